This is an optimization exercise on Yosys and OpenROAD, whose aim is small area, a short achievable clock period and few clock cycles per item, not a production implementation.
At most, simulation tests tie the RTL to the original design; equivalence was not proved.
The runs stand in the order in which they began. Some may have run side by side, so a run need not build on the results above it, and the first need not be the original design.
The series may have gaps, and a smaller design here may also do less where the tests do not look.
Only the layout flow was run in runs 11, 17 and 29; the RTL was not checked for function there.
Power figures rest on the tool's default switching activity, not on a simulated workload.

### config.mk
export PLATFORM = sky130hd
export DESIGN_NAME = sha384
export DESIGN_NICKNAME = sha384
export VERILOG_FILES = /design/flow/design.v
export SDC_FILE = /design/flow/constraint.sdc
export NUM_CORES = 8
export LEC_CHECK = 0
export CAP_MARGIN = 20
export CORE_MARGIN = 2
export CORE_UTILIZATION = 40
export SLEW_MARGIN = 20
export SYNTH_MEMORY_MAX_BITS = 16384
### constraint.sdc
create_clock -name core_clock -period 12.0 [get_ports {clk}]
set_input_delay 2.4000 -clock core_clock [delete_from_list [all_inputs] [get_ports {clk}]]
set_output_delay 2.4000 -clock core_clock [all_outputs]
set_load 0.01 [all_outputs]
### design.v
module sha384 (
    input  wire         clk,
    input  wire         rst,            
    input  wire         in_valid,
    output wire         in_ready,
    input  wire [63:0]  in_data,        
    input  wire         in_first,       
    input  wire         in_last,        
    output reg  [383:0] digest,         
    output reg          digest_valid
);
    localparam S_LOAD = 2'd0, S_ROUND = 2'd1, S_FINAL = 2'd2;
    reg [1:0]  state;
    reg [3:0]  word_cnt;
    reg [6:0]  round;
    reg        blk_last;
    reg [63:0] w [0:15];                
    reg [63:0] hv [0:7];                
    reg [63:0] a, b, c, d, e, f, g, h;  
    integer i;
    assign in_ready = (state == S_LOAD);
    wire accept = in_valid && in_ready;
    reg [63:0] k_t;
    always @(*) begin
        case (round)
            7'd0: k_t = 64'h428a2f98d728ae22;
            7'd1: k_t = 64'h7137449123ef65cd;
            7'd2: k_t = 64'hb5c0fbcfec4d3b2f;
            7'd3: k_t = 64'he9b5dba58189dbbc;
            7'd4: k_t = 64'h3956c25bf348b538;
            7'd5: k_t = 64'h59f111f1b605d019;
            7'd6: k_t = 64'h923f82a4af194f9b;
            7'd7: k_t = 64'hab1c5ed5da6d8118;
            7'd8: k_t = 64'hd807aa98a3030242;
            7'd9: k_t = 64'h12835b0145706fbe;
            7'd10: k_t = 64'h243185be4ee4b28c;
            7'd11: k_t = 64'h550c7dc3d5ffb4e2;
            7'd12: k_t = 64'h72be5d74f27b896f;
            7'd13: k_t = 64'h80deb1fe3b1696b1;
            7'd14: k_t = 64'h9bdc06a725c71235;
            7'd15: k_t = 64'hc19bf174cf692694;
            7'd16: k_t = 64'he49b69c19ef14ad2;
            7'd17: k_t = 64'hefbe4786384f25e3;
            7'd18: k_t = 64'h0fc19dc68b8cd5b5;
            7'd19: k_t = 64'h240ca1cc77ac9c65;
            7'd20: k_t = 64'h2de92c6f592b0275;
            7'd21: k_t = 64'h4a7484aa6ea6e483;
            7'd22: k_t = 64'h5cb0a9dcbd41fbd4;
            7'd23: k_t = 64'h76f988da831153b5;
            7'd24: k_t = 64'h983e5152ee66dfab;
            7'd25: k_t = 64'ha831c66d2db43210;
            7'd26: k_t = 64'hb00327c898fb213f;
            7'd27: k_t = 64'hbf597fc7beef0ee4;
            7'd28: k_t = 64'hc6e00bf33da88fc2;
            7'd29: k_t = 64'hd5a79147930aa725;
            7'd30: k_t = 64'h06ca6351e003826f;
            7'd31: k_t = 64'h142929670a0e6e70;
            7'd32: k_t = 64'h27b70a8546d22ffc;
            7'd33: k_t = 64'h2e1b21385c26c926;
            7'd34: k_t = 64'h4d2c6dfc5ac42aed;
            7'd35: k_t = 64'h53380d139d95b3df;
            7'd36: k_t = 64'h650a73548baf63de;
            7'd37: k_t = 64'h766a0abb3c77b2a8;
            7'd38: k_t = 64'h81c2c92e47edaee6;
            7'd39: k_t = 64'h92722c851482353b;
            7'd40: k_t = 64'ha2bfe8a14cf10364;
            7'd41: k_t = 64'ha81a664bbc423001;
            7'd42: k_t = 64'hc24b8b70d0f89791;
            7'd43: k_t = 64'hc76c51a30654be30;
            7'd44: k_t = 64'hd192e819d6ef5218;
            7'd45: k_t = 64'hd69906245565a910;
            7'd46: k_t = 64'hf40e35855771202a;
            7'd47: k_t = 64'h106aa07032bbd1b8;
            7'd48: k_t = 64'h19a4c116b8d2d0c8;
            7'd49: k_t = 64'h1e376c085141ab53;
            7'd50: k_t = 64'h2748774cdf8eeb99;
            7'd51: k_t = 64'h34b0bcb5e19b48a8;
            7'd52: k_t = 64'h391c0cb3c5c95a63;
            7'd53: k_t = 64'h4ed8aa4ae3418acb;
            7'd54: k_t = 64'h5b9cca4f7763e373;
            7'd55: k_t = 64'h682e6ff3d6b2b8a3;
            7'd56: k_t = 64'h748f82ee5defb2fc;
            7'd57: k_t = 64'h78a5636f43172f60;
            7'd58: k_t = 64'h84c87814a1f0ab72;
            7'd59: k_t = 64'h8cc702081a6439ec;
            7'd60: k_t = 64'h90befffa23631e28;
            7'd61: k_t = 64'ha4506cebde82bde9;
            7'd62: k_t = 64'hbef9a3f7b2c67915;
            7'd63: k_t = 64'hc67178f2e372532b;
            7'd64: k_t = 64'hca273eceea26619c;
            7'd65: k_t = 64'hd186b8c721c0c207;
            7'd66: k_t = 64'heada7dd6cde0eb1e;
            7'd67: k_t = 64'hf57d4f7fee6ed178;
            7'd68: k_t = 64'h06f067aa72176fba;
            7'd69: k_t = 64'h0a637dc5a2c898a6;
            7'd70: k_t = 64'h113f9804bef90dae;
            7'd71: k_t = 64'h1b710b35131c471b;
            7'd72: k_t = 64'h28db77f523047d84;
            7'd73: k_t = 64'h32caab7b40c72493;
            7'd74: k_t = 64'h3c9ebe0a15c9bebc;
            7'd75: k_t = 64'h431d67c49c100d4c;
            7'd76: k_t = 64'h4cc5d4becb3e42b6;
            7'd77: k_t = 64'h597f299cfc657e2a;
            7'd78: k_t = 64'h5fcb6fab3ad6faec;
            7'd79: k_t = 64'h6c44198c4a475817;
            default: k_t = 64'h0;
        endcase
    end
    wire [63:0] big_sigma0 = {a[27:0], a[63:28]} ^ {a[33:0], a[63:34]} ^ {a[38:0], a[63:39]};
    wire [63:0] big_sigma1 = {e[13:0], e[63:14]} ^ {e[17:0], e[63:18]} ^ {e[40:0], e[63:41]};
    wire [63:0] ch         = (e & f) ^ (~e & g);
    wire [63:0] maj        = (a & b) ^ (a & c) ^ (b & c);
    wire [63:0] t1 = h + big_sigma1 + ch + k_t + w[0];
    wire [63:0] t2 = big_sigma0 + maj;
    wire [63:0] w1  = w[1];
    wire [63:0] w14 = w[14];
    wire [63:0] small_sigma0 = {w1[0], w1[63:1]} ^ {w1[7:0], w1[63:8]} ^ (w1 >> 7);
    wire [63:0] small_sigma1 = {w14[18:0], w14[63:19]} ^ {w14[60:0], w14[63:61]} ^ (w14 >> 6);
    wire [63:0] w_next = small_sigma1 + w[9] + small_sigma0 + w[0];
    wire [63:0] iv [0:7];
    assign iv[0] = 64'hcbbb9d5dc1059ed8;
    assign iv[1] = 64'h629a292a367cd507;
    assign iv[2] = 64'h9159015a3070dd17;
    assign iv[3] = 64'h152fecd8f70e5939;
    assign iv[4] = 64'h67332667ffc00b31;
    assign iv[5] = 64'h8eb44a8768581511;
    assign iv[6] = 64'hdb0c2e0d64f98fa7;
    assign iv[7] = 64'h47b5481dbefa4fa4;
    always @(posedge clk) begin
        if (rst) begin
            state        <= S_LOAD;
            word_cnt     <= 4'd0;
            round        <= 7'd0;
            blk_last     <= 1'b0;
            digest       <= 384'd0;
            digest_valid <= 1'b0;
            a <= 64'd0; b <= 64'd0; c <= 64'd0; d <= 64'd0;
            e <= 64'd0; f <= 64'd0; g <= 64'd0; h <= 64'd0;
            for (i = 0; i < 8; i = i + 1)
                hv[i] <= 64'd0;
            for (i = 0; i < 16; i = i + 1)
                w[i] <= 64'd0;
        end else begin
            digest_valid <= 1'b0;
            case (state)
                S_LOAD: begin
                    if (accept) begin
                        for (i = 0; i < 15; i = i + 1)
                            w[i] <= w[i + 1];
                        w[15] <= in_data;
                        if (word_cnt == 4'd0) begin
                            blk_last  <= in_last;
                            if (in_first)
                                for (i = 0; i < 8; i = i + 1)
                                    hv[i] <= iv[i];
                        end
                        word_cnt <= word_cnt + 4'd1;
                        if (word_cnt == 4'd15) begin
                            a <= hv[0]; b <= hv[1]; c <= hv[2]; d <= hv[3];
                            e <= hv[4]; f <= hv[5]; g <= hv[6]; h <= hv[7];
                            round <= 7'd0;
                            state <= S_ROUND;
                        end
                    end
                end
                S_ROUND: begin
                    h <= g;
                    g <= f;
                    f <= e;
                    e <= d + t1;
                    d <= c;
                    c <= b;
                    b <= a;
                    a <= t1 + t2;
                    for (i = 0; i < 15; i = i + 1)
                        w[i] <= w[i + 1];
                    w[15] <= w_next;
                    round <= round + 7'd1;
                    if (round == 7'd79)
                        state <= S_FINAL;
                end
                default: begin  
                    hv[0] <= hv[0] + a;
                    hv[1] <= hv[1] + b;
                    hv[2] <= hv[2] + c;
                    hv[3] <= hv[3] + d;
                    hv[4] <= hv[4] + e;
                    hv[5] <= hv[5] + f;
                    hv[6] <= hv[6] + g;
                    hv[7] <= hv[7] + h;
                    if (blk_last) begin
                        digest       <= {hv[0] + a, hv[1] + b, hv[2] + c, hv[3] + d, hv[4] + e, hv[5] + f};
                        digest_valid <= 1'b1;
                    end
                    word_cnt <= 4'd0;
                    state    <= S_LOAD;
                end
            endcase
        end
    end
endmodule
### run.sh
#!/bin/bash
# synth_recipe.tcl (not shown) runs the flow's synth.tcl, then flattens the netlist and writes it again
# the make line also repeats each setting of config.mk as NAME=value (left out here)
make -C /OpenROAD-flow-scripts/flow DESIGN_CONFIG=/design/flow/config.mk WORK_HOME=/design/flow/orfs CLKGATE_MAP_FILE= SYNTH_SCRIPT=/design/flow/synth_recipe.tcl finish
==> impl_metrics.csv, run 1 <==
group,metric,value,unit
global_routing,first_global_vias,133000,
cts,clkSinkCount,2511,
route,wl_met1,302000,µm
setup_path,cp-startpoint,"e[53]$_SDFFE_PP0P_",
cts,cts_tree,"built",
floorplan,initial_core_util,40.2,%
finish,layout.nets,20200,
sta,fin_crit_sh,87.6,%
placement,place_inst,23700,
synthesis,seq_area_frac_synth,33.2,%
route,drt-pass1-iter-count,8,
cts,postCtsHoldBufs,0,
cts,clk_pin_slew_worst_paths,0.06,ns
pwr,max-vdd-ir-drop,105,µV
synthesis,yosysUniqueCellTypes,88,
global_routing,grt_max_degree,215,
finish,drive_gt1_share,4.85,%
pwr,seq_power_share,44.8,%
setup_path,r2r_start,"e[53]$_SDFFE_PP0P_",
route,drt_wl_total,726000,µm
cts,cts_buffer_depth,4,
sta,rsz0062_at_grt,"no",
route,dr.first_iter.drc_count,18400,
job,maxCapViolations,0,
sta,fmax,95.1,MHz
setup_path,critPathRequiredTime,12.84,ns
cts,cts_root_buffer,"clkbuf_16",
setup_path,critPathArrivalTime,11.35,ns
finish,synthToLayoutAreaGrowth,11.8,%
route,wl_met3,68800,µm
sta,timing_hold_violations_final,0,
setup_path,crit_path_max_fanout,7,
global_routing,track_usage,36.5,%
global_routing,overflow,0,
floorplan,coreArea,0.376,mm²
finish,final_common_cell,"nand2_1",
route,wl_per_cell,30.0,µm
placement,pre_cts_slack,1.77,ns
sta,setup_ws,1.49,ns
finish,postLayoutCellArea,0.169,mm²
setup_path,crit_type,"reg2reg",
synthesis,yosys_warnings,3,
setup_path,cp_top_family,"compound AO/OA/AOI/OAI gates",
setup_path,cp_num_buf_inv,3,
min_path,holdCritStartpoint,"w[10][48]$_SDFFE_PP0P_",
floorplan,placementRows,225,
outcome,status,"timing/DRC/antenna clean",
setup_path,cp_common_cell,"fa_1",
route,top_layer,"met5",
pwr,switchingPower,4.89,mW
finish,finalNonFillerCells,24200,
global_routing,antenna_found_initial,47,
cts,cts_buffers,299,
setup_path,reg2reg_depth,30,
finish,layout_common_cells,"3711 x nand2_1, 2510 x dfxtp_1, 2267 x a21oi_1, 1519 x nor2_1, 832 x xnor2_1",
sta,worst_pin_slew,1.41,ns
sta,fin_tns_setup,0,ns
route,vias,146000,
min_path,hp-class,"reg2reg",
cts,cts_resized,0,
route,drcViolationCount,0,
route,postRouteAntennaNets,0,
placement,place.gp.congestion,1.10,
pwr,p_int,14.2,mW
pwr,power_frac_comb,5.5,%
synthesis,async_flop_share,0,%
route,dr_wl_met2,297000,µm
pwr,p_sw_share,25.6,%
setup_path,cp.depth,30,
cts,post_cts_buffers,0,
synthesis,synth_seq_cells,2511,
pwr,cellLeakagePower,66.0,nW
setup_path,worst_path_largest_cell_delay,0.89,ns
sta,slew_headroom,6.25,%
placement,hpwl,549000,µm
synthesis,synthFlopType,"dfxtp_1",
placement,placed_area,0.159,mm²
synthesis,syn_inst,19400,
min_path,min_path_cells,2,
pwr,p_clk_share,49.7,%
pwr,p_total,19.1,mW
floorplan,die-area,0.383,mm²
route,vias_per_cell,6.04,
floorplan,io-pin-count,455,
pwr,power_density,113,mW/mm²
cts,htreeDepth,5,
global_routing,grt_pass1_wl,1010000,µm
sta,min_period,10.51,ns
sta,setup_viol,0,
setup_path,worst_setup_path_end_kind,"flip-flop",
floorplan,die_w,619,µm
setup_path,slowest_stage,"a211oi_1",
setup_path,cp-start-kind,"flip-flop",
sta,drv_slew,0,
floorplan,die-height,619,µm
synthesis,synth-edff-count,0,
synthesis,synth_area,0.151,mm²
cts,worst_skew_pair.late_latency,0.99,ns
finish,fillerInstances,38000,
placement,portBuffers,454,
sta,fin_skew,0.0715,ns
synthesis,syn_area_per_cell,7.78,µm²
[through the flow]
step           hold slack, ns  util, %
3_3_place_gp            0.436     42.3
6_report                0.398     45.0
4_1_cts                 0.435     45.0
5_1_grt                 0.438     45.0
2_1_floorplan           0.429        -
3_5_place_dp            0.440     42.3
[final timing paths]
kind | to | slack [ns]
hold / removal | w[9][48]$_SDFFE_PP0P_ | 0.40
setup reg to reg | a[63]$_SDFFE_PP0P_ | 1.49
setup / recovery | a[63]$_SDFFE_PP0P_ | 1.49
hold reg to reg | w[9][48]$_SDFFE_PP0P_ | 0.40
[cell usage after synthesis, drive strengths merged, types with 24 or more instances]
cell | count | area share, %
a2111oi | 25 | 0.15
o221ai | 25 | 0.14
xnor2 | 832 | 4.8
a211oi | 361 | 1.8
a311oi | 446 | 2.6
nor3 | 367 | 1.2
and3 | 204 | 0.84
o311ai | 31 | 0.18
a31oi | 137 | 0.57
and2 | 89 | 0.37
clkbuf | 1433 | 3.6
mux2 | 62 | 0.46
a21oi | 2269 | 7.5
a22o | 97 | 0.56
nand2b | 101 | 0.42
maj3 | 44 | 0.29
o211ai | 75 | 0.37
and4 | 24 | 0.14
inv | 734 | 1.8
a21boi | 32 | 0.16
fa | 391 | 5.2
nor4 | 27 | 0.11
o21bai | 132 | 0.66
nand4 | 126 | 0.52
buf | 64 | 0.16
xor2 | 389 | 2.3
a211o | 33 | 0.19
nand2 | 3720 | 9.2
dfxtp | 2511 | 33
nor2b | 107 | 0.44
a221oi | 159 | 0.93
ha | 778 | 6.4
or2 | 27 | 0.11
o31ai | 50 | 0.25
a22oi | 48 | 0.24
nand3 | 202 | 0.67
o21ai | 726 | 2.4
a21o | 474 | 2.4
nor2 | 1532 | 3.8
o22ai | 121 | 0.50
o21a | 115 | 0.57
or3 | 43 | 0.18
[cells by family after synthesis]
family	count (synthesis)	synth area share, %
and+or+nand+nor	6611	18.3
DFF	2511	33.2
adders and majority gates	1213	11.9
xor gates and xnor gates	1222	7.09
AOI/OAI and AO/OA	5564	23.4
muxes	71	0.521
buffers and inverters	2234	5.55
[area by class of cell]
type / count / area, µm² / area share [%]
clock buffer: 419 / 8630 / 5.10
tap: 4994 / 6250 / 3.70
inverter: 737 / 2780 / 1.64
clock inverter: 112 / 1430 / 0.845
multi-input combinational: 14700 / 92800 / 54.9
timing repair buffer: 730 / 6850 / 4.05
sequential: 2511 / 50300 / 29.7
antenna: 31 / 77.6 / 0.0459
[sequential cells by signal, summed over array words and instances (netlist names)]
name,cells
g,64
state,2
w,1024
digest_valid,1
round,7
hv,512
a,64
e,64
b,64
word_cnt,4
blk_last,1
h,64
c,64
f,64
digest,384
d,64
k_t,64
[layer usage]
metal	vias up	global-route usage, %
li1	66400	-
met1	71100	48.7
met2	7105	52.6
met3	1644	8.16
met4	32	24.3
met5	-	0
[power by group through the flow]
stage | Combinational [mW] | Clock (mW) | Sequential [mW]
6_report | 1.06 | 9.50 | 8.57
5_1_grt | 1.13 | 9.93 | 8.57
4_1_cts | 1.04 | 9.61 | 8.56
3_5_place_dp | 1.03 | 0 | 8.74
3_3_place_gp | 1.04 | 0 | 8.74
2_1_floorplan | 0.710 | 0 | 8.67
[tightest hold or removal path, delay by kind of cell (launching register included)]
family / cells / cell delay [ns]
DFF: 1 / 0.31
and+or+nand+nor: 1 / 0.05
AOI/OAI and AO/OA: 1 / 0.05
Testbench counts, summed over its fixed seeds: cycles 232,412, blocks 2,396.
--- run 2: outline of the changes from run 1 ---
design.v: 201 -> 1780 lines; modules unchanged: 0
  sha384: edited, 201 -> 1780 lines, shown in part
==> module sha384, changes in run 2, first 44 of 1956 lines <==
@@ -6,196 +6,1775 @@
     input  wire [63:0]  in_data,        
     input  wire         in_first,       
     input  wire         in_last,        
-    output reg  [383:0] digest,         
+    output wire [383:0] digest,         
     output reg          digest_valid
 );
-    localparam S_LOAD = 2'd0, S_ROUND = 2'd1, S_FINAL = 2'd2;
-    reg [1:0]  state;
-    reg [3:0]  word_cnt;
-    reg [6:0]  round;
-    reg        blk_last;
-    reg [63:0] w [0:15];                
-    reg [63:0] hv [0:7];                
-    reg [63:0] a, b, c, d, e, f, g, h;  
-    integer i;
-    assign in_ready = (state == S_LOAD);
+    localparam [63:0] IV0 = 64'hcbbb9d5dc1059ed8;
+    localparam [63:0] IV1 = 64'h629a292a367cd507;
+    localparam [63:0] IV2 = 64'h9159015a3070dd17;
+    localparam [63:0] IV3 = 64'h152fecd8f70e5939;
+    localparam [63:0] IV4 = 64'h67332667ffc00b31;
+    localparam [63:0] IV5 = 64'h8eb44a8768581511;
+    localparam [63:0] IV6 = 64'hdb0c2e0d64f98fa7;
+    localparam [63:0] IV7 = 64'h47b5481dbefa4fa4;
+    reg  [3:0]  ph;           
+    reg  [4:0]  wc;           
+    reg         ld_first, ld_last;
+    reg         run;          
+    reg  [6:0]  rc;           
+    reg         run_first, run_last;
+    reg         q77, q78, q79;    
+    wire fin = q77 | q78 | q79;   
+    wire [4:0] wc_base = q78 ? 5'd0 : wc;    
+    assign in_ready = !wc_base[4] && (ph == wc_base[3:0]);
     wire accept = in_valid && in_ready;
+    wire start = (ph == 4'd1) && (rc == 7'd79) && (wc != 5'd0);
+    wire abort = run && (rc <= 7'd14) && ({2'b00, wc} < rc + 7'd2);
+    wire sched = run && (rc >= 7'd14) && (rc <= 7'd77) && wc[4];
+    always @(posedge clk) begin
+        if (rst) begin
+            ph           <= 4'd0;
+            wc           <= 5'd0;
--- a/config.mk
+++ b/config.mk
@@ -5,8 +5,9 @@
 export SDC_FILE = /design/flow/constraint.sdc
 export NUM_CORES = 8
 export LEC_CHECK = 0
-export CAP_MARGIN = 20
+export CAP_MARGIN = 40
 export CORE_MARGIN = 2
 export CORE_UTILIZATION = 40
-export SLEW_MARGIN = 20
+export SETUP_SLACK_MARGIN = 5
+export SLEW_MARGIN = 40
 export SYNTH_MEMORY_MAX_BITS = 16384
==> run 2 against run 1 <==
  * Count of clock-buffer cells in the layout down 134
  * Area after synthesis is 36% lower
  * Sequential share of layout area rose by 7.2 points
  * Critical path depth shrank 8
  * Cell area shrank 33%
  * Synthesized cell count shrank 49%
  * First-iteration DRC count down 55%
  * Maximum frequency grew 51%
==> impl_metrics.csv, run 2 <==
group,metric,value,unit
outcome,status,"timing/DRC/antenna clean",
floorplan,die_w,494,µm
floorplan,initial_core_util,40.3,%
synthesis,syn_area_per_cell,9.75,µm²
placement,portBuffers,454,
floorplan,die-area,0.244,mm²
setup_path,cp_num_buf_inv,6,
cts,clk_pin_slew_worst_paths,0.07,ns
route,postRouteAntennaNets,0,
synthesis,yosysTopAreaCell,"dfxtp_1",
synthesis,syn_inst,9859,
synthesis,synth_comb_area_leader,"adder cells",
sta,fin_skew,0.130,ns
setup_path,path_cells,"buf_4 > buf_6 > inv_1 > nor2_4 > buf_4 > o21a_1 > ha_1 > inv_1 > fa_1 > nor2b_1 > o31a_1 > o21a_1 > o2111ai_1 > a211oi_1 > nor3_1 > buf_4 > o21ai_0 > nand4_1 > nand4b_1 > a21oi_1 > xor2_1 > o22a_1",
cts,postCtsHoldBufs,0,
global_routing,antenna_found_initial,25,
global_routing,overflow,0,
setup_path,cp_top_family,"compound AO/OA/AOI/OAI gates",
route,wl_per_cell,33.1,µm
cts,cts_buffers,214,
sta,slew_headroom,36.4,%
finish,final_common_cell,"dfxtp_1",
synthesis,synth-simple-area-share,11.5,%
synthesis,synth_seq_cells,2073,
setup_path,cp.depth,22,
floorplan,coreArea,0.239,mm²
synthesis,synth_common_cells,"2069 x dfxtp_1, 994 x nand2_1, 695 x xnor2_1",
synthesis,synth_top_area_share,43.1,%
setup_path,reg2reg_depth,22,
setup_path,critPathArrivalTime,7.66,ns
synthesis,synth_compound_area_share,13.6,%
sta,setup_viol,0,
cts,htreeDepth,4,
route,drt_wl_total,447000,µm
sta,min_period,6.98,ns
global_routing,track_usage,35.8,%
global_routing,grt_max_degree,148,
cts,clkSinkCount,2073,
route,vias_per_cell,5.67,
synthesis,synthFlopType,"dfxtp_1",
synthesis,yosys_warnings,3,
sta,drv_slew,0,
route,vias,76600,
sta,worst_pin_slew,0.954,ns
sta,fin_tns_setup,0,ns
min_path,min_path_cells,0,
setup_path,r2r_slack,5.02,ns
setup_path,worst_path_largest_cell_delay,0.81,ns
synthesis,synth.mux.area_fraction,2.22,%
placement,hpwl,346000,µm
synthesis,synthTopCellsByArea,"dfxtp_1 43%, fa_1 11%, xnor2_1 6.3%",
global_routing,first_global_vias,75200,
finish,regMostFlops,"w",
placement,place.gp.congestion,0.989,
synthesis,yosysMostFrequentCell,"dfxtp_1",
route,drcViolationCount,0,
sta,timing_hold_violations_final,0,
setup_path,cp_common_cell,"buf_4",
synthesis,synth_area,0.0962,mm²
finish,largest_reg_flops,1024,
floorplan,die-height,494,µm
route,drt-pass1-iter-count,8,
finish,synthToLayoutAreaGrowth,17.0,%
finish,layout.nets,11200,
floorplan,placementRows,179,
cts,cts_root_buffer,"clkbuf_16",
cts,cts_buffer_depth,3,
sta,rsz0062_at_grt,"yes",
route,dr.first_iter.drc_count,8277,
sta,fin_crit_sh,58.1,%
synthesis,yosys.area_share.adder,16.7,%
min_path,hp-class,"reg2reg",
setup_path,cp-start-kind,"flip-flop",
finish,drive_gt1_share,8.35,%
sta,fmax,143,MHz
synthesis,yosysUniqueCellTypes,85,
finish,top_regs,"w x1024, r x512",
setup_path,crit_type,"reg2reg",
synthesis,async_flop_share,0,%
synthesis,synth-edff-count,4,
job,maxCapViolations,0,
cts,cts_tree,"built",
global_routing,grt_pass1_wl,610000,µm
setup_path,slowest_stage,"a211oi_1",
finish,layout_common_cells,"2056 x dfxtp_1, 982 x nand2_1, 676 x xnor2_1, 647 x nor2_1, 582 x o21ai_0",
floorplan,io-pin-count,455,
cts,worst_skew_pair.late_latency,0.92,ns
synthesis,seq_area_frac_synth,43.2,%
setup_path,crit_path_max_fanout,41,
setup_path,critPathRequiredTime,12.68,ns
synthesis,synthXorXnorAreaFrac,8.61,%
setup_path,worst_setup_path_end_kind,"flip-flop",
[run 2: cell types whose count changed after synthesis, sizes merged, moves of 170 or more]
cell	before	now
a21o	474	236
inv	734	523
a21oi	2269	579
and3	204	34
ha	778	408
a211oi	361	40
nand2	3720	995
nor2	1532	662
a311oi	446	30
dfxtp	2511	2069
clkbuf	1433	505
[run 2: metrics by stage]
stage               hold slack, ns  std cells  util [%]  cell area (µm²)  setup slack (ns)
floorplan                    0.310       9859         -            96200              6.15
CTS                          0.192      13500      47.1           112000              5.01
finish                       0.203      13500      47.2           113000              5.02
detailed placement           0.312      13100      43.8           104000              4.07
global placement             0.310      13100      43.6           104000              3.91
global route                 0.216      13500      47.2           113000              4.94
[run 2: layout make-up]
cell class	count	area, µm²
diodes	6	15.0
fillers	22400	126000
inverters	525	1980
multi-input cells	6700	51300
repair buffers	632	6060
well taps	3167	3960
clock buffers	285	6050
clock inverters	113	1630
flip-flops and latches	2073	41600
[run 2: logic make-up (layout without fill, tap and decap cells)]
family          Yosys count  after routing
compound gates         2095           2095
xor+xnor                944            944
fa+ha+maj               974            974
buf+inv                1088           1555
flops                  2073           2073
mux                     192            192
other cells               0              6
simple gates           2493           2495
[run 2: final timing paths]
check	startpoint	end
min	w[13][29]$_DFF_P_	w[12][29]$_DFF_P_
min reg2reg	w[13][29]$_DFF_P_	w[12][29]$_DFF_P_
max	run_first$_DFFE_PN_	f[63]$_DFF_P_
max reg2reg	run_first$_DFFE_PN_	f[63]$_DFF_P_
[run 2: worst reg2reg max path: cells and delay by family, from the launching register on]
| kind | cells | cell delay (ns) |
|---|---|---|
| adders and majority gates | 2 | 0.60 |
| buffers and inverters | 6 | 1.95 |
| and+or+nand+nor | 5 | 0.88 |
| DFF | 1 | 0.32 |
| xor gates and xnor gates | 1 | 0.19 |
| AOI/OAI and AO/OA | 8 | 2.87 |
[run 2: repair_timing]
action | in CTS | in global routing
gates cloned | 2 | 1
gates resized for setup | 51 | 41
hold endpoints to repair | 0 | 0
pin swaps | 2 | 1
setup endpoints to repair | 72 | 33
setup buffers | 2 | 3
[run 2: layer usage]
metal	global-route usage (%)	part of all wire, %
met5	0	0.012
met4	22.9	7.6
met3	6.58	7.9
met2	53.6	43
met1	47.6	42
Testbench counts for the RTL of run 2, summed over its fixed seeds: cycles 191,696, blocks 2,396.
Power of run 2 is not shown: default switching activity piles up to over one toggle a cycle in this logic, so the estimate is an artifact.
==> inputs of run 3 (changes only) <==
--- a/config.mk
+++ b/config.mk
@@ -8,6 +8,6 @@
 export CAP_MARGIN = 40
 export CORE_MARGIN = 2
 export CORE_UTILIZATION = 40
-export SETUP_SLACK_MARGIN = 5
+export SETUP_SLACK_MARGIN = 3
 export SLEW_MARGIN = 40
 export SYNTH_MEMORY_MAX_BITS = 16384
==> run 3 against run 2 <==
  * Still clean on timing, DRC and antenna
  * Area after synthesis is the same
  * Setup slack lost 1.1 ns
  * Maximum frequency shrank 14%
  * Flip-flop and latch count is the same
  * Clock skew grew 0.0046 ns
  * Final cell count is essentially flat
  * Global-route usage shrank 0.12 points
  * Critical path depth is the same
  * Die area is the same
  * Worst hold slack is essentially flat
  * Largest cell class unchanged
  * Highest routed layer unchanged
==> impl_metrics.csv, run 3 <==
group,metric,value,unit
floorplan,die_w,494,µm
synthesis,yosys_warnings,3,
route,drcViolationCount,0,
placement,pre_cts_slack,4.07,ns
setup_path,crit_type,"reg2reg",
synthesis,synth_top_area_share,43.1,%
outcome,status,"timing/DRC/antenna clean",
floorplan,die-height,494,µm
sta,fin_tns_setup,0,ns
cts,cts_tree,"built",
synthesis,yosysTopAreaCell,"dfxtp_1",
setup_path,crit_path_max_fanout,45,
finish,fillerInstances,22400,
sta,drv_slew,0,
sta,min_period,8.09,ns
route,drt_wl_total,445000,µm
global_routing,grt_max_degree,148,
floorplan,placementRows,179,
sta,setup_viol,0,
finish,layout_common_cells,"2062 x dfxtp_1, 988 x nand2_1, 683 x xnor2_1, 648 x nor2_1, 597 x o21ai_0",
finish,multi_input_area,0.0510,mm²
finish,regMostFlops,"w",
placement,portBuffers,454,
finish,top_regs,"w x1024, r x512",
synthesis,synthFlopType,"dfxtp_1",
global_routing,overflow,0,
cts,cts_resized,0,
sta,fmax,124,MHz
setup_path,cp-start-kind,"flip-flop",
setup_path,reg2reg_depth,22,
cts,cts_buffer_depth,3,
finish,drive_gt1_share,7.82,%
finish,fin_util,47.0,%
setup_path,critPathRequiredTime,12.77,ns
cts,clk_pin_slew_worst_paths,0.07,ns
global_routing,first_global_vias,75200,
finish,ff_latch_area,0.0416,mm²
cts,worst_skew_pair.late_latency,0.93,ns
cts,cts_root_buffer,"clkbuf_16",
min_path,min_path_cells,0,
finish,layout.nets,11100,
sta,slew_headroom,35.2,%
route,vias,76600,
sta,timing_hold_violations_final,0,
synthesis,synth_area,0.0962,mm²
synthesis,synthTopCellsByArea,"dfxtp_1 43%, fa_1 11%, xnor2_1 6.3%",
sta,worst_pin_slew,0.972,ns
cts,clkSinkCount,2073,
synthesis,syn_inst,9859,
floorplan,io-pin-count,455,
sta,fin_skew,0.135,ns
synthesis,seq_area_frac_synth,43.2,%
route,wl_per_cell,33.0,µm
finish,final_common_cell,"dfxtp_1",
route,postRouteAntennaNets,0,
job,maxCapViolations,0,
sta,fin_crit_sh,67.4,%
setup_path,critPathArrivalTime,8.86,ns
cts,cts_buffers,214,
sta,setup_ws,3.91,ns
synthesis,yosysUniqueCellTypes,85,
cts,post_cts_buffers,0,
placement,place.gp.congestion,0.989,
synthesis,syn_area_per_cell,9.75,µm²
min_path,hp-class,"reg2reg",
placement,hpwl,346000,µm
global_routing,grt_pass1_wl,608000,µm
setup_path,worst_setup_path_end_kind,"flip-flop",
sta,rsz0062_at_grt,"no",
route,vias_per_cell,5.67,
floorplan,initial_core_util,40.3,%
floorplan,coreArea,0.239,mm²
cts,htreeDepth,4,
route,dr.first_iter.drc_count,8501,
global_routing,track_usage,35.7,%
synthesis,synth_seq_cells,2073,
synthesis,async_flop_share,0,%
route,drt-pass1-iter-count,8,
finish,largest_reg_flops,1024,
synthesis,synth_common_cells,"2069 x dfxtp_1, 994 x nand2_1, 695 x xnor2_1",
floorplan,die-area,0.244,mm²
synthesis,yosysMostFrequentCell,"dfxtp_1",
sta,whs,0.203,ns
global_routing,antenna_found_initial,32,
synthesis,synth-edff-count,4,
cts,postCtsHoldBufs,0,
finish,synthToLayoutAreaGrowth,16.6,%
-- run 3: path summary, 6_finish.rpt --
kind                                    startpoint           endpoint  slack, ns
worst min-delay path             w[13][29]$_DFF_P_  w[12][29]$_DFF_P_       0.20
worst max-delay path            rc[0]$_SDFFE_PP1P_      x[63]$_DFF_P_       3.91
worst min register to register   w[13][29]$_DFF_P_  w[12][29]$_DFF_P_       0.20
worst max register to register  rc[0]$_SDFFE_PP1P_      x[63]$_DFF_P_       3.91
-- run 3: worst max-delay path: stages, from the launching register on --
cell and delay [ns]:
dfxtp_1 0.34, buf_4 0.34, buf_4 0.33, ha_1 0.64
nand3_1 0.45, nor4_2 0.51, buf_4 0.65, buf_4 0.62
buf_4 0.51, nor2_1 0.08, nor2_1 0.47, fa_1 0.53
ha_1 0.34, and3_1 0.22, nand2_1 0.08, nor2_1 0.05
a21oi_1 0.41, o31ai_1 0.22, a41o_1 0.30, o21ai_0 0.28
o2bb2ai_1 0.20, o21bai_1 0.11, xnor2_1 0.13
-- run 3: through the flow --
step | std cells | cell area (µm²)
3_3_place_gp | 13100 | 104000
4_1_cts | 13500 | 112000
6_report | 13500 | 112000
5_1_grt | 13500 | 112000
3_5_place_dp | 13100 | 104000
2_1_floorplan | 9859 | 96200
-- run 3: area by class of cell --
type	count	share of cell area (%)
multi-input combinational	6698	45.5
sequential	2073	37.1
clock buffer	285	5.40
timing repair buffer	627	5.30
tap	3167	3.53
inverter	525	1.76
clock inverter	113	1.45
antenna	18	0.0402
-- run 3: per-layer routing --
layer	GRT usage, %	up-vias	wire (µm)
met5	0	-	40
met3	6.41	903	35000
met4	22.4	6	32700
met1	47.3	38100	186000
met2	53.9	4007	192000
li1	-	33600	-
-- run 3: logic make-up after synthesis --
| kind of cell | Yosys count | share of synthesized area (%) |
|---|---|---|
| adders and majority gates | 974 | 16.7 |
| and+or+nand+nor | 2493 | 11.5 |
| AOI/OAI and AO/OA | 2095 | 13.6 |
| DFF | 2073 | 43.2 |
| xor gates and xnor gates | 944 | 8.61 |
| buffers and inverters | 1088 | 4.25 |
| muxes | 192 | 2.22 |
Power of run 3 is left out for the same reason.
==> inputs of run 4 (changes only) <==
--- a/design.v
+++ b/design.v
@@ -24,11 +24,14 @@
     reg  [6:0]  rc;           
     reg         run_first, run_last;
     reg         q77, q78, q79;    
-    wire fin = q77 | q78 | q79;   
+    reg         fin;              
+    reg         u77, u78, u79;    
+    reg         nuiv;             
+    reg         hr79;             
     wire [4:0] wc_base = q78 ? 5'd0 : wc;    
     assign in_ready = !wc_base[4] && (ph == wc_base[3:0]);
     wire accept = in_valid && in_ready;
-    wire start = (ph == 4'd1) && (rc == 7'd79) && (wc != 5'd0);
+    reg  start, start_iv, start_h;
     wire abort = run && (rc <= 7'd14) && ({2'b00, wc} < rc + 7'd2);
     wire sched = run && (rc >= 7'd14) && (rc <= 7'd77) && wc[4];
     always @(posedge clk) begin
@@ -40,25 +43,34 @@
             q77          <= 1'b0;
             q78          <= 1'b0;
             q79          <= 1'b0;
+            fin          <= 1'b0;
+            u77          <= 1'b0;
+            u78          <= 1'b0;
+            u79          <= 1'b0;
+            nuiv         <= 1'b1;
+            hr79         <= 1'b0;
             digest_valid <= 1'b0;
+            start        <= 1'b0;
+            start_iv     <= 1'b0;
+            start_h      <= 1'b0;
         end else begin
+            start    <= start_next;
+            start_iv <= start_next && ldf_next;
+            start_h  <= start_next && !run_next;
             ph <= ph + 4'd1;
-            wc <= wc_base + {4'd0, accept};
+            wc <= wc_next;
             digest_valid <= q79 && run_last;
             q77 <= run && (rc == 7'd76);
             q78 <= q77;
             q79 <= q78;
-            if (start) begin
-                run <= 1'b1;
-                rc  <= 7'd0;
-            end else if (run) begin
-                if (abort || rc == 7'd79) begin
-                    run <= 1'b0;
-                    rc  <= 7'd79;
-                end else begin
-                    rc  <= rc + 7'd1;
-                end
-            end
+            fin <= (run && (rc == 7'd76)) || q77 || q78;
+            u77 <= run && (rc == 7'd76) && run_first;
+            u78 <= u77;
+            u79 <= u78;
+            nuiv <= !((run && (rc == 7'd76) && run_first) || u77 || u78);
+            hr79 <= q78 && !run_first;
+            rc <= rc_next;
+            run <= run_next;
         end
     end
     always @(posedge clk) begin
@@ -71,92 +83,100 @@
             run_last  <= ld_last;
         end
     end
-    reg [63:0] k_t;
+    wire [6:0] rc_next = start ? 7'd0 :
+                         (!run || abort || rc == 7'd79) ? 7'd79 : rc + 7'd1;
+    wire       run_next = start || (run && !abort && rc != 7'd79);
+    wire [4:0] wc_next  = wc_base + {4'd0, accept};
+    wire       ldf_next = (accept && wc_base == 5'd0) ? in_first : ld_first;
+    wire       start_next = (ph == 4'd0) && (rc_next == 7'd79) && (wc_next != 5'd0);
+    reg [63:0] k_n, k_t;
     always @(*) begin
-        case (rc)
-            7'd0: k_t = 64'h7137449123ef65cd;
-            7'd1: k_t = 64'hb5c0fbcfec4d3b2f;
-            7'd2: k_t = 64'he9b5dba58189dbbc;
-            7'd3: k_t = 64'h3956c25bf348b538;
-            7'd4: k_t = 64'h59f111f1b605d019;
-            7'd5: k_t = 64'h923f82a4af194f9b;
-            7'd6: k_t = 64'hab1c5ed5da6d8118;
-            7'd7: k_t = 64'hd807aa98a3030242;
-            7'd8: k_t = 64'h12835b0145706fbe;
-            7'd9: k_t = 64'h243185be4ee4b28c;
-            7'd10: k_t = 64'h550c7dc3d5ffb4e2;
-            7'd11: k_t = 64'h72be5d74f27b896f;
-            7'd12: k_t = 64'h80deb1fe3b1696b1;
-            7'd13: k_t = 64'h9bdc06a725c71235;
-            7'd14: k_t = 64'hc19bf174cf692694;
-            7'd15: k_t = 64'he49b69c19ef14ad2;
-            7'd16: k_t = 64'hefbe4786384f25e3;
-            7'd17: k_t = 64'h0fc19dc68b8cd5b5;
-            7'd18: k_t = 64'h240ca1cc77ac9c65;
-            7'd19: k_t = 64'h2de92c6f592b0275;
-            7'd20: k_t = 64'h4a7484aa6ea6e483;
-            7'd21: k_t = 64'h5cb0a9dcbd41fbd4;
-            7'd22: k_t = 64'h76f988da831153b5;
-            7'd23: k_t = 64'h983e5152ee66dfab;
-            7'd24: k_t = 64'ha831c66d2db43210;
-            7'd25: k_t = 64'hb00327c898fb213f;
-            7'd26: k_t = 64'hbf597fc7beef0ee4;
-            7'd27: k_t = 64'hc6e00bf33da88fc2;
-            7'd28: k_t = 64'hd5a79147930aa725;
-            7'd29: k_t = 64'h06ca6351e003826f;
-            7'd30: k_t = 64'h142929670a0e6e70;
-            7'd31: k_t = 64'h27b70a8546d22ffc;
-            7'd32: k_t = 64'h2e1b21385c26c926;
-            7'd33: k_t = 64'h4d2c6dfc5ac42aed;
-            7'd34: k_t = 64'h53380d139d95b3df;
-            7'd35: k_t = 64'h650a73548baf63de;
-            7'd36: k_t = 64'h766a0abb3c77b2a8;
-            7'd37: k_t = 64'h81c2c92e47edaee6;
-            7'd38: k_t = 64'h92722c851482353b;
-            7'd39: k_t = 64'ha2bfe8a14cf10364;
-            7'd40: k_t = 64'ha81a664bbc423001;
-            7'd41: k_t = 64'hc24b8b70d0f89791;
-            7'd42: k_t = 64'hc76c51a30654be30;
-            7'd43: k_t = 64'hd192e819d6ef5218;
-            7'd44: k_t = 64'hd69906245565a910;
-            7'd45: k_t = 64'hf40e35855771202a;
-            7'd46: k_t = 64'h106aa07032bbd1b8;
-            7'd47: k_t = 64'h19a4c116b8d2d0c8;
-            7'd48: k_t = 64'h1e376c085141ab53;
-            7'd49: k_t = 64'h2748774cdf8eeb99;
-            7'd50: k_t = 64'h34b0bcb5e19b48a8;
-            7'd51: k_t = 64'h391c0cb3c5c95a63;
-            7'd52: k_t = 64'h4ed8aa4ae3418acb;
-            7'd53: k_t = 64'h5b9cca4f7763e373;
-            7'd54: k_t = 64'h682e6ff3d6b2b8a3;
-            7'd55: k_t = 64'h748f82ee5defb2fc;
-            7'd56: k_t = 64'h78a5636f43172f60;
-            7'd57: k_t = 64'h84c87814a1f0ab72;
-            7'd58: k_t = 64'h8cc702081a6439ec;
-            7'd59: k_t = 64'h90befffa23631e28;
-            7'd60: k_t = 64'ha4506cebde82bde9;
-            7'd61: k_t = 64'hbef9a3f7b2c67915;
-            7'd62: k_t = 64'hc67178f2e372532b;
-            7'd63: k_t = 64'hca273eceea26619c;
-            7'd64: k_t = 64'hd186b8c721c0c207;
-            7'd65: k_t = 64'heada7dd6cde0eb1e;
-            7'd66: k_t = 64'hf57d4f7fee6ed178;
-            7'd67: k_t = 64'h06f067aa72176fba;
-            7'd68: k_t = 64'h0a637dc5a2c898a6;
-            7'd69: k_t = 64'h113f9804bef90dae;
-            7'd70: k_t = 64'h1b710b35131c471b;
-            7'd71: k_t = 64'h28db77f523047d84;
-            7'd72: k_t = 64'h32caab7b40c72493;
-            7'd73: k_t = 64'h3c9ebe0a15c9bebc;
-            7'd74: k_t = 64'h431d67c49c100d4c;
-            7'd75: k_t = 64'h4cc5d4becb3e42b6;
-            7'd76: k_t = 64'h597f299cfc657e2a;
-            7'd77: k_t = 64'h5fcb6fab3ad6faec;
-            7'd78: k_t = 64'h6c44198c4a475817;
-            7'd79: k_t = 64'h428a2f98d728ae22;
-            default: k_t = 64'h0;
+        case (rc_next)
+            7'd0: k_n = 64'h7137449123ef65cd;
+            7'd1: k_n = 64'hb5c0fbcfec4d3b2f;
+            7'd2: k_n = 64'he9b5dba58189dbbc;
+            7'd3: k_n = 64'h3956c25bf348b538;
+            7'd4: k_n = 64'h59f111f1b605d019;
+            7'd5: k_n = 64'h923f82a4af194f9b;
+            7'd6: k_n = 64'hab1c5ed5da6d8118;
+            7'd7: k_n = 64'hd807aa98a3030242;
+            7'd8: k_n = 64'h12835b0145706fbe;
+            7'd9: k_n = 64'h243185be4ee4b28c;
+            7'd10: k_n = 64'h550c7dc3d5ffb4e2;
+            7'd11: k_n = 64'h72be5d74f27b896f;
+            7'd12: k_n = 64'h80deb1fe3b1696b1;
+            7'd13: k_n = 64'h9bdc06a725c71235;
+            7'd14: k_n = 64'hc19bf174cf692694;
+            7'd15: k_n = 64'he49b69c19ef14ad2;
+            7'd16: k_n = 64'hefbe4786384f25e3;
+            7'd17: k_n = 64'h0fc19dc68b8cd5b5;
+            7'd18: k_n = 64'h240ca1cc77ac9c65;
+            7'd19: k_n = 64'h2de92c6f592b0275;
+            7'd20: k_n = 64'h4a7484aa6ea6e483;
+            7'd21: k_n = 64'h5cb0a9dcbd41fbd4;
+            7'd22: k_n = 64'h76f988da831153b5;
+            7'd23: k_n = 64'h983e5152ee66dfab;
+            7'd24: k_n = 64'ha831c66d2db43210;
+            7'd25: k_n = 64'hb00327c898fb213f;
+            7'd26: k_n = 64'hbf597fc7beef0ee4;
+            7'd27: k_n = 64'hc6e00bf33da88fc2;
+            7'd28: k_n = 64'hd5a79147930aa725;
+            7'd29: k_n = 64'h06ca6351e003826f;
+            7'd30: k_n = 64'h142929670a0e6e70;
+            7'd31: k_n = 64'h27b70a8546d22ffc;
+            7'd32: k_n = 64'h2e1b21385c26c926;
+            7'd33: k_n = 64'h4d2c6dfc5ac42aed;
+            7'd34: k_n = 64'h53380d139d95b3df;
+            7'd35: k_n = 64'h650a73548baf63de;
+            7'd36: k_n = 64'h766a0abb3c77b2a8;
+            7'd37: k_n = 64'h81c2c92e47edaee6;
+            7'd38: k_n = 64'h92722c851482353b;
+            7'd39: k_n = 64'ha2bfe8a14cf10364;
+            7'd40: k_n = 64'ha81a664bbc423001;
+            7'd41: k_n = 64'hc24b8b70d0f89791;
+            7'd42: k_n = 64'hc76c51a30654be30;
+            7'd43: k_n = 64'hd192e819d6ef5218;
+            7'd44: k_n = 64'hd69906245565a910;
+            7'd45: k_n = 64'hf40e35855771202a;
+            7'd46: k_n = 64'h106aa07032bbd1b8;
+            7'd47: k_n = 64'h19a4c116b8d2d0c8;
+            7'd48: k_n = 64'h1e376c085141ab53;
+            7'd49: k_n = 64'h2748774cdf8eeb99;
+            7'd50: k_n = 64'h34b0bcb5e19b48a8;
+            7'd51: k_n = 64'h391c0cb3c5c95a63;
+            7'd52: k_n = 64'h4ed8aa4ae3418acb;
+            7'd53: k_n = 64'h5b9cca4f7763e373;
+            7'd54: k_n = 64'h682e6ff3d6b2b8a3;
+            7'd55: k_n = 64'h748f82ee5defb2fc;
+            7'd56: k_n = 64'h78a5636f43172f60;
+            7'd57: k_n = 64'h84c87814a1f0ab72;
+            7'd58: k_n = 64'h8cc702081a6439ec;
+            7'd59: k_n = 64'h90befffa23631e28;
+            7'd60: k_n = 64'ha4506cebde82bde9;
+            7'd61: k_n = 64'hbef9a3f7b2c67915;
+            7'd62: k_n = 64'hc67178f2e372532b;
+            7'd63: k_n = 64'hca273eceea26619c;
+            7'd64: k_n = 64'hd186b8c721c0c207;
+            7'd65: k_n = 64'heada7dd6cde0eb1e;
+            7'd66: k_n = 64'hf57d4f7fee6ed178;
+            7'd67: k_n = 64'h06f067aa72176fba;
+            7'd68: k_n = 64'h0a637dc5a2c898a6;
+            7'd69: k_n = 64'h113f9804bef90dae;
+            7'd70: k_n = 64'h1b710b35131c471b;
+            7'd71: k_n = 64'h28db77f523047d84;
+            7'd72: k_n = 64'h32caab7b40c72493;
+            7'd73: k_n = 64'h3c9ebe0a15c9bebc;
+            7'd74: k_n = 64'h431d67c49c100d4c;
+            7'd75: k_n = 64'h4cc5d4becb3e42b6;
+            7'd76: k_n = 64'h597f299cfc657e2a;
+            7'd77: k_n = 64'h5fcb6fab3ad6faec;
+            7'd78: k_n = 64'h6c44198c4a475817;
+            7'd79: k_n = 64'h428a2f98d728ae22;
+            default: k_n = 64'h0;
         endcase
     end
+    always @(posedge clk)
+        k_t <= k_n;
     reg [63:0] w [0:15];
     wire [63:0] w0  = w[0];
     wire [63:0] w1  = w[1];
@@ -563,11 +583,10 @@
     end
     reg [63:0] r [0:7];
     reg [63:0] a, b, c, d, e, f, g, x;
-    wire [63:0] iva = q77 ? IV3 : (q78 ? IV2 : IV1);
-    wire [63:0] ive = q77 ? IV7 : (q78 ? IV6 : IV5);
-    wire        use_iv = fin && run_first;
-    wire [63:0] ha  = use_iv ? iva : r[0];
-    wire [63:0] he  = use_iv ? ive : r[4];
+    wire [63:0] ha = ({64{u77}} & IV3) | ({64{u78}} & IV2) | ({64{u79}} & IV1) |
+                     ({64{nuiv}} & r[0]);
+    wire [63:0] he = ({64{u77}} & IV7) | ({64{u78}} & IV6) | ({64{u79}} & IV5) |
+                     ({64{nuiv}} & r[4]);
     wire [63:0] am  = a & {64{fin}};
     wire [63:0] em  = e & {64{fin}};
     wire [63:0] ha_p = ha ^ am;
@@ -1344,8 +1363,8 @@
     wire he_g6_63 = he_g5_63 | (he_p5_63 & he_g5_31);
     wire he_p6_63 = he_p5_63 & he_p5_31;
     wire [63:0] sum_e = he_p ^ {he_g6_62, he_g6_61, he_g6_60, he_g6_59, he_g6_58, he_g6_57, he_g6_56, he_g6_55, he_g6_54, he_g6_53, he_g6_52, he_g6_51, he_g6_50, he_g6_49, he_g6_48, he_g6_47, he_g6_46, he_g6_45, he_g6_44, he_g6_43, he_g6_42, he_g6_41, he_g6_40, he_g6_39, he_g6_38, he_g6_37, he_g6_36, he_g6_35, he_g6_34, he_g6_33, he_g6_32, he_g5_31, he_g5_30, he_g5_29, he_g5_28, he_g5_27, he_g5_26, he_g5_25, he_g5_24, he_g5_23, he_g5_22, he_g5_21, he_g5_20, he_g5_19, he_g5_18, he_g5_17, he_g5_16, he_g4_15, he_g4_14, he_g4_13, he_g4_12, he_g4_11, he_g4_10, he_g4_9, he_g4_8, he_g3_7, he_g3_6, he_g3_5, he_g3_4, he_g2_3, he_g2_2, he_g1_1, he_g[0], 1'b0};
-    wire [63:0] h0g = q79 ? (run_first ? IV0 : r[1]) : 64'd0;
-    wire [63:0] h4g = q79 ? (run_first ? IV4 : r[5]) : 64'd0;
+    wire [63:0] h0g = ({64{u79}} & IV0) | ({64{hr79}} & r[1]);
+    wire [63:0] h4g = ({64{u79}} & IV4) | ({64{hr79}} & r[5]);
     wire [63:0] bs0 = {a[27:0], a[63:28]} ^ {a[33:0], a[63:34]} ^ {a[38:0], a[63:39]};
     wire [63:0] bs1 = {e[13:0], e[63:14]} ^ {e[17:0], e[63:18]} ^ {e[40:0], e[63:41]};
     wire [63:0] ch  = (e & f) ^ (~e & g);
@@ -1756,8 +1775,8 @@
     wire xk_p6_63 = xk_p5_63 & xk_p5_31;
     wire [63:0] x_next = xk_p ^ {xk_g6_62, xk_g6_61, xk_g6_60, xk_g6_59, xk_g6_58, xk_g6_57, xk_g6_56, xk_g6_55, xk_g6_54, xk_g6_53, xk_g6_52, xk_g6_51, xk_g6_50, xk_g6_49, xk_g6_48, xk_g6_47, xk_g6_46, xk_g6_45, xk_g6_44, xk_g6_43, xk_g6_42, xk_g6_41, xk_g6_40, xk_g6_39, xk_g6_38, xk_g6_37, xk_g6_36, xk_g6_35, xk_g6_34, xk_g6_33, xk_g6_32, xk_g5_31, xk_g5_30, xk_g5_29, xk_g5_28, xk_g5_27, xk_g5_26, xk_g5_25, xk_g5_24, xk_g5_23, xk_g5_22, xk_g5_21, xk_g5_20, xk_g5_19, xk_g5_18, xk_g5_17, xk_g5_16, xk_g4_15, xk_g4_14, xk_g4_13, xk_g4_12, xk_g4_11, xk_g4_10, xk_g4_9, xk_g4_8, xk_g3_7, xk_g3_6, xk_g3_5, xk_g3_4, xk_g2_3, xk_g2_2, xk_g1_1, xk_g[0], 1'b0};
     wire init    = start;
-    wire init_iv = start && ld_first;
-    wire init_h  = start && !run;
+    wire init_iv = start_iv;      
+    wire init_h  = start_h;       
     always @(posedge clk) begin
         r[0] <= q79 ? a_rnd : r[1];
         r[1] <= r[2];
--- a/config.mk
+++ b/config.mk
@@ -8,6 +8,6 @@
 export CAP_MARGIN = 40
 export CORE_MARGIN = 2
 export CORE_UTILIZATION = 40
-export SETUP_SLACK_MARGIN = 3
+export SETUP_SLACK_MARGIN = 5
 export SLEW_MARGIN = 40
 export SYNTH_MEMORY_MAX_BITS = 16384
==> run 4 against run 3 <==
  * Still clean
  * Cell area is 2.7% higher
  * Final cell count up 0.38%
  * Area after synthesis is 2.3% higher
  * Flip-flop and latch count up 73
  * Clock skew up 0.0069 ns
  * Count of clock-buffer cells in the layout up 6
  * Synthesized cell count fell by 0.51%
  * Via count increased by 2.3%
  * Maximum frequency grew 17%
  * Critical path depth stayed put
==> impl_metrics.csv, run 4 <==
group,metric,value,unit
outcome,status,"timing/DRC/antenna clean",
placement,hpwl,372000,µm
finish,fillerInstances,22900,
sta,drv_slew,0,
min_path,min_path_cells,0,
cts,cts_root_buffer,"clkbuf_16",
floorplan,placementRows,182,
sta,fin_crit_sh,57.6,%
synthesis,synth-simple-area-share,8.94,%
route,drcViolationCount,0,
cts,cts_tree,"built",
floorplan,io-pin-count,455,
finish,layout.nets,11100,
setup_path,crit_path_max_fanout,6,
sta,min_period,6.91,ns
setup_path,slowest_stage,"fa_1",
global_routing,grt_pass1_wl,637000,µm
sta,slew_headroom,27.8,%
setup_path,cp_num_buf_inv,3,
synthesis,synthTopCellsByArea,"dfxtp_1 44%, fa_1 11%, xnor2_1 6.4%",
setup_path,cp.depth,22,
route,drt-pass1-iter-count,11,
global_routing,grt_max_degree,118,
sta,fmax,145,MHz
synthesis,yosys_warnings,3,
setup_path,cp_common_cell,"xnor2_1",
route,drt_wl_total,473000,µm
synthesis,synth_top_area_share,43.6,%
global_routing,track_usage,36.8,%
synthesis,syn_inst,9809,
synthesis,syn_area_per_cell,10.0,µm²
global_routing,first_global_vias,76100,
route,vias,78300,
finish,regMostFlops,"w",
setup_path,crit_type,"reg2reg",
finish,layout_common_cells,"2108 x dfxtp_1, 821 x inv_1, 818 x nand2_1, 673 x xnor2_1, 554 x a21oi_1",
cts,cts_buffer_depth,3,
setup_path,cp_top_family,"compound AO/OA/AOI/OAI gates",
setup_path,worst_path_largest_cell_delay,0.62,ns
global_routing,overflow,0,
sta,fin_tns_setup,0,ns
placement,portBuffers,454,
floorplan,die-area,0.250,mm²
floorplan,coreArea,0.245,mm²
synthesis,synthFlopType,"dfxtp_1",
synthesis,synth_common_cells,"2143 x dfxtp_1, 824 x inv_1, 824 x nand2_1",
route,dr.first_iter.drc_count,9216,
synthesis,async_flop_share,0,%
route,postRouteAntennaNets,0,
finish,final_common_cell,"dfxtp_1",
cts,cts_buffers,217,
setup_path,critPathRequiredTime,12.70,ns
synthesis,synth_area,0.0984,mm²
placement,place.gp.congestion,1.01,
finish,top_regs,"w x1024, r x512",
synthesis,synth.mux.area_fraction,2.36,%
setup_path,cp-start-kind,"flip-flop",
sta,worst_pin_slew,1.08,ns
route,wl_per_cell,34.9,µm
synthesis,seq_area_frac_synth,43.7,%
finish,largest_reg_flops,1024,
finish,synthToLayoutAreaGrowth,17.0,%
sta,fin_skew,0.141,ns
synthesis,synth_compound_area_share,15.1,%
sta,rsz0062_at_grt,"yes",
floorplan,initial_core_util,40.1,%
synthesis,yosysTopAreaCell,"dfxtp_1",
setup_path,critPathArrivalTime,7.61,ns
min_path,hp-class,"reg2reg",
cts,htreeDepth,4,
route,vias_per_cell,5.78,
cts,clk_pin_slew_worst_paths,0.07,ns
sta,timing_hold_violations_final,0,
synthesis,yosys.area_share.adder,16.4,%
setup_path,worst_setup_path_end_kind,"flip-flop",
floorplan,die-height,500,µm
synthesis,yosysMostFrequentCell,"dfxtp_1",
cts,worst_skew_pair.late_latency,0.96,ns
synthesis,synth_seq_cells,2146,
job,maxCapViolations,0,
synthesis,yosysUniqueCellTypes,91,
synthesis,synth-edff-count,3,
synthesis,synth_comb_area_leader,"adder cells",
finish,drive_gt1_share,8.55,%
synthesis,synthXorXnorAreaFrac,8.38,%
setup_path,path_cells,"xnor2_1 > xnor2_2 > fa_1 > xor2_2 > xnor2_1 > fa_1 > inv_1 > ha_1 > a21o_1 > a21o_1 > a21oi_1 > o22a_1 > o21ai_2 > a31oi_1 > buf_4 > a2bb2oi_2 > buf_4 > o22ai_1 > or4b_1 > a31oi_2 > xnor2_1 > o21ai_1",
floorplan,die_w,500,µm
cts,clkSinkCount,2146,
sta,setup_viol,0,
global_routing,antenna_found_initial,43,
setup_path,reg2reg_depth,22,
==> run 4: kinds of logic after synthesis <==
logic type / Yosys count
AOI/OAI and AO/OA: 2248
DFF: 2146
and+or+nand+nor: 1941
buffers and inverters: 1334
adders and majority gates: 985
xor gates and xnor gates: 941
muxes: 214
==> run 4: repair_timing <==
action	CTS	global route
setup buffers	1	5
resized for setup	33	40
cloned	0	1
hold endpoints to repair	0	0
setup endpoints to repair	37	36
pin swaps	0	3
hold buffers	0	0
==> run 4: routing by layer <==
metal / vias to the layer above / wire length, µm / GRT usage [%] / part of all wire [%]
met5: - / 96 / 0 / 0.020
met4: 14 / 23600 / 15.7 / 5.0
met3: 877 / 45000 / 8.97 / 9.5
met2: 4102 / 199000 / 54.3 / 42
met1: 39700 / 205000 / 51.2 / 43
li1: 33600 / - / - / -
==> run 4: through the flow <==
stage	setup WS, ns	cells	hold slack, ns	util (%)	cell area [µm²]
floorplan	6.18	9809	0.310	-	98400
global placement	4.07	13100	0.310	43.4	106000
detailed placement	4.30	13100	0.312	43.5	107000
CTS	4.94	13500	0.240	46.8	115000
global route	4.98	13500	0.245	46.9	115000
finish	5.09	13600	0.231	47.0	115000
==> run 4: worst paths after layout <==
path / endpoint / startpoint / slack [ns]
hold / removal: w[5][40]$_DFF_P_ / w[6][40]$_DFF_P_ / 0.23
setup reg to reg: e[63]$_SDFF_PP0_ / e[51]$_SDFF_PP0_ / 5.09
setup / recovery: e[63]$_SDFF_PP0_ / e[51]$_SDFF_PP0_ / 5.09
hold reg to reg: w[5][40]$_DFF_P_ / w[6][40]$_DFF_P_ / 0.23
==> run 4: area by class of cell <==
| cell class | count | area [µm²] | area share [%] |
|---|---|---|---|
| Inverter | 826 | 3110 | 2.70 |
| Antenna cell | 18 | 45.0 | 0.0391 |
| Tap cell | 3220 | 4030 | 3.50 |
| Sequential cell | 2146 | 43100 | 37.4 |
| Timing Repair Buffer | 609 | 5860 | 5.09 |
| Multi-Input combinational cell | 6329 | 51200 | 44.4 |
| Clock buffer | 291 | 6110 | 5.30 |
| Clock inverter | 118 | 1780 | 1.55 |
Testbench counts for the RTL of run 4, summed over its fixed seeds: cycles 191,696, blocks 2,396.
Power of run 4 is left out for the same reason.
==> inputs of run 5 (changes only) <==
==> flow/run.sh (new file) <==
#!/bin/bash
set -euo pipefail
export SETUP_SLACK_MARGIN=${MARGIN:-8.5}
bash standard.sh > layout.log 2>&1
==> standard.sh (new file) <==
#!/bin/bash
# synth_recipe.tcl (not shown) runs the flow's synth.tcl, then flattens the netlist and writes it again
# the make line also repeats each setting of config.mk as NAME=value (left out here)
make -C /OpenROAD-flow-scripts/flow DESIGN_CONFIG=/design/flow/config.mk WORK_HOME=/design/flow/orfs CLKGATE_MAP_FILE= SYNTH_SCRIPT=/design/flow/synth_recipe.tcl "${@:-finish}"
--- a/config.mk
+++ b/config.mk
@@ -8,6 +8,5 @@
 export CAP_MARGIN = 40
 export CORE_MARGIN = 2
 export CORE_UTILIZATION = 40
-export SETUP_SLACK_MARGIN = 5
 export SLEW_MARGIN = 40
 export SYNTH_MEMORY_MAX_BITS = 16384
removed: run.sh
==> run 5 against run 4 <==
  * Setup slack improved by 0.93 ns
  * Area after synthesis is the same
  * Register-to-register slack better by 0.93 ns
  * Global-route usage grew 0.70 points
  * Final cell count is 8.2% higher
==> impl_metrics.csv, run 5 <==
group,metric,value,unit
outcome,status,"timing/DRC/antenna clean",
global_routing,first_global_vias,82700,
synthesis,synthFlopType,"dfxtp_1",
floorplan,initial_core_util,40.1,%
synthesis,synth_area,0.0984,mm²
cts,cts_buffer_depth,3,
sta,timing_hold_violations_final,0,
finish,postLayoutCellArea,0.141,mm²
global_routing,grt_pass1_wl,654000,µm
cts,worst_skew_pair.late_latency,0.93,ns
synthesis,synth-edff-count,3,
global_routing,grt_max_degree,77,
placement,place.gp.congestion,1.01,
route,wl_per_cell,33.2,µm
global_routing,track_usage,37.5,%
sta,fin_skew,0.0879,ns
sta,setup_viol,0,
finish,fillerInstances,20300,
setup_path,reg2reg_depth,24,
floorplan,placementRows,182,
sta,min_period,5.98,ns
finish,fin_util,57.6,%
sta,rsz0062_at_grt,"yes",
finish,layout_common_cells,"1553 x dfxtp_1, 790 x buf_4, 782 x inv_1, 723 x nand2_1, 669 x buf_6",
route,postRouteAntennaNets,0,
synthesis,syn_inst,9809,
finish,synthToLayoutAreaGrowth,43.7,%
cts,postCtsHoldBufs,0,
route,vias,84100,
route,drt-pass1-iter-count,5,
sta,drv_slew,0,
setup_path,cp-endpoint,"r[4][63]$_DFF_P_",
finish,drive_gt1_share,39.3,%
cts,cts_tree,"built",
floorplan,io-pin-count,455,
sta,fmax,167,MHz
setup_path,crit_type,"reg2reg",
floorplan,coreArea,0.245,mm²
finish,layout.nets,12300,
floorplan,die-height,500,µm
sta,setup_ws,6.02,ns
placement,pre_cts_slack,4.90,ns
finish,final_common_cell,"dfxtp_1",
route,vias_per_cell,5.74,
route,drcViolationCount,0,
placement,hpwl,344000,µm
setup_path,critPathRequiredTime,12.70,ns
setup_path,r2r-end,"r[4][63]$_DFF_P_",
finish,multi_input_area,0.0637,mm²
synthesis,synth_top_area_share,43.6,%
synthesis,syn_area_per_cell,10.0,µm²
cts,cts_buffers,216,
setup_path,r2r_start,"e[41]$_SDFF_PP1_",
placement,placed_area,0.108,mm²
cts,clk_pin_slew_worst_paths,0.06,ns
synthesis,yosysTopAreaCell,"dfxtp_1",
global_routing,antenna_found_initial,33,
floorplan,die-area,0.250,mm²
setup_path,cp-start-kind,"flip-flop",
synthesis,yosys_warnings,3,
synthesis,async_flop_share,0,%
sta,slew_headroom,33.7,%
sta,fin_crit_sh,49.8,%
route,drt_wl_total,487000,µm
finish,ff_latch_area,0.0446,mm²
setup_path,r2r_slack,6.02,ns
setup_path,critPathArrivalTime,6.68,ns
setup_path,crit_path_max_fanout,4,
global_routing,overflow,0,
job,maxCapViolations,0,
synthesis,synth_seq_cells,2146,
cts,clkSinkCount,2146,
route,dr.first_iter.drc_count,8489,
sta,worst_pin_slew,0.994,ns
floorplan,die_w,500,µm
min_path,hp-class,"reg2reg",
sta,fin_tns_setup,0,ns
finish,regMostFlops,"w",
synthesis,seq_area_frac_synth,43.7,%
finish,top_regs,"w x1024, r x512",
synthesis,yosysMostFrequentCell,"dfxtp_1",
synthesis,synthTopCellsByArea,"dfxtp_1 44%, fa_1 11%, xnor2_1 6.4%",
placement,portBuffers,454,
synthesis,yosysUniqueCellTypes,91,
cts,htreeDepth,4,
setup_path,cp-startpoint,"e[41]$_SDFF_PP1_",
synthesis,synth_common_cells,"2143 x dfxtp_1, 824 x inv_1, 824 x nand2_1",
cts,cts_root_buffer,"clkbuf_16",
finish,largest_reg_flops,1024,
setup_path,worst_setup_path_end_kind,"flip-flop",
## run 5: cell counts after synthesis
Identical to the previous run, type by type.
## run 5: worst min path at each step
stage / endpoint / cells past startpoint / slack (ns) / start
after CTS: w[9][56]$_DFF_P_ / 0 / 0.27 / w[10][56]$_DFF_P_
after floorplan: w[1][28]$_DFF_P_ / 0 / 0.31 / w[2][28]$_DFF_P_
after global routing: w[7][60]$_DFF_P_ / 0 / 0.27 / w[8][60]$_DFF_P_
after global placement: w[9][55]$_DFF_P_ / 0 / 0.31 / w[10][55]$_DFF_P_
final: w[12][57]$_DFF_P_ / 0 / 0.27 / w[13][57]$_DFF_P_
after detailed placement: w[10][13]$_DFF_P_ / 0 / 0.31 / w[11][13]$_DFF_P_
## run 5: timing repair
item | in CTS | in global routing
gates cloned | 35 | 3
setup endpoints to repair | 1046 | 1011
setup buffers | 847 | 273
gates resized for setup | 4651 | 880
pin swaps | 628 | 550
## run 5: worst max-delay path, cell delays in order, from the launching register on
cell	delay, ns
dfxtp_4	0.40
buf_12	0.15
xnor2_1	0.22
xnor2_1	0.12
fa_1	0.50
fa_1	0.54
inv_1	0.05
fa_2	0.52
inv_2	0.04
ha_4	0.16
inv_2	0.05
fa_2	0.22
nand2b_4	0.17
a21oi_4	0.07
o211ai_1	0.24
a211o_1	0.24
buf_6	0.13
o21ai_4	0.08
a31oi_4	0.43
a2bb2oi_4	0.32
o22ai_4	0.14
or4b_4	0.52
a31oi_4	0.19
xnor2_2	0.16
a21oi_1	0.09
## run 5: logic make-up after synthesis
logic type	synth area share (%)
buffers and inverters	5.11
XOR/XNOR	8.38
AND/OR/NAND/NOR	8.94
adder cells (fa/ha/maj)	16.4
AO/OA/AOI/OAI	15.1
multiplexers	2.36
flip-flops	43.7
## run 5: layout make-up
cell class / instances / area share [%]
multi-input combinational: 6337 / 45.1
sequential: 2146 / 31.5
timing repair buffer: 1725 / 12.9
clock buffer: 299 / 4.34
tap: 3220 / 2.85
inverter: 826 / 2.25
clock inverter: 94 / 1.06
antenna: 12 / 0.0212
timing repair inverter: 3 / 0.0186
## run 5: through the flow
| stage | hold WS (ns) | instances |
|---|---|---|
| final | 0.265 | 14700 |
| after global routing | 0.270 | 14700 |
| after CTS | 0.268 | 14400 |
| after detailed placement | 0.312 | 13100 |
| after global placement | 0.310 | 13100 |
| after floorplan | 0.309 | 9809 |
## run 5: metal layers
layer / part of all wire, % / vias to the layer above / track usage (%)
li1: - / 35800 / -
met1: 40 / 42400 / 49.1
met2: 42 / 4569 / 55.9
met3: 10 / 1288 / 10.1
met4: 7.3 / 16 / 21.4
met5: 0.020 / - / 0
Power of run 5 is left out for the same reason.
==> inputs of run 6 (changes only) <==
==> flow/run.sh (replaced) <==
#!/bin/bash
set -euo pipefail
export SETUP_SLACK_MARGIN=${MARGIN:-7.5}
bash standard.sh > layout.log 2>&1
==> run 6 against run 5 <==
  * Via count fell by 3.3%
  * Non-clock buffer count is 643 lower
  * Critical endpoint is now r[0][62]$_DFF_P_
  * Area after synthesis is the same
  * Global-route usage about the same
  * Cell area decreased by 8.4%
  * Clock skew is 0.025 ns higher
  * Critical path depth is 5 lower
  * Routed wire length fell by 0.26%
  * First-iteration DRC count rose by 8.9%
  * Still clean
  * Die area unchanged
  * Synthesized cell count unchanged
  * Setup slack worse by 0.045 ns
==> impl_metrics.csv, run 6 <==
group,metric,value,unit
outcome,status,"timing/DRC/antenna clean",
finish,synthToLayoutAreaGrowth,31.6,%
finish,drive_gt1_share,23.8,%
sta,rsz0062_at_grt,"yes",
cts,worst_skew_pair.late_latency,0.94,ns
sta,fin_crit_sh,50.2,%
synthesis,yosysTopAreaCell,"dfxtp_1",
min_path,hp-class,"reg2reg",
floorplan,io-pin-count,455,
floorplan,coreArea,0.245,mm²
synthesis,synth_top_area_share,43.6,%
synthesis,yosysUniqueCellTypes,91,
cts,cts_buffers,217,
global_routing,grt_max_degree,95,
setup_path,cp-startpoint,"e[27]$_SDFF_PP1_",
floorplan,placementRows,182,
setup_path,crit_path_max_fanout,5,
cts,cts_root_buffer,"clkbuf_16",
route,postRouteAntennaNets,0,
placement,portBuffers,454,
finish,final_common_cell,"dfxtp_1",
sta,timing_hold_violations_final,0,
synthesis,seq_area_frac_synth,43.7,%
sta,setup_viol,0,
setup_path,critPathArrivalTime,6.79,ns
sta,fin_tns_setup,0,ns
finish,regMostFlops,"w",
global_routing,first_global_vias,79700,
synthesis,synth_common_cells,"2143 x dfxtp_1, 824 x inv_1, 824 x nand2_1",
route,dr.first_iter.drc_count,9247,
route,wl_per_cell,34.6,µm
min_path,worstHoldEndpoint,"w[9][25]$_DFF_P_",
synthesis,synthFlopType,"dfxtp_1",
setup_path,critPathRequiredTime,12.76,ns
setup_path,worst_setup_path_end_kind,"flip-flop",
global_routing,antenna_found_initial,62,
placement,place.gp.congestion,1.01,
cts,htreeDepth,4,
sta,drv_slew,0,
cts,postCtsHoldBufs,0,
route,vias,81400,
min_path,min_path_cells,0,
setup_path,r2r_slack,5.97,ns
setup_path,cp-start-kind,"flip-flop",
global_routing,track_usage,37.5,%
route,drcViolationCount,0,
finish,layout.nets,11600,
floorplan,initial_core_util,40.1,%
global_routing,grt_pass1_wl,650000,µm
sta,worst_pin_slew,0.978,ns
cts,cts_buffer_depth,3,
synthesis,yosysMostFrequentCell,"dfxtp_1",
finish,postLayoutCellArea,0.130,mm²
route,vias_per_cell,5.80,
synthesis,synthTopCellsByArea,"dfxtp_1 44%, fa_1 11%, xnor2_1 6.4%",
finish,top_regs,"w x1024, r x512",
finish,largest_reg_flops,1024,
setup_path,reg2reg_depth,19,
synthesis,async_flop_share,0,%
cts,clk_pin_slew_worst_paths,0.07,ns
setup_path,r2r-end,"r[0][62]$_DFF_P_",
floorplan,die-area,0.250,mm²
min_path,holdCritStartpoint,"w[10][25]$_DFF_P_",
cts,cts_tree,"built",
global_routing,overflow,0,
placement,placed_area,0.108,mm²
sta,min_period,6.03,ns
placement,pre_cts_slack,5.19,ns
setup_path,crit_type,"reg2reg",
route,drt-pass1-iter-count,7,
route,drt_wl_total,486000,µm
sta,slew_headroom,34.8,%
finish,layout_common_cells,"1904 x dfxtp_1, 791 x inv_1, 761 x nand2_1, 492 x xnor2_1, 475 x fa_1",
setup_path,r2r_start,"e[27]$_SDFF_PP1_",
finish,fillerInstances,21600,
floorplan,die-height,500,µm
sta,setup_ws,5.97,ns
job,maxCapViolations,0,
placement,hpwl,362000,µm
synthesis,synth_seq_cells,2146,
cts,clkSinkCount,2146,
synthesis,synth_area,0.0984,mm²
sta,fin_skew,0.113,ns
floorplan,die_w,500,µm
synthesis,syn_inst,9809,
synthesis,syn_area_per_cell,10.0,µm²
synthesis,yosys_warnings,3,
sta,fmax,166,MHz
synthesis,synth-edff-count,3,
## run 6: cell counts after synthesis
Identical to the previous run, type by type.
## run 6: logic make-up after synthesis
family / count (synthesis) / share of synthesized area [%]
muxes: 214 / 2.36
DFF: 2146 / 43.7
xor gates and xnor gates: 941 / 8.38
and+or+nand+nor: 1941 / 8.94
AOI/OAI and AO/OA: 2248 / 15.1
adders and majority gates: 985 / 16.4
buffers and inverters: 1334 / 5.11
## run 6: per-layer routing
| layer | share of wire [%] | global-route usage (%) |
|---|---|---|
| met2 | 42 | 55.8 |
| met4 | 6.4 | 19.1 |
| met3 | 9.8 | 9.13 |
| met5 | 0.077 | 0.675 |
| met1 | 41 | 50.6 |
## run 6: worst max path at each step
| stage | endpoint | slack [ns] | cells after the start |
|---|---|---|---|
| 5_1_grt | r[0][62]$_DFF_P_ | 5.91 | 20 |
| 2_1_floorplan | r[0][56]$_DFF_P_ | 6.90 | 21 |
| 3_5_place_dp | r[0][63]$_DFF_P_ | 5.19 | 19 |
| 3_3_place_gp | r[4][61]$_DFF_P_ | 5.16 | 20 |
| 4_1_cts | r[0][56]$_DFF_P_ | 5.97 | 22 |
| 6_report | r[0][62]$_DFF_P_ | 5.97 | 19 |
## run 6: timing repair
item	in CTS	in global routing
setup buffers	308	152
gates resized for setup	1393	669
endpoints found under the setup margin	626	403
gates cloned	20	6
pin swaps	348	387
## run 6: cell type report
cell class                 instances  area, µm²  area share, %
tap                             3220       4030           3.11
multi-input combinational       6332      59200           45.7
inverter                         826       3170           2.45
clock buffer                     280       6100           4.71
clock inverter                   132       1890           1.46
antenna                           26       65.1         0.0502
sequential                      2146      43600           33.6
timing repair buffer            1082      11500           8.87
## run 6: stage by stage
stage | hold slack [ns] | cells | util (%)
2_1_floorplan | 0.310 | 9809 | -
3_3_place_gp | 0.310 | 13100 | 43.7
3_5_place_dp | 0.312 | 13100 | 43.9
4_1_cts | 0.240 | 13900 | 50.9
5_1_grt | 0.252 | 14000 | 52.8
6_report | 0.242 | 14000 | 52.8
## run 6: critical path, cell delays in order (launching register included)
cell and delay, ns:
dfxtp_4 0.38, xor2_1 0.17, xnor2_2 0.43, fa_2 0.62, maj3_2 0.37, fa_1 0.51
inv_1 0.06, ha_4 0.29, nand4_1 0.19, o31ai_1 0.33, a31oi_2 0.11, a21oi_4 0.24
nor3b_4 0.11, or3_4 0.42, a211o_4 0.37, a211o_4 0.37, a31oi_4 0.34, a221oi_2 0.13
xnor2_1 0.17, mux2_4 0.27
Power of run 6 is left out for the same reason.
==> inputs of run 7 (changes only) <==
==> flow/run.sh (replaced) <==
#!/bin/bash
set -euo pipefail
export SETUP_SLACK_MARGIN=${MARGIN:-6.5}
bash standard.sh > layout.log 2>&1
==> run 7 against run 6 <==
  * Critical endpoint is now e[63]$_SDFF_PP0_
  * Setup slack improved by 0.17 ns
  * Largest cell class unchanged
  * Global-route usage decreased by 1.5 points
  * Routed wire length decreased by 4.4%
  * Non-clock buffer count decreased by 257
  * Utilization decreased by 3.3 points
  * Flip-flop and latch count unchanged
  * First-iteration DRC count about the same
  * Highest routed layer unchanged
  * Cell area decreased by 6.2%
  * Clock skew increased by 0.011 ns
  * Still clean on timing, DRC and antenna
  * Area after synthesis unchanged
  * Synthesized cell count unchanged
==> impl_metrics.csv, run 7 <==
group,metric,value,unit
sta,min_period,5.86,ns
setup_path,cp-startpoint,"e[40]$_SDFF_PP0_",
global_routing,grt_pass1_wl,627000,µm
sta,drv_slew,0,
setup_path,critPathRequiredTime,12.70,ns
job,maxCapViolations,0,
setup_path,r2r_start,"e[40]$_SDFF_PP0_",
route,wl_per_cell,33.7,µm
sta,fin_crit_sh,48.8,%
placement,portBuffers,454,
finish,layout.nets,11300,
route,vias_per_cell,5.78,
setup_path,path_cells,"xor2_2 > xnor2_2 > fa_2 > inv_1 > maj3_1 > fa_1 > ha_2 > a21o_4 > a21oi_2 > o21ai_0 > o211ai_1 > o221ai_2 > a31oi_4 > buf_6 > a2bb2oi_4 > o22ai_1 > or4b_4 > a31oi_4 > xnor2_2 > o21ai_1",
cts,cts_tree,"built",
synthesis,synthFlopType,"dfxtp_1",
placement,placed_area,0.107,mm²
global_routing,track_usage,36.0,%
sta,timing_hold_violations_final,0,
floorplan,die_w,500,µm
placement,place_inst,13100,
cts,cts_root_buffer,"clkbuf_16",
sta,fmax,171,MHz
setup_path,critPathArrivalTime,6.56,ns
cts,clkSinkCount,2146,
finish,top_regs,"w x1024, r x512",
finish,finalNonFillerCells,13800,
finish,drive_gt1_share,15.7,%
global_routing,grt_max_degree,95,
min_path,holdCritStartpoint,"w[5][27]$_DFF_P_",
route,drt_wl_total,464000,µm
cts,cts_buffer_depth,3,
synthesis,yosysTopAreaCell,"dfxtp_1",
setup_path,worst_setup_path_end_kind,"flip-flop",
synthesis,seq_area_frac_synth,43.7,%
setup_path,cp-start-kind,"flip-flop",
synthesis,synthTopCellsByArea,"dfxtp_1 44%, fa_1 11%, xnor2_1 6.4%",
finish,largest_reg_flops,1024,
floorplan,initial_core_util,40.1,%
setup_path,r2r_slack,6.14,ns
min_path,worstHoldEndpoint,"w[4][27]$_DFF_P_",
synthesis,yosysUniqueCellTypes,91,
route,drt-pass1-iter-count,6,
placement,hpwl,360000,µm
cts,htreeDepth,4,
sta,fin_skew,0.124,ns
finish,final_common_cell,"dfxtp_1",
synthesis,yosysMostFrequentCell,"dfxtp_1",
setup_path,reg2reg_depth,20,
synthesis,synth_common_cells,"2143 x dfxtp_1, 824 x inv_1, 824 x nand2_1",
global_routing,overflow,0,
route,vias,79500,
finish,postLayoutCellArea,0.122,mm²
sta,rsz0062_at_grt,"yes",
finish,layout_common_cells,"2014 x dfxtp_1, 809 x nand2_1, 801 x inv_1, 563 x xnor2_1, 513 x a21oi_1",
synthesis,synth_seq_cells,2146,
finish,synthToLayoutAreaGrowth,23.5,%
finish,multi_input_area,0.0552,mm²
floorplan,die-area,0.250,mm²
placement,place.gp.congestion,1.05,
floorplan,die-height,500,µm
cts,cts_buffers,214,
setup_path,slowest_stage,"fa_2",
synthesis,yosys_warnings,3,
setup_path,r2r-end,"e[63]$_SDFF_PP0_",
synthesis,syn_area_per_cell,10.0,µm²
cts,worst_skew_pair.late_latency,0.94,ns
finish,ff_latch_area,0.0434,mm²
cts,postCtsHoldBufs,0,
route,postRouteAntennaNets,0,
synthesis,synth-edff-count,3,
synthesis,async_flop_share,0,%
sta,whs,0.246,ns
min_path,min_path_cells,0,
outcome,status,"timing/DRC/antenna clean",
setup_path,crit_path_max_fanout,6,
sta,worst_pin_slew,0.940,ns
setup_path,worst_path_largest_cell_delay,0.79,ns
floorplan,io-pin-count,455,
setup_path,crit_type,"reg2reg",
finish,fillerInstances,22300,
route,dr.first_iter.drc_count,9250,
setup_path,cp_num_buf_inv,2,
setup_path,cp_top_family,"adder cells",
sta,fin_tns_setup,0,ns
cts,clk_pin_slew_worst_paths,0.07,ns
min_path,hp-class,"reg2reg",
sta,setup_viol,0,
global_routing,antenna_found_initial,52,
floorplan,coreArea,0.245,mm²
finish,regMostFlops,"w",
global_routing,first_global_vias,77200,
synthesis,synth_area,0.0984,mm²
sta,slew_headroom,36.4,%
route,drcViolationCount,0,
synthesis,synth_top_area_share,43.6,%
floorplan,placementRows,182,
synthesis,syn_inst,9809,
[run 7: cell count changes in the layout (fill, tap and decap cells not counted), moves of 57 or more]
cell,change
a21oi_1,+96
a21oi_2,-68
buf_4,-97
buf_6,-102
dfxtp_1,+110
dfxtp_2,-84
mux2_2,+57
mux2_4,-57
o21ai_0,+70
xnor2_1,+71
xnor2_2,-62
[run 7: repair_timing]
| action | CTS | global route |
|---|---|---|
| hold endpoints to repair | 0 | 0 |
| setup buffers | 150 | 64 |
| resized for setup | 730 | 307 |
| pin swaps | 150 | 155 |
| gates cloned | 3 | 3 |
| endpoints found under the setup margin | 354 | 180 |
[run 7: layout make-up]
class,count,area share (%)
multi-input cells,6330,45.4
flip-flops and latches,2146,35.7
repair buffers,825,6.75
clock buffers,294,5.01
well taps,3220,3.31
inverters,826,2.59
clock inverters,107,1.22
diodes,13,0.0268
[run 7: stage by stage]
step	worst slack [ns]	utilization, %
after floorplan	6.47	-
after global placement	3.96	43.4
after detailed placement	4.34	43.5
after CTS	6.09	48.6
after global routing	6.04	49.6
final	6.14	49.6
[run 7: metal layers]
layer / share of wire, % / vias up / wire, µm / track usage (%)
li1: - / 34000 / - / -
met1: 43 / 40100 / 198000 / 49.9
met2: 42 / 4434 / 195000 / 53.0
met3: 10 / 891 / 46500 / 8.98
met4: 5.4 / 28 / 25100 / 15.7
met5: 0.047 / - / 218 / 0
[run 7: cells by family after synthesis]
group / count (synthesis) / share of synthesized area (%)
compound gates: 2248 / 15.1
xor+xnor: 941 / 8.38
fa+ha+maj: 985 / 16.4
buf+inv: 1334 / 5.11
flops: 2146 / 43.7
mux: 214 / 2.36
simple gates: 1941 / 8.94
[run 7: how the worst max path moves through the flow]
stage	endpoint	slack, ns	depth (start not counted)
6_report	e[63]$_SDFF_PP0_	6.14	20
5_1_grt	r[0][62]$_DFF_P_	6.04	21
4_1_cts	r[0][56]$_DFF_P_	6.09	21
3_5_place_dp	e[63]$_SDFF_PP0_	4.34	20
3_3_place_gp	a[60]$_SDFF_PP0_	3.96	20
2_1_floorplan	r[0][63]$_DFF_P_	6.47	21
Power of run 7 is left out for the same reason.
==> inputs of run 8 (changes only) <==
--- a/config.mk
+++ b/config.mk
@@ -8,5 +8,7 @@
 export CAP_MARGIN = 40
 export CORE_MARGIN = 2
 export CORE_UTILIZATION = 40
+export CTS_BUF_LIST = sky130_fd_sc_hd__clkbuf_8
+export CTS_CLUSTER_SIZE = 24
 export SLEW_MARGIN = 40
 export SYNTH_MEMORY_MAX_BITS = 16384
==> run 8 against run 7 <==
  * Utilization decreased by 0.36 points
  * Area after synthesis is the same
  * Global-route usage about the same
  * Routed wire length rose by 0.36%
  * Flip-flop and latch count is the same
  * Worst hold slack worse by 0.040 ns
  * Die area stayed put
  * Register-to-register slack worse by 0.10 ns
  * Count of clock-buffer cells in the layout increased by 152
  * Setup slack lost 0.10 ns
  * Synthesized cell count is the same
==> impl_metrics.csv, run 8 <==
group,metric,value,unit
cts,clkSinkCount,2146,
sta,fin_crit_sh,49.7,%
finish,fillerInstances,22500,
finish,synthToLayoutAreaGrowth,22.6,%
cts,cts_root_buffer,"clkbuf_8",
global_routing,track_usage,36.0,%
sta,min_period,5.96,ns
route,vias,80300,
sta,timing_hold_violations_final,0,
cts,htreeDepth,5,
min_path,min_path_cells,0,
route,drt-pass1-iter-count,5,
synthesis,syn_inst,9809,
synthesis,synth-edff-count,3,
route,wl_per_cell,33.4,µm
placement,pre_cts_slack,4.34,ns
cts,worst_skew_pair.late_latency,1.13,ns
setup_path,worst_setup_path_end_kind,"flip-flop",
floorplan,die-height,500,µm
finish,final_common_cell,"dfxtp_1",
sta,setup_viol,0,
sta,slew_headroom,37.1,%
floorplan,placementRows,182,
route,postRouteAntennaNets,0,
outcome,status,"timing/DRC/antenna clean",
job,maxCapViolations,0,
setup_path,crit_path_max_fanout,6,
sta,drv_slew,0,
sta,whs,0.206,ns
synthesis,synth_compound_area_share,15.1,%
global_routing,first_global_vias,78400,
sta,rsz0062_at_grt,"yes",
setup_path,crit_type,"reg2reg",
synthesis,yosys_warnings,3,
setup_path,critPathArrivalTime,6.82,ns
synthesis,syn_area_per_cell,10.0,µm²
setup_path,slowest_stage,"fa_2",
placement,place.gp.congestion,1.05,
sta,fin_skew,0.169,ns
synthesis,yosysTopAreaCell,"dfxtp_1",
placement,hpwl,360000,µm
synthesis,yosys.area_share.adder,16.4,%
finish,top_regs,"w x1024, r x512",
finish,layout_common_cells,"2018 x dfxtp_1, 900 x inv_1, 803 x nand2_1, 569 x xnor2_1, 516 x a21oi_1",
synthesis,synthTopCellsByArea,"dfxtp_1 44%, fa_1 11%, xnor2_1 6.4%",
global_routing,grt_max_degree,95,
synthesis,synth_area,0.0984,mm²
finish,regMostFlops,"w",
floorplan,coreArea,0.245,mm²
placement,portBuffers,454,
floorplan,die-area,0.250,mm²
finish,largest_reg_flops,1024,
floorplan,initial_core_util,40.1,%
synthesis,synth_seq_cells,2146,
finish,layout.nets,11500,
synthesis,async_flop_share,0,%
finish,ff_latch_area,0.0433,mm²
synthesis,yosysUniqueCellTypes,91,
setup_path,r2r_slack,6.04,ns
synthesis,synth.mux.area_fraction,2.36,%
synthesis,synth_common_cells,"2143 x dfxtp_1, 824 x inv_1, 824 x nand2_1",
route,vias_per_cell,5.75,
synthesis,yosysMostFrequentCell,"dfxtp_1",
finish,drive_gt1_share,16.3,%
floorplan,io-pin-count,455,
synthesis,synth-simple-area-share,8.94,%
sta,worst_pin_slew,0.944,ns
setup_path,worst_path_largest_cell_delay,0.61,ns
global_routing,grt_pass1_wl,628000,µm
global_routing,overflow,0,
finish,multi_input_area,0.0550,mm²
setup_path,reg2reg_depth,24,
sta,fin_tns_setup,0,ns
setup_path,cp-start-kind,"flip-flop",
floorplan,die_w,500,µm
route,drt_wl_total,466000,µm
global_routing,antenna_found_initial,56,
synthesis,synth_top_area_share,43.6,%
cts,cts_buffer_depth,4,
sta,setup_ws,6.04,ns
setup_path,path_cells,"xnor2_4 > xnor2_2 > fa_2 > fa_2 > inv_4 > fa_1 > inv_1 > ha_2 > inv_2 > fa_2 > nand2b_4 > a21oi_4 > o211ai_1 > a211o_2 > o211ai_1 > buf_4 > a21o_4 > a31oi_4 > o2111ai_2 > a31oi_2 > o21ai_1 > xor2_1 > buf_4 > mux2_2",
cts,clk_pin_slew_worst_paths,0.07,ns
setup_path,cp_common_cell,"fa_2",
synthesis,synthFlopType,"dfxtp_1",
sta,fmax,168,MHz
route,dr.first_iter.drc_count,9407,
finish,fin_util,49.2,%
synthesis,synth_comb_area_leader,"adder cells",
synthesis,synthXorXnorAreaFrac,8.38,%
cts,cts_tree,"built",
min_path,hp-class,"reg2reg",
cts,cts_buffers,358,
synthesis,seq_area_frac_synth,43.7,%
route,drcViolationCount,0,
setup_path,critPathRequiredTime,12.86,ns
==> run 8: cells by family after synthesis <==
family                   Yosys count
XOR/XNOR                         941
flip-flops                      2146
adder cells (fa/ha/maj)          985
AO/OA/AOI/OAI                   2248
buffers and inverters           1334
multiplexers                     214
AND/OR/NAND/NOR                 1941
==> run 8: repair_timing <==
action	4_1_cts	5_1_grt
setup buffers	120	63
hold endpoints to repair	0	0
setup endpoints to repair	360	176
resized for setup	637	357
hold buffers	0	0
pin swaps	151	156
gates cloned	2	3
==> run 8: cell type report <==
type / count / share of cell area, %
clock buffers: 446 / 5.09
repair buffers: 793 / 6.56
multi-input cells: 6330 / 45.6
clock inverters: 165 / 0.886
well taps: 3220 / 3.34
inverters: 826 / 2.61
diodes: 24 / 0.0498
flip-flops and latches: 2146 / 35.9
==> run 8: final timing paths <==
| check | startpoint | endpoint |
|---|---|---|
| worst min-delay path | w[10][28]$_DFF_P_ | w[9][28]$_DFF_P_ |
| worst max-delay path | e[42]$_SDFF_PP1_ | r[4][61]$_DFF_P_ |
| worst max register to register | e[42]$_SDFF_PP1_ | r[4][61]$_DFF_P_ |
| worst min register to register | w[10][28]$_DFF_P_ | w[9][28]$_DFF_P_ |
==> run 8: per-stage QoR <==
stage               area, µm²  std cells
finish                 121000      14000
global route           121000      13900
CTS                    118000      13900
detailed placement     107000      13100
global placement       106000      13100
floorplan               98400       9809
==> run 8: critical path, delay by kind of cell (launching register included) <==
| family | cells | cell delay (ns) |
|---|---|---|
| and+or+nand+nor | 1 | 0.16 |
| buffers and inverters | 5 | 0.51 |
| adders and majority gates | 5 | 2.12 |
| xor gates and xnor gates | 3 | 0.36 |
| AOI/OAI and AO/OA | 9 | 1.85 |
| muxes | 1 | 0.27 |
| DFF | 1 | 0.45 |
==> run 8: per-layer routing <==
metal	vias to the layer above	wire, µm	share of wire [%]	global-route usage (%)
met4	32	25900	5.6	16.8
met3	1042	47900	10	9.23
li1	34300	-	-	-
met1	40300	197000	42	49.6
met2	4587	195000	42	52.8
met5	-	206	0.044	0
Power of run 8 is left out for the same reason.
==> inputs of run 9 (changes only) <==
--- a/config.mk
+++ b/config.mk
@@ -7,8 +7,7 @@
 export LEC_CHECK = 0
 export CAP_MARGIN = 40
 export CORE_MARGIN = 2
-export CORE_UTILIZATION = 40
-export CTS_BUF_LIST = sky130_fd_sc_hd__clkbuf_8
-export CTS_CLUSTER_SIZE = 24
+export CORE_UTILIZATION = 60
+export PLACE_DENSITY = 0.7
 export SLEW_MARGIN = 40
 export SYNTH_MEMORY_MAX_BITS = 16384
==> run 9 against run 8 <==
  * The flow now stops in 5_1_grt
  * Area after synthesis unchanged
  * Synthesized cell count is the same
==> impl_metrics.csv, run 9 <==
group,metric,value,unit
outcome,status,"did not finish",
synthesis,synth-edff-count,3,
cts,cts_buffers,201,
global_routing,overflow,80,
cts,cts_root_buffer,"clkbuf_16",
synthesis,async_flop_share,0,%
synthesis,synth_top_area_share,43.6,%
synthesis,yosysTopAreaCell,"dfxtp_1",
synthesis,syn_inst,9809,
placement,hpwl,330000,µm
placement,pre_cts_slack,4.49,ns
synthesis,yosysMostFrequentCell,"dfxtp_1",
global_routing,track_usage,64.1,%
global_routing,grt_max_degree,77,
synthesis,synth_area,0.0984,mm²
synthesis,seq_area_frac_synth,43.7,%
cts,htreeDepth,4,
outcome,error,"[ERROR GRT-0232] Routing congestion too high. Check the congestion heatmap in the GUI.",
outcome,haltStage,"5_1_grt",
synthesis,yosys_warnings,3,
floorplan,die-height,409,µm
synthesis,yosysUniqueCellTypes,91,
placement,portBuffers,454,
floorplan,initial_core_util,60.5,%
synthesis,synthFlopType,"dfxtp_1",
placement,place.gp.congestion,1.09,
cts,postCtsHoldBufs,0,
synthesis,synth_seq_cells,2146,
synthesis,synthTopCellsByArea,"dfxtp_1 44%, fa_1 11%, xnor2_1 6.4%",
synthesis,synth_common_cells,"2143 x dfxtp_1, 824 x inv_1, 824 x nand2_1",
cts,clkSinkCount,2146,
floorplan,die_w,409,µm
floorplan,io-pin-count,455,
floorplan,placementRows,148,
synthesis,syn_area_per_cell,10.0,µm²
cts,cts_buffer_depth,3,
## run 9: cell counts after synthesis
Identical to the previous run, type by type.
## run 9: how the worst min path moves through the flow
stage	start	to	slack (ns)	cells past startpoint
after floorplan	w[11][0]$_DFF_P_	w[10][0]$_DFF_P_	0.31	0
after global placement	w[6][11]$_DFF_P_	w[5][11]$_DFF_P_	0.31	0
after detailed placement	w[2][54]$_DFF_P_	w[1][54]$_DFF_P_	0.31	0
after CTS	w[2][23]$_DFF_P_	w[1][23]$_DFF_P_	0.28	0
## run 9: repair_timing
action	CTS
pin swaps	131
setup endpoints to repair	372
gates cloned	9
hold endpoints to repair	0
setup buffers	113
resized for setup	634
## run 9: routing by layer
metal  overflow  GRT usage [%]
met5          1           19.6
met4         39           56.2
met3          3           41.5
met2         34           83.1
met1          3           69.4
## run 9: stage by stage
| stage | instances | hold slack, ns | util (%) | instance area (µm²) |
|---|---|---|---|---|
| global placement | 12100 | 0.310 | 64.5 | 105000 |
| detailed placement | 12100 | 0.312 | 64.6 | 105000 |
| CTS | 12600 | 0.277 | 71.6 | 117000 |
| floorplan | 9809 | 0.310 | - | 98400 |
## run 9: logic make-up after synthesis
kind of cell / synth area share [%]
flip-flops: 43.7
XOR/XNOR: 8.38
AO/OA/AOI/OAI: 15.1
buffers and inverters: 5.11
AND/OR/NAND/NOR: 8.94
multiplexers: 2.36
adder cells (fa/ha/maj): 16.4
==> inputs of run 10 (changes only) <==
==> flow/run.sh (replaced) <==
#!/bin/bash
set -euo pipefail
export SETUP_SLACK_MARGIN=${MARGIN:-6.0}
bash standard.sh > layout.log 2>&1
--- a/config.mk
+++ b/config.mk
@@ -7,7 +7,6 @@
 export LEC_CHECK = 0
 export CAP_MARGIN = 40
 export CORE_MARGIN = 2
-export CORE_UTILIZATION = 60
-export PLACE_DENSITY = 0.7
+export CORE_UTILIZATION = 40
 export SLEW_MARGIN = 40
 export SYNTH_MEMORY_MAX_BITS = 16384
==> run 10 against run 9 <==
  * Now clean on timing, DRC and antenna
  * Synthesized cell count did not move
  * Area after synthesis unchanged
==> impl_metrics.csv, run 10 <==
group,metric,value,unit
synthesis,syn_area_per_cell,10.0,µm²
global_routing,track_usage,37.1,%
cts,cts_tree,"built",
sta,fin_crit_sh,50.9,%
min_path,worstHoldEndpoint,"w[5][40]$_DFF_P_",
outcome,status,"timing/DRC/antenna clean",
sta,setup_viol,0,
setup_path,crit_path_max_fanout,7,
synthesis,synth-edff-count,3,
route,vias,79100,
finish,synthToLayoutAreaGrowth,20.9,%
sta,worst_pin_slew,1.09,ns
cts,htreeDepth,4,
route,drt-pass1-iter-count,5,
setup_path,critPathRequiredTime,12.74,ns
floorplan,die-height,500,µm
global_routing,first_global_vias,76800,
synthesis,synth_top_area_share,43.6,%
global_routing,antenna_found_initial,49,
finish,top_regs,"w x1024, r x512",
synthesis,synth_common_cells,"2143 x dfxtp_1, 824 x inv_1, 824 x nand2_1",
finish,largest_reg_flops,1024,
synthesis,syn_inst,9809,
setup_path,cp-start-kind,"flip-flop",
finish,layout_common_cells,"2038 x dfxtp_1, 815 x nand2_1, 812 x inv_1, 600 x xnor2_1, 538 x a21oi_1",
finish,finalNonFillerCells,13700,
job,maxCapViolations,0,
sta,fmax,164,MHz
route,vias_per_cell,5.78,
synthesis,yosysMostFrequentCell,"dfxtp_1",
cts,cts_buffer_depth,3,
route,dr.first_iter.drc_count,9467,
cts,clk_pin_slew_worst_paths,0.07,ns
synthesis,synthFlopType,"dfxtp_1",
placement,hpwl,372000,µm
global_routing,grt_pass1_wl,642000,µm
sta,whs,0.228,ns
synthesis,synth_area,0.0984,mm²
floorplan,placementRows,182,
min_path,holdCritStartpoint,"w[6][40]$_DFF_P_",
setup_path,reg2reg_depth,20,
setup_path,worst_setup_path_end_kind,"flip-flop",
setup_path,worst_path_largest_cell_delay,0.53,ns
route,postRouteAntennaNets,0,
placement,place_inst,13100,
finish,multi_input_area,0.0535,mm²
synthesis,seq_area_frac_synth,43.7,%
floorplan,die_w,500,µm
finish,final_common_cell,"dfxtp_1",
global_routing,overflow,0,
placement,portBuffers,454,
min_path,hp-class,"reg2reg",
finish,fillerInstances,22600,
setup_path,critPathArrivalTime,6.84,ns
setup_path,slowest_stage,"xnor2_2",
cts,worst_skew_pair.late_latency,0.96,ns
placement,place.gp.congestion,1.01,
synthesis,synthTopCellsByArea,"dfxtp_1 44%, fa_1 11%, xnor2_1 6.4%",
route,drt_wl_total,477000,µm
sta,slew_headroom,27.0,%
floorplan,die-area,0.250,mm²
sta,min_period,6.10,ns
route,wl_per_cell,34.9,µm
synthesis,yosysUniqueCellTypes,91,
floorplan,initial_core_util,40.1,%
sta,fin_skew,0.141,ns
synthesis,async_flop_share,0,%
floorplan,coreArea,0.245,mm²
sta,timing_hold_violations_final,0,
finish,regMostFlops,"w",
synthesis,synth_seq_cells,2146,
setup_path,r2r-end,"r[0][62]$_DFF_P_",
min_path,min_path_cells,0,
finish,layout.nets,11200,
sta,rsz0062_at_grt,"yes",
setup_path,crit_type,"reg2reg",
route,drcViolationCount,0,
sta,fin_tns_setup,0,ns
cts,clkSinkCount,2146,
sta,drv_slew,0,
global_routing,grt_max_degree,118,
setup_path,path_cells,"xor2_1 > xnor2_2 > fa_1 > maj3_1 > fa_1 > inv_1 > ha_4 > nand4_1 > a211oi_2 > o311ai_2 > a21oi_2 > nor3b_4 > buf_12 > or3_4 > a211o_1 > a211o_1 > a31oi_4 > a221oi_2 > xnor2_1 > mux2_2",
floorplan,io-pin-count,455,
cts,cts_root_buffer,"clkbuf_16",
cts,cts_buffers,217,
finish,ff_latch_area,0.0433,mm²
setup_path,r2r_slack,5.90,ns
synthesis,yosysTopAreaCell,"dfxtp_1",
finish,drive_gt1_share,12.9,%
setup_path,r2r_start,"a[38]$_SDFF_PP1_",
synthesis,yosys_warnings,3,
run 10: cell counts after synthesis:
Identical to the previous run, type by type.
run 10: layout make-up:
| type | instances | area share [%] |
|---|---|---|
| diodes | 18 | 0.0379 |
| clock buffers | 291 | 5.13 |
| clock inverters | 118 | 1.50 |
| inverters | 826 | 2.63 |
| multi-input cells | 6329 | 45.0 |
| flip-flops and latches | 2146 | 36.4 |
| well taps | 3220 | 3.39 |
| repair buffers | 721 | 6.00 |
run 10: what timing repair did:
action                     4_1_cts  5_1_grt
gates cloned                     3        1
setup buffers                   63       51
resized for setup              404      221
setup endpoints to repair      222      106
hold buffers                     0        0
pin swaps                       81       93
run 10: stage by stage:
step | cell area (µm²) | utilization (%) | setup WS [ns]
global placement | 106000 | 43.4 | 4.07
global route | 119000 | 48.5 | 5.80
detailed placement | 107000 | 43.5 | 4.30
floorplan | 98400 | - | 6.18
finish | 119000 | 48.5 | 5.90
CTS | 117000 | 47.8 | 5.91
run 10: routing by layer:
| layer | track usage, % | up-vias | share of wire (%) | wire length, µm |
|---|---|---|---|---|
| li1 | - | 33800 | - | - |
| met1 | 51.5 | 40000 | 43 | 205000 |
| met2 | 54.5 | 4268 | 42 | 200000 |
| met3 | 9.29 | 930 | 9.8 | 46500 |
| met4 | 16.5 | 22 | 5.4 | 25500 |
| met5 | 0 | - | 0.029 | 140 |
run 10: kinds of logic after synthesis:
family / count (synthesis) / synth area share (%)
compound gates: 2248 / 15.1
xor+xnor: 941 / 8.38
fa+ha+maj: 985 / 16.4
buf+inv: 1334 / 5.11
flops: 2146 / 43.7
mux: 214 / 2.36
simple gates: 1941 / 8.94
run 10: how the worst max path moves through the flow:
stage / startpoint / endpoint / slack [ns] / cells past startpoint
floorplan: u79$_SDFF_PP0_ / r[0][63]$_DFF_P_ / 6.18 / 21
global placement: e[51]$_SDFF_PP0_ / e[63]$_SDFF_PP0_ / 4.07 / 22
detailed placement: e[51]$_SDFF_PP0_ / e[63]$_SDFF_PP0_ / 4.30 / 22
CTS: e[49]$_SDFF_PP1_ / e[63]$_SDFF_PP0_ / 5.91 / 22
global route: a[38]$_SDFF_PP1_ / r[0][62]$_DFF_P_ / 5.80 / 20
finish: a[38]$_SDFF_PP1_ / r[0][62]$_DFF_P_ / 5.90 / 20
run 10: worst max-delay path: cells and delay by family, from the launching register on:
family | cells | cell delay, ns
AO/OA/AOI/OAI | 7 | 1.80
XOR/XNOR | 3 | 0.84
adder cells (fa/ha/maj) | 4 | 1.74
buffers and inverters | 2 | 0.23
flip-flops | 1 | 0.45
multiplexers | 1 | 0.27
AND/OR/NAND/NOR | 3 | 0.64
Power of run 10 is left out for the same reason.
==> inputs of run 11 (changes only) <==
--- a/design.v
+++ b/design.v
@@ -89,94 +89,92 @@
     wire [4:0] wc_next  = wc_base + {4'd0, accept};
     wire       ldf_next = (accept && wc_base == 5'd0) ? in_first : ld_first;
     wire       start_next = (ph == 4'd0) && (rc_next == 7'd79) && (wc_next != 5'd0);
-    reg [63:0] k_n, k_t;
+    reg [63:0] k_t;
     always @(*) begin
-        case (rc_next)
-            7'd0: k_n = 64'h7137449123ef65cd;
-            7'd1: k_n = 64'hb5c0fbcfec4d3b2f;
-            7'd2: k_n = 64'he9b5dba58189dbbc;
-            7'd3: k_n = 64'h3956c25bf348b538;
-            7'd4: k_n = 64'h59f111f1b605d019;
-            7'd5: k_n = 64'h923f82a4af194f9b;
-            7'd6: k_n = 64'hab1c5ed5da6d8118;
-            7'd7: k_n = 64'hd807aa98a3030242;
-            7'd8: k_n = 64'h12835b0145706fbe;
-            7'd9: k_n = 64'h243185be4ee4b28c;
-            7'd10: k_n = 64'h550c7dc3d5ffb4e2;
-            7'd11: k_n = 64'h72be5d74f27b896f;
-            7'd12: k_n = 64'h80deb1fe3b1696b1;
-            7'd13: k_n = 64'h9bdc06a725c71235;
-            7'd14: k_n = 64'hc19bf174cf692694;
-            7'd15: k_n = 64'he49b69c19ef14ad2;
-            7'd16: k_n = 64'hefbe4786384f25e3;
-            7'd17: k_n = 64'h0fc19dc68b8cd5b5;
-            7'd18: k_n = 64'h240ca1cc77ac9c65;
-            7'd19: k_n = 64'h2de92c6f592b0275;
-            7'd20: k_n = 64'h4a7484aa6ea6e483;
-            7'd21: k_n = 64'h5cb0a9dcbd41fbd4;
-            7'd22: k_n = 64'h76f988da831153b5;
-            7'd23: k_n = 64'h983e5152ee66dfab;
-            7'd24: k_n = 64'ha831c66d2db43210;
-            7'd25: k_n = 64'hb00327c898fb213f;
-            7'd26: k_n = 64'hbf597fc7beef0ee4;
-            7'd27: k_n = 64'hc6e00bf33da88fc2;
-            7'd28: k_n = 64'hd5a79147930aa725;
-            7'd29: k_n = 64'h06ca6351e003826f;
-            7'd30: k_n = 64'h142929670a0e6e70;
-            7'd31: k_n = 64'h27b70a8546d22ffc;
-            7'd32: k_n = 64'h2e1b21385c26c926;
-            7'd33: k_n = 64'h4d2c6dfc5ac42aed;
-            7'd34: k_n = 64'h53380d139d95b3df;
-            7'd35: k_n = 64'h650a73548baf63de;
-            7'd36: k_n = 64'h766a0abb3c77b2a8;
-            7'd37: k_n = 64'h81c2c92e47edaee6;
-            7'd38: k_n = 64'h92722c851482353b;
-            7'd39: k_n = 64'ha2bfe8a14cf10364;
-            7'd40: k_n = 64'ha81a664bbc423001;
-            7'd41: k_n = 64'hc24b8b70d0f89791;
-            7'd42: k_n = 64'hc76c51a30654be30;
-            7'd43: k_n = 64'hd192e819d6ef5218;
-            7'd44: k_n = 64'hd69906245565a910;
-            7'd45: k_n = 64'hf40e35855771202a;
-            7'd46: k_n = 64'h106aa07032bbd1b8;
-            7'd47: k_n = 64'h19a4c116b8d2d0c8;
-            7'd48: k_n = 64'h1e376c085141ab53;
-            7'd49: k_n = 64'h2748774cdf8eeb99;
-            7'd50: k_n = 64'h34b0bcb5e19b48a8;
-            7'd51: k_n = 64'h391c0cb3c5c95a63;
-            7'd52: k_n = 64'h4ed8aa4ae3418acb;
-            7'd53: k_n = 64'h5b9cca4f7763e373;
-            7'd54: k_n = 64'h682e6ff3d6b2b8a3;
-            7'd55: k_n = 64'h748f82ee5defb2fc;
-            7'd56: k_n = 64'h78a5636f43172f60;
-            7'd57: k_n = 64'h84c87814a1f0ab72;
-            7'd58: k_n = 64'h8cc702081a6439ec;
-            7'd59: k_n = 64'h90befffa23631e28;
-            7'd60: k_n = 64'ha4506cebde82bde9;
-            7'd61: k_n = 64'hbef9a3f7b2c67915;
-            7'd62: k_n = 64'hc67178f2e372532b;
-            7'd63: k_n = 64'hca273eceea26619c;
-            7'd64: k_n = 64'hd186b8c721c0c207;
-            7'd65: k_n = 64'heada7dd6cde0eb1e;
-            7'd66: k_n = 64'hf57d4f7fee6ed178;
-            7'd67: k_n = 64'h06f067aa72176fba;
-            7'd68: k_n = 64'h0a637dc5a2c898a6;
-            7'd69: k_n = 64'h113f9804bef90dae;
-            7'd70: k_n = 64'h1b710b35131c471b;
-            7'd71: k_n = 64'h28db77f523047d84;
-            7'd72: k_n = 64'h32caab7b40c72493;
-            7'd73: k_n = 64'h3c9ebe0a15c9bebc;
-            7'd74: k_n = 64'h431d67c49c100d4c;
-            7'd75: k_n = 64'h4cc5d4becb3e42b6;
-            7'd76: k_n = 64'h597f299cfc657e2a;
-            7'd77: k_n = 64'h5fcb6fab3ad6faec;
-            7'd78: k_n = 64'h6c44198c4a475817;
-            7'd79: k_n = 64'h428a2f98d728ae22;
-            default: k_n = 64'h0;
+        case (rc)
+            7'd0: k_t = 64'h7137449123ef65cd;
+            7'd1: k_t = 64'hb5c0fbcfec4d3b2f;
+            7'd2: k_t = 64'he9b5dba58189dbbc;
+            7'd3: k_t = 64'h3956c25bf348b538;
+            7'd4: k_t = 64'h59f111f1b605d019;
+            7'd5: k_t = 64'h923f82a4af194f9b;
+            7'd6: k_t = 64'hab1c5ed5da6d8118;
+            7'd7: k_t = 64'hd807aa98a3030242;
+            7'd8: k_t = 64'h12835b0145706fbe;
+            7'd9: k_t = 64'h243185be4ee4b28c;
+            7'd10: k_t = 64'h550c7dc3d5ffb4e2;
+            7'd11: k_t = 64'h72be5d74f27b896f;
+            7'd12: k_t = 64'h80deb1fe3b1696b1;
+            7'd13: k_t = 64'h9bdc06a725c71235;
+            7'd14: k_t = 64'hc19bf174cf692694;
+            7'd15: k_t = 64'he49b69c19ef14ad2;
+            7'd16: k_t = 64'hefbe4786384f25e3;
+            7'd17: k_t = 64'h0fc19dc68b8cd5b5;
+            7'd18: k_t = 64'h240ca1cc77ac9c65;
+            7'd19: k_t = 64'h2de92c6f592b0275;
+            7'd20: k_t = 64'h4a7484aa6ea6e483;
+            7'd21: k_t = 64'h5cb0a9dcbd41fbd4;
+            7'd22: k_t = 64'h76f988da831153b5;
+            7'd23: k_t = 64'h983e5152ee66dfab;
+            7'd24: k_t = 64'ha831c66d2db43210;
+            7'd25: k_t = 64'hb00327c898fb213f;
+            7'd26: k_t = 64'hbf597fc7beef0ee4;
+            7'd27: k_t = 64'hc6e00bf33da88fc2;
+            7'd28: k_t = 64'hd5a79147930aa725;
+            7'd29: k_t = 64'h06ca6351e003826f;
+            7'd30: k_t = 64'h142929670a0e6e70;
+            7'd31: k_t = 64'h27b70a8546d22ffc;
+            7'd32: k_t = 64'h2e1b21385c26c926;
+            7'd33: k_t = 64'h4d2c6dfc5ac42aed;
+            7'd34: k_t = 64'h53380d139d95b3df;
+            7'd35: k_t = 64'h650a73548baf63de;
+            7'd36: k_t = 64'h766a0abb3c77b2a8;
+            7'd37: k_t = 64'h81c2c92e47edaee6;
+            7'd38: k_t = 64'h92722c851482353b;
+            7'd39: k_t = 64'ha2bfe8a14cf10364;
+            7'd40: k_t = 64'ha81a664bbc423001;
+            7'd41: k_t = 64'hc24b8b70d0f89791;
+            7'd42: k_t = 64'hc76c51a30654be30;
+            7'd43: k_t = 64'hd192e819d6ef5218;
+            7'd44: k_t = 64'hd69906245565a910;
+            7'd45: k_t = 64'hf40e35855771202a;
+            7'd46: k_t = 64'h106aa07032bbd1b8;
+            7'd47: k_t = 64'h19a4c116b8d2d0c8;
+            7'd48: k_t = 64'h1e376c085141ab53;
+            7'd49: k_t = 64'h2748774cdf8eeb99;
+            7'd50: k_t = 64'h34b0bcb5e19b48a8;
+            7'd51: k_t = 64'h391c0cb3c5c95a63;
+            7'd52: k_t = 64'h4ed8aa4ae3418acb;
+            7'd53: k_t = 64'h5b9cca4f7763e373;
+            7'd54: k_t = 64'h682e6ff3d6b2b8a3;
+            7'd55: k_t = 64'h748f82ee5defb2fc;
+            7'd56: k_t = 64'h78a5636f43172f60;
+            7'd57: k_t = 64'h84c87814a1f0ab72;
+            7'd58: k_t = 64'h8cc702081a6439ec;
+            7'd59: k_t = 64'h90befffa23631e28;
+            7'd60: k_t = 64'ha4506cebde82bde9;
+            7'd61: k_t = 64'hbef9a3f7b2c67915;
+            7'd62: k_t = 64'hc67178f2e372532b;
+            7'd63: k_t = 64'hca273eceea26619c;
+            7'd64: k_t = 64'hd186b8c721c0c207;
+            7'd65: k_t = 64'heada7dd6cde0eb1e;
+            7'd66: k_t = 64'hf57d4f7fee6ed178;
+            7'd67: k_t = 64'h06f067aa72176fba;
+            7'd68: k_t = 64'h0a637dc5a2c898a6;
+            7'd69: k_t = 64'h113f9804bef90dae;
+            7'd70: k_t = 64'h1b710b35131c471b;
+            7'd71: k_t = 64'h28db77f523047d84;
+            7'd72: k_t = 64'h32caab7b40c72493;
+            7'd73: k_t = 64'h3c9ebe0a15c9bebc;
+            7'd74: k_t = 64'h431d67c49c100d4c;
+            7'd75: k_t = 64'h4cc5d4becb3e42b6;
+            7'd76: k_t = 64'h597f299cfc657e2a;
+            7'd77: k_t = 64'h5fcb6fab3ad6faec;
+            7'd78: k_t = 64'h6c44198c4a475817;
+            7'd79: k_t = 64'h428a2f98d728ae22;
+            default: k_t = 64'h0;
         endcase
     end
-    always @(posedge clk)
-        k_t <= k_n;
     reg [63:0] w [0:15];
     wire [63:0] w0  = w[0];
     wire [63:0] w1  = w[1];
==> flow/run.sh (replaced) <==
#!/bin/bash
set -euo pipefail
export SETUP_SLACK_MARGIN=${MARGIN:-6.5}
bash standard.sh > layout.log 2>&1
==> run 11 against run 10 <==
  * Still clean
  * Register-to-register slack improved by 0.04 ns
  * First-iteration DRC count down 7.9%
  * Routed wire length fell by 5.2%
  * Area after synthesis shrank 0.14%
  * Clock skew down 0.032 ns
  * Flip-flop and latch count did not move
  * Non-clock buffer count is 76 higher
  * Critical path depth unchanged
  * Critical endpoint is now e[63]$_SDFF_PP0_
  * Highest routed layer unchanged
==> impl_metrics.csv, run 11 <==
group,metric,value,unit
synthesis,synth-edff-count,3,
cts,cts_buffer_depth,3,
cts,cts_root_buffer,"clkbuf_16",
setup_path,cp-start-kind,"flip-flop",
sta,timing_hold_violations_final,0,
placement,place_inst,13100,
global_routing,track_usage,35.2,%
cts,worst_skew_pair.late_latency,0.93,ns
cts,cts_buffers,217,
cts,postCtsHoldBufs,0,
floorplan,placementRows,181,
finish,fillerInstances,22200,
floorplan,die-area,0.250,mm²
placement,hpwl,342000,µm
route,postRouteAntennaNets,0,
finish,layout.nets,11300,
synthesis,yosys_warnings,3,
sta,worst_pin_slew,1.00,ns
placement,pre_cts_slack,4.18,ns
cts,clk_pin_slew_worst_paths,0.06,ns
sta,fin_tns_setup,0,ns
synthesis,synth_area,0.0983,mm²
synthesis,syn_area_per_cell,10.0,µm²
outcome,status,"timing/DRC/antenna clean",
route,drt_wl_total,452000,µm
synthesis,synth_seq_cells,2146,
sta,min_period,6.06,ns
synthesis,synth_top_area_share,43.7,%
route,wl_per_cell,33.0,µm
synthesis,synthFlopType,"dfxtp_1",
synthesis,synth_common_cells,"2143 x dfxtp_1, 839 x inv_1, 836 x nand2_1",
floorplan,die_w,500,µm
finish,synthToLayoutAreaGrowth,22.6,%
floorplan,coreArea,0.244,mm²
sta,fin_crit_sh,50.5,%
floorplan,die-height,500,µm
placement,portBuffers,454,
sta,setup_viol,0,
floorplan,io-pin-count,455,
synthesis,async_flop_share,0,%
finish,final_common_cell,"dfxtp_1",
sta,drv_slew,0,
finish,layout_common_cells,"2015 x dfxtp_1, 813 x inv_1, 812 x nand2_1, 586 x xnor2_1, 528 x a21oi_1",
setup_path,critPathArrivalTime,6.73,ns
route,vias,78700,
min_path,min_path_cells,0,
finish,top_regs,"w x1024, r x512",
setup_path,slowest_stage,"fa_2",
job,maxCapViolations,0,
cts,clkSinkCount,2146,
synthesis,yosysMostFrequentCell,"dfxtp_1",
finish,drive_gt1_share,15.0,%
synthesis,yosysUniqueCellTypes,100,
finish,regMostFlops,"w",
global_routing,grt_max_degree,100,
cts,htreeDepth,4,
synthesis,yosysTopAreaCell,"dfxtp_1",
floorplan,initial_core_util,40.3,%
setup_path,worst_setup_path_end_kind,"flip-flop",
route,dr.first_iter.drc_count,8715,
route,drcViolationCount,0,
global_routing,first_global_vias,76900,
finish,largest_reg_flops,1024,
placement,place.gp.congestion,1.01,
cts,cts_tree,"built",
sta,setup_ws,5.94,ns
global_routing,overflow,0,
sta,slew_headroom,32.8,%
global_routing,grt_pass1_wl,612000,µm
global_routing,antenna_found_initial,32,
setup_path,crit_type,"reg2reg",
route,vias_per_cell,5.74,
sta,fin_skew,0.108,ns
synthesis,seq_area_frac_synth,43.8,%
synthesis,syn_inst,9787,
setup_path,reg2reg_depth,20,
finish,finalNonFillerCells,13700,
min_path,hp-class,"reg2reg",
sta,fmax,165,MHz
setup_path,worst_path_largest_cell_delay,0.62,ns
sta,rsz0062_at_grt,"yes",
route,drt-pass1-iter-count,7,
setup_path,critPathRequiredTime,12.67,ns
setup_path,path_cells,"clkinvlp_4 > xnor2_4 > fa_2 > xor2_2 > xnor2_2 > fa_1 > inv_2 > ha_4 > a21o_1 > a21oi_2 > nor2b_1 > o221a_1 > or3_4 > a2111o_2 > nand2_4 > o211ai_4 > o41ai_4 > o211ai_1 > xnor2_1 > a211oi_2",
synthesis,synthTopCellsByArea,"dfxtp_1 44%, fa_1 11%, xnor2_1 6.4%",
setup_path,crit_path_max_fanout,4,
==> run 11: kinds of logic after synthesis <==
group                      after synthesis  share of synthesized area [%]
AOI/OAI and AO/OA                     2226                           15.0
DFF                                   2146                           43.8
and+or+nand+nor                       1940                           8.89
buffers and inverters                 1346                           5.22
adders and majority gates              985                           16.5
xor gates and xnor gates               932                           8.32
muxes                                  212                           2.34
==> run 11: worst paths after layout <==
path	startpoint	endpoint	slack (ns)
worst max-delay path	e[51]$_SDFF_PP0_	e[63]$_SDFF_PP0_	5.94
worst min-delay path	w[3][21]$_DFF_P_	w[2][21]$_DFF_P_	0.24
worst max register to register	e[51]$_SDFF_PP0_	e[63]$_SDFF_PP0_	5.94
worst min register to register	w[3][21]$_DFF_P_	w[2][21]$_DFF_P_	0.24
==> run 11: critical path: cells and delay by family, from the launching register on <==
| kind | cells | cell delay, ns |
|---|---|---|
| adders and majority gates | 3 | 1.37 |
| DFF | 1 | 0.37 |
| xor gates and xnor gates | 4 | 1.11 |
| AOI/OAI and AO/OA | 8 | 2.03 |
| buffers and inverters | 2 | 0.28 |
| and+or+nand+nor | 3 | 0.66 |
==> run 11: per-layer routing <==
layer / global-route usage, % / share of wire [%]
met5: 0 / 0.018
met4: 19.8 / 7.1
met1: 46.6 / 41
met2: 53.3 / 43
met3: 7.45 / 8.8
==> run 11: stage by stage <==
step / hold slack (ns) / util (%) / area [µm²]
finish: 0.240 / 49.4 / 120000
global route: 0.236 / 49.4 / 120000
CTS: 0.240 / 48.5 / 118000
detailed placement: 0.312 / 43.6 / 106000
global placement: 0.310 / 43.6 / 106000
floorplan: 0.310 / - / 98300
==> run 11: final cells by class <==
class | count | area [µm²] | area share, %
antenna | 12 | 30.0 | 0.0249
clock buffer | 284 | 6030 | 5.01
clock inverter | 127 | 1850 | 1.53
inverter | 845 | 3250 | 2.70
multi-input combinational | 6297 | 54000 | 44.8
sequential | 2146 | 43300 | 36.0
tap | 3202 | 4010 | 3.33
timing repair buffer | 797 | 7970 | 6.62
==> run 11: timing repair <==
item / 4_1_cts / 5_1_grt
setup buffers: 114 / 79
pin swaps: 134 / 158
setup endpoints to repair: 405 / 233
resized for setup: 614 / 315
cloned: 9 / 1
Power of run 11 is left out for the same reason.
==> inputs of run 12 (changes only) <==
==> design.v: back to that of run 4 <==
--- a/config.mk
+++ b/config.mk
@@ -8,5 +8,6 @@
 export CAP_MARGIN = 40
 export CORE_MARGIN = 2
 export CORE_UTILIZATION = 40
+export CTS_BUF_LIST = sky130_fd_sc_hd__clkbuf_4
 export SLEW_MARGIN = 40
 export SYNTH_MEMORY_MAX_BITS = 16384
==> run 12 against run 11 <==
  * Global-route usage increased by 1.3 points
  * Die area increased by 0.14%
  * Synthesized cell count increased by 0.22%
  * Count of clock-buffer cells in the layout increased by 497
  * Sequential share of layout area decreased by 0.082 points
  * Routed wire length increased by 3.8%
  * Non-clock buffer count increased by 39
  * Final cell count increased by 4.5%
  * Flip-flop and latch count unchanged
  * Critical path depth increased by 2
  * Area after synthesis increased by 0.14%
  * Critical path type unchanged
  * Critical endpoint is now r[0][56]$_DFF_P_
  * Largest cell class unchanged
  * Highest routed layer unchanged
==> impl_metrics.csv, run 12 <==
group,metric,value,unit
sta,min_period,5.96,ns
setup_path,slowest_stage,"xnor2_2",
setup_path,cp-start-kind,"flip-flop",
setup_path,r2r_start,"a[44]$_SDFF_PP1_",
placement,portBuffers,454,
synthesis,synth_compound_area_share,15.1,%
cts,worst_skew_pair.late_latency,1.48,ns
global_routing,grt_max_degree,95,
cts,cts_tree,"built",
setup_path,crit_path_max_fanout,6,
synthesis,yosys.area_share.adder,16.4,%
finish,top_regs,"w x1024, r x512",
finish,finalNonFillerCells,14300,
cts,cts_buffer_depth,4,
synthesis,synth_comb_area_leader,"adder cells",
finish,largest_reg_flops,1024,
sta,setup_viol,0,
synthesis,async_flop_share,0,%
min_path,hp-class,"reg2reg",
global_routing,overflow,0,
finish,layout.nets,11700,
synthesis,synth-simple-area-share,8.94,%
finish,layout_common_cells,"2017 x dfxtp_1, 806 x nand2_1, 804 x inv_1, 781 x clkbuf_4, 567 x xnor2_1",
floorplan,coreArea,0.245,mm²
synthesis,yosysMostFrequentCell,"dfxtp_1",
cts,clk_pin_slew_worst_paths,0.07,ns
synthesis,synth.mux.area_fraction,2.36,%
synthesis,synth_top_area_share,43.6,%
sta,whs,0.252,ns
synthesis,syn_inst,9809,
setup_path,worst_setup_path_end_kind,"flip-flop",
global_routing,first_global_vias,80700,
placement,place.gp.congestion,1.05,
route,postRouteAntennaNets,0,
synthesis,synthFlopType,"dfxtp_1",
sta,fmax,168,MHz
route,drcViolationCount,0,
floorplan,die-area,0.250,mm²
placement,place_inst,13100,
route,vias_per_cell,5.73,
job,maxCapViolations,0,
cts,cts_root_buffer,"clkbuf_4",
sta,worst_pin_slew,0.960,ns
global_routing,track_usage,36.5,%
floorplan,io-pin-count,455,
synthesis,synth-edff-count,3,
cts,cts_buffers,569,
synthesis,yosys_warnings,3,
floorplan,die_w,500,µm
setup_path,critPathRequiredTime,13.28,ns
global_routing,grt_pass1_wl,636000,µm
setup_path,r2r_slack,6.04,ns
route,vias,82000,
synthesis,yosysUniqueCellTypes,91,
finish,regMostFlops,"w",
finish,drive_gt1_share,19.3,%
sta,fin_tns_setup,0,ns
floorplan,placementRows,182,
setup_path,reg2reg_depth,22,
cts,clkSinkCount,2146,
synthesis,synth_seq_cells,2146,
floorplan,initial_core_util,40.1,%
placement,hpwl,360000,µm
route,drt-pass1-iter-count,7,
setup_path,worst_path_largest_cell_delay,0.55,ns
sta,rsz0062_at_grt,"yes",
synthesis,synth_common_cells,"2143 x dfxtp_1, 824 x inv_1, 824 x nand2_1",
setup_path,critPathArrivalTime,7.23,ns
synthesis,synthXorXnorAreaFrac,8.38,%
setup_path,r2r-end,"r[0][56]$_DFF_P_",
route,drt_wl_total,470000,µm
sta,drv_slew,0,
route,wl_per_cell,32.8,µm
finish,final_common_cell,"dfxtp_1",
floorplan,die-height,500,µm
finish,fillerInstances,22700,
synthesis,seq_area_frac_synth,43.7,%
global_routing,antenna_found_initial,58,
setup_path,path_cells,"xor2_2 > xnor2_2 > fa_1 > maj3_2 > fa_1 > inv_1 > ha_4 > nand4_1 > buf_4 > o31ai_4 > a31oi_2 > a21oi_2 > nor3b_4 > buf_12 > or3_4 > a211o_1 > a211o_1 > a31oi_4 > buf_12 > a31oi_4 > xnor2_1 > mux2_4",
sta,slew_headroom,36.0,%
sta,timing_hold_violations_final,0,
synthesis,synth_area,0.0984,mm²
route,dr.first_iter.drc_count,9621,
setup_path,crit_type,"reg2reg",
synthesis,synthTopCellsByArea,"dfxtp_1 44%, fa_1 11%, xnor2_1 6.4%",
finish,synthToLayoutAreaGrowth,22.7,%
cts,htreeDepth,6,
outcome,status,"timing/DRC/antenna clean",
synthesis,yosysTopAreaCell,"dfxtp_1",
setup_path,cp-endpoint,"r[0][56]$_DFF_P_",
sta,fin_skew,0.186,ns
sta,fin_crit_sh,49.6,%
synthesis,syn_area_per_cell,10.0,µm²
setup_path,cp-startpoint,"a[44]$_SDFF_PP1_",
## run 12: repair_timing
action	4_1_cts	5_1_grt
setup endpoints to repair	358	178
setup buffers	152	73
pin swaps	199	152
gates cloned	4	2
gates resized for setup	713	309
hold endpoints to repair	0	0
hold buffers	0	0
## run 12: worst min-delay path by stage
stage                       from                 to  slack (ns)  depth (start not counted)
2_1_floorplan   w[11][0]$_DFF_P_   w[10][0]$_DFF_P_        0.31                          0
3_3_place_gp   w[10][59]$_DFF_P_   w[9][59]$_DFF_P_        0.31                          0
3_5_place_dp    w[2][38]$_DFF_P_   w[1][38]$_DFF_P_        0.31                          0
4_1_cts         w[2][12]$_DFF_P_   w[1][12]$_DFF_P_        0.23                          0
5_1_grt        w[11][28]$_DFF_P_  w[10][28]$_DFF_P_        0.23                          0
6_report        w[2][12]$_DFF_P_   w[1][12]$_DFF_P_        0.25                          0
## run 12: layout make-up
class	count	area, µm²	area share [%]
Clock buffer	781	5860	4.86
Antenna cell	30	75.1	0.0622
Tap cell	3220	4030	3.34
Inverter	826	3140	2.60
Multi-Input combinational cell	6330	55000	45.5
Sequential cell	2146	43300	35.9
Timing Repair Buffer	836	8290	6.87
Clock inverter	156	1040	0.861
## run 12: per-stage QoR
step	instance area (µm²)	worst slack, ns	util, %
CTS	119000	6.06	48.3
floorplan	98400	6.47	-
finish	121000	6.04	49.2
global placement	106000	3.96	43.4
global route	121000	6.01	49.2
detailed placement	107000	4.34	43.5
## run 12: critical path: cells and delay by family (launching register included)
family | cells | cell delay, ns
DFF | 1 | 0.36
xor gates and xnor gates | 3 | 0.87
AOI/OAI and AO/OA | 7 | 1.46
and+or+nand+nor | 3 | 0.64
adders and majority gates | 4 | 1.65
buffers and inverters | 4 | 0.61
muxes | 1 | 0.26
## run 12: cells by family (layout without fill, tap and decap cells)
logic type                 count (synthesis)  count (layout)
AOI/OAI and AO/OA                       2248            2248
xor gates and xnor gates                 941             941
adders and majority gates                985             985
buffers and inverters                   1334            2599
DFF                                     2146            2146
muxes                                    214             214
other                                      0              30
and+or+nand+nor                         1941            1942
## run 12: routing by layer
metal  vias to the layer above  track usage (%)  share of wire, %
li1                      35100                -                 -
met1                     40900             49.8                42
met2                      4943             52.9                42
met3                      1110             10.0                10
met4                        36             17.9               5.8
met5                         -                0             0.051
Testbench counts for the RTL of run 12, summed over its fixed seeds: cycles 191,696, blocks 2,396.
Power of run 12 is left out for the same reason.
==> inputs of run 13 (changes only) <==
--- a/config.mk
+++ b/config.mk
@@ -8,6 +8,6 @@
 export CAP_MARGIN = 40
 export CORE_MARGIN = 2
 export CORE_UTILIZATION = 40
-export CTS_BUF_LIST = sky130_fd_sc_hd__clkbuf_4
+export PLACE_DENSITY = 0.72
 export SLEW_MARGIN = 40
 export SYNTH_MEMORY_MAX_BITS = 16384
==> run 13 against run 12 <==
  * Non-clock buffer count down 5
  * Utilization increased by 0.40 points
  * Flip-flop and latch count did not move
  * Setup slack worse by 0.031 ns
  * Worst hold slack better by 0.024 ns
  * Final cell count decreased by 4.0%
  * Global-route usage decreased by 0.46 points
==> impl_metrics.csv, run 13 <==
group,metric,value,unit
outcome,status,"timing/DRC/antenna clean",
global_routing,grt_pass1_wl,631000,µm
route,vias_per_cell,5.93,
finish,layout.nets,11400,
global_routing,overflow,0,
sta,fin_tns_setup,0,ns
setup_path,r2r-end,"r[0][63]$_DFF_P_",
route,drt_wl_total,464000,µm
finish,layout_common_cells,"2020 x dfxtp_1, 808 x nand2_1, 797 x inv_1, 567 x xnor2_1, 506 x a21oi_1",
finish,finalNonFillerCells,13800,
synthesis,async_flop_share,0,%
global_routing,track_usage,36.0,%
sta,drv_slew,0,
floorplan,coreArea,0.245,mm²
sta,whs,0.276,ns
min_path,min_path_cells,0,
sta,fin_crit_sh,49.9,%
synthesis,yosysMostFrequentCell,"dfxtp_1",
route,dr.first_iter.drc_count,10600,
synthesis,synth_seq_cells,2146,
floorplan,die-height,500,µm
min_path,worstHoldEndpoint,"w[5][29]$_DFF_P_",
route,drt-pass1-iter-count,7,
synthesis,seq_area_frac_synth,43.7,%
synthesis,synth_top_area_share,43.6,%
sta,setup_viol,0,
cts,cts_root_buffer,"clkbuf_16",
route,drcViolationCount,0,
min_path,hp-class,"reg2reg",
synthesis,yosysUniqueCellTypes,91,
setup_path,r2r_slack,6.01,ns
cts,cts_buffer_depth,3,
placement,place_inst,13100,
synthesis,yosysTopAreaCell,"dfxtp_1",
synthesis,synthFlopType,"dfxtp_1",
synthesis,synthXorXnorAreaFrac,8.38,%
cts,clk_pin_slew_worst_paths,0.07,ns
synthesis,syn_area_per_cell,10.0,µm²
cts,worst_skew_pair.late_latency,0.91,ns
global_routing,antenna_found_initial,43,
synthesis,yosys.area_share.adder,16.4,%
cts,cts_buffers,212,
floorplan,placementRows,182,
placement,portBuffers,454,
floorplan,io-pin-count,455,
sta,min_period,5.99,ns
setup_path,cp-startpoint,"a[5]$_SDFF_PP0_",
sta,timing_hold_violations_final,0,
finish,regMostFlops,"w",
synthesis,synth.mux.area_fraction,2.36,%
setup_path,cp-start-kind,"flip-flop",
floorplan,initial_core_util,40.1,%
setup_path,crit_path_max_fanout,7,
job,maxCapViolations,0,
setup_path,reg2reg_depth,19,
finish,fin_util,49.6,%
global_routing,first_global_vias,79200,
setup_path,worst_setup_path_end_kind,"flip-flop",
finish,synthToLayoutAreaGrowth,23.7,%
placement,hpwl,349000,µm
sta,worst_pin_slew,1.10,ns
cts,cts_tree,"built",
synthesis,synthTopCellsByArea,"dfxtp_1 44%, fa_1 11%, xnor2_1 6.4%",
synthesis,synth_comb_area_leader,"adder cells",
min_path,holdCritStartpoint,"w[6][29]$_DFF_P_",
synthesis,synth-simple-area-share,8.94,%
setup_path,crit_type,"reg2reg",
finish,final_common_cell,"dfxtp_1",
placement,place.gp.congestion,1.07,
sta,fmax,167,MHz
sta,fin_skew,0.0788,ns
cts,clkSinkCount,2146,
cts,htreeDepth,4,
sta,rsz0062_at_grt,"yes",
synthesis,yosys_warnings,3,
floorplan,die-area,0.250,mm²
synthesis,synth-edff-count,3,
synthesis,synth_compound_area_share,15.1,%
global_routing,grt_max_degree,109,
floorplan,die_w,500,µm
synthesis,synth_common_cells,"2143 x dfxtp_1, 824 x inv_1, 824 x nand2_1",
synthesis,synth_area,0.0984,mm²
route,wl_per_cell,33.8,µm
route,postRouteAntennaNets,0,
sta,slew_headroom,26.4,%
route,vias,81700,
finish,drive_gt1_share,15.7,%
finish,top_regs,"w x1024, r x512",
setup_path,critPathArrivalTime,6.78,ns
finish,largest_reg_flops,1024,
synthesis,syn_inst,9809,
setup_path,r2r_start,"a[5]$_SDFF_PP0_",
setup_path,critPathRequiredTime,12.79,ns
[run 13: changes by cell type in the layout (fill, tap and decap cells not counted), sizes merged]
cell,before,now
buf,377,370
bufbuf,4,5
bufinv,13,33
clkbuf,783,280
clkdlybuf4s50,453,454
clkinv,121,48
clkinvlp,10,22
diode,30,13
inv,838,837
nand2,825,826
[run 13: worst max-delay path by stage]
stage | end | cells past startpoint
2_1_floorplan | r[0][63]$_DFF_P_ | 21
5_1_grt | r[0][56]$_DFF_P_ | 20
3_3_place_gp | e[60]$_SDFF_PP0_ | 19
3_5_place_dp | e[60]$_SDFF_PP0_ | 19
6_report | r[0][63]$_DFF_P_ | 19
4_1_cts | r[0][56]$_DFF_P_ | 21
[run 13: repair_timing]
item | in CTS | in global routing
hold buffers | 0 | 0
gates resized for setup | 757 | 284
pin swaps | 174 | 172
cloned | 7 | 1
setup endpoints to repair | 423 | 181
setup buffers | 158 | 78
[run 13: kinds of logic after synthesis]
| logic type | Yosys count |
|---|---|
| AND/OR/NAND/NOR | 1941 |
| XOR/XNOR | 941 |
| flip-flops | 2146 |
| AO/OA/AOI/OAI | 2248 |
| adder cells (fa/ha/maj) | 985 |
| multiplexers | 214 |
| buffers and inverters | 1334 |
[run 13: per-layer routing]
metal	part of all wire (%)	track usage (%)
met1	39	47.0
met2	42	53.0
met3	11	9.59
met4	7.8	22.1
met5	0.028	0
[run 13: critical path, cell delays in order, from the launching register on]
cell,delay (ns)
dfxtp_4,0.50
xnor2_1,0.15
xnor2_2,0.59
fa_1,0.52
inv_1,0.08
fa_1,0.44
fa_1,0.54
ha_4,0.32
nand2_4,0.06
or3_4,0.33
or4_4,0.51
a21o_1,0.21
o211ai_4,0.13
o31ai_4,0.12
o41ai_4,0.44
o221ai_2,0.20
o221ai_2,0.22
a21oi_2,0.09
xnor2_1,0.14
mux2_2,0.27
[run 13: final cells by class]
cell class | count | area (µm²)
timing repair buffer | 831 | 8280
sequential | 2146 | 43400
antenna | 13 | 32.5
multi-input combinational | 6331 | 55100
inverter | 826 | 3150
clock buffer | 278 | 5950
tap | 3220 | 4030
clock inverter | 114 | 1880
fill | 21800 | 124000
[run 13: per-stage QoR]
| stage | setup slack, ns | cell area [µm²] |
|---|---|---|
| 6_report | 6.01 | 122000 |
| 5_1_grt | 6.00 | 122000 |
| 4_1_cts | 6.02 | 120000 |
| 3_5_place_dp | 4.53 | 107000 |
| 3_3_place_gp | 4.51 | 106000 |
| 2_1_floorplan | 6.47 | 98400 |
Power of run 13 is left out for the same reason.
==> inputs of run 14 (changes only) <==
==> flow/run.sh (replaced) <==
#!/bin/bash
set -euo pipefail
export SETUP_SLACK_MARGIN=${MARGIN:-7.0}
bash standard.sh > layout.log 2>&1
--- a/config.mk
+++ b/config.mk
@@ -8,6 +8,5 @@
 export CAP_MARGIN = 40
 export CORE_MARGIN = 2
 export CORE_UTILIZATION = 40
-export PLACE_DENSITY = 0.72
 export SLEW_MARGIN = 40
 export SYNTH_MEMORY_MAX_BITS = 16384
==> run 14 against run 13 <==
  * Still clean
  * Non-clock buffer count grew 155
  * Register-to-register slack gained 0.03 ns
  * Synthesized cell count is the same
  * Worst hold slack gained 0.0024 ns
  * Maximum frequency grew 0.55%
==> impl_metrics.csv, run 14 <==
group,metric,value,unit
outcome,status,"timing/DRC/antenna clean",
placement,portBuffers,454,
synthesis,seq_area_frac_synth,43.7,%
synthesis,yosys_warnings,3,
sta,rsz0062_at_grt,"yes",
synthesis,synth-edff-count,3,
floorplan,placementRows,182,
route,vias_per_cell,5.80,
setup_path,crit_type,"reg2reg",
floorplan,coreArea,0.245,mm²
setup_path,critPathArrivalTime,6.67,ns
cts,clkSinkCount,2146,
cts,clk_pin_slew_worst_paths,0.07,ns
cts,cts_buffer_depth,3,
sta,fin_skew,0.127,ns
route,drt_wl_total,487000,µm
synthesis,synth_seq_cells,2146,
route,drt-pass1-iter-count,6,
route,drcViolationCount,0,
placement,place.gp.congestion,0.990,
synthesis,synthTopCellsByArea,"dfxtp_1 44%, fa_1 11%, xnor2_1 6.4%",
route,vias,80800,
floorplan,io-pin-count,455,
global_routing,grt_max_degree,116,
setup_path,cp-start-kind,"flip-flop",
placement,placed_area,0.107,mm²
route,wl_per_cell,34.9,µm
sta,slew_headroom,33.4,%
finish,regMostFlops,"w",
synthesis,synth_top_area_share,43.6,%
synthesis,yosysUniqueCellTypes,91,
sta,fin_tns_setup,0,ns
floorplan,die-height,500,µm
sta,drv_slew,0,
min_path,hp-class,"reg2reg",
setup_path,path_cells,"xnor2_4 > xnor2_2 > fa_2 > fa_1 > inv_2 > fa_2 > inv_2 > ha_4 > inv_2 > fa_2 > nand2b_4 > a21oi_4 > o211ai_1 > buf_4 > a211o_4 > o211ai_1 > a21o_2 > a31oi_4 > o2111ai_2 > a31oi_4 > o21ai_2 > xor2_1 > mux2_4",
setup_path,worst_path_largest_cell_delay,0.68,ns
finish,drive_gt1_share,19.3,%
sta,timing_hold_violations_final,0,
cts,cts_tree,"built",
floorplan,die_w,500,µm
sta,fmax,168,MHz
global_routing,antenna_found_initial,60,
synthesis,syn_inst,9809,
global_routing,grt_pass1_wl,654000,µm
synthesis,synthFlopType,"dfxtp_1",
route,dr.first_iter.drc_count,9006,
cts,worst_skew_pair.late_latency,0.96,ns
cts,htreeDepth,4,
setup_path,worst_setup_path_end_kind,"flip-flop",
global_routing,overflow,0,
placement,pre_cts_slack,4.86,ns
finish,fin_util,51.1,%
setup_path,r2r_slack,6.05,ns
finish,layout_common_cells,"1965 x dfxtp_1, 794 x inv_1, 786 x nand2_1, 558 x xnor2_1, 481 x fa_1",
setup_path,slowest_stage,"fa_2",
cts,cts_buffers,216,
job,maxCapViolations,0,
finish,final_common_cell,"dfxtp_1",
global_routing,first_global_vias,79000,
synthesis,async_flop_share,0,%
finish,synthToLayoutAreaGrowth,27.5,%
floorplan,die-area,0.250,mm²
placement,hpwl,371000,µm
sta,setup_viol,0,
cts,postCtsHoldBufs,0,
sta,setup_ws,6.05,ns
sta,worst_pin_slew,0.984,ns
sta,fin_crit_sh,49.6,%
finish,largest_reg_flops,1024,
synthesis,synth_common_cells,"2143 x dfxtp_1, 824 x inv_1, 824 x nand2_1",
synthesis,yosysMostFrequentCell,"dfxtp_1",
cts,cts_root_buffer,"clkbuf_16",
finish,top_regs,"w x1024, r x512",
finish,layout.nets,11500,
synthesis,synth_area,0.0984,mm²
setup_path,critPathRequiredTime,12.72,ns
sta,min_period,5.95,ns
route,postRouteAntennaNets,0,
setup_path,crit_path_max_fanout,3,
synthesis,yosysTopAreaCell,"dfxtp_1",
synthesis,syn_area_per_cell,10.0,µm²
finish,postLayoutCellArea,0.125,mm²
global_routing,track_usage,37.8,%
floorplan,initial_core_util,40.1,%
[run 14: cell type report]
class                   instances  area (µm²)
fillers                     22000      120000
multi-input cells            6333       56700
flip-flops and latches       2146       43400
repair buffers                986        9970
clock buffers                 291        6100
well taps                    3220        4030
inverters                     826        3170
clock inverters               119        1930
diodes                         22        55.1
repair inverters                1        11.3
[run 14: what timing repair did]
action,CTS,global route
hold endpoints to repair,0,0
setup endpoints to repair,489,314
setup buffers,233,128
resized for setup,1049,410
pin swaps,276,187
cloned,10,7
[run 14: logic make-up after synthesis]
family                     share of synthesized area [%]
adders and majority gates                           16.4
xor gates and xnor gates                            8.38
and+or+nand+nor                                     8.94
buffers and inverters                               5.11
muxes                                               2.36
DFF                                                 43.7
AOI/OAI and AO/OA                                   15.1
[run 14: critical path: cells and delay by family, from the launching register on]
kind | cells | cell delay [ns]
and+or+nand+nor | 1 | 0.17
adders and majority gates | 5 | 2.07
xor gates and xnor gates | 3 | 0.43
buffers and inverters | 4 | 0.36
DFF | 1 | 0.37
AOI/OAI and AO/OA | 9 | 2.06
muxes | 1 | 0.27
[run 14: layer usage]
| layer | wire [µm] | track usage, % | up-vias |
|---|---|---|---|
| met1 | 210000 | 53.4 | 40900 |
| met4 | 24500 | 15.7 | 28 |
| met2 | 199000 | 53.9 | 4573 |
| met3 | 52300 | 10.3 | 919 |
| met5 | 241 | 0.289 | - |
| li1 | - | - | 34400 |
[run 14: worst paths after layout]
path,end,startpoint,depth (start not counted)
worst max-delay path,r[4][61]$_DFF_P_,e[15]$_SDFF_PP0_,23
worst min-delay path,w[9][43]$_DFF_P_,w[10][43]$_DFF_P_,0
worst max register to register,r[4][61]$_DFF_P_,e[15]$_SDFF_PP0_,23
worst min register to register,w[9][43]$_DFF_P_,w[10][43]$_DFF_P_,0
[run 14: metrics by stage]
step,hold slack (ns),instances
after floorplan,0.310,9809
after global placement,0.309,13100
after detailed placement,0.312,13100
after CTS,0.260,13800
after global routing,0.277,13900
final,0.279,13900
Power of run 14 is left out for the same reason.
==> inputs of run 15 (changes only) <==
==> flow/run.sh (replaced) <==
#!/bin/bash
set -euo pipefail
export SETUP_SLACK_MARGIN=${MARGIN:-6.5}
bash standard.sh > layout.log 2>&1
--- a/config.mk
+++ b/config.mk
@@ -5,8 +5,8 @@
 export SDC_FILE = /design/flow/constraint.sdc
 export NUM_CORES = 8
 export LEC_CHECK = 0
-export CAP_MARGIN = 40
+export CAP_MARGIN = 20
 export CORE_MARGIN = 2
 export CORE_UTILIZATION = 40
-export SLEW_MARGIN = 40
+export SLEW_MARGIN = 20
 export SYNTH_MEMORY_MAX_BITS = 16384
==> run 15 against run 14 <==
  * Flip-flop and latch count unchanged
  * Critical path type unchanged
  * Synthesized cell count stayed put
  * Critical endpoint unchanged
  * Count of clock-buffer cells in the layout up 3
==> impl_metrics.csv, run 15 <==
group,metric,value,unit
finish,layout.nets,11300,
synthesis,async_flop_share,0,%
synthesis,synth-simple-area-share,8.94,%
cts,cts_buffer_depth,3,
synthesis,syn_inst,9809,
synthesis,syn_area_per_cell,10.0,µm²
synthesis,seq_area_frac_synth,43.7,%
synthesis,synth_comb_area_leader,"adder cells",
floorplan,die-height,500,µm
sta,slew_headroom,7.62,%
placement,hpwl,360000,µm
finish,largest_reg_flops,1024,
floorplan,coreArea,0.245,mm²
finish,final_common_cell,"dfxtp_1",
sta,rsz0062_at_grt,"yes",
global_routing,overflow,0,
cts,cts_root_buffer,"clkbuf_16",
synthesis,synth_top_area_share,43.6,%
finish,fillerInstances,22200,
setup_path,crit_path_max_fanout,4,
synthesis,synth_common_cells,"2143 x dfxtp_1, 824 x inv_1, 824 x nand2_1",
sta,fin_crit_sh,49.2,%
placement,pre_cts_slack,4.36,ns
synthesis,synth.mux.area_fraction,2.36,%
placement,place.gp.congestion,1.05,
setup_path,r2r_start,"e[42]$_SDFF_PP1_",
min_path,holdCritStartpoint,"w[6][30]$_DFF_P_",
floorplan,initial_core_util,40.1,%
finish,top_regs,"w x1024, r x512",
sta,drv_slew,0,
route,drt_wl_total,464000,µm
global_routing,track_usage,36.0,%
setup_path,critPathRequiredTime,12.73,ns
setup_path,worst_setup_path_end_kind,"flip-flop",
cts,worst_skew_pair.late_latency,0.94,ns
sta,fin_tns_setup,0,ns
cts,cts_buffers,214,
sta,min_period,5.90,ns
synthesis,synthFlopType,"dfxtp_1",
finish,regMostFlops,"w",
sta,fin_skew,0.127,ns
synthesis,synth_compound_area_share,15.1,%
route,wl_per_cell,33.7,µm
outcome,status,"timing/DRC/antenna clean",
synthesis,yosysTopAreaCell,"dfxtp_1",
global_routing,antenna_found_initial,62,
synthesis,synthXorXnorAreaFrac,8.38,%
finish,drive_gt1_share,15.5,%
route,drt-pass1-iter-count,6,
floorplan,die-area,0.250,mm²
min_path,hp-class,"reg2reg",
setup_path,cp-start-kind,"flip-flop",
setup_path,critPathArrivalTime,6.63,ns
floorplan,placementRows,182,
route,wl_met1,198000,µm
synthesis,yosysUniqueCellTypes,91,
cts,clk_pin_slew_worst_paths,0.07,ns
floorplan,io-pin-count,455,
synthesis,synth_seq_cells,2146,
route,wl_met3,45400,µm
floorplan,die_w,500,µm
synthesis,yosysMostFrequentCell,"dfxtp_1",
job,maxCapViolations,0,
synthesis,synth-edff-count,3,
cts,cts_tree,"built",
synthesis,yosys_warnings,3,
finish,layout_common_cells,"2015 x dfxtp_1, 808 x nand2_1, 801 x inv_1, 573 x xnor2_1, 517 x a21oi_1",
sta,fmax,170,MHz
synthesis,yosys.area_share.adder,16.4,%
route,dr.first_iter.drc_count,9014,
route,vias_per_cell,5.79,
sta,timing_hold_violations_final,0,
setup_path,cp_common_cell,"fa_2",
sta,setup_viol,0,
global_routing,grt_max_degree,95,
route,dr_wl_met2,195000,µm
route,vias,79700,
sta,setup_ws,6.10,ns
setup_path,cp-startpoint,"e[42]$_SDFF_PP1_",
route,postRouteAntennaNets,0,
global_routing,first_global_vias,77400,
cts,htreeDepth,4,
sta,worst_pin_slew,1.38,ns
synthesis,synthTopCellsByArea,"dfxtp_1 44%, fa_1 11%, xnor2_1 6.4%",
route,top_layer,"met5",
setup_path,slowest_stage,"fa_2",
synthesis,synth_area,0.0984,mm²
cts,clkSinkCount,2146,
setup_path,worst_path_largest_cell_delay,0.58,ns
placement,portBuffers,454,
global_routing,grt_pass1_wl,627000,µm
finish,synthToLayoutAreaGrowth,23.2,%
setup_path,path_cells,"xnor2_4 > xnor2_2 > fa_2 > fa_2 > inv_4 > fa_1 > inv_2 > ha_4 > inv_2 > fa_2 > nand2b_4 > a21oi_4 > o211ai_1 > a211o_2 > o211ai_1 > buf_4 > a21o_4 > a31oi_4 > o2111ai_2 > a31oi_2 > o21ai_1 > xor2_1 > buf_4 > mux2_2",
setup_path,crit_type,"reg2reg",
route,drcViolationCount,0,
==> run 15: cell type report <==
class                      count  area [µm²]  area share [%]
multi-input combinational   6330       55000            45.3
sequential                  2146       43400            35.8
timing repair buffer         824        8070            6.66
clock buffer                 294        6120            5.05
tap                         3220        4030            3.32
inverter                     826        3140            2.59
clock inverter               103        1500            1.24
antenna                       23        57.6          0.0475
==> run 15: what timing repair did <==
| action | in CTS | in global routing |
|---|---|---|
| cloned | 4 | 1 |
| pin swaps | 162 | 160 |
| endpoints found under the setup margin | 432 | 172 |
| hold buffers | 0 | 0 |
| setup buffers | 139 | 77 |
| resized for setup | 726 | 329 |
==> run 15: critical path, delay by kind of cell (launching register included) <==
family / cells / cell delay, ns
fa+ha+maj: 5 / 2.07
compound gates: 9 / 1.86
buf+inv: 5 / 0.54
flops: 1 / 0.45
xor+xnor: 3 / 0.38
mux: 1 / 0.27
simple gates: 1 / 0.17
==> run 15: per-layer routing <==
layer,vias to the layer above,track usage (%)
met2,4426,53.0
met4,34,16.4
met3,970,8.81
met1,40300,49.7
met5,-,0
li1,34000,-
==> run 15: worst paths after layout <==
check | cells past startpoint | to | slack (ns)
worst min-delay path | 0 | w[5][30]$_DFF_P_ | 0.25
worst max register to register | 24 | r[4][61]$_DFF_P_ | 6.10
worst min register to register | 0 | w[5][30]$_DFF_P_ | 0.25
worst max-delay path | 24 | r[4][61]$_DFF_P_ | 6.10
==> run 15: per-stage QoR <==
step / hold slack (ns) / instance area, µm² / util (%) / instances
after floorplan: 0.310 / 98400 / - / 9809
after detailed placement: 0.312 / 106000 / 43.4 / 13100
final: 0.246 / 121000 / 49.4 / 13800
after global routing: 0.234 / 121000 / 49.4 / 13700
after global placement: 0.310 / 106000 / 43.4 / 13100
after CTS: 0.234 / 119000 / 48.5 / 13700
==> run 15: kinds of logic (layout without fill, tap and decap cells) <==
family,Yosys count,count (layout)
AOI/OAI and AO/OA,2248,2248
adders and majority gates,985,985
xor gates and xnor gates,941,941
DFF,2146,2146
other,0,23
buffers and inverters,1334,2047
muxes,214,214
and+or+nand+nor,1941,1942
Power of run 15 is left out for the same reason.
==> inputs of run 16 (changes only) <==
==> design.v: back to that of run 2 <==
--- a/config.mk
+++ b/config.mk
@@ -5,8 +5,8 @@
 export SDC_FILE = /design/flow/constraint.sdc
 export NUM_CORES = 8
 export LEC_CHECK = 0
-export CAP_MARGIN = 20
+export CAP_MARGIN = 40
 export CORE_MARGIN = 2
 export CORE_UTILIZATION = 40
-export SLEW_MARGIN = 20
+export SLEW_MARGIN = 40
 export SYNTH_MEMORY_MAX_BITS = 16384
==> run 16 against run 15 <==
  * Sequential share of layout area is 1.2 points lower
  * Count of clock-buffer cells in the layout is 20 lower
  * Critical path depth is 2 lower
  * Via count is 0.76% lower
  * First-iteration DRC count is 5.8% lower
  * Cell area is 0.17% lower
  * Critical endpoint is now e[62]$_SDFF_PP1_
==> impl_metrics.csv, run 16 <==
group,metric,value,unit
synthesis,synth-edff-count,4,
setup_path,critPathRequiredTime,12.78,ns
setup_path,cp-startpoint,"e[52]$_SDFF_PP1_",
cts,cts_buffers,210,
setup_path,crit_path_max_fanout,6,
cts,clk_pin_slew_worst_paths,0.06,ns
synthesis,yosysTopAreaCell,"dfxtp_1",
placement,place.gp.congestion,1.00,
synthesis,seq_area_frac_synth,43.2,%
finish,finalNonFillerCells,13800,
cts,htreeDepth,4,
route,drcViolationCount,0,
route,wl_per_cell,33.9,µm
sta,setup_ws,6.29,ns
cts,postCtsHoldBufs,0,
sta,fin_crit_sh,47.6,%
route,postRouteAntennaNets,0,
cts,worst_skew_pair.late_latency,0.93,ns
synthesis,syn_inst,9859,
synthesis,synthFlopType,"dfxtp_1",
finish,top_regs,"w x1024, r x512",
sta,worst_pin_slew,0.967,ns
finish,layout.nets,11400,
route,drt-pass1-iter-count,9,
global_routing,first_global_vias,76800,
sta,rsz0062_at_grt,"yes",
floorplan,io-pin-count,455,
finish,drive_gt1_share,17.9,%
route,dr.first_iter.drc_count,8492,
synthesis,synth_comb_area_leader,"adder cells",
synthesis,yosysUniqueCellTypes,85,
synthesis,synth_seq_cells,2073,
floorplan,die-area,0.244,mm²
min_path,hp-class,"reg2reg",
sta,fmax,175,MHz
job,maxCapViolations,0,
synthesis,yosys.area_share.adder,16.7,%
setup_path,critPathArrivalTime,6.49,ns
finish,synthToLayoutAreaGrowth,25.9,%
synthesis,synth-simple-area-share,11.5,%
finish,layout_common_cells,"1930 x dfxtp_1, 942 x nand2_1, 608 x nor2_1, 588 x xnor2_1, 507 x inv_1",
synthesis,synth_common_cells,"2069 x dfxtp_1, 994 x nand2_1, 695 x xnor2_1",
setup_path,crit_type,"reg2reg",
synthesis,synth_compound_area_share,13.6,%
synthesis,syn_area_per_cell,9.75,µm²
floorplan,placementRows,179,
setup_path,r2r_start,"e[52]$_SDFF_PP1_",
synthesis,synthXorXnorAreaFrac,8.61,%
sta,timing_hold_violations_final,0,
placement,portBuffers,454,
sta,drv_slew,0,
floorplan,die_w,494,µm
finish,largest_reg_flops,1024,
sta,fin_tns_setup,0,ns
cts,cts_buffer_depth,3,
synthesis,yosys_warnings,3,
sta,min_period,5.71,ns
min_path,holdCritStartpoint,"w[4][25]$_DFF_P_",
placement,place_inst,13100,
synthesis,synth_top_area_share,43.1,%
floorplan,coreArea,0.239,mm²
global_routing,antenna_found_initial,43,
sta,setup_viol,0,
route,drt_wl_total,466000,µm
cts,cts_root_buffer,"clkbuf_16",
cts,clkSinkCount,2073,
floorplan,die-height,494,µm
cts,cts_tree,"built",
global_routing,grt_pass1_wl,624000,µm
floorplan,initial_core_util,40.3,%
setup_path,worst_setup_path_end_kind,"flip-flop",
setup_path,cp-start-kind,"flip-flop",
finish,regMostFlops,"w",
synthesis,synthTopCellsByArea,"dfxtp_1 43%, fa_1 11%, xnor2_1 6.3%",
synthesis,yosysMostFrequentCell,"dfxtp_1",
placement,placed_area,0.104,mm²
finish,postLayoutCellArea,0.121,mm²
placement,pre_cts_slack,3.93,ns
placement,hpwl,344000,µm
finish,final_common_cell,"dfxtp_1",
global_routing,overflow,0,
global_routing,grt_max_degree,122,
global_routing,track_usage,36.8,%
sta,fin_skew,0.0823,ns
sta,slew_headroom,35.3,%
synthesis,async_flop_share,0,%
synthesis,synth.mux.area_fraction,2.22,%
outcome,status,"timing/DRC/antenna clean",
synthesis,synth_area,0.0962,mm²
route,vias_per_cell,5.75,
route,vias,79100,
==> run 16: cell count changes in the layout (fill, tap and decap cells not counted), moves of 28 or more <==
cell	delta
inv_1	-294
nor3_1	+134
o21ai_1	+28
a22oi_1	-33
o21ai_2	+38
o21ai_0	+85
a21o_1	-78
a22o_1	-49
o22a_1	-101
o22ai_1	-35
nor2_1	+186
dfxtp_1	-85
nand2_1	+134
==> run 16: cell type report <==
type | instances | area [µm²]
multi-input combinational | 6703 | 56000
tap | 3167 | 3960
antenna | 14 | 35.0
sequential | 2073 | 41900
inverter | 525 | 2020
timing repair buffer | 894 | 9410
clock buffer | 274 | 5880
fill | 21700 | 117000
clock inverter | 119 | 1850
==> run 16: worst paths after layout <==
check,to,slack [ns],depth (start not counted)
max,e[62]$_SDFF_PP1_,6.29,22
min,w[3][25]$_DFF_P_,0.26,0
max reg2reg,e[62]$_SDFF_PP1_,6.29,22
min reg2reg,w[3][25]$_DFF_P_,0.26,0
==> run 16: timing repair <==
action | in CTS | in global routing
gates cloned | 21 | 12
pin swaps | 211 | 195
setup buffers | 164 | 85
resized for setup | 910 | 456
setup endpoints to repair | 352 | 155
==> run 16: metrics by stage <==
step / utilization (%) / hold slack [ns]
finish: 50.7 / 0.257
detailed placement: 43.7 / 0.312
global route: 50.7 / 0.267
floorplan: - / 0.310
CTS: 49.3 / 0.260
global placement: 43.6 / 0.310
==> run 16: kinds of logic after synthesis <==
group / Yosys count
AOI/OAI and AO/OA: 2095
DFF: 2073
muxes: 192
and+or+nand+nor: 2493
xor gates and xnor gates: 944
buffers and inverters: 1088
adders and majority gates: 974
==> run 16: layer usage <==
layer  track usage, %  routed length, µm
met1             47.5             186000
met2             55.3             199000
met3             8.10              42500
met4             24.3              39100
met5                0                114
==> run 16: critical path, cell delays in order (launching register included) <==
cell      delay, ns
dfxtp_4        0.43
xor2_2         0.21
xnor2_2        0.34
fa_2           0.57
xor2_4         0.20
xnor2_2        0.16
fa_1           0.53
inv_2          0.05
ha_4           0.24
a211oi_2       0.23
o211ai_1       0.19
a21oi_4        0.25
nand4b_1       0.25
a221o_2        0.51
a21oi_4        0.21
o31a_1         0.17
buf_6          0.12
o21ai_4        0.07
a21oi_4        0.16
buf_12         0.16
o21ai_4        0.06
xor2_2         0.17
a211o_1        0.29
Testbench counts for the RTL of run 16, summed over its fixed seeds: cycles 191,696, blocks 2,396.
Power of run 16 is left out for the same reason.
==> inputs of run 17 (changes only) <==
--- a/design.v
+++ b/design.v
@@ -1358,12 +1358,784 @@
     wire [63:0] v_c = {(t_s[62:0] & t_c[62:0]) | (t_s[62:0] & u_s[62:0]) | (t_c[62:0] & u_s[62:0]), 1'b0};
     wire [63:0] y_s = v_s ^ v_c ^ u_c;
     wire [63:0] y_c = {(v_s[62:0] & v_c[62:0]) | (v_s[62:0] & u_c[62:0]) | (v_c[62:0] & u_c[62:0]), 1'b0};
-    wire [63:0] a_rnd = y_s + y_c;
+    wire [63:0] ar_p = y_s ^ y_c;
+    wire [63:0] ar_g = y_s & y_c;
+    wire ar_g1_1 = ar_g[1] | (ar_p[1] & ar_g[0]);
+    wire ar_p1_1 = ar_p[1] & ar_p[0];
+    wire ar_g1_3 = ar_g[3] | (ar_p[3] & ar_g[2]);
+    wire ar_p1_3 = ar_p[3] & ar_p[2];
+    wire ar_g1_5 = ar_g[5] | (ar_p[5] & ar_g[4]);
+    wire ar_p1_5 = ar_p[5] & ar_p[4];
+    wire ar_g1_7 = ar_g[7] | (ar_p[7] & ar_g[6]);
+    wire ar_p1_7 = ar_p[7] & ar_p[6];
+    wire ar_g1_9 = ar_g[9] | (ar_p[9] & ar_g[8]);
+    wire ar_p1_9 = ar_p[9] & ar_p[8];
+    wire ar_g1_11 = ar_g[11] | (ar_p[11] & ar_g[10]);
+    wire ar_p1_11 = ar_p[11] & ar_p[10];
+    wire ar_g1_13 = ar_g[13] | (ar_p[13] & ar_g[12]);
+    wire ar_p1_13 = ar_p[13] & ar_p[12];
+    wire ar_g1_15 = ar_g[15] | (ar_p[15] & ar_g[14]);
+    wire ar_p1_15 = ar_p[15] & ar_p[14];
+    wire ar_g1_17 = ar_g[17] | (ar_p[17] & ar_g[16]);
+    wire ar_p1_17 = ar_p[17] & ar_p[16];
+    wire ar_g1_19 = ar_g[19] | (ar_p[19] & ar_g[18]);
+    wire ar_p1_19 = ar_p[19] & ar_p[18];
+    wire ar_g1_21 = ar_g[21] | (ar_p[21] & ar_g[20]);
+    wire ar_p1_21 = ar_p[21] & ar_p[20];
+    wire ar_g1_23 = ar_g[23] | (ar_p[23] & ar_g[22]);
+    wire ar_p1_23 = ar_p[23] & ar_p[22];
+    wire ar_g1_25 = ar_g[25] | (ar_p[25] & ar_g[24]);
+    wire ar_p1_25 = ar_p[25] & ar_p[24];
+    wire ar_g1_27 = ar_g[27] | (ar_p[27] & ar_g[26]);
+    wire ar_p1_27 = ar_p[27] & ar_p[26];
+    wire ar_g1_29 = ar_g[29] | (ar_p[29] & ar_g[28]);
+    wire ar_p1_29 = ar_p[29] & ar_p[28];
+    wire ar_g1_31 = ar_g[31] | (ar_p[31] & ar_g[30]);
+    wire ar_p1_31 = ar_p[31] & ar_p[30];
+    wire ar_g1_33 = ar_g[33] | (ar_p[33] & ar_g[32]);
+    wire ar_p1_33 = ar_p[33] & ar_p[32];
+    wire ar_g1_35 = ar_g[35] | (ar_p[35] & ar_g[34]);
+    wire ar_p1_35 = ar_p[35] & ar_p[34];
+    wire ar_g1_37 = ar_g[37] | (ar_p[37] & ar_g[36]);
+    wire ar_p1_37 = ar_p[37] & ar_p[36];
+    wire ar_g1_39 = ar_g[39] | (ar_p[39] & ar_g[38]);
+    wire ar_p1_39 = ar_p[39] & ar_p[38];
+    wire ar_g1_41 = ar_g[41] | (ar_p[41] & ar_g[40]);
+    wire ar_p1_41 = ar_p[41] & ar_p[40];
+    wire ar_g1_43 = ar_g[43] | (ar_p[43] & ar_g[42]);
+    wire ar_p1_43 = ar_p[43] & ar_p[42];
+    wire ar_g1_45 = ar_g[45] | (ar_p[45] & ar_g[44]);
+    wire ar_p1_45 = ar_p[45] & ar_p[44];
+    wire ar_g1_47 = ar_g[47] | (ar_p[47] & ar_g[46]);
+    wire ar_p1_47 = ar_p[47] & ar_p[46];
+    wire ar_g1_49 = ar_g[49] | (ar_p[49] & ar_g[48]);
+    wire ar_p1_49 = ar_p[49] & ar_p[48];
+    wire ar_g1_51 = ar_g[51] | (ar_p[51] & ar_g[50]);
+    wire ar_p1_51 = ar_p[51] & ar_p[50];
+    wire ar_g1_53 = ar_g[53] | (ar_p[53] & ar_g[52]);
+    wire ar_p1_53 = ar_p[53] & ar_p[52];
+    wire ar_g1_55 = ar_g[55] | (ar_p[55] & ar_g[54]);
+    wire ar_p1_55 = ar_p[55] & ar_p[54];
+    wire ar_g1_57 = ar_g[57] | (ar_p[57] & ar_g[56]);
+    wire ar_p1_57 = ar_p[57] & ar_p[56];
+    wire ar_g1_59 = ar_g[59] | (ar_p[59] & ar_g[58]);
+    wire ar_p1_59 = ar_p[59] & ar_p[58];
+    wire ar_g1_61 = ar_g[61] | (ar_p[61] & ar_g[60]);
+    wire ar_p1_61 = ar_p[61] & ar_p[60];
+    wire ar_g1_63 = ar_g[63] | (ar_p[63] & ar_g[62]);
+    wire ar_p1_63 = ar_p[63] & ar_p[62];
+    wire ar_g2_2 = ar_g[2] | (ar_p[2] & ar_g1_1);
+    wire ar_p2_2 = ar_p[2] & ar_p1_1;
+    wire ar_g2_3 = ar_g1_3 | (ar_p1_3 & ar_g1_1);
+    wire ar_p2_3 = ar_p1_3 & ar_p1_1;
+    wire ar_g2_6 = ar_g[6] | (ar_p[6] & ar_g1_5);
+    wire ar_p2_6 = ar_p[6] & ar_p1_5;
+    wire ar_g2_7 = ar_g1_7 | (ar_p1_7 & ar_g1_5);
+    wire ar_p2_7 = ar_p1_7 & ar_p1_5;
+    wire ar_g2_10 = ar_g[10] | (ar_p[10] & ar_g1_9);
+    wire ar_p2_10 = ar_p[10] & ar_p1_9;
+    wire ar_g2_11 = ar_g1_11 | (ar_p1_11 & ar_g1_9);
+    wire ar_p2_11 = ar_p1_11 & ar_p1_9;
+    wire ar_g2_14 = ar_g[14] | (ar_p[14] & ar_g1_13);
+    wire ar_p2_14 = ar_p[14] & ar_p1_13;
+    wire ar_g2_15 = ar_g1_15 | (ar_p1_15 & ar_g1_13);
+    wire ar_p2_15 = ar_p1_15 & ar_p1_13;
+    wire ar_g2_18 = ar_g[18] | (ar_p[18] & ar_g1_17);
+    wire ar_p2_18 = ar_p[18] & ar_p1_17;
+    wire ar_g2_19 = ar_g1_19 | (ar_p1_19 & ar_g1_17);
+    wire ar_p2_19 = ar_p1_19 & ar_p1_17;
+    wire ar_g2_22 = ar_g[22] | (ar_p[22] & ar_g1_21);
+    wire ar_p2_22 = ar_p[22] & ar_p1_21;
+    wire ar_g2_23 = ar_g1_23 | (ar_p1_23 & ar_g1_21);
+    wire ar_p2_23 = ar_p1_23 & ar_p1_21;
+    wire ar_g2_26 = ar_g[26] | (ar_p[26] & ar_g1_25);
+    wire ar_p2_26 = ar_p[26] & ar_p1_25;
+    wire ar_g2_27 = ar_g1_27 | (ar_p1_27 & ar_g1_25);
+    wire ar_p2_27 = ar_p1_27 & ar_p1_25;
+    wire ar_g2_30 = ar_g[30] | (ar_p[30] & ar_g1_29);
+    wire ar_p2_30 = ar_p[30] & ar_p1_29;
+    wire ar_g2_31 = ar_g1_31 | (ar_p1_31 & ar_g1_29);
+    wire ar_p2_31 = ar_p1_31 & ar_p1_29;
+    wire ar_g2_34 = ar_g[34] | (ar_p[34] & ar_g1_33);
+    wire ar_p2_34 = ar_p[34] & ar_p1_33;
+    wire ar_g2_35 = ar_g1_35 | (ar_p1_35 & ar_g1_33);
+    wire ar_p2_35 = ar_p1_35 & ar_p1_33;
+    wire ar_g2_38 = ar_g[38] | (ar_p[38] & ar_g1_37);
+    wire ar_p2_38 = ar_p[38] & ar_p1_37;
+    wire ar_g2_39 = ar_g1_39 | (ar_p1_39 & ar_g1_37);
+    wire ar_p2_39 = ar_p1_39 & ar_p1_37;
+    wire ar_g2_42 = ar_g[42] | (ar_p[42] & ar_g1_41);
+    wire ar_p2_42 = ar_p[42] & ar_p1_41;
+    wire ar_g2_43 = ar_g1_43 | (ar_p1_43 & ar_g1_41);
+    wire ar_p2_43 = ar_p1_43 & ar_p1_41;
+    wire ar_g2_46 = ar_g[46] | (ar_p[46] & ar_g1_45);
+    wire ar_p2_46 = ar_p[46] & ar_p1_45;
+    wire ar_g2_47 = ar_g1_47 | (ar_p1_47 & ar_g1_45);
+    wire ar_p2_47 = ar_p1_47 & ar_p1_45;
+    wire ar_g2_50 = ar_g[50] | (ar_p[50] & ar_g1_49);
+    wire ar_p2_50 = ar_p[50] & ar_p1_49;
+    wire ar_g2_51 = ar_g1_51 | (ar_p1_51 & ar_g1_49);
+    wire ar_p2_51 = ar_p1_51 & ar_p1_49;
+    wire ar_g2_54 = ar_g[54] | (ar_p[54] & ar_g1_53);
+    wire ar_p2_54 = ar_p[54] & ar_p1_53;
+    wire ar_g2_55 = ar_g1_55 | (ar_p1_55 & ar_g1_53);
+    wire ar_p2_55 = ar_p1_55 & ar_p1_53;
+    wire ar_g2_58 = ar_g[58] | (ar_p[58] & ar_g1_57);
+    wire ar_p2_58 = ar_p[58] & ar_p1_57;
+    wire ar_g2_59 = ar_g1_59 | (ar_p1_59 & ar_g1_57);
+    wire ar_p2_59 = ar_p1_59 & ar_p1_57;
+    wire ar_g2_62 = ar_g[62] | (ar_p[62] & ar_g1_61);
+    wire ar_p2_62 = ar_p[62] & ar_p1_61;
+    wire ar_g2_63 = ar_g1_63 | (ar_p1_63 & ar_g1_61);
+    wire ar_p2_63 = ar_p1_63 & ar_p1_61;
+    wire ar_g3_4 = ar_g[4] | (ar_p[4] & ar_g2_3);
+    wire ar_p3_4 = ar_p[4] & ar_p2_3;
+    wire ar_g3_5 = ar_g1_5 | (ar_p1_5 & ar_g2_3);
+    wire ar_p3_5 = ar_p1_5 & ar_p2_3;
+    wire ar_g3_6 = ar_g2_6 | (ar_p2_6 & ar_g2_3);
+    wire ar_p3_6 = ar_p2_6 & ar_p2_3;
+    wire ar_g3_7 = ar_g2_7 | (ar_p2_7 & ar_g2_3);
+    wire ar_p3_7 = ar_p2_7 & ar_p2_3;
+    wire ar_g3_12 = ar_g[12] | (ar_p[12] & ar_g2_11);
+    wire ar_p3_12 = ar_p[12] & ar_p2_11;
+    wire ar_g3_13 = ar_g1_13 | (ar_p1_13 & ar_g2_11);
+    wire ar_p3_13 = ar_p1_13 & ar_p2_11;
+    wire ar_g3_14 = ar_g2_14 | (ar_p2_14 & ar_g2_11);
+    wire ar_p3_14 = ar_p2_14 & ar_p2_11;
+    wire ar_g3_15 = ar_g2_15 | (ar_p2_15 & ar_g2_11);
+    wire ar_p3_15 = ar_p2_15 & ar_p2_11;
+    wire ar_g3_20 = ar_g[20] | (ar_p[20] & ar_g2_19);
+    wire ar_p3_20 = ar_p[20] & ar_p2_19;
+    wire ar_g3_21 = ar_g1_21 | (ar_p1_21 & ar_g2_19);
+    wire ar_p3_21 = ar_p1_21 & ar_p2_19;
+    wire ar_g3_22 = ar_g2_22 | (ar_p2_22 & ar_g2_19);
+    wire ar_p3_22 = ar_p2_22 & ar_p2_19;
+    wire ar_g3_23 = ar_g2_23 | (ar_p2_23 & ar_g2_19);
+    wire ar_p3_23 = ar_p2_23 & ar_p2_19;
+    wire ar_g3_28 = ar_g[28] | (ar_p[28] & ar_g2_27);
+    wire ar_p3_28 = ar_p[28] & ar_p2_27;
+    wire ar_g3_29 = ar_g1_29 | (ar_p1_29 & ar_g2_27);
+    wire ar_p3_29 = ar_p1_29 & ar_p2_27;
+    wire ar_g3_30 = ar_g2_30 | (ar_p2_30 & ar_g2_27);
+    wire ar_p3_30 = ar_p2_30 & ar_p2_27;
+    wire ar_g3_31 = ar_g2_31 | (ar_p2_31 & ar_g2_27);
+    wire ar_p3_31 = ar_p2_31 & ar_p2_27;
+    wire ar_g3_36 = ar_g[36] | (ar_p[36] & ar_g2_35);
+    wire ar_p3_36 = ar_p[36] & ar_p2_35;
+    wire ar_g3_37 = ar_g1_37 | (ar_p1_37 & ar_g2_35);
+    wire ar_p3_37 = ar_p1_37 & ar_p2_35;
+    wire ar_g3_38 = ar_g2_38 | (ar_p2_38 & ar_g2_35);
+    wire ar_p3_38 = ar_p2_38 & ar_p2_35;
+    wire ar_g3_39 = ar_g2_39 | (ar_p2_39 & ar_g2_35);
+    wire ar_p3_39 = ar_p2_39 & ar_p2_35;
+    wire ar_g3_44 = ar_g[44] | (ar_p[44] & ar_g2_43);
+    wire ar_p3_44 = ar_p[44] & ar_p2_43;
+    wire ar_g3_45 = ar_g1_45 | (ar_p1_45 & ar_g2_43);
+    wire ar_p3_45 = ar_p1_45 & ar_p2_43;
+    wire ar_g3_46 = ar_g2_46 | (ar_p2_46 & ar_g2_43);
+    wire ar_p3_46 = ar_p2_46 & ar_p2_43;
+    wire ar_g3_47 = ar_g2_47 | (ar_p2_47 & ar_g2_43);
+    wire ar_p3_47 = ar_p2_47 & ar_p2_43;
+    wire ar_g3_52 = ar_g[52] | (ar_p[52] & ar_g2_51);
+    wire ar_p3_52 = ar_p[52] & ar_p2_51;
+    wire ar_g3_53 = ar_g1_53 | (ar_p1_53 & ar_g2_51);
+    wire ar_p3_53 = ar_p1_53 & ar_p2_51;
+    wire ar_g3_54 = ar_g2_54 | (ar_p2_54 & ar_g2_51);
+    wire ar_p3_54 = ar_p2_54 & ar_p2_51;
+    wire ar_g3_55 = ar_g2_55 | (ar_p2_55 & ar_g2_51);
+    wire ar_p3_55 = ar_p2_55 & ar_p2_51;
+    wire ar_g3_60 = ar_g[60] | (ar_p[60] & ar_g2_59);
+    wire ar_p3_60 = ar_p[60] & ar_p2_59;
+    wire ar_g3_61 = ar_g1_61 | (ar_p1_61 & ar_g2_59);
+    wire ar_p3_61 = ar_p1_61 & ar_p2_59;
+    wire ar_g3_62 = ar_g2_62 | (ar_p2_62 & ar_g2_59);
+    wire ar_p3_62 = ar_p2_62 & ar_p2_59;
+    wire ar_g3_63 = ar_g2_63 | (ar_p2_63 & ar_g2_59);
+    wire ar_p3_63 = ar_p2_63 & ar_p2_59;
+    wire ar_g4_8 = ar_g[8] | (ar_p[8] & ar_g3_7);
+    wire ar_p4_8 = ar_p[8] & ar_p3_7;
+    wire ar_g4_9 = ar_g1_9 | (ar_p1_9 & ar_g3_7);
+    wire ar_p4_9 = ar_p1_9 & ar_p3_7;
+    wire ar_g4_10 = ar_g2_10 | (ar_p2_10 & ar_g3_7);
+    wire ar_p4_10 = ar_p2_10 & ar_p3_7;
+    wire ar_g4_11 = ar_g2_11 | (ar_p2_11 & ar_g3_7);
+    wire ar_p4_11 = ar_p2_11 & ar_p3_7;
+    wire ar_g4_12 = ar_g3_12 | (ar_p3_12 & ar_g3_7);
+    wire ar_p4_12 = ar_p3_12 & ar_p3_7;
+    wire ar_g4_13 = ar_g3_13 | (ar_p3_13 & ar_g3_7);
+    wire ar_p4_13 = ar_p3_13 & ar_p3_7;
+    wire ar_g4_14 = ar_g3_14 | (ar_p3_14 & ar_g3_7);
+    wire ar_p4_14 = ar_p3_14 & ar_p3_7;
+    wire ar_g4_15 = ar_g3_15 | (ar_p3_15 & ar_g3_7);
+    wire ar_p4_15 = ar_p3_15 & ar_p3_7;
+    wire ar_g4_24 = ar_g[24] | (ar_p[24] & ar_g3_23);
+    wire ar_p4_24 = ar_p[24] & ar_p3_23;
+    wire ar_g4_25 = ar_g1_25 | (ar_p1_25 & ar_g3_23);
+    wire ar_p4_25 = ar_p1_25 & ar_p3_23;
+    wire ar_g4_26 = ar_g2_26 | (ar_p2_26 & ar_g3_23);
+    wire ar_p4_26 = ar_p2_26 & ar_p3_23;
+    wire ar_g4_27 = ar_g2_27 | (ar_p2_27 & ar_g3_23);
+    wire ar_p4_27 = ar_p2_27 & ar_p3_23;
+    wire ar_g4_28 = ar_g3_28 | (ar_p3_28 & ar_g3_23);
+    wire ar_p4_28 = ar_p3_28 & ar_p3_23;
+    wire ar_g4_29 = ar_g3_29 | (ar_p3_29 & ar_g3_23);
+    wire ar_p4_29 = ar_p3_29 & ar_p3_23;
+    wire ar_g4_30 = ar_g3_30 | (ar_p3_30 & ar_g3_23);
+    wire ar_p4_30 = ar_p3_30 & ar_p3_23;
+    wire ar_g4_31 = ar_g3_31 | (ar_p3_31 & ar_g3_23);
+    wire ar_p4_31 = ar_p3_31 & ar_p3_23;
+    wire ar_g4_40 = ar_g[40] | (ar_p[40] & ar_g3_39);
+    wire ar_p4_40 = ar_p[40] & ar_p3_39;
+    wire ar_g4_41 = ar_g1_41 | (ar_p1_41 & ar_g3_39);
+    wire ar_p4_41 = ar_p1_41 & ar_p3_39;
+    wire ar_g4_42 = ar_g2_42 | (ar_p2_42 & ar_g3_39);
+    wire ar_p4_42 = ar_p2_42 & ar_p3_39;
+    wire ar_g4_43 = ar_g2_43 | (ar_p2_43 & ar_g3_39);
+    wire ar_p4_43 = ar_p2_43 & ar_p3_39;
+    wire ar_g4_44 = ar_g3_44 | (ar_p3_44 & ar_g3_39);
+    wire ar_p4_44 = ar_p3_44 & ar_p3_39;
+    wire ar_g4_45 = ar_g3_45 | (ar_p3_45 & ar_g3_39);
+    wire ar_p4_45 = ar_p3_45 & ar_p3_39;
+    wire ar_g4_46 = ar_g3_46 | (ar_p3_46 & ar_g3_39);
+    wire ar_p4_46 = ar_p3_46 & ar_p3_39;
+    wire ar_g4_47 = ar_g3_47 | (ar_p3_47 & ar_g3_39);
+    wire ar_p4_47 = ar_p3_47 & ar_p3_39;
+    wire ar_g4_56 = ar_g[56] | (ar_p[56] & ar_g3_55);
+    wire ar_p4_56 = ar_p[56] & ar_p3_55;
+    wire ar_g4_57 = ar_g1_57 | (ar_p1_57 & ar_g3_55);
+    wire ar_p4_57 = ar_p1_57 & ar_p3_55;
+    wire ar_g4_58 = ar_g2_58 | (ar_p2_58 & ar_g3_55);
+    wire ar_p4_58 = ar_p2_58 & ar_p3_55;
+    wire ar_g4_59 = ar_g2_59 | (ar_p2_59 & ar_g3_55);
+    wire ar_p4_59 = ar_p2_59 & ar_p3_55;
+    wire ar_g4_60 = ar_g3_60 | (ar_p3_60 & ar_g3_55);
+    wire ar_p4_60 = ar_p3_60 & ar_p3_55;
+    wire ar_g4_61 = ar_g3_61 | (ar_p3_61 & ar_g3_55);
+    wire ar_p4_61 = ar_p3_61 & ar_p3_55;
+    wire ar_g4_62 = ar_g3_62 | (ar_p3_62 & ar_g3_55);
+    wire ar_p4_62 = ar_p3_62 & ar_p3_55;
+    wire ar_g4_63 = ar_g3_63 | (ar_p3_63 & ar_g3_55);
+    wire ar_p4_63 = ar_p3_63 & ar_p3_55;
+    wire ar_g5_16 = ar_g[16] | (ar_p[16] & ar_g4_15);
+    wire ar_p5_16 = ar_p[16] & ar_p4_15;
+    wire ar_g5_17 = ar_g1_17 | (ar_p1_17 & ar_g4_15);
+    wire ar_p5_17 = ar_p1_17 & ar_p4_15;
+    wire ar_g5_18 = ar_g2_18 | (ar_p2_18 & ar_g4_15);
+    wire ar_p5_18 = ar_p2_18 & ar_p4_15;
+    wire ar_g5_19 = ar_g2_19 | (ar_p2_19 & ar_g4_15);
+    wire ar_p5_19 = ar_p2_19 & ar_p4_15;
+    wire ar_g5_20 = ar_g3_20 | (ar_p3_20 & ar_g4_15);
+    wire ar_p5_20 = ar_p3_20 & ar_p4_15;
+    wire ar_g5_21 = ar_g3_21 | (ar_p3_21 & ar_g4_15);
+    wire ar_p5_21 = ar_p3_21 & ar_p4_15;
+    wire ar_g5_22 = ar_g3_22 | (ar_p3_22 & ar_g4_15);
+    wire ar_p5_22 = ar_p3_22 & ar_p4_15;
+    wire ar_g5_23 = ar_g3_23 | (ar_p3_23 & ar_g4_15);
+    wire ar_p5_23 = ar_p3_23 & ar_p4_15;
+    wire ar_g5_24 = ar_g4_24 | (ar_p4_24 & ar_g4_15);
+    wire ar_p5_24 = ar_p4_24 & ar_p4_15;
+    wire ar_g5_25 = ar_g4_25 | (ar_p4_25 & ar_g4_15);
+    wire ar_p5_25 = ar_p4_25 & ar_p4_15;
+    wire ar_g5_26 = ar_g4_26 | (ar_p4_26 & ar_g4_15);
+    wire ar_p5_26 = ar_p4_26 & ar_p4_15;
+    wire ar_g5_27 = ar_g4_27 | (ar_p4_27 & ar_g4_15);
+    wire ar_p5_27 = ar_p4_27 & ar_p4_15;
+    wire ar_g5_28 = ar_g4_28 | (ar_p4_28 & ar_g4_15);
+    wire ar_p5_28 = ar_p4_28 & ar_p4_15;
+    wire ar_g5_29 = ar_g4_29 | (ar_p4_29 & ar_g4_15);
+    wire ar_p5_29 = ar_p4_29 & ar_p4_15;
+    wire ar_g5_30 = ar_g4_30 | (ar_p4_30 & ar_g4_15);
+    wire ar_p5_30 = ar_p4_30 & ar_p4_15;
+    wire ar_g5_31 = ar_g4_31 | (ar_p4_31 & ar_g4_15);
+    wire ar_p5_31 = ar_p4_31 & ar_p4_15;
+    wire ar_g5_48 = ar_g[48] | (ar_p[48] & ar_g4_47);
+    wire ar_p5_48 = ar_p[48] & ar_p4_47;
+    wire ar_g5_49 = ar_g1_49 | (ar_p1_49 & ar_g4_47);
+    wire ar_p5_49 = ar_p1_49 & ar_p4_47;
+    wire ar_g5_50 = ar_g2_50 | (ar_p2_50 & ar_g4_47);
+    wire ar_p5_50 = ar_p2_50 & ar_p4_47;
+    wire ar_g5_51 = ar_g2_51 | (ar_p2_51 & ar_g4_47);
+    wire ar_p5_51 = ar_p2_51 & ar_p4_47;
+    wire ar_g5_52 = ar_g3_52 | (ar_p3_52 & ar_g4_47);
+    wire ar_p5_52 = ar_p3_52 & ar_p4_47;
+    wire ar_g5_53 = ar_g3_53 | (ar_p3_53 & ar_g4_47);
+    wire ar_p5_53 = ar_p3_53 & ar_p4_47;
+    wire ar_g5_54 = ar_g3_54 | (ar_p3_54 & ar_g4_47);
+    wire ar_p5_54 = ar_p3_54 & ar_p4_47;
+    wire ar_g5_55 = ar_g3_55 | (ar_p3_55 & ar_g4_47);
+    wire ar_p5_55 = ar_p3_55 & ar_p4_47;
+    wire ar_g5_56 = ar_g4_56 | (ar_p4_56 & ar_g4_47);
+    wire ar_p5_56 = ar_p4_56 & ar_p4_47;
+    wire ar_g5_57 = ar_g4_57 | (ar_p4_57 & ar_g4_47);
+    wire ar_p5_57 = ar_p4_57 & ar_p4_47;
+    wire ar_g5_58 = ar_g4_58 | (ar_p4_58 & ar_g4_47);
+    wire ar_p5_58 = ar_p4_58 & ar_p4_47;
+    wire ar_g5_59 = ar_g4_59 | (ar_p4_59 & ar_g4_47);
+    wire ar_p5_59 = ar_p4_59 & ar_p4_47;
+    wire ar_g5_60 = ar_g4_60 | (ar_p4_60 & ar_g4_47);
+    wire ar_p5_60 = ar_p4_60 & ar_p4_47;
+    wire ar_g5_61 = ar_g4_61 | (ar_p4_61 & ar_g4_47);
+    wire ar_p5_61 = ar_p4_61 & ar_p4_47;
+    wire ar_g5_62 = ar_g4_62 | (ar_p4_62 & ar_g4_47);
+    wire ar_p5_62 = ar_p4_62 & ar_p4_47;
+    wire ar_g5_63 = ar_g4_63 | (ar_p4_63 & ar_g4_47);
+    wire ar_p5_63 = ar_p4_63 & ar_p4_47;
+    wire ar_g6_32 = ar_g[32] | (ar_p[32] & ar_g5_31);
+    wire ar_p6_32 = ar_p[32] & ar_p5_31;
+    wire ar_g6_33 = ar_g1_33 | (ar_p1_33 & ar_g5_31);
+    wire ar_p6_33 = ar_p1_33 & ar_p5_31;
+    wire ar_g6_34 = ar_g2_34 | (ar_p2_34 & ar_g5_31);
+    wire ar_p6_34 = ar_p2_34 & ar_p5_31;
+    wire ar_g6_35 = ar_g2_35 | (ar_p2_35 & ar_g5_31);
+    wire ar_p6_35 = ar_p2_35 & ar_p5_31;
+    wire ar_g6_36 = ar_g3_36 | (ar_p3_36 & ar_g5_31);
+    wire ar_p6_36 = ar_p3_36 & ar_p5_31;
+    wire ar_g6_37 = ar_g3_37 | (ar_p3_37 & ar_g5_31);
+    wire ar_p6_37 = ar_p3_37 & ar_p5_31;
+    wire ar_g6_38 = ar_g3_38 | (ar_p3_38 & ar_g5_31);
+    wire ar_p6_38 = ar_p3_38 & ar_p5_31;
+    wire ar_g6_39 = ar_g3_39 | (ar_p3_39 & ar_g5_31);
+    wire ar_p6_39 = ar_p3_39 & ar_p5_31;
+    wire ar_g6_40 = ar_g4_40 | (ar_p4_40 & ar_g5_31);
+    wire ar_p6_40 = ar_p4_40 & ar_p5_31;
+    wire ar_g6_41 = ar_g4_41 | (ar_p4_41 & ar_g5_31);
+    wire ar_p6_41 = ar_p4_41 & ar_p5_31;
+    wire ar_g6_42 = ar_g4_42 | (ar_p4_42 & ar_g5_31);
+    wire ar_p6_42 = ar_p4_42 & ar_p5_31;
+    wire ar_g6_43 = ar_g4_43 | (ar_p4_43 & ar_g5_31);
+    wire ar_p6_43 = ar_p4_43 & ar_p5_31;
+    wire ar_g6_44 = ar_g4_44 | (ar_p4_44 & ar_g5_31);
+    wire ar_p6_44 = ar_p4_44 & ar_p5_31;
+    wire ar_g6_45 = ar_g4_45 | (ar_p4_45 & ar_g5_31);
+    wire ar_p6_45 = ar_p4_45 & ar_p5_31;
+    wire ar_g6_46 = ar_g4_46 | (ar_p4_46 & ar_g5_31);
+    wire ar_p6_46 = ar_p4_46 & ar_p5_31;
+    wire ar_g6_47 = ar_g4_47 | (ar_p4_47 & ar_g5_31);
+    wire ar_p6_47 = ar_p4_47 & ar_p5_31;
+    wire ar_g6_48 = ar_g5_48 | (ar_p5_48 & ar_g5_31);
+    wire ar_p6_48 = ar_p5_48 & ar_p5_31;
+    wire ar_g6_49 = ar_g5_49 | (ar_p5_49 & ar_g5_31);
+    wire ar_p6_49 = ar_p5_49 & ar_p5_31;
+    wire ar_g6_50 = ar_g5_50 | (ar_p5_50 & ar_g5_31);
+    wire ar_p6_50 = ar_p5_50 & ar_p5_31;
+    wire ar_g6_51 = ar_g5_51 | (ar_p5_51 & ar_g5_31);
+    wire ar_p6_51 = ar_p5_51 & ar_p5_31;
+    wire ar_g6_52 = ar_g5_52 | (ar_p5_52 & ar_g5_31);
+    wire ar_p6_52 = ar_p5_52 & ar_p5_31;
+    wire ar_g6_53 = ar_g5_53 | (ar_p5_53 & ar_g5_31);
+    wire ar_p6_53 = ar_p5_53 & ar_p5_31;
+    wire ar_g6_54 = ar_g5_54 | (ar_p5_54 & ar_g5_31);
+    wire ar_p6_54 = ar_p5_54 & ar_p5_31;
+    wire ar_g6_55 = ar_g5_55 | (ar_p5_55 & ar_g5_31);
+    wire ar_p6_55 = ar_p5_55 & ar_p5_31;
+    wire ar_g6_56 = ar_g5_56 | (ar_p5_56 & ar_g5_31);
+    wire ar_p6_56 = ar_p5_56 & ar_p5_31;
+    wire ar_g6_57 = ar_g5_57 | (ar_p5_57 & ar_g5_31);
+    wire ar_p6_57 = ar_p5_57 & ar_p5_31;
+    wire ar_g6_58 = ar_g5_58 | (ar_p5_58 & ar_g5_31);
+    wire ar_p6_58 = ar_p5_58 & ar_p5_31;
+    wire ar_g6_59 = ar_g5_59 | (ar_p5_59 & ar_g5_31);
+    wire ar_p6_59 = ar_p5_59 & ar_p5_31;
+    wire ar_g6_60 = ar_g5_60 | (ar_p5_60 & ar_g5_31);
+    wire ar_p6_60 = ar_p5_60 & ar_p5_31;
+    wire ar_g6_61 = ar_g5_61 | (ar_p5_61 & ar_g5_31);
+    wire ar_p6_61 = ar_p5_61 & ar_p5_31;
+    wire ar_g6_62 = ar_g5_62 | (ar_p5_62 & ar_g5_31);
+    wire ar_p6_62 = ar_p5_62 & ar_p5_31;
+    wire ar_g6_63 = ar_g5_63 | (ar_p5_63 & ar_g5_31);
+    wire ar_p6_63 = ar_p5_63 & ar_p5_31;
+    wire [63:0] a_rnd = ar_p ^ {ar_g6_62, ar_g6_61, ar_g6_60, ar_g6_59, ar_g6_58, ar_g6_57, ar_g6_56, ar_g6_55, ar_g6_54, ar_g6_53, ar_g6_52, ar_g6_51, ar_g6_50, ar_g6_49, ar_g6_48, ar_g6_47, ar_g6_46, ar_g6_45, ar_g6_44, ar_g6_43, ar_g6_42, ar_g6_41, ar_g6_40, ar_g6_39, ar_g6_38, ar_g6_37, ar_g6_36, ar_g6_35, ar_g6_34, ar_g6_33, ar_g6_32, ar_g5_31, ar_g5_30, ar_g5_29, ar_g5_28, ar_g5_27, ar_g5_26, ar_g5_25, ar_g5_24, ar_g5_23, ar_g5_22, ar_g5_21, ar_g5_20, ar_g5_19, ar_g5_18, ar_g5_17, ar_g5_16, ar_g4_15, ar_g4_14, ar_g4_13, ar_g4_12, ar_g4_11, ar_g4_10, ar_g4_9, ar_g4_8, ar_g3_7, ar_g3_6, ar_g3_5, ar_g3_4, ar_g2_3, ar_g2_2, ar_g1_1, ar_g[0], 1'b0};
     wire [63:0] p_s = t_s ^ t_c ^ d;
     wire [63:0] p_c = {(t_s[62:0] & t_c[62:0]) | (t_s[62:0] & d[62:0]) | (t_c[62:0] & d[62:0]), 1'b0};
     wire [63:0] z_s = p_s ^ p_c ^ h4g;
     wire [63:0] z_c = {(p_s[62:0] & p_c[62:0]) | (p_s[62:0] & h4g[62:0]) | (p_c[62:0] & h4g[62:0]), 1'b0};
-    wire [63:0] e_rnd = z_s + z_c;
+    wire [63:0] er_p = z_s ^ z_c;
+    wire [63:0] er_g = z_s & z_c;
+    wire er_g1_1 = er_g[1] | (er_p[1] & er_g[0]);
+    wire er_p1_1 = er_p[1] & er_p[0];
+    wire er_g1_3 = er_g[3] | (er_p[3] & er_g[2]);
+    wire er_p1_3 = er_p[3] & er_p[2];
+    wire er_g1_5 = er_g[5] | (er_p[5] & er_g[4]);
+    wire er_p1_5 = er_p[5] & er_p[4];
+    wire er_g1_7 = er_g[7] | (er_p[7] & er_g[6]);
+    wire er_p1_7 = er_p[7] & er_p[6];
+    wire er_g1_9 = er_g[9] | (er_p[9] & er_g[8]);
+    wire er_p1_9 = er_p[9] & er_p[8];
+    wire er_g1_11 = er_g[11] | (er_p[11] & er_g[10]);
+    wire er_p1_11 = er_p[11] & er_p[10];
+    wire er_g1_13 = er_g[13] | (er_p[13] & er_g[12]);
+    wire er_p1_13 = er_p[13] & er_p[12];
+    wire er_g1_15 = er_g[15] | (er_p[15] & er_g[14]);
+    wire er_p1_15 = er_p[15] & er_p[14];
+    wire er_g1_17 = er_g[17] | (er_p[17] & er_g[16]);
+    wire er_p1_17 = er_p[17] & er_p[16];
+    wire er_g1_19 = er_g[19] | (er_p[19] & er_g[18]);
+    wire er_p1_19 = er_p[19] & er_p[18];
+    wire er_g1_21 = er_g[21] | (er_p[21] & er_g[20]);
+    wire er_p1_21 = er_p[21] & er_p[20];
+    wire er_g1_23 = er_g[23] | (er_p[23] & er_g[22]);
+    wire er_p1_23 = er_p[23] & er_p[22];
+    wire er_g1_25 = er_g[25] | (er_p[25] & er_g[24]);
+    wire er_p1_25 = er_p[25] & er_p[24];
+    wire er_g1_27 = er_g[27] | (er_p[27] & er_g[26]);
+    wire er_p1_27 = er_p[27] & er_p[26];
+    wire er_g1_29 = er_g[29] | (er_p[29] & er_g[28]);
+    wire er_p1_29 = er_p[29] & er_p[28];
+    wire er_g1_31 = er_g[31] | (er_p[31] & er_g[30]);
+    wire er_p1_31 = er_p[31] & er_p[30];
+    wire er_g1_33 = er_g[33] | (er_p[33] & er_g[32]);
+    wire er_p1_33 = er_p[33] & er_p[32];
+    wire er_g1_35 = er_g[35] | (er_p[35] & er_g[34]);
+    wire er_p1_35 = er_p[35] & er_p[34];
+    wire er_g1_37 = er_g[37] | (er_p[37] & er_g[36]);
+    wire er_p1_37 = er_p[37] & er_p[36];
+    wire er_g1_39 = er_g[39] | (er_p[39] & er_g[38]);
+    wire er_p1_39 = er_p[39] & er_p[38];
+    wire er_g1_41 = er_g[41] | (er_p[41] & er_g[40]);
+    wire er_p1_41 = er_p[41] & er_p[40];
+    wire er_g1_43 = er_g[43] | (er_p[43] & er_g[42]);
+    wire er_p1_43 = er_p[43] & er_p[42];
+    wire er_g1_45 = er_g[45] | (er_p[45] & er_g[44]);
+    wire er_p1_45 = er_p[45] & er_p[44];
+    wire er_g1_47 = er_g[47] | (er_p[47] & er_g[46]);
+    wire er_p1_47 = er_p[47] & er_p[46];
+    wire er_g1_49 = er_g[49] | (er_p[49] & er_g[48]);
+    wire er_p1_49 = er_p[49] & er_p[48];
+    wire er_g1_51 = er_g[51] | (er_p[51] & er_g[50]);
+    wire er_p1_51 = er_p[51] & er_p[50];
+    wire er_g1_53 = er_g[53] | (er_p[53] & er_g[52]);
+    wire er_p1_53 = er_p[53] & er_p[52];
+    wire er_g1_55 = er_g[55] | (er_p[55] & er_g[54]);
+    wire er_p1_55 = er_p[55] & er_p[54];
+    wire er_g1_57 = er_g[57] | (er_p[57] & er_g[56]);
+    wire er_p1_57 = er_p[57] & er_p[56];
+    wire er_g1_59 = er_g[59] | (er_p[59] & er_g[58]);
+    wire er_p1_59 = er_p[59] & er_p[58];
+    wire er_g1_61 = er_g[61] | (er_p[61] & er_g[60]);
+    wire er_p1_61 = er_p[61] & er_p[60];
+    wire er_g1_63 = er_g[63] | (er_p[63] & er_g[62]);
+    wire er_p1_63 = er_p[63] & er_p[62];
+    wire er_g2_2 = er_g[2] | (er_p[2] & er_g1_1);
+    wire er_p2_2 = er_p[2] & er_p1_1;
+    wire er_g2_3 = er_g1_3 | (er_p1_3 & er_g1_1);
+    wire er_p2_3 = er_p1_3 & er_p1_1;
+    wire er_g2_6 = er_g[6] | (er_p[6] & er_g1_5);
+    wire er_p2_6 = er_p[6] & er_p1_5;
+    wire er_g2_7 = er_g1_7 | (er_p1_7 & er_g1_5);
+    wire er_p2_7 = er_p1_7 & er_p1_5;
+    wire er_g2_10 = er_g[10] | (er_p[10] & er_g1_9);
+    wire er_p2_10 = er_p[10] & er_p1_9;
+    wire er_g2_11 = er_g1_11 | (er_p1_11 & er_g1_9);
+    wire er_p2_11 = er_p1_11 & er_p1_9;
+    wire er_g2_14 = er_g[14] | (er_p[14] & er_g1_13);
+    wire er_p2_14 = er_p[14] & er_p1_13;
+    wire er_g2_15 = er_g1_15 | (er_p1_15 & er_g1_13);
+    wire er_p2_15 = er_p1_15 & er_p1_13;
+    wire er_g2_18 = er_g[18] | (er_p[18] & er_g1_17);
+    wire er_p2_18 = er_p[18] & er_p1_17;
+    wire er_g2_19 = er_g1_19 | (er_p1_19 & er_g1_17);
+    wire er_p2_19 = er_p1_19 & er_p1_17;
+    wire er_g2_22 = er_g[22] | (er_p[22] & er_g1_21);
+    wire er_p2_22 = er_p[22] & er_p1_21;
+    wire er_g2_23 = er_g1_23 | (er_p1_23 & er_g1_21);
+    wire er_p2_23 = er_p1_23 & er_p1_21;
+    wire er_g2_26 = er_g[26] | (er_p[26] & er_g1_25);
+    wire er_p2_26 = er_p[26] & er_p1_25;
+    wire er_g2_27 = er_g1_27 | (er_p1_27 & er_g1_25);
+    wire er_p2_27 = er_p1_27 & er_p1_25;
+    wire er_g2_30 = er_g[30] | (er_p[30] & er_g1_29);
+    wire er_p2_30 = er_p[30] & er_p1_29;
+    wire er_g2_31 = er_g1_31 | (er_p1_31 & er_g1_29);
+    wire er_p2_31 = er_p1_31 & er_p1_29;
+    wire er_g2_34 = er_g[34] | (er_p[34] & er_g1_33);
+    wire er_p2_34 = er_p[34] & er_p1_33;
+    wire er_g2_35 = er_g1_35 | (er_p1_35 & er_g1_33);
+    wire er_p2_35 = er_p1_35 & er_p1_33;
+    wire er_g2_38 = er_g[38] | (er_p[38] & er_g1_37);
+    wire er_p2_38 = er_p[38] & er_p1_37;
+    wire er_g2_39 = er_g1_39 | (er_p1_39 & er_g1_37);
+    wire er_p2_39 = er_p1_39 & er_p1_37;
+    wire er_g2_42 = er_g[42] | (er_p[42] & er_g1_41);
+    wire er_p2_42 = er_p[42] & er_p1_41;
+    wire er_g2_43 = er_g1_43 | (er_p1_43 & er_g1_41);
+    wire er_p2_43 = er_p1_43 & er_p1_41;
+    wire er_g2_46 = er_g[46] | (er_p[46] & er_g1_45);
+    wire er_p2_46 = er_p[46] & er_p1_45;
+    wire er_g2_47 = er_g1_47 | (er_p1_47 & er_g1_45);
+    wire er_p2_47 = er_p1_47 & er_p1_45;
+    wire er_g2_50 = er_g[50] | (er_p[50] & er_g1_49);
+    wire er_p2_50 = er_p[50] & er_p1_49;
+    wire er_g2_51 = er_g1_51 | (er_p1_51 & er_g1_49);
+    wire er_p2_51 = er_p1_51 & er_p1_49;
+    wire er_g2_54 = er_g[54] | (er_p[54] & er_g1_53);
+    wire er_p2_54 = er_p[54] & er_p1_53;
+    wire er_g2_55 = er_g1_55 | (er_p1_55 & er_g1_53);
+    wire er_p2_55 = er_p1_55 & er_p1_53;
+    wire er_g2_58 = er_g[58] | (er_p[58] & er_g1_57);
+    wire er_p2_58 = er_p[58] & er_p1_57;
+    wire er_g2_59 = er_g1_59 | (er_p1_59 & er_g1_57);
+    wire er_p2_59 = er_p1_59 & er_p1_57;
+    wire er_g2_62 = er_g[62] | (er_p[62] & er_g1_61);
+    wire er_p2_62 = er_p[62] & er_p1_61;
+    wire er_g2_63 = er_g1_63 | (er_p1_63 & er_g1_61);
+    wire er_p2_63 = er_p1_63 & er_p1_61;
+    wire er_g3_4 = er_g[4] | (er_p[4] & er_g2_3);
+    wire er_p3_4 = er_p[4] & er_p2_3;
+    wire er_g3_5 = er_g1_5 | (er_p1_5 & er_g2_3);
+    wire er_p3_5 = er_p1_5 & er_p2_3;
+    wire er_g3_6 = er_g2_6 | (er_p2_6 & er_g2_3);
+    wire er_p3_6 = er_p2_6 & er_p2_3;
+    wire er_g3_7 = er_g2_7 | (er_p2_7 & er_g2_3);
+    wire er_p3_7 = er_p2_7 & er_p2_3;
+    wire er_g3_12 = er_g[12] | (er_p[12] & er_g2_11);
+    wire er_p3_12 = er_p[12] & er_p2_11;
+    wire er_g3_13 = er_g1_13 | (er_p1_13 & er_g2_11);
+    wire er_p3_13 = er_p1_13 & er_p2_11;
+    wire er_g3_14 = er_g2_14 | (er_p2_14 & er_g2_11);
+    wire er_p3_14 = er_p2_14 & er_p2_11;
+    wire er_g3_15 = er_g2_15 | (er_p2_15 & er_g2_11);
+    wire er_p3_15 = er_p2_15 & er_p2_11;
+    wire er_g3_20 = er_g[20] | (er_p[20] & er_g2_19);
+    wire er_p3_20 = er_p[20] & er_p2_19;
+    wire er_g3_21 = er_g1_21 | (er_p1_21 & er_g2_19);
+    wire er_p3_21 = er_p1_21 & er_p2_19;
+    wire er_g3_22 = er_g2_22 | (er_p2_22 & er_g2_19);
+    wire er_p3_22 = er_p2_22 & er_p2_19;
+    wire er_g3_23 = er_g2_23 | (er_p2_23 & er_g2_19);
+    wire er_p3_23 = er_p2_23 & er_p2_19;
+    wire er_g3_28 = er_g[28] | (er_p[28] & er_g2_27);
+    wire er_p3_28 = er_p[28] & er_p2_27;
+    wire er_g3_29 = er_g1_29 | (er_p1_29 & er_g2_27);
+    wire er_p3_29 = er_p1_29 & er_p2_27;
+    wire er_g3_30 = er_g2_30 | (er_p2_30 & er_g2_27);
+    wire er_p3_30 = er_p2_30 & er_p2_27;
+    wire er_g3_31 = er_g2_31 | (er_p2_31 & er_g2_27);
+    wire er_p3_31 = er_p2_31 & er_p2_27;
+    wire er_g3_36 = er_g[36] | (er_p[36] & er_g2_35);
+    wire er_p3_36 = er_p[36] & er_p2_35;
+    wire er_g3_37 = er_g1_37 | (er_p1_37 & er_g2_35);
+    wire er_p3_37 = er_p1_37 & er_p2_35;
+    wire er_g3_38 = er_g2_38 | (er_p2_38 & er_g2_35);
+    wire er_p3_38 = er_p2_38 & er_p2_35;
+    wire er_g3_39 = er_g2_39 | (er_p2_39 & er_g2_35);
+    wire er_p3_39 = er_p2_39 & er_p2_35;
+    wire er_g3_44 = er_g[44] | (er_p[44] & er_g2_43);
+    wire er_p3_44 = er_p[44] & er_p2_43;
+    wire er_g3_45 = er_g1_45 | (er_p1_45 & er_g2_43);
+    wire er_p3_45 = er_p1_45 & er_p2_43;
+    wire er_g3_46 = er_g2_46 | (er_p2_46 & er_g2_43);
+    wire er_p3_46 = er_p2_46 & er_p2_43;
+    wire er_g3_47 = er_g2_47 | (er_p2_47 & er_g2_43);
+    wire er_p3_47 = er_p2_47 & er_p2_43;
+    wire er_g3_52 = er_g[52] | (er_p[52] & er_g2_51);
+    wire er_p3_52 = er_p[52] & er_p2_51;
+    wire er_g3_53 = er_g1_53 | (er_p1_53 & er_g2_51);
+    wire er_p3_53 = er_p1_53 & er_p2_51;
+    wire er_g3_54 = er_g2_54 | (er_p2_54 & er_g2_51);
+    wire er_p3_54 = er_p2_54 & er_p2_51;
+    wire er_g3_55 = er_g2_55 | (er_p2_55 & er_g2_51);
+    wire er_p3_55 = er_p2_55 & er_p2_51;
+    wire er_g3_60 = er_g[60] | (er_p[60] & er_g2_59);
+    wire er_p3_60 = er_p[60] & er_p2_59;
+    wire er_g3_61 = er_g1_61 | (er_p1_61 & er_g2_59);
+    wire er_p3_61 = er_p1_61 & er_p2_59;
+    wire er_g3_62 = er_g2_62 | (er_p2_62 & er_g2_59);
+    wire er_p3_62 = er_p2_62 & er_p2_59;
+    wire er_g3_63 = er_g2_63 | (er_p2_63 & er_g2_59);
+    wire er_p3_63 = er_p2_63 & er_p2_59;
+    wire er_g4_8 = er_g[8] | (er_p[8] & er_g3_7);
+    wire er_p4_8 = er_p[8] & er_p3_7;
+    wire er_g4_9 = er_g1_9 | (er_p1_9 & er_g3_7);
+    wire er_p4_9 = er_p1_9 & er_p3_7;
+    wire er_g4_10 = er_g2_10 | (er_p2_10 & er_g3_7);
+    wire er_p4_10 = er_p2_10 & er_p3_7;
+    wire er_g4_11 = er_g2_11 | (er_p2_11 & er_g3_7);
+    wire er_p4_11 = er_p2_11 & er_p3_7;
+    wire er_g4_12 = er_g3_12 | (er_p3_12 & er_g3_7);
+    wire er_p4_12 = er_p3_12 & er_p3_7;
+    wire er_g4_13 = er_g3_13 | (er_p3_13 & er_g3_7);
+    wire er_p4_13 = er_p3_13 & er_p3_7;
+    wire er_g4_14 = er_g3_14 | (er_p3_14 & er_g3_7);
+    wire er_p4_14 = er_p3_14 & er_p3_7;
+    wire er_g4_15 = er_g3_15 | (er_p3_15 & er_g3_7);
+    wire er_p4_15 = er_p3_15 & er_p3_7;
+    wire er_g4_24 = er_g[24] | (er_p[24] & er_g3_23);
+    wire er_p4_24 = er_p[24] & er_p3_23;
+    wire er_g4_25 = er_g1_25 | (er_p1_25 & er_g3_23);
+    wire er_p4_25 = er_p1_25 & er_p3_23;
+    wire er_g4_26 = er_g2_26 | (er_p2_26 & er_g3_23);
+    wire er_p4_26 = er_p2_26 & er_p3_23;
+    wire er_g4_27 = er_g2_27 | (er_p2_27 & er_g3_23);
+    wire er_p4_27 = er_p2_27 & er_p3_23;
+    wire er_g4_28 = er_g3_28 | (er_p3_28 & er_g3_23);
+    wire er_p4_28 = er_p3_28 & er_p3_23;
+    wire er_g4_29 = er_g3_29 | (er_p3_29 & er_g3_23);
+    wire er_p4_29 = er_p3_29 & er_p3_23;
+    wire er_g4_30 = er_g3_30 | (er_p3_30 & er_g3_23);
+    wire er_p4_30 = er_p3_30 & er_p3_23;
+    wire er_g4_31 = er_g3_31 | (er_p3_31 & er_g3_23);
+    wire er_p4_31 = er_p3_31 & er_p3_23;
+    wire er_g4_40 = er_g[40] | (er_p[40] & er_g3_39);
+    wire er_p4_40 = er_p[40] & er_p3_39;
+    wire er_g4_41 = er_g1_41 | (er_p1_41 & er_g3_39);
+    wire er_p4_41 = er_p1_41 & er_p3_39;
+    wire er_g4_42 = er_g2_42 | (er_p2_42 & er_g3_39);
+    wire er_p4_42 = er_p2_42 & er_p3_39;
+    wire er_g4_43 = er_g2_43 | (er_p2_43 & er_g3_39);
+    wire er_p4_43 = er_p2_43 & er_p3_39;
+    wire er_g4_44 = er_g3_44 | (er_p3_44 & er_g3_39);
+    wire er_p4_44 = er_p3_44 & er_p3_39;
+    wire er_g4_45 = er_g3_45 | (er_p3_45 & er_g3_39);
+    wire er_p4_45 = er_p3_45 & er_p3_39;
+    wire er_g4_46 = er_g3_46 | (er_p3_46 & er_g3_39);
+    wire er_p4_46 = er_p3_46 & er_p3_39;
+    wire er_g4_47 = er_g3_47 | (er_p3_47 & er_g3_39);
+    wire er_p4_47 = er_p3_47 & er_p3_39;
+    wire er_g4_56 = er_g[56] | (er_p[56] & er_g3_55);
+    wire er_p4_56 = er_p[56] & er_p3_55;
+    wire er_g4_57 = er_g1_57 | (er_p1_57 & er_g3_55);
+    wire er_p4_57 = er_p1_57 & er_p3_55;
+    wire er_g4_58 = er_g2_58 | (er_p2_58 & er_g3_55);
+    wire er_p4_58 = er_p2_58 & er_p3_55;
+    wire er_g4_59 = er_g2_59 | (er_p2_59 & er_g3_55);
+    wire er_p4_59 = er_p2_59 & er_p3_55;
+    wire er_g4_60 = er_g3_60 | (er_p3_60 & er_g3_55);
+    wire er_p4_60 = er_p3_60 & er_p3_55;
+    wire er_g4_61 = er_g3_61 | (er_p3_61 & er_g3_55);
+    wire er_p4_61 = er_p3_61 & er_p3_55;
+    wire er_g4_62 = er_g3_62 | (er_p3_62 & er_g3_55);
+    wire er_p4_62 = er_p3_62 & er_p3_55;
+    wire er_g4_63 = er_g3_63 | (er_p3_63 & er_g3_55);
+    wire er_p4_63 = er_p3_63 & er_p3_55;
+    wire er_g5_16 = er_g[16] | (er_p[16] & er_g4_15);
+    wire er_p5_16 = er_p[16] & er_p4_15;
+    wire er_g5_17 = er_g1_17 | (er_p1_17 & er_g4_15);
+    wire er_p5_17 = er_p1_17 & er_p4_15;
+    wire er_g5_18 = er_g2_18 | (er_p2_18 & er_g4_15);
+    wire er_p5_18 = er_p2_18 & er_p4_15;
+    wire er_g5_19 = er_g2_19 | (er_p2_19 & er_g4_15);
+    wire er_p5_19 = er_p2_19 & er_p4_15;
+    wire er_g5_20 = er_g3_20 | (er_p3_20 & er_g4_15);
+    wire er_p5_20 = er_p3_20 & er_p4_15;
+    wire er_g5_21 = er_g3_21 | (er_p3_21 & er_g4_15);
+    wire er_p5_21 = er_p3_21 & er_p4_15;
+    wire er_g5_22 = er_g3_22 | (er_p3_22 & er_g4_15);
+    wire er_p5_22 = er_p3_22 & er_p4_15;
+    wire er_g5_23 = er_g3_23 | (er_p3_23 & er_g4_15);
+    wire er_p5_23 = er_p3_23 & er_p4_15;
+    wire er_g5_24 = er_g4_24 | (er_p4_24 & er_g4_15);
+    wire er_p5_24 = er_p4_24 & er_p4_15;
+    wire er_g5_25 = er_g4_25 | (er_p4_25 & er_g4_15);
+    wire er_p5_25 = er_p4_25 & er_p4_15;
+    wire er_g5_26 = er_g4_26 | (er_p4_26 & er_g4_15);
+    wire er_p5_26 = er_p4_26 & er_p4_15;
+    wire er_g5_27 = er_g4_27 | (er_p4_27 & er_g4_15);
+    wire er_p5_27 = er_p4_27 & er_p4_15;
+    wire er_g5_28 = er_g4_28 | (er_p4_28 & er_g4_15);
+    wire er_p5_28 = er_p4_28 & er_p4_15;
+    wire er_g5_29 = er_g4_29 | (er_p4_29 & er_g4_15);
+    wire er_p5_29 = er_p4_29 & er_p4_15;
+    wire er_g5_30 = er_g4_30 | (er_p4_30 & er_g4_15);
+    wire er_p5_30 = er_p4_30 & er_p4_15;
+    wire er_g5_31 = er_g4_31 | (er_p4_31 & er_g4_15);
+    wire er_p5_31 = er_p4_31 & er_p4_15;
+    wire er_g5_48 = er_g[48] | (er_p[48] & er_g4_47);
+    wire er_p5_48 = er_p[48] & er_p4_47;
+    wire er_g5_49 = er_g1_49 | (er_p1_49 & er_g4_47);
+    wire er_p5_49 = er_p1_49 & er_p4_47;
+    wire er_g5_50 = er_g2_50 | (er_p2_50 & er_g4_47);
+    wire er_p5_50 = er_p2_50 & er_p4_47;
+    wire er_g5_51 = er_g2_51 | (er_p2_51 & er_g4_47);
+    wire er_p5_51 = er_p2_51 & er_p4_47;
+    wire er_g5_52 = er_g3_52 | (er_p3_52 & er_g4_47);
+    wire er_p5_52 = er_p3_52 & er_p4_47;
+    wire er_g5_53 = er_g3_53 | (er_p3_53 & er_g4_47);
+    wire er_p5_53 = er_p3_53 & er_p4_47;
+    wire er_g5_54 = er_g3_54 | (er_p3_54 & er_g4_47);
+    wire er_p5_54 = er_p3_54 & er_p4_47;
+    wire er_g5_55 = er_g3_55 | (er_p3_55 & er_g4_47);
+    wire er_p5_55 = er_p3_55 & er_p4_47;
+    wire er_g5_56 = er_g4_56 | (er_p4_56 & er_g4_47);
+    wire er_p5_56 = er_p4_56 & er_p4_47;
+    wire er_g5_57 = er_g4_57 | (er_p4_57 & er_g4_47);
+    wire er_p5_57 = er_p4_57 & er_p4_47;
+    wire er_g5_58 = er_g4_58 | (er_p4_58 & er_g4_47);
+    wire er_p5_58 = er_p4_58 & er_p4_47;
+    wire er_g5_59 = er_g4_59 | (er_p4_59 & er_g4_47);
+    wire er_p5_59 = er_p4_59 & er_p4_47;
+    wire er_g5_60 = er_g4_60 | (er_p4_60 & er_g4_47);
+    wire er_p5_60 = er_p4_60 & er_p4_47;
+    wire er_g5_61 = er_g4_61 | (er_p4_61 & er_g4_47);
+    wire er_p5_61 = er_p4_61 & er_p4_47;
+    wire er_g5_62 = er_g4_62 | (er_p4_62 & er_g4_47);
+    wire er_p5_62 = er_p4_62 & er_p4_47;
+    wire er_g5_63 = er_g4_63 | (er_p4_63 & er_g4_47);
+    wire er_p5_63 = er_p4_63 & er_p4_47;
+    wire er_g6_32 = er_g[32] | (er_p[32] & er_g5_31);
+    wire er_p6_32 = er_p[32] & er_p5_31;
+    wire er_g6_33 = er_g1_33 | (er_p1_33 & er_g5_31);
+    wire er_p6_33 = er_p1_33 & er_p5_31;
+    wire er_g6_34 = er_g2_34 | (er_p2_34 & er_g5_31);
+    wire er_p6_34 = er_p2_34 & er_p5_31;
+    wire er_g6_35 = er_g2_35 | (er_p2_35 & er_g5_31);
+    wire er_p6_35 = er_p2_35 & er_p5_31;
+    wire er_g6_36 = er_g3_36 | (er_p3_36 & er_g5_31);
+    wire er_p6_36 = er_p3_36 & er_p5_31;
+    wire er_g6_37 = er_g3_37 | (er_p3_37 & er_g5_31);
+    wire er_p6_37 = er_p3_37 & er_p5_31;
+    wire er_g6_38 = er_g3_38 | (er_p3_38 & er_g5_31);
+    wire er_p6_38 = er_p3_38 & er_p5_31;
+    wire er_g6_39 = er_g3_39 | (er_p3_39 & er_g5_31);
+    wire er_p6_39 = er_p3_39 & er_p5_31;
+    wire er_g6_40 = er_g4_40 | (er_p4_40 & er_g5_31);
+    wire er_p6_40 = er_p4_40 & er_p5_31;
+    wire er_g6_41 = er_g4_41 | (er_p4_41 & er_g5_31);
+    wire er_p6_41 = er_p4_41 & er_p5_31;
+    wire er_g6_42 = er_g4_42 | (er_p4_42 & er_g5_31);
+    wire er_p6_42 = er_p4_42 & er_p5_31;
+    wire er_g6_43 = er_g4_43 | (er_p4_43 & er_g5_31);
+    wire er_p6_43 = er_p4_43 & er_p5_31;
+    wire er_g6_44 = er_g4_44 | (er_p4_44 & er_g5_31);
+    wire er_p6_44 = er_p4_44 & er_p5_31;
+    wire er_g6_45 = er_g4_45 | (er_p4_45 & er_g5_31);
+    wire er_p6_45 = er_p4_45 & er_p5_31;
+    wire er_g6_46 = er_g4_46 | (er_p4_46 & er_g5_31);
+    wire er_p6_46 = er_p4_46 & er_p5_31;
+    wire er_g6_47 = er_g4_47 | (er_p4_47 & er_g5_31);
+    wire er_p6_47 = er_p4_47 & er_p5_31;
+    wire er_g6_48 = er_g5_48 | (er_p5_48 & er_g5_31);
+    wire er_p6_48 = er_p5_48 & er_p5_31;
+    wire er_g6_49 = er_g5_49 | (er_p5_49 & er_g5_31);
+    wire er_p6_49 = er_p5_49 & er_p5_31;
+    wire er_g6_50 = er_g5_50 | (er_p5_50 & er_g5_31);
+    wire er_p6_50 = er_p5_50 & er_p5_31;
+    wire er_g6_51 = er_g5_51 | (er_p5_51 & er_g5_31);
+    wire er_p6_51 = er_p5_51 & er_p5_31;
+    wire er_g6_52 = er_g5_52 | (er_p5_52 & er_g5_31);
+    wire er_p6_52 = er_p5_52 & er_p5_31;
+    wire er_g6_53 = er_g5_53 | (er_p5_53 & er_g5_31);
+    wire er_p6_53 = er_p5_53 & er_p5_31;
+    wire er_g6_54 = er_g5_54 | (er_p5_54 & er_g5_31);
+    wire er_p6_54 = er_p5_54 & er_p5_31;
+    wire er_g6_55 = er_g5_55 | (er_p5_55 & er_g5_31);
+    wire er_p6_55 = er_p5_55 & er_p5_31;
+    wire er_g6_56 = er_g5_56 | (er_p5_56 & er_g5_31);
+    wire er_p6_56 = er_p5_56 & er_p5_31;
+    wire er_g6_57 = er_g5_57 | (er_p5_57 & er_g5_31);
+    wire er_p6_57 = er_p5_57 & er_p5_31;
+    wire er_g6_58 = er_g5_58 | (er_p5_58 & er_g5_31);
+    wire er_p6_58 = er_p5_58 & er_p5_31;
+    wire er_g6_59 = er_g5_59 | (er_p5_59 & er_g5_31);
+    wire er_p6_59 = er_p5_59 & er_p5_31;
+    wire er_g6_60 = er_g5_60 | (er_p5_60 & er_g5_31);
+    wire er_p6_60 = er_p5_60 & er_p5_31;
+    wire er_g6_61 = er_g5_61 | (er_p5_61 & er_g5_31);
+    wire er_p6_61 = er_p5_61 & er_p5_31;
+    wire er_g6_62 = er_g5_62 | (er_p5_62 & er_g5_31);
+    wire er_p6_62 = er_p5_62 & er_p5_31;
+    wire er_g6_63 = er_g5_63 | (er_p5_63 & er_g5_31);
+    wire er_p6_63 = er_p5_63 & er_p5_31;
+    wire [63:0] e_rnd = er_p ^ {er_g6_62, er_g6_61, er_g6_60, er_g6_59, er_g6_58, er_g6_57, er_g6_56, er_g6_55, er_g6_54, er_g6_53, er_g6_52, er_g6_51, er_g6_50, er_g6_49, er_g6_48, er_g6_47, er_g6_46, er_g6_45, er_g6_44, er_g6_43, er_g6_42, er_g6_41, er_g6_40, er_g6_39, er_g6_38, er_g6_37, er_g6_36, er_g6_35, er_g6_34, er_g6_33, er_g6_32, er_g5_31, er_g5_30, er_g5_29, er_g5_28, er_g5_27, er_g5_26, er_g5_25, er_g5_24, er_g5_23, er_g5_22, er_g5_21, er_g5_20, er_g5_19, er_g5_18, er_g5_17, er_g5_16, er_g4_15, er_g4_14, er_g4_13, er_g4_12, er_g4_11, er_g4_10, er_g4_9, er_g4_8, er_g3_7, er_g3_6, er_g3_5, er_g3_4, er_g2_3, er_g2_2, er_g1_1, er_g[0], 1'b0};
     wire [63:0] hn  = start ? (ld_first ? IV7 : r[2]) : g;
     wire [63:0] w15 = w[15];
     wire [63:0] xk_s = hn ^ k_t ^ w15;
==> run 17 against run 16 <==
  * Setup slack lost 0.14 ns
  * Cell area is 2.1% lower
  * Non-clock buffer count down 13
  * Synthesized cell count down 2.7%
  * Via count decreased by 4.3%
  * Highest routed layer unchanged
  * Worst hold slack better by 0.018 ns
  * First-iteration DRC count decreased by 4.1%
  * Sequential share of layout area increased by 0.71 points
  * Critical path depth unchanged
  * Still clean
  * Die area is 1.3% lower
  * Routed wire length shrank 3.3%
  * Final cell count down 1.8%
==> impl_metrics.csv, run 17 <==
group,metric,value,unit
setup_path,critPathRequiredTime,12.75,ns
sta,min_period,5.85,ns
sta,timing_hold_violations_final,0,
sta,slew_headroom,37.0,%
synthesis,async_flop_share,0,%
route,dr.first_iter.drc_count,8143,
sta,drv_slew,0,
floorplan,io-pin-count,455,
sta,setup_viol,0,
sta,whs,0.275,ns
cts,worst_skew_pair.late_latency,0.92,ns
synthesis,synth_seq_cells,2073,
cts,cts_buffers,212,
floorplan,initial_core_util,40.3,%
sta,fmax,171,MHz
cts,cts_tree,"built",
setup_path,cp-start-kind,"flip-flop",
setup_path,r2r-end,"e[42]$_SDFF_PP1_",
synthesis,synth_area,0.0949,mm²
placement,place_inst,12800,
route,wl_per_cell,33.3,µm
floorplan,coreArea,0.236,mm²
global_routing,first_global_vias,73200,
global_routing,grt_pass1_wl,610000,µm
global_routing,track_usage,36.3,%
synthesis,seq_area_frac_synth,43.8,%
synthesis,yosysUniqueCellTypes,96,
global_routing,overflow,0,
finish,finalNonFillerCells,13500,
setup_path,cp-endpoint,"e[42]$_SDFF_PP1_",
setup_path,crit_path_max_fanout,6,
synthesis,yosysMostFrequentCell,"dfxtp_1",
outcome,status,"timing/DRC/antenna clean",
finish,largest_reg_flops,1024,
finish,layout.nets,11200,
synthesis,synthTopCellsByArea,"dfxtp_1 44%, fa_1 13%, xnor2_1 5.8%",
setup_path,crit_type,"reg2reg",
floorplan,die-height,491,µm
route,vias_per_cell,5.60,
cts,cts_root_buffer,"clkbuf_16",
finish,final_common_cell,"dfxtp_1",
finish,top_regs,"w x1024, r x512",
setup_path,r2r_slack,6.15,ns
cts,clk_pin_slew_worst_paths,0.07,ns
placement,place.gp.congestion,1.03,
finish,drive_gt1_share,17.2,%
setup_path,reg2reg_depth,22,
synthesis,syn_area_per_cell,9.89,µm²
synthesis,yosys.area_share.adder,17.9,%
sta,fin_skew,0.110,ns
route,drt-pass1-iter-count,6,
cts,clkSinkCount,2073,
floorplan,die-area,0.241,mm²
setup_path,r2r_start,"e[56]$_SDFF_PP1_",
finish,layout_common_cells,"1942 x dfxtp_1, 998 x nand2_1, 632 x nor2_1, 597 x inv_1, 557 x fa_1",
route,vias,75700,
placement,portBuffers,454,
route,drt_wl_total,451000,µm
synthesis,synth_compound_area_share,12.8,%
floorplan,placementRows,178,
synthesis,synth-edff-count,4,
floorplan,die_w,491,µm
cts,cts_buffer_depth,3,
finish,regMostFlops,"w",
placement,hpwl,340000,µm
synthesis,synthXorXnorAreaFrac,7.73,%
synthesis,yosys_warnings,3,
setup_path,critPathArrivalTime,6.60,ns
global_routing,grt_max_degree,104,
global_routing,antenna_found_initial,42,
synthesis,syn_inst,9597,
synthesis,synth_top_area_share,43.6,%
route,drcViolationCount,0,
synthesis,synth-simple-area-share,11.0,%
job,maxCapViolations,0,
min_path,hp-class,"reg2reg",
finish,synthToLayoutAreaGrowth,24.9,%
synthesis,synth.mux.area_fraction,2.23,%
sta,rsz0062_at_grt,"yes",
synthesis,synth_comb_area_leader,"adder cells",
synthesis,synthFlopType,"dfxtp_1",
setup_path,worst_setup_path_end_kind,"flip-flop",
route,postRouteAntennaNets,0,
sta,fin_crit_sh,48.8,%
sta,fin_tns_setup,0,ns
sta,worst_pin_slew,0.943,ns
cts,htreeDepth,4,
setup_path,cp-startpoint,"e[56]$_SDFF_PP1_",
synthesis,synth_common_cells,"2069 x dfxtp_1, 1047 x nand2_1, 691 x nor2_1",
synthesis,yosysTopAreaCell,"dfxtp_1",
==> run 17: cell count changes after synthesis, sizes merged, moves of 52 or more <==
cell | previous run | this run
fa | 528 | 594
inv | 523 | 614
nand2 | 995 | 1047
xnor2 | 696 | 633
nor3 | 221 | 94
o21ai | 627 | 533
==> run 17: routing by layer <==
| metal | track usage, % | wire (µm) | share of wire, % |
|---|---|---|---|
| met1 | 48.7 | 186000 | 41 |
| met2 | 52.8 | 188000 | 42 |
| met3 | 7.37 | 38700 | 8.6 |
| met4 | 24.5 | 37400 | 8.3 |
| met5 | 0 | 111 | 0.025 |
==> run 17: worst min path at each step <==
stage / start / end / depth (start not counted)
floorplan: w[11][0]$_DFF_P_ / w[10][0]$_DFF_P_ / 0
global placement: w[7][24]$_DFF_P_ / w[6][24]$_DFF_P_ / 0
detailed placement: w[2][58]$_DFF_P_ / w[1][58]$_DFF_P_ / 0
CTS: w[12][6]$_DFF_P_ / w[11][6]$_DFF_P_ / 0
global route: w[12][6]$_DFF_P_ / w[11][6]$_DFF_P_ / 0
finish: w[12][6]$_DFF_P_ / w[11][6]$_DFF_P_ / 0
==> run 17: timing repair <==
item / in CTS / in global routing
setup buffers: 149 / 100
resized for setup: 783 / 424
pin swaps: 169 / 250
endpoints found under the setup margin: 391 / 177
hold buffers: 0 / 0
gates cloned: 16 / 4
==> run 17: cell type report <==
cell class,instances,area (µm²)
fill,21500,117000
multi-input combinational,6380,53500
sequential,2073,41800
timing repair buffer,881,9260
clock buffer,286,6040
tap,3150,3940
inverter,616,2350
clock inverter,107,1480
antenna,27,67.6
==> run 17: stage by stage <==
stage / cell area [µm²] / setup WS [ns] / util (%)
2_1_floorplan: 95000 / 6.49 / -
3_5_place_dp: 103000 / 4.25 / 43.7
5_1_grt: 118000 / 6.05 / 50.3
4_1_cts: 116000 / 6.24 / 49.0
6_report: 118000 / 6.15 / 50.3
3_3_place_gp: 103000 / 3.99 / 43.6
==> run 17: worst max-delay path, cell delays in order (launching register included) <==
cell	delay [ns]
dfxtp_4	0.47
xnor2_1	0.13
xnor2_2	0.38
fa_2	0.60
inv_1	0.10
fa_1	0.45
fa_1	0.50
inv_1	0.04
ha_1	0.34
nand4_1	0.22
or4_4	0.59
a2111oi_4	0.38
buf_6	0.19
buf_6	0.14
o21ai_4	0.06
o21bai_2	0.15
buf_6	0.16
buf_12	0.11
a21oi_4	0.05
nor2b_1	0.13
nor2_1	0.08
xnor2_1	0.16
a211o_1	0.28
==> run 17: cell families after synthesis <==
| group | count (synthesis) |
|---|---|
| DFF | 2073 |
| muxes | 188 |
| AOI/OAI and AO/OA | 1946 |
| xor gates and xnor gates | 838 |
| adders and majority gates | 1005 |
| buffers and inverters | 1144 |
| and+or+nand+nor | 2403 |
Power of run 17 is left out for the same reason.
==> inputs of run 18 (changes only) <==
==> design.v: back to that of run 2 <==
--- a/config.mk
+++ b/config.mk
@@ -10,3 +10,4 @@
 export CORE_UTILIZATION = 40
 export SLEW_MARGIN = 40
 export SYNTH_MEMORY_MAX_BITS = 16384
+export TNS_END_PERCENT = 10
==> run 18 against run 17 <==
  * Still clean
  * Critical path depth down 1
  * Cell area up 0.74%
  * Clock skew down 0.021 ns
==> impl_metrics.csv, run 18 <==
group,metric,value,unit
outcome,status,"timing/DRC/antenna clean",
synthesis,async_flop_share,0,%
synthesis,synth_seq_cells,2073,
finish,top_regs,"w x1024, r x512",
floorplan,die-area,0.244,mm²
sta,timing_hold_violations_final,0,
finish,ff_latch_area,0.0419,mm²
finish,multi_input_area,0.0549,mm²
finish,layout_common_cells,"1940 x dfxtp_1, 948 x nand2_1, 613 x xnor2_1, 613 x nor2_1, 511 x inv_1",
cts,cts_buffers,210,
setup_path,critPathArrivalTime,6.56,ns
sta,min_period,5.80,ns
synthesis,synth-edff-count,4,
sta,fin_skew,0.0890,ns
floorplan,coreArea,0.239,mm²
finish,drive_gt1_share,16.2,%
finish,regMostFlops,"w",
global_routing,track_usage,36.7,%
cts,cts_root_buffer,"clkbuf_16",
sta,fin_crit_sh,48.3,%
setup_path,worst_setup_path_end_kind,"flip-flop",
setup_path,critPathRequiredTime,12.76,ns
route,vias,78200,
route,wl_per_cell,33.6,µm
floorplan,die-height,494,µm
sta,slew_headroom,32.4,%
route,drt_wl_total,461000,µm
synthesis,syn_area_per_cell,9.75,µm²
synthesis,yosysTopAreaCell,"dfxtp_1",
cts,postCtsHoldBufs,0,
global_routing,overflow,0,
route,postRouteAntennaNets,0,
job,maxCapViolations,0,
setup_path,crit_path_max_fanout,18,
finish,fillerInstances,21900,
floorplan,placementRows,179,
sta,setup_viol,0,
global_routing,antenna_found_initial,36,
global_routing,first_global_vias,76500,
sta,fin_tns_setup,0,ns
placement,hpwl,344000,µm
synthesis,synthFlopType,"dfxtp_1",
synthesis,yosysMostFrequentCell,"dfxtp_1",
floorplan,initial_core_util,40.3,%
finish,largest_reg_flops,1024,
synthesis,yosys_warnings,3,
floorplan,die_w,494,µm
sta,worst_pin_slew,1.01,ns
route,drcViolationCount,0,
min_path,hp-class,"reg2reg",
synthesis,synth_area,0.0962,mm²
floorplan,io-pin-count,455,
finish,synthToLayoutAreaGrowth,24.1,%
placement,portBuffers,454,
route,drt-pass1-iter-count,6,
synthesis,yosysUniqueCellTypes,85,
cts,cts_tree,"built",
cts,worst_skew_pair.late_latency,0.91,ns
setup_path,crit_type,"reg2reg",
synthesis,synth_common_cells,"2069 x dfxtp_1, 994 x nand2_1, 695 x xnor2_1",
route,dr.first_iter.drc_count,8045,
finish,layout.nets,11400,
synthesis,synthTopCellsByArea,"dfxtp_1 43%, fa_1 11%, xnor2_1 6.3%",
sta,fmax,173,MHz
synthesis,synth_top_area_share,43.1,%
sta,drv_slew,0,
route,vias_per_cell,5.70,
cts,cts_buffer_depth,3,
global_routing,grt_max_degree,122,
setup_path,cp-start-kind,"flip-flop",
finish,final_common_cell,"dfxtp_1",
synthesis,seq_area_frac_synth,43.2,%
cts,htreeDepth,4,
sta,rsz0062_at_grt,"yes",
global_routing,grt_pass1_wl,622000,µm
cts,clk_pin_slew_worst_paths,0.07,ns
synthesis,syn_inst,9859,
placement,place.gp.congestion,1.00,
cts,clkSinkCount,2073,
-- run 18: area by class of cell --
| class | instances | share of cell area (%) |
|---|---|---|
| clock inverters | 119 | 1.55 |
| diodes | 13 | 0.0273 |
| repair buffers | 852 | 7.40 |
| well taps | 3167 | 3.32 |
| multi-input cells | 6702 | 46.0 |
| inverters | 525 | 1.68 |
| clock buffers | 274 | 4.92 |
| flip-flops and latches | 2073 | 35.1 |
-- run 18: path summary, 6_finish.rpt --
| path | endpoint | depth (start not counted) | start | slack, ns |
|---|---|---|---|---|
| setup / recovery | f[63]$_DFF_P_ | 21 | run_first$_DFFE_PN_ | 6.20 |
| hold / removal | w[3][25]$_DFF_P_ | 0 | w[4][25]$_DFF_P_ | 0.26 |
| setup reg to reg | f[63]$_DFF_P_ | 21 | run_first$_DFFE_PN_ | 6.20 |
| hold reg to reg | w[3][25]$_DFF_P_ | 0 | w[4][25]$_DFF_P_ | 0.26 |
-- run 18: metrics by stage --
| step | setup slack (ns) | utilization, % | cells | hold slack, ns | instance area (µm²) |
|---|---|---|---|---|---|
| 2_1_floorplan | 6.48 | - | 9859 | 0.310 | 96200 |
| 3_3_place_gp | 3.61 | 43.6 | 13100 | 0.310 | 104000 |
| 3_5_place_dp | 3.93 | 43.7 | 13100 | 0.312 | 104000 |
| 4_1_cts | 6.30 | 49.1 | 13600 | 0.260 | 117000 |
| 5_1_grt | 6.23 | 50.0 | 13700 | 0.265 | 119000 |
| 6_report | 6.20 | 50.0 | 13700 | 0.258 | 119000 |
-- run 18: repair_timing --
action                                  4_1_cts  5_1_grt
resized for setup                           818      318
pin swaps                                   183      161
setup buffers                               143       69
endpoints found under the setup margin      352      172
cloned                                       20        7
-- run 18: routing by layer --
layer  track usage, %  vias to the layer above  part of all wire, %
li1                 -                    34100                    -
met1             47.7                    38700                   40
met2             55.0                     4396                   42
met3             7.64                     1095                  9.0
met4             24.4                        8                  8.6
met5                0                        -               0.0082
-- run 18: cells by family (layout without fill, tap and decap cells) --
logic type | count (synthesis) | count (layout) | share of synthesized area [%]
flip-flops | 2073 | 2073 | 43.2
XOR/XNOR | 944 | 944 | 8.61
multiplexers | 192 | 192 | 2.22
AND/OR/NAND/NOR | 2493 | 2497 | 11.5
AO/OA/AOI/OAI | 2095 | 2095 | 13.6
buffers and inverters | 1088 | 1770 | 4.25
adder cells (fa/ha/maj) | 974 | 974 | 16.7
other | 0 | 13 | 0
-- run 18: worst max-delay path, cell delays in order (launching register included) --
cell and delay (ns):
edfxtp_1 0.43, buf_12 0.18, bufbuf_16 0.32, nand2_1 0.21, buf_6 0.40, o21a_1 0.21, ha_1 0.14, inv_1 0.05
fa_1 0.49, nor2b_1 0.20, o31a_1 0.17, o21a_1 0.35, o2111ai_1 0.33, a211oi_2 0.55, nor3_1 0.09, buf_4 0.21
o21ai_1 0.34, nand4_1 0.15, nand4b_1 0.26, a21oi_1 0.17, xor2_1 0.18, o22a_1 0.18
Testbench counts for the RTL of run 18, summed over its fixed seeds: cycles 191,696, blocks 2,396.
Power of run 18 is left out for the same reason.
==> inputs of run 19 (changes only) <==
==> flow/run.sh (replaced) <==
#!/bin/bash
# The standard layout (standard.sh) with timing repair aimed below the
# clock period (SETUP_SLACK_MARGIN ns of slack), and without the full-adder
# cells, so the carry-save trees are built from faster gates.
set -euo pipefail
export SETUP_SLACK_MARGIN=${MARGIN:-6.5}
export DONT_USE_CELLS="sky130_fd_sc_hd__fa_1 sky130_fd_sc_hd__fa_2 sky130_fd_sc_hd__fa_4"
bash standard.sh > layout.log 2>&1
--- a/config.mk
+++ b/config.mk
@@ -10,4 +10,3 @@
 export CORE_UTILIZATION = 40
 export SLEW_MARGIN = 40
 export SYNTH_MEMORY_MAX_BITS = 16384
-export TNS_END_PERCENT = 10
==> run 19 against run 18 <==
  * Still clean on timing, DRC and antenna
  * Area after synthesis unchanged
  * Utilization up 0.70 points
  * Cell area up 1.4%
==> impl_metrics.csv, run 19 <==
group,metric,value,unit
outcome,status,"timing/DRC/antenna clean",
synthesis,synthXorXnorAreaFrac,8.61,%
job,maxCapViolations,0,
synthesis,synth_compound_area_share,13.6,%
finish,largest_reg_flops,1024,
global_routing,first_global_vias,76800,
setup_path,crit_type,"reg2reg",
synthesis,synth-edff-count,4,
route,drt_wl_total,466000,µm
global_routing,overflow,0,
route,wl_per_cell,33.9,µm
floorplan,coreArea,0.239,mm²
synthesis,yosys_warnings,3,
synthesis,synth_common_cells,"2069 x dfxtp_1, 994 x nand2_1, 695 x xnor2_1",
setup_path,critPathArrivalTime,6.49,ns
setup_path,cp-start-kind,"flip-flop",
min_path,hp-class,"reg2reg",
synthesis,yosys.area_share.adder,16.7,%
global_routing,grt_pass1_wl,624000,µm
finish,drive_gt1_share,17.9,%
finish,fillerInstances,21700,
setup_path,r2r_slack,6.29,ns
sta,drv_slew,0,
floorplan,io-pin-count,455,
synthesis,synthFlopType,"dfxtp_1",
synthesis,yosysMostFrequentCell,"dfxtp_1",
synthesis,syn_inst,9859,
finish,synthToLayoutAreaGrowth,25.9,%
sta,setup_viol,0,
cts,clkSinkCount,2073,
sta,fmax,175,MHz
cts,postCtsHoldBufs,0,
sta,fin_tns_setup,0,ns
synthesis,synth_top_area_share,43.1,%
sta,timing_hold_violations_final,0,
synthesis,synth_area,0.0962,mm²
synthesis,synth-simple-area-share,11.5,%
synthesis,seq_area_frac_synth,43.2,%
synthesis,synth_comb_area_leader,"adder cells",
cts,htreeDepth,4,
route,vias,79100,
synthesis,async_flop_share,0,%
cts,cts_tree,"built",
global_routing,track_usage,36.8,%
finish,regMostFlops,"w",
finish,top_regs,"w x1024, r x512",
finish,final_common_cell,"dfxtp_1",
finish,multi_input_area,0.0560,mm²
finish,layout.nets,11400,
cts,clk_pin_slew_worst_paths,0.06,ns
placement,hpwl,344000,µm
floorplan,initial_core_util,40.3,%
finish,postLayoutCellArea,0.121,mm²
finish,ff_latch_area,0.0419,mm²
route,drt-pass1-iter-count,9,
placement,portBuffers,454,
sta,rsz0062_at_grt,"yes",
synthesis,synth_seq_cells,2073,
cts,cts_root_buffer,"clkbuf_16",
route,vias_per_cell,5.75,
sta,slew_headroom,35.3,%
floorplan,die-area,0.244,mm²
sta,worst_pin_slew,0.967,ns
placement,placed_area,0.104,mm²
synthesis,yosysUniqueCellTypes,85,
floorplan,placementRows,179,
sta,min_period,5.71,ns
global_routing,antenna_found_initial,43,
finish,layout_common_cells,"1930 x dfxtp_1, 942 x nand2_1, 608 x nor2_1, 588 x xnor2_1, 507 x inv_1",
floorplan,die-height,494,µm
placement,place.gp.congestion,1.00,
synthesis,synth.mux.area_fraction,2.22,%
route,drcViolationCount,0,
cts,cts_buffer_depth,3,
sta,fin_crit_sh,47.6,%
sta,fin_skew,0.0823,ns
floorplan,die_w,494,µm
route,postRouteAntennaNets,0,
cts,worst_skew_pair.late_latency,0.93,ns
synthesis,synthTopCellsByArea,"dfxtp_1 43%, fa_1 11%, xnor2_1 6.3%",
global_routing,grt_max_degree,122,
setup_path,crit_path_max_fanout,6,
setup_path,worst_setup_path_end_kind,"flip-flop",
synthesis,yosysTopAreaCell,"dfxtp_1",
cts,cts_buffers,210,
synthesis,syn_area_per_cell,9.75,µm²
setup_path,critPathRequiredTime,12.78,ns
route,dr.first_iter.drc_count,8492,
## run 19: cell types whose count changed in the layout (fill, tap and decap cells not counted), sizes merged
cell,before,now
inv,536,535
clkbuf,281,286
or4,9,10
buf,377,414
dlymetal6s2s,0,1
clkdlybuf4s50,454,453
clkinvlp,14,15
diode,13,14
## run 19: worst max-delay path, cell delays in order, from the launching register on
cell and delay (ns):
dfxtp_4 0.43, xor2_2 0.21, xnor2_2 0.34, fa_2 0.57, xor2_4 0.20, xnor2_2 0.16
fa_1 0.53, inv_2 0.05, ha_4 0.24, a211oi_2 0.23, o211ai_1 0.19, a21oi_4 0.25
nand4b_1 0.25, a221o_2 0.51, a21oi_4 0.21, o31a_1 0.17, buf_6 0.12, o21ai_4 0.07
a21oi_4 0.16, buf_12 0.16, o21ai_4 0.06, xor2_2 0.17, a211o_1 0.29
## run 19: cell type report
cell class	count	area share (%)
inverters	525	1.67
clock inverters	119	1.52
repair buffers	894	7.78
diodes	14	0.0289
well taps	3167	3.27
flip-flops and latches	2073	34.6
multi-input cells	6703	46.3
clock buffers	274	4.86
## run 19: path summary, 6_finish.rpt
path / from / cells past startpoint / endpoint
setup / recovery: e[52]$_SDFF_PP1_ / 22 / e[62]$_SDFF_PP1_
hold / removal: w[4][25]$_DFF_P_ / 0 / w[3][25]$_DFF_P_
setup reg to reg: e[52]$_SDFF_PP1_ / 22 / e[62]$_SDFF_PP1_
hold reg to reg: w[4][25]$_DFF_P_ / 0 / w[3][25]$_DFF_P_
## run 19: through the flow
step	hold WS (ns)	setup slack [ns]	cells	utilization, %
4_1_cts	0.260	6.30	13700	49.3
3_3_place_gp	0.310	3.61	13100	43.6
2_1_floorplan	0.310	6.48	9859	-
6_report	0.257	6.29	13800	50.7
5_1_grt	0.267	6.25	13800	50.7
3_5_place_dp	0.312	3.93	13100	43.7
## run 19: routing by layer
layer / vias up / track usage [%] / wire, µm
met5: - / 0 / 114
met4: 18 / 24.3 / 39100
met3: 1143 / 8.10 / 42500
met2: 4533 / 55.3 / 199000
met1: 39300 / 47.5 / 186000
li1: 34100 / - / -
## run 19: logic make-up after synthesis
family	count (synthesis)
flip-flops	2073
AND/OR/NAND/NOR	2493
XOR/XNOR	944
buffers and inverters	1088
multiplexers	192
adder cells (fa/ha/maj)	974
AO/OA/AOI/OAI	2095
## run 19: what timing repair did
action / 4_1_cts / 5_1_grt
setup buffers: 164 / 85
setup endpoints to repair: 352 / 155
cloned: 21 / 12
gates resized for setup: 910 / 456
pin swaps: 211 / 195
Power of run 19 is left out for the same reason.
==> inputs of run 20 (changes only) <==
==> flow/run.sh (replaced) <==
#!/bin/bash
# The standard layout (standard.sh) with timing repair aimed below the
# clock period (SETUP_SLACK_MARGIN ns of slack), and with the full-adder cells
# added to the platform's don't-use list, so the carry-save trees are built
# from faster gates.
set -euo pipefail
export SETUP_SLACK_MARGIN=${MARGIN:-6.5}
DONT_USE="sky130_fd_sc_hd__probe_p_8 sky130_fd_sc_hd__probec_p_8 sky130_fd_sc_hd__lpflow_bleeder_1 sky130_fd_sc_hd__lpflow_clkbufkapwr_1 sky130_fd_sc_hd__lpflow_clkbufkapwr_16 sky130_fd_sc_hd__lpflow_clkbufkapwr_2 sky130_fd_sc_hd__lpflow_clkbufkapwr_4 sky130_fd_sc_hd__lpflow_clkbufkapwr_8 sky130_fd_sc_hd__lpflow_clkinvkapwr_1 sky130_fd_sc_hd__lpflow_clkinvkapwr_16 sky130_fd_sc_hd__lpflow_clkinvkapwr_2 sky130_fd_sc_hd__lpflow_clkinvkapwr_4 sky130_fd_sc_hd__lpflow_clkinvkapwr_8 sky130_fd_sc_hd__lpflow_decapkapwr_12 sky130_fd_sc_hd__lpflow_decapkapwr_3 sky130_fd_sc_hd__lpflow_decapkapwr_4 sky130_fd_sc_hd__lpflow_decapkapwr_6 sky130_fd_sc_hd__lpflow_decapkapwr_8 sky130_fd_sc_hd__lpflow_inputiso0n_1 sky130_fd_sc_hd__lpflow_inputiso0p_1 sky130_fd_sc_hd__lpflow_inputiso1n_1 sky130_fd_sc_hd__lpflow_inputiso1p_1 sky130_fd_sc_hd__lpflow_inputisolatch_1 sky130_fd_sc_hd__lpflow_isobufsrc_1 sky130_fd_sc_hd__lpflow_isobufsrc_16 sky130_fd_sc_hd__lpflow_isobufsrc_2 sky130_fd_sc_hd__lpflow_isobufsrc_4 sky130_fd_sc_hd__lpflow_isobufsrc_8 sky130_fd_sc_hd__lpflow_isobufsrckapwr_16 sky130_fd_sc_hd__lpflow_lsbuf_lh_hl_isowell_tap_1 sky130_fd_sc_hd__lpflow_lsbuf_lh_hl_isowell_tap_2 sky130_fd_sc_hd__lpflow_lsbuf_lh_hl_isowell_tap_4 sky130_fd_sc_hd__lpflow_lsbuf_lh_isowell_4 sky130_fd_sc_hd__lpflow_lsbuf_lh_isowell_tap_1 sky130_fd_sc_hd__lpflow_lsbuf_lh_isowell_tap_2 sky130_fd_sc_hd__lpflow_lsbuf_lh_isowell_tap_4 sky130_fd_sc_hd__fa_1 sky130_fd_sc_hd__fa_2 sky130_fd_sc_hd__fa_4"
bash standard.sh DONT_USE_CELLS="$DONT_USE" finish > layout.log 2>&1
==> run 20 against run 19 <==
  * Still clean
  * Setup slack got worse by 0.085 ns
  * Routed wire length rose by 3.1%
  * Cell area grew 4.9%
  * Critical endpoint is now a[63]$_SDFF_PP1_
  * Highest routed layer unchanged
==> impl_metrics.csv, run 20 <==
group,metric,value,unit
sta,timing_hold_violations_final,0,
floorplan,initial_core_util,40.1,%
setup_path,r2r_start,"e[17]$_SDFF_PP0_",
synthesis,seq_area_frac_synth,41.3,%
sta,worst_pin_slew,0.953,ns
finish,regMostFlops,"w",
cts,clk_pin_slew_worst_paths,0.07,ns
cts,cts_root_buffer,"clkbuf_16",
global_routing,overflow,0,
cts,htreeDepth,4,
global_routing,first_global_vias,81700,
min_path,hp-class,"reg2reg",
finish,multi_input_area,0.0624,mm²
synthesis,yosys_warnings,3,
finish,ff_latch_area,0.0418,mm²
synthesis,yosysUniqueCellTypes,96,
synthesis,syn_area_per_cell,9.20,µm²
route,postRouteAntennaNets,0,
sta,fin_crit_sh,48.3,%
sta,fin_tns_setup,0,ns
synthesis,synth_area,0.100,mm²
finish,fin_util,50.7,%
global_routing,antenna_found_initial,37,
finish,fillerInstances,23100,
finish,drive_gt1_share,17.4,%
cts,cts_buffer_depth,3,
synthesis,synth-edff-count,4,
finish,layout_common_cells,"1949 x dfxtp_1, 1019 x nor2_1, 947 x nand2_1, 810 x ha_1, 780 x xnor2_1",
setup_path,cp-startpoint,"e[17]$_SDFF_PP0_",
setup_path,cp_common_cell,"xnor2_2",
sta,min_period,5.80,ns
setup_path,crit_type,"reg2reg",
synthesis,synthTopCellsByArea,"dfxtp_1 41%, ha_1 11%, xnor2_1 8.3%",
placement,portBuffers,454,
cts,cts_buffers,217,
floorplan,coreArea,0.250,mm²
synthesis,synthFlopType,"dfxtp_1",
setup_path,cp-start-kind,"flip-flop",
route,drt-pass1-iter-count,6,
route,dr.first_iter.drc_count,8322,
global_routing,grtUsageMet3,5.55,%
sta,slew_headroom,36.5,%
job,maxCapViolations,0,
synthesis,synth_top_area_share,41.2,%
floorplan,die_w,505,µm
synthesis,synth_common_cells,"2069 x dfxtp_1, 1077 x nor2_1, 991 x nand2_1",
finish,largest_reg_flops,1024,
sta,setup_viol,0,
finish,layout.nets,12500,
global_routing,busiest_layer,"met2",
sta,fmax,172,MHz
setup_path,slowest_stage,"a311oi_4",
setup_path,worst_setup_path_end_kind,"flip-flop",
finish,synthToLayoutAreaGrowth,26.3,%
cts,postCtsHoldBufs,0,
cts,cts_tree,"built",
placement,place.gp.congestion,1.01,
sta,whs,0.260,ns
setup_path,critPathArrivalTime,6.48,ns
global_routing,grt_pass1_wl,650000,µm
setup_path,worst_path_largest_cell_delay,0.41,ns
min_path,holdCritStartpoint,"w[10][29]$_DFF_P_",
cts,worst_skew_pair.late_latency,0.92,ns
route,wl_per_cell,31.8,µm
route,vias,86500,
placement,hpwl,359000,µm
synthesis,syn_inst,10900,
synthesis,async_flop_share,0,%
route,drt_wl_total,480000,µm
sta,fin_skew,0.129,ns
global_routing,grt_max_degree,109,
synthesis,yosysMostFrequentCell,"dfxtp_1",
outcome,status,"timing/DRC/antenna clean",
setup_path,path_cells,"buf_6 > xnor2_4 > xnor2_2 > buf_6 > ha_4 > xnor2_4 > xnor2_2 > xor2_2 > ha_1 > xnor2_1 > ha_1 > a211oi_2 > o2111ai_2 > a311oi_4 > o21ai_4 > a311o_1 > a221o_1 > nand3_1 > a31o_1 > a21oi_2 > a211oi_2 > xnor2_2 > a221o_1",
floorplan,io-pin-count,455,
cts,clkSinkCount,2073,
floorplan,placementRows,184,
route,vias_per_cell,5.72,
setup_path,critPathRequiredTime,12.68,ns
global_routing,grt_util_met2,54.9,%
floorplan,die-height,505,µm
synthesis,synth_seq_cells,2073,
sta,rsz0062_at_grt,"yes",
sta,drv_slew,0,
global_routing,track_usage,35.9,%
setup_path,crit_path_max_fanout,4,
global_routing,use_met1,47.6,%
floorplan,die-area,0.255,mm²
synthesis,yosysTopAreaCell,"dfxtp_1",
route,drcViolationCount,0,
finish,final_common_cell,"dfxtp_1",
finish,top_regs,"w x1024, r x512",
run 20: cell types whose count changed after synthesis, sizes merged, moves of 64 or more:
cell,before,now
fa,528,0
ha,408,905
nor2,662,1077
inv,523,114
xnor2,696,950
xor2,248,492
o21bai,66,250
nand2b,67,220
o21ai,627,691
run 20: timing repair:
item,in CTS,in global routing
setup buffers,188,148
setup endpoints to repair,426,141
gates resized for setup,790,528
pin swaps,211,232
cloned,17,10
run 20: metrics by stage:
stage          worst slack [ns]  instances  area [µm²]
3_5_place_dp               4.32      14300      109000
5_1_grt                    6.12      15100      127000
6_report                   6.20      15100      127000
2_1_floorplan              6.50      10900      100000
4_1_cts                    6.26      15000      123000
3_3_place_gp               4.00      14300      109000
run 20: worst paths after layout:
kind,endpoint,slack [ns],depth (start not counted)
max,a[63]$_SDFF_PP1_,6.20,23
min,w[9][29]$_DFF_P_,0.26,0
max reg2reg,a[63]$_SDFF_PP1_,6.20,23
min reg2reg,w[9][29]$_DFF_P_,0.26,0
run 20: cell families after synthesis:
kind of cell / count (synthesis) / synth area share, %
DFF: 2073 / 41.3
AOI/OAI and AO/OA: 2371 / 15.1
muxes: 189 / 2.12
xor gates and xnor gates: 1442 / 12.6
buffers and inverters: 666 / 2.50
adders and majority gates: 998 / 12.2
and+or+nand+nor: 3188 / 14.2
run 20: per-layer routing:
layer  wire length (µm)  vias up
li1                   -    39000
met1             200000    42400
met2             207000     4100
met3              36600     1039
met4              37000       10
met5                 70        -
run 20: area by class of cell:
type / instances / area share (%)
Clock buffer: 281 / 4.70
Timing Repair Buffer: 974 / 7.87
Inverter: 116 / 0.376
Antenna cell: 12 / 0.0237
Tap cell: 3348 / 3.30
Clock inverter: 126 / 1.60
Sequential cell: 2073 / 33.0
Multi-Input combinational cell: 8193 / 49.2
run 20: worst max-delay path: cells and delay by family (launching register included):
kind	cells	cell delay [ns]
adders and majority gates	3	0.82
xor gates and xnor gates	7	1.26
buffers and inverters	2	0.27
DFF	1	0.31
and+or+nand+nor	1	0.11
AOI/OAI and AO/OA	10	2.78
Power of run 20 is left out for the same reason.
==> inputs of run 21 (changes only) <==
==> flow/run.sh (replaced) <==
#!/bin/bash
set -euo pipefail
export SETUP_SLACK_MARGIN=${MARGIN:-6.8}
bash standard.sh > layout.log 2>&1
==> run 21 against run 20 <==
  * Still clean
  * Non-clock buffer count grew 33
  * Routed wire length decreased by 3.3%
  * Synthesized cell count is 9.8% lower
  * Maximum frequency is 0.47% higher
  * Global-route usage increased by 0.92 points
  * Critical path depth down 3
  * Die area is 4.3% lower
  * Flip-flop and latch count stayed put
  * Critical path type unchanged
==> impl_metrics.csv, run 21 <==
group,metric,value,unit
sta,setup_viol,0,
global_routing,track_usage,36.9,%
setup_path,crit_path_max_fanout,6,
finish,synthToLayoutAreaGrowth,28.5,%
synthesis,seq_area_frac_synth,43.2,%
finish,largest_reg_flops,1024,
floorplan,die_w,494,µm
min_path,min_path_cells,0,
synthesis,synthFlopType,"dfxtp_1",
sta,timing_hold_violations_final,0,
min_path,holdCritStartpoint,"w[12][30]$_DFF_P_",
floorplan,io-pin-count,455,
sta,worst_pin_slew,1.00,ns
synthesis,synth_area,0.0962,mm²
sta,rsz0062_at_grt,"yes",
setup_path,slowest_stage,"dfxtp_1",
synthesis,synth_common_cells,"2069 x dfxtp_1, 994 x nand2_1, 695 x xnor2_1",
setup_path,r2r_start,"e[47]$_SDFF_PP0_",
finish,layout.nets,11500,
global_routing,grt_pass1_wl,629000,µm
floorplan,coreArea,0.239,mm²
synthesis,yosysUniqueCellTypes,85,
sta,fin_crit_sh,48.1,%
route,postRouteAntennaNets,0,
floorplan,die-height,494,µm
cts,postCtsHoldBufs,0,
synthesis,yosys_warnings,3,
synthesis,syn_area_per_cell,9.75,µm²
placement,portBuffers,454,
route,wl_per_cell,33.5,µm
setup_path,cp_top_family,"adder cells",
setup_path,cp-startpoint,"e[47]$_SDFF_PP0_",
setup_path,crit_type,"reg2reg",
setup_path,worst_path_largest_cell_delay,0.69,ns
cts,cts_buffer_depth,3,
synthesis,yosysTopAreaCell,"dfxtp_1",
floorplan,placementRows,179,
global_routing,grt_max_degree,102,
min_path,hp-class,"reg2reg",
cts,cts_buffers,212,
sta,drv_slew,0,
synthesis,yosysMostFrequentCell,"dfxtp_1",
route,drt-pass1-iter-count,6,
route,drt_wl_total,464000,µm
route,vias_per_cell,5.79,
setup_path,critPathRequiredTime,12.81,ns
setup_path,reg2reg_depth,20,
route,vias,80400,
job,maxCapViolations,0,
route,drcViolationCount,0,
synthesis,synth-edff-count,4,
finish,layout_common_cells,"1902 x dfxtp_1, 926 x nand2_1, 594 x nor2_1, 575 x xnor2_1, 501 x inv_1",
setup_path,path_cells,"xnor2_1 > fa_2 > inv_1 > fa_1 > fa_1 > inv_1 > ha_1 > a21oi_1 > nor2b_1 > nor2_2 > nand3_2 > a211oi_4 > buf_12 > o31ai_4 > a2111o_1 > a221oi_4 > buf_12 > o21ai_2 > xor2_1 > mux2_4",
min_path,worstHoldEndpoint,"w[11][30]$_DFF_P_",
setup_path,r2r_slack,6.23,ns
setup_path,cp_num_buf_inv,4,
sta,slew_headroom,32.3,%
finish,regMostFlops,"w",
global_routing,first_global_vias,78300,
finish,final_common_cell,"dfxtp_1",
sta,fin_skew,0.0742,ns
synthesis,synth_top_area_share,43.1,%
sta,min_period,5.77,ns
setup_path,worst_setup_path_end_kind,"flip-flop",
synthesis,synth_seq_cells,2073,
floorplan,initial_core_util,40.3,%
global_routing,antenna_found_initial,17,
floorplan,die-area,0.244,mm²
placement,place.gp.congestion,1.05,
cts,htreeDepth,4,
synthesis,syn_inst,9859,
synthesis,synthTopCellsByArea,"dfxtp_1 43%, fa_1 11%, xnor2_1 6.3%",
placement,hpwl,334000,µm
synthesis,async_flop_share,0,%
finish,top_regs,"w x1024, r x512",
route,dr.first_iter.drc_count,9041,
cts,worst_skew_pair.late_latency,0.91,ns
cts,cts_root_buffer,"clkbuf_16",
outcome,status,"timing/DRC/antenna clean",
setup_path,cp-start-kind,"flip-flop",
cts,cts_tree,"built",
setup_path,critPathArrivalTime,6.58,ns
cts,clkSinkCount,2073,
global_routing,overflow,0,
sta,fin_tns_setup,0,ns
cts,clk_pin_slew_worst_paths,0.07,ns
sta,fmax,173,MHz
finish,drive_gt1_share,20.1,%
setup_path,r2r-end,"r[4][56]$_DFF_P_",
run 21: changes by cell type in the layout (fill, tap and decap cells not counted), sizes merged, moves of 29 or more:
cell / change
nand2b: -153
xnor2: -254
or2: -32
xor2: -244
fa: +528
inv: +399
mux2: -33
nor3: -29
maj3: -55
o21ai: -64
nor2: -415
ha: -497
o21bai: -184
mux2i: +35
run 21: worst max path at each step:
stage / end / cells after the start
final: r[4][56]$_DFF_P_ / 20
after global routing: r[4][60]$_DFF_P_ / 20
after CTS: e[63]$_SDFF_PP0_ / 25
after detailed placement: x[63]$_DFF_P_ / 19
after global placement: x[63]$_DFF_P_ / 20
after floorplan: x[44]$_DFF_P_ / 25
run 21: timing repair:
| action | CTS | global route |
|---|---|---|
| gates resized for setup | 1200 | 486 |
| gates cloned | 41 | 5 |
| endpoints found under the hold margin | 0 | 0 |
| setup buffers | 246 | 124 |
| setup endpoints to repair | 468 | 196 |
| pin swaps | 263 | 249 |
run 21: per-stage QoR:
step                utilization, %  setup WS (ns)  area (µm²)  cells  hold slack, ns
floorplan                        -           6.74       96300   9859           0.310
global placement              43.5           4.09      104000  13100           0.310
detailed placement            43.7           4.53      104000  13100           0.312
CTS                           50.3           6.34      120000  13700           0.274
global route                  51.8           6.24      124000  13900           0.288
finish                        51.8           6.23      124000  13900           0.281
run 21: logic make-up (layout without fill, tap and decap cells):
family | Yosys count | after routing | synth area share, %
AOI/OAI and AO/OA | 2095 | 2095 | 13.6
muxes | 192 | 192 | 2.22
DFF | 2073 | 2073 | 43.2
other | 0 | 17 | 0
xor gates and xnor gates | 944 | 944 | 8.61
adders and majority gates | 974 | 974 | 16.7
buffers and inverters | 1088 | 1918 | 4.25
and+or+nand+nor | 2493 | 2499 | 11.5
run 21: cell type report:
type / instances / area, µm²
tap: 3167 / 3960
fill: 21300 / 115000
clock buffer: 294 / 6030
sequential: 2073 / 41900
inverter: 525 / 2010
timing repair buffer: 1007 / 11100
antenna: 17 / 42.5
clock inverter: 92 / 1460
multi-input combinational: 6704 / 57100
run 21: per-layer routing:
metal	part of all wire [%]	track usage (%)
met5	0.068	0
met4	8.9	26.1
met3	11	9.67
met2	42	53.9
met1	39	47.2
Power of run 21 is left out for the same reason.
==> inputs of run 22 (changes only) <==
==> flow/run.sh (replaced) <==
#!/bin/bash
set -euo pipefail
export SETUP_SLACK_MARGIN=${MARGIN:-6.2}
bash standard.sh > layout.log 2>&1
--- a/config.mk
+++ b/config.mk
@@ -8,5 +8,7 @@
 export CAP_MARGIN = 40
 export CORE_MARGIN = 2
 export CORE_UTILIZATION = 40
+export CTS_BUF_LIST = sky130_fd_sc_hd__clkbuf_8
+export CTS_CLUSTER_SIZE = 24
 export SLEW_MARGIN = 40
 export SYNTH_MEMORY_MAX_BITS = 16384
==> run 22 against run 21 <==
  * Still clean on timing, DRC and antenna
  * Critical path depth stayed put
  * Count of clock-buffer cells in the layout is 148 higher
  * Final cell count hardly changed
  * Register-to-register slack worse by 0.11 ns
  * Worst hold slack worse by 0.044 ns
  * Clock skew is 0.074 ns higher
  * Via count is 1.5% lower
  * Routed wire length is 1.1% lower
  * Flip-flop and latch count stayed put
  * Critical path type unchanged
==> impl_metrics.csv, run 22 <==
group,metric,value,unit
sta,fin_skew,0.149,ns
route,postRouteAntennaNets,0,
global_routing,grt_max_degree,129,
finish,layout.nets,11400,
synthesis,synth_seq_cells,2073,
sta,timing_hold_violations_final,0,
synthesis,yosys_warnings,3,
route,vias_per_cell,5.70,
floorplan,die-height,494,µm
sta,setup_viol,0,
setup_path,path_cells,"buf_4 > or3_4 > nand2_8 > buf_12 > nor3_2 > buf_6 > nor2_1 > ha_1 > nor2b_1 > o31a_1 > o21a_1 > o211ai_1 > nand2_1 > a41oi_2 > o21bai_1 > a21oi_2 > o21ai_1 > a21oi_1 > xnor2_1 > a32o_1",
job,maxCapViolations,0,
finish,synthToLayoutAreaGrowth,22.1,%
synthesis,yosysTopAreaCell,"dfxtp_1",
synthesis,synth_top_area_share,43.1,%
setup_path,crit_path_max_fanout,53,
synthesis,syn_area_per_cell,9.75,µm²
cts,cts_root_buffer,"clkbuf_8",
setup_path,slowest_stage,"or3_4",
synthesis,synth_common_cells,"2069 x dfxtp_1, 994 x nand2_1, 695 x xnor2_1",
synthesis,synth-edff-count,4,
setup_path,critPathArrivalTime,6.81,ns
sta,fin_tns_setup,0,ns
setup_path,cp-start-kind,"flip-flop",
outcome,status,"timing/DRC/antenna clean",
placement,place.gp.congestion,1.02,
floorplan,die-area,0.244,mm²
setup_path,worst_path_largest_cell_delay,0.41,ns
finish,top_regs,"w x1024, r x512",
placement,hpwl,344000,µm
finish,layout_common_cells,"1967 x dfxtp_1, 956 x nand2_1, 636 x xnor2_1, 609 x nor2_1, 608 x inv_1",
cts,postCtsHoldBufs,0,
synthesis,yosysUniqueCellTypes,85,
global_routing,grt_pass1_wl,616000,µm
cts,cts_tree,"built",
sta,fmax,170,MHz
route,dr.first_iter.drc_count,8701,
placement,portBuffers,454,
floorplan,die_w,494,µm
min_path,hp-class,"reg2reg",
finish,largest_reg_flops,1024,
synthesis,synth_area,0.0962,mm²
floorplan,placementRows,179,
setup_path,critPathRequiredTime,12.93,ns
global_routing,antenna_found_initial,30,
floorplan,initial_core_util,40.3,%
route,wl_per_cell,33.1,µm
sta,rsz0062_at_grt,"yes",
cts,clk_pin_slew_worst_paths,0.06,ns
cts,clkSinkCount,2073,
sta,setup_ws,6.12,ns
floorplan,coreArea,0.239,mm²
floorplan,io-pin-count,455,
cts,cts_buffer_depth,4,
sta,drv_slew,0,
sta,worst_pin_slew,0.956,ns
finish,final_common_cell,"dfxtp_1",
global_routing,track_usage,36.2,%
placement,pre_cts_slack,3.91,ns
synthesis,synthFlopType,"dfxtp_1",
setup_path,worst_setup_path_end_kind,"flip-flop",
global_routing,overflow,0,
cts,worst_skew_pair.late_latency,1.16,ns
sta,slew_headroom,35.8,%
synthesis,seq_area_frac_synth,43.2,%
synthesis,syn_inst,9859,
sta,min_period,5.88,ns
route,drt-pass1-iter-count,6,
setup_path,crit_type,"reg2reg",
synthesis,async_flop_share,0,%
finish,drive_gt1_share,15.7,%
route,drcViolationCount,0,
route,vias,79100,
synthesis,synthTopCellsByArea,"dfxtp_1 43%, fa_1 11%, xnor2_1 6.3%",
finish,regMostFlops,"w",
cts,cts_buffers,358,
cts,htreeDepth,5,
global_routing,first_global_vias,76600,
sta,fin_crit_sh,49.0,%
route,drt_wl_total,459000,µm
synthesis,yosysMostFrequentCell,"dfxtp_1",
-- run 22: cell types whose count changed in the layout (fill, tap and decap cells not counted), moves of 48 or more --
cell and change:
ha_1 +48, dfxtp_1 +65, clkbuf_8 +402, buf_4 -130, xnor2_1 +61, a21oi_2 -49
inv_1 +107, clkbuf_16 -208, buf_6 -48, ha_4 -48, a21oi_1 +63
-- run 22: cell families after synthesis --
family / share of synthesized area (%)
flip-flops: 43.2
AND/OR/NAND/NOR: 11.5
AO/OA/AOI/OAI: 13.6
multiplexers: 2.22
buffers and inverters: 4.25
XOR/XNOR: 8.61
adder cells (fa/ha/maj): 16.7
-- run 22: routing by layer --
metal | track usage (%) | vias to the layer above | routed length, µm | share of wire (%)
met5 | 0 | - | 80 | 0.017
met4 | 22.4 | 12 | 35100 | 7.6
met2 | 54.9 | 4404 | 198000 | 43
li1 | - | 34200 | - | -
met3 | 7.35 | 1123 | 39200 | 8.5
met1 | 47.3 | 39400 | 187000 | 41
-- run 22: cell type report --
cell class              count  area, µm²
clock inverters           178       1130
multi-input cells        6701      54100
diodes                     26       65.1
clock buffers             442       6080
repair buffers            780       8290
well taps                3167       3960
flip-flops and latches   2073      41700
fillers                 22200     121000
inverters                 525       2020
-- run 22: repair_timing --
action / 4_1_cts / 5_1_grt
setup buffers: 72 / 72
resized for setup: 562 / 388
pin swaps: 92 / 141
endpoints found under the setup margin: 349 / 110
gates cloned: 14 / 11
-- run 22: critical path: cells and delay by family (launching register included) --
kind | cells | cell delay [ns]
XOR/XNOR | 1 | 0.19
adder cells (fa/ha/maj) | 1 | 0.29
AND/OR/NAND/NOR | 6 | 1.44
buffers and inverters | 3 | 0.82
AO/OA/AOI/OAI | 9 | 2.43
flip-flops | 1 | 0.31
-- run 22: final timing paths --
path	start	endpoint	slack (ns)	cells past startpoint
setup reg to reg	q77$_SDFF_PP0_	f[44]$_DFF_P_	6.12	20
setup / recovery	q77$_SDFF_PP0_	f[44]$_DFF_P_	6.12	20
hold / removal	w[5][27]$_DFF_P_	w[4][27]$_DFF_P_	0.24	0
hold reg to reg	w[5][27]$_DFF_P_	w[4][27]$_DFF_P_	0.24	0
-- run 22: per-stage QoR --
| step | cell area, µm² | instances | hold WS [ns] | util (%) |
|---|---|---|---|---|
| global placement | 104000 | 13100 | 0.310 | 43.6 |
| floorplan | 96200 | 9859 | 0.310 | - |
| global route | 117000 | 13900 | 0.251 | 49.2 |
| finish | 117000 | 13900 | 0.236 | 49.2 |
| detailed placement | 104000 | 13100 | 0.312 | 43.7 |
| CTS | 115000 | 13800 | 0.242 | 48.1 |
Power of run 22 is left out for the same reason.
==> inputs of run 23 (changes only) <==
--- a/config.mk
+++ b/config.mk
@@ -8,7 +8,6 @@
 export CAP_MARGIN = 40
 export CORE_MARGIN = 2
 export CORE_UTILIZATION = 40
-export CTS_BUF_LIST = sky130_fd_sc_hd__clkbuf_8
-export CTS_CLUSTER_SIZE = 24
+export CTS_CLUSTER_SIZE = 32
 export SLEW_MARGIN = 40
 export SYNTH_MEMORY_MAX_BITS = 16384
==> run 23 against run 22 <==
  * Critical path depth decreased by 1
  * Cell area fell by 0.49%
  * Routed wire length decreased by 0.93%
  * Worst hold slack improved by 0.039 ns
  * Non-clock buffer count is 26 lower
  * First-iteration DRC count decreased by 1.1%
  * Count of clock-buffer cells in the layout shrank 158
  * Synthesized cell count unchanged
  * Sequential share of layout area increased by 0.17 points
  * Area after synthesis unchanged
  * Flip-flop and latch count unchanged
  * Utilization is 0.24 points lower
  * Critical path type unchanged
==> impl_metrics.csv, run 23 <==
group,metric,value,unit
placement,place.gp.congestion,1.02,
job,maxCapViolations,0,
synthesis,syn_area_per_cell,9.75,µm²
sta,worst_pin_slew,0.954,ns
synthesis,synth_seq_cells,2073,
setup_path,cp-start-kind,"flip-flop",
floorplan,die-height,494,µm
finish,layout.nets,11300,
route,dr.first_iter.drc_count,8608,
synthesis,seq_area_frac_synth,43.2,%
sta,setup_viol,0,
min_path,min_path_cells,0,
setup_path,reg2reg_depth,19,
route,drcViolationCount,0,
global_routing,overflow,0,
sta,fin_skew,0.0982,ns
floorplan,initial_core_util,40.3,%
setup_path,r2r_slack,6.15,ns
route,drt_wl_total,455000,µm
synthesis,yosysTopAreaCell,"dfxtp_1",
outcome,status,"timing/DRC/antenna clean",
cts,htreeDepth,4,
floorplan,coreArea,0.239,mm²
finish,drive_gt1_share,13.7,%
global_routing,first_global_vias,75400,
synthesis,syn_inst,9859,
synthesis,async_flop_share,0,%
finish,top_regs,"w x1024, r x512",
cts,cts_root_buffer,"clkbuf_16",
sta,fin_crit_sh,48.8,%
synthesis,synth_common_cells,"2069 x dfxtp_1, 994 x nand2_1, 695 x xnor2_1",
cts,clkSinkCount,2073,
sta,fin_tns_setup,0,ns
synthesis,synth-edff-count,4,
sta,fmax,171,MHz
floorplan,io-pin-count,455,
sta,drv_slew,0,
setup_path,critPathRequiredTime,12.78,ns
route,drt-pass1-iter-count,6,
cts,cts_tree,"built",
synthesis,synthTopCellsByArea,"dfxtp_1 43%, fa_1 11%, xnor2_1 6.3%",
min_path,hp-class,"reg2reg",
cts,cts_buffers,209,
setup_path,crit_path_max_fanout,53,
cts,clk_pin_slew_worst_paths,0.07,ns
finish,final_common_cell,"dfxtp_1",
cts,cts_buffer_depth,3,
sta,timing_hold_violations_final,0,
setup_path,r2r_start,"q77$_SDFF_PP0_",
finish,synthToLayoutAreaGrowth,21.5,%
synthesis,synth_top_area_share,43.1,%
synthesis,synthFlopType,"dfxtp_1",
finish,layout_common_cells,"1968 x dfxtp_1, 960 x nand2_1, 637 x xnor2_1, 617 x nor2_1, 534 x o21ai_0",
synthesis,synth_area,0.0962,mm²
sta,rsz0062_at_grt,"yes",
placement,portBuffers,454,
min_path,holdCritStartpoint,"w[6][45]$_DFF_P_",
global_routing,grt_pass1_wl,613000,µm
floorplan,die_w,494,µm
global_routing,grt_max_degree,129,
finish,regMostFlops,"w",
finish,largest_reg_flops,1024,
setup_path,crit_type,"reg2reg",
finish,fillerInstances,22000,
route,vias_per_cell,5.72,
floorplan,placementRows,179,
placement,hpwl,344000,µm
cts,postCtsHoldBufs,0,
setup_path,worst_setup_path_end_kind,"flip-flop",
sta,setup_ws,6.15,ns
sta,min_period,5.85,ns
global_routing,track_usage,36.0,%
finish,fin_util,49.0,%
floorplan,die-area,0.244,mm²
placement,pre_cts_slack,3.91,ns
route,wl_per_cell,33.4,µm
cts,worst_skew_pair.late_latency,0.93,ns
sta,slew_headroom,35.7,%
global_routing,antenna_found_initial,35,
synthesis,yosysUniqueCellTypes,85,
min_path,worstHoldEndpoint,"w[5][45]$_DFF_P_",
route,vias,77900,
setup_path,critPathArrivalTime,6.63,ns
synthesis,yosysMostFrequentCell,"dfxtp_1",
route,postRouteAntennaNets,0,
synthesis,yosys_warnings,3,
setup_path,r2r-end,"b[63]$_DFF_P_",
run 23: cell types whose count changed in the layout (fill, tap and decap cells not counted), sizes merged:
cell and delta:
bufinv +9, clkinv +9, bufbuf -1, clkinvlp +6, buf -26, clkbuf -157
diode -10, inv -96
run 23: through the flow:
| stage | hold WS [ns] | cells | instance area (µm²) |
|---|---|---|---|
| CTS | 0.267 | 13500 | 115000 |
| finish | 0.276 | 13600 | 117000 |
| global route | 0.269 | 13600 | 117000 |
| floorplan | 0.310 | 9859 | 96200 |
| global placement | 0.310 | 13100 | 104000 |
| detailed placement | 0.312 | 13100 | 104000 |
run 23: final cells by class:
class / count / area, µm² / share of cell area, %
tap: 3167 / 3960 / 3.39
sequential: 2073 / 41700 / 35.7
multi-input combinational: 6701 / 53600 / 45.9
clock inverter: 106 / 1500 / 1.28
antenna: 16 / 40.0 / 0.0343
inverter: 525 / 2020 / 1.73
clock buffer: 284 / 5980 / 5.12
timing repair buffer: 754 / 7970 / 6.82
run 23: kinds of logic after synthesis:
kind of cell,Yosys count,synth area share [%]
AOI/OAI and AO/OA,2095,13.6
xor gates and xnor gates,944,8.61
adders and majority gates,974,16.7
buffers and inverters,1088,4.25
DFF,2073,43.2
muxes,192,2.22
and+or+nand+nor,2493,11.5
run 23: worst max-delay path, cell delays in order (launching register included):
cell and delay (ns):
dfxtp_1 0.31, buf_4 0.27, or3_4 0.40, nand2_8 0.19, buf_16 0.24, nor2_4 0.40
buf_6 0.33, a21o_1 0.13, ha_1 0.26, nand4_1 0.10, inv_1 0.08, a221o_1 0.35
a221o_1 0.46, o2111ai_2 0.29, nand2_4 0.19, a2111o_1 0.52, a41o_1 0.36, o31a_1 0.35
xnor2_2 0.16, a22o_1 0.20
run 23: worst max path at each step:
| stage | startpoint | to | cells past startpoint |
|---|---|---|---|
| floorplan | rc[1]$_SDFFE_PP1P_ | x[63]$_DFF_P_ | 25 |
| global placement | rc[0]$_SDFFE_PP1P_ | x[63]$_DFF_P_ | 22 |
| detailed placement | rc[0]$_SDFFE_PP1P_ | x[63]$_DFF_P_ | 23 |
| CTS | e[42]$_SDFF_PP1_ | r[4][63]$_DFF_P_ | 27 |
| global route | ld_first$_DFFE_PP_ | x[63]$_DFF_P_ | 20 |
| finish | q77$_SDFF_PP0_ | b[63]$_DFF_P_ | 19 |
run 23: what timing repair did:
action / 4_1_cts / 5_1_grt
pin swaps: 85 / 102
gates cloned: 13 / 10
endpoints found under the setup margin: 343 / 112
setup buffers: 67 / 53
resized for setup: 523 / 296
run 23: routing by layer:
metal,track usage (%),wire [µm],vias up
met1,47.2,185000,38700
met5,0,96,-
met2,55.1,197000,4306
li1,-,-,33800
met4,21.0,33800,14
met3,7.08,38800,1020
Power of run 23 is left out for the same reason.
==> inputs of run 24 (changes only) <==
--- a/config.mk
+++ b/config.mk
@@ -8,6 +8,5 @@
 export CAP_MARGIN = 40
 export CORE_MARGIN = 2
 export CORE_UTILIZATION = 40
-export CTS_CLUSTER_SIZE = 32
 export SLEW_MARGIN = 40
 export SYNTH_MEMORY_MAX_BITS = 16384
==> run 24 against run 23 <==
  * Cell area unchanged
  * Critical endpoint unchanged
  * Synthesized cell count unchanged
  * First-iteration DRC count unchanged
  * Critical path depth unchanged
  * Via count unchanged
  * Count of clock-buffer cells in the layout unchanged
==> impl_metrics.csv, run 24 <==
group,metric,value,unit
cts,cts_buffers,209,
global_routing,first_global_vias,75400,
route,dr_wl_met2,197000,µm
setup_path,worst_path_largest_cell_delay,0.52,ns
sta,slew_headroom,35.7,%
finish,layout.nets,11300,
route,wl_per_cell,33.4,µm
synthesis,synth_comb_area_leader,"adder cells",
global_routing,antenna_found_initial,35,
cts,postCtsHoldBufs,0,
sta,rsz0062_at_grt,"yes",
finish,layout_common_cells,"1968 x dfxtp_1, 960 x nand2_1, 637 x xnor2_1, 617 x nor2_1, 534 x o21ai_0",
route,wl_met3,38800,µm
synthesis,synthFlopType,"dfxtp_1",
cts,cts_buffer_depth,3,
route,wl_met1,185000,µm
finish,fillerInstances,22000,
setup_path,cp_num_buf_inv,4,
floorplan,io-pin-count,455,
sta,fin_skew,0.0982,ns
synthesis,synth_seq_cells,2073,
global_routing,overflow,0,
cts,clk_pin_slew_worst_paths,0.07,ns
setup_path,critPathRequiredTime,12.78,ns
cts,cts_tree,"built",
synthesis,synth_area,0.0962,mm²
synthesis,synth-simple-area-share,11.5,%
finish,final_common_cell,"dfxtp_1",
setup_path,path_cells,"buf_4 > or3_4 > nand2_8 > buf_16 > nor2_4 > buf_6 > a21o_1 > ha_1 > nand4_1 > inv_1 > a221o_1 > a221o_1 > o2111ai_2 > nand2_4 > a2111o_1 > a41o_1 > o31a_1 > xnor2_2 > a22o_1",
sta,timing_hold_violations_final,0,
global_routing,grt_pass1_wl,613000,µm
sta,fmax,171,MHz
floorplan,initial_core_util,40.3,%
synthesis,synthXorXnorAreaFrac,8.61,%
floorplan,die-height,494,µm
cts,htreeDepth,4,
setup_path,critPathArrivalTime,6.63,ns
finish,synthToLayoutAreaGrowth,21.5,%
setup_path,reg2reg_depth,19,
route,drt-pass1-iter-count,6,
route,vias,77900,
route,drt_wl_total,455000,µm
synthesis,syn_area_per_cell,9.75,µm²
finish,drive_gt1_share,13.7,%
setup_path,cp-start-kind,"flip-flop",
placement,hpwl,344000,µm
finish,regMostFlops,"w",
cts,clkSinkCount,2073,
sta,setup_viol,0,
setup_path,cp.depth,19,
setup_path,crit_type,"reg2reg",
finish,top_regs,"w x1024, r x512",
min_path,hp-class,"reg2reg",
synthesis,synth_compound_area_share,13.6,%
setup_path,slowest_stage,"a2111o_1",
synthesis,yosys_warnings,3,
route,vias_per_cell,5.72,
synthesis,synth-edff-count,4,
finish,ff_latch_area,0.0417,mm²
synthesis,yosysTopAreaCell,"dfxtp_1",
outcome,status,"timing/DRC/antenna clean",
synthesis,synthTopCellsByArea,"dfxtp_1 43%, fa_1 11%, xnor2_1 6.3%",
sta,min_period,5.85,ns
route,dr.first_iter.drc_count,8608,
synthesis,yosysMostFrequentCell,"dfxtp_1",
min_path,min_path_cells,0,
finish,multi_input_area,0.0536,mm²
placement,portBuffers,454,
setup_path,cp_top_family,"compound AO/OA/AOI/OAI gates",
global_routing,track_usage,36.0,%
floorplan,die-area,0.244,mm²
sta,drv_slew,0,
synthesis,yosysUniqueCellTypes,85,
min_path,holdCritStartpoint,"w[6][45]$_DFF_P_",
sta,fin_tns_setup,0,ns
cts,cts_root_buffer,"clkbuf_16",
job,maxCapViolations,0,
setup_path,r2r_start,"q77$_SDFF_PP0_",
finish,largest_reg_flops,1024,
floorplan,placementRows,179,
setup_path,worst_setup_path_end_kind,"flip-flop",
setup_path,r2r-end,"b[63]$_DFF_P_",
setup_path,cp_common_cell,"a221o_1",
synthesis,synth_top_area_share,43.1,%
sta,fin_crit_sh,48.8,%
route,postRouteAntennaNets,0,
synthesis,syn_inst,9859,
synthesis,yosys.area_share.adder,16.7,%
route,drcViolationCount,0,
global_routing,grt_max_degree,129,
sta,worst_pin_slew,0.954,ns
setup_path,crit_path_max_fanout,53,
cts,worst_skew_pair.late_latency,0.93,ns
floorplan,die_w,494,µm
floorplan,coreArea,0.239,mm²
synthesis,synth_common_cells,"2069 x dfxtp_1, 994 x nand2_1, 695 x xnor2_1",
synthesis,async_flop_share,0,%
placement,place.gp.congestion,1.02,
synthesis,seq_area_frac_synth,43.2,%
synthesis,synth.mux.area_fraction,2.22,%
route,top_layer,"met5",
min_path,worstHoldEndpoint,"w[5][45]$_DFF_P_",
setup_path,r2r_slack,6.15,ns
run 24: worst max path at each step:
stage | start | end | slack, ns
3_3_place_gp | rc[0]$_SDFFE_PP1P_ | x[63]$_DFF_P_ | 3.67
6_report | q77$_SDFF_PP0_ | b[63]$_DFF_P_ | 6.15
4_1_cts | e[42]$_SDFF_PP1_ | r[4][63]$_DFF_P_ | 6.17
5_1_grt | ld_first$_DFFE_PP_ | x[63]$_DFF_P_ | 6.13
2_1_floorplan | rc[1]$_SDFFE_PP1P_ | x[63]$_DFF_P_ | 6.21
3_5_place_dp | rc[0]$_SDFFE_PP1P_ | x[63]$_DFF_P_ | 3.91
run 24: cell families (layout without fill, tap and decap cells):
family,Yosys count,count (layout)
buffers and inverters,1088,1669
XOR/XNOR,944,944
other,0,16
flip-flops,2073,2073
AO/OA/AOI/OAI,2095,2095
adder cells (fa/ha/maj),974,974
AND/OR/NAND/NOR,2493,2496
multiplexers,192,192
run 24: layout make-up:
type	instances	area share [%]
Inverter	525	1.73
Sequential cell	2073	35.7
Timing Repair Buffer	754	6.82
Multi-Input combinational cell	6701	45.9
Antenna cell	16	0.0343
Clock buffer	284	5.12
Tap cell	3167	3.39
Clock inverter	106	1.28
run 24: metal layers:
layer | up-vias | global-route usage (%)
met1 | 38700 | 47.2
met4 | 14 | 21.0
met5 | - | 0
li1 | 33800 | -
met3 | 1020 | 7.08
met2 | 4306 | 55.1
run 24: repair_timing:
action | CTS | global route
cloned | 13 | 10
setup buffers | 67 | 53
gates resized for setup | 523 | 296
pin swaps | 85 | 102
endpoints found under the setup margin | 343 | 112
run 24: metrics by stage:
stage	cell area (µm²)	util, %	hold slack, ns	instances	worst slack (ns)
global placement	104000	43.6	0.310	13100	3.67
floorplan	96200	-	0.310	9859	6.21
finish	117000	49.0	0.276	13600	6.15
detailed placement	104000	43.7	0.312	13100	3.91
CTS	115000	48.1	0.267	13500	6.17
global route	117000	49.0	0.269	13600	6.13
Power of run 24 is left out for the same reason.
==> inputs of run 25 (changes only) <==
==> flow/run.sh (replaced) <==
#!/bin/bash
set -euo pipefail
export SETUP_SLACK_MARGIN=${MARGIN:-6.2}
export REMOVE_ABC_BUFFERS=1
bash standard.sh > layout.log 2>&1
==> run 25 against run 24 <==
  * Clock skew shrank 0.024 ns
  * Die area unchanged
  * Count of clock-buffer cells in the layout shrank 12
  * Still clean on timing, DRC and antenna
==> impl_metrics.csv, run 25 <==
group,metric,value,unit
cts,cts_tree,"built",
synthesis,synth_top_area_share,43.1,%
finish,largest_reg_flops,1024,
synthesis,syn_inst,9859,
cts,worst_skew_pair.late_latency,0.91,ns
global_routing,grt_max_degree,96,
sta,rsz0062_at_grt,"yes",
global_routing,grt_pass1_wl,591000,µm
synthesis,synth-edff-count,4,
cts,clkSinkCount,2073,
outcome,status,"timing/DRC/antenna clean",
synthesis,seq_area_frac_synth,43.2,%
setup_path,critPathArrivalTime,6.61,ns
synthesis,syn_area_per_cell,9.75,µm²
placement,portBuffers,454,
setup_path,crit_type,"reg2reg",
finish,drive_gt1_share,12.9,%
job,maxCapViolations,0,
synthesis,yosysTopAreaCell,"dfxtp_1",
synthesis,synth_seq_cells,2073,
cts,cts_root_buffer,"clkbuf_16",
synthesis,synthFlopType,"dfxtp_1",
sta,fin_skew,0.0747,ns
sta,setup_viol,0,
sta,fmax,172,MHz
sta,slew_headroom,35.3,%
route,drcViolationCount,0,
sta,drv_slew,0,
cts,cts_buffer_depth,3,
finish,final_common_cell,"dfxtp_1",
floorplan,initial_core_util,40.3,%
route,drt_wl_total,433000,µm
sta,min_period,5.82,ns
global_routing,antenna_found_initial,23,
floorplan,die_w,494,µm
synthesis,yosysUniqueCellTypes,85,
cts,htreeDepth,4,
cts,postCtsHoldBufs,0,
cts,cts_buffers,212,
sta,worst_pin_slew,0.970,ns
finish,layout_common_cells,"1973 x dfxtp_1, 958 x nand2_1, 635 x xnor2_1, 629 x nor2_1, 539 x o21ai_0",
finish,regMostFlops,"w",
placement,place.gp.congestion,1.02,
synthesis,synthTopCellsByArea,"dfxtp_1 43%, fa_1 11%, xnor2_1 6.3%",
global_routing,overflow,0,
route,drt-pass1-iter-count,6,
synthesis,yosys_warnings,3,
route,wl_per_cell,31.8,µm
global_routing,first_global_vias,74300,
synthesis,synth_area,0.0962,mm²
synthesis,yosysMostFrequentCell,"dfxtp_1",
setup_path,crit_path_max_fanout,14,
setup_path,slowest_stage,"fa_1",
route,vias_per_cell,5.60,
synthesis,async_flop_share,0,%
floorplan,die-area,0.244,mm²
finish,top_regs,"w x1024, r x512",
setup_path,path_cells,"buf_12 > buf_12 > ha_4 > buf_4 > a21oi_1 > o2bb2ai_1 > a221oi_1 > nand3_1 > o21ai_0 > fa_1 > ha_1 > a21oi_1 > a2bb2oi_1 > a21oi_1 > o2bb2ai_1 > o21a_1 > a21oi_4 > o31ai_4 > a41o_1 > o21ai_2 > o2bb2ai_1 > o21bai_1 > xnor2_1",
route,postRouteAntennaNets,0,
min_path,hp-class,"reg2reg",
sta,fin_tns_setup,0,ns
setup_path,cp-start-kind,"flip-flop",
floorplan,placementRows,179,
route,dr.first_iter.drc_count,7788,
global_routing,track_usage,34.6,%
cts,clk_pin_slew_worst_paths,0.06,ns
synthesis,synth_common_cells,"2069 x dfxtp_1, 994 x nand2_1, 695 x xnor2_1",
placement,hpwl,329000,µm
sta,fin_crit_sh,48.5,%
finish,layout.nets,11200,
route,vias,76200,
setup_path,critPathRequiredTime,12.79,ns
floorplan,coreArea,0.239,mm²
finish,synthToLayoutAreaGrowth,21.0,%
floorplan,io-pin-count,455,
setup_path,worst_setup_path_end_kind,"flip-flop",
sta,timing_hold_violations_final,0,
floorplan,die-height,494,µm
setup_path,worst_path_largest_cell_delay,0.51,ns
[run 25: changes by cell type in the layout (fill, tap and decap cells not counted), moves of 7 or more]
cell,previous run,this run
buf_4,204,195
bufinv_16,19,36
clkbuf_8,45,34
inv_6,5,12
nand2_2,21,28
nor2_1,617,629
nor2_2,25,13
nor3_1,206,213
nor3_2,14,6
xor2_1,217,229
xor2_2,28,17
[run 25: layer usage]
metal / GRT usage [%] / routed length [µm] / up-vias
met5: 0 / 0 / -
met4: 22.5 / 33700 / 0
met3: 5.61 / 32200 / 894
met2: 52.4 / 188000 / 3718
met1: 45.7 / 179000 / 37800
li1: - / - / 33800
[run 25: worst paths after layout]
kind,startpoint,end,depth (start not counted),slack [ns]
max,rc[0]$_SDFFE_PP1P_,x[63]$_DFF_P_,23,6.18
min,w[2][4]$_DFF_P_,w[1][4]$_DFF_P_,0,0.29
max reg2reg,rc[0]$_SDFFE_PP1P_,x[63]$_DFF_P_,23,6.18
min reg2reg,w[2][4]$_DFF_P_,w[1][4]$_DFF_P_,0,0.29
[run 25: cells by family (layout without fill, tap and decap cells)]
group / Yosys count / in the layout / synth area share (%)
DFF: 2073 / 2073 / 43.2
muxes: 192 / 192 / 2.22
AOI/OAI and AO/OA: 2095 / 2095 / 13.6
adders and majority gates: 974 / 974 / 16.7
and+or+nand+nor: 2493 / 2495 / 11.5
xor gates and xnor gates: 944 / 944 / 8.61
buffers and inverters: 1088 / 1646 / 4.25
other: 0 / 11 / 0
[run 25: metrics by stage]
stage | setup slack, ns | std cells | hold WS [ns] | instance area, µm² | utilization (%)
after global routing | 6.07 | 13600 | 0.293 | 116000 | 48.8
after floorplan | -11.90 | 9296 | 0.310 | 94000 | -
final | 6.18 | 13600 | 0.294 | 116000 | 48.8
after global placement | 3.80 | 13100 | 0.310 | 104000 | 43.6
after CTS | 6.15 | 13600 | 0.287 | 115000 | 48.2
after detailed placement | 3.85 | 13100 | 0.312 | 104000 | 43.6
[run 25: what timing repair did]
item / in CTS / in global routing
endpoints found under the setup margin: 290 / 89
pin swaps: 90 / 87
setup buffers: 70 / 30
gates cloned: 13 / 5
gates resized for setup: 493 / 229
[run 25: worst max-delay path: cells and delay by family (launching register included)]
kind,cells,cell delay [ns]
adder cells (fa/ha/maj),3,1.11
XOR/XNOR,1,0.13
flip-flops,1,0.37
buffers and inverters,3,0.61
AND/OR/NAND/NOR,1,0.32
AO/OA/AOI/OAI,15,3.14
[run 25: cell type report]
| type | instances | area [µm²] |
|---|---|---|
| well taps | 3167 | 3960 |
| repair buffers | 721 | 7410 |
| multi-input cells | 6700 | 53300 |
| inverters | 525 | 2010 |
| clock buffers | 272 | 5860 |
| diodes | 11 | 27.5 |
| fillers | 22000 | 122000 |
| clock inverters | 128 | 1990 |
| flip-flops and latches | 2073 | 41700 |
Power of run 25 is left out for the same reason.
==> inputs of run 26 (changes only) <==
==> flow/run.sh (replaced) <==
#!/bin/bash
set -euo pipefail
export SETUP_SLACK_MARGIN=${MARGIN:-6.2}
bash standard.sh > layout.log 2>&1
--- a/config.mk
+++ b/config.mk
@@ -5,6 +5,7 @@
 export SDC_FILE = /design/flow/constraint.sdc
 export NUM_CORES = 8
 export LEC_CHECK = 0
+export ABC_AREA = 1
 export CAP_MARGIN = 40
 export CORE_MARGIN = 2
 export CORE_UTILIZATION = 40
==> run 26 against run 25 <==
  * Still clean
  * Cell area is 4.1% higher
  * Global-route usage is 3.6 points higher
  * Count of clock-buffer cells in the layout is 22 higher
  * Flip-flop and latch count stayed put
  * Register-to-register slack hardly changed
  * First-iteration DRC count is 34% higher
  * Die area is 7.8% higher
  * Area after synthesis is 7.8% higher
  * Via count is 20% higher
  * Critical path depth is 4 lower
  * Highest routed layer is now met5
==> impl_metrics.csv, run 26 <==
group,metric,value,unit
synthesis,syn_inst,13100,
floorplan,die_w,513,µm
sta,drv_slew,0,
sta,slew_headroom,38.1,%
global_routing,first_global_vias,87300,
min_path,hp-class,"reg2reg",
route,drt-pass1-iter-count,6,
synthesis,synthFlopType,"dfxtp_1",
global_routing,overflow,0,
synthesis,synth_area,0.104,mm²
sta,rsz0062_at_grt,"yes",
route,drcViolationCount,0,
synthesis,yosysUniqueCellTypes,63,
synthesis,synth_common_cells,"3047 x nand2_1, 2110 x inv_1, 2069 x dfxtp_1",
synthesis,async_flop_share,0,%
route,dr.first_iter.drc_count,10500,
synthesis,synthTopCellsByArea,"dfxtp_1 40%, nand2_1 11%, fa_1 10%",
setup_path,r2r_start,"e[59]$_SDFF_PP0_",
synthesis,syn_area_per_cell,7.94,µm²
global_routing,antenna_found_initial,34,
setup_path,reg2reg_depth,19,
sta,fin_skew,0.0893,ns
cts,clkSinkCount,2073,
synthesis,synth-edff-count,4,
synthesis,synth_top_area_share,39.9,%
floorplan,placementRows,186,
route,vias,91800,
sta,fin_crit_sh,48.4,%
global_routing,grt_max_degree,78,
finish,regMostFlops,"w",
sta,setup_ws,6.19,ns
cts,clk_pin_slew_worst_paths,0.07,ns
global_routing,track_usage,38.2,%
setup_path,critPathRequiredTime,12.72,ns
job,maxCapViolations,0,
route,postRouteAntennaNets,0,
global_routing,grt_pass1_wl,699000,µm
floorplan,initial_core_util,40.3,%
route,wl_per_cell,30.1,µm
setup_path,critPathArrivalTime,6.53,ns
min_path,worstHoldEndpoint,"w[2][4]$_DFF_P_",
route,vias_per_cell,5.37,
placement,place.gp.congestion,1.08,
route,drt_wl_total,515000,µm
cts,postCtsHoldBufs,0,
cts,cts_tree,"built",
cts,cts_buffer_depth,4,
outcome,status,"timing/DRC/antenna clean",
floorplan,io-pin-count,455,
synthesis,seq_area_frac_synth,40.1,%
synthesis,synth_seq_cells,2073,
finish,largest_reg_flops,1024,
placement,portBuffers,454,
setup_path,r2r-end,"r[0][54]$_DFF_P_",
sta,min_period,5.81,ns
finish,layout.nets,14500,
min_path,min_path_cells,0,
cts,cts_root_buffer,"clkbuf_16",
setup_path,crit_type,"reg2reg",
setup_path,cp-start-kind,"flip-flop",
sta,timing_hold_violations_final,0,
placement,hpwl,419000,µm
cts,htreeDepth,4,
synthesis,yosysTopAreaCell,"dfxtp_1",
sta,fin_tns_setup,0,ns
floorplan,die-area,0.263,mm²
finish,synthToLayoutAreaGrowth,16.7,%
setup_path,worst_setup_path_end_kind,"flip-flop",
finish,layout_common_cells,"3032 x nand2_1, 2098 x inv_1, 2044 x dfxtp_1, 909 x nor2_1, 727 x nand3_1",
sta,fmax,172,MHz
finish,final_common_cell,"nand2_1",
floorplan,die-height,513,µm
placement,pre_cts_slack,4.80,ns
finish,drive_gt1_share,5.42,%
sta,setup_viol,0,
synthesis,yosys_warnings,3,
setup_path,r2r_slack,6.19,ns
cts,cts_buffers,227,
sta,worst_pin_slew,0.919,ns
finish,top_regs,"w x1024, r x512",
synthesis,yosysMostFrequentCell,"nand2_1",
min_path,holdCritStartpoint,"w[3][4]$_DFF_P_",
floorplan,coreArea,0.257,mm²
cts,worst_skew_pair.late_latency,0.96,ns
setup_path,crit_path_max_fanout,6,
[run 26: changes by cell type after synthesis, sizes merged, moves of 132 or more]
cell and change:
a21o -210, and2 -143, clkbuf -244, inv +1595, mux2 -146, nand2 +2054, nand3 +572, nor2 +273
xnor2 -394, xor2 +132
[run 26: area by class of cell]
cell class                 count  area (µm²)
fill                       25500      136000
multi-input combinational   8469       53100
sequential                  2073       41600
inverter                    2126        8040
clock buffer                 294        6360
timing repair buffer         610        5930
tap                         3384        4230
clock inverter               127        1680
antenna                       20        50.0
[run 26: per-stage QoR]
stage	std cells	util (%)	hold slack (ns)	area, µm²
after floorplan	13100	-	0.310	104000
after global placement	16600	43.5	0.310	112000
after detailed placement	16600	43.6	0.312	112000
after CTS	17100	46.8	0.298	121000
after global routing	17100	47.0	0.316	121000
final	17100	47.0	0.303	121000
[run 26: how the worst max path moves through the flow]
stage	start	to	slack [ns]	cells after the start
finish	e[59]$_SDFF_PP0_	r[0][54]$_DFF_P_	6.19	19
global route	rc[4]$_SDFFE_PP0P_	x[54]$_DFF_P_	6.17	23
CTS	q79$_SDFF_PP0_	a[55]$_SDFF_PP1_	6.20	19
detailed placement	rc[4]$_SDFFE_PP0P_	x[53]$_DFF_P_	4.80	22
global placement	rc[4]$_SDFFE_PP0P_	x[50]$_DFF_P_	4.85	22
floorplan	rc[0]$_SDFFE_PP1P_	x[33]$_DFF_P_	6.95	25
[run 26: routing by layer]
metal  GRT usage (%)  vias to the layer above  share of wire, %
met5               0                        -            0.0095
met4            28.2                        8               8.9
met3            7.20                     1281               8.3
met2            59.2                     4712                44
met1            47.4                    44000                39
li1                -                    41800                 -
[run 26: cells by family after synthesis]
group / synth area share, %
simple gates: 19.5
mux: 0.175
flops: 40.1
buf+inv: 9.28
fa+ha+maj: 15.2
xor+xnor: 5.76
compound gates: 10.1
[run 26: timing repair]
action                     CTS  global route
setup endpoints to repair  151           128
setup buffers               11             7
gates cloned                 1             0
pin swaps                    5             5
gates resized for setup     65            98
[run 26: critical path, stage by stage (launching register included)]
cell and delay, ns:
dfxtp_1 0.83, xor2_1 0.60, fa_1 0.65, nor2_1 0.20
inv_1 0.07, nand2_1 0.11, xor2_1 0.18, fa_1 0.44
ha_1 0.40, nand2_1 0.14, nor2_1 0.22, nand2_1 0.30
inv_1 0.15, nand4_1 0.10, nand3b_1 0.38, nand2_1 0.31
nand2_1 0.17, nand2_1 0.06, nand3_1 0.07, o21ai_0 0.17
Power of run 26 is left out for the same reason.
==> inputs of run 27 (changes only) <==
--- a/config.mk
+++ b/config.mk
@@ -5,9 +5,9 @@
 export SDC_FILE = /design/flow/constraint.sdc
 export NUM_CORES = 8
 export LEC_CHECK = 0
-export ABC_AREA = 1
 export CAP_MARGIN = 40
 export CORE_MARGIN = 2
-export CORE_UTILIZATION = 40
+export CORE_UTILIZATION = 45
+export PLACE_DENSITY = 0.65
 export SLEW_MARGIN = 40
 export SYNTH_MEMORY_MAX_BITS = 16384
==> run 27 against run 26 <==
  * Still clean
  * Flip-flop and latch count is the same
  * Die area down 17%
  * Critical path depth is 4 higher
  * Register-to-register slack worse by 0.04 ns
  * Sequential share of layout area increased by 1.7 points
  * Cell area down 4.4%
  * Via count decreased by 15%
  * Largest cell class unchanged
==> impl_metrics.csv, run 27 <==
group,metric,value,unit
finish,layout.nets,11200,
cts,cts_tree,"built",
setup_path,worst_path_largest_cell_delay,0.56,ns
setup_path,path_cells,"xor2_2 > xnor2_2 > fa_2 > buf_4 > xnor2_4 > buf_6 > xnor2_4 > fa_1 > ha_4 > fa_2 > a21oi_4 > o21ai_2 > a21oi_2 > o31a_1 > buf_6 > o21ba_4 > o211ai_1 > o21ai_2 > buf_4 > o21ai_4 > a21oi_2 > xnor2_1 > mux2_2",
sta,min_period,5.85,ns
finish,synthToLayoutAreaGrowth,20.3,%
sta,fin_crit_sh,48.8,%
global_routing,antenna_found_initial,23,
setup_path,worst_setup_path_end_kind,"flip-flop",
setup_path,r2r_slack,6.15,ns
synthesis,yosysMostFrequentCell,"dfxtp_1",
sta,fin_skew,0.0852,ns
route,postRouteAntennaNets,0,
synthesis,syn_inst,9859,
cts,htreeDepth,4,
setup_path,cp-startpoint,"e[43]$_SDFF_PP0_",
route,wl_per_cell,33.5,µm
job,maxCapViolations,0,
floorplan,initial_core_util,45.3,%
route,drt-pass1-iter-count,6,
synthesis,async_flop_share,0,%
global_routing,track_usage,39.8,%
setup_path,cp-start-kind,"flip-flop",
floorplan,die_w,466,µm
route,vias,77900,
setup_path,r2r-end,"r[0][60]$_DFF_P_",
global_routing,first_global_vias,76100,
sta,setup_viol,0,
sta,setup_ws,6.15,ns
setup_path,r2r_start,"e[43]$_SDFF_PP0_",
synthesis,synth-edff-count,4,
placement,hpwl,332000,µm
setup_path,cp-endpoint,"r[0][60]$_DFF_P_",
global_routing,grt_pass1_wl,603000,µm
placement,place.gp.congestion,1.06,
synthesis,synth_area,0.0962,mm²
finish,drive_gt1_share,13.1,%
synthesis,synthTopCellsByArea,"dfxtp_1 43%, fa_1 11%, xnor2_1 6.3%",
synthesis,synthFlopType,"dfxtp_1",
finish,fillerInstances,18800,
outcome,status,"timing/DRC/antenna clean",
synthesis,seq_area_frac_synth,43.2,%
finish,layout_common_cells,"1969 x dfxtp_1, 965 x nand2_1, 626 x nor2_1, 625 x xnor2_1, 546 x o21ai_0",
sta,rsz0062_at_grt,"yes",
sta,worst_pin_slew,0.960,ns
setup_path,critPathRequiredTime,12.80,ns
placement,portBuffers,454,
synthesis,synth_common_cells,"2069 x dfxtp_1, 994 x nand2_1, 695 x xnor2_1",
cts,cts_root_buffer,"clkbuf_16",
route,vias_per_cell,5.88,
route,drt_wl_total,443000,µm
finish,final_common_cell,"dfxtp_1",
synthesis,yosysUniqueCellTypes,85,
finish,ff_latch_area,0.0418,mm²
placement,pre_cts_slack,4.07,ns
setup_path,crit_path_max_fanout,5,
cts,clkSinkCount,2073,
floorplan,placementRows,169,
finish,regMostFlops,"w",
setup_path,reg2reg_depth,23,
route,drcViolationCount,0,
finish,top_regs,"w x1024, r x512",
floorplan,die-height,466,µm
synthesis,synth_seq_cells,2073,
synthesis,yosys_warnings,3,
global_routing,grt_max_degree,147,
cts,clk_pin_slew_worst_paths,0.06,ns
cts,cts_buffers,207,
synthesis,synth_top_area_share,43.1,%
finish,largest_reg_flops,1024,
sta,slew_headroom,35.3,%
global_routing,overflow,0,
floorplan,coreArea,0.212,mm²
sta,fin_tns_setup,0,ns
setup_path,slowest_stage,"fa_1",
synthesis,yosysTopAreaCell,"dfxtp_1",
sta,timing_hold_violations_final,0,
floorplan,die-area,0.217,mm²
synthesis,syn_area_per_cell,9.75,µm²
sta,drv_slew,0,
sta,fmax,171,MHz
cts,worst_skew_pair.late_latency,0.92,ns
route,dr.first_iter.drc_count,8672,
finish,multi_input_area,0.0536,mm²
cts,cts_buffer_depth,3,
min_path,min_path_cells,0,
cts,postCtsHoldBufs,0,
setup_path,critPathArrivalTime,6.65,ns
floorplan,io-pin-count,455,
min_path,hp-class,"reg2reg",
setup_path,crit_type,"reg2reg",
## run 27: cell count changes after synthesis, sizes merged, moves of 115 or more
cell / previous run / this run
xor2: 380 / 248
inv: 2118 / 523
nand3: 733 / 161
xnor2: 302 / 696
and2: 28 / 171
clkbuf: 261 / 505
nand2: 3049 / 995
a21o: 26 / 236
mux2: 1 / 147
nor3: 93 / 221
nor2: 935 / 662
o21ai: 742 / 627
## run 27: cells by family (layout without fill, tap and decap cells)
| group | after synthesis | after routing | synth area share, % |
|---|---|---|---|
| buffers and inverters | 1088 | 1641 | 4.25 |
| other | 0 | 13 | 0 |
| adders and majority gates | 974 | 974 | 16.7 |
| muxes | 192 | 192 | 2.22 |
| and+or+nand+nor | 2493 | 2497 | 11.5 |
| xor gates and xnor gates | 944 | 944 | 8.61 |
| DFF | 2073 | 2073 | 43.2 |
| AOI/OAI and AO/OA | 2095 | 2095 | 13.6 |
## run 27: how the worst min path moves through the flow
stage	start	end
2_1_floorplan	w[11][0]$_DFF_P_	w[10][0]$_DFF_P_
3_3_place_gp	w[8][3]$_DFF_P_	w[7][3]$_DFF_P_
3_5_place_dp	w[2][21]$_DFF_P_	w[1][21]$_DFF_P_
4_1_cts	w[2][33]$_DFF_P_	w[1][33]$_DFF_P_
5_1_grt	w[12][2]$_DFF_P_	w[11][2]$_DFF_P_
6_report	w[2][33]$_DFF_P_	w[1][33]$_DFF_P_
## run 27: repair_timing
action                     CTS  global route
setup buffers               61            52
gates resized for setup    415           350
pin swaps                   68           123
cloned                      12             4
setup endpoints to repair  392           101
## run 27: layout make-up
type                    count  share of cell area [%]
flip-flops and latches   2073                    36.1
well taps                2821                    3.05
clock buffers             280                    5.02
diodes                     13                  0.0281
multi-input cells        6702                    46.3
inverters                 525                    1.74
repair buffers            735                    6.53
clock inverters           101                    1.25
## run 27: per-layer routing
layer,vias up,routed length [µm],GRT usage (%)
met5,-,235,0
met4,14,37700,27.4
met3,1178,42000,8.72
met2,4442,189000,59.6
met1,38500,175000,51.3
li1,33800,-,-
## run 27: stage by stage
stage / hold WS [ns] / std cells / utilization, % / cell area, µm²
finish: 0.272 / 13300 / 54.5 / 116000
global route: 0.286 / 13200 / 54.5 / 116000
CTS: 0.264 / 13200 / 53.5 / 114000
detailed placement: 0.312 / 12700 / 48.9 / 104000
global placement: 0.310 / 12700 / 48.7 / 103000
floorplan: 0.310 / 9859 / - / 96200
## run 27: worst max-delay path: cells and delay by family (launching register included)
family,cells,cell delay [ns]
multiplexers,1,0.27
XOR/XNOR,5,1.04
buffers and inverters,4,0.65
adder cells (fa/ha/maj),4,1.53
AO/OA/AOI/OAI,9,1.90
flip-flops,1,0.39
Power of run 27 is left out for the same reason.
==> inputs of run 28 (changes only) <==
--- a/config.mk
+++ b/config.mk
@@ -7,7 +7,6 @@
 export LEC_CHECK = 0
 export CAP_MARGIN = 40
 export CORE_MARGIN = 2
-export CORE_UTILIZATION = 45
-export PLACE_DENSITY = 0.65
+export CORE_UTILIZATION = 50
 export SLEW_MARGIN = 40
 export SYNTH_MEMORY_MAX_BITS = 16384
==> run 28 against run 27 <==
  * Cell area grew 0.47%
  * Flip-flop and latch count is the same
  * Register-to-register slack lost 0.07 ns
  * Largest cell class unchanged
  * Highest routed layer unchanged
==> impl_metrics.csv, run 28 <==
group,metric,value,unit
min_path,holdCritStartpoint,"w[3][17]$_DFF_P_",
sta,setup_viol,0,
floorplan,io-pin-count,455,
floorplan,coreArea,0.191,mm²
sta,drv_slew,0,
synthesis,synth.mux.area_fraction,2.22,%
setup_path,worst_path_largest_cell_delay,0.58,ns
route,vias_per_cell,6.17,
setup_path,cp-startpoint,"e[43]$_SDFF_PP0_",
placement,place.gp.congestion,1.07,
synthesis,synth_compound_area_share,13.6,%
setup_path,cp_common_cell,"buf_6",
setup_path,r2r_start,"e[43]$_SDFF_PP0_",
finish,fillerInstances,15600,
floorplan,die_w,443,µm
floorplan,die-height,443,µm
finish,synthToLayoutAreaGrowth,20.9,%
setup_path,critPathRequiredTime,12.83,ns
finish,layout_common_cells,"1964 x dfxtp_1, 955 x nand2_1, 626 x xnor2_1, 615 x nor2_1, 533 x o21ai_0",
sta,fmax,169,MHz
finish,layout.nets,11300,
setup_path,critPathArrivalTime,6.74,ns
global_routing,first_global_vias,77400,
finish,largest_reg_flops,1024,
cts,clkSinkCount,2073,
synthesis,async_flop_share,0,%
floorplan,placementRows,160,
sta,slew_headroom,32.0,%
outcome,status,"timing/DRC/antenna clean",
global_routing,grt_pass1_wl,607000,µm
cts,cts_tree,"built",
sta,fin_skew,0.120,ns
synthesis,synth_comb_area_leader,"adder cells",
synthesis,synth_common_cells,"2069 x dfxtp_1, 994 x nand2_1, 695 x xnor2_1",
job,maxCapViolations,0,
placement,placed_area,0.103,mm²
global_routing,track_usage,44.2,%
synthesis,synth_seq_cells,2073,
cts,postCtsHoldBufs,0,
sta,fin_crit_sh,49.3,%
min_path,hp-class,"reg2reg",
setup_path,crit_type,"reg2reg",
synthesis,seq_area_frac_synth,43.2,%
cts,clk_pin_slew_worst_paths,0.07,ns
global_routing,antenna_found_initial,28,
route,drt_wl_total,450000,µm
finish,drive_gt1_share,14.0,%
global_routing,grt_max_degree,97,
synthesis,syn_area_per_cell,9.75,µm²
synthesis,yosys.area_share.adder,16.7,%
finish,regMostFlops,"w",
synthesis,yosysTopAreaCell,"dfxtp_1",
sta,worst_pin_slew,1.01,ns
route,wl_per_cell,34.7,µm
synthesis,synth-simple-area-share,11.5,%
synthesis,synthFlopType,"dfxtp_1",
synthesis,synth_top_area_share,43.1,%
finish,top_regs,"w x1024, r x512",
finish,final_common_cell,"dfxtp_1",
placement,portBuffers,454,
sta,timing_hold_violations_final,0,
floorplan,initial_core_util,50.5,%
synthesis,yosys_warnings,3,
synthesis,synthTopCellsByArea,"dfxtp_1 43%, fa_1 11%, xnor2_1 6.3%",
setup_path,slowest_stage,"fa_2",
route,postRouteAntennaNets,0,
finish,postLayoutCellArea,0.116,mm²
cts,htreeDepth,4,
route,vias,80100,
synthesis,yosysUniqueCellTypes,85,
floorplan,die-area,0.196,mm²
cts,cts_buffer_depth,3,
synthesis,synth-edff-count,4,
cts,cts_root_buffer,"clkbuf_16",
setup_path,path_cells,"buf_6 > xor2_2 > xnor2_2 > fa_2 > buf_6 > xnor2_4 > xnor2_2 > fa_1 > inv_1 > ha_4 > a211oi_2 > o21bai_2 > o2111ai_4 > nand2_4 > a211oi_2 > buf_6 > o31ai_4 > a2111o_1 > a221oi_4 > buf_12 > o21ai_1 > xor2_1 > buf_4 > mux2_2",
sta,min_period,5.92,ns
cts,worst_skew_pair.late_latency,0.94,ns
route,dr.first_iter.drc_count,9556,
placement,hpwl,326000,µm
synthesis,synth_area,0.0962,mm²
synthesis,syn_inst,9859,
route,drcViolationCount,0,
setup_path,crit_path_max_fanout,6,
setup_path,worst_setup_path_end_kind,"flip-flop",
setup_path,cp-start-kind,"flip-flop",
sta,fin_tns_setup,0,ns
synthesis,yosysMostFrequentCell,"dfxtp_1",
sta,rsz0062_at_grt,"yes",
synthesis,synthXorXnorAreaFrac,8.61,%
route,drt-pass1-iter-count,9,
cts,cts_buffers,205,
global_routing,overflow,0,
run 28: cell counts after synthesis:
Identical to the previous run, type by type.
run 28: metal layers:
metal,track usage [%],vias up,wire [µm]
li1,-,33800,-
met1,54.4,39100,166000
met2,66.4,5490,192000
met3,10.6,1563,47700
met4,35.1,20,45300
met5,0,-,144
run 28: layout make-up:
cell class	count	area [µm²]	share of cell area (%)
tap	2511	3140	2.70
antenna	12	30.0	0.0258
sequential	2073	41700	35.9
clock inverter	116	1690	1.45
multi-input combinational	6701	53800	46.2
inverter	525	2010	1.73
clock buffer	269	5770	4.96
timing repair buffer	763	8150	7.01
run 28: critical path: cells and delay by family (launching register included):
kind	cells	cell delay, ns
AO/OA/AOI/OAI	8	1.94
XOR/XNOR	5	0.94
adder cells (fa/ha/maj)	3	1.36
buffers and inverters	6	0.92
flip-flops	1	0.31
multiplexers	1	0.27
AND/OR/NAND/NOR	1	0.12
run 28: cell families (layout without fill, tap and decap cells):
logic type	count (synthesis)	count (layout)
fa+ha+maj	974	974
compound gates	2095	2095
simple gates	2493	2496
buf+inv	1088	1673
other cells	0	12
xor+xnor	944	944
flops	2073	2073
mux	192	192
run 28: per-stage QoR:
step / utilization [%] / cells / setup slack, ns / hold slack [ns]
after floorplan: - / 9859 / 6.21 / 0.310
after global placement: 54.1 / 12400 / 3.93 / 0.310
after detailed placement: 54.2 / 12400 / 4.20 / 0.312
after CTS: 59.6 / 12900 / 6.10 / 0.210
after global routing: 61.0 / 13000 / 6.05 / 0.212
final: 61.0 / 13000 / 6.08 / 0.219
run 28: repair_timing:
item	CTS	global route
gates resized for setup	465	407
gates cloned	15	16
setup buffers	75	59
pin swaps	69	114
endpoints found under the setup margin	302	131
run 28: path summary, 6_finish.rpt:
| check | endpoint | slack (ns) | depth (start not counted) |
|---|---|---|---|
| setup reg to reg | r[4][56]$_DFF_P_ | 6.08 | 24 |
| hold reg to reg | w[2][17]$_DFF_P_ | 0.22 | 0 |
| hold / removal | w[2][17]$_DFF_P_ | 0.22 | 0 |
| setup / recovery | r[4][56]$_DFF_P_ | 6.08 | 24 |
Power of run 28 is left out for the same reason.
==> inputs of run 29 (changes only) <==
--- a/design.v
+++ b/design.v
@@ -28,8 +28,14 @@
     wire [4:0] wc_base = q78 ? 5'd0 : wc;    
     assign in_ready = !wc_base[4] && (ph == wc_base[3:0]);
     wire accept = in_valid && in_ready;
-    wire start = (ph == 4'd1) && (rc == 7'd79) && (wc != 5'd0);
+    reg  start, start_iv, start_h;
     wire abort = run && (rc <= 7'd14) && ({2'b00, wc} < rc + 7'd2);
+    wire [6:0] rc_next = start ? 7'd0 :
+                         (!run || abort || rc == 7'd79) ? 7'd79 : rc + 7'd1;
+    wire       run_next = start || (run && !abort && rc != 7'd79);
+    wire [4:0] wc_next  = wc_base + {4'd0, accept};
+    wire       ldf_next = (accept && wc_base == 5'd0) ? in_first : ld_first;
+    wire       start_next = (ph == 4'd0) && (rc_next == 7'd79) && (wc_next != 5'd0);
     wire sched = run && (rc >= 7'd14) && (rc <= 7'd77) && wc[4];
     always @(posedge clk) begin
         if (rst) begin
@@ -37,28 +43,25 @@
             wc           <= 5'd0;
             run          <= 1'b0;
             rc           <= 7'd79;
+            start        <= 1'b0;
+            start_iv     <= 1'b0;
+            start_h      <= 1'b0;
             q77          <= 1'b0;
             q78          <= 1'b0;
             q79          <= 1'b0;
             digest_valid <= 1'b0;
         end else begin
             ph <= ph + 4'd1;
-            wc <= wc_base + {4'd0, accept};
+            wc <= wc_next;
             digest_valid <= q79 && run_last;
             q77 <= run && (rc == 7'd76);
             q78 <= q77;
             q79 <= q78;
-            if (start) begin
-                run <= 1'b1;
-                rc  <= 7'd0;
-            end else if (run) begin
-                if (abort || rc == 7'd79) begin
-                    run <= 1'b0;
-                    rc  <= 7'd79;
-                end else begin
-                    rc  <= rc + 7'd1;
-                end
-            end
+            rc       <= rc_next;
+            run      <= run_next;
+            start    <= start_next;
+            start_iv <= start_next && ldf_next;
+            start_h  <= start_next && !run_next;
         end
     end
     always @(posedge clk) begin
@@ -1756,8 +1759,8 @@
     wire xk_p6_63 = xk_p5_63 & xk_p5_31;
     wire [63:0] x_next = xk_p ^ {xk_g6_62, xk_g6_61, xk_g6_60, xk_g6_59, xk_g6_58, xk_g6_57, xk_g6_56, xk_g6_55, xk_g6_54, xk_g6_53, xk_g6_52, xk_g6_51, xk_g6_50, xk_g6_49, xk_g6_48, xk_g6_47, xk_g6_46, xk_g6_45, xk_g6_44, xk_g6_43, xk_g6_42, xk_g6_41, xk_g6_40, xk_g6_39, xk_g6_38, xk_g6_37, xk_g6_36, xk_g6_35, xk_g6_34, xk_g6_33, xk_g6_32, xk_g5_31, xk_g5_30, xk_g5_29, xk_g5_28, xk_g5_27, xk_g5_26, xk_g5_25, xk_g5_24, xk_g5_23, xk_g5_22, xk_g5_21, xk_g5_20, xk_g5_19, xk_g5_18, xk_g5_17, xk_g5_16, xk_g4_15, xk_g4_14, xk_g4_13, xk_g4_12, xk_g4_11, xk_g4_10, xk_g4_9, xk_g4_8, xk_g3_7, xk_g3_6, xk_g3_5, xk_g3_4, xk_g2_3, xk_g2_2, xk_g1_1, xk_g[0], 1'b0};
     wire init    = start;
-    wire init_iv = start && ld_first;
-    wire init_h  = start && !run;
+    wire init_iv = start_iv;      
+    wire init_h  = start_h;       
     always @(posedge clk) begin
         r[0] <= q79 ? a_rnd : r[1];
         r[1] <= r[2];
--- a/config.mk
+++ b/config.mk
@@ -7,6 +7,6 @@
 export LEC_CHECK = 0
 export CAP_MARGIN = 40
 export CORE_MARGIN = 2
-export CORE_UTILIZATION = 50
+export CORE_UTILIZATION = 40
 export SLEW_MARGIN = 40
 export SYNTH_MEMORY_MAX_BITS = 16384
==> run 29 against run 28 <==
  * First-iteration DRC count fell by 12%
  * Global-route usage fell by 7.4 points
  * Via count fell by 2.1%
  * Count of clock-buffer cells in the layout rose by 20
  * Area after synthesis rose by 1.8%
  * Flip-flop and latch count rose by 67
  * Maximum frequency rose by 0.31%
  * Clock skew rose by 0.0025 ns
  * Worst hold slack improved by 0.0033 ns
  * Register-to-register slack improved by 0.02 ns
  * Non-clock buffer count fell by 34
  * Synthesized cell count fell by 0.95%
==> impl_metrics.csv, run 29 <==
group,metric,value,unit
outcome,status,"timing/DRC/antenna clean",
sta,fin_skew,0.122,ns
route,wl_per_cell,34.5,µm
floorplan,die-area,0.249,mm²
synthesis,seq_area_frac_synth,43.8,%
cts,htreeDepth,4,
global_routing,busiest_layer,"met2",
setup_path,critPathArrivalTime,6.61,ns
finish,ff_latch_area,0.0431,mm²
synthesis,syn_area_per_cell,10.0,µm²
synthesis,async_flop_share,0,%
sta,drv_slew,0,
cts,clkSinkCount,2140,
finish,drive_gt1_share,12.7,%
cts,cts_buffers,220,
synthesis,synth_top_area_share,43.7,%
setup_path,cp-start-kind,"flip-flop",
placement,placed_area,0.106,mm²
finish,fillerInstances,22200,
global_routing,grt_pass1_wl,632000,µm
floorplan,placementRows,181,
sta,worst_pin_slew,0.934,ns
global_routing,grt_util_met2,55.3,%
finish,fin_util,48.6,%
global_routing,grt_max_degree,164,
finish,finalNonFillerCells,13600,
sta,timing_hold_violations_final,0,
finish,final_common_cell,"dfxtp_1",
setup_path,critPathRequiredTime,12.71,ns
cts,cts_buffer_depth,3,
floorplan,coreArea,0.243,mm²
route,postRouteAntennaNets,0,
floorplan,io-pin-count,455,
cts,clk_pin_slew_worst_paths,0.06,ns
cts,cts_root_buffer,"clkbuf_16",
synthesis,yosysMostFrequentCell,"dfxtp_1",
sta,min_period,5.90,ns
global_routing,grtUsageMet3,8.37,%
synthesis,yosysUniqueCellTypes,98,
synthesis,synth-edff-count,3,
synthesis,synth_area,0.0979,mm²
setup_path,crit_type,"reg2reg",
placement,hpwl,360000,µm
synthesis,syn_inst,9765,
setup_path,worst_setup_path_end_kind,"flip-flop",
synthesis,synthTopCellsByArea,"dfxtp_1 44%, fa_1 11%, xnor2_1 6.5%",
placement,portBuffers,454,
floorplan,die-height,499,µm
job,maxCapViolations,0,
setup_path,crit_path_max_fanout,5,
synthesis,yosysTopAreaCell,"dfxtp_1",
finish,postLayoutCellArea,0.118,mm²
cts,postCtsHoldBufs,0,
floorplan,initial_core_util,40.2,%
global_routing,antenna_found_initial,42,
cts,cts_tree,"built",
synthesis,yosys_warnings,3,
finish,largest_reg_flops,1024,
setup_path,worst_path_largest_cell_delay,0.62,ns
finish,multi_input_area,0.0526,mm²
global_routing,track_usage,36.8,%
placement,place.gp.congestion,0.989,
route,drt_wl_total,471000,µm
sta,setup_viol,0,
route,dr.first_iter.drc_count,8438,
synthesis,synthFlopType,"dfxtp_1",
min_path,hp-class,"reg2reg",
finish,regMostFlops,"w",
global_routing,overflow,0,
sta,slew_headroom,37.7,%
setup_path,path_cells,"buf_12 > xor2_4 > xnor2_4 > fa_2 > buf_6 > maj3_2 > fa_1 > inv_2 > ha_4 > and3_4 > nor4b_4 > nand4_1 > o21bai_4 > a2111oi_4 > buf_4 > o21ai_4 > a221oi_4 > a21oi_4 > o21ai_2 > xor2_2 > mux2_4",
cts,worst_skew_pair.late_latency,0.94,ns
global_routing,use_met1,49.7,%
finish,layout_common_cells,"2048 x dfxtp_1, 830 x inv_1, 722 x nand2_1, 653 x xnor2_1, 504 x fa_1",
sta,fin_crit_sh,49.2,%
placement,place_inst,13100,
floorplan,die_w,499,µm
setup_path,slowest_stage,"fa_2",
route,vias_per_cell,5.75,
finish,top_regs,"w x1024, r x512",
synthesis,synth_common_cells,"2137 x dfxtp_1, 845 x inv_1, 736 x nand2_1",
synthesis,synth_seq_cells,2140,
sta,fmax,169,MHz
finish,synthToLayoutAreaGrowth,20.9,%
route,vias,78400,
route,drcViolationCount,0,
route,drt-pass1-iter-count,6,
global_routing,first_global_vias,76300,
sta,rsz0062_at_grt,"yes",
finish,layout.nets,11200,
sta,fin_tns_setup,0,ns
-- run 29: worst paths after layout --
check	start	to	slack [ns]	depth (start not counted)
worst min-delay path	w[4][62]$_DFF_P_	w[3][62]$_DFF_P_	0.22	0
worst max register to register	e[56]$_SDFF_PP1_	r[4][62]$_DFF_P_	6.10	21
worst min register to register	w[4][62]$_DFF_P_	w[3][62]$_DFF_P_	0.22	0
worst max-delay path	e[56]$_SDFF_PP1_	r[4][62]$_DFF_P_	6.10	21
-- run 29: cell type report --
class                           instances  area share (%)
Multi-Input combinational cell       6277            44.4
Sequential cell                      2140            36.4
Timing Repair Buffer                  729            6.21
Clock buffer                          289            5.27
Tap cell                             3202            3.38
Inverter                              854            2.75
Clock inverter                        124            1.58
Antenna cell                           12          0.0254
-- run 29: routing by layer --
layer  vias up  wire (µm)  part of all wire [%]
met5         -        158                 0.034
met4        24      27700                   5.9
met3       888      42100                   9.0
met2      4001     202000                    43
met1     39700     199000                    42
li1      33800          -                     -
-- run 29: logic make-up (layout without fill, tap and decap cells) --
family | after synthesis | count (layout) | synth area share, %
other | 0 | 12 | 0
adder cells (fa/ha/maj) | 984 | 984 | 16.5
AO/OA/AOI/OAI | 2237 | 2237 | 15.0
buffers and inverters | 1351 | 1996 | 5.24
flip-flops | 2140 | 2140 | 43.8
XOR/XNOR | 935 | 935 | 8.37
AND/OR/NAND/NOR | 1914 | 1917 | 8.82
multiplexers | 204 | 204 | 2.27
-- run 29: worst max-delay path, delay by kind of cell, from the launching register on --
family | cells | cell delay (ns)
buffers and inverters | 4 | 0.57
xor gates and xnor gates | 3 | 0.68
and+or+nand+nor | 3 | 0.67
AOI/OAI and AO/OA | 6 | 1.47
DFF | 1 | 0.33
muxes | 1 | 0.29
adders and majority gates | 4 | 1.73
-- run 29: timing repair --
item,4_1_cts,5_1_grt
resized for setup,350,233
endpoints found under the setup margin,405,168
endpoints found under the hold margin,0,0
pin swaps,50,79
setup buffers,61,43
cloned,11,0
-- run 29: through the flow --
stage / hold WS (ns) / setup WS, ns
floorplan: 0.310 / 6.22
global placement: 0.310 / 2.37
detailed placement: 0.312 / 2.87
CTS: 0.216 / 6.11
global route: 0.219 / 5.99
finish: 0.223 / 6.10
Power of run 29 is left out for the same reason.
==> inputs of run 30 (changes only) <==
--- a/design.v
+++ b/design.v
@@ -1361,12 +1361,784 @@
     wire [63:0] v_c = {(t_s[62:0] & t_c[62:0]) | (t_s[62:0] & u_s[62:0]) | (t_c[62:0] & u_s[62:0]), 1'b0};
     wire [63:0] y_s = v_s ^ v_c ^ u_c;
     wire [63:0] y_c = {(v_s[62:0] & v_c[62:0]) | (v_s[62:0] & u_c[62:0]) | (v_c[62:0] & u_c[62:0]), 1'b0};
-    wire [63:0] a_rnd = y_s + y_c;
+    wire [63:0] ar_p = y_s ^ y_c;
+    wire [63:0] ar_g = y_s & y_c;
+    wire ar_g1_1 = ar_g[1] | (ar_p[1] & ar_g[0]);
+    wire ar_p1_1 = ar_p[1] & ar_p[0];
+    wire ar_g1_3 = ar_g[3] | (ar_p[3] & ar_g[2]);
+    wire ar_p1_3 = ar_p[3] & ar_p[2];
+    wire ar_g1_5 = ar_g[5] | (ar_p[5] & ar_g[4]);
+    wire ar_p1_5 = ar_p[5] & ar_p[4];
+    wire ar_g1_7 = ar_g[7] | (ar_p[7] & ar_g[6]);
+    wire ar_p1_7 = ar_p[7] & ar_p[6];
+    wire ar_g1_9 = ar_g[9] | (ar_p[9] & ar_g[8]);
+    wire ar_p1_9 = ar_p[9] & ar_p[8];
+    wire ar_g1_11 = ar_g[11] | (ar_p[11] & ar_g[10]);
+    wire ar_p1_11 = ar_p[11] & ar_p[10];
+    wire ar_g1_13 = ar_g[13] | (ar_p[13] & ar_g[12]);
+    wire ar_p1_13 = ar_p[13] & ar_p[12];
+    wire ar_g1_15 = ar_g[15] | (ar_p[15] & ar_g[14]);
+    wire ar_p1_15 = ar_p[15] & ar_p[14];
+    wire ar_g1_17 = ar_g[17] | (ar_p[17] & ar_g[16]);
+    wire ar_p1_17 = ar_p[17] & ar_p[16];
+    wire ar_g1_19 = ar_g[19] | (ar_p[19] & ar_g[18]);
+    wire ar_p1_19 = ar_p[19] & ar_p[18];
+    wire ar_g1_21 = ar_g[21] | (ar_p[21] & ar_g[20]);
+    wire ar_p1_21 = ar_p[21] & ar_p[20];
+    wire ar_g1_23 = ar_g[23] | (ar_p[23] & ar_g[22]);
+    wire ar_p1_23 = ar_p[23] & ar_p[22];
+    wire ar_g1_25 = ar_g[25] | (ar_p[25] & ar_g[24]);
+    wire ar_p1_25 = ar_p[25] & ar_p[24];
+    wire ar_g1_27 = ar_g[27] | (ar_p[27] & ar_g[26]);
+    wire ar_p1_27 = ar_p[27] & ar_p[26];
+    wire ar_g1_29 = ar_g[29] | (ar_p[29] & ar_g[28]);
+    wire ar_p1_29 = ar_p[29] & ar_p[28];
+    wire ar_g1_31 = ar_g[31] | (ar_p[31] & ar_g[30]);
+    wire ar_p1_31 = ar_p[31] & ar_p[30];
+    wire ar_g1_33 = ar_g[33] | (ar_p[33] & ar_g[32]);
+    wire ar_p1_33 = ar_p[33] & ar_p[32];
+    wire ar_g1_35 = ar_g[35] | (ar_p[35] & ar_g[34]);
+    wire ar_p1_35 = ar_p[35] & ar_p[34];
+    wire ar_g1_37 = ar_g[37] | (ar_p[37] & ar_g[36]);
+    wire ar_p1_37 = ar_p[37] & ar_p[36];
+    wire ar_g1_39 = ar_g[39] | (ar_p[39] & ar_g[38]);
+    wire ar_p1_39 = ar_p[39] & ar_p[38];
+    wire ar_g1_41 = ar_g[41] | (ar_p[41] & ar_g[40]);
+    wire ar_p1_41 = ar_p[41] & ar_p[40];
+    wire ar_g1_43 = ar_g[43] | (ar_p[43] & ar_g[42]);
+    wire ar_p1_43 = ar_p[43] & ar_p[42];
+    wire ar_g1_45 = ar_g[45] | (ar_p[45] & ar_g[44]);
+    wire ar_p1_45 = ar_p[45] & ar_p[44];
+    wire ar_g1_47 = ar_g[47] | (ar_p[47] & ar_g[46]);
+    wire ar_p1_47 = ar_p[47] & ar_p[46];
+    wire ar_g1_49 = ar_g[49] | (ar_p[49] & ar_g[48]);
+    wire ar_p1_49 = ar_p[49] & ar_p[48];
+    wire ar_g1_51 = ar_g[51] | (ar_p[51] & ar_g[50]);
+    wire ar_p1_51 = ar_p[51] & ar_p[50];
+    wire ar_g1_53 = ar_g[53] | (ar_p[53] & ar_g[52]);
+    wire ar_p1_53 = ar_p[53] & ar_p[52];
+    wire ar_g1_55 = ar_g[55] | (ar_p[55] & ar_g[54]);
+    wire ar_p1_55 = ar_p[55] & ar_p[54];
+    wire ar_g1_57 = ar_g[57] | (ar_p[57] & ar_g[56]);
+    wire ar_p1_57 = ar_p[57] & ar_p[56];
+    wire ar_g1_59 = ar_g[59] | (ar_p[59] & ar_g[58]);
+    wire ar_p1_59 = ar_p[59] & ar_p[58];
+    wire ar_g1_61 = ar_g[61] | (ar_p[61] & ar_g[60]);
+    wire ar_p1_61 = ar_p[61] & ar_p[60];
+    wire ar_g1_63 = ar_g[63] | (ar_p[63] & ar_g[62]);
+    wire ar_p1_63 = ar_p[63] & ar_p[62];
+    wire ar_g2_2 = ar_g[2] | (ar_p[2] & ar_g1_1);
+    wire ar_p2_2 = ar_p[2] & ar_p1_1;
+    wire ar_g2_3 = ar_g1_3 | (ar_p1_3 & ar_g1_1);
+    wire ar_p2_3 = ar_p1_3 & ar_p1_1;
+    wire ar_g2_6 = ar_g[6] | (ar_p[6] & ar_g1_5);
+    wire ar_p2_6 = ar_p[6] & ar_p1_5;
+    wire ar_g2_7 = ar_g1_7 | (ar_p1_7 & ar_g1_5);
+    wire ar_p2_7 = ar_p1_7 & ar_p1_5;
+    wire ar_g2_10 = ar_g[10] | (ar_p[10] & ar_g1_9);
+    wire ar_p2_10 = ar_p[10] & ar_p1_9;
+    wire ar_g2_11 = ar_g1_11 | (ar_p1_11 & ar_g1_9);
+    wire ar_p2_11 = ar_p1_11 & ar_p1_9;
+    wire ar_g2_14 = ar_g[14] | (ar_p[14] & ar_g1_13);
+    wire ar_p2_14 = ar_p[14] & ar_p1_13;
+    wire ar_g2_15 = ar_g1_15 | (ar_p1_15 & ar_g1_13);
+    wire ar_p2_15 = ar_p1_15 & ar_p1_13;
+    wire ar_g2_18 = ar_g[18] | (ar_p[18] & ar_g1_17);
+    wire ar_p2_18 = ar_p[18] & ar_p1_17;
+    wire ar_g2_19 = ar_g1_19 | (ar_p1_19 & ar_g1_17);
+    wire ar_p2_19 = ar_p1_19 & ar_p1_17;
+    wire ar_g2_22 = ar_g[22] | (ar_p[22] & ar_g1_21);
+    wire ar_p2_22 = ar_p[22] & ar_p1_21;
+    wire ar_g2_23 = ar_g1_23 | (ar_p1_23 & ar_g1_21);
+    wire ar_p2_23 = ar_p1_23 & ar_p1_21;
+    wire ar_g2_26 = ar_g[26] | (ar_p[26] & ar_g1_25);
+    wire ar_p2_26 = ar_p[26] & ar_p1_25;
+    wire ar_g2_27 = ar_g1_27 | (ar_p1_27 & ar_g1_25);
+    wire ar_p2_27 = ar_p1_27 & ar_p1_25;
+    wire ar_g2_30 = ar_g[30] | (ar_p[30] & ar_g1_29);
+    wire ar_p2_30 = ar_p[30] & ar_p1_29;
+    wire ar_g2_31 = ar_g1_31 | (ar_p1_31 & ar_g1_29);
+    wire ar_p2_31 = ar_p1_31 & ar_p1_29;
+    wire ar_g2_34 = ar_g[34] | (ar_p[34] & ar_g1_33);
+    wire ar_p2_34 = ar_p[34] & ar_p1_33;
+    wire ar_g2_35 = ar_g1_35 | (ar_p1_35 & ar_g1_33);
+    wire ar_p2_35 = ar_p1_35 & ar_p1_33;
+    wire ar_g2_38 = ar_g[38] | (ar_p[38] & ar_g1_37);
+    wire ar_p2_38 = ar_p[38] & ar_p1_37;
+    wire ar_g2_39 = ar_g1_39 | (ar_p1_39 & ar_g1_37);
+    wire ar_p2_39 = ar_p1_39 & ar_p1_37;
+    wire ar_g2_42 = ar_g[42] | (ar_p[42] & ar_g1_41);
+    wire ar_p2_42 = ar_p[42] & ar_p1_41;
+    wire ar_g2_43 = ar_g1_43 | (ar_p1_43 & ar_g1_41);
+    wire ar_p2_43 = ar_p1_43 & ar_p1_41;
+    wire ar_g2_46 = ar_g[46] | (ar_p[46] & ar_g1_45);
+    wire ar_p2_46 = ar_p[46] & ar_p1_45;
+    wire ar_g2_47 = ar_g1_47 | (ar_p1_47 & ar_g1_45);
+    wire ar_p2_47 = ar_p1_47 & ar_p1_45;
+    wire ar_g2_50 = ar_g[50] | (ar_p[50] & ar_g1_49);
+    wire ar_p2_50 = ar_p[50] & ar_p1_49;
+    wire ar_g2_51 = ar_g1_51 | (ar_p1_51 & ar_g1_49);
+    wire ar_p2_51 = ar_p1_51 & ar_p1_49;
+    wire ar_g2_54 = ar_g[54] | (ar_p[54] & ar_g1_53);
+    wire ar_p2_54 = ar_p[54] & ar_p1_53;
+    wire ar_g2_55 = ar_g1_55 | (ar_p1_55 & ar_g1_53);
+    wire ar_p2_55 = ar_p1_55 & ar_p1_53;
+    wire ar_g2_58 = ar_g[58] | (ar_p[58] & ar_g1_57);
+    wire ar_p2_58 = ar_p[58] & ar_p1_57;
+    wire ar_g2_59 = ar_g1_59 | (ar_p1_59 & ar_g1_57);
+    wire ar_p2_59 = ar_p1_59 & ar_p1_57;
+    wire ar_g2_62 = ar_g[62] | (ar_p[62] & ar_g1_61);
+    wire ar_p2_62 = ar_p[62] & ar_p1_61;
+    wire ar_g2_63 = ar_g1_63 | (ar_p1_63 & ar_g1_61);
+    wire ar_p2_63 = ar_p1_63 & ar_p1_61;
+    wire ar_g3_4 = ar_g[4] | (ar_p[4] & ar_g2_3);
+    wire ar_p3_4 = ar_p[4] & ar_p2_3;
+    wire ar_g3_5 = ar_g1_5 | (ar_p1_5 & ar_g2_3);
+    wire ar_p3_5 = ar_p1_5 & ar_p2_3;
+    wire ar_g3_6 = ar_g2_6 | (ar_p2_6 & ar_g2_3);
+    wire ar_p3_6 = ar_p2_6 & ar_p2_3;
+    wire ar_g3_7 = ar_g2_7 | (ar_p2_7 & ar_g2_3);
+    wire ar_p3_7 = ar_p2_7 & ar_p2_3;
+    wire ar_g3_12 = ar_g[12] | (ar_p[12] & ar_g2_11);
+    wire ar_p3_12 = ar_p[12] & ar_p2_11;
+    wire ar_g3_13 = ar_g1_13 | (ar_p1_13 & ar_g2_11);
+    wire ar_p3_13 = ar_p1_13 & ar_p2_11;
+    wire ar_g3_14 = ar_g2_14 | (ar_p2_14 & ar_g2_11);
+    wire ar_p3_14 = ar_p2_14 & ar_p2_11;
+    wire ar_g3_15 = ar_g2_15 | (ar_p2_15 & ar_g2_11);
+    wire ar_p3_15 = ar_p2_15 & ar_p2_11;
+    wire ar_g3_20 = ar_g[20] | (ar_p[20] & ar_g2_19);
+    wire ar_p3_20 = ar_p[20] & ar_p2_19;
+    wire ar_g3_21 = ar_g1_21 | (ar_p1_21 & ar_g2_19);
+    wire ar_p3_21 = ar_p1_21 & ar_p2_19;
+    wire ar_g3_22 = ar_g2_22 | (ar_p2_22 & ar_g2_19);
+    wire ar_p3_22 = ar_p2_22 & ar_p2_19;
+    wire ar_g3_23 = ar_g2_23 | (ar_p2_23 & ar_g2_19);
+    wire ar_p3_23 = ar_p2_23 & ar_p2_19;
+    wire ar_g3_28 = ar_g[28] | (ar_p[28] & ar_g2_27);
+    wire ar_p3_28 = ar_p[28] & ar_p2_27;
+    wire ar_g3_29 = ar_g1_29 | (ar_p1_29 & ar_g2_27);
+    wire ar_p3_29 = ar_p1_29 & ar_p2_27;
+    wire ar_g3_30 = ar_g2_30 | (ar_p2_30 & ar_g2_27);
+    wire ar_p3_30 = ar_p2_30 & ar_p2_27;
+    wire ar_g3_31 = ar_g2_31 | (ar_p2_31 & ar_g2_27);
+    wire ar_p3_31 = ar_p2_31 & ar_p2_27;
+    wire ar_g3_36 = ar_g[36] | (ar_p[36] & ar_g2_35);
+    wire ar_p3_36 = ar_p[36] & ar_p2_35;
+    wire ar_g3_37 = ar_g1_37 | (ar_p1_37 & ar_g2_35);
+    wire ar_p3_37 = ar_p1_37 & ar_p2_35;
+    wire ar_g3_38 = ar_g2_38 | (ar_p2_38 & ar_g2_35);
+    wire ar_p3_38 = ar_p2_38 & ar_p2_35;
+    wire ar_g3_39 = ar_g2_39 | (ar_p2_39 & ar_g2_35);
+    wire ar_p3_39 = ar_p2_39 & ar_p2_35;
+    wire ar_g3_44 = ar_g[44] | (ar_p[44] & ar_g2_43);
+    wire ar_p3_44 = ar_p[44] & ar_p2_43;
+    wire ar_g3_45 = ar_g1_45 | (ar_p1_45 & ar_g2_43);
+    wire ar_p3_45 = ar_p1_45 & ar_p2_43;
+    wire ar_g3_46 = ar_g2_46 | (ar_p2_46 & ar_g2_43);
+    wire ar_p3_46 = ar_p2_46 & ar_p2_43;
+    wire ar_g3_47 = ar_g2_47 | (ar_p2_47 & ar_g2_43);
+    wire ar_p3_47 = ar_p2_47 & ar_p2_43;
+    wire ar_g3_52 = ar_g[52] | (ar_p[52] & ar_g2_51);
+    wire ar_p3_52 = ar_p[52] & ar_p2_51;
+    wire ar_g3_53 = ar_g1_53 | (ar_p1_53 & ar_g2_51);
+    wire ar_p3_53 = ar_p1_53 & ar_p2_51;
+    wire ar_g3_54 = ar_g2_54 | (ar_p2_54 & ar_g2_51);
+    wire ar_p3_54 = ar_p2_54 & ar_p2_51;
+    wire ar_g3_55 = ar_g2_55 | (ar_p2_55 & ar_g2_51);
+    wire ar_p3_55 = ar_p2_55 & ar_p2_51;
+    wire ar_g3_60 = ar_g[60] | (ar_p[60] & ar_g2_59);
+    wire ar_p3_60 = ar_p[60] & ar_p2_59;
+    wire ar_g3_61 = ar_g1_61 | (ar_p1_61 & ar_g2_59);
+    wire ar_p3_61 = ar_p1_61 & ar_p2_59;
+    wire ar_g3_62 = ar_g2_62 | (ar_p2_62 & ar_g2_59);
+    wire ar_p3_62 = ar_p2_62 & ar_p2_59;
+    wire ar_g3_63 = ar_g2_63 | (ar_p2_63 & ar_g2_59);
+    wire ar_p3_63 = ar_p2_63 & ar_p2_59;
+    wire ar_g4_8 = ar_g[8] | (ar_p[8] & ar_g3_7);
+    wire ar_p4_8 = ar_p[8] & ar_p3_7;
+    wire ar_g4_9 = ar_g1_9 | (ar_p1_9 & ar_g3_7);
+    wire ar_p4_9 = ar_p1_9 & ar_p3_7;
+    wire ar_g4_10 = ar_g2_10 | (ar_p2_10 & ar_g3_7);
+    wire ar_p4_10 = ar_p2_10 & ar_p3_7;
+    wire ar_g4_11 = ar_g2_11 | (ar_p2_11 & ar_g3_7);
+    wire ar_p4_11 = ar_p2_11 & ar_p3_7;
+    wire ar_g4_12 = ar_g3_12 | (ar_p3_12 & ar_g3_7);
+    wire ar_p4_12 = ar_p3_12 & ar_p3_7;
+    wire ar_g4_13 = ar_g3_13 | (ar_p3_13 & ar_g3_7);
+    wire ar_p4_13 = ar_p3_13 & ar_p3_7;
+    wire ar_g4_14 = ar_g3_14 | (ar_p3_14 & ar_g3_7);
+    wire ar_p4_14 = ar_p3_14 & ar_p3_7;
+    wire ar_g4_15 = ar_g3_15 | (ar_p3_15 & ar_g3_7);
+    wire ar_p4_15 = ar_p3_15 & ar_p3_7;
+    wire ar_g4_24 = ar_g[24] | (ar_p[24] & ar_g3_23);
+    wire ar_p4_24 = ar_p[24] & ar_p3_23;
+    wire ar_g4_25 = ar_g1_25 | (ar_p1_25 & ar_g3_23);
+    wire ar_p4_25 = ar_p1_25 & ar_p3_23;
+    wire ar_g4_26 = ar_g2_26 | (ar_p2_26 & ar_g3_23);
+    wire ar_p4_26 = ar_p2_26 & ar_p3_23;
+    wire ar_g4_27 = ar_g2_27 | (ar_p2_27 & ar_g3_23);
+    wire ar_p4_27 = ar_p2_27 & ar_p3_23;
+    wire ar_g4_28 = ar_g3_28 | (ar_p3_28 & ar_g3_23);
+    wire ar_p4_28 = ar_p3_28 & ar_p3_23;
+    wire ar_g4_29 = ar_g3_29 | (ar_p3_29 & ar_g3_23);
+    wire ar_p4_29 = ar_p3_29 & ar_p3_23;
+    wire ar_g4_30 = ar_g3_30 | (ar_p3_30 & ar_g3_23);
+    wire ar_p4_30 = ar_p3_30 & ar_p3_23;
+    wire ar_g4_31 = ar_g3_31 | (ar_p3_31 & ar_g3_23);
+    wire ar_p4_31 = ar_p3_31 & ar_p3_23;
+    wire ar_g4_40 = ar_g[40] | (ar_p[40] & ar_g3_39);
+    wire ar_p4_40 = ar_p[40] & ar_p3_39;
+    wire ar_g4_41 = ar_g1_41 | (ar_p1_41 & ar_g3_39);
+    wire ar_p4_41 = ar_p1_41 & ar_p3_39;
+    wire ar_g4_42 = ar_g2_42 | (ar_p2_42 & ar_g3_39);
+    wire ar_p4_42 = ar_p2_42 & ar_p3_39;
+    wire ar_g4_43 = ar_g2_43 | (ar_p2_43 & ar_g3_39);
+    wire ar_p4_43 = ar_p2_43 & ar_p3_39;
+    wire ar_g4_44 = ar_g3_44 | (ar_p3_44 & ar_g3_39);
+    wire ar_p4_44 = ar_p3_44 & ar_p3_39;
+    wire ar_g4_45 = ar_g3_45 | (ar_p3_45 & ar_g3_39);
+    wire ar_p4_45 = ar_p3_45 & ar_p3_39;
+    wire ar_g4_46 = ar_g3_46 | (ar_p3_46 & ar_g3_39);
+    wire ar_p4_46 = ar_p3_46 & ar_p3_39;
+    wire ar_g4_47 = ar_g3_47 | (ar_p3_47 & ar_g3_39);
+    wire ar_p4_47 = ar_p3_47 & ar_p3_39;
+    wire ar_g4_56 = ar_g[56] | (ar_p[56] & ar_g3_55);
+    wire ar_p4_56 = ar_p[56] & ar_p3_55;
+    wire ar_g4_57 = ar_g1_57 | (ar_p1_57 & ar_g3_55);
+    wire ar_p4_57 = ar_p1_57 & ar_p3_55;
+    wire ar_g4_58 = ar_g2_58 | (ar_p2_58 & ar_g3_55);
+    wire ar_p4_58 = ar_p2_58 & ar_p3_55;
+    wire ar_g4_59 = ar_g2_59 | (ar_p2_59 & ar_g3_55);
+    wire ar_p4_59 = ar_p2_59 & ar_p3_55;
+    wire ar_g4_60 = ar_g3_60 | (ar_p3_60 & ar_g3_55);
+    wire ar_p4_60 = ar_p3_60 & ar_p3_55;
+    wire ar_g4_61 = ar_g3_61 | (ar_p3_61 & ar_g3_55);
+    wire ar_p4_61 = ar_p3_61 & ar_p3_55;
+    wire ar_g4_62 = ar_g3_62 | (ar_p3_62 & ar_g3_55);
+    wire ar_p4_62 = ar_p3_62 & ar_p3_55;
+    wire ar_g4_63 = ar_g3_63 | (ar_p3_63 & ar_g3_55);
+    wire ar_p4_63 = ar_p3_63 & ar_p3_55;
+    wire ar_g5_16 = ar_g[16] | (ar_p[16] & ar_g4_15);
+    wire ar_p5_16 = ar_p[16] & ar_p4_15;
+    wire ar_g5_17 = ar_g1_17 | (ar_p1_17 & ar_g4_15);
+    wire ar_p5_17 = ar_p1_17 & ar_p4_15;
+    wire ar_g5_18 = ar_g2_18 | (ar_p2_18 & ar_g4_15);
+    wire ar_p5_18 = ar_p2_18 & ar_p4_15;
+    wire ar_g5_19 = ar_g2_19 | (ar_p2_19 & ar_g4_15);
+    wire ar_p5_19 = ar_p2_19 & ar_p4_15;
+    wire ar_g5_20 = ar_g3_20 | (ar_p3_20 & ar_g4_15);
+    wire ar_p5_20 = ar_p3_20 & ar_p4_15;
+    wire ar_g5_21 = ar_g3_21 | (ar_p3_21 & ar_g4_15);
+    wire ar_p5_21 = ar_p3_21 & ar_p4_15;
+    wire ar_g5_22 = ar_g3_22 | (ar_p3_22 & ar_g4_15);
+    wire ar_p5_22 = ar_p3_22 & ar_p4_15;
+    wire ar_g5_23 = ar_g3_23 | (ar_p3_23 & ar_g4_15);
+    wire ar_p5_23 = ar_p3_23 & ar_p4_15;
+    wire ar_g5_24 = ar_g4_24 | (ar_p4_24 & ar_g4_15);
+    wire ar_p5_24 = ar_p4_24 & ar_p4_15;
+    wire ar_g5_25 = ar_g4_25 | (ar_p4_25 & ar_g4_15);
+    wire ar_p5_25 = ar_p4_25 & ar_p4_15;
+    wire ar_g5_26 = ar_g4_26 | (ar_p4_26 & ar_g4_15);
+    wire ar_p5_26 = ar_p4_26 & ar_p4_15;
+    wire ar_g5_27 = ar_g4_27 | (ar_p4_27 & ar_g4_15);
+    wire ar_p5_27 = ar_p4_27 & ar_p4_15;
+    wire ar_g5_28 = ar_g4_28 | (ar_p4_28 & ar_g4_15);
+    wire ar_p5_28 = ar_p4_28 & ar_p4_15;
+    wire ar_g5_29 = ar_g4_29 | (ar_p4_29 & ar_g4_15);
+    wire ar_p5_29 = ar_p4_29 & ar_p4_15;
+    wire ar_g5_30 = ar_g4_30 | (ar_p4_30 & ar_g4_15);
+    wire ar_p5_30 = ar_p4_30 & ar_p4_15;
+    wire ar_g5_31 = ar_g4_31 | (ar_p4_31 & ar_g4_15);
+    wire ar_p5_31 = ar_p4_31 & ar_p4_15;
+    wire ar_g5_48 = ar_g[48] | (ar_p[48] & ar_g4_47);
+    wire ar_p5_48 = ar_p[48] & ar_p4_47;
+    wire ar_g5_49 = ar_g1_49 | (ar_p1_49 & ar_g4_47);
+    wire ar_p5_49 = ar_p1_49 & ar_p4_47;
+    wire ar_g5_50 = ar_g2_50 | (ar_p2_50 & ar_g4_47);
+    wire ar_p5_50 = ar_p2_50 & ar_p4_47;
+    wire ar_g5_51 = ar_g2_51 | (ar_p2_51 & ar_g4_47);
+    wire ar_p5_51 = ar_p2_51 & ar_p4_47;
+    wire ar_g5_52 = ar_g3_52 | (ar_p3_52 & ar_g4_47);
+    wire ar_p5_52 = ar_p3_52 & ar_p4_47;
+    wire ar_g5_53 = ar_g3_53 | (ar_p3_53 & ar_g4_47);
+    wire ar_p5_53 = ar_p3_53 & ar_p4_47;
+    wire ar_g5_54 = ar_g3_54 | (ar_p3_54 & ar_g4_47);
+    wire ar_p5_54 = ar_p3_54 & ar_p4_47;
+    wire ar_g5_55 = ar_g3_55 | (ar_p3_55 & ar_g4_47);
+    wire ar_p5_55 = ar_p3_55 & ar_p4_47;
+    wire ar_g5_56 = ar_g4_56 | (ar_p4_56 & ar_g4_47);
+    wire ar_p5_56 = ar_p4_56 & ar_p4_47;
+    wire ar_g5_57 = ar_g4_57 | (ar_p4_57 & ar_g4_47);
+    wire ar_p5_57 = ar_p4_57 & ar_p4_47;
+    wire ar_g5_58 = ar_g4_58 | (ar_p4_58 & ar_g4_47);
+    wire ar_p5_58 = ar_p4_58 & ar_p4_47;
+    wire ar_g5_59 = ar_g4_59 | (ar_p4_59 & ar_g4_47);
+    wire ar_p5_59 = ar_p4_59 & ar_p4_47;
+    wire ar_g5_60 = ar_g4_60 | (ar_p4_60 & ar_g4_47);
+    wire ar_p5_60 = ar_p4_60 & ar_p4_47;
+    wire ar_g5_61 = ar_g4_61 | (ar_p4_61 & ar_g4_47);
+    wire ar_p5_61 = ar_p4_61 & ar_p4_47;
+    wire ar_g5_62 = ar_g4_62 | (ar_p4_62 & ar_g4_47);
+    wire ar_p5_62 = ar_p4_62 & ar_p4_47;
+    wire ar_g5_63 = ar_g4_63 | (ar_p4_63 & ar_g4_47);
+    wire ar_p5_63 = ar_p4_63 & ar_p4_47;
+    wire ar_g6_32 = ar_g[32] | (ar_p[32] & ar_g5_31);
+    wire ar_p6_32 = ar_p[32] & ar_p5_31;
+    wire ar_g6_33 = ar_g1_33 | (ar_p1_33 & ar_g5_31);
+    wire ar_p6_33 = ar_p1_33 & ar_p5_31;
+    wire ar_g6_34 = ar_g2_34 | (ar_p2_34 & ar_g5_31);
+    wire ar_p6_34 = ar_p2_34 & ar_p5_31;
+    wire ar_g6_35 = ar_g2_35 | (ar_p2_35 & ar_g5_31);
+    wire ar_p6_35 = ar_p2_35 & ar_p5_31;
+    wire ar_g6_36 = ar_g3_36 | (ar_p3_36 & ar_g5_31);
+    wire ar_p6_36 = ar_p3_36 & ar_p5_31;
+    wire ar_g6_37 = ar_g3_37 | (ar_p3_37 & ar_g5_31);
+    wire ar_p6_37 = ar_p3_37 & ar_p5_31;
+    wire ar_g6_38 = ar_g3_38 | (ar_p3_38 & ar_g5_31);
+    wire ar_p6_38 = ar_p3_38 & ar_p5_31;
+    wire ar_g6_39 = ar_g3_39 | (ar_p3_39 & ar_g5_31);
+    wire ar_p6_39 = ar_p3_39 & ar_p5_31;
+    wire ar_g6_40 = ar_g4_40 | (ar_p4_40 & ar_g5_31);
+    wire ar_p6_40 = ar_p4_40 & ar_p5_31;
+    wire ar_g6_41 = ar_g4_41 | (ar_p4_41 & ar_g5_31);
+    wire ar_p6_41 = ar_p4_41 & ar_p5_31;
+    wire ar_g6_42 = ar_g4_42 | (ar_p4_42 & ar_g5_31);
+    wire ar_p6_42 = ar_p4_42 & ar_p5_31;
+    wire ar_g6_43 = ar_g4_43 | (ar_p4_43 & ar_g5_31);
+    wire ar_p6_43 = ar_p4_43 & ar_p5_31;
+    wire ar_g6_44 = ar_g4_44 | (ar_p4_44 & ar_g5_31);
+    wire ar_p6_44 = ar_p4_44 & ar_p5_31;
+    wire ar_g6_45 = ar_g4_45 | (ar_p4_45 & ar_g5_31);
+    wire ar_p6_45 = ar_p4_45 & ar_p5_31;
+    wire ar_g6_46 = ar_g4_46 | (ar_p4_46 & ar_g5_31);
+    wire ar_p6_46 = ar_p4_46 & ar_p5_31;
+    wire ar_g6_47 = ar_g4_47 | (ar_p4_47 & ar_g5_31);
+    wire ar_p6_47 = ar_p4_47 & ar_p5_31;
+    wire ar_g6_48 = ar_g5_48 | (ar_p5_48 & ar_g5_31);
+    wire ar_p6_48 = ar_p5_48 & ar_p5_31;
+    wire ar_g6_49 = ar_g5_49 | (ar_p5_49 & ar_g5_31);
+    wire ar_p6_49 = ar_p5_49 & ar_p5_31;
+    wire ar_g6_50 = ar_g5_50 | (ar_p5_50 & ar_g5_31);
+    wire ar_p6_50 = ar_p5_50 & ar_p5_31;
+    wire ar_g6_51 = ar_g5_51 | (ar_p5_51 & ar_g5_31);
+    wire ar_p6_51 = ar_p5_51 & ar_p5_31;
+    wire ar_g6_52 = ar_g5_52 | (ar_p5_52 & ar_g5_31);
+    wire ar_p6_52 = ar_p5_52 & ar_p5_31;
+    wire ar_g6_53 = ar_g5_53 | (ar_p5_53 & ar_g5_31);
+    wire ar_p6_53 = ar_p5_53 & ar_p5_31;
+    wire ar_g6_54 = ar_g5_54 | (ar_p5_54 & ar_g5_31);
+    wire ar_p6_54 = ar_p5_54 & ar_p5_31;
+    wire ar_g6_55 = ar_g5_55 | (ar_p5_55 & ar_g5_31);
+    wire ar_p6_55 = ar_p5_55 & ar_p5_31;
+    wire ar_g6_56 = ar_g5_56 | (ar_p5_56 & ar_g5_31);
+    wire ar_p6_56 = ar_p5_56 & ar_p5_31;
+    wire ar_g6_57 = ar_g5_57 | (ar_p5_57 & ar_g5_31);
+    wire ar_p6_57 = ar_p5_57 & ar_p5_31;
+    wire ar_g6_58 = ar_g5_58 | (ar_p5_58 & ar_g5_31);
+    wire ar_p6_58 = ar_p5_58 & ar_p5_31;
+    wire ar_g6_59 = ar_g5_59 | (ar_p5_59 & ar_g5_31);
+    wire ar_p6_59 = ar_p5_59 & ar_p5_31;
+    wire ar_g6_60 = ar_g5_60 | (ar_p5_60 & ar_g5_31);
+    wire ar_p6_60 = ar_p5_60 & ar_p5_31;
+    wire ar_g6_61 = ar_g5_61 | (ar_p5_61 & ar_g5_31);
+    wire ar_p6_61 = ar_p5_61 & ar_p5_31;
+    wire ar_g6_62 = ar_g5_62 | (ar_p5_62 & ar_g5_31);
+    wire ar_p6_62 = ar_p5_62 & ar_p5_31;
+    wire ar_g6_63 = ar_g5_63 | (ar_p5_63 & ar_g5_31);
+    wire ar_p6_63 = ar_p5_63 & ar_p5_31;
+    wire [63:0] a_rnd = ar_p ^ {ar_g6_62, ar_g6_61, ar_g6_60, ar_g6_59, ar_g6_58, ar_g6_57, ar_g6_56, ar_g6_55, ar_g6_54, ar_g6_53, ar_g6_52, ar_g6_51, ar_g6_50, ar_g6_49, ar_g6_48, ar_g6_47, ar_g6_46, ar_g6_45, ar_g6_44, ar_g6_43, ar_g6_42, ar_g6_41, ar_g6_40, ar_g6_39, ar_g6_38, ar_g6_37, ar_g6_36, ar_g6_35, ar_g6_34, ar_g6_33, ar_g6_32, ar_g5_31, ar_g5_30, ar_g5_29, ar_g5_28, ar_g5_27, ar_g5_26, ar_g5_25, ar_g5_24, ar_g5_23, ar_g5_22, ar_g5_21, ar_g5_20, ar_g5_19, ar_g5_18, ar_g5_17, ar_g5_16, ar_g4_15, ar_g4_14, ar_g4_13, ar_g4_12, ar_g4_11, ar_g4_10, ar_g4_9, ar_g4_8, ar_g3_7, ar_g3_6, ar_g3_5, ar_g3_4, ar_g2_3, ar_g2_2, ar_g1_1, ar_g[0], 1'b0};
     wire [63:0] p_s = t_s ^ t_c ^ d;
     wire [63:0] p_c = {(t_s[62:0] & t_c[62:0]) | (t_s[62:0] & d[62:0]) | (t_c[62:0] & d[62:0]), 1'b0};
     wire [63:0] z_s = p_s ^ p_c ^ h4g;
     wire [63:0] z_c = {(p_s[62:0] & p_c[62:0]) | (p_s[62:0] & h4g[62:0]) | (p_c[62:0] & h4g[62:0]), 1'b0};
-    wire [63:0] e_rnd = z_s + z_c;
+    wire [63:0] er_p = z_s ^ z_c;
+    wire [63:0] er_g = z_s & z_c;
+    wire er_g1_1 = er_g[1] | (er_p[1] & er_g[0]);
+    wire er_p1_1 = er_p[1] & er_p[0];
+    wire er_g1_3 = er_g[3] | (er_p[3] & er_g[2]);
+    wire er_p1_3 = er_p[3] & er_p[2];
+    wire er_g1_5 = er_g[5] | (er_p[5] & er_g[4]);
+    wire er_p1_5 = er_p[5] & er_p[4];
+    wire er_g1_7 = er_g[7] | (er_p[7] & er_g[6]);
+    wire er_p1_7 = er_p[7] & er_p[6];
+    wire er_g1_9 = er_g[9] | (er_p[9] & er_g[8]);
+    wire er_p1_9 = er_p[9] & er_p[8];
+    wire er_g1_11 = er_g[11] | (er_p[11] & er_g[10]);
+    wire er_p1_11 = er_p[11] & er_p[10];
+    wire er_g1_13 = er_g[13] | (er_p[13] & er_g[12]);
+    wire er_p1_13 = er_p[13] & er_p[12];
+    wire er_g1_15 = er_g[15] | (er_p[15] & er_g[14]);
+    wire er_p1_15 = er_p[15] & er_p[14];
+    wire er_g1_17 = er_g[17] | (er_p[17] & er_g[16]);
+    wire er_p1_17 = er_p[17] & er_p[16];
+    wire er_g1_19 = er_g[19] | (er_p[19] & er_g[18]);
+    wire er_p1_19 = er_p[19] & er_p[18];
+    wire er_g1_21 = er_g[21] | (er_p[21] & er_g[20]);
+    wire er_p1_21 = er_p[21] & er_p[20];
+    wire er_g1_23 = er_g[23] | (er_p[23] & er_g[22]);
+    wire er_p1_23 = er_p[23] & er_p[22];
+    wire er_g1_25 = er_g[25] | (er_p[25] & er_g[24]);
+    wire er_p1_25 = er_p[25] & er_p[24];
+    wire er_g1_27 = er_g[27] | (er_p[27] & er_g[26]);
+    wire er_p1_27 = er_p[27] & er_p[26];
+    wire er_g1_29 = er_g[29] | (er_p[29] & er_g[28]);
+    wire er_p1_29 = er_p[29] & er_p[28];
+    wire er_g1_31 = er_g[31] | (er_p[31] & er_g[30]);
+    wire er_p1_31 = er_p[31] & er_p[30];
+    wire er_g1_33 = er_g[33] | (er_p[33] & er_g[32]);
+    wire er_p1_33 = er_p[33] & er_p[32];
+    wire er_g1_35 = er_g[35] | (er_p[35] & er_g[34]);
+    wire er_p1_35 = er_p[35] & er_p[34];
+    wire er_g1_37 = er_g[37] | (er_p[37] & er_g[36]);
+    wire er_p1_37 = er_p[37] & er_p[36];
+    wire er_g1_39 = er_g[39] | (er_p[39] & er_g[38]);
+    wire er_p1_39 = er_p[39] & er_p[38];
+    wire er_g1_41 = er_g[41] | (er_p[41] & er_g[40]);
+    wire er_p1_41 = er_p[41] & er_p[40];
+    wire er_g1_43 = er_g[43] | (er_p[43] & er_g[42]);
+    wire er_p1_43 = er_p[43] & er_p[42];
+    wire er_g1_45 = er_g[45] | (er_p[45] & er_g[44]);
+    wire er_p1_45 = er_p[45] & er_p[44];
+    wire er_g1_47 = er_g[47] | (er_p[47] & er_g[46]);
+    wire er_p1_47 = er_p[47] & er_p[46];
+    wire er_g1_49 = er_g[49] | (er_p[49] & er_g[48]);
+    wire er_p1_49 = er_p[49] & er_p[48];
+    wire er_g1_51 = er_g[51] | (er_p[51] & er_g[50]);
+    wire er_p1_51 = er_p[51] & er_p[50];
+    wire er_g1_53 = er_g[53] | (er_p[53] & er_g[52]);
+    wire er_p1_53 = er_p[53] & er_p[52];
+    wire er_g1_55 = er_g[55] | (er_p[55] & er_g[54]);
+    wire er_p1_55 = er_p[55] & er_p[54];
+    wire er_g1_57 = er_g[57] | (er_p[57] & er_g[56]);
+    wire er_p1_57 = er_p[57] & er_p[56];
+    wire er_g1_59 = er_g[59] | (er_p[59] & er_g[58]);
+    wire er_p1_59 = er_p[59] & er_p[58];
+    wire er_g1_61 = er_g[61] | (er_p[61] & er_g[60]);
+    wire er_p1_61 = er_p[61] & er_p[60];
+    wire er_g1_63 = er_g[63] | (er_p[63] & er_g[62]);
+    wire er_p1_63 = er_p[63] & er_p[62];
+    wire er_g2_2 = er_g[2] | (er_p[2] & er_g1_1);
+    wire er_p2_2 = er_p[2] & er_p1_1;
+    wire er_g2_3 = er_g1_3 | (er_p1_3 & er_g1_1);
+    wire er_p2_3 = er_p1_3 & er_p1_1;
+    wire er_g2_6 = er_g[6] | (er_p[6] & er_g1_5);
+    wire er_p2_6 = er_p[6] & er_p1_5;
+    wire er_g2_7 = er_g1_7 | (er_p1_7 & er_g1_5);
+    wire er_p2_7 = er_p1_7 & er_p1_5;
+    wire er_g2_10 = er_g[10] | (er_p[10] & er_g1_9);
+    wire er_p2_10 = er_p[10] & er_p1_9;
+    wire er_g2_11 = er_g1_11 | (er_p1_11 & er_g1_9);
+    wire er_p2_11 = er_p1_11 & er_p1_9;
+    wire er_g2_14 = er_g[14] | (er_p[14] & er_g1_13);
+    wire er_p2_14 = er_p[14] & er_p1_13;
+    wire er_g2_15 = er_g1_15 | (er_p1_15 & er_g1_13);
+    wire er_p2_15 = er_p1_15 & er_p1_13;
+    wire er_g2_18 = er_g[18] | (er_p[18] & er_g1_17);
+    wire er_p2_18 = er_p[18] & er_p1_17;
+    wire er_g2_19 = er_g1_19 | (er_p1_19 & er_g1_17);
+    wire er_p2_19 = er_p1_19 & er_p1_17;
+    wire er_g2_22 = er_g[22] | (er_p[22] & er_g1_21);
+    wire er_p2_22 = er_p[22] & er_p1_21;
+    wire er_g2_23 = er_g1_23 | (er_p1_23 & er_g1_21);
+    wire er_p2_23 = er_p1_23 & er_p1_21;
+    wire er_g2_26 = er_g[26] | (er_p[26] & er_g1_25);
+    wire er_p2_26 = er_p[26] & er_p1_25;
+    wire er_g2_27 = er_g1_27 | (er_p1_27 & er_g1_25);
+    wire er_p2_27 = er_p1_27 & er_p1_25;
+    wire er_g2_30 = er_g[30] | (er_p[30] & er_g1_29);
+    wire er_p2_30 = er_p[30] & er_p1_29;
+    wire er_g2_31 = er_g1_31 | (er_p1_31 & er_g1_29);
+    wire er_p2_31 = er_p1_31 & er_p1_29;
+    wire er_g2_34 = er_g[34] | (er_p[34] & er_g1_33);
+    wire er_p2_34 = er_p[34] & er_p1_33;
+    wire er_g2_35 = er_g1_35 | (er_p1_35 & er_g1_33);
+    wire er_p2_35 = er_p1_35 & er_p1_33;
+    wire er_g2_38 = er_g[38] | (er_p[38] & er_g1_37);
+    wire er_p2_38 = er_p[38] & er_p1_37;
+    wire er_g2_39 = er_g1_39 | (er_p1_39 & er_g1_37);
+    wire er_p2_39 = er_p1_39 & er_p1_37;
+    wire er_g2_42 = er_g[42] | (er_p[42] & er_g1_41);
+    wire er_p2_42 = er_p[42] & er_p1_41;
+    wire er_g2_43 = er_g1_43 | (er_p1_43 & er_g1_41);
+    wire er_p2_43 = er_p1_43 & er_p1_41;
+    wire er_g2_46 = er_g[46] | (er_p[46] & er_g1_45);
+    wire er_p2_46 = er_p[46] & er_p1_45;
+    wire er_g2_47 = er_g1_47 | (er_p1_47 & er_g1_45);
+    wire er_p2_47 = er_p1_47 & er_p1_45;
+    wire er_g2_50 = er_g[50] | (er_p[50] & er_g1_49);
+    wire er_p2_50 = er_p[50] & er_p1_49;
+    wire er_g2_51 = er_g1_51 | (er_p1_51 & er_g1_49);
+    wire er_p2_51 = er_p1_51 & er_p1_49;
+    wire er_g2_54 = er_g[54] | (er_p[54] & er_g1_53);
+    wire er_p2_54 = er_p[54] & er_p1_53;
+    wire er_g2_55 = er_g1_55 | (er_p1_55 & er_g1_53);
+    wire er_p2_55 = er_p1_55 & er_p1_53;
+    wire er_g2_58 = er_g[58] | (er_p[58] & er_g1_57);
+    wire er_p2_58 = er_p[58] & er_p1_57;
+    wire er_g2_59 = er_g1_59 | (er_p1_59 & er_g1_57);
+    wire er_p2_59 = er_p1_59 & er_p1_57;
+    wire er_g2_62 = er_g[62] | (er_p[62] & er_g1_61);
+    wire er_p2_62 = er_p[62] & er_p1_61;
+    wire er_g2_63 = er_g1_63 | (er_p1_63 & er_g1_61);
+    wire er_p2_63 = er_p1_63 & er_p1_61;
+    wire er_g3_4 = er_g[4] | (er_p[4] & er_g2_3);
+    wire er_p3_4 = er_p[4] & er_p2_3;
+    wire er_g3_5 = er_g1_5 | (er_p1_5 & er_g2_3);
+    wire er_p3_5 = er_p1_5 & er_p2_3;
+    wire er_g3_6 = er_g2_6 | (er_p2_6 & er_g2_3);
+    wire er_p3_6 = er_p2_6 & er_p2_3;
+    wire er_g3_7 = er_g2_7 | (er_p2_7 & er_g2_3);
+    wire er_p3_7 = er_p2_7 & er_p2_3;
+    wire er_g3_12 = er_g[12] | (er_p[12] & er_g2_11);
+    wire er_p3_12 = er_p[12] & er_p2_11;
+    wire er_g3_13 = er_g1_13 | (er_p1_13 & er_g2_11);
+    wire er_p3_13 = er_p1_13 & er_p2_11;
+    wire er_g3_14 = er_g2_14 | (er_p2_14 & er_g2_11);
+    wire er_p3_14 = er_p2_14 & er_p2_11;
+    wire er_g3_15 = er_g2_15 | (er_p2_15 & er_g2_11);
+    wire er_p3_15 = er_p2_15 & er_p2_11;
+    wire er_g3_20 = er_g[20] | (er_p[20] & er_g2_19);
+    wire er_p3_20 = er_p[20] & er_p2_19;
+    wire er_g3_21 = er_g1_21 | (er_p1_21 & er_g2_19);
+    wire er_p3_21 = er_p1_21 & er_p2_19;
+    wire er_g3_22 = er_g2_22 | (er_p2_22 & er_g2_19);
+    wire er_p3_22 = er_p2_22 & er_p2_19;
+    wire er_g3_23 = er_g2_23 | (er_p2_23 & er_g2_19);
+    wire er_p3_23 = er_p2_23 & er_p2_19;
+    wire er_g3_28 = er_g[28] | (er_p[28] & er_g2_27);
+    wire er_p3_28 = er_p[28] & er_p2_27;
+    wire er_g3_29 = er_g1_29 | (er_p1_29 & er_g2_27);
+    wire er_p3_29 = er_p1_29 & er_p2_27;
+    wire er_g3_30 = er_g2_30 | (er_p2_30 & er_g2_27);
+    wire er_p3_30 = er_p2_30 & er_p2_27;
+    wire er_g3_31 = er_g2_31 | (er_p2_31 & er_g2_27);
+    wire er_p3_31 = er_p2_31 & er_p2_27;
+    wire er_g3_36 = er_g[36] | (er_p[36] & er_g2_35);
+    wire er_p3_36 = er_p[36] & er_p2_35;
+    wire er_g3_37 = er_g1_37 | (er_p1_37 & er_g2_35);
+    wire er_p3_37 = er_p1_37 & er_p2_35;
+    wire er_g3_38 = er_g2_38 | (er_p2_38 & er_g2_35);
+    wire er_p3_38 = er_p2_38 & er_p2_35;
+    wire er_g3_39 = er_g2_39 | (er_p2_39 & er_g2_35);
+    wire er_p3_39 = er_p2_39 & er_p2_35;
+    wire er_g3_44 = er_g[44] | (er_p[44] & er_g2_43);
+    wire er_p3_44 = er_p[44] & er_p2_43;
+    wire er_g3_45 = er_g1_45 | (er_p1_45 & er_g2_43);
+    wire er_p3_45 = er_p1_45 & er_p2_43;
+    wire er_g3_46 = er_g2_46 | (er_p2_46 & er_g2_43);
+    wire er_p3_46 = er_p2_46 & er_p2_43;
+    wire er_g3_47 = er_g2_47 | (er_p2_47 & er_g2_43);
+    wire er_p3_47 = er_p2_47 & er_p2_43;
+    wire er_g3_52 = er_g[52] | (er_p[52] & er_g2_51);
+    wire er_p3_52 = er_p[52] & er_p2_51;
+    wire er_g3_53 = er_g1_53 | (er_p1_53 & er_g2_51);
+    wire er_p3_53 = er_p1_53 & er_p2_51;
+    wire er_g3_54 = er_g2_54 | (er_p2_54 & er_g2_51);
+    wire er_p3_54 = er_p2_54 & er_p2_51;
+    wire er_g3_55 = er_g2_55 | (er_p2_55 & er_g2_51);
+    wire er_p3_55 = er_p2_55 & er_p2_51;
+    wire er_g3_60 = er_g[60] | (er_p[60] & er_g2_59);
+    wire er_p3_60 = er_p[60] & er_p2_59;
+    wire er_g3_61 = er_g1_61 | (er_p1_61 & er_g2_59);
+    wire er_p3_61 = er_p1_61 & er_p2_59;
+    wire er_g3_62 = er_g2_62 | (er_p2_62 & er_g2_59);
+    wire er_p3_62 = er_p2_62 & er_p2_59;
+    wire er_g3_63 = er_g2_63 | (er_p2_63 & er_g2_59);
+    wire er_p3_63 = er_p2_63 & er_p2_59;
+    wire er_g4_8 = er_g[8] | (er_p[8] & er_g3_7);
+    wire er_p4_8 = er_p[8] & er_p3_7;
+    wire er_g4_9 = er_g1_9 | (er_p1_9 & er_g3_7);
+    wire er_p4_9 = er_p1_9 & er_p3_7;
+    wire er_g4_10 = er_g2_10 | (er_p2_10 & er_g3_7);
+    wire er_p4_10 = er_p2_10 & er_p3_7;
+    wire er_g4_11 = er_g2_11 | (er_p2_11 & er_g3_7);
+    wire er_p4_11 = er_p2_11 & er_p3_7;
+    wire er_g4_12 = er_g3_12 | (er_p3_12 & er_g3_7);
+    wire er_p4_12 = er_p3_12 & er_p3_7;
+    wire er_g4_13 = er_g3_13 | (er_p3_13 & er_g3_7);
+    wire er_p4_13 = er_p3_13 & er_p3_7;
+    wire er_g4_14 = er_g3_14 | (er_p3_14 & er_g3_7);
+    wire er_p4_14 = er_p3_14 & er_p3_7;
+    wire er_g4_15 = er_g3_15 | (er_p3_15 & er_g3_7);
+    wire er_p4_15 = er_p3_15 & er_p3_7;
+    wire er_g4_24 = er_g[24] | (er_p[24] & er_g3_23);
+    wire er_p4_24 = er_p[24] & er_p3_23;
+    wire er_g4_25 = er_g1_25 | (er_p1_25 & er_g3_23);
+    wire er_p4_25 = er_p1_25 & er_p3_23;
+    wire er_g4_26 = er_g2_26 | (er_p2_26 & er_g3_23);
+    wire er_p4_26 = er_p2_26 & er_p3_23;
+    wire er_g4_27 = er_g2_27 | (er_p2_27 & er_g3_23);
+    wire er_p4_27 = er_p2_27 & er_p3_23;
+    wire er_g4_28 = er_g3_28 | (er_p3_28 & er_g3_23);
+    wire er_p4_28 = er_p3_28 & er_p3_23;
+    wire er_g4_29 = er_g3_29 | (er_p3_29 & er_g3_23);
+    wire er_p4_29 = er_p3_29 & er_p3_23;
+    wire er_g4_30 = er_g3_30 | (er_p3_30 & er_g3_23);
+    wire er_p4_30 = er_p3_30 & er_p3_23;
+    wire er_g4_31 = er_g3_31 | (er_p3_31 & er_g3_23);
+    wire er_p4_31 = er_p3_31 & er_p3_23;
+    wire er_g4_40 = er_g[40] | (er_p[40] & er_g3_39);
+    wire er_p4_40 = er_p[40] & er_p3_39;
+    wire er_g4_41 = er_g1_41 | (er_p1_41 & er_g3_39);
+    wire er_p4_41 = er_p1_41 & er_p3_39;
+    wire er_g4_42 = er_g2_42 | (er_p2_42 & er_g3_39);
+    wire er_p4_42 = er_p2_42 & er_p3_39;
+    wire er_g4_43 = er_g2_43 | (er_p2_43 & er_g3_39);
+    wire er_p4_43 = er_p2_43 & er_p3_39;
+    wire er_g4_44 = er_g3_44 | (er_p3_44 & er_g3_39);
+    wire er_p4_44 = er_p3_44 & er_p3_39;
+    wire er_g4_45 = er_g3_45 | (er_p3_45 & er_g3_39);
+    wire er_p4_45 = er_p3_45 & er_p3_39;
+    wire er_g4_46 = er_g3_46 | (er_p3_46 & er_g3_39);
+    wire er_p4_46 = er_p3_46 & er_p3_39;
+    wire er_g4_47 = er_g3_47 | (er_p3_47 & er_g3_39);
+    wire er_p4_47 = er_p3_47 & er_p3_39;
+    wire er_g4_56 = er_g[56] | (er_p[56] & er_g3_55);
+    wire er_p4_56 = er_p[56] & er_p3_55;
+    wire er_g4_57 = er_g1_57 | (er_p1_57 & er_g3_55);
+    wire er_p4_57 = er_p1_57 & er_p3_55;
+    wire er_g4_58 = er_g2_58 | (er_p2_58 & er_g3_55);
+    wire er_p4_58 = er_p2_58 & er_p3_55;
+    wire er_g4_59 = er_g2_59 | (er_p2_59 & er_g3_55);
+    wire er_p4_59 = er_p2_59 & er_p3_55;
+    wire er_g4_60 = er_g3_60 | (er_p3_60 & er_g3_55);
+    wire er_p4_60 = er_p3_60 & er_p3_55;
+    wire er_g4_61 = er_g3_61 | (er_p3_61 & er_g3_55);
+    wire er_p4_61 = er_p3_61 & er_p3_55;
+    wire er_g4_62 = er_g3_62 | (er_p3_62 & er_g3_55);
+    wire er_p4_62 = er_p3_62 & er_p3_55;
+    wire er_g4_63 = er_g3_63 | (er_p3_63 & er_g3_55);
+    wire er_p4_63 = er_p3_63 & er_p3_55;
+    wire er_g5_16 = er_g[16] | (er_p[16] & er_g4_15);
+    wire er_p5_16 = er_p[16] & er_p4_15;
+    wire er_g5_17 = er_g1_17 | (er_p1_17 & er_g4_15);
+    wire er_p5_17 = er_p1_17 & er_p4_15;
+    wire er_g5_18 = er_g2_18 | (er_p2_18 & er_g4_15);
+    wire er_p5_18 = er_p2_18 & er_p4_15;
+    wire er_g5_19 = er_g2_19 | (er_p2_19 & er_g4_15);
+    wire er_p5_19 = er_p2_19 & er_p4_15;
+    wire er_g5_20 = er_g3_20 | (er_p3_20 & er_g4_15);
+    wire er_p5_20 = er_p3_20 & er_p4_15;
+    wire er_g5_21 = er_g3_21 | (er_p3_21 & er_g4_15);
+    wire er_p5_21 = er_p3_21 & er_p4_15;
+    wire er_g5_22 = er_g3_22 | (er_p3_22 & er_g4_15);
+    wire er_p5_22 = er_p3_22 & er_p4_15;
+    wire er_g5_23 = er_g3_23 | (er_p3_23 & er_g4_15);
+    wire er_p5_23 = er_p3_23 & er_p4_15;
+    wire er_g5_24 = er_g4_24 | (er_p4_24 & er_g4_15);
+    wire er_p5_24 = er_p4_24 & er_p4_15;
+    wire er_g5_25 = er_g4_25 | (er_p4_25 & er_g4_15);
+    wire er_p5_25 = er_p4_25 & er_p4_15;
+    wire er_g5_26 = er_g4_26 | (er_p4_26 & er_g4_15);
+    wire er_p5_26 = er_p4_26 & er_p4_15;
+    wire er_g5_27 = er_g4_27 | (er_p4_27 & er_g4_15);
+    wire er_p5_27 = er_p4_27 & er_p4_15;
+    wire er_g5_28 = er_g4_28 | (er_p4_28 & er_g4_15);
+    wire er_p5_28 = er_p4_28 & er_p4_15;
+    wire er_g5_29 = er_g4_29 | (er_p4_29 & er_g4_15);
+    wire er_p5_29 = er_p4_29 & er_p4_15;
+    wire er_g5_30 = er_g4_30 | (er_p4_30 & er_g4_15);
+    wire er_p5_30 = er_p4_30 & er_p4_15;
+    wire er_g5_31 = er_g4_31 | (er_p4_31 & er_g4_15);
+    wire er_p5_31 = er_p4_31 & er_p4_15;
+    wire er_g5_48 = er_g[48] | (er_p[48] & er_g4_47);
+    wire er_p5_48 = er_p[48] & er_p4_47;
+    wire er_g5_49 = er_g1_49 | (er_p1_49 & er_g4_47);
+    wire er_p5_49 = er_p1_49 & er_p4_47;
+    wire er_g5_50 = er_g2_50 | (er_p2_50 & er_g4_47);
+    wire er_p5_50 = er_p2_50 & er_p4_47;
+    wire er_g5_51 = er_g2_51 | (er_p2_51 & er_g4_47);
+    wire er_p5_51 = er_p2_51 & er_p4_47;
+    wire er_g5_52 = er_g3_52 | (er_p3_52 & er_g4_47);
+    wire er_p5_52 = er_p3_52 & er_p4_47;
+    wire er_g5_53 = er_g3_53 | (er_p3_53 & er_g4_47);
+    wire er_p5_53 = er_p3_53 & er_p4_47;
+    wire er_g5_54 = er_g3_54 | (er_p3_54 & er_g4_47);
+    wire er_p5_54 = er_p3_54 & er_p4_47;
+    wire er_g5_55 = er_g3_55 | (er_p3_55 & er_g4_47);
+    wire er_p5_55 = er_p3_55 & er_p4_47;
+    wire er_g5_56 = er_g4_56 | (er_p4_56 & er_g4_47);
+    wire er_p5_56 = er_p4_56 & er_p4_47;
+    wire er_g5_57 = er_g4_57 | (er_p4_57 & er_g4_47);
+    wire er_p5_57 = er_p4_57 & er_p4_47;
+    wire er_g5_58 = er_g4_58 | (er_p4_58 & er_g4_47);
+    wire er_p5_58 = er_p4_58 & er_p4_47;
+    wire er_g5_59 = er_g4_59 | (er_p4_59 & er_g4_47);
+    wire er_p5_59 = er_p4_59 & er_p4_47;
+    wire er_g5_60 = er_g4_60 | (er_p4_60 & er_g4_47);
+    wire er_p5_60 = er_p4_60 & er_p4_47;
+    wire er_g5_61 = er_g4_61 | (er_p4_61 & er_g4_47);
+    wire er_p5_61 = er_p4_61 & er_p4_47;
+    wire er_g5_62 = er_g4_62 | (er_p4_62 & er_g4_47);
+    wire er_p5_62 = er_p4_62 & er_p4_47;
+    wire er_g5_63 = er_g4_63 | (er_p4_63 & er_g4_47);
+    wire er_p5_63 = er_p4_63 & er_p4_47;
+    wire er_g6_32 = er_g[32] | (er_p[32] & er_g5_31);
+    wire er_p6_32 = er_p[32] & er_p5_31;
+    wire er_g6_33 = er_g1_33 | (er_p1_33 & er_g5_31);
+    wire er_p6_33 = er_p1_33 & er_p5_31;
+    wire er_g6_34 = er_g2_34 | (er_p2_34 & er_g5_31);
+    wire er_p6_34 = er_p2_34 & er_p5_31;
+    wire er_g6_35 = er_g2_35 | (er_p2_35 & er_g5_31);
+    wire er_p6_35 = er_p2_35 & er_p5_31;
+    wire er_g6_36 = er_g3_36 | (er_p3_36 & er_g5_31);
+    wire er_p6_36 = er_p3_36 & er_p5_31;
+    wire er_g6_37 = er_g3_37 | (er_p3_37 & er_g5_31);
+    wire er_p6_37 = er_p3_37 & er_p5_31;
+    wire er_g6_38 = er_g3_38 | (er_p3_38 & er_g5_31);
+    wire er_p6_38 = er_p3_38 & er_p5_31;
+    wire er_g6_39 = er_g3_39 | (er_p3_39 & er_g5_31);
+    wire er_p6_39 = er_p3_39 & er_p5_31;
+    wire er_g6_40 = er_g4_40 | (er_p4_40 & er_g5_31);
+    wire er_p6_40 = er_p4_40 & er_p5_31;
+    wire er_g6_41 = er_g4_41 | (er_p4_41 & er_g5_31);
+    wire er_p6_41 = er_p4_41 & er_p5_31;
+    wire er_g6_42 = er_g4_42 | (er_p4_42 & er_g5_31);
+    wire er_p6_42 = er_p4_42 & er_p5_31;
+    wire er_g6_43 = er_g4_43 | (er_p4_43 & er_g5_31);
+    wire er_p6_43 = er_p4_43 & er_p5_31;
+    wire er_g6_44 = er_g4_44 | (er_p4_44 & er_g5_31);
+    wire er_p6_44 = er_p4_44 & er_p5_31;
+    wire er_g6_45 = er_g4_45 | (er_p4_45 & er_g5_31);
+    wire er_p6_45 = er_p4_45 & er_p5_31;
+    wire er_g6_46 = er_g4_46 | (er_p4_46 & er_g5_31);
+    wire er_p6_46 = er_p4_46 & er_p5_31;
+    wire er_g6_47 = er_g4_47 | (er_p4_47 & er_g5_31);
+    wire er_p6_47 = er_p4_47 & er_p5_31;
+    wire er_g6_48 = er_g5_48 | (er_p5_48 & er_g5_31);
+    wire er_p6_48 = er_p5_48 & er_p5_31;
+    wire er_g6_49 = er_g5_49 | (er_p5_49 & er_g5_31);
+    wire er_p6_49 = er_p5_49 & er_p5_31;
+    wire er_g6_50 = er_g5_50 | (er_p5_50 & er_g5_31);
+    wire er_p6_50 = er_p5_50 & er_p5_31;
+    wire er_g6_51 = er_g5_51 | (er_p5_51 & er_g5_31);
+    wire er_p6_51 = er_p5_51 & er_p5_31;
+    wire er_g6_52 = er_g5_52 | (er_p5_52 & er_g5_31);
+    wire er_p6_52 = er_p5_52 & er_p5_31;
+    wire er_g6_53 = er_g5_53 | (er_p5_53 & er_g5_31);
+    wire er_p6_53 = er_p5_53 & er_p5_31;
+    wire er_g6_54 = er_g5_54 | (er_p5_54 & er_g5_31);
+    wire er_p6_54 = er_p5_54 & er_p5_31;
+    wire er_g6_55 = er_g5_55 | (er_p5_55 & er_g5_31);
+    wire er_p6_55 = er_p5_55 & er_p5_31;
+    wire er_g6_56 = er_g5_56 | (er_p5_56 & er_g5_31);
+    wire er_p6_56 = er_p5_56 & er_p5_31;
+    wire er_g6_57 = er_g5_57 | (er_p5_57 & er_g5_31);
+    wire er_p6_57 = er_p5_57 & er_p5_31;
+    wire er_g6_58 = er_g5_58 | (er_p5_58 & er_g5_31);
+    wire er_p6_58 = er_p5_58 & er_p5_31;
+    wire er_g6_59 = er_g5_59 | (er_p5_59 & er_g5_31);
+    wire er_p6_59 = er_p5_59 & er_p5_31;
+    wire er_g6_60 = er_g5_60 | (er_p5_60 & er_g5_31);
+    wire er_p6_60 = er_p5_60 & er_p5_31;
+    wire er_g6_61 = er_g5_61 | (er_p5_61 & er_g5_31);
+    wire er_p6_61 = er_p5_61 & er_p5_31;
+    wire er_g6_62 = er_g5_62 | (er_p5_62 & er_g5_31);
+    wire er_p6_62 = er_p5_62 & er_p5_31;
+    wire er_g6_63 = er_g5_63 | (er_p5_63 & er_g5_31);
+    wire er_p6_63 = er_p5_63 & er_p5_31;
+    wire [63:0] e_rnd = er_p ^ {er_g6_62, er_g6_61, er_g6_60, er_g6_59, er_g6_58, er_g6_57, er_g6_56, er_g6_55, er_g6_54, er_g6_53, er_g6_52, er_g6_51, er_g6_50, er_g6_49, er_g6_48, er_g6_47, er_g6_46, er_g6_45, er_g6_44, er_g6_43, er_g6_42, er_g6_41, er_g6_40, er_g6_39, er_g6_38, er_g6_37, er_g6_36, er_g6_35, er_g6_34, er_g6_33, er_g6_32, er_g5_31, er_g5_30, er_g5_29, er_g5_28, er_g5_27, er_g5_26, er_g5_25, er_g5_24, er_g5_23, er_g5_22, er_g5_21, er_g5_20, er_g5_19, er_g5_18, er_g5_17, er_g5_16, er_g4_15, er_g4_14, er_g4_13, er_g4_12, er_g4_11, er_g4_10, er_g4_9, er_g4_8, er_g3_7, er_g3_6, er_g3_5, er_g3_4, er_g2_3, er_g2_2, er_g1_1, er_g[0], 1'b0};
     wire [63:0] hn  = start ? (ld_first ? IV7 : r[2]) : g;
     wire [63:0] w15 = w[15];
     wire [63:0] xk_s = hn ^ k_t ^ w15;
==> run 30 against run 29 <==
  * Still clean
  * Register-to-register slack improved by 0.05 ns
  * Setup slack improved by 0.050 ns
  * Synthesized cell count decreased by 4.8%
  * Final cell count decreased by 3.6%
  * Worst hold slack improved by 0.039 ns
  * First-iteration DRC count decreased by 4.3%
  * Critical path type unchanged
  * Critical endpoint is now r[0][63]$_DFF_P_
  * Largest cell class unchanged
==> impl_metrics.csv, run 30 <==
group,metric,value,unit
outcome,status,"timing/DRC/antenna clean",
cts,htreeDepth,4,
min_path,min_path_cells,0,
setup_path,worst_setup_path_end_kind,"flip-flop",
synthesis,synth_compound_area_share,13.7,%
synthesis,synthTopCellsByArea,"dfxtp_1 45%, fa_1 12%, xnor2_1 6.1%",
sta,drv_slew,0,
setup_path,critPathArrivalTime,6.61,ns
synthesis,syn_inst,9292,
synthesis,synth-edff-count,3,
route,postRouteAntennaNets,0,
route,dr_wl_met2,180000,µm
finish,synthToLayoutAreaGrowth,20.4,%
synthesis,yosysTopAreaCell,"dfxtp_1",
finish,largest_reg_flops,1024,
route,wl_met1,172000,µm
sta,slew_headroom,32.8,%
placement,place.gp.congestion,0.993,
route,drt_wl_total,414000,µm
finish,layout.nets,10800,
finish,fillerInstances,21800,
min_path,holdCritStartpoint,"w[8][3]$_DFF_P_",
finish,multi_input_area,0.0499,mm²
finish,regMostFlops,"w",
sta,fin_tns_setup,0,ns
cts,postCtsHoldBufs,0,
placement,portBuffers,454,
route,drcViolationCount,0,
global_routing,track_usage,33.1,%
global_routing,first_global_vias,72500,
setup_path,crit_path_max_fanout,4,
synthesis,synth-simple-area-share,8.14,%
floorplan,coreArea,0.238,mm²
finish,ff_latch_area,0.0430,mm²
floorplan,io-pin-count,455,
route,wl_met3,35700,µm
synthesis,yosys_warnings,3,
cts,clkSinkCount,2140,
setup_path,critPathRequiredTime,12.76,ns
setup_path,r2r_start,"a[16]$_SDFF_PP1_",
min_path,hp-class,"reg2reg",
synthesis,seq_area_frac_synth,44.7,%
floorplan,initial_core_util,40.3,%
synthesis,synth_common_cells,"2137 x dfxtp_1, 920 x inv_1, 672 x xnor2_1",
placement,hpwl,316000,µm
min_path,worstHoldEndpoint,"w[7][3]$_DFF_P_",
synthesis,async_flop_share,0,%
route,vias_per_cell,5.58,
global_routing,grt_max_degree,87,
route,drt-pass1-iter-count,6,
global_routing,grt_pass1_wl,564000,µm
sta,timing_hold_violations_final,0,
setup_path,cp-start-kind,"flip-flop",
global_routing,overflow,0,
sta,fin_crit_sh,48.7,%
synthesis,synth_top_area_share,44.6,%
floorplan,placementRows,179,
synthesis,synth.mux.area_fraction,2.60,%
cts,worst_skew_pair.late_latency,0.91,ns
setup_path,r2r_slack,6.15,ns
floorplan,die-height,494,µm
cts,clk_pin_slew_worst_paths,0.07,ns
floorplan,die_w,494,µm
route,vias,73300,
sta,setup_viol,0,
finish,top_regs,"w x1024, r x512",
finish,layout_common_cells,"2051 x dfxtp_1, 907 x inv_1, 630 x nand2_1, 595 x xnor2_1, 574 x fa_1",
synthesis,synth_area,0.0960,mm²
job,maxCapViolations,0,
sta,worst_pin_slew,1.00,ns
cts,cts_buffers,216,
sta,rsz0062_at_grt,"yes",
synthesis,yosysMostFrequentCell,"dfxtp_1",
setup_path,reg2reg_depth,19,
synthesis,synthXorXnorAreaFrac,7.54,%
sta,min_period,5.85,ns
setup_path,crit_type,"reg2reg",
synthesis,synth_seq_cells,2140,
floorplan,die-area,0.244,mm²
setup_path,r2r-end,"r[0][63]$_DFF_P_",
global_routing,antenna_found_initial,24,
synthesis,synthFlopType,"dfxtp_1",
finish,final_common_cell,"dfxtp_1",
cts,cts_buffer_depth,3,
route,wl_per_cell,31.6,µm
sta,fin_skew,0.108,ns
synthesis,yosysUniqueCellTypes,96,
synthesis,yosys.area_share.adder,17.9,%
sta,fmax,171,MHz
cts,cts_root_buffer,"clkbuf_16",
finish,drive_gt1_share,12.2,%
route,dr.first_iter.drc_count,8072,
synthesis,syn_area_per_cell,10.3,µm²
route,top_layer,"met5",
synthesis,synth_comb_area_leader,"adder cells",
cts,cts_tree,"built",
## run 30: changes by cell type after synthesis, moves of 59 or more
cell     previous run  this run
nand2_1           736       641
fa_1              528       594
o21ai_0           502       436
xnor2_1           731       672
inv_1             845       920
a21oi_1           523       414
## run 30: worst max-delay path by stage
stage                                 from          endpoint  slack, ns  depth (start not counted)
after detailed placement               rst    k_t[7]$_DFF_P_       4.75                         10
after CTS                 e[62]$_SDFF_PP1_  e[44]$_SDFF_PP0_       6.15                         23
after global placement    ld_first$_DFF_P_     x[63]$_DFF_P_       4.37                         20
after floorplan             q79$_SDFF_PP0_  r[0][63]$_DFF_P_       6.24                         24
final                     a[16]$_SDFF_PP1_  r[0][63]$_DFF_P_       6.15                         19
after global routing      a[11]$_SDFF_PP1_  a[61]$_SDFF_PP0_       6.06                         20
## run 30: layout make-up
cell class                 instances  share of cell area [%]
timing repair buffer             704                    6.21
clock inverter                   120                    1.58
tap                             3167                    3.43
clock buffer                     284                    5.25
inverter                         927                    3.04
antenna                           20                  0.0433
multi-input combinational       5768                    43.2
sequential                      2140                    37.3
## run 30: cells by family after synthesis
logic type,count (synthesis)
adder cells (fa/ha/maj),1017
flip-flops,2140
AO/OA/AOI/OAI,1970
multiplexers,227
AND/OR/NAND/NOR,1725
XOR/XNOR,826
buffers and inverters,1387
## run 30: timing repair
item	4_1_cts	5_1_grt
gates cloned	10	6
endpoints found under the setup margin	387	155
setup buffers	30	70
gates resized for setup	216	249
pin swaps	36	92
## run 30: layer usage
metal / track usage [%] / vias to the layer above
met4: 17.9 / 4
met3: 6.18 / 890
met2: 50.2 / 3780
met5: 0 / -
li1: - / 31800
met1: 44.5 / 36800
## run 30: critical path: stages, from the launching register on
cell,delay [ns]
dfxtp_1,0.52
inv_1,0.17
xnor2_2,0.55
fa_1,0.55
inv_2,0.07
fa_1,0.40
fa_1,0.54
ha_4,0.22
a21o_1,0.15
a21oi_1,0.33
o21ai_0,0.20
o31a_1,0.33
a211oi_2,0.34
a21oi_4,0.15
a22o_1,0.24
a211o_1,0.33
and3_4,0.18
nor2_2,0.10
xor2_1,0.08
mux2_4,0.27
## run 30: metrics by stage
stage | instance area [µm²] | cells | worst slack (ns) | hold WS [ns] | utilization (%)
2_1_floorplan | 96000 | 9292 | 6.24 | 0.310 | -
3_3_place_gp | 104000 | 12600 | 4.37 | 0.310 | 43.6
3_5_place_dp | 104000 | 12600 | 4.75 | 0.312 | 43.7
4_1_cts | 113000 | 13000 | 6.15 | 0.264 | 47.6
5_1_grt | 115000 | 13100 | 6.06 | 0.265 | 48.5
6_report | 116000 | 13100 | 6.15 | 0.261 | 48.5
Testbench counts for the RTL of run 30, summed over its fixed seeds: cycles 191,696, blocks 2,396.
Power of run 30 is left out for the same reason.

[what the ideal ports hide]
No port has a modelled driver above. Below, the same layouts with a new extraction and two added sets of constraints. Step 1 assumes that a clkbuf_16 drives the clock port and a buf_2 every other input. Step 2, shift: input delay + t, output delay - t, t = (earliest + latest rising clock arrival at the registers) / 2. This alone moves slack from input paths to output paths. a / b / c = ideal ports / drivers / drivers and shift; a / b = the first two.
| run | t, ns | setup WS [ns] | worst hold slack (ns) | worst setup path at the end | latest minus earliest clock arrival (ns) |
|---|---|---|---|---|---|
| run 1 | 1.055 | 1.487 / 1.487 / 1.487 | 0.398 / 0.398 / 0.398 | register to register | 0.083 / 0.083 |
| run 2 | 0.958 | 5.024 / 5.024 / 5.024 | 0.203 / 0.203 / 0.203 | register to register | 0.129 / 0.130 |
| run 3 | 0.966 | 3.912 / 3.912 / 3.912 | 0.203 / 0.203 / 0.203 | register to register | 0.135 / 0.135 |
| run 4 | 0.994 | 5.086 / 5.086 / 5.086 | 0.231 / 0.231 / 0.231 | register to register | 0.145 / 0.145 |
| run 5 | 1.004 | 6.019 / 6.019 / 6.019 | 0.265 / 0.265 / 0.265 | register to register | 0.119 / 0.119 |
| run 6 | 0.998 | 5.974 / 5.974 / 5.974 | 0.242 / 0.242 / 0.242 | register to register | 0.118 / 0.117 |
| run 7 | 0.981 | 6.141 / 6.141 / 6.141 | 0.246 / 0.246 / 0.246 | register to register | 0.125 / 0.124 |
| run 8 | 1.153 | 6.038 / 6.038 / 6.038 | 0.206 / 0.206 / 0.206 | register to register | 0.177 / 0.177 |
| run 10 | 0.998 | 5.897 / 5.897 / 5.897 | 0.228 / 0.228 / 0.228 | register to register | 0.153 / 0.153 |
| run 11 | 0.965 | 5.941 / 5.941 / 5.573 | 0.240 / 0.240 / 0.240 | input to register | 0.112 / 0.112 |
| run 12 | 1.488 | 6.043 / 6.043 / 6.043 | 0.252 / 0.252 / 0.252 | register to register | 0.194 / 0.194 |
| run 13 | 0.963 | 6.013 / 6.013 / 6.013 | 0.276 / 0.276 / 0.276 | register to register | 0.079 / 0.078 |
| run 14 | 0.991 | 6.046 / 6.046 / 6.046 | 0.279 / 0.279 / 0.279 | register to register | 0.138 / 0.138 |
| run 15 | 0.979 | 6.101 / 6.101 / 5.905 | 0.246 / 0.246 / 0.246 | input to register | 0.132 / 0.132 |
| run 16 | 0.982 | 6.285 / 6.285 / 6.285 | 0.257 / 0.257 / 0.257 | register to register | 0.104 / 0.104 |
| run 17 | 0.971 | 6.149 / 6.149 / 6.149 | 0.275 / 0.275 / 0.275 | register to register | 0.111 / 0.111 |
| run 18 | 0.985 | 6.205 / 6.205 / 6.205 | 0.258 / 0.258 / 0.258 | register to register | 0.107 / 0.107 |
| run 19 | 0.982 | 6.285 / 6.285 / 6.285 | 0.257 / 0.257 / 0.257 | register to register | 0.104 / 0.104 |
| run 20 | 0.970 | 6.200 / 6.200 / 6.200 | 0.260 / 0.260 / 0.260 | register to register | 0.151 / 0.152 |
| run 21 | 0.979 | 6.227 / 6.227 / 6.227 | 0.281 / 0.281 / 0.281 | register to register | 0.080 / 0.080 |
| run 22 | 1.183 | 6.120 / 6.120 / 6.120 | 0.236 / 0.236 / 0.236 | register to register | 0.149 / 0.149 |
| run 23 | 0.986 | 6.150 / 6.150 / 6.150 | 0.276 / 0.276 / 0.276 | register to register | 0.110 / 0.110 |
| run 24 | 0.986 | 6.150 / 6.150 / 6.150 | 0.276 / 0.276 / 0.276 | register to register | 0.110 / 0.110 |
| run 25 | 0.962 | 6.183 / 6.183 / 6.183 | 0.294 / 0.294 / 0.294 | register to register | 0.075 / 0.076 |
| run 26 | 1.015 | 6.187 / 6.187 / 6.187 | 0.303 / 0.303 / 0.303 | register to register | 0.091 / 0.090 |
| run 27 | 0.980 | 6.148 / 6.148 / 6.148 | 0.272 / 0.272 / 0.272 | register to register | 0.085 / 0.085 |
| run 28 | 0.984 | 6.082 / 6.082 / 6.082 | 0.219 / 0.219 / 0.219 | register to register | 0.123 / 0.123 |
| run 29 | 0.982 | 6.100 / 6.100 / 5.243 | 0.223 / 0.223 / 0.223 | input to register | 0.124 / 0.123 |
| run 30 | 0.954 | 6.150 / 6.150 / 5.475 | 0.261 / 0.261 / 0.261 | input to register | 0.109 / 0.109 |
After both steps setup and hold are still met in every run listed. For run 29, which loses most, drivers alone change the setup slack by 0.000 ns; drivers and shift together by -0.857 ns.
